This design comes from an exercise in tuning for small area, a short achievable clock period and few clock cycles per item on the open sky130 flow, not from production work.
Where RTL was checked, it was by simulation tests only, not by an equivalence proof against the original.
Runs are listed by start time; runs that overlapped did not see each other's results, and the first one shown may already differ from the original design.
Not every run is shown, and edits may drop behaviour that the tests do not exercise.
No functional check of the RTL was part of runs 1 to 6, 10 to 15, 18 to 21, 23, 26 and 27.
The flow treats the clock pin as an ideal source, which a real chip does not have.

## flow/run.sh

```bash
#!/bin/bash
# synth_recipe.tcl (not shown) runs the flow's synth.tcl, then flattens the netlist and writes it again
# the make line also repeats each setting of config.mk as NAME=value (left out here)
make -C /OpenROAD-flow-scripts/flow DESIGN_CONFIG=/design/flow/config.mk WORK_HOME=/design/flow/orfs CLKGATE_MAP_FILE= SYNTH_SCRIPT=/design/flow/synth_recipe.tcl finish
```

## flow/config.mk

```make
export PLATFORM = sky130hd
export DESIGN_NAME = xu_aes
export DESIGN_NICKNAME = xu_aes
export VERILOG_FILES = /design/flow/design.v
export SDC_FILE = /design/flow/constraint.sdc
export NUM_CORES = 4
export LEC_CHECK = 0
export ABC_CLOCK_PERIOD_IN_PS = 5000
export CAP_MARGIN = 20
export CORE_MARGIN = 2
export CORE_UTILIZATION = 25
export PLACE_DENSITY = 0.45
export SLEW_MARGIN = 20
```

## flow/constraint.sdc

```tcl
create_clock -name core_clock -period 10.0 [get_ports {clk}]
set_input_delay 2.0000 -clock core_clock [delete_from_list [all_inputs] [get_ports {clk}]]
set_output_delay 2.0000 -clock core_clock [all_outputs]
set_load 0.01 [all_outputs]
```

## flow/design.v

```verilog
module xu_aes_sbox (
    input  wire [7:0] a,
    output reg  [7:0] y
);
  always @* begin
    case (a)
      8'h00: y = 8'h63;
      8'h01: y = 8'h7c;
      8'h02: y = 8'h77;
      8'h03: y = 8'h7b;
      8'h04: y = 8'hf2;
      8'h05: y = 8'h6b;
      8'h06: y = 8'h6f;
      8'h07: y = 8'hc5;
      8'h08: y = 8'h30;
      8'h09: y = 8'h01;
      8'h0a: y = 8'h67;
      8'h0b: y = 8'h2b;
      8'h0c: y = 8'hfe;
      8'h0d: y = 8'hd7;
      8'h0e: y = 8'hab;
      8'h0f: y = 8'h76;
      8'h10: y = 8'hca;
      8'h11: y = 8'h82;
      8'h12: y = 8'hc9;
      8'h13: y = 8'h7d;
      8'h14: y = 8'hfa;
      8'h15: y = 8'h59;
      8'h16: y = 8'h47;
      8'h17: y = 8'hf0;
      8'h18: y = 8'had;
      8'h19: y = 8'hd4;
      8'h1a: y = 8'ha2;
      8'h1b: y = 8'haf;
      8'h1c: y = 8'h9c;
      8'h1d: y = 8'ha4;
      8'h1e: y = 8'h72;
      8'h1f: y = 8'hc0;
      8'h20: y = 8'hb7;
      8'h21: y = 8'hfd;
      8'h22: y = 8'h93;
      8'h23: y = 8'h26;
      8'h24: y = 8'h36;
      8'h25: y = 8'h3f;
      8'h26: y = 8'hf7;
      8'h27: y = 8'hcc;
      8'h28: y = 8'h34;
      8'h29: y = 8'ha5;
      8'h2a: y = 8'he5;
      8'h2b: y = 8'hf1;
      8'h2c: y = 8'h71;
      8'h2d: y = 8'hd8;
      8'h2e: y = 8'h31;
      8'h2f: y = 8'h15;
      8'h30: y = 8'h04;
      8'h31: y = 8'hc7;
      8'h32: y = 8'h23;
      8'h33: y = 8'hc3;
      8'h34: y = 8'h18;
      8'h35: y = 8'h96;
      8'h36: y = 8'h05;
      8'h37: y = 8'h9a;
      8'h38: y = 8'h07;
      8'h39: y = 8'h12;
      8'h3a: y = 8'h80;
      8'h3b: y = 8'he2;
      8'h3c: y = 8'heb;
      8'h3d: y = 8'h27;
      8'h3e: y = 8'hb2;
      8'h3f: y = 8'h75;
      8'h40: y = 8'h09;
      8'h41: y = 8'h83;
      8'h42: y = 8'h2c;
      8'h43: y = 8'h1a;
      8'h44: y = 8'h1b;
      8'h45: y = 8'h6e;
      8'h46: y = 8'h5a;
      8'h47: y = 8'ha0;
      8'h48: y = 8'h52;
      8'h49: y = 8'h3b;
      8'h4a: y = 8'hd6;
      8'h4b: y = 8'hb3;
      8'h4c: y = 8'h29;
      8'h4d: y = 8'he3;
      8'h4e: y = 8'h2f;
      8'h4f: y = 8'h84;
      8'h50: y = 8'h53;
      8'h51: y = 8'hd1;
      8'h52: y = 8'h00;
      8'h53: y = 8'hed;
      8'h54: y = 8'h20;
      8'h55: y = 8'hfc;
      8'h56: y = 8'hb1;
      8'h57: y = 8'h5b;
      8'h58: y = 8'h6a;
      8'h59: y = 8'hcb;
      8'h5a: y = 8'hbe;
      8'h5b: y = 8'h39;
      8'h5c: y = 8'h4a;
      8'h5d: y = 8'h4c;
      8'h5e: y = 8'h58;
      8'h5f: y = 8'hcf;
      8'h60: y = 8'hd0;
      8'h61: y = 8'hef;
      8'h62: y = 8'haa;
      8'h63: y = 8'hfb;
      8'h64: y = 8'h43;
      8'h65: y = 8'h4d;
      8'h66: y = 8'h33;
      8'h67: y = 8'h85;
      8'h68: y = 8'h45;
      8'h69: y = 8'hf9;
      8'h6a: y = 8'h02;
      8'h6b: y = 8'h7f;
      8'h6c: y = 8'h50;
      8'h6d: y = 8'h3c;
      8'h6e: y = 8'h9f;
      8'h6f: y = 8'ha8;
      8'h70: y = 8'h51;
      8'h71: y = 8'ha3;
      8'h72: y = 8'h40;
      8'h73: y = 8'h8f;
      8'h74: y = 8'h92;
      8'h75: y = 8'h9d;
      8'h76: y = 8'h38;
      8'h77: y = 8'hf5;
      8'h78: y = 8'hbc;
      8'h79: y = 8'hb6;
      8'h7a: y = 8'hda;
      8'h7b: y = 8'h21;
      8'h7c: y = 8'h10;
      8'h7d: y = 8'hff;
      8'h7e: y = 8'hf3;
      8'h7f: y = 8'hd2;
      8'h80: y = 8'hcd;
      8'h81: y = 8'h0c;
      8'h82: y = 8'h13;
      8'h83: y = 8'hec;
      8'h84: y = 8'h5f;
      8'h85: y = 8'h97;
      8'h86: y = 8'h44;
      8'h87: y = 8'h17;
      8'h88: y = 8'hc4;
      8'h89: y = 8'ha7;
      8'h8a: y = 8'h7e;
      8'h8b: y = 8'h3d;
      8'h8c: y = 8'h64;
      8'h8d: y = 8'h5d;
      8'h8e: y = 8'h19;
      8'h8f: y = 8'h73;
      8'h90: y = 8'h60;
      8'h91: y = 8'h81;
      8'h92: y = 8'h4f;
      8'h93: y = 8'hdc;
      8'h94: y = 8'h22;
      8'h95: y = 8'h2a;
      8'h96: y = 8'h90;
      8'h97: y = 8'h88;
      8'h98: y = 8'h46;
      8'h99: y = 8'hee;
      8'h9a: y = 8'hb8;
      8'h9b: y = 8'h14;
      8'h9c: y = 8'hde;
      8'h9d: y = 8'h5e;
      8'h9e: y = 8'h0b;
      8'h9f: y = 8'hdb;
      8'ha0: y = 8'he0;
      8'ha1: y = 8'h32;
      8'ha2: y = 8'h3a;
      8'ha3: y = 8'h0a;
      8'ha4: y = 8'h49;
      8'ha5: y = 8'h06;
      8'ha6: y = 8'h24;
      8'ha7: y = 8'h5c;
      8'ha8: y = 8'hc2;
      8'ha9: y = 8'hd3;
      8'haa: y = 8'hac;
      8'hab: y = 8'h62;
      8'hac: y = 8'h91;
      8'had: y = 8'h95;
      8'hae: y = 8'he4;
      8'haf: y = 8'h79;
      8'hb0: y = 8'he7;
      8'hb1: y = 8'hc8;
      8'hb2: y = 8'h37;
      8'hb3: y = 8'h6d;
      8'hb4: y = 8'h8d;
      8'hb5: y = 8'hd5;
      8'hb6: y = 8'h4e;
      8'hb7: y = 8'ha9;
      8'hb8: y = 8'h6c;
      8'hb9: y = 8'h56;
      8'hba: y = 8'hf4;
      8'hbb: y = 8'hea;
      8'hbc: y = 8'h65;
      8'hbd: y = 8'h7a;
      8'hbe: y = 8'hae;
      8'hbf: y = 8'h08;
      8'hc0: y = 8'hba;
      8'hc1: y = 8'h78;
      8'hc2: y = 8'h25;
      8'hc3: y = 8'h2e;
      8'hc4: y = 8'h1c;
      8'hc5: y = 8'ha6;
      8'hc6: y = 8'hb4;
      8'hc7: y = 8'hc6;
      8'hc8: y = 8'he8;
      8'hc9: y = 8'hdd;
      8'hca: y = 8'h74;
      8'hcb: y = 8'h1f;
      8'hcc: y = 8'h4b;
      8'hcd: y = 8'hbd;
      8'hce: y = 8'h8b;
      8'hcf: y = 8'h8a;
      8'hd0: y = 8'h70;
      8'hd1: y = 8'h3e;
      8'hd2: y = 8'hb5;
      8'hd3: y = 8'h66;
      8'hd4: y = 8'h48;
      8'hd5: y = 8'h03;
      8'hd6: y = 8'hf6;
      8'hd7: y = 8'h0e;
      8'hd8: y = 8'h61;
      8'hd9: y = 8'h35;
      8'hda: y = 8'h57;
      8'hdb: y = 8'hb9;
      8'hdc: y = 8'h86;
      8'hdd: y = 8'hc1;
      8'hde: y = 8'h1d;
      8'hdf: y = 8'h9e;
      8'he0: y = 8'he1;
      8'he1: y = 8'hf8;
      8'he2: y = 8'h98;
      8'he3: y = 8'h11;
      8'he4: y = 8'h69;
      8'he5: y = 8'hd9;
      8'he6: y = 8'h8e;
      8'he7: y = 8'h94;
      8'he8: y = 8'h9b;
      8'he9: y = 8'h1e;
      8'hea: y = 8'h87;
      8'heb: y = 8'he9;
      8'hec: y = 8'hce;
      8'hed: y = 8'h55;
      8'hee: y = 8'h28;
      8'hef: y = 8'hdf;
      8'hf0: y = 8'h8c;
      8'hf1: y = 8'ha1;
      8'hf2: y = 8'h89;
      8'hf3: y = 8'h0d;
      8'hf4: y = 8'hbf;
      8'hf5: y = 8'he6;
      8'hf6: y = 8'h42;
      8'hf7: y = 8'h68;
      8'hf8: y = 8'h41;
      8'hf9: y = 8'h99;
      8'hfa: y = 8'h2d;
      8'hfb: y = 8'h0f;
      8'hfc: y = 8'hb0;
      8'hfd: y = 8'h54;
      8'hfe: y = 8'hbb;
      8'hff: y = 8'h16;
      default: y = 8'h00;
    endcase
  end
endmodule
module xu_aes (
    input  wire         clk,
    input  wire         rst,         
    input  wire         in_valid,
    output wire         in_ready,
    input  wire         in_key256,   
    input  wire [255:0] in_key,
    input  wire [127:0] in_block,
    output reg          out_valid,
    output wire [127:0] out_data
);
  reg         busy;
  reg         key256;
  reg  [3:0]  round;       
  reg  [7:0]  rcon;
  reg [127:0] state;
  reg [127:0] ka;          
  reg [127:0] kb;          
  assign in_ready = !busy;
  assign out_data = state;
  wire [3:0] last_round = key256 ? 4'd14 : 4'd10;
  wire       last       = (round == last_round);
  wire         rot_step = !key256 || !round[0];
  wire [31:0]  kw_last  = kb[127:96];
  wire [31:0]  kw_in    = rot_step ? {kw_last[7:0], kw_last[31:8]} : kw_last;
  wire [31:0]  kw_sub;
  genvar gi;
  generate
    for (gi = 0; gi < 4; gi = gi + 1) begin : g_ksbox
      xu_aes_sbox u_sbox (.a(kw_in[8*gi +: 8]), .y(kw_sub[8*gi +: 8]));
    end
  endgenerate
  wire [31:0]  kw_t    = kw_sub ^ (rot_step ? {24'd0, rcon} : 32'd0);
  wire [127:0] kprev   = key256 ? ka : kb;
  wire [31:0]  nw0     = kprev[31:0]   ^ kw_t;
  wire [31:0]  nw1     = kprev[63:32]  ^ nw0;
  wire [31:0]  nw2     = kprev[95:64]  ^ nw1;
  wire [31:0]  nw3     = kprev[127:96] ^ nw2;
  wire [127:0] knext   = {nw3, nw2, nw1, nw0};
  wire         first256 = key256 && (round == 4'd1);
  wire [127:0] rkey     = first256 ? kb : knext;
  wire [127:0] sb;
  generate
    for (gi = 0; gi < 16; gi = gi + 1) begin : g_sbox
      xu_aes_sbox u_sbox (.a(state[8*gi +: 8]), .y(sb[8*gi +: 8]));
    end
  endgenerate
  wire [127:0] sr;
  generate
    for (gi = 0; gi < 16; gi = gi + 1) begin : g_shift
      assign sr[8*gi +: 8] = sb[8*((gi + 4*(gi % 4)) % 16) +: 8];
    end
  endgenerate
  function [7:0] xtime;
    input [7:0] b;
    xtime = {b[6:0], 1'b0} ^ (b[7] ? 8'h1b : 8'h00);
  endfunction
  wire [127:0] mc;
  generate
    for (gi = 0; gi < 4; gi = gi + 1) begin : g_mix
      wire [7:0] a0 = sr[32*gi +: 8];
      wire [7:0] a1 = sr[32*gi + 8 +: 8];
      wire [7:0] a2 = sr[32*gi + 16 +: 8];
      wire [7:0] a3 = sr[32*gi + 24 +: 8];
      wire [7:0] t  = a0 ^ a1 ^ a2 ^ a3;
      assign mc[32*gi +: 8]      = a0 ^ t ^ xtime(a0 ^ a1);
      assign mc[32*gi + 8 +: 8]  = a1 ^ t ^ xtime(a1 ^ a2);
      assign mc[32*gi + 16 +: 8] = a2 ^ t ^ xtime(a2 ^ a3);
      assign mc[32*gi + 24 +: 8] = a3 ^ t ^ xtime(a3 ^ a0);
    end
  endgenerate
  wire [127:0] round_out = (last ? sr : mc) ^ rkey;
  always @(posedge clk) begin
    if (rst) begin
      busy      <= 1'b0;
      out_valid <= 1'b0;
    end else begin
      out_valid <= 1'b0;
      if (busy) begin
        state <= round_out;
        round <= round + 4'd1;
        if (!first256) begin
          kb <= knext;
          ka <= kb;
          if (rot_step)
            rcon <= xtime(rcon);
        end
        if (last) begin
          busy      <= 1'b0;
          out_valid <= 1'b1;
        end
      end else if (in_valid) begin
        busy   <= 1'b1;
        key256 <= in_key256;
        round  <= 4'd1;
        rcon   <= 8'h01;
        state  <= in_block ^ in_key[127:0];
        ka     <= in_key[127:0];
        kb     <= in_key256 ? in_key[255:128] : in_key[127:0];
      end
    end
  end
endmodule
```

==> results of run 1 <==
-- registers in the layout, indices dropped and copies added, names as in the netlist --
register / flops
ka: 128
out_valid: 1
g_mix.a1: 32
g_mix.a3: 32
g_mix.a2: 32
busy: 1
round: 4
g_mix.a0: 32
state: 128
kb: 128
key256: 1
rcon: 8
-- final cells by class --
type                    instances  area [um2]  share of cell area (%)
clock buffers                 112        2370                    1.88
flip-flops and latches        527       14500                    11.5
diodes                         37        92.6                  0.0734
multi-input cells           13400       86600                    68.6
inverters                     207         795                   0.629
clock inverters                49         483                   0.383
well taps                    5710        7140                    5.66
repair buffers               1650       14200                    11.3
-- path summary, 6_finish.rpt --
kind	start	to	slack [ps]	cells after the start
max	round[0]	g_mix[3].a3[2]	540	25
max reg2reg	round[0]	g_mix[3].a3[2]	540	25
min reg2reg	kb[91]	ka[91]	540	1
min	kb[91]	ka[91]	540	1
-- logic make-up (layout without fill, tap and decap cells) --
family                   Yosys count  after routing  share of synthesized area (%)
AO/OA/AOI/OAI                   6267           6267                           39.3
AND/OR/NAND/NOR                 5402           5402                           23.2
buffers and inverters           1830           2018                           7.55
XOR/XNOR                        1002           1002                           8.59
flip-flops                       527            527                           13.4
multiplexers                     524            524                           5.17
adder cells (fa/ha/maj)          238            238                           2.75
other                              0             37                              0
-- worst max-delay path, delay by kind of cell, from the launching register on --
family	cells	cell delay [ps]
compound gates	9	2470
xor+xnor	1	510
fa+ha+maj	2	1530
buf+inv	6	1440
flops	1	480
mux	1	830
simple gates	6	2100
-- through the flow --
step / utilization [%] / instances / setup WS [ps]
2_1_floorplan: - / 15800 / 331
6_report: 29.3 / 21700 / 537
5_1_grt: 29.2 / 21700 / 556
4_1_cts: 29.2 / 21700 / 1160
3_5_place_dp: 28.5 / 21500 / 1150
3_3_place_gp: 28.5 / 21500 / 1140
-- metal layers --
layer | GRT usage, % | routed length (um) | share of wire (%) | vias up
li1 | - | - | - | 60700
met1 | 43.6 | 308000 | 37 | 71200
met3 | 10.1 | 98900 | 12 | 2787
met4 | 26.9 | 79000 | 9.6 | 42
met5 | 0 | 284 | 0.034 | -
met2 | 51.6 | 339000 | 41 | 11900
-- Yosys cell counts, types with 155 or more instances --
library cell  number
mux2_2           215
a311oi_1         181
buf_2            510
nand3_1          568
clkbuf_1         821
inv_1            168
o311ai_0         155
nor3_1           574
nor2_1          1544
edfxtp_1         397
nand2_1         1564
xnor2_1          639
ha_1             238
a221oi_1         190
o211ai_1         370
a21oi_1         1366
o22ai_1          166
xor2_1           321
a31oi_1          345
a211oi_1         399
mux2i_1          295
o21ai_0         1328
==> reports/results.txt, run 1 <==
Status: no timing/DRC/antenna violations
Initial antenna violation count: 56
Area grow syn2layout: 16.4%
Commonest non-fill, non-tap cell in the layout: nand2_1
Initial Util: 25.1%
Main synth FF type: edfxtp_1
Post-CTS Setup Bufs: 0
GP Congestion: 1.10
Slowest stage delay, CP: 830 ps
EDFF count, synth: 397
Final ANT Viol Nets: 0
Largest net degree at the start of global routing: 135
Final instance area: 126,000 um2
Vias per cell: 6.75
Max Cap Violations: 0
Clk Tree Root Cell: clkbuf_16
Vias in the first global route: 134k
WL per Instance: 38.0 um
I/O Buffers: 517
# setup viols final: 0
Mapped cell area: 108,000 um2
Sequential element share of the synthesized area: 13.4%
HPWL reported at the end of detailed placement: 628 mm
Placement row count: 241
Core box area: 432,000 um2
First-pass GRT wire length: 1130 mm
# IOs: 518
GRT overflow: 0
CP dominant cell by count: buf_4
Worst Max-Slew Pin Slew: 1430 ps
Most frequent cells in the layout: 1,557 x nand2_1, 1,526 x nor2_1, 1,359 x a21oi_1
Clock Skew: 72.1 ps
Crit path max fanout: 23
Clock tree buffer depth: 4
Total CTS buffers: 89
Slew margin rel.: 4.15%
WP data arrival: 10,260 ps
Via count: 147k
DRC viols: 0
Final Hold Viols: 0
Drt initial violations: 26.9k
Crit Path Class: reg2reg
Final nets: 16.5k
Share of the synthesized area in the top cell type: 11.0%
Die area: 439,000 um2
Final period utilization: 94.6%
Post-synth cell types: 147
Insertion delay to the later sink of the worst-skew pair: 910 ps
RSZ-0062 raised after global routing: no
Ys async rst share: 0%
Crit path capture type: flop
Period minus WS final: 9460 ps
Sum Neg Setup Slack: 0 ps
H-tree levels: 3
Mapped Cells: 15.8k
Syn. warnings: 2
HP Class: reg2reg
Share of post-route cells with drive strength above 1: 12.2%
Register bit total from synthesis: 527
Pins Over Slew Limit: 0
Slowest stage cell, crit path: mux2i_1
CP Data Required Time: 10,800 ps
Mean post-synth cell area: 6.87 um2
GRT Total Usage: 35.3%
Largest cells by area after synthesis: edfxtp_1 11%, a21oi_1 6.3%, o21ai_0 6.1%, nand2_1 5.4%, nor2_1 5.3%
Fmax: 106 MHz
Fillers: 47.8k
CTS sink cnt: 527
Minimum hold slack: 545 ps
Placed cell area: 123,000 um2
CP Launch Type: flop
Hold-fix buffers at CTS: 0
DRT Pass-1 Iters: 10
CTS resizes: 0
Cell taking the most area after synthesis: edfxtp_1
Die Y-Extent: 663 um
Die width: 663 um
CTS tree: built
Syn_nets: 16.4k
Clock transition at path regs: 60 ps
Detailed-route wire length: 826 mm
Power of run 1 is not shown: the default activity estimate is doubtful for this run.
==> run 2: changes to the inputs <==
==> flow/design.v (replaced) <==
module xu_aes_sbox (
    input  wire [7:0] a,
    output wire [7:0] y
);
  wire U0, U1, U2, U3, U4, U5, U6, U7;
  assign U0 = a[7];
  assign U1 = a[6];
  assign U2 = a[5];
  assign U3 = a[4];
  assign U4 = a[3];
  assign U5 = a[2];
  assign U6 = a[1];
  assign U7 = a[0];
  wire T1, T2, T3, T4, T5, T6, T7, T8, T9, T10, T11, T12;
  wire T13, T14, T15, T16, T17, T18, T19, T20, T21, T22, T23, T24;
  wire T25, T26, T27, M1, M2, M3, M4, M5, M6, M7, M8, M9;
  wire M10, M11, M12, M13, M14, M15, M16, M17, M18, M19, M20, M21;
  wire M22, M23, M24, M25, M26, M27, M28, M29, M30, M31, M32, M33;
  wire M34, M35, M36, M37, M38, M39, M40, M41, M42, M43, M44, M45;
  wire M46, M47, M48, M49, M50, M51, M52, M53, M54, M55, M56, M57;
  wire M58, M59, M60, M61, M62, M63, L0, L1, L2, L3, L4, L5;
  wire L6, L7, L8, L9, L10, L11, L12, L13, L14, L15, L16, L17;
  wire L18, L19, L20, L21, L22, L23, L24, L25, L26, L27, L28, L29;
  assign T1 = U0 ^ U3;
  assign T2 = U0 ^ U5;
  assign T3 = U0 ^ U6;
  assign T4 = U3 ^ U5;
  assign T5 = U4 ^ U6;
  assign T6 = T1 ^ T5;
  assign T7 = U1 ^ U2;
  assign T8 = U7 ^ T6;
  assign T9 = U7 ^ T7;
  assign T10 = T6 ^ T7;
  assign T11 = U1 ^ U5;
  assign T12 = U2 ^ U5;
  assign T13 = T3 ^ T4;
  assign T14 = T6 ^ T11;
  assign T15 = T5 ^ T11;
  assign T16 = T5 ^ T12;
  assign T17 = T9 ^ T16;
  assign T18 = U3 ^ U7;
  assign T19 = T7 ^ T18;
  assign T20 = T1 ^ T19;
  assign T21 = U6 ^ U7;
  assign T22 = T7 ^ T21;
  assign T23 = T2 ^ T22;
  assign T24 = T2 ^ T10;
  assign T25 = T20 ^ T17;
  assign T26 = T3 ^ T16;
  assign T27 = T1 ^ T12;
  assign M1 = T13 & T6;
  assign M2 = T23 & T8;
  assign M3 = T14 ^ M1;
  assign M4 = T19 & U7;
  assign M5 = M4 ^ M1;
  assign M6 = T3 & T16;
  assign M7 = T22 & T9;
  assign M8 = T26 ^ M6;
  assign M9 = T20 & T17;
  assign M10 = M9 ^ M6;
  assign M11 = T1 & T15;
  assign M12 = T4 & T27;
  assign M13 = M12 ^ M11;
  assign M14 = T2 & T10;
  assign M15 = M14 ^ M11;
  assign M16 = M3 ^ M2;
  assign M17 = M5 ^ T24;
  assign M18 = M8 ^ M7;
  assign M19 = M10 ^ M15;
  assign M20 = M16 ^ M13;
  assign M21 = M17 ^ M15;
  assign M22 = M18 ^ M13;
  assign M23 = M19 ^ T25;
  assign M24 = M22 ^ M23;
  assign M25 = M22 & M20;
  assign M26 = M21 ^ M25;
  assign M27 = M20 ^ M21;
  assign M28 = M23 ^ M25;
  assign M29 = M28 & M27;
  assign M30 = M26 & M24;
  assign M31 = M20 & M23;
  assign M32 = M27 & M31;
  assign M33 = M27 ^ M25;
  assign M34 = M21 & M22;
  assign M35 = M24 & M34;
  assign M36 = M24 ^ M25;
  assign M37 = M21 ^ M29;
  assign M38 = M32 ^ M33;
  assign M39 = M23 ^ M30;
  assign M40 = M35 ^ M36;
  assign M41 = M38 ^ M40;
  assign M42 = M37 ^ M39;
  assign M43 = M37 ^ M38;
  assign M44 = M39 ^ M40;
  assign M45 = M42 ^ M41;
  assign M46 = M44 & T6;
  assign M47 = M40 & T8;
  assign M48 = M39 & U7;
  assign M49 = M43 & T16;
  assign M50 = M38 & T9;
  assign M51 = M37 & T17;
  assign M52 = M42 & T15;
  assign M53 = M45 & T27;
  assign M54 = M41 & T10;
  assign M55 = M44 & T13;
  assign M56 = M40 & T23;
  assign M57 = M39 & T19;
  assign M58 = M43 & T3;
  assign M59 = M38 & T22;
  assign M60 = M37 & T20;
  assign M61 = M42 & T1;
  assign M62 = M45 & T4;
  assign M63 = M41 & T2;
  assign L0 = M61 ^ M62;
  assign L1 = M50 ^ M56;
  assign L2 = M46 ^ M48;
  assign L3 = M47 ^ M55;
  assign L4 = M54 ^ M58;
  assign L5 = M49 ^ M61;
  assign L6 = M62 ^ L5;
  assign L7 = M46 ^ L3;
  assign L8 = M51 ^ M59;
  assign L9 = M52 ^ M53;
  assign L10 = M53 ^ L4;
  assign L11 = M60 ^ L2;
  assign L12 = M48 ^ M51;
  assign L13 = M50 ^ L0;
  assign L14 = M52 ^ M61;
  assign L15 = M55 ^ L1;
  assign L16 = M56 ^ L0;
  assign L17 = M57 ^ L1;
  assign L18 = M58 ^ L8;
  assign L19 = M63 ^ L4;
  assign L20 = L0 ^ L1;
  assign L21 = L1 ^ L7;
  assign L22 = L3 ^ L12;
  assign L23 = L18 ^ L2;
  assign L24 = L15 ^ L9;
  assign L25 = L6 ^ L10;
  assign L26 = L7 ^ L9;
  assign L27 = L8 ^ L10;
  assign L28 = L11 ^ L14;
  assign L29 = L11 ^ L17;
  assign y[7] = L6 ^ L24;
  assign y[6] = ~(L16 ^ L26);
  assign y[5] = ~(L19 ^ L28);
  assign y[4] = L6 ^ L21;
  assign y[3] = L20 ^ L22;
  assign y[2] = L25 ^ L29;
  assign y[1] = ~(L13 ^ L27);
  assign y[0] = ~(L6 ^ L23);
endmodule
module xu_aes (
    input  wire         clk,
    input  wire         rst,         
    input  wire         in_valid,
    output wire         in_ready,
    input  wire         in_key256,   
    input  wire [255:0] in_key,
    input  wire [127:0] in_block,
    output reg          out_valid,
    output wire [127:0] out_data
);
  reg         busy;
  reg         key256;
  reg  [3:0]  round;       
  reg  [7:0]  rcon;
  reg [127:0] state;
  reg [127:0] ka;          
  reg [127:0] kb;          
  assign in_ready = !busy;
  assign out_data = state;
  wire last = key256 ? (round == 4'd14) : (round == 4'd10);
  function [7:0] xtime;
    input [7:0] b;
    xtime = {b[6:0], 1'b0} ^ (b[7] ? 8'h1b : 8'h00);
  endfunction
  wire         rot_step = !key256 || round[0];
  wire [31:0]  kw_last  = kb[127:96];
  wire [31:0]  kw_in    = rot_step ? {kw_last[7:0], kw_last[31:8]} : kw_last;
  wire [31:0]  kw_sub;
  genvar gi;
  generate
    for (gi = 0; gi < 4; gi = gi + 1) begin : g_ksbox
      xu_aes_sbox u_sbox (.a(kw_in[8*gi +: 8]), .y(kw_sub[8*gi +: 8]));
    end
  endgenerate
  wire [31:0]  kw_t    = kw_sub ^ {24'd0, rot_step ? rcon : 8'd0};
  wire [127:0] kprev   = ka;
  wire [31:0]  p0      = kprev[31:0];
  wire [31:0]  p1      = p0 ^ kprev[63:32];
  wire [31:0]  p2      = p1 ^ kprev[95:64];
  wire [31:0]  p3      = p2 ^ kprev[127:96];
  wire [127:0] knext   = {p3, p2, p1, p0} ^ {4{kw_t}};
  wire [127:0] rkey    = key256 ? kb : knext;
  wire [127:0] sb;
  generate
    for (gi = 0; gi < 16; gi = gi + 1) begin : g_sbox
      xu_aes_sbox u_sbox (.a(state[8*gi +: 8]), .y(sb[8*gi +: 8]));
    end
  endgenerate
  wire [127:0] sr;
  generate
    for (gi = 0; gi < 16; gi = gi + 1) begin : g_shift
      assign sr[8*gi +: 8] = sb[8*((gi + 4*(gi % 4)) % 16) +: 8];
    end
  endgenerate
  wire [127:0] mx;
  generate
    for (gi = 0; gi < 4; gi = gi + 1) begin : g_mix
      wire [7:0] a0 = sr[32*gi +: 8];
      wire [7:0] a1 = sr[32*gi + 8 +: 8];
      wire [7:0] a2 = sr[32*gi + 16 +: 8];
      wire [7:0] a3 = sr[32*gi + 24 +: 8];
      wire [7:0] t  = a0 ^ a1 ^ a2 ^ a3;
      assign mx[32*gi +: 8]      = t ^ xtime(a0 ^ a1);
      assign mx[32*gi + 8 +: 8]  = t ^ xtime(a1 ^ a2);
      assign mx[32*gi + 16 +: 8] = t ^ xtime(a2 ^ a3);
      assign mx[32*gi + 24 +: 8] = t ^ xtime(a3 ^ a0);
    end
  endgenerate
  wire [127:0] addend    = busy ? rkey : in_block ^ in_key[127:0];
  wire [127:0] state_nxt = (sr & {128{busy}}) ^ (mx & {128{busy && !last}}) ^ addend;
  always @(posedge clk) begin
    if (rst) begin
      busy      <= 1'b0;
      out_valid <= 1'b0;
    end else begin
      out_valid <= busy && last;
      if (busy)
        busy <= !last;
      else
        busy <= in_valid;
    end
  end
  always @(posedge clk) begin
    state <= state_nxt;
    if (busy) begin
      round <= round + 4'd1;
      kb    <= knext;
      ka    <= key256 ? kb : knext;
      if (rot_step)
        rcon <= xtime(rcon);
    end else begin
      key256 <= in_key256;
      round  <= 4'd1;
      rcon   <= 8'h01;
      ka     <= in_key[127:0];
      kb     <= in_key256 ? in_key[255:128] : in_key[127:0];
    end
  end
endmodule
==> flow/flow/run.sh (new file) <==
#!/bin/bash
# Standard ORFS layout, with the same synthesis script as the standard synthesis except
# that abc maps the logic with flow/abc_nf.script (an &nf area-oriented mapping) in place of
# ORFS's abc script. Registers, flattening and renaming are exactly as the standard synthesis.
set -euo pipefail
W=$(pwd)
cat > "$W/my_synth.tcl" <<EOT
proc abc {args} {
  set i [lsearch -exact \$args -script]
  if {\$i >= 0} { set args [lreplace \$args \$i [expr {\$i + 1}] -script $W/flow/abc_nf.script] }
  puts "abc with flow/abc_nf.script: \$args"
  yosys abc {*}\$args
}
source $W/synth_recipe.tcl
EOT
bash standard.sh SYNTH_SCRIPT="$W/my_synth.tcl" finish > "$W/standard.log" 2>&1
==> flow/flow/abc_nf.script (new file) <==
strash
&get -n
&fraig -x
&put
scorr
dc2
dretime
strash
&get -n
&dch -f
&nf {D}
&put
buffer -c
topo
stime -c
upsize -c
dnsize -c
==> flow/standard.sh (new file) <==
#!/bin/bash
# synth_recipe.tcl (not shown) runs the flow's synth.tcl, then flattens the netlist and writes it again
# the make line also repeats each setting of config.mk as NAME=value (left out here)
make -C /OpenROAD-flow-scripts/flow DESIGN_CONFIG=/design/flow/config.mk WORK_HOME=/design/flow/orfs CLKGATE_MAP_FILE= SYNTH_SCRIPT=/design/flow/synth_recipe.tcl "${@:-finish}"
--- a/flow/config.mk
+++ b/flow/config.mk
@@ -9,5 +9,5 @@
 export CAP_MARGIN = 20
 export CORE_MARGIN = 2
-export CORE_UTILIZATION = 25
-export PLACE_DENSITY = 0.45
+export CORE_UTILIZATION = 50
+export PLACE_DENSITY = 0.6
 export SLEW_MARGIN = 20
removed: flow/run.sh
==> run 2 against run 1 <==
Effect of this change:
- sequential share of layout area rose by 3.0 points
- clock-buffer cell count shrank 51
- area after synthesis down 57%
- first-iteration DRC count shrank 85%
- register-to-register slack improved by 1200 ps
- cell area shrank 56%
- fmax increased by 15%
- die area decreased by 78%
- synthesized cell count down 65%
- global-route usage increased by 1.2 points
- sequential cell count down 128
- critical path type unchanged
- largest cell class unchanged
- highest routed layer unchanged
==> reports/results.txt, run 2 <==
Status: no timing/DRC/antenna violations
Minimum hold slack: 456 ps (-88.9 ps)
Initial Util: 50.4% (+25 points)
Sum Neg Setup Slack: 0 ps (unchanged)
Crit Path Class: reg2reg
Max Cap Violations: 0 (unchanged)
Final Hold Viols: 0 (unchanged)
Period minus WS final: 8230 ps (-1230 ps)
WL per Instance: 25.5 um (-33%)
RSZ-0062 raised after global routing: no
DRT Pass-1 Iters: 8 (-2)
Most frequent cell after synthesis: xnor2_1
Die width: 311 um (-53%)
End of the worst hold path: round[3]
Crit path capture type: flop
Insertion delay to the later sink of the worst-skew pair: 620 ps (-290 ps)
Reg-to-Reg End: state[121]
Fillers: 8,536 (-82%)
Final period utilization: 82.3% (-12 points)
Syn_nets: 5,920 (-64%)
Worst R2R Start: key256
Final ANT Viol Nets: 0 (unchanged)
Slowest stage delay, CP: 910 ps (+80 ps)
Clock transition at path regs: 60 ps (about the same)
CTS sink cnt: 399 (-24%)
Vias in the first global route: 38.9k (-71%)
Main synth FF type: dfxtp_1
Hold_sp: round[3]
Final nets: 6,333 (-62%)
GRT overflow: 0 (unchanged)
Drt initial violations: 4,070 (-85%)
Worst R2R Path Depth: 22 (-12%)
Post-CTS Setup Bufs: 0 (unchanged)
H-tree levels: 2 (-1)
Core box area: 93,300 um2 (-78%)
Die area: 96,600 um2 (-78%)
Area grow syn2layout: 17.1%
CTS resizes: 0 (unchanged)
Largest cells by area after synthesis: xnor2_1 19%, dfxtp_1 17%, xor2_1 11%, xnor3_1 9.2%, o21ai_0 5.6%
Top post-synthesis cells by count: 1,045 x xnor2_1, 580 x xor2_1, 543 x nand2_1
Crit path max fanout: 57 (+150%)
Slowest stage cell, crit path: xnor2_1
Area occupied by multi-input gates: 37,700 um2 (-56%)
Worst Max-Slew Pin Slew: 1290 ps (-147 ps)
Share of the synthesized area in the top cell type: 19.5% (+8.5 points)
EDFF count, synth: 1 (-99.7%)
Clk Tree Root Cell: clkbuf_16
First-pass GRT wire length: 263 mm (-77%)
Ys async rst share: 0% (unchanged)
Syn. warnings: 1 (-1)
Clock tree buffer depth: 3 (-1)
Via count: 41.5k (-72%)
Share of post-route cells with drive strength above 1: 5.64% (-6.5 points)
Initial antenna violation count: 7 (-88%)
GRT Total Usage: 36.5% (+1.2 points)
Most frequent cells in the layout: 1,045 x xnor2_1, 580 x xor2_1, 542 x nand2_1
Hold-fix buffers at CTS: 0 (unchanged)
Mean post-synth cell area: 8.57 um2 (+25%)
Clock Skew: 31.7 ps (-40.4 ps)
Detailed-route wire length: 183 mm (-78%)
Fmax: 121 MHz (+15%)
DRC viols: 0 (unchanged)
Placement row count: 112 (-54%)
I/O Buffers: 517 (unchanged)
Register bit total from synthesis: 399 (-24%)
Post-synth cell types: 112 (-24%)
GP Congestion: 1.01 (-8.8%)
Cell taking the most area after synthesis: xnor2_1
CP Data Required Time: 10,400 ps (-400 ps)
Commonest non-fill, non-tap cell in the layout: xnor2_1
Pins Over Slew Limit: 0 (unchanged)
Largest regs: ka x128, kb x128, state x128
CP Cell Sequence: buf_4 -> nand2b_1 -> buf_4 -> mux2i_2 -> xor2_1 -> xor2_1 -> xnor2_1 -> ha_1 -> xnor2_1 -> xnor2_1 -> xor2_1 -> a21oi_1 -> xnor2_1 -> xnor2_1 -> and2_1 -> xnor3_1 -> xnor3_1 -> xor3_1 -> xor2_1 -> o21bai_1 -> nand2_1 -> xnor2_1
Slew margin rel.: 13.6% (+9.5 points)
Vias per cell: 5.76 (-15%)
Mapped Cells: 5,490 (-65%)
HP Class: reg2reg
Total CTS buffers: 50 (-44%)
CP Launch Type: flop
Mapped cell area: 47,100 um2 (-57%)
Die Y-Extent: 311 um (-53%)
WHS Path Cells: 1 (unchanged)
WP data arrival: 8640 ps (-1620 ps)
R2r setup slk: 1770 ps (+1230 ps)
CTS tree: built
HPWL reported at the end of detailed placement: 153 mm (-76%)
# IOs: 518 (unchanged)
Sequential element share of the synthesized area: 17.0% (+3.6 points)
# setup viols final: 0 (unchanged)
CP dominant cell by count: xnor2_1
Largest net degree at the start of global routing: 198 (+47%)
Sequential cell area: 8000 um2 (-45%)
[run 2: worst max-delay path, delay by kind of cell (launching register included)]
family | cells | cell delay, ps
xor+xnor | 13 | 4880
buf+inv | 2 | 990
simple gates | 3 | 670
mux | 1 | 390
flops | 1 | 370
fa+ha+maj | 1 | 340
compound gates | 2 | 330
[run 2: how the worst max path moves through the flow]
stage / start / to / slack (ps) / cells after the start
after CTS: key256 / state[121] / 1840 / 22
after global placement: key256 / state[121] / 1820 / 22
after detailed placement: key256 / state[121] / 1880 / 22
after floorplan: key256 / state[105] / 4210 / 25
after global routing: key256 / state[121] / 1420 / 22
final: key256 / state[121] / 1770 / 22
[run 2: cell families after synthesis]
| family | Yosys count | synth area share (%) |
|---|---|---|
| and+or+nand+nor | 1179 | 11.7 |
| xor gates and xnor gates | 1964 | 45.6 |
| buffers and inverters | 355 | 2.96 |
| adders and majority gates | 42 | 1.12 |
| muxes | 145 | 3.31 |
| DFF | 399 | 17.0 |
| AOI/OAI and AO/OA | 1406 | 18.3 |
[run 2: stage by stage]
step	worst slack [ps]	utilization (%)	cell area, um2	cells
finish	1770	59.0	55100	7200
global route	1420	59.0	55100	7199
CTS	1840	59.0	55100	7196
detailed placement	1880	57.2	53300	7105
global placement	1820	57.2	53300	7105
floorplan	4210	-	47100	5490
[run 2: area by class of cell]
type                    count  area share [%]
inverters                 162            1.11
repair buffers            554            9.93
diodes                      4          0.0182
flip-flops and latches    399            14.5
multi-input cells        4736            68.4
well taps                1254            2.85
clock inverters            30           0.686
clock buffers              61            2.47
[run 2: routing by layer]
| layer | track usage (%) | part of all wire [%] | vias to the layer above |
|---|---|---|---|
| met4 | 14.1 | 4.2 | 4 |
| met1 | 50.6 | 44 | 19800 |
| met3 | 5.41 | 7.8 | 239 |
| met5 | 0 | 0.015 | - |
| li1 | - | - | 19700 |
| met2 | 57.2 | 44 | 1703 |
Power of run 2 is left out: the tool's default activity adds up to more than one toggle a clock period on the data nets, which glitch-free logic cannot reach.
==> run 3: changes to the inputs <==
--- a/flow/design.v
+++ b/flow/design.v
@@ -171,20 +171,19 @@
   assign in_ready = !busy;
   assign out_data = state;
-  wire last = key256 ? (round == 4'd14) : (round == 4'd10);
+  reg         last;        
+  reg         rot_step;    
   function [7:0] xtime;
     input [7:0] b;
     xtime = {b[6:0], 1'b0} ^ (b[7] ? 8'h1b : 8'h00);
   endfunction
-  wire         rot_step = !key256 || round[0];
   wire [31:0]  kw_last  = kb[127:96];
-  wire [31:0]  kw_in    = rot_step ? {kw_last[7:0], kw_last[31:8]} : kw_last;
   wire [31:0]  kw_sub;
   genvar gi;
   generate
     for (gi = 0; gi < 4; gi = gi + 1) begin : g_ksbox
-      xu_aes_sbox u_sbox (.a(kw_in[8*gi +: 8]), .y(kw_sub[8*gi +: 8]));
-    end
-  endgenerate
-  wire [31:0]  kw_t    = kw_sub ^ {24'd0, rot_step ? rcon : 8'd0};
+      xu_aes_sbox u_sbox (.a(kw_last[8*gi +: 8]), .y(kw_sub[8*gi +: 8]));
+    end
+  endgenerate
+  wire [31:0]  kw_t    = rot_step ? {kw_sub[7:0], kw_sub[31:8]} ^ {24'd0, rcon} : kw_sub;
   wire [127:0] kprev   = ka;
   wire [31:0]  p0      = kprev[31:0];
@@ -237,5 +236,7 @@
     state <= state_nxt;
     if (busy) begin
-      round <= round + 4'd1;
+      round    <= round + 4'd1;
+      last     <= key256 ? (round == 4'd13) : (round == 4'd9);
+      rot_step <= !key256 || !rot_step;
       kb    <= knext;
       ka    <= key256 ? kb : knext;
@@ -244,5 +245,7 @@
     end else begin
       key256 <= in_key256;
-      round  <= 4'd1;
+      round    <= 4'd1;
+      last     <= 1'b0;
+      rot_step <= 1'b1;
       rcon   <= 8'h01;
       ka     <= in_key[127:0];
--- a/flow/config.mk
+++ b/flow/config.mk
@@ -11,3 +11,4 @@
 export CORE_UTILIZATION = 50
 export PLACE_DENSITY = 0.6
+export SETUP_SLACK_MARGIN = 4
 export SLEW_MARGIN = 20
==> run 3 against run 2 <==
Effect of this change:
- still clean on timing, DRC and antenna
- critical path depth decreased by 1
- fmax increased by 34%
- global-route usage increased by 0.40 points
- non-clock buffer count increased by 219
- cell count increased by 2.5%
- register-to-register slack improved by 2100 ps
- sequential share of layout area decreased by 1.0 points
- largest cell class unchanged
==> reports/results.txt, run 3 <==
Status: no timing/DRC/antenna violations
End of the worst hold path: round[0]
WP data arrival: 6670 ps (-1970 ps)
Max Cap Violations: 0 (unchanged)
# IOs: 518 (unchanged)
Cell taking the most area after synthesis: xnor2_1
Share of the synthesized area in the top cell type: 22.2% (+2.7 points)
Share of post-route cells with drive strength above 1: 20.4% (+15 points)
Critical path buffer and inverter count: 1 (-1)
GRT overflow: 0 (unchanged)
Most frequent cells in the layout: 841 x xnor2_1, 603 x nand2_1, 561 x o21ai_0
CTS sink cnt: 401 (+0.50%)
CP Launch Type: flop
Area occupied by multi-input gates: 41,200 um2 (+9.4%)
DRT Pass-1 Iters: 5 (-3)
RSZ-0062 raised after global routing: yes
Most frequent cell after synthesis: xnor2_1
Hold-fix buffers at CTS: 0 (unchanged)
Final ANT Viol Nets: 0 (unchanged)
CP Cell Sequence: xnor3_2 -> xnor2_2 -> ha_1 -> xnor2_2 -> xnor2_2 -> xor2_2 -> buf_4 -> o211ai_1 -> nand3_1 -> xor2_1 -> nand2_1 -> xnor2_2 -> xor2_2 -> xnor3_2 -> mux2i_4 -> xnor3_2 -> xnor2_4 -> xor2_2 -> nand2_2 -> a31oi_4 -> xor2_4
WL per Instance: 24.7 um (-3.1%)
Largest family of logic cells by synthesized area: XOR/XNOR gates
Reg-to-Reg End: state[113]
Placement row count: 110 (-1.8%)
GRT Total Usage: 36.9% (+0.40 points)
Multiplexer area fraction after synthesis: 3.31% (+0.0055 points)
Die area: 92,600 um2 (-4.1%)
Slowest stage cell, crit path: xnor3_2
Final Hold Viols: 0 (unchanged)
Fillers: 7,295 (-15%)
CP Data Required Time: 10,510 ps (+110 ps)
Largest regs: ka x128, kb x128, state x128
Clock tree buffer depth: 3 (unchanged)
HP Class: reg2reg
Final period utilization: 61.6% (-21 points)
Sum Neg Setup Slack: 0 ps (unchanged)
HPWL reported at the end of detailed placement: 143 mm (-6.5%)
# setup viols final: 0 (unchanged)
GP Congestion: 0.998 (-0.87%)
I/O Buffers: 517 (unchanged)
Ys async rst share: 0% (unchanged)
Main synth FF type: dfxtp_1
EDFF count, synth: 1 (unchanged)
Die Y-Extent: 304 um (-2.1%)
WHS Path Cells: 1 (unchanged)
Crit path capture type: flop
CP top delay family: XOR/XNOR gates
Crit path launch: kb[126]
Insertion delay to the later sink of the worst-skew pair: 630 ps (about the same)
Simple-gate area share of the yosys netlist: 11.9% (+0.21 points)
Worst R2R Path Depth: 21 (-4.5%)
Final nets: 6,589 (+4.0%)
Commonest non-fill, non-tap cell in the layout: xnor2_1
Sequential element share of the synthesized area: 17.8% (+0.83 points)
Mapped Cells: 5,525 (+0.64%)
Mapped cell area: 45,100 um2 (-4.2%)
First-pass GRT wire length: 257 mm (-2.2%)
Largest cells by area after synthesis: xnor2_1 22%, dfxtp_1 18%, xor2_1 13%, o21ai_0 6.4%, xnor3_1 5.2%
Slowest stage delay, CP: 530 ps (-380 ps)
XOR/XNOR Fraction of Synth Area: 44.7% (-0.92 points)
Period minus WS final: 6160 ps (-2070 ps)
Worst Max-Slew Pin Slew: 1090 ps (-199 ps)
Area grow syn2layout: 34.7%
Slew margin rel.: 27.5% (+14 points)
Clock transition at path regs: 70 ps (about the same)
Initial antenna violation count: 7 (unchanged)
R2r setup slk: 3840 ps (+2070 ps)
CP dominant cell by count: xnor2_2
CTS tree: built
Hold_sp: round[0]
Adder-Cell Fraction of Synth Area: 1.17% (+0.049 points)
Clk Tree Root Cell: clkbuf_16
Detailed-route wire length: 182 mm (-0.63%)
Syn. warnings: 1 (unchanged)
Fmax: 162 MHz (+34%)
Total CTS buffers: 52 (+4.0%)
Crit path max fanout: 4 (-93%)
Pins Over Slew Limit: 0 (unchanged)
Post-synth cell types: 92 (-18%)
Crit Path Class: reg2reg
Core box area: 89,700 um2 (-3.9%)
Initial Util: 50.2% (-0.17 points)
Die width: 304 um (-2.1%)
Register bit total from synthesis: 401 (+0.50%)
Drt initial violations: 3,917 (-3.8%)
Syn_nets: 5,955 (+0.59%)
Clock Skew: 36.9 ps (+5.19 ps)
Largest net degree at the start of global routing: 180 (-9.1%)
DRC viols: 0 (unchanged)
Vias per cell: 5.72 (-0.75%)
Sequential cell area: 8200 um2 (+2.5%)
Compound-Gate Fraction of Synth Area: 18.2% (-0.19 points)
Top post-synthesis cells by count: 1,141 x xnor2_1, 649 x xor2_1, 613 x nand2_1
Worst R2R Start: kb[126]
Via count: 42.2k (+1.7%)
Vias in the first global route: 39.3k (+1.2%)
Mean post-synth cell area: 8.16 um2 (-4.8%)
H-tree levels: 2 (unchanged)
-- run 3: changes by cell type in the layout (fill, tap and decap cells not counted), sizes merged, moves of 17 or more --
cell   delta
buf     +218
xnor2   +100
xnor3    -97
nand2    +70
xor2     +60
nor2     +42
o21ai    +38
nand3    -20
xor3     -20
o211a    -18
a31oi    -17
-- run 3: through the flow --
stage | utilization [%] | cells | area [um2] | hold WS (ps) | setup WS, ps
final | 67.7 | 7381 | 60700 | 423 | 3840
after global routing | 67.7 | 7379 | 60700 | 433 | 3730
after CTS | 62.6 | 7202 | 56200 | 429 | 3890
after detailed placement | 57.1 | 7046 | 51200 | 416 | 2310
after global placement | 57.1 | 7046 | 51200 | 413 | 2080
after floorplan | - | 5525 | 45100 | 396 | 4460
-- run 3: area by class of cell --
class,count,share of cell area (%)
clock buffer,68,2.45
inverter,156,0.972
multi-input combinational,4775,67.9
antenna,3,0.0124
clock inverter,29,0.797
tap,1176,2.42
sequential,401,13.5
timing repair buffer,773,11.9
-- run 3: worst max-delay path by stage --
stage	depth (start not counted)	slack (ps)	to
after floorplan	21	4460	state[106]
after global placement	20	2080	state[113]
after detailed placement	21	2310	state[113]
after CTS	19	3890	state[113]
after global routing	21	3730	state[113]
final	21	3840	state[113]
-- run 3: timing repair --
action,4_1_cts,5_1_grt
pin swaps,48,146
resized for setup,418,502
cloned,0,0
setup buffers,59,176
endpoints found under the setup margin,291,214
-- run 3: metal layers --
layer	GRT usage [%]	vias to the layer above	share of wire, %
met1	47.7	20200	41
met2	59.8	1851	46
met5	0	-	0.021
met3	7.23	311	8.4
li1	-	19900	-
met4	16.0	6	5.2
-- run 3: cell families after synthesis --
group	after synthesis
flip-flops	401
buffers and inverters	349
XOR/XNOR	2007
adder cells (fa/ha/maj)	42
AO/OA/AOI/OAI	1369
multiplexers	148
AND/OR/NAND/NOR	1209
Power of run 3 is left out for the same reason.
==> run 4: changes to the inputs <==
--- a/flow/config.mk
+++ b/flow/config.mk
@@ -11,4 +11,3 @@
 export CORE_UTILIZATION = 50
 export PLACE_DENSITY = 0.6
-export SETUP_SLACK_MARGIN = 4
 export SLEW_MARGIN = 20
==> run 4 against run 3 <==
Effect of this change:
- critical path depth unchanged
- critical endpoint unchanged
- setup slack got worse by 1900 ps
- largest cell class unchanged
- sequential share of layout area increased by 1.6 points
- critical path type unchanged
- register-to-register slack got worse by 1900 ps
- synthesized cell count unchanged
- first-iteration DRC count decreased by 11%
==> reports/results.txt, run 4 <==
Reg-to-Reg End: state[113]
Sequential element share of the synthesized area: 17.8% (unchanged)
Vias in the first global route: 38.4k (-2.4%)
Core box area: 89,700 um2 (unchanged)
Drt initial violations: 3,473 (-11%)
Die area: 92,600 um2 (unchanged)
Hold_sp: round[0]
Placement row count: 110 (unchanged)
Fmax: 125 MHz (-23%)
Util after Layout: 59.3% (-8.4 points)
Crit path max fanout: 8 (+4)
WL per Instance: 24.4 um (-1.4%)
Syn. warnings: 1 (unchanged)
Top post-synthesis cells by count: 1,141 x xnor2_1, 649 x xor2_1, 613 x nand2_1
Worst Max-Slew Pin Slew: 1050 ps (-38.9 ps)
Clk Tree Root Cell: clkbuf_16
R2r setup slk: 1970 ps (-1870 ps)
Register bit total from synthesis: 401 (unchanged)
Syn_nets: 5,955 (unchanged)
Insertion delay to the later sink of the worst-skew pair: 630 ps (about the same)
Share of the synthesized area in the top cell type: 22.2% (unchanged)
Final nets: 6,354 (-3.6%)
Sum Neg Setup Slack: 0 ps (unchanged)
Mapped cell area: 45,100 um2 (unchanged)
Clock transition at path regs: 70 ps (about the same)
Worst R2R Path Depth: 21 (unchanged)
CP Launch Type: flop
Initial antenna violation count: 7 (unchanged)
Most frequent cell after synthesis: xnor2_1
First-pass GRT wire length: 252 mm (-2.1%)
Pins Over Slew Limit: 0 (unchanged)
H-tree levels: 2 (unchanged)
Grt met3 use: 6.03% (-1.2 points)
Main synth FF type: dfxtp_1
EDFF count, synth: 1 (unchanged)
Clock Skew: 35.7 ps (-1.20 ps)
Largest cells by area after synthesis: xnor2_1 22%, dfxtp_1 18%, xor2_1 13%, o21ai_0 6.4%, xnor3_1 5.2%
Period minus WS final: 8030 ps (+1870 ps)
Gr busiest metal: met2
Most frequent cells in the layout: 1,141 x xnor2_1, 649 x xor2_1, 613 x nand2_1
Mean post-synth cell area: 8.16 um2 (unchanged)
# setup viols final: 0 (unchanged)
Largest regs: ka x128, kb x128, state x128
Status: no timing/DRC/antenna violations
Cell taking the most area after synthesis: xnor2_1
WP data arrival: 8470 ps (+1800 ps)
Met1 usage: 47.8% (+0.058 points)
DRT Pass-1 Iters: 5 (unchanged)
Ys async rst share: 0% (unchanged)
Final Hold Viols: 0 (unchanged)
Die width: 304 um (unchanged)
CTS resizes: 0 (-100%)
Crit path capture type: flop
CTS tree: built
DRC viols: 0 (unchanged)
Vias per cell: 5.69 (-0.50%)
GRT overflow: 0 (unchanged)
I/O Buffers: 517 (unchanged)
GP Congestion: 0.998 (unchanged)
Grt met2 use: 58.1% (-1.7 points)
Final ANT Viol Nets: 0 (unchanged)
Worst R2R Start: kb[122]
RSZ-0062 raised after global routing: no
HPWL reported at the end of detailed placement: 143 mm (unchanged)
Total CTS buffers: 52 (unchanged)
Post-synth cell types: 92 (unchanged)
Post-CTS Setup Bufs: 0 (-100%)
# IOs: 518 (unchanged)
GRT Total Usage: 36.1% (-0.75 points)
HP Class: reg2reg
Clock tree buffer depth: 3 (unchanged)
Final period utilization: 80.3% (+19 points)
Initial Util: 50.2% (unchanged)
CTS sink cnt: 401 (unchanged)
CP Data Required Time: 10,440 ps (-70 ps)
Commonest non-fill, non-tap cell in the layout: xnor2_1
Crit Path Class: reg2reg
Hold-fix buffers at CTS: 0 (unchanged)
Die Y-Extent: 304 um (unchanged)
Max Cap Violations: 0 (unchanged)
Slew margin rel.: 30.1% (+2.6 points)
WHS Path Cells: 1 (unchanged)
End of the worst hold path: round[0]
Detailed-route wire length: 174 mm (-4.5%)
Mapped Cells: 5,525 (unchanged)
Area grow syn2layout: 17.9%
Via count: 40.6k (-3.7%)
Share of post-route cells with drive strength above 1: 4.71% (-16 points)
Largest net degree at the start of global routing: 180 (unchanged)
-- run 4: cell count changes in the layout (fill, tap and decap cells not counted), sizes merged --
cell   delta
buf     -235
diode     -2
-- run 4: metrics by stage --
stage                     hold WS (ps)  instances  setup WS [ps]  cell area, um2
final                              423       7144           1970           53200
after CTS                          429       7143           2220           53200
after detailed placement           416       7046           2310           51200
after global placement             413       7046           2080           51200
after floorplan                    396       5525           4460           45100
after global routing               433       7144           1770           53200
-- run 4: how the worst max path moves through the flow --
stage	startpoint	to	slack, ps	depth (start not counted)
after global placement	kb[126]	state[113]	2080	20
after detailed placement	kb[121]	state[113]	2310	21
after global routing	kb[122]	state[113]	1770	21
final	kb[122]	state[113]	1970	21
after floorplan	kb[111]	state[106]	4460	21
after CTS	kb[121]	state[113]	2220	21
-- run 4: worst max-delay path, stage by stage, from the launching register on --
cell	delay, ps
dfxtp_1	430
xor2_1	310
xor2_1	420
xnor2_1	160
ha_1	330
xnor2_1	190
xnor2_1	130
xnor2_1	520
a211oi_1	210
a211oi_2	380
xor2_1	240
nand2_1	110
xnor2_1	320
xor2_1	320
xnor3_1	560
mux2i_1	490
xnor3_1	480
xnor2_1	390
xor2_1	250
nand2_1	100
a31oi_1	810
xor2_1	690
-- run 4: logic make-up (layout without fill, tap and decap cells) --
group / count (synthesis) / count (layout) / share of synthesized area (%)
XOR/XNOR: 2007 / 2007 / 44.7
flip-flops: 401 / 401 / 17.8
adder cells (fa/ha/maj): 42 / 42 / 1.17
AND/OR/NAND/NOR: 1209 / 1209 / 11.9
multiplexers: 148 / 148 / 3.31
AO/OA/AOI/OAI: 1369 / 1369 / 18.2
buffers and inverters: 349 / 791 / 2.97
other: 0 / 1 / 0
-- run 4: layout make-up --
cell class                      count  area [um2]
Clock inverter                     29         484
Inverter                          156         591
Antenna cell                        1        2.50
Sequential cell                   401        8040
Tap cell                         1176        1470
Timing Repair Buffer              538        5370
Fill cell                        8266       36600
Clock buffer                       68        1490
Multi-Input combinational cell   4775       35700
-- run 4: metal layers --
layer  wire length, um  part of all wire (%)  up-vias
li1                  -                     -    19500
met1             73900                    42    19200
met2             77600                    45     1693
met3             13900                   8.0      264
met4              8610                   4.9        2
met5                16                0.0092        -
Power of run 4 is left out for the same reason.
==> run 5: changes to the inputs <==
--- a/flow/config.mk
+++ b/flow/config.mk
@@ -9,5 +9,7 @@
 export CAP_MARGIN = 20
 export CORE_MARGIN = 2
-export CORE_UTILIZATION = 50
-export PLACE_DENSITY = 0.6
+export CORE_UTILIZATION = 60
+export PLACE_DENSITY = 0.7
+export SETUP_SLACK_MARGIN = 5
 export SLEW_MARGIN = 20
+export TNS_END_PERCENT = 100
==> run 5 against run 4 <==
Effect of this change:
- the flow now stops in global routing
- area after synthesis is the same
- synthesized cell count unchanged
==> reports/results.txt, run 5 <==
Multiplexer area fraction after synthesis: 3.31% (unchanged)
H-tree levels: 2 (unchanged)
Most frequent cell after synthesis: xnor2_1
Mean post-synth cell area: 8.16 um2 (unchanged)
Clock tree buffer depth: 3 (unchanged)
Adder-Cell Fraction of Synth Area: 1.17% (unchanged)
Sequential element share of the synthesized area: 17.8% (unchanged)
Largest cells by area after synthesis: xnor2_1 22%, dfxtp_1 18%, xor2_1 13%, o21ai_0 6.4%, xnor3_1 5.2%
Post-synth cell types: 92 (unchanged)
Status: aborted with a tool error
Total CTS buffers: 47 (-9.6%)
Ys async rst share: 0% (unchanged)
GP Congestion: 1.05 (+4.8%)
Initial Util: 60.6% (+10 points)
CTS sink cnt: 401 (unchanged)
Setup slack at placement: 3210 ps (+901 ps)
Largest family of logic cells by synthesized area: XOR/XNOR gates
Cell taking the most area after synthesis: xnor2_1
Share of the synthesized area in the top cell type: 22.2% (unchanged)
Mapped Cells: 5,525 (unchanged)
Mapped cell area: 45,100 um2 (unchanged)
Syn. warnings: 1 (unchanged)
Main synth FF type: dfxtp_1
GRT overflow: 60
HPWL reported at the end of detailed placement: 137 mm (-4.1%)
Syn_nets: 5,955 (unchanged)
Tool error: [ERROR GRT-0232] Routing congestion too high. Check the congestion heatmap in the GUI.
EDFF count, synth: 1 (unchanged)
XOR/XNOR Fraction of Synth Area: 44.7% (unchanged)
Die width: 278 um (-8.6%)
Largest net degree at the start of global routing: 218
Placement row count: 100 (-9.1%)
Simple-gate area share of the yosys netlist: 11.9% (unchanged)
Top post-synthesis cells by count: 1,141 x xnor2_1, 649 x xor2_1, 613 x nand2_1
GRT Total Usage: 75.9%
I/O Buffers: 517 (unchanged)
Register bit total from synthesis: 401 (unchanged)
Compound-Gate Fraction of Synth Area: 18.2% (unchanged)
Clk Tree Root Cell: clkbuf_16
Fail Step: global routing
# IOs: 518 (unchanged)
Die Y-Extent: 278 um (-8.6%)
[run 5: cell counts after synthesis]
No cell type changed its count.
[run 5: layer usage]
metal | overflow | track usage (%)
met3 | 3 | 60.4
met5 | 1 | 41.0
met4 | 22 | 73.6
met1 | 2 | 75.9
met2 | 32 | 92.4
[run 5: logic make-up after synthesis]
kind of cell / after synthesis
AND/OR/NAND/NOR: 1209
AO/OA/AOI/OAI: 1369
adder cells (fa/ha/maj): 42
XOR/XNOR: 2007
buffers and inverters: 349
flip-flops: 401
multiplexers: 148
[run 5: timing repair]
| item | in CTS |
|---|---|
| gates resized for setup | 1553 |
| hold buffers | 0 |
| pin swaps | 579 |
| setup endpoints to repair | 380 |
| setup buffers | 665 |
[run 5: worst max-delay path by stage]
| stage | end |
|---|---|
| after detailed placement | state[71] |
| after floorplan | state[105] |
| after global placement | state[124] |
| after CTS | state[99] |
[run 5: per-stage QoR]
| stage | std cells | instance area (um2) |
|---|---|---|
| 2_1_floorplan | 5525 | 46600 |
| 3_3_place_gp | 6835 | 52400 |
| 3_5_place_dp | 6835 | 52400 |
| 4_1_cts | 7588 | 67900 |
==> run 6: changes to the inputs <==
--- a/flow/design.v
+++ b/flow/design.v
@@ -185,12 +185,14 @@
     end
   endgenerate
-  wire [31:0]  kw_t    = rot_step ? {kw_sub[7:0], kw_sub[31:8]} ^ {24'd0, rcon} : kw_sub;
-  wire [127:0] kprev   = ka;
-  wire [31:0]  p0      = kprev[31:0];
-  wire [31:0]  p1      = p0 ^ kprev[63:32];
-  wire [31:0]  p2      = p1 ^ kprev[95:64];
-  wire [31:0]  p3      = p2 ^ kprev[127:96];
+  wire [31:0]  kw_rot  = {kw_sub[7:0], kw_sub[31:8]};
+  wire [31:0]  rc      = {24'd0, rot_step ? rcon : 8'd0};
+  wire [31:0]  p0      = ka[31:0] ^ rc;
+  wire [31:0]  p1      = p0 ^ ka[63:32];
+  wire [31:0]  p2      = p1 ^ ka[95:64];
+  wire [31:0]  p3      = p2 ^ ka[127:96];
+  wire [31:0]  kw_t    = rot_step ? kw_rot : kw_sub;
   wire [127:0] knext   = {p3, p2, p1, p0} ^ {4{kw_t}};
-  wire [127:0] rkey    = key256 ? kb : knext;
+  wire [127:0] k128    = {p3, p2, p1, p0} ^ {4{kw_rot}};
+  wire [127:0] rkey    = key256 ? kb : k128;
   wire [127:0] sb;
   generate
==> flow/flow/run.sh (replaced) <==
#!/bin/bash
# Standard ORFS layout (standard.sh) with two changes:
#  - synthesis: the same script as the standard synthesis, except that abc maps the
#    logic with flow/abc_nf.script (an area-oriented &nf mapping) in place of ORFS's
#    abc script; registers, flattening and renaming are exactly as the standard synthesis.
#  - port buffering: every input and output port still gets a buffer, but a buf_1 instead
#    of ORFS's default choice.
set -euo pipefail
W=$(pwd)
cat > "$W/my_synth.tcl" <<EOT
proc abc {args} {
  set i [lsearch -exact \$args -script]
  if {\$i >= 0} { set args [lreplace \$args \$i [expr {\$i + 1}] -script $W/flow/abc_nf.script] }
  puts "abc with flow/abc_nf.script: \$args"
  yosys abc {*}\$args
}
source $W/synth_recipe.tcl
EOT
bash standard.sh SYNTH_SCRIPT="$W/my_synth.tcl" \
  BUFFER_PORTS_ARGS="-buffer_cell sky130_fd_sc_hd__buf_1" finish > "$W/standard.log" 2>&1
--- a/flow/config.mk
+++ b/flow/config.mk
@@ -9,7 +9,6 @@
 export CAP_MARGIN = 20
 export CORE_MARGIN = 2
-export CORE_UTILIZATION = 60
-export PLACE_DENSITY = 0.7
+export CORE_UTILIZATION = 50
+export PLACE_DENSITY = 0.6
 export SETUP_SLACK_MARGIN = 5
 export SLEW_MARGIN = 20
-export TNS_END_PERCENT = 100
==> run 6 against run 5 <==
Effect of this change:
- the run now finishes clean
- area after synthesis up 3.9%
- synthesized cell count up 4.4%
==> reports/results.txt, run 6 <==
Status: no timing/DRC/antenna violations
Hold-fix buffers at CTS: 0 (unchanged)
Final Hold Viols: 0
Share of post-route cells with drive strength above 1: 37.5%
Fin cells: 8,393
Syn. warnings: 1 (unchanged)
Largest net degree at the start of global routing: 148
Total CTS buffers: 50 (+6.4%)
Clock Skew: 43.4 ps
CP Data Required Time: 10,570 ps
Crit Path Class: reg2reg
Max Cap Violations: 0
Drt initial violations: 6,045
RSZ-0062 raised after global routing: yes
Worst R2R Start: state[56]
GRT Total Usage: 41.6%
First-pass GRT wire length: 295 mm
Final ANT Viol Nets: 0
H-tree levels: 2 (unchanged)
Placement row count: 112 (+12%)
Final nets: 7,527
Register bit total from synthesis: 401 (unchanged)
Slowest stage delay, CP: 550 ps
Commonest non-fill, non-tap cell in the layout: xnor2_1
Most frequent cell after synthesis: xnor2_1
Clock transition at path regs: 60 ps
Die width: 310 um (+11%)
Slowest stage cell, crit path: xnor3_2
Initial Util: 50.3% (-10 points)
R2r setup slk: 3890 ps
Vias in the first global route: 45.0k
Area occupied by multi-input gates: 50,600 um2
Worst R2R Path Depth: 23
WP data arrival: 6680 ps
Main synth FF type: dfxtp_1
I/O Buffers: 517 (unchanged)
Setup slack at placement: 3430 ps (+222 ps)
CP Cell Sequence: xnor3_2 -> xnor2_2 -> ha_1 -> xnor2_2 -> xnor2_2 -> xor2_2 -> nor2_4 -> o41ai_4 -> xnor2_2 -> xnor3_1 -> buf_6 -> nand2_4 -> xnor2_4 -> buf_6 -> xnor3_2 -> xor2_4 -> buf_12 -> buf_4 -> xnor2_4 -> o21ai_2 -> a21oi_4 -> mux2i_2 -> xor2_1
Detailed-route wire length: 236 mm
Util after Layout: 78.3%
Crit path max fanout: 5
WL per Instance: 28.1 um
WHS Path Cells: 1
Pins Over Slew Limit: 0
End of the worst hold path: round[0]
Mean post-synth cell area: 8.12 um2 (-0.53%)
DRT Pass-1 Iters: 8
Die Y-Extent: 310 um (+11%)
DP Cell Count: 7,410 (+8.4%)
Hold_sp: round[0]
CTS tree: built
Vias per cell: 6.10
Die area: 96,100 um2
GP Congestion: 1.03 (-1.5%)
Sequential cell area: 8410 um2
Area grow syn2layout: 55.5%
Reg-to-Reg End: state[80]
Syn_nets: 6,200 (+4.1%)
Post-synth cell types: 101 (+9.8%)
HP Class: reg2reg
Crit path capture type: flop
Worst Max-Slew Pin Slew: 1150 ps
Core box area: 93,000 um2
Most frequent cells in the layout: 790 x xnor2_1, 744 x buf_4, 516 x buf_1
Sum Neg Setup Slack: 0 ps
CP dominant cell by count: xnor2_2
Fillers: 5,936
Clk Tree Root Cell: clkbuf_16
Clock tree buffer depth: 3 (unchanged)
GRT overflow: 0
Slew margin rel.: 23.4%
Top post-synthesis cells by count: 1,348 x xnor2_1, 768 x xor2_1, 580 x o21ai_0
# IOs: 518 (unchanged)
# setup viols final: 0
Largest regs: ka x128, kb x128, state x128
Largest cells by area after synthesis: xnor2_1 25%, dfxtp_1 17%, xor2_1 14%, o21ai_0 6.2%, nor2_1 3.9%
Fmax: 164 MHz
Fin worst setup slack: 3890 ps
CTS sink cnt: 401 (unchanged)
Final period utilization: 61.1%
EDFF count, synth: 1 (unchanged)
Mapped cell area: 46,800 um2 (+3.9%)
Share of the synthesized area in the top cell type: 25.2% (+3.0 points)
Period minus WS final: 6110 ps
Mapped Cells: 5,770 (+4.4%)
Via count: 51.2k
Sequential element share of the synthesized area: 17.2% (-0.67 points)
Insertion delay to the later sink of the worst-skew pair: 680 ps
Cell taking the most area after synthesis: xnor2_1
Ys async rst share: 0% (unchanged)
Initial antenna violation count: 11
CP Launch Type: flop
HPWL reported at the end of detailed placement: 153 mm (+12%)
DRC viols: 0
==> run 6: cell count changes after synthesis, sizes merged, moves of 82 or more <==
cell     change
xor2       +111
nor2       +208
inv        -120
xnor2      +187
nand2      -128
o2bb2ai    +116
o21bai      -82
==> run 6: logic make-up after synthesis <==
kind of cell	Yosys count	synth area share (%)
flip-flops	401	17.2
buffers and inverters	240	1.98
XOR/XNOR	2270	46.3
adder cells (fa/ha/maj)	42	1.12
AND/OR/NAND/NOR	1288	12.1
AO/OA/AOI/OAI	1348	17.4
multiplexers	181	3.92
==> run 6: worst max path at each step <==
stage / startpoint / to / slack [ps] / cells past startpoint
6_report: state[56] / state[80] / 3890 / 23
3_5_place_dp: kb[97] / state[95] / 3430 / 19
2_1_floorplan: state[95] / state[104] / 4990 / 20
4_1_cts: state[61] / state[80] / 4430 / 20
3_3_place_gp: state[1] / state[25] / 3440 / 19
5_1_grt: state[56] / state[80] / 3850 / 23
==> run 6: layer usage <==
layer	share of wire, %	vias to the layer above	track usage [%]	routed length (um)
met5	0.038	-	0	89
li1	-	22100	-	-
met3	11	1117	9.00	26300
met4	8.5	12	22.5	20000
met2	44	3373	64.8	103000
met1	37	24600	53.7	86200
==> run 6: area by class of cell <==
| cell class | instances | share of cell area (%) |
|---|---|---|
| antenna | 5 | 0.0172 |
| inverter | 36 | 0.196 |
| sequential | 401 | 11.5 |
| clock buffer | 73 | 1.99 |
| tap | 1254 | 2.15 |
| clock inverter | 16 | 0.304 |
| multi-input combinational | 5130 | 69.5 |
| timing repair buffer | 1478 | 14.3 |
==> run 6: metrics by stage <==
stage               hold WS [ps]  area [um2]
floorplan                    397       47800
global placement             414       51100
detailed placement           419       51100
CTS                          430       64700
global route                 440       72900
finish                       433       72900
==> run 6: what timing repair did <==
item                        CTS  global route
pin swaps                   479           516
gates resized for setup    1356           853
setup buffers               538           350
setup endpoints to repair   384           378
cloned                        0             1
==> run 6: worst max-delay path: cells and delay by family (launching register included) <==
family	cells	cell delay, ps
xor+xnor	12	3470
buf+inv	4	570
flops	1	400
mux	1	320
fa+ha+maj	1	380
simple gates	2	200
compound gates	3	650
Power of run 6 is left out for the same reason.
==> run 7: changes to the inputs <==
--- a/flow/design.v
+++ b/flow/design.v
@@ -1,5 +1,5 @@
-module xu_aes_sbox (
-    input  wire [7:0] a,
-    output wire [7:0] y
+module xu_aes_sbox_top (
+    input  wire [7:0]  a,
+    output wire [17:0] m
 );
   wire U0, U1, U2, U3, U4, U5, U6, U7;
@@ -19,7 +19,5 @@
   wire M34, M35, M36, M37, M38, M39, M40, M41, M42, M43, M44, M45;
   wire M46, M47, M48, M49, M50, M51, M52, M53, M54, M55, M56, M57;
-  wire M58, M59, M60, M61, M62, M63, L0, L1, L2, L3, L4, L5;
-  wire L6, L7, L8, L9, L10, L11, L12, L13, L14, L15, L16, L17;
-  wire L18, L19, L20, L21, L22, L23, L24, L25, L26, L27, L28, L29;
+  wire M58, M59, M60, M61, M62, M63;
   assign T1 = U0 ^ U3;
   assign T2 = U0 ^ U5;
@@ -112,4 +110,49 @@
   assign M62 = M45 & T4;
   assign M63 = M41 & T2;
+  assign m[0] = M46;
+  assign m[1] = M47;
+  assign m[2] = M48;
+  assign m[3] = M49;
+  assign m[4] = M50;
+  assign m[5] = M51;
+  assign m[6] = M52;
+  assign m[7] = M53;
+  assign m[8] = M54;
+  assign m[9] = M55;
+  assign m[10] = M56;
+  assign m[11] = M57;
+  assign m[12] = M58;
+  assign m[13] = M59;
+  assign m[14] = M60;
+  assign m[15] = M61;
+  assign m[16] = M62;
+  assign m[17] = M63;
+endmodule
+module xu_aes_sbox_bot (
+    input  wire [17:0] m,
+    output wire [7:0]  y
+);
+  wire M46, M47, M48, M49, M50, M51, M52, M53, M54, M55, M56, M57, M58, M59, M60, M61, M62, M63;
+  assign M46 = m[0];
+  assign M47 = m[1];
+  assign M48 = m[2];
+  assign M49 = m[3];
+  assign M50 = m[4];
+  assign M51 = m[5];
+  assign M52 = m[6];
+  assign M53 = m[7];
+  assign M54 = m[8];
+  assign M55 = m[9];
+  assign M56 = m[10];
+  assign M57 = m[11];
+  assign M58 = m[12];
+  assign M59 = m[13];
+  assign M60 = m[14];
+  assign M61 = m[15];
+  assign M62 = m[16];
+  assign M63 = m[17];
+  wire L0, L1, L2, L3, L4, L5, L6, L7, L8, L9, L10, L11;
+  wire L12, L13, L14, L15, L16, L17, L18, L19, L20, L21, L22, L23;
+  wire L24, L25, L26, L27, L28, L29;
   assign L0 = M61 ^ M62;
   assign L1 = M50 ^ M56;
@@ -151,4 +194,12 @@
   assign y[0] = ~(L6 ^ L23);
 endmodule
+module xu_aes_sbox (
+    input  wire [7:0] a,
+    output wire [7:0] y
+);
+  wire [17:0] m;
+  xu_aes_sbox_top u_top (.a(a), .m(m));
+  xu_aes_sbox_bot u_bot (.m(m), .y(y));
+endmodule
 module xu_aes (
     input  wire         clk,
@@ -162,41 +213,63 @@
     output wire [127:0] out_data
 );
-  reg         busy;
-  reg         key256;
-  reg  [3:0]  round;       
-  reg  [7:0]  rcon;
-  reg [127:0] state;
-  reg [127:0] ka;          
-  reg [127:0] kb;          
-  assign in_ready = !busy;
-  assign out_data = state;
-  reg         last;        
-  reg         rot_step;    
   function [7:0] xtime;
     input [7:0] b;
     xtime = {b[6:0], 1'b0} ^ (b[7] ? 8'h1b : 8'h00);
   endfunction
-  wire [31:0]  kw_last  = kb[127:96];
-  wire [31:0]  kw_sub;
+  reg         q_act;       
+  reg         q_k256;
+  reg  [3:0]  q_rnd;       
+  reg  [7:0]  q_rcon;
+  reg         q_rot;       
+  reg [127:0] q_state;
+  reg [127:0] q_ka;        
+  reg [127:0] q_kb;        
+  reg         p_act;
+  reg         p_k256;
+  reg  [3:0]  p_rnd;       
+  reg         p_last;      
+  reg  [7:0]  p_rcon;
+  reg         p_rot;
+  reg [287:0] p_m;         
+  reg  [71:0] p_km;        
+  reg [127:0] p_ka;
+  reg [127:0] p_kb;
+  assign out_data = q_state;
+  wire order_ok = !q_act || !q_k256 || (q_rnd >= 4'd4);
+  assign in_ready = !p_act && order_ok;
+  wire [287:0] m_nxt;
+  wire  [71:0] km_nxt;
   genvar gi;
   generate
-    for (gi = 0; gi < 4; gi = gi + 1) begin : g_ksbox
-      xu_aes_sbox u_sbox (.a(kw_last[8*gi +: 8]), .y(kw_sub[8*gi +: 8]));
+    for (gi = 0; gi < 16; gi = gi + 1) begin : g_sa
+      xu_aes_sbox_top u_top (.a(q_state[8*gi +: 8]), .m(m_nxt[18*gi +: 18]));
+    end
+    for (gi = 0; gi < 4; gi = gi + 1) begin : g_ka
+      xu_aes_sbox_top u_top (.a(q_kb[96 + 8*gi +: 8]), .m(km_nxt[18*gi +: 18]));
     end
   endgenerate
-  wire [31:0]  kw_rot  = {kw_sub[7:0], kw_sub[31:8]};
-  wire [31:0]  rc      = {24'd0, rot_step ? rcon : 8'd0};
-  wire [31:0]  p0      = ka[31:0] ^ rc;
-  wire [31:0]  p1      = p0 ^ ka[63:32];
-  wire [31:0]  p2      = p1 ^ ka[95:64];
-  wire [31:0]  p3      = p2 ^ ka[127:96];
-  wire [31:0]  kw_t    = rot_step ? kw_rot : kw_sub;
-  wire [127:0] knext   = {p3, p2, p1, p0} ^ {4{kw_t}};
-  wire [127:0] k128    = {p3, p2, p1, p0} ^ {4{kw_rot}};
-  wire [127:0] rkey    = key256 ? kb : k128;
+  always @(posedge clk) begin
+    if (rst)
+      p_act <= 1'b0;
+    else
+      p_act <= q_act;
+    p_k256 <= q_k256;
+    p_rnd  <= q_rnd + 4'd1;
+    p_last <= q_k256 ? (q_rnd == 4'd13) : (q_rnd == 4'd9);
+    p_rcon <= q_rcon;
+    p_rot  <= q_rot;
+    p_m    <= m_nxt;
+    p_km   <= km_nxt;
+    p_ka   <= q_ka;
+    p_kb   <= q_kb;
+  end
   wire [127:0] sb;
+  wire  [31:0] ksub;
   generate
-    for (gi = 0; gi < 16; gi = gi + 1) begin : g_sbox
-      xu_aes_sbox u_sbox (.a(state[8*gi +: 8]), .y(sb[8*gi +: 8]));
+    for (gi = 0; gi < 16; gi = gi + 1) begin : g_sb
+      xu_aes_sbox_bot u_bot (.m(p_m[18*gi +: 18]), .y(sb[8*gi +: 8]));
+    end
+    for (gi = 0; gi < 4; gi = gi + 1) begin : g_kb
+      xu_aes_sbox_bot u_bot (.m(p_km[18*gi +: 18]), .y(ksub[8*gi +: 8]));
     end
   endgenerate
@@ -221,36 +294,39 @@
     end
   endgenerate
-  wire [127:0] addend    = busy ? rkey : in_block ^ in_key[127:0];
-  wire [127:0] state_nxt = (sr & {128{busy}}) ^ (mx & {128{busy && !last}}) ^ addend;
+  wire [31:0]  kw_rot  = {ksub[7:0], ksub[31:8]};
+  wire [31:0]  rc      = {24'd0, p_rot ? p_rcon : 8'd0};
+  wire [31:0]  k0      = p_ka[31:0] ^ rc;
+  wire [31:0]  k1      = k0 ^ p_ka[63:32];
+  wire [31:0]  k2      = k1 ^ p_ka[95:64];
+  wire [31:0]  k3      = k2 ^ p_ka[127:96];
+  wire [31:0]  kw_t    = p_rot ? kw_rot : ksub;
+  wire [127:0] knext   = {k3, k2, k1, k0} ^ {4{kw_t}};
+  wire [127:0] k128    = {k3, k2, k1, k0} ^ {4{kw_rot}};
+  wire [127:0] rkey    = p_k256 ? p_kb : k128;
+  wire [127:0] addend    = p_act ? rkey : in_block ^ in_key[127:0];
+  wire [127:0] state_nxt = (sr & {128{p_act}}) ^ (mx & {128{p_act && !p_last}}) ^ addend;
   always @(posedge clk) begin
     if (rst) begin
-      busy      <= 1'b0;
+      q_act     <= 1'b0;
       out_valid <= 1'b0;
     end else begin
-      out_valid <= busy && last;
-      if (busy)
-        busy <= !last;
-      else
-        busy <= in_valid;
-    end
-  end
-  always @(posedge clk) begin
-    state <= state_nxt;
-    if (busy) begin
-      round    <= round + 4'd1;
-      last     <= key256 ? (round == 4'd13) : (round == 4'd9);
-      rot_step <= !key256 || !rot_step;
-      kb    <= knext;
-      ka    <= key256 ? kb : knext;
-      if (rot_step)
-        rcon <= xtime(rcon);
+      q_act     <= p_act ? !p_last : (in_valid && order_ok);
+      out_valid <= p_act && p_last;
+    end
+    q_state <= state_nxt;
+    if (p_act) begin
+      q_k256 <= p_k256;
+      q_rnd  <= p_rnd;
+      q_rcon <= p_rot ? xtime(p_rcon) : p_rcon;
+      q_rot  <= !p_k256 || !p_rot;
+      q_ka   <= p_k256 ? p_kb : knext;
+      q_kb   <= knext;
     end else begin
-      key256 <= in_key256;
-      round    <= 4'd1;
-      last     <= 1'b0;
-      rot_step <= 1'b1;
-      rcon   <= 8'h01;
-      ka     <= in_key[127:0];
-      kb     <= in_key256 ? in_key[255:128] : in_key[127:0];
+      q_k256 <= in_key256;
+      q_rnd  <= 4'd0;
+      q_rcon <= 8'h01;
+      q_rot  <= 1'b1;
+      q_ka   <= in_key[127:0];
+      q_kb   <= in_key256 ? in_key[255:128] : in_key[127:0];
     end
   end
==> run 7 against run 6 <==
Effect of this change:
- via count is 8.1% lower
- highest routed layer unchanged
- clock skew is 26 ps lower
- largest cell class unchanged
- critical path type unchanged
- clock-buffer cell count is 91 higher
- critical endpoint is now p_m[196]
- first-iteration DRC count is 34% lower
- critical path depth is 11 lower
- cell area is 9.9% lower
- synthesized cell count is 13% higher
==> reports/results.txt, run 7 <==
Status: no timing/DRC/antenna violations
Max Cap Violations: 0 (unchanged)
Fin cells: 8,654 (+3.1%)
Worst R2R Path Depth: 12 (-48%)
Initial antenna violation count: 6 (-5)
Mean post-synth cell area: 8.89 um2 (+9.4%)
Most frequent cell after synthesis: xnor2_1
Syn_nets: 6,971 (+12%)
CP Launch Type: flop
Mapped Cells: 6,541 (+13%)
Crit path capture type: flop
Worst Max-Slew Pin Slew: 1300 ps (+152 ps)
First-pass GRT wire length: 293 mm (-0.63%)
Largest Register: p_m
Final period utilization: 40.9% (-20 points)
Via count: 47.0k (-8.1%)
Final ANT Viol Nets: 0 (unchanged)
Hold-fix buffers at CTS: 0 (unchanged)
Total CTS buffers: 110 (+120%)
Sequential element share of the synthesized area: 35.5% (+18 points)
Clock transition at path regs: 60 ps (about the same)
Die width: 345 um (+11%)
Sum Neg Setup Slack: 0 ps (unchanged)
Ys async rst share: 0% (unchanged)
Syn. warnings: 1 (unchanged)
Insertion delay to the later sink of the worst-skew pair: 710 ps (+30 ps)
Clock Skew: 17.7 ps (-25.6 ps)
GRT overflow: 0 (unchanged)
H-tree levels: 3 (+1)
Largest net degree at the start of global routing: 170 (+15%)
Vias per cell: 5.43 (-11%)
RSZ-0062 raised after global routing: no
CTS resizes: 0 (-100%)
GRT Total Usage: 33.5% (-8.1 points)
Max reg flops: 288
Clock tree buffer depth: 3 (unchanged)
Clk Tree Root Cell: clkbuf_16
Main synth FF type: dfxtp_1
Crit Path Class: reg2reg
DRC viols: 0 (unchanged)
Crit path max fanout: 6 (+1)
I/O Buffers: 517 (unchanged)
DP Cell Count: 8,451 (+14%)
Slew margin rel.: 12.4% (-11 points)
Fmax: 244 MHz (+49%)
Pins Over Slew Limit: 0 (unchanged)
Setup slack at placement: 5950 ps (+2520 ps)
Die area: 119,000 um2 (+24%)
Final nets: 7,469 (-0.77%)
Register bit total from synthesis: 1,032 (+160%)
WHS Path Cells: 0 (-1)
Detailed-route wire length: 205 mm (-13%)
CP Data Required Time: 10,590 ps (+20 ps)
Core box area: 116,000 um2 (+24%)
Period minus WS final: 4090 ps (-2010 ps)
Vias in the first global route: 44.5k (-1.2%)
Area grow syn2layout: 12.9%
Share of the synthesized area in the top cell type: 35.5% (+10 points)
CTS sink cnt: 1,032 (+160%)
Initial Util: 50.2% (-0.12 points)
Placement row count: 125 (+12%)
CTS tree: built
Fin worst setup slack: 5910 ps (+2010 ps)
Util after Layout: 56.7% (-22 points)
Commonest non-fill, non-tap cell in the layout: xnor2_1
Cell taking the most area after synthesis: dfxtp_1
Fillers: 10.6k (+79%)
DRT Pass-1 Iters: 6 (-2)
Most frequent cells in the layout: 1,469 x xnor2_1, 1,029 x dfxtp_1, 784 x nor2_1
GP Congestion: 1.02 (-1.2%)
Share of post-route cells with drive strength above 1: 4.84% (-33 points)
HPWL reported at the end of detailed placement: 165 mm (+7.6%)
Drt initial violations: 3,973 (-34%)
WP data arrival: 4680 ps (-2000 ps)
Top post-synthesis cells by count: 1,475 x xnor2_1, 1,032 x dfxtp_1, 784 x nor2_1
EDFF count, synth: 0 (-1)
Die Y-Extent: 345 um (+11%)
Largest cells by area after synthesis: dfxtp_1 36%, xnor2_1 22%, xor2_1 12%, nor2_1 5.1%, o21ai_0 5.0%
Post-synth cell types: 78 (-23%)
# IOs: 518 (unchanged)
HP Class: reg2reg
WL per Instance: 23.7 um (-16%)
Mapped cell area: 58,100 um2 (+24%)
Final Hold Viols: 0 (unchanged)
Post-CTS Setup Bufs: 0 (-100%)
# setup viols final: 0 (unchanged)
[run 7: cell count changes after synthesis, moves of 118 or more]
cell      change
dfxtp_1     +632
mux2i_1     -134
nand2_1     -161
nor2_1      +298
o211ai_1    +118
xnor2_1     +127
[run 7: final timing paths]
| path | to | start | slack [ps] |
|---|---|---|---|
| max | p_m[196] | q_state[83] | 5910 |
| min reg2reg | p_ka[113] | q_ka[113] | 320 |
| min | p_ka[113] | q_ka[113] | 320 |
| max reg2reg | p_m[196] | q_state[83] | 5910 |
[run 7: metrics by stage]
step / hold slack, ps / area, um2
6_report: 316 / 65600
5_1_grt: 326 / 65600
4_1_cts: 321 / 65600
3_5_place_dp: 312 / 61900
3_3_place_gp: 310 / 61900
2_1_floorplan: 310 / 58100
[run 7: metal layers]
metal,global-route usage [%],vias up,part of all wire (%)
met5,0,-,0.011
met4,13.1,4,4.4
met3,5.80,340,7.9
met2,52.4,1773,44
met1,45.9,22300,44
li1,-,22600,-
[run 7: logic make-up after synthesis]
kind of cell | Yosys count | share of synthesized area (%)
fa+ha+maj | 42 | 0.904
compound gates | 1324 | 13.7
mux | 48 | 0.859
simple gates | 1438 | 10.8
flops | 1032 | 35.5
buf+inv | 345 | 2.27
xor+xnor | 2312 | 36.0
[run 7: area by class of cell]
class | count | area (um2) | area share (%)
inverters | 133 | 512 | 0.780
well taps | 1524 | 1910 | 2.91
flip-flops and latches | 1032 | 20700 | 31.5
repair buffers | 598 | 2560 | 3.91
multi-input cells | 5164 | 36200 | 55.2
diodes | 1 | 2.50 | 0.00381
clock inverters | 38 | 572 | 0.871
clock buffers | 164 | 3180 | 4.84
[run 7: critical path: stages, from the launching register on]
cell and delay [ps]:
dfxtp_1 720, xnor2_4 220, xnor2_1 420, xnor2_1 160
ha_1 230, or3_1 420, nand2_1 140, xnor3_1 430
o2111ai_1 330, o311ai_4 170, xnor2_1 210, and3_1 230
nor3_1 270
Testbench counts for the RTL of run 7, summed over its fixed seeds: cycles 26,824, blocks 2,048.
Power of run 7 is left out for the same reason.
==> run 8: changes to the inputs <==
==> flow/flow/run.sh (replaced) <==
#!/bin/bash
set -euo pipefail
W=$(pwd)
SETUP_MARGIN=6.5
cat > "$W/my_synth.tcl" <<EOT
proc abc {args} {
  set i [lsearch -exact \$args -script]
  if {\$i >= 0} { set args [lreplace \$args \$i [expr {\$i + 1}] -script $W/flow/abc_nf.script] }
  puts "abc with flow/abc_nf.script: \$args"
  yosys abc {*}\$args
}
source $W/synth_recipe.tcl
EOT
bash standard.sh SYNTH_SCRIPT="$W/my_synth.tcl" \
  BUFFER_PORTS_ARGS="-buffer_cell sky130_fd_sc_hd__buf_1" \
  SETUP_SLACK_MARGIN="$SETUP_MARGIN" finish > "$W/standard.log" 2>&1
==> run 8 against run 7 <==
Effect of this change:
- still clean
- global-route usage rose by 0.20 points
- fmax grew 14%
- synthesized cell count stayed put
- register-to-register slack improved by 520 ps
- largest cell class unchanged
- highest routed layer unchanged
==> reports/results.txt, run 8 <==
Status: no timing/DRC/antenna violations
CP Launch Type: flop
Initial antenna violation count: 9 (+3)
Crit path capture: q_state[50]
Largest cells by area after synthesis: dfxtp_1 36%, xnor2_1 22%, xor2_1 12%, nor2_1 5.1%, o21ai_0 5.0%
Area grow syn2layout: 17.7%
Hold-fix buffers at CTS: 0 (unchanged)
Clock tree buffer depth: 3 (unchanged)
Max Cap Violations: 0 (unchanged)
Initial Util: 50.2% (unchanged)
Crit Path Class: reg2reg
Largest Register: p_m
Mapped cell area: 58,100 um2 (unchanged)
Share of the synthesized area in the top cell type: 35.5% (unchanged)
Final nets: 7,527 (+0.78%)
HP Class: reg2reg
Die Y-Extent: 345 um (unchanged)
Crit path max fanout: 169 (+163)
Most frequent cells in the layout: 1,323 x xnor2_1, 943 x dfxtp_1, 782 x nor2_1
Main synth FF type: dfxtp_1
Clk Tree Root Cell: clkbuf_16
Register bit total from synthesis: 1,032 (unchanged)
Crit path launch: p_act
Fmax: 280 MHz (+14%)
GRT overflow: 0 (unchanged)
Detailed-route wire length: 208 mm (+1.4%)
# setup viols final: 0 (unchanged)
Mean post-synth cell area: 8.89 um2 (unchanged)
HPWL reported at the end of detailed placement: 165 mm (unchanged)
Gr busiest metal: met2
DP Cell Count: 8,451 (unchanged)
Drt initial violations: 4,173 (+5.0%)
Met1 usage: 45.8% (-0.15 points)
EDFF count, synth: 0 (unchanged)
Clock transition at path regs: 60 ps (about the same)
GRT Total Usage: 33.7% (+0.20 points)
Grt met2 use: 52.9% (+0.46 points)
GP Congestion: 1.02 (unchanged)
Post-synth cell types: 78 (unchanged)
Clock Skew: 21.1 ps (+3.33 ps)
CTS sink cnt: 1,032 (unchanged)
H-tree levels: 3 (unchanged)
Crit path capture type: flop
Syn. warnings: 1 (unchanged)
Worst R2R Path Depth: 6 (-6)
Die width: 345 um (unchanged)
WP data arrival: 4130 ps (-550 ps)
Mapped Cells: 6,541 (unchanged)
WL per Instance: 23.9 um (+0.70%)
Vias in the first global route: 44.8k (+0.67%)
Core box area: 116,000 um2 (unchanged)
Via count: 47.4k (+0.86%)
Pins Over Slew Limit: 0 (unchanged)
R2r setup slk: 6430 ps (+520 ps)
I/O Buffers: 517 (unchanged)
Commonest non-fill, non-tap cell in the layout: xnor2_1
Syn_nets: 6,971 (unchanged)
Sequential element share of the synthesized area: 35.5% (unchanged)
CTS tree: built
Insertion delay to the later sink of the worst-skew pair: 710 ps (about the same)
Worst Max-Slew Pin Slew: 1190 ps (-115 ps)
Largest net degree at the start of global routing: 170 (unchanged)
# IOs: 518 (unchanged)
Final Hold Viols: 0 (unchanged)
CP Cell Sequence: buf_12 -> buf_4 -> buf_6 -> o211ai_1 -> o31ai_1 -> xnor2_1
Total CTS buffers: 110 (unchanged)
Slew margin rel.: 20.5% (+8.1 points)
RSZ-0062 raised after global routing: yes
Slowest stage delay, CP: 680 ps (-40 ps)
DRT Pass-1 Iters: 6 (unchanged)
Reg-to-Reg End: q_state[50]
CP Data Required Time: 10,560 ps (-30 ps)
Share of post-route cells with drive strength above 1: 10.5% (+5.6 points)
Top post-synthesis cells by count: 1,475 x xnor2_1, 1,032 x dfxtp_1, 784 x nor2_1
Max reg flops: 288 (unchanged)
Cell taking the most area after synthesis: dfxtp_1
Sum Neg Setup Slack: 0 ps (unchanged)
Vias per cell: 5.44 (+0.18%)
Die area: 119,000 um2 (unchanged)
DRC viols: 0 (unchanged)
Worst R2R Start: p_act
Period minus WS final: 3570 ps (-516 ps)
Most frequent cell after synthesis: xnor2_1
First-pass GRT wire length: 295 mm (+0.58%)
Ys async rst share: 0% (unchanged)
Slowest stage cell, crit path: buf_4
Grt met3 use: 6.32% (+0.52 points)
Fin cells: 8,713 (+0.68%)
Placement row count: 125 (unchanged)
Final period utilization: 35.7% (-5.2 points)
Final ANT Viol Nets: 0 (unchanged)
[run 8: area by class of cell]
type                       instances  area (um2)
sequential                      1032       20800
timing repair buffer             656        3050
multi-input combinational       5164       38400
tap                             1524        1910
fill                           10400       47300
clock inverter                    38         572
inverter                         133         512
clock buffer                     164        3180
antenna                            2        5.00
[run 8: routing by layer]
| metal | part of all wire [%] | routed length (um) |
|---|---|---|
| met2 | 44 | 92600 |
| met3 | 8.1 | 16900 |
| met4 | 4.3 | 8980 |
| met1 | 43 | 89700 |
| met5 | 0.017 | 36 |
[run 8: cell families after synthesis]
| logic type | Yosys count | synth area share (%) |
|---|---|---|
| AO/OA/AOI/OAI | 1324 | 13.7 |
| XOR/XNOR | 2312 | 36.0 |
| adder cells (fa/ha/maj) | 42 | 0.904 |
| buffers and inverters | 345 | 2.27 |
| flip-flops | 1032 | 35.5 |
| multiplexers | 48 | 0.859 |
| AND/OR/NAND/NOR | 1438 | 10.8 |
[run 8: how the worst min path moves through the flow]
stage / start / depth (start not counted) / endpoint / slack, ps
final: q_ka[113] / 0 / p_ka[113] / 320
after detailed placement: q_ka[112] / 0 / p_ka[112] / 310
after CTS: q_ka[113] / 0 / p_ka[113] / 320
after floorplan: q_ka[0] / 0 / p_ka[0] / 310
after global placement: q_ka[114] / 0 / p_ka[114] / 310
after global routing: q_ka[98] / 0 / p_ka[98] / 330
[run 8: repair_timing]
action / CTS / global route
pin swaps: 10 / 35
endpoints found under the setup margin: 224 / 227
setup buffers: 10 / 48
endpoints found under the hold margin: 0 / 0
resized for setup: 174 / 257
[run 8: critical path: cells and delay by family, from the launching register on]
| kind | cells | cell delay [ps] |
|---|---|---|
| AO/OA/AOI/OAI | 2 | 830 |
| XOR/XNOR | 1 | 150 |
| buffers and inverters | 3 | 1610 |
| flip-flops | 1 | 510 |
[run 8: stage by stage]
step	hold slack [ps]	utilization [%]	instance area, um2	setup slack (ps)
floorplan	310	-	58100	6630
global placement	310	53.4	61900	5940
detailed placement	312	53.5	61900	5950
CTS	321	57.6	66600	6460
global route	326	59.1	68400	6390
finish	315	59.1	68400	6430
Power of run 8 is left out for the same reason.
==> run 9: changes to the inputs <==
==> flow/flow/abc_nf.script (replaced) <==
strash
&get -n
&fraig -x
&put
scorr
dc2
dretime
strash
&get -n
&dch -f
&nf -R 10
&put
buffer -c
topo
stime -c
upsize -c
dnsize -c
==> run 9 against run 8 <==
Effect of this change:
- still clean on timing, DRC and antenna
- global-route usage grew 0.85 points
- hold slack is essentially flat
- cell count shrank 1.2%
- core utilization shrank 0.22 points
- non-clock buffer count shrank 17
- synthesized cell count shrank 1.2%
- register-to-register slack gained 130 ps
- via count shrank 1.2%
- clock-buffer cell count shrank 7
- critical endpoint is now in_ready
- largest cell class unchanged
- highest routed layer unchanged
==> reports/results.txt, run 9 <==
I/O Buffers: 517 (unchanged)
H-tree levels: 3 (unchanged)
WL per Instance: 24.6 um (+2.9%)
Max Cap Violations: 0 (unchanged)
Mean post-synth cell area: 8.93 um2 (+0.46%)
Drt initial violations: 4,608 (+10%)
Syn_nets: 6,893 (-1.1%)
Largest Register: p_m
End of the worst hold path: p_ka[53]
GP Congestion: 0.972 (-4.5%)
Final ANT Viol Nets: 0 (unchanged)
Top post-synthesis cells by count: 1,462 x xnor2_1, 1,032 x dfxtp_1, 764 x nor2_1
Crit Path Class: reg2out
Reg-to-Reg End: q_state[100]
Insertion delay to the later sink of the worst-skew pair: 750 ps (+40 ps)
Final Hold Viols: 0 (unchanged)
Vias in the first global route: 44.2k (-1.2%)
EDFF count, synth: 0 (unchanged)
Sequential element share of the synthesized area: 35.8% (+0.26 points)
Cell taking the most area after synthesis: dfxtp_1
WP data arrival: 1590 ps (-2540 ps)
Main synth FF type: dfxtp_1
Clk Tree Root Cell: clkbuf_16
Most frequent cell after synthesis: xnor2_1
Ys async rst share: 0% (unchanged)
Register bit total from synthesis: 1,032 (unchanged)
Initial antenna violation count: 9 (unchanged)
Mapped cell area: 57,700 um2 (-0.74%)
DRC viols: 0 (unchanged)
Final nets: 7,439 (-1.2%)
Area grow syn2layout: 16.7%
CP Launch Type: flop
Fmax: 278 MHz (-0.55%)
Core box area: 114,000 um2 (-1.2%)
Crit path capture type: primary output
WHS Path Cells: 0 (unchanged)
Clock transition at path regs: 70 ps (about the same)
Period minus WS final: 3590 ps (+19.7 ps)
Clock tree buffer depth: 3 (unchanged)
Final period utilization: 35.9% (+0.20 points)
R2r setup slk: 6560 ps (+130 ps)
Worst Max-Slew Pin Slew: 1190 ps (+0.0269 ps)
Syn. warnings: 1 (unchanged)
# IOs: 518 (unchanged)
Detailed-route wire length: 212 mm (+1.6%)
Status: no timing/DRC/antenna violations
Mapped Cells: 6,463 (-1.2%)
Vias per cell: 5.44 (about the same)
Die Y-Extent: 344 um (-0.37%)
Worst R2R Start: p_rot
Share of the synthesized area in the top cell type: 35.8% (+0.26 points)
Largest net degree at the start of global routing: 157 (-7.6%)
Share of post-route cells with drive strength above 1: 10.1% (-0.37 points)
Hold_sp: q_ka[53]
Util after Layout: 58.9% (-0.22 points)
GRT overflow: 0 (unchanged)
Total CTS buffers: 111 (+0.91%)
# setup viols final: 0 (unchanged)
Die width: 344 um (-0.37%)
Die area: 118,000 um2 (-0.73%)
Clock Skew: 56.5 ps (+35.5 ps)
HPWL reported at the end of detailed placement: 166 mm (+0.44%)
Placement row count: 124 (-0.80%)
CTS sink cnt: 1,032 (unchanged)
Via count: 46.9k (-1.2%)
DRT Pass-1 Iters: 6 (unchanged)
CTS tree: built
Slew margin rel.: 20.2% (-0.31 points)
RSZ-0062 raised after global routing: yes
Commonest non-fill, non-tap cell in the layout: xnor2_1
CP Data Required Time: 8000 ps (-2560 ps)
Post-synth cell types: 61 (-22%)
Largest cells by area after synthesis: dfxtp_1 36%, xnor2_1 22%, xor2_1 12%, nor2_1 5.0%, o21ai_0 4.8%
Initial Util: 50.5% (+0.24 points)
Crit path max fanout: 3 (-98%)
Max reg flops: 288 (unchanged)
First-pass GRT wire length: 298 mm (+1.1%)
Most frequent cells in the layout: 1,317 x xnor2_1, 955 x dfxtp_1, 764 x nor2_1
Sum Neg Setup Slack: 0 ps (unchanged)
Pins Over Slew Limit: 0 (unchanged)
Worst R2R Path Depth: 9 (+3)
HP Class: reg2reg
GRT Total Usage: 34.6% (+0.85 points)
[run 9: cell count changes after synthesis, moves of 25 or more]
cell and delta:
o21ai_0 -33, xnor2_2 +44, nand2b_1 +25, inv_1 +28, o211ai_1 +34, nand2_1 +33
[run 9: worst max-delay path, stage by stage, from the launching register on]
cell,delay [ps]
dfxtp_4,410
nor2b_4,200
a31oi_4,100
buf_6,130
[run 9: metal layers]
layer / wire (um) / vias up / global-route usage, %
met5: 30 / - / 0
met4: 9370 / 4 / 13.2
met3: 18200 / 378 / 6.18
met2: 92000 / 2001 / 52.8
met1: 92000 / 22400 / 48.4
li1: - / 22100 / -
[run 9: final cells by class]
cell class / instances / area (um2)
clock buffer: 157 / 3220
clock inverter: 43 / 561
fill: 10300 / 47000
timing repair buffer: 639 / 3020
tap: 1512 / 1890
antenna: 1 / 2.50
inverter: 160 / 613
sequential: 1032 / 20800
multi-input combinational: 5065 / 37200
[run 9: worst max-delay path by stage]
stage	depth (start not counted)	to	slack [ps]	startpoint
floorplan	13	p_m[178]	6750	q_state[79]
global placement	5	q_kb[43]	5750	in_key256
detailed placement	5	q_kb[43]	5730	in_key256
CTS	3	in_ready	6250	q_k256
global route	3	in_ready	6370	q_k256
finish	3	in_ready	6410	q_k256
[run 9: through the flow]
stage	setup slack [ps]	std cells	hold WS [ps]	cell area (um2)
after floorplan	6750	6463	310	57700
after global placement	5750	8362	310	61400
after detailed placement	5730	8362	312	61400
after CTS	6250	8571	324	65900
after global routing	6370	8608	323	67300
final	6410	8609	315	67300
[run 9: cells by family after synthesis]
logic type               Yosys count  synth area share (%)
AND/OR/NAND/NOR                 1395                  10.3
XOR/XNOR                        2324                  36.8
multiplexers                      47                 0.850
adder cells (fa/ha/maj)           42                 0.911
flip-flops                      1032                  35.8
buffers and inverters            366                  2.39
AO/OA/AOI/OAI                   1257                  12.9
[run 9: repair_timing]
| item | CTS | global route |
|---|---|---|
| hold buffers | 0 | 0 |
| gates cloned | 0 | 2 |
| setup buffers | 9 | 35 |
| gates resized for setup | 124 | 189 |
| pin swaps | 5 | 22 |
| endpoints found under the setup margin | 191 | 244 |
Power of run 9 is left out for the same reason.
==> run 10: changes to the inputs <==
--- a/flow/design.v
+++ b/flow/design.v
@@ -217,6 +217,7 @@
     xtime = {b[6:0], 1'b0} ^ (b[7] ? 8'h1b : 8'h00);
   endfunction
-  reg         q_act;       
-  reg         q_k256;
+  localparam NC = 8;
+  reg [NC-1:0] q_act;      
+  reg [NC-1:0] q_k256;
   reg  [3:0]  q_rnd;       
   reg  [7:0]  q_rcon;
@@ -225,8 +226,8 @@
   reg [127:0] q_ka;        
   reg [127:0] q_kb;        
-  reg         p_act;
-  reg         p_k256;
+  reg [NC-1:0] p_act;
+  reg [NC-1:0] p_k256;
   reg  [3:0]  p_rnd;       
-  reg         p_last;      
+  reg [NC-1:0] p_last;     
   reg  [7:0]  p_rcon;
   reg         p_rot;
@@ -236,9 +237,17 @@
   reg [127:0] p_kb;
   assign out_data = q_state;
-  wire order_ok = !q_act || !q_k256 || (q_rnd >= 4'd4);
-  assign in_ready = !p_act && order_ok;
+  genvar gi;
+  wire order_ok = !q_act[0] || !q_k256[0] || (q_rnd >= 4'd4);
+  assign in_ready = !p_act[0] && order_ok;
+  wire [127:0] act_w, k256_w, last_w;
+  generate
+    for (gi = 0; gi < 128; gi = gi + 1) begin : g_ctl
+      assign act_w[gi]  = p_act[gi / 16];
+      assign k256_w[gi] = p_k256[gi / 16];
+      assign last_w[gi] = p_last[gi / 16];
+    end
+  endgenerate
   wire [287:0] m_nxt;
   wire  [71:0] km_nxt;
-  genvar gi;
   generate
     for (gi = 0; gi < 16; gi = gi + 1) begin : g_sa
@@ -251,10 +260,10 @@
   always @(posedge clk) begin
     if (rst)
-      p_act <= 1'b0;
+      p_act <= {NC{1'b0}};
     else
       p_act <= q_act;
     p_k256 <= q_k256;
     p_rnd  <= q_rnd + 4'd1;
-    p_last <= q_k256 ? (q_rnd == 4'd13) : (q_rnd == 4'd9);
+    p_last <= (q_k256 & {NC{q_rnd == 4'd13}}) | (~q_k256 & {NC{q_rnd == 4'd9}});
     p_rcon <= q_rcon;
     p_rot  <= q_rot;
@@ -303,30 +312,33 @@
   wire [127:0] knext   = {k3, k2, k1, k0} ^ {4{kw_t}};
   wire [127:0] k128    = {k3, k2, k1, k0} ^ {4{kw_rot}};
-  wire [127:0] rkey    = p_k256 ? p_kb : k128;
-  wire [127:0] addend    = p_act ? rkey : in_block ^ in_key[127:0];
-  wire [127:0] state_nxt = (sr & {128{p_act}}) ^ (mx & {128{p_act && !p_last}}) ^ addend;
+  wire [127:0] rkey    = (k256_w & p_kb) | (~k256_w & k128);
+  wire [127:0] round_out = sr ^ (mx & ~last_w) ^ rkey;
+  wire [127:0] state_nxt = (act_w & round_out) | (~act_w & (in_block ^ in_key[127:0]));
+  wire [127:0] ka_run = (k256_w & p_kb) | (~k256_w & knext);
+  wire [127:0] kb_in  = {in_key256 ? in_key[255:224] : in_key[127:96], in_key[223:128]};
+  integer c;
   always @(posedge clk) begin
-    if (rst) begin
-      q_act     <= 1'b0;
-      out_valid <= 1'b0;
-    end else begin
-      q_act     <= p_act ? !p_last : (in_valid && order_ok);
-      out_valid <= p_act && p_last;
+    for (c = 0; c < NC; c = c + 1) begin
+      if (rst)
+        q_act[c] <= 1'b0;
+      else
+        q_act[c] <= p_act[c] ? !p_last[c] : (in_valid && order_ok);
+      q_k256[c] <= p_act[c] ? p_k256[c] : in_key256;
     end
+    if (rst)
+      out_valid <= 1'b0;
+    else
+      out_valid <= p_act[0] && p_last[0];
     q_state <= state_nxt;
-    if (p_act) begin
-      q_k256 <= p_k256;
+    q_ka    <= (act_w & ka_run) | (~act_w & in_key[127:0]);
+    q_kb    <= (act_w & knext) | (~act_w & kb_in);
+    if (p_act[0]) begin
       q_rnd  <= p_rnd;
       q_rcon <= p_rot ? xtime(p_rcon) : p_rcon;
-      q_rot  <= !p_k256 || !p_rot;
-      q_ka   <= p_k256 ? p_kb : knext;
-      q_kb   <= knext;
+      q_rot  <= !p_k256[0] || !p_rot;
     end else begin
-      q_k256 <= in_key256;
       q_rnd  <= 4'd0;
       q_rcon <= 8'h01;
       q_rot  <= 1'b1;
-      q_ka   <= in_key[127:0];
-      q_kb   <= in_key256 ? in_key[255:128] : in_key[127:0];
     end
   end
==> run 10 against run 9 <==
Effect of this change:
- routed wire length down 3.9%
- critical path depth is the same
- sequential cell count grew 35
- via count shrank 3.8%
==> reports/results.txt, run 10 <==
Final Hold Viols: 0 (unchanged)
Adder-Cell Fraction of Synth Area: 0.913% (+0.0026 points)
Worst R2R Path Depth: 11 (+2)
Crit Path Class: reg2out
R2r setup slk: 6450 ps (-110 ps)
# setup viols final: 0 (unchanged)
HPWL reported at the end of detailed placement: 163 mm (-1.8%)
WHS Path Cells: 0 (unchanged)
Die Y-Extent: 343 um (-0.14%)
Sequential element share of the synthesized area: 37.1% (+1.3 points)
DP Cell Count: 8,161 (-2.4%)
Multiplexer area fraction after synthesis: 0.659% (-0.19 points)
Clock Skew: 30.8 ps (-25.7 ps)
Compound-Gate Fraction of Synth Area: 11.1% (-1.8 points)
Main synth FF type: dfxtp_1
CTS sink cnt: 1,067 (+3.4%)
Total CTS buffers: 113 (+1.8%)
Final instance area: 68,300 um2 (+1.5%)
Clock tree buffer depth: 3 (unchanged)
# IOs: 518 (unchanged)
CTS tree: built
Placed cell area: 61,300 um2 (-0.20%)
Fin cells: 8,457 (-1.8%)
Worst Max-Slew Pin Slew: 1250 ps (+69.2 ps)
Slew margin rel.: 16.1% (-4.1 points)
Crit path max fanout: 3 (unchanged)
Largest cells by area after synthesis: dfxtp_1 37%, xnor2_1 22%, xor2_1 13%, nor2_1 4.7%, o21ai_0 3.2%
Clk Tree Root Cell: clkbuf_16
Period minus WS final: 3620 ps (+26.3 ps)
DRT Pass-1 Iters: 6 (unchanged)
Sum Neg Setup Slack: 0 ps (unchanged)
Setup slack at placement: 6000 ps (+274 ps)
Share of the synthesized area in the top cell type: 37.1% (+1.3 points)
Hold_sp: q_ka[81]
Initial antenna violation count: 10 (+1)
GRT Total Usage: 33.4% (-1.1 points)
Most frequent cells in the layout: 1,307 x xnor2_1, 976 x dfxtp_1, 769 x xor2_1
Syn_nets: 6,666 (-3.3%)
Mapped Cells: 6,236 (-3.5%)
Mapped cell area: 57,500 um2 (-0.28%)
Die area: 118,000 um2 (-0.28%)
Area grow syn2layout: 18.8%
XOR/XNOR Fraction of Synth Area: 39.1% (+2.3 points)
Top post-synthesis cells by count: 1,476 x xnor2_1, 1,067 x dfxtp_1, 836 x xor2_1
Slowest stage cell, crit path: nor4bb_4
I/O Buffers: 517 (unchanged)
End of the worst hold path: p_ka[81]
Share of post-route cells with drive strength above 1: 12.7% (+2.6 points)
Detailed-route wire length: 203 mm (-3.9%)
CP Cell Sequence: nor4bb_4 -> nor2_1 -> buf_2
GRT overflow: 0 (unchanged)
Fmax: 276 MHz (-0.73%)
Max Cap Violations: 0 (unchanged)
DRC viols: 0 (unchanged)
Vias per cell: 5.33 (-2.1%)
Crit path capture type: primary output
Vias in the first global route: 42.9k (-3.0%)
H-tree levels: 3 (unchanged)
CP Data Required Time: 8000 ps (about the same)
Die width: 343 um (-0.14%)
EDFF count, synth: 0 (unchanged)
Post-synth cell types: 64 (+4.9%)
Final nets: 7,278 (-2.2%)
Cell taking the most area after synthesis: dfxtp_1
Hold-fix buffers at CTS: 0 (unchanged)
Pins Over Slew Limit: 0 (unchanged)
HP Class: reg2reg
Largest net degree at the start of global routing: 101 (-36%)
RSZ-0062 raised after global routing: yes
GP Congestion: 0.980 (+0.83%)
Most frequent cell after synthesis: xnor2_1
Ys async rst share: 0% (unchanged)
Clock transition at path regs: 60 ps (about the same)
Worst R2R Start: p_m[69]
Drt initial violations: 3,682 (-20%)
Mean post-synth cell area: 9.23 um2 (+3.4%)
Simple-gate area share of the yosys netlist: 9.46% (-0.83 points)
Fin worst setup slack: 6380 ps (-26.3 ps)
Max reg flops: 288 (unchanged)
Largest family of logic cells by synthesized area: XOR/XNOR gates
CP Launch Type: flop
Status: no timing/DRC/antenna violations
Syn. warnings: 1 (unchanged)
Via count: 45.1k (-3.8%)
First-pass GRT wire length: 287 mm (-3.7%)
Reg-to-Reg End: q_state[55]
Core box area: 114,000 um2 (-0.14%)
Slowest stage delay, CP: 350 ps (-60 ps)
WL per Instance: 24.0 um (-2.2%)
Commonest non-fill, non-tap cell in the layout: xnor2_1
Largest Register: p_m
Initial Util: 50.4% (-0.073 points)
Insertion delay to the later sink of the worst-skew pair: 730 ps (-20 ps)
Placement row count: 124 (unchanged)
WP data arrival: 1620 ps (+30 ps)
Final period utilization: 36.2% (+0.26 points)
Register bit total from synthesis: 1,067 (+3.4%)
Final ANT Viol Nets: 0 (unchanged)
-- run 10: cell types whose count changed in the layout (fill, tap and decap cells not counted), sizes merged, moves of 94 or more --
cell / before / now
o21ai: 592 / 398
a21oi: 212 / 339
o21a: 6 / 133
o211ai: 205 / 82
nand2b: 126 / 24
xor2: 786 / 880
-- run 10: timing repair --
| item | in CTS | in global routing |
|---|---|---|
| resized for setup | 177 | 247 |
| pin swaps | 10 | 52 |
| gates cloned | 1 | 0 |
| setup buffers | 14 | 69 |
| setup endpoints to repair | 180 | 212 |
-- run 10: worst max-delay path by stage --
stage | startpoint | depth (start not counted) | endpoint | slack, ps
6_report | q_k256[0] | 3 | in_ready | 6380
5_1_grt | q_rnd[3] | 3 | in_ready | 6320
4_1_cts | q_rnd[3] | 3 | in_ready | 6300
3_5_place_dp | p_rot | 10 | q_state[66] | 6000
3_3_place_gp | p_rot | 10 | q_state[65] | 5860
2_1_floorplan | q_state[31] | 14 | p_m[70] | 6580
-- run 10: metal layers --
metal	track usage [%]	vias up	wire, um
met2	52.1	1826	90400
met4	15.1	10	10800
li1	-	21300	-
met1	45.4	21500	86800
met3	5.44	395	15300
met5	0.280	-	67
-- run 10: cell type report --
class | count | area [um2]
Sequential cell | 1067 | 21500
Inverter | 72 | 270
Fill cell | 10100 | 45900
Tap cell | 1512 | 1890
Clock inverter | 57 | 662
Antenna cell | 2 | 5.00
Multi-Input combinational cell | 4918 | 37500
Timing Repair Buffer | 676 | 3220
Clock buffer | 153 | 3250
-- run 10: cells by family after synthesis --
group / after synthesis
AOI/OAI and AO/OA: 1092
adders and majority gates: 42
xor gates and xnor gates: 2437
DFF: 1067
and+or+nand+nor: 1311
muxes: 36
buffers and inverters: 251
-- run 10: critical path, delay by kind of cell (launching register included) --
kind                   cells  cell delay [ps]
DFF                        1              340
buffers and inverters      1              140
and+or+nand+nor            2              410
-- run 10: stage by stage --
| stage | hold slack, ps | util (%) |
|---|---|---|
| final | 307 | 59.8 |
| after global routing | 324 | 59.8 |
| after CTS | 309 | 58.1 |
| after detailed placement | 312 | 53.7 |
| after global placement | 310 | 53.7 |
| after floorplan | 310 | - |
Power of run 10 is left out for the same reason.
==> run 11: changes to the inputs <==
--- a/flow/design.v
+++ b/flow/design.v
@@ -226,8 +226,9 @@
   reg [127:0] q_ka;        
   reg [127:0] q_kb;        
-  reg [NC-1:0] p_act;
+  reg         p_act;
   reg [NC-1:0] p_k256;
   reg  [3:0]  p_rnd;       
   reg [NC-1:0] p_last;     
+  reg [NC-1:0] p_cont;     
   reg  [7:0]  p_rcon;
   reg         p_rot;
@@ -236,12 +237,13 @@
   reg [127:0] p_ka;
   reg [127:0] p_kb;
-  assign out_data = q_state;
+  reg [127:0] r_out;       
+  assign out_data = r_out;
   genvar gi;
   wire order_ok = !q_act[0] || !q_k256[0] || (q_rnd >= 4'd4);
-  assign in_ready = !p_act[0] && order_ok;
+  assign in_ready = !p_cont[0] && order_ok;
   wire [127:0] act_w, k256_w, last_w;
   generate
     for (gi = 0; gi < 128; gi = gi + 1) begin : g_ctl
-      assign act_w[gi]  = p_act[gi / 16];
+      assign act_w[gi]  = p_cont[gi / 16];
       assign k256_w[gi] = p_k256[gi / 16];
       assign last_w[gi] = p_last[gi / 16];
@@ -260,10 +262,14 @@
   always @(posedge clk) begin
     if (rst)
-      p_act <= {NC{1'b0}};
+      p_act <= 1'b0;
     else
-      p_act <= q_act;
+      p_act <= q_act[0];
     p_k256 <= q_k256;
     p_rnd  <= q_rnd + 4'd1;
     p_last <= (q_k256 & {NC{q_rnd == 4'd13}}) | (~q_k256 & {NC{q_rnd == 4'd9}});
+    if (rst)
+      p_cont <= {NC{1'b0}};
+    else
+      p_cont <= q_act & ~((q_k256 & {NC{q_rnd == 4'd13}}) | (~q_k256 & {NC{q_rnd == 4'd9}}));
     p_rcon <= q_rcon;
     p_rot  <= q_rot;
@@ -323,15 +329,16 @@
         q_act[c] <= 1'b0;
       else
-        q_act[c] <= p_act[c] ? !p_last[c] : (in_valid && order_ok);
-      q_k256[c] <= p_act[c] ? p_k256[c] : in_key256;
+        q_act[c] <= p_cont[c] || (in_valid && order_ok);
+      q_k256[c] <= p_cont[c] ? p_k256[c] : in_key256;
     end
     if (rst)
       out_valid <= 1'b0;
     else
-      out_valid <= p_act[0] && p_last[0];
+      out_valid <= p_act && p_last[0];
     q_state <= state_nxt;
+    r_out   <= round_out;
     q_ka    <= (act_w & ka_run) | (~act_w & in_key[127:0]);
     q_kb    <= (act_w & knext) | (~act_w & kb_in);
-    if (p_act[0]) begin
+    if (p_cont[0]) begin
       q_rnd  <= p_rnd;
       q_rcon <= p_rot ? xtime(p_rcon) : p_rcon;
==> run 11 against run 10 <==
Effect of this change:
- clock-buffer cell count rose by 44
- register-to-register slack improved by 70 ps
- hold slack got worse by 6.3 ps
- via count rose by 0.23%
- synthesized cell count rose by 1.6%
- largest cell class unchanged
- global-route usage grew 0.26 points
- cell area up 4.3%
- routed wire length rose by 4.4%
==> reports/results.txt, run 11 <==
GP Congestion: 0.968 (-1.2%)
Final ANT Viol Nets: 0 (unchanged)
Worst R2R Start: p_m[123]
Cell taking the most area after synthesis: dfxtp_1
CP Data Required Time: 8000 ps (about the same)
Initial antenna violation count: 11 (+1)
Sum Neg Setup Slack: 0 ps (unchanged)
CTS sink cnt: 1,196 (+12%)
Mapped Cells: 6,335 (+1.6%)
I/O Buffers: 517 (unchanged)
First-pass GRT wire length: 296 mm (+3.3%)
R2r setup slk: 6520 ps (+70 ps)
Hold-fix buffers at CTS: 0 (unchanged)
Sequential element share of the synthesized area: 39.9% (+2.8 points)
Final instance area: 71,300 um2 (+4.3%)
Worst R2R Path Depth: 12 (+1)
Insertion delay to the later sink of the worst-skew pair: 770 ps (+40 ps)
Max Cap Violations: 0 (unchanged)
Fmax: 275 MHz (-0.32%)
Area grow syn2layout: 18.8% (about the same)
Most frequent cells in the layout: 1,397 x xnor2_1, 1,143 x dfxtp_1, 696 x xor2_1
Worst Max-Slew Pin Slew: 1160 ps (-95.6 ps)
Largest net degree at the start of global routing: 100 (-0.99%)
CTS tree: built
# setup viols final: 0 (unchanged)
HPWL reported at the end of detailed placement: 170 mm (+4.2%)
Post-synth cell types: 60 (-6.3%)
Clk Tree Root Cell: clkbuf_16
Final period utilization: 36.3% (+0.12 points)
Share of the synthesized area in the top cell type: 39.9% (+2.8 points)
Register bit total from synthesis: 1,196 (+12%)
DRC viols: 0 (unchanged)
Ys async rst share: 0% (unchanged)
Commonest non-fill, non-tap cell in the layout: xnor2_1
RSZ-0062 raised after global routing: yes
Status: no timing/DRC/antenna violations
Crit path max fanout: 2 (-1)
Vias in the first global route: 43.4k (+0.99%)
Initial Util: 50.2% (-0.17 points)
Fillers: 10.6k (+4.8%)
Setup slack at placement: 5650 ps (-358 ps)
Clock transition at path regs: 60 ps (about the same)
Pins Over Slew Limit: 0 (unchanged)
Mean post-synth cell area: 9.47 um2 (+2.7%)
Crit path capture: in_ready
Reg-to-Reg End: q_state[108]
Top post-synthesis cells by count: 1,579 x xnor2_1, 1,196 x dfxtp_1, 755 x xor2_1
Final Hold Viols: 0 (unchanged)
GRT Total Usage: 33.7% (+0.26 points)
Total CTS buffers: 134 (+19%)
H-tree levels: 4 (+1)
WP data arrival: 1630 ps (about the same)
Most frequent cell after synthesis: xnor2_1
Syn_nets: 6,765 (+1.5%)
Clock tree buffer depth: 3 (unchanged)
# IOs: 518 (unchanged)
Main synth FF type: dfxtp_1
Drt initial violations: 4,033 (+9.5%)
Largest Register: p_m
EDFF count, synth: 0 (unchanged)
WL per Instance: 24.5 um (+2.0%)
Via count: 45.2k (+0.23%)
GRT overflow: 0 (unchanged)
Placement row count: 127 (+2.4%)
Clock Skew: 28.5 ps (-2.35 ps)
Share of post-route cells with drive strength above 1: 11.6% (-1.1 points)
Crit path launch: q_rnd[2]
Die area: 123,000 um2 (+4.2%)
Detailed-route wire length: 212 mm (+4.4%)
Slew margin rel.: 22.7% (+6.6 points)
Core box area: 119,000 um2 (+4.6%)
Period minus WS final: 3630 ps (+11.7 ps)
Mapped cell area: 60,000 um2 (+4.3%)
Crit path capture type: primary output
Die Y-Extent: 350 um (+2.1%)
Util after Layout: 59.6% (-0.20 points)
Syn. warnings: 1 (unchanged)
DRT Pass-1 Iters: 6 (unchanged)
Die width: 350 um (+2.1%)
Vias per cell: 5.22 (-2.1%)
Crit Path Class: reg2out
Fin worst setup slack: 6370 ps (-11.7 ps)
Placed cell area: 63,800 um2 (+4.1%)
CP Launch Type: flop
Largest cells by area after synthesis: dfxtp_1 40%, xnor2_1 23%, xor2_1 11%, nor2_1 4.1%, nand2_1 3.0%
HP Class: reg2reg
Final nets: 7,369 (+1.3%)
Max reg flops: 288 (unchanged)
run 11: worst min path at each step:
stage,slack (ps),cells after the start,from,to
final,300,0,q_ka[70],p_ka[70]
after global routing,310,0,q_ka[70],p_ka[70]
after CTS,310,0,q_ka[70],p_ka[70]
after detailed placement,310,0,q_ka[104],p_ka[104]
after global placement,310,0,q_kb[12],p_kb[12]
after floorplan,310,0,q_ka[0],p_ka[0]
run 11: cells by family after synthesis:
group,count (synthesis),share of synthesized area [%]
AOI/OAI and AO/OA,1023,9.92
DFF,1196,39.9
buffers and inverters,262,1.77
xor gates and xnor gates,2463,37.9
and+or+nand+nor,1313,8.98
adders and majority gates,42,0.876
muxes,36,0.634
run 11: critical path, stage by stage (launching register included):
cell and delay [ps]:
dfxtp_4 340, nand3b_1 170, o21a_1 210, buf_2 140
run 11: timing repair:
action | in CTS | in global routing
setup endpoints to repair | 215 | 250
setup buffers | 7 | 54
resized for setup | 135 | 223
pin swaps | 6 | 39
run 11: per-stage QoR:
step | hold WS [ps] | cells
after global placement | 310 | 8354
after CTS | 308 | 8603
after detailed placement | 312 | 8354
after global routing | 314 | 8657
final | 301 | 8659
after floorplan | 310 | 6335
run 11: cell type report:
class	instances	area, um2	area share, %
multi-input cells	4877	37400	52.4
flip-flops and latches	1196	24000	33.7
clock buffers	197	4050	5.68
repair buffers	640	2950	4.13
well taps	1612	2020	2.83
clock inverters	45	518	0.727
inverters	90	342	0.479
diodes	2	5.00	0.00702
run 11: per-layer routing:
| layer | global-route usage (%) | part of all wire [%] | wire, um | vias to the layer above |
|---|---|---|---|---|
| li1 | - | - | - | 21500 |
| met1 | 44.4 | 43 | 90400 | 21600 |
| met2 | 54.3 | 46 | 97300 | 1654 |
| met3 | 5.25 | 6.7 | 14100 | 389 |
| met4 | 15.6 | 4.9 | 10400 | 8 |
| met5 | 0 | 0.030 | 64 | - |
Power of run 11 is left out for the same reason.
==> run 12: changes to the inputs <==
--- a/flow/design.v
+++ b/flow/design.v
@@ -241,5 +241,18 @@
   genvar gi;
   wire order_ok = !q_act[0] || !q_k256[0] || (q_rnd >= 4'd4);
-  assign in_ready = !p_cont[0] && order_ok;
+  reg  r_ready;
+  assign in_ready = r_ready;
+  wire       lastq0     = q_k256[0] ? (q_rnd == 4'd13) : (q_rnd == 4'd9);
+  wire       p_cont_n   = q_act[0] && !lastq0;
+  wire       q_act_n    = p_cont[0] || (in_valid && order_ok);
+  wire       q_k256_n   = p_cont[0] ? p_k256[0] : in_key256;
+  wire [3:0] q_rnd_n    = p_cont[0] ? p_rnd : 4'd0;
+  wire       order_ok_n = !q_act_n || !q_k256_n || (q_rnd_n >= 4'd4);
+  always @(posedge clk) begin
+    if (rst)
+      r_ready <= 1'b1;
+    else
+      r_ready <= !p_cont_n && order_ok_n;
+  end
   wire [127:0] act_w, k256_w, last_w;
   generate
==> run 12 against run 11 <==
Effect of this change:
- critical path depth increased by 6
- register-to-register slack worse by 60 ps
- setup slack improved by 88 ps
- routed wire length down 4.2%
- hold slack better by 12 ps
- first-iteration DRC count down 6.0%
- synthesized cell count increased by 0.27%
- non-clock buffer count rose by 7
- sequential cell count is 1 higher
- critical endpoint is now q_state[44]
- largest cell class unchanged
- highest routed layer unchanged
==> reports/results.txt, run 12 <==
Final period utilization: 35.4% (-0.88 points)
Most frequent cells in the layout: 1,391 x xnor2_1, 1,164 x dfxtp_1, 714 x xor2_1
Pins Over Slew Limit: 0 (unchanged)
Syn_nets: 6,782 (+0.25%)
Worst Max-Slew Pin Slew: 1110 ps (-46.5 ps)
Drt initial violations: 3,791 (-6.0%)
Sum Neg Setup Slack: 0 ps (unchanged)
CTS tree: built
WL per Instance: 23.4 um (-4.4%)
Mapped cell area: 60,200 um2 (+0.36%)
Share of post-route cells with drive strength above 1: 10.8% (-0.76 points)
Clock transition at path regs: 60 ps (about the same)
Final ANT Viol Nets: 0 (unchanged)
Largest cells by area after synthesis: dfxtp_1 40%, xnor2_1 23%, xor2_1 11%, nor2_1 4.1%, nand2_1 3.0%
Via count: 45.0k (-0.33%)
Total CTS buffers: 131 (-2.2%)
Die Y-Extent: 351 um (+0.18%)
Status: no timing/DRC/antenna violations
Crit path capture: q_state[44]
GP Congestion: 1.00 (+3.5%)
Sequential element share of the synthesized area: 39.8% (-0.11 points)
Max reg flops: 288 (unchanged)
Initial antenna violation count: 12 (+1)
Placement row count: 127 (unchanged)
Crit path max fanout: 4 (+2)
Most frequent cell after synthesis: xnor2_1
Post-synth cell types: 63 (+5.0%)
Crit Path Class: reg2reg
Period minus WS final: 3540 ps (-88.5 ps)
Core box area: 120,000 um2 (+0.13%)
Cell taking the most area after synthesis: dfxtp_1
Insertion delay to the later sink of the worst-skew pair: 760 ps (about the same)
Max Cap Violations: 0 (unchanged)
I/O Buffers: 517 (unchanged)
Clk Tree Root Cell: clkbuf_16
H-tree levels: 4 (unchanged)
Die width: 351 um (+0.18%)
R2r setup slk: 6460 ps (-60 ps)
Fin worst setup slack: 6460 ps (+88.5 ps)
Crit path capture type: flop
Reg-to-Reg End: q_state[44]
DRC viols: 0 (unchanged)
Clock Skew: 24.4 ps (-4.09 ps)
Main synth FF type: dfxtp_1
WP data arrival: 4090 ps (+2460 ps)
# IOs: 518 (unchanged)
Die area: 123,000 um2 (+0.36%)
Detailed-route wire length: 203 mm (-4.2%)
CTS sink cnt: 1,197 (+0.084%)
Largest Register: p_m
Commonest non-fill, non-tap cell in the layout: xnor2_1
HPWL reported at the end of detailed placement: 162 mm (-4.4%)
GRT Total Usage: 31.9% (-1.8 points)
Syn. warnings: 1 (unchanged)
CP Launch Type: flop
Register bit total from synthesis: 1,197 (+0.084%)
Vias per cell: 5.19 (-0.56%)
EDFF count, synth: 0 (unchanged)
Final nets: 7,391 (+0.30%)
Ys async rst share: 0% (unchanged)
Mapped Cells: 6,352 (+0.27%)
Hold-fix buffers at CTS: 0 (unchanged)
HP Class: reg2reg
Final Hold Viols: 0 (unchanged)
Clock tree buffer depth: 3 (unchanged)
First-pass GRT wire length: 285 mm (-3.9%)
Fmax: 282 MHz (+2.5%)
RSZ-0062 raised after global routing: yes
Area grow syn2layout: 17.8%
GRT overflow: 0 (unchanged)
Share of the synthesized area in the top cell type: 39.8% (-0.11 points)
Slew margin rel.: 23.7% (+1.1 points)
Worst R2R Start: p_m[267]
# setup viols final: 0 (unchanged)
Initial Util: 50.3% (+0.12 points)
Worst R2R Path Depth: 9 (-3)
CP Data Required Time: 10,540 ps (+2540 ps)
DRT Pass-1 Iters: 6 (unchanged)
Setup slack at placement: 5860 ps (+217 ps)
Mean post-synth cell area: 9.48 um2 (about the same)
Largest net degree at the start of global routing: 100 (unchanged)
Vias in the first global route: 42.8k (-1.2%)
Top post-synthesis cells by count: 1,556 x xnor2_1, 1,197 x dfxtp_1, 765 x xor2_1
Crit path launch: p_m[267]
[run 12: cell count changes after synthesis, moves of 6 or more]
| cell | before | now |
|---|---|---|
| nand2_1 | 477 | 486 |
| clkbuf_8 | 6 | 0 |
| xnor2_1 | 1579 | 1556 |
| xor2_4 | 3 | 9 |
| o21a_1 | 101 | 110 |
| nor2b_1 | 80 | 73 |
| xor2_1 | 755 | 765 |
[run 12: metrics by stage]
| stage | instance area, um2 | hold slack [ps] | utilization [%] | std cells |
|---|---|---|---|---|
| 6_report | 70900 | 312 | 59.3 | 8679 |
| 5_1_grt | 70900 | 323 | 59.3 | 8678 |
| 4_1_cts | 69000 | 312 | 57.7 | 8624 |
| 3_5_place_dp | 64200 | 312 | 53.6 | 8384 |
| 3_3_place_gp | 64200 | 310 | 53.6 | 8384 |
| 2_1_floorplan | 60200 | 310 | - | 6352 |
[run 12: layout make-up]
| cell class | instances | area, um2 |
|---|---|---|
| antenna | 1 | 2.50 |
| clock inverter | 52 | 599 |
| multi-input combinational | 4890 | 37200 |
| timing repair buffer | 647 | 2960 |
| sequential | 1197 | 24000 |
| inverter | 94 | 353 |
| clock buffer | 186 | 3750 |
| fill | 10600 | 48700 |
| tap | 1612 | 2020 |
[run 12: cell families after synthesis]
family / Yosys count / share of synthesized area (%)
DFF: 1197 / 39.8
and+or+nand+nor: 1319 / 8.96
buffers and inverters: 265 / 1.66
xor gates and xnor gates: 2460 / 38.0
AOI/OAI and AO/OA: 1033 / 10.0
adders and majority gates: 42 / 0.873
muxes: 36 / 0.634
[run 12: worst max-delay path: stages (launching register included)]
cell     delay, ps
dfxtp_1        390
xor2_2         360
xnor2_2        190
xnor2_1        740
xnor2_1        310
xor2_1         250
o21ai_0        550
xnor2_1        270
nand2_1        120
o21ai_0        160
[run 12: worst min-delay path by stage]
| stage | start | cells past startpoint | to | slack [ps] |
|---|---|---|---|---|
| final | q_ka[111] | 0 | p_ka[111] | 310 |
| after global routing | q_kb[1] | 0 | p_kb[1] | 320 |
| after CTS | q_ka[111] | 0 | p_ka[111] | 310 |
| after detailed placement | q_ka[5] | 0 | p_ka[5] | 310 |
| after global placement | q_kb[75] | 0 | p_kb[75] | 310 |
| after floorplan | q_ka[0] | 0 | p_ka[0] | 310 |
[run 12: layer usage]
metal / GRT usage (%) / vias to the layer above / wire length (um)
met5: 0 / - / 34
met3: 3.87 / 333 / 12200
met4: 13.7 / 4 / 9250
met1: 43.3 / 21500 / 88900
li1: - / 21600 / -
met2: 51.2 / 1553 / 92900
[run 12: repair_timing]
action,in CTS,in global routing
pin swaps,3,38
setup buffers,2,54
setup endpoints to repair,155,248
gates resized for setup,75,216
endpoints found under the hold margin,0,0
Power of run 12 is left out for the same reason.
==> run 13: changes to the inputs <==
--- a/flow/flow/run.sh
+++ b/flow/flow/run.sh
@@ -2,5 +2,5 @@
 set -euo pipefail
 W=$(pwd)
-SETUP_MARGIN=6.5
+SETUP_MARGIN=7.2
 cat > "$W/my_synth.tcl" <<EOT
 proc abc {args} {
==> run 13 against run 12 <==
Effect of this change:
- still clean
- sequential share of layout area fell by 7.4 points
- first-iteration DRC count up 22%
- clock-buffer cell count grew 1
- cell count up 11%
- sequential cell count did not move
- register-to-register slack better by 230 ps
- core utilization grew 19 points
- critical path depth decreased by 8
- global-route usage up 2.9 points
- clock skew is 11 ps higher
==> reports/results.txt, run 13 <==
Cell taking the most area after synthesis: dfxtp_1
Total CTS buffers: 132 (+0.76%)
Most frequent cells in the layout: 903 x buf_4, 898 x xnor2_1, 875 x dfxtp_1
Most frequent cell after synthesis: xnor2_1
GRT Total Usage: 34.9% (+2.9 points)
CP top delay family: flip-flops
Share of the synthesized area in the top cell type: 39.8% (unchanged)
XOR/XNOR Fraction of Synth Area: 38.0% (unchanged)
Hold-fix buffers at CTS: 0 (unchanged)
DRC viols: 0 (unchanged)
Post-synth cell types: 63 (unchanged)
Slew margin rel.: 26.4% (+2.7 points)
HP Class: reg2reg
Syn. warnings: 1 (unchanged)
Simple-gate area share of the yosys netlist: 8.96% (unchanged)
Period minus WS final: 3310 ps (-233 ps)
CP Cell Sequence: buf_6
Max Cap Violations: 0 (unchanged)
GRT overflow: 0 (unchanged)
Clock tree buffer depth: 3 (unchanged)
Clock Skew: 35.4 ps (+11.0 ps)
Register bit total from synthesis: 1,197 (unchanged)
Largest cells by area after synthesis: dfxtp_1 40%, xnor2_1 23%, xor2_1 11%, nor2_1 4.1%, nand2_1 3.0%
Main synth FF type: dfxtp_1
Placement row count: 127 (unchanged)
GP Congestion: 0.977 (-2.5%)
Critical path buffer and inverter count: 1 (+1)
# IOs: 518 (unchanged)
Crit path max fanout: 1 (-3)
Crit path capture type: primary output
Mapped cell area: 60,200 um2 (unchanged)
Share of post-route cells with drive strength above 1: 43.5% (+33 points)
Initial antenna violation count: 10 (-2)
Final ANT Viol Nets: 0 (unchanged)
Compound-Gate Fraction of Synth Area: 10.0% (unchanged)
Final period utilization: 33.1% (-2.3 points)
Sequential element share of the synthesized area: 39.8% (unchanged)
Mean post-synth cell area: 9.48 um2 (unchanged)
Ys async rst share: 0% (unchanged)
Mapped Cells: 6,352 (unchanged)
Clk Tree Root Cell: clkbuf_16
Max reg flops: 288 (unchanged)
Initial Util: 50.3% (unchanged)
Area grow syn2layout: 55.7%
Largest net degree at the start of global routing: 100 (unchanged)
Top post-synthesis cells by count: 1,556 x xnor2_1, 1,197 x dfxtp_1, 765 x xor2_1
Adder-Cell Fraction of Synth Area: 0.873% (unchanged)
Status: no timing/DRC/antenna violations
Crit Path Class: reg2out
EDFF count, synth: 0 (unchanged)
Pins Over Slew Limit: 0 (unchanged)
Drt initial violations: 4,623 (+22%)
WP data arrival: 1310 ps (-2780 ps)
Detailed-route wire length: 245 mm (+21%)
CP Launch Type: flop
Sum Neg Setup Slack: 0 ps (unchanged)
Clock transition at path regs: 60 ps (about the same)
Largest family of logic cells by synthesized area: XOR/XNOR gates
Die area: 123,000 um2 (unchanged)
Syn_nets: 6,782 (unchanged)
H-tree levels: 4 (unchanged)
Vias in the first global route: 47.7k (+11%)
Die width: 351 um (unchanged)
First-pass GRT wire length: 312 mm (+9.4%)
Slowest stage cell, crit path: dfxtp_4
Vias per cell: 5.43 (+4.6%)
# setup viols final: 0 (unchanged)
Largest Register: p_m
CTS sink cnt: 1,197 (unchanged)
CP Data Required Time: 8000 ps (-2540 ps)
Final Hold Viols: 0 (unchanged)
WL per Instance: 25.4 um (+8.4%)
DRT Pass-1 Iters: 6 (unchanged)
Worst Max-Slew Pin Slew: 1100 ps (-8.35 ps)
Fillers: 7,242 (-32%)
Slowest stage delay, CP: 410 ps (-330 ps)
RSZ-0062 raised after global routing: yes
HPWL reported at the end of detailed placement: 163 mm (+0.28%)
Via count: 52.4k (+16%)
I/O Buffers: 517 (unchanged)
Core box area: 120,000 um2 (unchanged)
Final nets: 8,367 (+13%)
Multiplexer area fraction after synthesis: 0.634% (unchanged)
CTS tree: built
Insertion delay to the later sink of the worst-skew pair: 790 ps (+30 ps)
Fmax: 302 MHz (+7.0%)
Commonest non-fill, non-tap cell in the layout: buf_4
Die Y-Extent: 351 um (unchanged)
==> run 13: cell counts after synthesis <==
Identical to the previous run, type by type.
==> run 13: per-layer routing <==
| metal | vias to the layer above | track usage, % | routed length [um] |
|---|---|---|---|
| li1 | 23400 | - | - |
| met1 | 25700 | 45.4 | 94500 |
| met2 | 2509 | 56.3 | 114000 |
| met3 | 788 | 4.23 | 16700 |
| met4 | 10 | 19.4 | 19500 |
| met5 | - | 0 | 62 |
==> run 13: through the flow <==
| stage | util, % | hold slack (ps) | worst slack (ps) | instance area [um2] | cells |
|---|---|---|---|---|---|
| 3_5_place_dp | 54.4 | 312 | 5740 | 65100 | 8390 |
| 2_1_floorplan | - | 310 | 6990 | 61200 | 6352 |
| 3_3_place_gp | 54.4 | 310 | 5760 | 65100 | 8390 |
| 4_1_cts | 68.9 | 313 | 6690 | 82400 | 9189 |
| 6_report | 78.4 | 310 | 6690 | 93800 | 9654 |
| 5_1_grt | 78.4 | 321 | 6630 | 93800 | 9650 |
==> run 13: worst paths after layout <==
path                from           end  slack [ps]  depth (start not counted)
max            r_out[82]  out_data[82]        6690                          1
min            q_ka[106]     p_ka[106]         310                          0
max reg2reg  q_state[92]      p_m[214]        6690                         12
min reg2reg    q_ka[106]     p_ka[106]         310                          0
==> run 13: cell type report <==
type | count | area (um2) | share of cell area (%)
flip-flops and latches | 1197 | 24800 | 26.4
well taps | 1612 | 2020 | 2.15
multi-input cells | 4891 | 49800 | 53.1
diodes | 4 | 10.0 | 0.0107
repair buffers | 1621 | 12300 | 13.1
clock buffers | 187 | 3880 | 4.14
inverters | 94 | 353 | 0.376
clock inverters | 48 | 614 | 0.655
==> run 13: logic make-up after synthesis <==
kind of cell | after synthesis
compound gates | 1033
xor+xnor | 2460
fa+ha+maj | 42
buf+inv | 265
flops | 1197
mux | 36
simple gates | 1319
==> run 13: timing repair <==
item | in CTS | in global routing
pin swaps | 493 | 762
resized for setup | 1608 | 1368
setup buffers | 561 | 461
gates cloned | 3 | 0
setup endpoints to repair | 870 | 675
Power of run 13 is left out for the same reason.
==> run 14: changes to the inputs <==
--- a/flow/flow/run.sh
+++ b/flow/flow/run.sh
@@ -2,5 +2,5 @@
 set -euo pipefail
 W=$(pwd)
-SETUP_MARGIN=7.2
+SETUP_MARGIN=6.5
 cat > "$W/my_synth.tcl" <<EOT
 proc abc {args} {
--- a/flow/config.mk
+++ b/flow/config.mk
@@ -10,4 +10,6 @@
 export CORE_MARGIN = 2
 export CORE_UTILIZATION = 50
+export CTS_BUF_LIST = sky130_fd_sc_hd__clkbuf_8
+export CTS_CLUSTER_SIZE = 20
 export PLACE_DENSITY = 0.6
 export SETUP_SLACK_MARGIN = 5
==> run 14 against run 13 <==
Effect of this change:
- still clean
- clock-buffer cell count increased by 72
- area after synthesis unchanged
- cell area decreased by 24%
- cell count decreased by 8.8%
- fmax decreased by 4.2%
- first-iteration DRC count decreased by 22%
- hold slack got worse by 16 ps
- non-clock buffer count decreased by 972
- register-to-register slack got worse by 150 ps
- routed wire length decreased by 17%
- via count decreased by 13%
- critical endpoint is now q_ka[2]
==> reports/results.txt, run 14 <==
Clock transition at path regs: 60 ps (about the same)
Status: no timing/DRC/antenna violations
Most frequent cells in the layout: 1,390 x xnor2_1, 1,101 x dfxtp_1, 705 x xor2_1
DRT Pass-1 Iters: 8 (+2)
Via count: 45.3k (-13%)
CTS sink cnt: 1,197 (unchanged)
CP top delay family: XOR/XNOR gates
Hold-fix buffers at CTS: 0 (unchanged)
CP Data Required Time: 10,780 ps (+2780 ps)
Crit path capture type: flop
Die Y-Extent: 351 um (unchanged)
Worst Max-Slew Pin Slew: 1200 ps (+92.3 ps)
Largest cells by area after synthesis: dfxtp_1 40%, xnor2_1 23%, xor2_1 11%, nor2_1 4.1%, nand2_1 3.0%
Largest Register: p_m
Clock Skew: 62.4 ps (+27.1 ps)
Final nets: 7,460 (-11%)
WP data arrival: 4230 ps (+2920 ps)
Fin worst setup slack: 6540 ps (-146 ps)
Die area: 123,000 um2 (unchanged)
Critical path buffer and inverter count: 1 (unchanged)
Final ANT Viol Nets: 0 (unchanged)
Slowest stage delay, CP: 700 ps (+290 ps)
Max Cap Violations: 0 (unchanged)
Post-synth cell types: 63 (unchanged)
HPWL reported at the end of detailed placement: 162 mm (-0.28%)
Crit Path Class: reg2reg
Vias per cell: 5.15 (-5.1%)
Syn. warnings: 1 (unchanged)
Vias in the first global route: 43.5k (-8.9%)
Total CTS buffers: 198 (+50%)
Initial Util: 50.3% (unchanged)
Area grow syn2layout: 18.6%
Share of the synthesized area in the top cell type: 39.8% (unchanged)
Main synth FF type: dfxtp_1
Top post-synthesis cells by count: 1,556 x xnor2_1, 1,197 x dfxtp_1, 765 x xor2_1
Cell taking the most area after synthesis: dfxtp_1
Placement row count: 127 (unchanged)
I/O Buffers: 517 (unchanged)
Register bit total from synthesis: 1,197 (unchanged)
CP dominant cell by count: xnor2_1
CP Cell Sequence: xor2_1 -> xnor2_1 -> xor2_1 -> xnor2_1 -> buf_4 -> mux2i_1 -> xnor2_1 -> nand2_1 -> nand2_1 -> a21oi_1
Period minus WS final: 3460 ps (+146 ps)
Initial antenna violation count: 6 (-4)
GRT overflow: 0 (unchanged)
Detailed-route wire length: 204 mm (-17%)
Mapped cell area: 60,200 um2 (unchanged)
Final Hold Viols: 0 (unchanged)
Largest net degree at the start of global routing: 100 (unchanged)
Slew margin rel.: 19.7% (-6.7 points)
Drt initial violations: 3,623 (-22%)
Syn_nets: 6,782 (unchanged)
Sequential element share of the synthesized area: 39.8% (unchanged)
CP Launch Type: flop
Pins Over Slew Limit: 0 (unchanged)
Die width: 351 um (unchanged)
Final period utilization: 34.6% (+1.5 points)
HP Class: reg2reg
RSZ-0062 raised after global routing: yes
Commonest non-fill, non-tap cell in the layout: xnor2_1
EDFF count, synth: 0 (unchanged)
Insertion delay to the later sink of the worst-skew pair: 940 ps (+150 ps)
Mean post-synth cell area: 9.48 um2 (unchanged)
Crit path max fanout: 6 (+5)
Max reg flops: 288 (unchanged)
Sum Neg Setup Slack: 0 ps (unchanged)
Most frequent cell after synthesis: xnor2_1
CTS tree: built
Share of post-route cells with drive strength above 1: 14.0% (-29 points)
Ys async rst share: 0% (unchanged)
First-pass GRT wire length: 286 mm (-8.3%)
Mapped Cells: 6,352 (unchanged)
Fmax: 289 MHz (-4.2%)
Clk Tree Root Cell: clkbuf_8
H-tree levels: 4 (unchanged)
# setup viols final: 0 (unchanged)
Core box area: 120,000 um2 (unchanged)
Clock tree buffer depth: 3 (unchanged)
Setup slack at placement: 5860 ps (+127 ps)
DRC viols: 0 (unchanged)
GRT Total Usage: 32.0% (-2.9 points)
WL per Instance: 23.2 um (-8.7%)
Slowest stage cell, crit path: mux2i_1
GP Congestion: 1.00 (+2.5%)
# IOs: 518 (unchanged)
[run 14: area by class of cell]
| class | instances | area (um2) |
|---|---|---|
| tap | 1612 | 2020 |
| fill | 10700 | 48200 |
| timing repair buffer | 649 | 3280 |
| clock inverter | 100 | 754 |
| clock buffer | 259 | 3560 |
| multi-input combinational | 4890 | 37300 |
| antenna | 1 | 2.50 |
| inverter | 94 | 353 |
| sequential | 1197 | 24200 |
[run 14: final timing paths]
check | start | endpoint | slack, ps | depth (start not counted)
max reg2reg | p_km[33] | q_ka[2] | 6540 | 10
min | q_kb[36] | p_kb[36] | 290 | 0
max | p_km[33] | q_ka[2] | 6540 | 10
min reg2reg | q_kb[36] | p_kb[36] | 290 | 0
[run 14: per-stage QoR]
stage / hold slack [ps] / cell area, um2 / util [%] / std cells
after floorplan: 310 / 60200 / - / 6352
after global placement: 310 / 64200 / 53.6 / 8384
after detailed placement: 312 / 64200 / 53.6 / 8384
after CTS: 268 / 69500 / 58.1 / 8747
after global routing: 299 / 71400 / 59.7 / 8802
final: 294 / 71400 / 59.7 / 8802
[run 14: per-layer routing]
layer	part of all wire, %	track usage [%]
met1	44	43.0
met2	46	51.1
met3	6.1	4.51
met4	4.5	14.5
met5	0.0064	0
[run 14: logic make-up after synthesis]
kind of cell             count (synthesis)  synth area share (%)
adder cells (fa/ha/maj)                 42                 0.873
buffers and inverters                  265                  1.66
AND/OR/NAND/NOR                       1319                  8.96
flip-flops                            1197                  39.8
AO/OA/AOI/OAI                         1033                  10.0
XOR/XNOR                              2460                  38.0
multiplexers                            36                 0.634
[run 14: timing repair]
action,4_1_cts,5_1_grt
setup buffers,4,54
pin swaps,4,36
resized for setup,272,220
endpoints found under the setup margin,235,255
Power of run 14 is left out for the same reason.
==> run 15: changes to the inputs <==
==> flow/flow/abc_nf.script (replaced) <==
strash
&get -n
&fraig -x
&put
scorr
dc2
dretime
strash
&get -n
&dch -f
&nf -R 20
&put
buffer -c
topo
stime -c
upsize -c
dnsize -c
--- a/flow/config.mk
+++ b/flow/config.mk
@@ -10,6 +10,4 @@
 export CORE_MARGIN = 2
 export CORE_UTILIZATION = 50
-export CTS_BUF_LIST = sky130_fd_sc_hd__clkbuf_8
-export CTS_CLUSTER_SIZE = 20
 export PLACE_DENSITY = 0.6
 export SETUP_SLACK_MARGIN = 5
==> run 15 against run 14 <==
Effect of this change:
- global-route usage fell by 0.25 points
- synthesized cell count rose by 0.24%
- cell count fell by 1.5%
- sequential share of layout area rose by 0.059 points
- fmax fell by 0.52%
- non-clock buffer count fell by 28
- highest routed layer unchanged
- area after synthesis rose by 0.15%
==> reports/results.txt, run 15 <==
Status: no timing/DRC/antenna violations
HP Class: reg2reg
Clock Skew: 24.7 ps (-37.7 ps)
Die area: 123,000 um2 (+0.15%)
Sum Neg Setup Slack: 0 ps (unchanged)
Commonest non-fill, non-tap cell in the layout: xnor2_1
CP Launch Type: flop
Initial Util: 50.3% (about the same)
Largest net degree at the start of global routing: 80 (-20%)
Multiplexer area fraction after synthesis: 0.502% (-0.13 points)
First-pass GRT wire length: 284 mm (-0.68%)
Sequential element share of the synthesized area: 39.7% (-0.061 points)
Mean post-synth cell area: 9.47 um2 (about the same)
Final period utilization: 34.7% (+0.18 points)
GP Congestion: 0.986 (-1.5%)
Vias per cell: 5.17 (+0.47%)
Clk Tree Root Cell: clkbuf_16
Initial antenna violation count: 9 (+3)
Final nets: 7,380 (-1.1%)
WP data arrival: 4160 ps (-70 ps)
GRT overflow: 0 (unchanged)
Pins Over Slew Limit: 0 (unchanged)
Post-synth cell types: 52 (-17%)
Share of the synthesized area in the top cell type: 39.7% (-0.061 points)
Slowest stage cell, crit path: dfxtp_4
GRT Total Usage: 31.8% (-0.25 points)
Max Cap Violations: 0 (unchanged)
DRC viols: 0 (unchanged)
Worst Max-Slew Pin Slew: 1170 ps (-27.7 ps)
Placement row count: 127 (unchanged)
Clock tree buffer depth: 3 (unchanged)
Share of post-route cells with drive strength above 1: 10.8% (-3.2 points)
Vias in the first global route: 43.4k (-0.19%)
Largest cells by area after synthesis: dfxtp_1 40%, xnor2_1 23%, xor2_1 11%, nor2_1 4.1%, nand2_1 3.1%
Adder-Cell Fraction of Synth Area: 0.871% (-0.0013 points)
Slowest stage delay, CP: 570 ps (-130 ps)
Clock transition at path regs: 60 ps (about the same)
Final ANT Viol Nets: 0 (unchanged)
Syn_nets: 6,797 (+0.22%)
Crit Path Class: reg2reg
WL per Instance: 23.3 um (+0.48%)
Most frequent cells in the layout: 1,410 x xnor2_1, 1,155 x dfxtp_1, 694 x xor2_1
Period minus WS final: 3470 ps (+18.1 ps)
Largest Register: p_m
Top post-synthesis cells by count: 1,557 x xnor2_1, 1,197 x dfxtp_1, 749 x xor2_1
CP dominant cell by count: xor2_1
Total CTS buffers: 132 (-33%)
Mapped cell area: 60,300 um2 (+0.15%)
Final Hold Viols: 0 (unchanged)
CTS tree: built
Area grow syn2layout: 17.6%
CP Data Required Time: 10,680 ps (-100 ps)
Compound-Gate Fraction of Synth Area: 9.70% (-0.33 points)
Crit path capture type: flop
Detailed-route wire length: 202 mm (-1.0%)
Drt initial violations: 3,679 (+1.5%)
# IOs: 518 (unchanged)
HPWL reported at the end of detailed placement: 163 mm (+0.56%)
Ys async rst share: 0% (unchanged)
Syn. warnings: 1 (unchanged)
Cell taking the most area after synthesis: dfxtp_1
# setup viols final: 0 (unchanged)
Via count: 44.9k (-1.0%)
Fmax: 288 MHz (-0.52%)
Simple-gate area share of the yosys netlist: 9.18% (+0.21 points)
Fillers: 10.6k (-0.99%)
Insertion delay to the later sink of the worst-skew pair: 750 ps (-190 ps)
Main synth FF type: dfxtp_1
Crit path max fanout: 26 (+20)
Max reg flops: 288 (unchanged)
Core box area: 120,000 um2 (+0.13%)
H-tree levels: 4 (unchanged)
Register bit total from synthesis: 1,197 (unchanged)
RSZ-0062 raised after global routing: yes
Die Y-Extent: 351 um (about the same)
EDFF count, synth: 0 (unchanged)
Die width: 351 um (about the same)
CTS sink cnt: 1,197 (unchanged)
R2r setup slk: 6530 ps (-20 ps)
Mapped Cells: 6,367 (+0.24%)
Largest family of logic cells by synthesized area: XOR/XNOR gates
Most frequent cell after synthesis: xnor2_1
CP Cell Sequence: nand2_1 -> xor2_1 -> xor2_2 -> xor2_1 -> xor2_1 -> xor2_1 -> o21ai_0 -> xor2_1 -> xnor2_1 -> nand2_1 -> o21ai_1
I/O Buffers: 517 (unchanged)
Slew margin rel.: 19.9% (+0.19 points)
XOR/XNOR Fraction of Synth Area: 38.4% (+0.34 points)
DRT Pass-1 Iters: 5 (-3)
## run 15: worst max-delay path: cells and delay by family, from the launching register on
kind / cells / cell delay [ps]
and+or+nand+nor: 2 / 250
xor gates and xnor gates: 7 / 2170
DFF: 1 / 570
AOI/OAI and AO/OA: 2 / 400
## run 15: layout make-up
cell class,count,area [um2],share of cell area (%)
diodes,4,10.0,0.0141
clock buffers,184,3870,5.45
clock inverters,56,661,0.931
inverters,89,334,0.471
multi-input cells,4909,37300,52.6
flip-flops and latches,1197,24000,33.9
well taps,1612,2020,2.84
repair buffers,621,2730,3.85
## run 15: logic make-up after synthesis
group	Yosys count
xor+xnor	2472
flops	1197
fa+ha+maj	42
buf+inv	261
compound gates	1017
simple gates	1349
mux	29
## run 15: timing repair
item / 4_1_cts / 5_1_grt
setup buffers: 1 / 27
endpoints found under the setup margin: 99 / 245
pin swaps: 0 / 17
hold buffers: 0 / 0
gates cloned: 0 / 0
resized for setup: 59 / 212
## run 15: final timing paths
path                                start            to  cells after the start
worst min-delay path            q_ka[114]     p_ka[114]                      0
worst max-delay path                p_rot  q_state[100]                     11
worst min register to register  q_ka[114]     p_ka[114]                      0
worst max register to register      p_rot  q_state[100]                     11
## run 15: metal layers
metal	vias to the layer above	global-route usage (%)	share of wire (%)
li1	21500	-	-
met5	-	0	0.013
met4	4	15.0	5.0
met1	21400	42.2	43
met3	376	4.88	6.4
met2	1551	50.6	45
## run 15: per-stage QoR
stage / util [%] / cells / hold slack (ps) / area, um2 / setup WS (ps)
floorplan: - / 6367 / 310 / 60300 / 6840
global placement: 53.6 / 8400 / 310 / 64300 / 5790
detailed placement: 53.7 / 8400 / 312 / 64300 / 5850
CTS: 57.8 / 8641 / 320 / 69200 / 6460
global route: 59.2 / 8669 / 325 / 70900 / 6420
finish: 59.2 / 8672 / 312 / 70900 / 6530
Power of run 15 is left out for the same reason.
==> run 16: changes to the inputs <==
--- a/flow/design.v
+++ b/flow/design.v
@@ -217,5 +217,5 @@
     xtime = {b[6:0], 1'b0} ^ (b[7] ? 8'h1b : 8'h00);
   endfunction
-  localparam NC = 8;
+  localparam NC = 1;
   reg [NC-1:0] q_act;      
   reg [NC-1:0] q_k256;
@@ -258,7 +258,7 @@
   generate
     for (gi = 0; gi < 128; gi = gi + 1) begin : g_ctl
-      assign act_w[gi]  = p_cont[gi / 16];
-      assign k256_w[gi] = p_k256[gi / 16];
-      assign last_w[gi] = p_last[gi / 16];
+      assign act_w[gi]  = p_cont[gi * NC / 128];
+      assign k256_w[gi] = p_k256[gi * NC / 128];
+      assign last_w[gi] = p_last[gi * NC / 128];
     end
   endgenerate
==> flow/flow/abc_nf.script (replaced) <==
strash
&get -n
&fraig -x
&put
scorr
dc2
dretime
strash
&get -n
&dch -f
&nf -R 10
&put
buffer -c
topo
stime -c
upsize -c
dnsize -c
--- a/flow/config.mk
+++ b/flow/config.mk
@@ -9,6 +9,6 @@
 export CAP_MARGIN = 20
 export CORE_MARGIN = 2
-export CORE_UTILIZATION = 50
-export PLACE_DENSITY = 0.6
+export CORE_UTILIZATION = 55
+export PLACE_DENSITY = 0.65
 export SETUP_SLACK_MARGIN = 5
 export SLEW_MARGIN = 20
==> run 16 against run 15 <==
Effect of this change:
- via count about the same
- sequential share of layout area down 0.45 points
- area after synthesis down 1.8%
- clock-buffer cell count down 10
- fmax down 1.9%
- critical path type unchanged
- highest routed layer unchanged
- cell area down 1.6%
- non-clock buffer count up 3
==> reports/results.txt, run 16 <==
Via count: 44.8k (-0.080%)
WL per Instance: 23.9 um (+2.6%)
RSZ-0062 raised after global routing: yes
CP dominant cell by count: xnor2_1
# setup viols final: 0 (unchanged)
Clk Tree Root Cell: clkbuf_16
HPWL reported at the end of detailed placement: 160 mm (-1.8%)
Crit path capture type: flop
Commonest non-fill, non-tap cell in the layout: xnor2_1
Largest Register: p_m
First-pass GRT wire length: 284 mm (about the same)
Fmax: 282 MHz (-1.9%)
Largest net degree at the start of global routing: 195 (+140%)
Die Y-Extent: 332 um (-5.4%)
Cell taking the most area after synthesis: dfxtp_1
Initial Util: 55.4% (+5.1 points)
Minimum hold slack: 314 ps (+2.24 ps)
Status: no timing/DRC/antenna violations
Initial antenna violation count: 14 (+5)
Die width: 332 um (-5.4%)
Grt met2 use: 56.6% (+5.9 points)
Share of the synthesized area in the top cell type: 39.3% (-0.46 points)
Area grow syn2layout: 17.8%
Die area: 110,000 um2 (-11%)
H-tree levels: 3 (-1)
Met1 usage: 46.0% (+3.8 points)
CP Cell Sequence: xor2_1 -> xnor2_1 -> xnor2_1 -> xnor2_2 -> xnor2_1 -> xnor2_1 -> xnor2_1 -> nor2_1 -> xnor2_1 -> nand2_1 -> o21ai_0
DRC viols: 0 (unchanged)
Vias per cell: 5.30 (+2.5%)
CP Launch Type: flop
Most frequent cell after synthesis: xnor2_1
Vias in the first global route: 42.6k (-1.7%)
Total CTS buffers: 119 (-9.8%)
EDFF count, synth: 0 (unchanged)
Util after Layout: 65.3% (+6.1 points)
GRT overflow: 0 (unchanged)
Period minus WS final: 3540 ps (+67.9 ps)
Grt met3 use: 6.71% (+1.8 points)
I/O Buffers: 517 (unchanged)
Register bit total from synthesis: 1,162 (-2.9%)
Syn. warnings: 1 (unchanged)
Core box area: 107,000 um2 (-11%)
# IOs: 518 (unchanged)
Max reg flops: 288 (unchanged)
Top post-synthesis cells by count: 1,520 x xnor2_1, 1,162 x dfxtp_1, 794 x xor2_1
Ys async rst share: 0% (unchanged)
Clock transition at path regs: 60 ps (about the same)
Fin worst setup slack: 6460 ps (-67.9 ps)
Pins Over Slew Limit: 0 (unchanged)
Drt initial violations: 4,108 (+12%)
CTS tree: built
CP top delay family: XOR/XNOR gates
Clock Skew: 31.5 ps (+6.71 ps)
Gr busiest metal: met2
CP Data Required Time: 10,630 ps (-50 ps)
Worst Max-Slew Pin Slew: 1210 ps (+37.1 ps)
Post-synth cell types: 62 (+19%)
GRT Total Usage: 35.1% (+3.4 points)
Final Hold Viols: 0 (unchanged)
Slowest stage cell, crit path: xnor2_2
Crit Path Class: reg2reg
Main synth FF type: dfxtp_1
GP Congestion: 1.00 (+1.8%)
Syn_nets: 6,787 (-0.15%)
Final ANT Viol Nets: 0 (unchanged)
Mean post-synth cell area: 9.32 um2 (-1.6%)
Detailed-route wire length: 202 mm (about the same)
Critical path buffer and inverter count: 0 (unchanged)
Slew margin rel.: 19.2% (-0.64 points)
DRT Pass-1 Iters: 6 (+1)
Setup slack at placement: 5870 ps (+18.8 ps)
Mapped Cells: 6,357 (-0.16%)
CTS sink cnt: 1,162 (-2.9%)
Final nets: 7,373 (-0.095%)
Sum Neg Setup Slack: 0 ps (unchanged)
Final period utilization: 35.4% (+0.68 points)
Clock tree buffer depth: 3 (unchanged)
Share of post-route cells with drive strength above 1: 10.8% (about the same)
Insertion delay to the later sink of the worst-skew pair: 720 ps (-30 ps)
Slowest stage delay, CP: 600 ps (+30 ps)
R2r setup slk: 6460 ps (-70 ps)
HP Class: reg2reg
Max Cap Violations: 0 (unchanged)
Mapped cell area: 59,200 um2 (-1.8%)
Largest cells by area after synthesis: dfxtp_1 39%, xnor2_1 22%, xor2_1 12%, nor2_1 4.3%, nand2_1 3.9%
Placement row count: 120 (-5.5%)
Crit path max fanout: 4 (-85%)
WP data arrival: 4170 ps (about the same)
Most frequent cells in the layout: 1,336 x xnor2_1, 1,124 x dfxtp_1, 736 x xor2_1
Sequential element share of the synthesized area: 39.3% (-0.46 points)
## run 16: cell types whose count changed in the layout (fill, tap and decap cells not counted), sizes merged, moves of 12 or more
cell    delta
clkinv    -12
dfxtp     -35
nand2    +119
and2      -19
o211ai    -74
xor2      +49
nor2      +24
o221ai    -22
xnor2     -71
## run 16: final timing paths
check | start | to | cells after the start
setup / recovery | p_m[108] | q_state[125] | 11
hold / removal | q_ka[52] | p_ka[52] | 0
setup reg to reg | p_m[108] | q_state[125] | 11
hold reg to reg | q_ka[52] | p_ka[52] | 0
## run 16: logic make-up (layout without fill, tap and decap cells)
group           count (synthesis)  after routing  share of synthesized area [%]
compound gates                935            935                           8.80
xor+xnor                     2461           2461                           38.7
fa+ha+maj                      42             42                          0.887
buf+inv                       240            925                           1.54
flops                        1162           1162                           39.3
mux                            33             33                          0.596
other cells                     0              6                              0
simple gates                 1484           1484                           10.2
## run 16: through the flow
stage / instances / instance area, um2
2_1_floorplan: 6357 / 59200
6_report: 8451 / 69800
5_1_grt: 8450 / 69800
3_3_place_gp: 8169 / 62800
4_1_cts: 8399 / 67800
3_5_place_dp: 8171 / 62900
## run 16: cell type report
cell class,count,area [um2]
multi-input cells,4955,37400
clock buffers,174,3480
clock inverters,46,623
fillers,8924,37100
well taps,1403,1760
flip-flops and latches,1162,23300
repair buffers,624,2850
inverters,81,304
diodes,6,15.0
## run 16: metal layers
metal | part of all wire (%) | vias to the layer above
met5 | 0.015 | -
met4 | 5.0 | 4
met3 | 7.6 | 366
met2 | 46 | 1727
met1 | 42 | 21400
li1 | - | 21400
## run 16: timing repair
action                     CTS  global route
cloned                       1             0
setup endpoints to repair  179           270
pin swaps                    6            36
hold buffers                 0             0
setup buffers                7            46
resized for setup           95           246
Testbench counts for the RTL of run 16, summed over its fixed seeds: cycles 24,800, blocks 2,048.
Power of run 16 is left out for the same reason.
==> run 17: changes to the inputs <==
--- a/flow/config.mk
+++ b/flow/config.mk
@@ -9,6 +9,6 @@
 export CAP_MARGIN = 20
 export CORE_MARGIN = 2
-export CORE_UTILIZATION = 55
-export PLACE_DENSITY = 0.65
+export CORE_UTILIZATION = 50
+export PLACE_DENSITY = 0.6
 export SETUP_SLACK_MARGIN = 5
 export SLEW_MARGIN = 20
==> run 17 against run 16 <==
Effect of this change:
- still clean
- synthesized cell count stayed put
- fmax grew 0.50%
- critical path depth unchanged
- first-iteration DRC count down 6.3%
- routed wire length increased by 0.27%
- register-to-register slack better by 20 ps
- via count is 0.74% lower
- global-route usage down 2.8 points
- cell count is 1.8% higher
- largest cell class unchanged
==> reports/results.txt, run 17 <==
Crit path max fanout: 3 (-1)
Final nets: 7,385 (+0.16%)
Crit path capture type: flop
Top post-synthesis cells by count: 1,520 x xnor2_1, 1,162 x dfxtp_1, 794 x xor2_1
Commonest non-fill, non-tap cell in the layout: xnor2_1
Area grow syn2layout: 18.4%
Placement row count: 126 (+5.0%)
DRT Pass-1 Iters: 8 (+2)
EDFF count, synth: 0 (unchanged)
Die width: 348 um (+4.8%)
Largest Register: p_m
RSZ-0062 raised after global routing: yes
Initial antenna violation count: 7 (-7)
CP Data Required Time: 10,610 ps (-20 ps)
Vias in the first global route: 42.8k (+0.33%)
Via count: 44.5k (-0.74%)
GP Congestion: 0.978 (-2.6%)
Sequential element share of the synthesized area: 39.3% (unchanged)
WP data arrival: 4130 ps (-40 ps)
Cell taking the most area after synthesis: dfxtp_1
Clock tree buffer depth: 3 (unchanged)
Post-synth cell types: 62 (unchanged)
# setup viols final: 0 (unchanged)
Status: no timing/DRC/antenna violations
I/O Buffers: 517 (unchanged)
Share of post-route cells with drive strength above 1: 11.1% (+0.28 points)
DRC viols: 0 (unchanged)
Crit Path Class: reg2reg
Slew margin rel.: 10.6% (-8.6 points)
Final period utilization: 35.3% (-0.18 points)
Die area: 121,000 um2 (+9.9%)
Fmax: 284 MHz (+0.50%)
Mapped cell area: 59,200 um2 (unchanged)
Max reg flops: 288 (unchanged)
Vias per cell: 5.17 (-2.5%)
CP Launch Type: flop
# IOs: 518 (unchanged)
Core box area: 118,000 um2 (+10%)
Hold_sp: q_ka[44]
Worst R2R Start: p_m[189]
WL per Instance: 23.6 um (-1.5%)
Drt initial violations: 3,848 (-6.3%)
Largest cells by area after synthesis: dfxtp_1 39%, xnor2_1 22%, xor2_1 12%, nor2_1 4.3%, nand2_1 3.9%
Most frequent cell after synthesis: xnor2_1
Final ANT Viol Nets: 0 (unchanged)
Worst R2R Path Depth: 11 (unchanged)
Slowest stage cell, crit path: xnor2_1
Syn_nets: 6,787 (unchanged)
Hold-fix buffers at CTS: 0 (unchanged)
Fillers: 10.4k (+17%)
Most frequent cells in the layout: 1,357 x xnor2_1, 1,125 x dfxtp_1, 730 x xor2_1
Die Y-Extent: 348 um (+4.8%)
CP Cell Sequence: xor2_1 -> xnor2_1 -> xor2_1 -> xnor2_1 -> xnor2_1 -> xnor2_1 -> xnor2_1 -> nor2_1 -> xnor2_1 -> nand2_1 -> o21ai_1
Detailed-route wire length: 203 mm (+0.27%)
Sum Neg Setup Slack: 0 ps (unchanged)
Initial Util: 50.3% (-5.1 points)
First-pass GRT wire length: 286 mm (+0.88%)
Worst Max-Slew Pin Slew: 1330 ps (+126 ps)
GRT overflow: 0 (unchanged)
GRT Total Usage: 32.3% (-2.8 points)
Ys async rst share: 0% (unchanged)
Main synth FF type: dfxtp_1
Clk Tree Root Cell: clkbuf_16
Total CTS buffers: 121 (+1.7%)
Max Cap Violations: 0 (unchanged)
HP Class: reg2reg
CTS tree: built
Crit path launch: p_m[189]
Slowest stage delay, CP: 700 ps (+100 ps)
Pins Over Slew Limit: 0 (unchanged)
Clock transition at path regs: 60 ps (about the same)
Share of the synthesized area in the top cell type: 39.3% (unchanged)
HPWL reported at the end of detailed placement: 162 mm (+1.2%)
Mapped Cells: 6,357 (unchanged)
Syn. warnings: 1 (unchanged)
Mean post-synth cell area: 9.32 um2 (unchanged)
Final Hold Viols: 0 (unchanged)
Clock Skew: 30.1 ps (-1.39 ps)
Period minus WS final: 3530 ps (-17.8 ps)
# diodes: 0 (-6)
CTS sink cnt: 1,162 (unchanged)
WHS Path Cells: 0 (unchanged)
H-tree levels: 3 (unchanged)
Register bit total from synthesis: 1,162 (unchanged)
CP dominant cell by count: xnor2_1
Insertion delay to the later sink of the worst-skew pair: 740 ps (+20 ps)
Largest net degree at the start of global routing: 193 (-1.0%)
-- run 17: critical path: cells and delay by family, from the launching register on --
family,cells,cell delay (ps)
simple gates,2,190
flops,1,370
compound gates,1,220
xor+xnor,8,2620
-- run 17: final cells by class --
cell class                 instances  area, um2  area share [%]
clock inverter                    68        815            1.16
timing repair buffer             634       2910            4.15
tap                             1536       1920            2.74
inverter                          81        304           0.434
multi-input combinational       4955      37300            53.2
clock buffer                     163       3510            5.00
sequential                      1162      23300            33.3
-- run 17: what timing repair did --
| item | CTS | global route |
|---|---|---|
| pin swaps | 8 | 27 |
| setup buffers | 11 | 49 |
| endpoints found under the setup margin | 175 | 274 |
| resized for setup | 89 | 240 |
| hold endpoints to repair | 0 | 0 |
-- run 17: logic make-up after synthesis --
kind of cell    count (synthesis)  share of synthesized area (%)
compound gates                935                           8.80
xor+xnor                     2461                           38.7
fa+ha+maj                      42                          0.887
buf+inv                       240                           1.54
flops                        1162                           39.3
mux                            33                          0.596
simple gates                 1484                           10.2
-- run 17: metrics by stage --
stage | setup slack [ps] | cells | instance area [um2] | hold WS, ps | util (%)
global route | 6400 | 8599 | 70100 | 316 | 59.5
global placement | 5610 | 8307 | 63000 | 310 | 53.5
detailed placement | 5780 | 8308 | 63100 | 312 | 53.6
floorplan | 6630 | 6357 | 59200 | 310 | -
CTS | 6470 | 8550 | 68100 | 309 | 57.8
finish | 6470 | 8599 | 70100 | 317 | 59.5
-- run 17: routing by layer --
metal | vias up | track usage (%) | part of all wire (%)
li1 | 21400 | - | -
met1 | 21300 | 43.5 | 43
met2 | 1550 | 52.5 | 46
met3 | 307 | 4.62 | 6.4
met4 | 2 | 12.5 | 4.3
met5 | - | 0 | 0.0064
-- run 17: final timing paths --
kind	to	slack, ps
min reg2reg	p_ka[44]	320
max	q_state[20]	6470
min	p_ka[44]	320
max reg2reg	q_state[20]	6470
Power of run 17 is left out for the same reason.
==> run 18: changes to the inputs <==
--- a/flow/design.v
+++ b/flow/design.v
@@ -334,5 +334,4 @@
   wire [127:0] round_out = sr ^ (mx & ~last_w) ^ rkey;
   wire [127:0] state_nxt = (act_w & round_out) | (~act_w & (in_block ^ in_key[127:0]));
-  wire [127:0] ka_run = (k256_w & p_kb) | (~k256_w & knext);
   wire [127:0] kb_in  = {in_key256 ? in_key[255:224] : in_key[127:96], in_key[223:128]};
   integer c;
@@ -351,5 +350,5 @@
     q_state <= state_nxt;
     r_out   <= round_out;
-    q_ka    <= (act_w & ka_run) | (~act_w & in_key[127:0]);
+    q_ka    <= (act_w & rkey) | (~act_w & in_key[127:0]);
     q_kb    <= (act_w & knext) | (~act_w & kb_in);
     if (p_cont[0]) begin
==> run 18 against run 17 <==
Effect of this change:
- fmax shrank 0.18%
- die area fell by 0.62%
- clock skew is essentially flat
- critical path type unchanged
==> reports/results.txt, run 18 <==
Crit path max fanout: 4 (+1)
Sequential element share of the synthesized area: 39.5% (+0.25 points)
Insertion delay to the later sink of the worst-skew pair: 740 ps (about the same)
Share of the synthesized area in the top cell type: 39.5% (+0.25 points)
Initial Util: 50.5% (+0.22 points)
Slowest stage delay, CP: 900 ps (+200 ps)
I/O Buffers: 517 (unchanged)
CP dominant cell by count: xor2_1
Largest cells by area after synthesis: dfxtp_1 40%, xnor2_1 22%, xor2_1 11%, nor2_1 5.5%, a21oi_1 3.1%
Gr busiest metal: met2
Compound-Gate Fraction of Synth Area: 7.94% (-0.86 points)
HPWL reported at the end of detailed placement: 160 mm (-1.1%)
CTS tree: built
Syn_nets: 6,629 (-2.3%)
Period minus WS final: 3530 ps (+6.39 ps)
Crit Path Class: reg2reg
Commonest non-fill, non-tap cell in the layout: xnor2_1
Fmax: 283 MHz (-0.18%)
Register bit total from synthesis: 1,162 (unchanged)
Final nets: 7,229 (-2.1%)
First-pass GRT wire length: 279 mm (-2.4%)
DP Cell Count: 8,152 (-1.9%)
Cell taking the most area after synthesis: dfxtp_1
Final period utilization: 35.3% (+0.064 points)
Pins Over Slew Limit: 0 (unchanged)
Clock tree buffer depth: 3 (unchanged)
Initial antenna violation count: 7 (unchanged)
GP Congestion: 0.974 (-0.37%)
XOR/XNOR Fraction of Synth Area: 38.2% (-0.51 points)
Vias in the first global route: 41.9k (-2.0%)
# setup viols final: 0 (unchanged)
Largest net degree at the start of global routing: 177 (-8.3%)
CP Cell Sequence: xnor2_1 -> xor2_1 -> xor2_1 -> mux2i_1 -> xor2_1 -> xnor2_2 -> nand2_1 -> o21ai_0
Crit path launch: p_ka[20]
Core box area: 117,000 um2 (-1.1%)
RSZ-0062 raised after global routing: yes
DRT Pass-1 Iters: 6 (-2)
Max reg flops: 288 (unchanged)
Multiplexer area fraction after synthesis: 2.23% (+1.6 points)
Mapped cell area: 58,900 um2 (-0.62%)
Die width: 347 um (-0.31%)
Placement row count: 125 (-0.79%)
Share of post-route cells with drive strength above 1: 12.0% (+0.89 points)
Worst R2R Start: p_ka[20]
Detailed-route wire length: 199 mm (-2.0%)
Top post-synthesis cells by count: 1,502 x xnor2_1, 1,162 x dfxtp_1, 865 x nor2_1
Critical path buffer and inverter count: 0 (unchanged)
GRT overflow: 0 (unchanged)
Met1 usage: 43.9% (+0.42 points)
Grt met3 use: 3.68% (-0.93 points)
Area grow syn2layout: 18.2%
Clock Skew: 29.6 ps (-0.434 ps)
Syn. warnings: 1 (unchanged)
Largest family of logic cells by synthesized area: XOR/XNOR gates
Final ANT Viol Nets: 0 (unchanged)
Via count: 43.3k (-2.7%)
Largest Register: p_m
Slowest stage cell, crit path: xnor2_1
Final Hold Viols: 0 (unchanged)
# IOs: 518 (unchanged)
Die area: 120,000 um2 (-0.62%)
WL per Instance: 23.6 um (about the same)
GRT Total Usage: 31.7% (-0.59 points)
Clk Tree Root Cell: clkbuf_16
Drt initial violations: 3,659 (-4.9%)
CTS sink cnt: 1,162 (unchanged)
Mapped Cells: 6,199 (-2.5%)
Clock transition at path regs: 60 ps (about the same)
CP Launch Type: flop
Most frequent cells in the layout: 1,331 x xnor2_1, 1,120 x dfxtp_1, 865 x nor2_1
Post-synth cell types: 64 (+3.2%)
Total CTS buffers: 121 (unchanged)
Adder-Cell Fraction of Synth Area: 0.893% (+0.0056 points)
H-tree levels: 3 (unchanged)
CP top delay family: XOR/XNOR gates
Mean post-synth cell area: 9.49 um2 (+1.9%)
Sum Neg Setup Slack: 0 ps (unchanged)
Most frequent cell after synthesis: xnor2_1
Die Y-Extent: 347 um (-0.31%)
Slew margin rel.: 17.5% (+6.9 points)
CP Data Required Time: 10,570 ps (-40 ps)
EDFF count, synth: 0 (unchanged)
WP data arrival: 4100 ps (-30 ps)
Hold_sp: q_ka[71]
Status: no timing/DRC/antenna violations
Ys async rst share: 0% (unchanged)
Hold-fix buffers at CTS: 0 (unchanged)
Fin cells: 8,431 (-2.0%)
DRC viols: 0 (unchanged)
Main synth FF type: dfxtp_1
Max Cap Violations: 0 (unchanged)
Fillers: 10.2k (-2.1%)
Simple-gate area share of the yosys netlist: 9.58% (-0.60 points)
Vias per cell: 5.13 (-0.79%)
HP Class: reg2reg
Worst Max-Slew Pin Slew: 1240 ps (-93.7 ps)
Crit path capture type: flop
Grt met2 use: 50.4% (-2.1 points)
[run 18: per-layer routing]
layer	up-vias	part of all wire [%]
li1	20900	-
met1	20500	44
met2	1513	45
met3	289	6.3
met4	4	4.3
met5	-	0.016
[run 18: layout make-up]
type,count,area (um2),share of cell area (%)
Clock inverter,73,967,1.39
Inverter,107,402,0.577
Timing Repair Buffer,622,2800,4.03
Multi-Input combinational cell,4785,36800,52.9
Clock buffer,155,3360,4.83
Sequential cell,1162,23300,33.5
Tap cell,1524,1910,2.74
Antenna cell,3,7.51,0.0108
[run 18: kinds of logic after synthesis]
logic type,Yosys count
AOI/OAI and AO/OA,840
xor gates and xnor gates,2402
adders and majority gates,42
buffers and inverters,252
DFF,1162
muxes,123
and+or+nand+nor,1378
[run 18: path summary, 6_finish.rpt]
path | endpoint | slack, ps | depth (start not counted)
hold / removal | p_ka[71] | 320 | 0
hold reg to reg | p_ka[71] | 320 | 0
setup reg to reg | q_state[84] | 6470 | 8
setup / recovery | q_state[84] | 6470 | 8
[run 18: timing repair]
item | in CTS | in global routing
setup buffers | 9 | 38
gates resized for setup | 96 | 227
gates cloned | 0 | 1
endpoints found under the setup margin | 155 | 246
pin swaps | 7 | 35
[run 18: through the flow]
stage          cell area [um2]  setup slack (ps)  util, %  hold WS (ps)
2_1_floorplan            58900              6620        -           310
3_3_place_gp             62700              6070     53.8           310
3_5_place_dp             62700              5970     53.8           312
4_1_cts                  67800              6470     58.2           314
5_1_grt                  69500              6400     59.7           323
6_report                 69500              6470     59.7           318
Power of run 18 is left out for the same reason.
==> run 19: changes to the inputs <==
--- a/flow/flow/run.sh
+++ b/flow/flow/run.sh
@@ -2,5 +2,5 @@
 set -euo pipefail
 W=$(pwd)
-SETUP_MARGIN=6.5
+SETUP_MARGIN=6.8
 cat > "$W/my_synth.tcl" <<EOT
 proc abc {args} {
==> run 19 against run 18 <==
Effect of this change:
- clock skew up 1.5 ps
- non-clock buffer count up 264
- largest cell class unchanged
- first-iteration DRC count up 8.7%
==> reports/results.txt, run 19 <==
Insertion delay to the later sink of the worst-skew pair: 760 ps (+20 ps)
Ys async rst share: 0% (unchanged)
Top post-synthesis cells by count: 1,502 x xnor2_1, 1,162 x dfxtp_1, 865 x nor2_1
First-pass GRT wire length: 290 mm (+3.7%)
Die Y-Extent: 347 um (unchanged)
Multiplexer area fraction after synthesis: 2.23% (unchanged)
CTS sink cnt: 1,162 (unchanged)
Crit Path Class: reg2out
Total CTS buffers: 131 (+8.3%)
Share of post-route cells with drive strength above 1: 23.4% (+11 points)
EDFF count, synth: 0 (unchanged)
Worst R2R Start: q_state[95]
Register bit total from synthesis: 1,162 (unchanged)
Largest net degree at the start of global routing: 131 (-26%)
Largest cells by area after synthesis: dfxtp_1 40%, xnor2_1 22%, xor2_1 11%, nor2_1 5.5%, a21oi_1 3.1%
# setup viols final: 0 (unchanged)
CP Data Required Time: 8000 ps (-2570 ps)
Mean post-synth cell area: 9.49 um2 (unchanged)
Final instance area: 76,000 um2 (+9.3%)
Crit path capture type: primary output
GRT Total Usage: 33.1% (+1.4 points)
Core box area: 117,000 um2 (unchanged)
Syn_nets: 6,629 (unchanged)
XOR/XNOR Fraction of Synth Area: 38.2% (unchanged)
Sum Neg Setup Slack: 0 ps (unchanged)
Reg-to-Reg End: p_m[214]
Vias in the first global route: 43.3k (+3.3%)
HPWL reported at the end of detailed placement: 163 mm (+1.7%)
Hold_sp: q_kb[91]
WP data arrival: 1320 ps (-2780 ps)
Detailed-route wire length: 210 mm (+5.9%)
Slowest stage cell, crit path: dfxtp_4
Die width: 347 um (unchanged)
Worst Max-Slew Pin Slew: 1220 ps (-21.7 ps)
Placed cell area: 63,000 um2 (+0.38%)
Simple-gate area share of the yosys netlist: 9.58% (unchanged)
CTS tree: built
Placement row count: 125 (unchanged)
Vias per cell: 5.21 (+1.6%)
Final nets: 7,504 (+3.8%)
WL per Instance: 24.2 um (+2.6%)
Syn. warnings: 1 (unchanged)
Cell taking the most area after synthesis: dfxtp_1
Most frequent cell after synthesis: xnor2_1
CP Launch Type: flop
Fmax: 301 MHz (+6.3%)
HP Class: reg2reg
Clock transition at path regs: 60 ps (about the same)
Sequential element share of the synthesized area: 39.5% (unchanged)
Max reg flops: 288 (unchanged)
GP Congestion: 1.01 (+3.7%)
End of the worst hold path: p_kb[91]
RSZ-0062 raised after global routing: yes
Final ANT Viol Nets: 0 (unchanged)
Critical path buffer and inverter count: 1 (+1)
Area occupied by multi-input gates: 40,100 um2 (+9.2%)
Largest Register: p_m
Slew margin rel.: 18.4% (+0.90 points)
Max Cap Violations: 0 (unchanged)
WHS Path Cells: 0 (unchanged)
Initial antenna violation count: 5 (-2)
Slowest stage delay, CP: 440 ps (-460 ps)
# IOs: 518 (unchanged)
Share of the synthesized area in the top cell type: 39.5% (unchanged)
Hold-fix buffers at CTS: 0 (unchanged)
Main synth FF type: dfxtp_1
Mapped Cells: 6,199 (unchanged)
Pins Over Slew Limit: 0 (unchanged)
Largest family of logic cells by synthesized area: XOR/XNOR gates
Clock tree buffer depth: 3 (unchanged)
Commonest non-fill, non-tap cell in the layout: xnor2_1
Via count: 45.4k (+4.8%)
Crit path max fanout: 1 (-3)
Adder-Cell Fraction of Synth Area: 0.893% (unchanged)
R2r setup slk: 6800 ps (+330 ps)
Status: no timing/DRC/antenna violations
Period minus WS final: 3320 ps (-208 ps)
Die area: 120,000 um2 (unchanged)
Fillers: 9,483 (-7.1%)
Post-synth cell types: 64 (unchanged)
Clk Tree Root Cell: clkbuf_16
Final period utilization: 33.2% (-2.1 points)
DRC viols: 0 (unchanged)
Worst R2R Path Depth: 11 (+3)
DRT Pass-1 Iters: 6 (unchanged)
CP top delay family: flip-flops
Drt initial violations: 3,978 (+8.7%)
I/O Buffers: 517 (unchanged)
CP Cell Sequence: buf_6
H-tree levels: 4 (+1)
Compound-Gate Fraction of Synth Area: 7.94% (unchanged)
Final Hold Viols: 0 (unchanged)
Most frequent cells in the layout: 1,175 x xnor2_1, 957 x dfxtp_1, 859 x nor2_1
Area grow syn2layout: 29.2%
Clock Skew: 31.1 ps (+1.50 ps)
GRT overflow: 0 (unchanged)
Mapped cell area: 58,900 um2 (unchanged)
Initial Util: 50.5% (unchanged)
Sequential cell area: 23,600 um2 (+1.2%)
-- run 19: metal layers --
metal	vias up	GRT usage [%]	share of wire [%]
met2	1670	53.2	46
met3	330	4.20	6.1
met4	0	14.9	4.7
li1	21400	-	-
met5	-	0	0
met1	21900	44.5	43
-- run 19: worst max path at each step --
stage                  from            end  depth (start not counted)
2_1_floorplan  q_state[127]       p_m[286]                         14
3_3_place_gp       p_km[51]   q_state[106]                         10
3_5_place_dp       p_km[51]   q_state[106]                         10
4_1_cts          r_out[120]  out_data[120]                          1
5_1_grt            p_m[108]   q_state[117]                         12
6_report         r_out[120]  out_data[120]                          1
-- run 19: stage by stage --
step	setup WS, ps	instances	utilization, %	hold slack (ps)
2_1_floorplan	6800	6199	-	310
3_3_place_gp	6010	8164	54.0	310
3_5_place_dp	6040	8164	54.0	312
4_1_cts	6670	8478	61.2	311
5_1_grt	6620	8698	65.2	315
6_report	6680	8699	65.2	306
-- run 19: timing repair --
item	CTS	global route
resized for setup	671	503
pin swaps	81	180
setup buffers	81	218
cloned	0	2
endpoints found under the setup margin	594	412
-- run 19: cell type report --
type / count / area share [%]
clock buffer: 183 / 4.92
tap: 1524 / 2.51
multi-input combinational: 4786 / 52.8
timing repair buffer: 886 / 7.46
antenna: 1 / 0.00329
sequential: 1162 / 31.1
clock inverter: 50 / 0.721
inverter: 107 / 0.528
-- run 19: kinds of logic after synthesis --
family                   after synthesis
buffers and inverters                252
adder cells (fa/ha/maj)               42
flip-flops                          1162
AO/OA/AOI/OAI                        840
multiplexers                         123
XOR/XNOR                            2402
AND/OR/NAND/NOR                     1378
Power of run 19 is left out for the same reason.
==> run 20: changes to the inputs <==
--- a/flow/flow/run.sh
+++ b/flow/flow/run.sh
@@ -2,5 +2,5 @@
 set -euo pipefail
 W=$(pwd)
-SETUP_MARGIN=6.8
+SETUP_MARGIN=6.2
 cat > "$W/my_synth.tcl" <<EOT
 proc abc {args} {
==> run 20 against run 19 <==
Effect of this change:
- die area did not move
- clock skew fell by 7.7 ps
- routed wire length fell by 6.5%
- largest cell class unchanged
- non-clock buffer count fell by 302
- fmax fell by 11%
- cell count fell by 3.5%
- first-iteration DRC count fell by 9.0%
==> reports/results.txt, run 20 <==
Final ANT Viol Nets: 0 (unchanged)
CP Data Required Time: 10,560 ps (+2560 ps)
Setup slack at placement: 5970 ps (-74.8 ps)
Insertion delay to the later sink of the worst-skew pair: 740 ps (-20 ps)
RSZ-0062 raised after global routing: no
Fillers: 10.4k (+10%)
Syn_nets: 6,629 (unchanged)
Crit path capture type: flop
Total CTS buffers: 121 (-7.6%)
Main synth FF type: dfxtp_1
Cell taking the most area after synthesis: dfxtp_1
# setup viols final: 0 (unchanged)
Final nets: 7,191 (-4.2%)
WP data arrival: 4300 ps (+2980 ps)
Die area: 120,000 um2 (unchanged)
Fmax: 267 MHz (-11%)
Slowest stage delay, CP: 930 ps (+490 ps)
DP Cell Count: 8,152 (-0.15%)
GRT overflow: 0 (unchanged)
Syn. warnings: 1 (unchanged)
Clock Skew: 23.4 ps (-7.71 ps)
Hold_sp: q_ka[71]
HP Class: reg2reg
Clock transition at path regs: 60 ps (about the same)
Period minus WS final: 3740 ps (+421 ps)
Fin worst setup slack: 6260 ps (-421 ps)
Minimum hold slack: 322 ps (+15.8 ps)
First-pass GRT wire length: 278 mm (-4.1%)
I/O Buffers: 517 (unchanged)
Crit path max fanout: 4 (+3)
Register bit total from synthesis: 1,162 (unchanged)
Worst R2R Start: p_ka[20]
Sum Neg Setup Slack: 0 ps (unchanged)
Top post-synthesis cells by count: 1,502 x xnor2_1, 1,162 x dfxtp_1, 865 x nor2_1
WL per Instance: 23.4 um (-3.1%)
CP top delay family: XOR/XNOR gates
Most frequent cell after synthesis: xnor2_1
Drt initial violations: 3,620 (-9.0%)
Placement row count: 125 (unchanged)
Die width: 347 um (unchanged)
DRC viols: 0 (unchanged)
CTS sink cnt: 1,162 (unchanged)
Clk Tree Root Cell: clkbuf_16
GP Congestion: 0.974 (-3.6%)
EDFF count, synth: 0 (unchanged)
Mapped Cells: 6,199 (unchanged)
CP dominant cell by count: xor2_1
Mapped cell area: 58,900 um2 (unchanged)
Largest cells by area after synthesis: dfxtp_1 40%, xnor2_1 22%, xor2_1 11%, nor2_1 5.5%, a21oi_1 3.1%
GRT Total Usage: 31.6% (-1.5 points)
Worst Max-Slew Pin Slew: 1180 ps (-39.5 ps)
Core box area: 117,000 um2 (unchanged)
Slew margin rel.: 21.0% (+2.6 points)
Fin cells: 8,393 (-3.5%)
Crit Path Class: reg2reg
CTS tree: built
Max Cap Violations: 0 (unchanged)
Ys async rst share: 0% (unchanged)
Vias in the first global route: 41.8k (-3.6%)
Initial antenna violation count: 5 (unchanged)
Area occupied by multi-input gates: 35,200 um2 (-12%)
HPWL reported at the end of detailed placement: 160 mm (-1.6%)
Final period utilization: 37.4% (+4.2 points)
CP Cell Sequence: xnor2_1 -> xor2_1 -> xor2_1 -> mux2i_1 -> xor2_1 -> xnor2_1 -> nand2_1 -> o21ai_0
Largest net degree at the start of global routing: 177 (+35%)
Via count: 43.0k (-5.2%)
Sequential cell area: 23,300 um2 (-1.4%)
Vias per cell: 5.12 (-1.8%)
Commonest non-fill, non-tap cell in the layout: xnor2_1
Sequential element share of the synthesized area: 39.5% (unchanged)
H-tree levels: 3 (-1)
Die Y-Extent: 347 um (unchanged)
Slowest stage cell, crit path: xnor2_1
Mean post-synth cell area: 9.49 um2 (unchanged)
Share of the synthesized area in the top cell type: 39.5% (unchanged)
Area grow syn2layout: 14.9%
DRT Pass-1 Iters: 6 (unchanged)
# IOs: 518 (unchanged)
CP Launch Type: flop
Initial Util: 50.5% (unchanged)
Pins Over Slew Limit: 0 (unchanged)
Detailed-route wire length: 197 mm (-6.5%)
Post-synth cell types: 64 (unchanged)
Most frequent cells in the layout: 1,442 x xnor2_1, 1,153 x dfxtp_1, 865 x nor2_1
Crit path launch: p_ka[20]
Clock tree buffer depth: 3 (unchanged)
Final Hold Viols: 0 (unchanged)
Critical path buffer and inverter count: 0 (-1)
Share of post-route cells with drive strength above 1: 8.62% (-15 points)
Hold-fix buffers at CTS: 0 (unchanged)
Max reg flops: 288 (unchanged)
Largest Register: p_m
Status: no timing/DRC/antenna violations
-- run 20: cell counts after synthesis --
Identical to the previous run, type by type.
-- run 20: cell families after synthesis --
family	share of synthesized area, %
AND/OR/NAND/NOR	9.58
XOR/XNOR	38.2
multiplexers	2.23
adder cells (fa/ha/maj)	0.893
buffers and inverters	1.62
AO/OA/AOI/OAI	7.94
flip-flops	39.5
-- run 20: worst register-to-register path: stages (launching register included) --
cell	delay [ps]
dfxtp_1	370
xnor2_1	930
xor2_1	340
xor2_1	250
mux2i_1	660
xor2_1	180
xnor2_1	490
nand2_1	100
o21ai_0	250
-- run 20: layout make-up --
type,instances,area share [%]
flip-flops and latches,1162,34.4
inverters,107,0.594
repair buffers,584,3.67
multi-input cells,4785,52.1
clock inverters,73,1.43
clock buffers,155,4.96
diodes,3,0.0111
well taps,1524,2.82
-- run 20: per-layer routing --
layer / part of all wire [%] / vias to the layer above / global-route usage, %
li1: - / 20800 / -
met5: 0.016 / - / 0
met2: 45 / 1467 / 50.5
met4: 4.2 / 4 / 12.1
met3: 6.0 / 288 / 3.73
met1: 45 / 20400 / 43.6
-- run 20: repair_timing --
action,in CTS,in global routing
pin swaps,0,5
endpoints found under the setup margin,14,110
setup buffers,0,10
gates resized for setup,8,68
-- run 20: metrics by stage --
stage          instance area [um2]  utilization, %
2_1_floorplan                58900               -
4_1_cts                      67100            57.6
3_3_place_gp                 62700            53.8
3_5_place_dp                 62700            53.8
5_1_grt                      67600            58.1
6_report                     67600            58.1
-- run 20: worst paths after layout --
| path | endpoint | slack, ps | cells past startpoint |
|---|---|---|---|
| max | q_state[84] | 6260 | 8 |
| min | p_ka[71] | 320 | 0 |
| max reg2reg | q_state[84] | 6260 | 8 |
| min reg2reg | p_ka[71] | 320 | 0 |
Power of run 20 is left out for the same reason.
==> run 21: changes to the inputs <==
--- a/flow/design.v
+++ b/flow/design.v
@@ -330,6 +330,5 @@
   wire [31:0]  kw_t    = p_rot ? kw_rot : ksub;
   wire [127:0] knext   = {k3, k2, k1, k0} ^ {4{kw_t}};
-  wire [127:0] k128    = {k3, k2, k1, k0} ^ {4{kw_rot}};
-  wire [127:0] rkey    = (k256_w & p_kb) | (~k256_w & k128);
+  wire [127:0] rkey    = (k256_w & p_kb) | (~k256_w & knext);
   wire [127:0] round_out = sr ^ (mx & ~last_w) ^ rkey;
   wire [127:0] state_nxt = (act_w & round_out) | (~act_w & (in_block ^ in_key[127:0]));
--- a/flow/flow/run.sh
+++ b/flow/flow/run.sh
@@ -2,5 +2,5 @@
 set -euo pipefail
 W=$(pwd)
-SETUP_MARGIN=6.2
+SETUP_MARGIN=6.5
 cat > "$W/my_synth.tcl" <<EOT
 proc abc {args} {
==> run 21 against run 20 <==
Effect of this change:
- critical path type unchanged
- routed wire length is 4.5% lower
- critical path depth rose by 4
- area after synthesis shrank 3.1%
- highest routed layer unchanged
==> reports/results.txt, run 21 <==
Commonest non-fill, non-tap cell in the layout: dfxtp_1
Share of the synthesized area in the top cell type: 40.8% (+1.3 points)
Share of post-route cells with drive strength above 1: 16.7% (+8.1 points)
Crit path capture type: flop
Slew margin rel.: 29.6% (+8.6 points)
GRT overflow: 0 (unchanged)
Mapped Cells: 5,843 (-5.7%)
HPWL reported at the end of detailed placement: 147 mm (-8.1%)
Die area: 117,000 um2 (-3.1%)
RSZ-0062 raised after global routing: yes
Final ANT Viol Nets: 0 (unchanged)
Initial Util: 50.5% (about the same)
Die Y-Extent: 342 um (-1.6%)
Most frequent cell after synthesis: xnor2_1
Total CTS buffers: 130 (+7.4%)
Clk Tree Root Cell: clkbuf_16
Mapped cell area: 57,000 um2 (-3.1%)
Final period utilization: 35.2% (-2.3 points)
CTS tree: built
Critical path buffer and inverter count: 2 (+2)
Placement row count: 123 (-1.6%)
DRC viols: 0 (unchanged)
Clock tree buffer depth: 3 (unchanged)
CP Data Required Time: 10,670 ps (+110 ps)
Sequential cell area: 23,300 um2 (+0.28%)
Fmax: 284 MHz (+6.4%)
CP Launch Type: flop
Hold-fix buffers at CTS: 0 (unchanged)
Most frequent cells in the layout: 1,107 x dfxtp_1, 1,076 x xnor2_1, 811 x nor2_1
Worst R2R Start: p_km[54]
HP Class: reg2reg
First-pass GRT wire length: 268 mm (-3.6%)
Slowest stage delay, CP: 530 ps (-400 ps)
Drt initial violations: 3,640 (+0.55%)
Mean post-synth cell area: 9.76 um2 (+2.8%)
Largest cells by area after synthesis: dfxtp_1 41%, xnor2_1 20%, xor2_1 12%, nor2_1 5.4%, a21oi_1 3.5%
Slowest stage cell, crit path: xor2_1
Crit path launch: p_km[54]
Largest Register: p_m
Clock transition at path regs: 70 ps (about the same)
WL per Instance: 23.1 um (-1.4%)
Detailed-route wire length: 188 mm (-4.5%)
Pins Over Slew Limit: 0 (unchanged)
Insertion delay to the later sink of the worst-skew pair: 760 ps (+20 ps)
Initial antenna violation count: 8 (+3)
Worst Max-Slew Pin Slew: 1060 ps (-121 ps)
Via count: 42.1k (-2.1%)
Sequential element share of the synthesized area: 40.8% (+1.3 points)
CP dominant cell by count: buf_4
Crit path max fanout: 3 (-1)
Period minus WS final: 3520 ps (-225 ps)
Setup slack at placement: 5600 ps (-367 ps)
Sum Neg Setup Slack: 0 ps (unchanged)
Die width: 342 um (-1.6%)
H-tree levels: 4 (+1)
Fillers: 9,439 (-9.5%)
EDFF count, synth: 0 (unchanged)
Final Hold Viols: 0 (unchanged)
Area occupied by multi-input gates: 37,200 um2 (+5.5%)
Syn_nets: 6,273 (-5.4%)
Vias in the first global route: 41.0k (-1.9%)
Max Cap Violations: 0 (unchanged)
Top post-synthesis cells by count: 1,334 x xnor2_1, 1,162 x dfxtp_1, 814 x nor2_1
Hold_sp: q_ka[14]
GRT Total Usage: 31.2% (-0.44 points)
Register bit total from synthesis: 1,162 (unchanged)
WP data arrival: 4190 ps (-110 ps)
Fin worst setup slack: 6480 ps (+225 ps)
# setup viols final: 0 (unchanged)
Core box area: 113,000 um2 (-3.2%)
Post-synth cell types: 57 (-11%)
Final nets: 6,955 (-3.3%)
GP Congestion: 0.979 (+0.50%)
CP top delay family: XOR/XNOR gates
I/O Buffers: 517 (unchanged)
Ys async rst share: 0% (unchanged)
CP Cell Sequence: xnor3_1 -> xnor3_2 -> mux2i_4 -> xnor2_2 -> buf_4 -> buf_4 -> nor2_1 -> a21oi_1 -> xnor2_1 -> xor2_1 -> nand2_1 -> o21ai_0
DRT Pass-1 Iters: 6 (unchanged)
CTS sink cnt: 1,162 (unchanged)
Clock Skew: 32.8 ps (+9.41 ps)
Main synth FF type: dfxtp_1
# IOs: 518 (unchanged)
Crit Path Class: reg2reg
Syn. warnings: 1 (unchanged)
Status: no timing/DRC/antenna violations
Cell taking the most area after synthesis: dfxtp_1
Max reg flops: 288 (unchanged)
Area grow syn2layout: 24.0%
Vias per cell: 5.18 (+1.1%)
Largest net degree at the start of global routing: 174 (-1.7%)
run 21: cell types whose count changed in the layout (fill, tap and decap cells not counted), sizes merged, moves of 51 or more:
cell,before,now
nor2,870,816
xnor3,11,71
o21ai,319,268
nand2,335,242
xnor2,1602,1374
buf,584,696
run 21: worst paths after layout:
path         depth (start not counted)     endpoint  slack (ps)
max                                 12  q_state[28]        6480
min                                  0     p_ka[14]         300
max reg2reg                         12  q_state[28]        6480
min reg2reg                          0     p_ka[14]         300
run 21: kinds of logic after synthesis:
family	count (synthesis)	synth area share, %
AO/OA/AOI/OAI	778	7.32
XOR/XNOR	2244	37.7
flip-flops	1162	40.8
multiplexers	145	2.76
buffers and inverters	226	1.53
AND/OR/NAND/NOR	1246	9.01
adder cells (fa/ha/maj)	42	0.922
run 21: stage by stage:
stage	hold WS, ps	cell area, um2	instances	utilization [%]
2_1_floorplan	310	57000	5843	-
3_3_place_gp	310	60500	7736	53.6
3_5_place_dp	312	60500	7736	53.6
4_1_cts	304	67600	8028	59.9
5_1_grt	308	70700	8128	62.7
6_report	301	70700	8129	62.7
run 21: timing repair:
action,4_1_cts,5_1_grt
gates resized for setup,289,361
setup endpoints to repair,354,281
setup buffers,58,99
pin swaps,39,89
endpoints found under the hold margin,0,0
run 21: metal layers:
layer / GRT usage, % / up-vias / share of wire [%]
met1: 43.6 / 20300 / 44
met4: 10.1 / 6 / 3.5
li1: - / 20000 / -
met5: 0 / - / 0.018
met3: 3.91 / 279 / 6.2
met2: 49.9 / 1511 / 46
run 21: cell type report:
class,count,share of cell area (%)
repair buffers,697,4.88
inverters,79,0.427
diodes,2,0.00708
clock inverters,58,1.08
clock buffers,176,5.29
well taps,1500,2.66
multi-input cells,4455,52.6
flip-flops and latches,1162,33.0
Power of run 21 is left out for the same reason.
==> run 22: changes to the inputs <==
--- a/flow/design.v
+++ b/flow/design.v
@@ -255,10 +255,9 @@
       r_ready <= !p_cont_n && order_ok_n;
   end
-  wire [127:0] act_w, k256_w, last_w;
+  wire [127:0] act_w, k256_w;
   generate
     for (gi = 0; gi < 128; gi = gi + 1) begin : g_ctl
       assign act_w[gi]  = p_cont[gi * NC / 128];
       assign k256_w[gi] = p_k256[gi * NC / 128];
-      assign last_w[gi] = p_last[gi * NC / 128];
     end
   endgenerate
@@ -331,5 +330,6 @@
   wire [127:0] knext   = {k3, k2, k1, k0} ^ {4{kw_t}};
   wire [127:0] rkey    = (k256_w & p_kb) | (~k256_w & knext);
-  wire [127:0] round_out = sr ^ (mx & ~last_w) ^ rkey;
+  wire [127:0] last_out  = sr ^ rkey;
+  wire [127:0] round_out = last_out ^ mx;
   wire [127:0] state_nxt = (act_w & round_out) | (~act_w & (in_block ^ in_key[127:0]));
   wire [127:0] kb_in  = {in_key256 ? in_key[255:224] : in_key[127:96], in_key[223:128]};
@@ -348,5 +348,5 @@
       out_valid <= p_act && p_last[0];
     q_state <= state_nxt;
-    r_out   <= round_out;
+    r_out   <= last_out;
     q_ka    <= (act_w & rkey) | (~act_w & in_key[127:0]);
     q_kb    <= (act_w & knext) | (~act_w & kb_in);
==> run 22 against run 21 <==
Effect of this change:
- critical path type unchanged
- critical path depth unchanged
- still clean on timing, DRC and antenna
- core utilization shrank 1.6 points
- via count down 2.9%
- fmax shrank 0.43%
- cell area decreased by 4.3%
- area after synthesis down 1.8%
- global-route usage rose by 0.14 points
- synthesized cell count fell by 1.8%
- clock skew fell by 13 ps
- cell count down 2.3%
- sequential share of layout area increased by 1.5 points
- first-iteration DRC count decreased by 3.7%
==> reports/results.txt, run 22 <==
Slew margin rel.: 31.6% (+2.0 points)
Max reg flops: 288 (unchanged)
Mapped cell area: 56,000 um2 (-1.8%)
Max Cap Violations: 0 (unchanged)
Die width: 339 um (-0.89%)
Most frequent cell after synthesis: xnor2_1
CTS tree: built
Crit Path Class: reg2reg
HPWL reported at the end of detailed placement: 150 mm (+1.6%)
Vias in the first global route: 40.0k (-2.5%)
Die area: 115,000 um2 (-1.8%)
GRT overflow: 0 (unchanged)
Status: no timing/DRC/antenna violations
Via count: 40.9k (-2.9%)
Largest family of logic cells by synthesized area: XOR/XNOR gates
Mapped Cells: 5,736 (-1.8%)
Final nets: 6,781 (-2.5%)
Clock transition at path regs: 60 ps (about the same)
Syn. warnings: 1 (unchanged)
Pins Over Slew Limit: 0 (unchanged)
Compound-Gate Fraction of Synth Area: 7.23% (-0.086 points)
Worst R2R Start: p_km[16]
Main synth FF type: dfxtp_1
# setup viols final: 0 (unchanged)
Syn_nets: 6,166 (-1.7%)
Crit path capture: q_state[96]
Initial antenna violation count: 8 (unchanged)
Placed cell area: 59,500 um2 (-1.6%)
Crit path max fanout: 4 (+1)
Core box area: 111,000 um2 (-1.8%)
Mean post-synth cell area: 9.76 um2 (about the same)
Largest Register: p_m
Share of the synthesized area in the top cell type: 41.5% (+0.74 points)
Largest cells by area after synthesis: dfxtp_1 42%, xnor2_1 22%, xor2_1 11%, nor2_1 5.5%, a21oi_1 3.7%
First-pass GRT wire length: 264 mm (-1.5%)
Die Y-Extent: 339 um (-0.89%)
WP data arrival: 4090 ps (-100 ps)
Multiplexer area fraction after synthesis: 1.70% (-1.1 points)
Period minus WS final: 3530 ps (+15.2 ps)
Commonest non-fill, non-tap cell in the layout: xnor2_1
CP Launch Type: flop
Fillers: 9,515 (+0.81%)
DRT Pass-1 Iters: 6 (unchanged)
Final period utilization: 35.3% (+0.15 points)
Clock Skew: 19.8 ps (-13.0 ps)
Sum Neg Setup Slack: 0 ps (unchanged)
Simple-gate area share of the yosys netlist: 8.96% (-0.048 points)
RSZ-0062 raised after global routing: yes
Worst R2R Path Depth: 12 (unchanged)
EDFF count, synth: 0 (unchanged)
CP Cell Sequence: xnor3_2 -> xnor3_1 -> mux2i_1 -> xnor2_1 -> buf_4 -> xor2_1 -> nor2_1 -> a21oi_1 -> xor2_1 -> xnor2_1 -> nand2_1 -> o21ai_0
CTS sink cnt: 1,162 (unchanged)
Most frequent cells in the layout: 1,219 x xnor2_1, 1,093 x dfxtp_1, 815 x nor2_1
Placement row count: 122 (-0.81%)
XOR/XNOR Fraction of Synth Area: 38.2% (+0.50 points)
WL per Instance: 23.5 um (+1.9%)
I/O Buffers: 517 (unchanged)
GP Congestion: 0.979 (about the same)
Vias per cell: 5.15 (-0.61%)
Sequential element share of the synthesized area: 41.5% (+0.74 points)
Insertion delay to the later sink of the worst-skew pair: 710 ps (-50 ps)
GRT Total Usage: 31.3% (+0.14 points)
Slowest stage cell, crit path: xnor3_2
Drt initial violations: 3,505 (-3.7%)
Clock tree buffer depth: 3 (unchanged)
Adder-Cell Fraction of Synth Area: 0.939% (+0.017 points)
Crit path capture type: flop
CP Data Required Time: 10,560 ps (-110 ps)
Ys async rst share: 0% (unchanged)
Cell taking the most area after synthesis: dfxtp_1
Share of post-route cells with drive strength above 1: 13.1% (-3.7 points)
Area grow syn2layout: 20.9%
Slowest stage delay, CP: 510 ps (-20 ps)
Detailed-route wire length: 187 mm (-0.43%)
Final ANT Viol Nets: 0 (unchanged)
Total CTS buffers: 119 (-8.5%)
DRC viols: 0 (unchanged)
Register bit total from synthesis: 1,162 (unchanged)
H-tree levels: 3 (-1)
Worst Max-Slew Pin Slew: 1030 ps (-30.3 ps)
Util after Layout: 61.1% (-1.6 points)
Fmax: 283 MHz (-0.43%)
Final Hold Viols: 0 (unchanged)
# IOs: 518 (unchanged)
Largest net degree at the start of global routing: 175 (+0.57%)
Top post-synthesis cells by count: 1,417 x xnor2_1, 1,162 x dfxtp_1, 816 x nor2_1
HP Class: reg2reg
R2r setup slk: 6470 ps (-20 ps)
Reg-to-Reg End: q_state[96]
Crit path launch: p_km[16]
Final instance area: 67,700 um2 (-4.3%)
Post-synth cell types: 53 (-7.0%)
Clk Tree Root Cell: clkbuf_16
Initial Util: 50.5% (about the same)
[run 22: cell count changes in the layout (fill, tap and decap cells not counted), sizes merged, moves of 21 or more]
cell | previous run | this run
nand2 | 242 | 219
xor2 | 786 | 745
buf | 696 | 630
xnor2 | 1374 | 1428
o21ai | 268 | 193
mux2 | 86 | 36
nor2b | 93 | 72
[run 22: how the worst min path moves through the flow]
| stage | startpoint | endpoint | slack (ps) | cells after the start |
|---|---|---|---|---|
| 2_1_floorplan | q_ka[0] | p_ka[0] | 310 | 0 |
| 3_3_place_gp | q_kb[42] | p_kb[42] | 310 | 0 |
| 3_5_place_dp | q_ka[18] | p_ka[18] | 310 | 0 |
| 4_1_cts | q_kb[59] | p_kb[59] | 310 | 0 |
| 5_1_grt | q_kb[69] | p_kb[69] | 320 | 0 |
| 6_report | q_kb[59] | p_kb[59] | 320 | 0 |
[run 22: cells by family (layout without fill, tap and decap cells)]
kind of cell,count (synthesis),after routing
adders and majority gates,42,42
other,0,1
xor gates and xnor gates,2268,2268
and+or+nand+nor,1218,1218
buffers and inverters,215,930
DFF,1162,1162
muxes,88,88
AOI/OAI and AO/OA,743,743
[run 22: per-layer routing]
metal  GRT usage (%)  vias to the layer above  part of all wire (%)
met3            3.93                      317                   6.3
met5               0                        -                 0.022
met1            42.8                    19600                    44
li1                -                    19500                     -
met2            49.6                     1461                    45
met4            13.8                        6                   4.7
[run 22: critical path: cells and delay by family (launching register included)]
kind | cells | cell delay (ps)
multiplexers | 1 | 320
AO/OA/AOI/OAI | 2 | 550
XOR/XNOR | 6 | 1740
buffers and inverters | 1 | 240
flip-flops | 1 | 390
AND/OR/NAND/NOR | 2 | 130
[run 22: repair_timing]
item,4_1_cts,5_1_grt
hold buffers,0,0
pin swaps,32,49
setup buffers,36,51
setup endpoints to repair,283,273
gates resized for setup,222,308
[run 22: area by class of cell]
type	instances	area, um2	share of cell area [%]
multi-input combinational	4359	35000	51.8
sequential	1162	23400	34.5
clock buffer	159	3420	5.06
timing repair buffer	631	2930	4.33
tap	1488	1860	2.75
clock inverter	62	758	1.12
inverter	78	295	0.436
antenna	1	2.50	0.00370
[run 22: stage by stage]
stage | worst slack, ps | cells | hold slack [ps]
floorplan | 6510 | 5736 | 310
global placement | 5710 | 7631 | 310
detailed placement | 5690 | 7631 | 312
CTS | 6380 | 7888 | 310
global route | 6370 | 7939 | 321
finish | 6470 | 7940 | 318
Testbench counts for the RTL of run 22, summed over its fixed seeds: cycles 24,800, blocks 2,048.
Power of run 22 is left out for the same reason.
==> run 23: changes to the inputs <==
--- a/flow/design.v
+++ b/flow/design.v
@@ -255,9 +255,10 @@
       r_ready <= !p_cont_n && order_ok_n;
   end
-  wire [127:0] act_w, k256_w;
+  wire [127:0] act_w, k256_w, last_w;
   generate
     for (gi = 0; gi < 128; gi = gi + 1) begin : g_ctl
       assign act_w[gi]  = p_cont[gi * NC / 128];
       assign k256_w[gi] = p_k256[gi * NC / 128];
+      assign last_w[gi] = p_last[gi * NC / 128];
     end
   endgenerate
@@ -329,7 +330,7 @@
   wire [31:0]  kw_t    = p_rot ? kw_rot : ksub;
   wire [127:0] knext   = {k3, k2, k1, k0} ^ {4{kw_t}};
-  wire [127:0] rkey    = (k256_w & p_kb) | (~k256_w & knext);
-  wire [127:0] last_out  = sr ^ rkey;
-  wire [127:0] round_out = last_out ^ mx;
+  wire [127:0] k128    = {k3, k2, k1, k0} ^ {4{kw_rot}};
+  wire [127:0] rkey    = (k256_w & p_kb) | (~k256_w & k128);
+  wire [127:0] round_out = sr ^ (mx & ~last_w) ^ rkey;
   wire [127:0] state_nxt = (act_w & round_out) | (~act_w & (in_block ^ in_key[127:0]));
   wire [127:0] kb_in  = {in_key256 ? in_key[255:224] : in_key[127:96], in_key[223:128]};
@@ -348,5 +349,5 @@
       out_valid <= p_act && p_last[0];
     q_state <= state_nxt;
-    r_out   <= last_out;
+    r_out   <= round_out;
     q_ka    <= (act_w & rkey) | (~act_w & in_key[127:0]);
     q_kb    <= (act_w & knext) | (~act_w & kb_in);
--- a/flow/config.mk
+++ b/flow/config.mk
@@ -10,4 +10,6 @@
 export CORE_MARGIN = 2
 export CORE_UTILIZATION = 50
+export CTS_BUF_LIST = sky130_fd_sc_hd__clkbuf_8
+export CTS_CLUSTER_SIZE = 20
 export PLACE_DENSITY = 0.6
 export SETUP_SLACK_MARGIN = 5
==> run 23 against run 22 <==
Effect of this change:
- fmax is 2.0% lower
- critical endpoint is now q_state[84]
- highest routed layer unchanged
- sequential cell count stayed put
- synthesized cell count is 8.1% higher
- first-iteration DRC count is 5.3% higher
- critical path depth is 4 lower
==> reports/results.txt, run 23 <==
Clock Skew: 41.6 ps (+21.8 ps)
Cell taking the most area after synthesis: dfxtp_1
Initial antenna violation count: 13 (+5)
CP dominant cell by count: xor2_1
CTS tree: built
First-pass GRT wire length: 281 mm (+6.4%)
CTS sink cnt: 1,162 (unchanged)
Largest family of logic cells by synthesized area: XOR/XNOR gates
Placement row count: 125 (+2.5%)
Final Hold Viols: 0 (unchanged)
# IOs: 518 (unchanged)
Via count: 43.9k (+7.4%)
Area grow syn2layout: 17.7%
Max Cap Violations: 0 (unchanged)
Clk Tree Root Cell: clkbuf_8
WP data arrival: 4340 ps (+250 ps)
Worst Max-Slew Pin Slew: 1240 ps (+212 ps)
Slowest stage cell, crit path: xnor2_1
Initial Util: 50.5% (about the same)
EDFF count, synth: 0 (unchanged)
Largest cells by area after synthesis: dfxtp_1 40%, xnor2_1 22%, xor2_1 11%, nor2_1 5.5%, a21oi_1 3.1%
Slowest stage delay, CP: 980 ps (+470 ps)
CP top delay family: XOR/XNOR gates
Main synth FF type: dfxtp_1
Max reg flops: 288 (unchanged)
Largest Register: p_m
Most frequent cell after synthesis: xnor2_1
Final period utilization: 36.1% (+0.71 points)
Insertion delay to the later sink of the worst-skew pair: 910 ps (+200 ps)
HPWL reported at the end of detailed placement: 160 mm (+7.0%)
Crit path max fanout: 4 (unchanged)
Total CTS buffers: 191 (+61%)
Commonest non-fill, non-tap cell in the layout: xnor2_1
DRT Pass-1 Iters: 6 (unchanged)
HP Class: reg2reg
CP Cell Sequence: xnor2_1 -> xor2_1 -> xor2_1 -> mux2i_1 -> xor2_1 -> xnor2_2 -> nand2_1 -> o21ai_0
Status: no timing/DRC/antenna violations
Detailed-route wire length: 200 mm (+6.9%)
Fmax: 277 MHz (-2.0%)
R2r setup slk: 6390 ps (-70 ps)
Hold-fix buffers at CTS: 0 (unchanged)
Largest net degree at the start of global routing: 177 (+1.1%)
Register bit total from synthesis: 1,162 (unchanged)
Mean post-synth cell area: 9.49 um2 (-2.7%)
Multiplexer area fraction after synthesis: 2.23% (+0.53 points)
Syn. warnings: 1 (unchanged)
Share of the synthesized area in the top cell type: 39.5% (-2.0 points)
Mapped Cells: 6,199 (+8.1%)
Minimum hold slack: 301 ps (-16.6 ps)
CP Data Required Time: 10,740 ps (+180 ps)
DP Cell Count: 8,152 (+6.8%)
Die area: 120,000 um2 (+5.1%)
RSZ-0062 raised after global routing: yes
Crit path capture type: flop
Compound-Gate Fraction of Synth Area: 7.94% (+0.70 points)
Core box area: 117,000 um2 (+5.1%)
Vias in the first global route: 42.4k (+6.0%)
Syn_nets: 6,629 (+7.5%)
Top post-synthesis cells by count: 1,502 x xnor2_1, 1,162 x dfxtp_1, 865 x nor2_1
Ys async rst share: 0% (unchanged)
Most frequent cells in the layout: 1,336 x xnor2_1, 1,106 x dfxtp_1, 864 x nor2_1
# setup viols final: 0 (unchanged)
CP Launch Type: flop
Mapped cell area: 58,900 um2 (+5.1%)
Die width: 347 um (+2.5%)
Clock tree buffer depth: 3 (unchanged)
H-tree levels: 4 (+1)
XOR/XNOR Fraction of Synth Area: 38.2% (+0.056 points)
Period minus WS final: 3610 ps (+70.7 ps)
GRT overflow: 0 (unchanged)
I/O Buffers: 517 (unchanged)
Final ANT Viol Nets: 0 (unchanged)
GRT Total Usage: 32.0% (+0.74 points)
Critical path buffer and inverter count: 0 (-1)
Share of post-route cells with drive strength above 1: 13.2% (+0.12 points)
WL per Instance: 23.4 um (-0.61%)
Pins Over Slew Limit: 0 (unchanged)
Vias per cell: 5.14 (-0.17%)
Final nets: 7,298 (+7.6%)
Adder-Cell Fraction of Synth Area: 0.893% (-0.046 points)
Fin cells: 8,543 (+7.6%)
Clock transition at path regs: 60 ps (about the same)
Slew margin rel.: 16.9% (-15 points)
Post-synth cell types: 64 (+21%)
Drt initial violations: 3,691 (+5.3%)
Sequential element share of the synthesized area: 39.5% (-2.0 points)
GP Congestion: 0.974 (-0.44%)
Final instance area: 69,300 um2 (+2.4%)
Crit Path Class: reg2reg
DRC viols: 0 (unchanged)
Placed cell area: 62,700 um2 (+5.4%)
Die Y-Extent: 347 um (+2.5%)
Simple-gate area share of the yosys netlist: 9.58% (+0.62 points)
Sum Neg Setup Slack: 0 ps (unchanged)
==> run 23: cell count changes in the layout (fill, tap and decap cells not counted), moves of 30 or more <==
cell,delta
a21oi_1,-30
o21ai_0,+66
clkbuf_8,+219
xnor3_1,-42
xor2_1,+49
mux2i_1,+33
nand2_1,+116
inv_1,+85
xnor2_1,+117
clkbuf_16,-121
nor2_1,+49
o21ai_1,+59
xnor2_2,+50
==> run 23: stage by stage <==
stage,util [%],setup slack (ps)
2_1_floorplan,-,6620
3_3_place_gp,53.8,6070
3_5_place_dp,53.8,5970
4_1_cts,58.1,6410
5_1_grt,59.5,6380
6_report,59.5,6390
==> run 23: cells by family after synthesis <==
logic type | after synthesis
compound gates | 840
mux | 123
xor+xnor | 2402
buf+inv | 252
flops | 1162
simple gates | 1378
fa+ha+maj | 42
==> run 23: final timing paths <==
check            from     endpoint  cells past startpoint
max          p_ka[20]  q_state[84]                      8
min          q_kb[27]     p_kb[27]                      0
max reg2reg  p_ka[20]  q_state[84]                      8
min reg2reg  q_kb[27]     p_kb[27]                      0
==> run 23: what timing repair did <==
action                                  4_1_cts  5_1_grt
endpoints found under the setup margin      179      244
cloned                                        0        1
gates resized for setup                     135      216
pin swaps                                     9       36
setup buffers                                10       36
==> run 23: final cells by class <==
cell class	count	area, um2
fill	10300	47200
multi-input combinational	4785	36700
sequential	1162	23400
clock buffer	243	3340
timing repair buffer	621	2820
tap	1524	1910
clock inverter	97	769
inverter	107	402
antenna	4	10.0
==> run 23: routing by layer <==
metal | up-vias | part of all wire [%] | track usage (%)
met5 | - | 0.022 | 0
li1 | 21100 | - | -
met1 | 20900 | 44 | 43.6
met4 | 6 | 4.3 | 12.9
met3 | 312 | 6.7 | 4.91
met2 | 1568 | 45 | 50.8
==> run 23: worst reg2reg max path, stage by stage, from the launching register on <==
cell and delay (ps):
dfxtp_1 370, xnor2_1 980, xor2_1 330, xor2_1 250, mux2i_1 630, xor2_1 230
xnor2_2 320, nand2_1 90, o21ai_0 240
Power of run 23 is left out for the same reason.
==> run 24: changes to the inputs <==
--- a/flow/design.v
+++ b/flow/design.v
@@ -255,10 +255,9 @@
       r_ready <= !p_cont_n && order_ok_n;
   end
-  wire [127:0] act_w, k256_w, last_w;
+  wire [127:0] act_w, k256_w;
   generate
     for (gi = 0; gi < 128; gi = gi + 1) begin : g_ctl
       assign act_w[gi]  = p_cont[gi * NC / 128];
       assign k256_w[gi] = p_k256[gi * NC / 128];
-      assign last_w[gi] = p_last[gi * NC / 128];
     end
   endgenerate
@@ -330,7 +329,7 @@
   wire [31:0]  kw_t    = p_rot ? kw_rot : ksub;
   wire [127:0] knext   = {k3, k2, k1, k0} ^ {4{kw_t}};
-  wire [127:0] k128    = {k3, k2, k1, k0} ^ {4{kw_rot}};
-  wire [127:0] rkey    = (k256_w & p_kb) | (~k256_w & k128);
-  wire [127:0] round_out = sr ^ (mx & ~last_w) ^ rkey;
+  wire [127:0] rkey    = (k256_w & p_kb) | (~k256_w & knext);
+  wire [127:0] last_out  = sr ^ rkey;
+  wire [127:0] round_out = last_out ^ mx;
   wire [127:0] state_nxt = (act_w & round_out) | (~act_w & (in_block ^ in_key[127:0]));
   wire [127:0] kb_in  = {in_key256 ? in_key[255:224] : in_key[127:96], in_key[223:128]};
@@ -349,5 +348,5 @@
       out_valid <= p_act && p_last[0];
     q_state <= state_nxt;
-    r_out   <= round_out;
+    r_out   <= last_out;
     q_ka    <= (act_w & rkey) | (~act_w & in_key[127:0]);
     q_kb    <= (act_w & knext) | (~act_w & kb_in);
--- a/flow/flow/run.sh
+++ b/flow/flow/run.sh
@@ -2,5 +2,5 @@
 set -euo pipefail
 W=$(pwd)
-SETUP_MARGIN=6.5
+SETUP_MARGIN=6.7
 cat > "$W/my_synth.tcl" <<EOT
 proc abc {args} {
--- a/flow/config.mk
+++ b/flow/config.mk
@@ -10,6 +10,4 @@
 export CORE_MARGIN = 2
 export CORE_UTILIZATION = 50
-export CTS_BUF_LIST = sky130_fd_sc_hd__clkbuf_8
-export CTS_CLUSTER_SIZE = 20
 export PLACE_DENSITY = 0.6
 export SETUP_SLACK_MARGIN = 5
==> run 24 against run 23 <==
Effect of this change:
- still clean on timing, DRC and antenna
- routed wire length decreased by 5.7%
- first-iteration DRC count is 12% lower
- sequential cell count is the same
- non-clock buffer count grew 201
- global-route usage is 0.80 points lower
- critical path depth grew 5
- clock skew fell by 14 ps
- fmax rose by 5.2%
- synthesized cell count is 7.5% lower
- hold slack better by 16 ps
- via count down 5.3%
- critical endpoint is now q_state[98]
- highest routed layer unchanged
==> reports/results.txt, run 24 <==
Syn. warnings: 1 (unchanged)
Largest cells by area after synthesis: dfxtp_1 42%, xnor2_1 22%, xor2_1 11%, nor2_1 5.5%, a21oi_1 3.7%
RSZ-0062 raised after global routing: yes
HP Class: reg2reg
CP Data Required Time: 10,570 ps (-170 ps)
Final instance area: 72,400 um2 (+4.5%)
CTS tree: built
Most frequent cells in the layout: 1,094 x xnor2_1, 1,019 x dfxtp_1, 804 x nor2_1
WP data arrival: 4000 ps (-340 ps)
Period minus WS final: 3430 ps (-179 ps)
Hold_sp: q_kb[46]
Drt initial violations: 3,254 (-12%)
Cell taking the most area after synthesis: dfxtp_1
Clock tree buffer depth: 3 (unchanged)
Mean post-synth cell area: 9.76 um2 (+2.8%)
CP Launch Type: flop
HPWL reported at the end of detailed placement: 148 mm (-8.0%)
Clock transition at path regs: 70 ps (about the same)
Final nets: 6,971 (-4.5%)
Final ANT Viol Nets: 0 (unchanged)
DRC viols: 0 (unchanged)
Placement row count: 122 (-2.4%)
Most frequent cell after synthesis: xnor2_1
Detailed-route wire length: 189 mm (-5.7%)
Insertion delay to the later sink of the worst-skew pair: 720 ps (-190 ps)
Vias per cell: 5.11 (-0.55%)
Final Hold Viols: 0 (unchanged)
Reg-to-Reg End: q_state[98]
Total CTS buffers: 118 (-38%)
Gr busiest metal: met2
Area grow syn2layout: 29.4%
Fmax: 292 MHz (+5.2%)
Top post-synthesis cells by count: 1,417 x xnor2_1, 1,162 x dfxtp_1, 816 x nor2_1
I/O Buffers: 517 (unchanged)
Grt met2 use: 50.3% (-0.53 points)
End of the worst hold path: p_kb[46]
Status: no timing/DRC/antenna violations
Core box area: 111,000 um2 (-4.9%)
WL per Instance: 23.2 um (-0.94%)
GRT overflow: 0 (unchanged)
Vias in the first global route: 40.3k (-4.8%)
CTS sink cnt: 1,162 (unchanged)
Via count: 41.6k (-5.3%)
Clk Tree Root Cell: clkbuf_16
Pins Over Slew Limit: 0 (unchanged)
Die area: 115,000 um2 (-4.8%)
First-pass GRT wire length: 264 mm (-6.1%)
Ys async rst share: 0% (unchanged)
Max Cap Violations: 0 (unchanged)
Worst R2R Path Depth: 13 (+5)
Share of post-route cells with drive strength above 1: 21.5% (+8.3 points)
Initial antenna violation count: 11 (-2)
Register bit total from synthesis: 1,162 (unchanged)
Mapped cell area: 56,000 um2 (-4.9%)
Worst Max-Slew Pin Slew: 1100 ps (-140 ps)
Slew margin rel.: 26.7% (+9.8 points)
Main synth FF type: dfxtp_1
Die width: 339 um (-2.4%)
Max reg flops: 288 (unchanged)
GP Congestion: 0.970 (-0.44%)
# setup viols final: 0 (unchanged)
Sum Neg Setup Slack: 0 ps (unchanged)
GRT Total Usage: 31.2% (-0.80 points)
Fin worst setup slack: 6570 ps (+179 ps)
Worst R2R Start: p_km[34]
H-tree levels: 3 (-1)
# IOs: 518 (unchanged)
Crit Path Class: reg2reg
Grt met3 use: 4.50% (-0.41 points)
Met1 usage: 42.2% (-1.4 points)
Minimum hold slack: 318 ps (+16.3 ps)
DRT Pass-1 Iters: 5 (-1)
Crit path capture type: flop
Crit path launch: p_km[34]
Share of the synthesized area in the top cell type: 41.5% (+2.0 points)
Placed cell area: 59,600 um2 (-5.0%)
Final period utilization: 34.3% (-1.8 points)
WHS Path Cells: 0 (unchanged)
Die Y-Extent: 339 um (-2.4%)
Crit path max fanout: 3 (-1)
Largest net degree at the start of global routing: 164 (-7.3%)
Mapped Cells: 5,736 (-7.5%)
Syn_nets: 6,166 (-7.0%)
R2r setup slk: 6570 ps (+180 ps)
Fillers: 9,033 (-13%)
Commonest non-fill, non-tap cell in the layout: xnor2_1
Initial Util: 50.5% (about the same)
Sequential element share of the synthesized area: 41.5% (+2.0 points)
Largest Register: p_m
Clock Skew: 27.4 ps (-14.2 ps)
Post-synth cell types: 53 (-17%)
Setup slack at placement: 5670 ps (-297 ps)
EDFF count, synth: 0 (unchanged)
==> run 24: logic make-up (layout without fill, tap and decap cells) <==
kind of cell	Yosys count	in the layout	synth area share, %
simple gates	1218	1218	8.96
buf+inv	215	1122	1.46
other cells	0	3	0
compound gates	743	743	7.23
flops	1162	1162	41.5
xor+xnor	2268	2268	38.2
fa+ha+maj	42	42	0.939
mux	88	88	1.70
==> run 24: per-stage QoR <==
step,cells,utilization (%)
CTS,7978,61.5
floorplan,5736,-
detailed placement,7633,53.7
finish,8134,65.4
global placement,7633,53.7
global route,8132,65.4
==> run 24: what timing repair did <==
item | CTS | global route
endpoints found under the setup margin | 536 | 339
pin swaps | 122 | 203
gates cloned | 0 | 1
setup buffers | 123 | 151
gates resized for setup | 587 | 517
hold buffers | 0 | 0
==> run 24: layout make-up <==
type | instances | area (um2) | area share [%]
Antenna cell | 3 | 7.51 | 0.0104
Multi-Input combinational cell | 4359 | 37800 | 52.2
Inverter | 78 | 295 | 0.408
Clock buffer | 158 | 3320 | 4.59
Tap cell | 1488 | 1860 | 2.57
Timing Repair Buffer | 822 | 4650 | 6.42
Clock inverter | 64 | 911 | 1.26
Sequential cell | 1162 | 23500 | 32.5
==> run 24: worst max path at each step <==
stage	endpoint	slack, ps	depth (start not counted)
2_1_floorplan	p_m[106]	6700	14
3_3_place_gp	q_kb[97]	5710	6
3_5_place_dp	q_kb[97]	5670	6
4_1_cts	q_state[120]	6490	10
5_1_grt	q_state[66]	6490	14
6_report	q_state[98]	6570	13
==> run 24: worst max-delay path, cell delays in order, from the launching register on <==
cell and delay (ps):
dfxtp_4 360, xnor3_2 480, xnor2_2 220, xnor3_2 370, buf_6 140, mux2i_4 150, xnor3_2 290, buf_12 160
xor2_4 270, xnor2_2 120, mux2_4 320, xnor2_4 150, xnor2_2 200, a21oi_2 70
==> run 24: layer usage <==
layer	routed length (um)	share of wire, %
met1	80700	43
met2	87000	46
met3	12400	6.6
met4	8400	4.5
met5	43	0.023
Testbench counts for the RTL of run 24, summed over its fixed seeds: cycles 24,800, blocks 2,048.
Power of run 24 is left out for the same reason.
==> run 25: changes to the inputs <==
--- a/flow/flow/run.sh
+++ b/flow/flow/run.sh
@@ -2,5 +2,5 @@
 set -euo pipefail
 W=$(pwd)
-SETUP_MARGIN=6.7
+SETUP_MARGIN=6.5
 cat > "$W/my_synth.tcl" <<EOT
 proc abc {args} {
--- a/flow/config.mk
+++ b/flow/config.mk
@@ -10,4 +10,6 @@
 export CORE_MARGIN = 2
 export CORE_UTILIZATION = 50
+export CTS_BUF_LIST = sky130_fd_sc_hd__clkbuf_8
+export CTS_CLUSTER_SIZE = 20
 export PLACE_DENSITY = 0.6
 export SETUP_SLACK_MARGIN = 5
==> run 25 against run 24 <==
Effect of this change:
- still clean on timing, DRC and antenna
- via count down 0.72%
- area after synthesis unchanged
- setup slack worse by 110 ps
- core utilization down 4.2 points
- sequential share of layout area up 2.0 points
- clock-buffer cell count up 76
- cell area down 6.4%
- clock skew up 22 ps
- non-clock buffer count down 181
- global-route usage up 0.30 points
- critical path type unchanged
==> reports/results.txt, run 25 <==
Clock tree buffer depth: 3 (unchanged)
Syn. warnings: 1 (unchanged)
Post-synth cell types: 53 (unchanged)
CTS tree: built
Final nets: 6,860 (-1.6%)
GP Congestion: 0.979 (+0.89%)
Final instance area: 67,800 um2 (-6.4%)
CTS sink cnt: 1,162 (unchanged)
Share of post-route cells with drive strength above 1: 14.8% (-6.7 points)
Fmax: 283 MHz (-3.0%)
Fillers: 9,660 (+6.9%)
Final Hold Viols: 0 (unchanged)
WP data arrival: 4240 ps (+240 ps)
Mapped Cells: 5,736 (unchanged)
DRT Pass-1 Iters: 5 (unchanged)
Share of the synthesized area in the top cell type: 41.5% (unchanged)
Crit Path Class: reg2reg
Drt initial violations: 3,321 (+2.1%)
Final ANT Viol Nets: 0 (unchanged)
R2r setup slk: 6470 ps (-110 ps)
Area grow syn2layout: 21.1%
Via count: 41.3k (-0.72%)
Worst Max-Slew Pin Slew: 1000 ps (-92.9 ps)
I/O Buffers: 517 (unchanged)
Max reg flops: 288 (unchanged)
Placed cell area: 59,500 um2 (about the same)
Initial antenna violation count: 7 (-4)
Mean post-synth cell area: 9.76 um2 (unchanged)
Util after Layout: 61.2% (-4.2 points)
Die Y-Extent: 339 um (unchanged)
Initial Util: 50.5% (unchanged)
Crit path capture type: flop
Grt met2 use: 49.9% (-0.39 points)
Pins Over Slew Limit: 0 (unchanged)
Crit path max fanout: 3 (unchanged)
Worst R2R Start: p_km[54]
GRT Total Usage: 31.5% (+0.30 points)
Syn_nets: 6,166 (unchanged)
Slew margin rel.: 32.5% (+5.8 points)
Top post-synthesis cells by count: 1,417 x xnor2_1, 1,162 x dfxtp_1, 816 x nor2_1
WL per Instance: 23.3 um (+0.45%)
DRC viols: 0 (unchanged)
RSZ-0062 raised after global routing: yes
Period minus WS final: 3530 ps (+107 ps)
Sum Neg Setup Slack: 0 ps (unchanged)
CP Data Required Time: 10,710 ps (+140 ps)
H-tree levels: 4 (+1)
GRT overflow: 0 (unchanged)
Largest net degree at the start of global routing: 175 (+6.7%)
Die area: 115,000 um2 (unchanged)
Commonest non-fill, non-tap cell in the layout: xnor2_1
Register bit total from synthesis: 1,162 (unchanged)
HPWL reported at the end of detailed placement: 150 mm (+1.5%)
Insertion delay to the later sink of the worst-skew pair: 870 ps (+150 ps)
First-pass GRT wire length: 265 mm (+0.59%)
Hold_sp: q_kb[87]
Main synth FF type: dfxtp_1
# IOs: 518 (unchanged)
CP Launch Type: flop
Final period utilization: 35.3% (+1.1 points)
Largest Register: p_m
HP Class: reg2reg
Placement row count: 122 (unchanged)
Vias per cell: 5.12 (+0.12%)
Met1 usage: 42.5% (+0.31 points)
Die width: 339 um (unchanged)
Core box area: 111,000 um2 (unchanged)
Gr busiest metal: met2
Ys async rst share: 0% (unchanged)
Most frequent cell after synthesis: xnor2_1
Clock Skew: 49.3 ps (+21.9 ps)
Most frequent cells in the layout: 1,217 x xnor2_1, 1,077 x dfxtp_1, 815 x nor2_1
Mapped cell area: 56,000 um2 (unchanged)
Largest cells by area after synthesis: dfxtp_1 42%, xnor2_1 22%, xor2_1 11%, nor2_1 5.5%, a21oi_1 3.7%
Status: no timing/DRC/antenna violations
Cell taking the most area after synthesis: dfxtp_1
Crit path launch: p_km[54]
Clk Tree Root Cell: clkbuf_8
# setup viols final: 0 (unchanged)
EDFF count, synth: 0 (unchanged)
Vias in the first global route: 40.5k (+0.42%)
Detailed-route wire length: 188 mm (-0.39%)
Clock transition at path regs: 70 ps (about the same)
Max Cap Violations: 0 (unchanged)
Grt met3 use: 5.04% (+0.54 points)
Total CTS buffers: 188 (+59%)
Sequential element share of the synthesized area: 41.5% (unchanged)
## run 25: cell counts after synthesis
Identical to the previous run, type by type.
## run 25: cell type report
| cell class | count | area, um2 | area share, % |
|---|---|---|---|
| Antenna cell | 4 | 10.0 | 0.0148 |
| Clock buffer | 234 | 3220 | 4.75 |
| Clock inverter | 100 | 801 | 1.18 |
| Inverter | 78 | 295 | 0.436 |
| Multi-Input combinational cell | 4359 | 35200 | 51.9 |
| Sequential cell | 1162 | 23400 | 34.5 |
| Tap cell | 1488 | 1860 | 2.75 |
| Timing Repair Buffer | 641 | 3050 | 4.50 |
## run 25: repair_timing
| item | 4_1_cts | 5_1_grt |
|---|---|---|
| hold buffers | 0 | 0 |
| endpoints found under the hold margin | 0 | 0 |
| setup buffers | 40 | 57 |
| gates resized for setup | 256 | 336 |
| pin swaps | 36 | 75 |
| endpoints found under the setup margin | 297 | 270 |
## run 25: layer usage
metal | wire, um | up-vias
li1 | - | 19700
met3 | 11700 | 320
met2 | 85600 | 1466
met4 | 8260 | 6
met1 | 82300 | 19800
met5 | 41 | -
## run 25: critical path: stages (launching register included)
cell and delay, ps:
dfxtp_4 360, xnor3_1 380, xnor3_2 460, o21ai_4 230, xor3_2 580, xor2_4 260, buf_4 180, nor2_1 40
a21oi_1 350, xor2_2 290, xnor2_1 160, o21ai_0 90
## run 25: worst paths after layout
check,to,cells after the start
worst max register to register,q_state[88],11
worst min register to register,p_kb[87],0
worst max-delay path,q_state[88],11
worst min-delay path,p_kb[87],0
## run 25: cells by family (layout without fill, tap and decap cells)
family | after synthesis | count (layout) | synth area share (%)
muxes | 88 | 88 | 1.70
and+or+nand+nor | 1218 | 1218 | 8.96
DFF | 1162 | 1162 | 41.5
buffers and inverters | 215 | 1053 | 1.46
AOI/OAI and AO/OA | 743 | 743 | 7.23
xor gates and xnor gates | 2268 | 2268 | 38.2
other | 0 | 4 | 0
adders and majority gates | 42 | 42 | 0.939
## run 25: per-stage QoR
step                cells  worst slack, ps  hold slack [ps]
detailed placement   7631             5690              312
global route         8063             6390              311
finish               8066             6470              297
floorplan            5736             6510              310
CTS                  8005             6410              290
global placement     7631             5710              310
Power of run 25 is left out for the same reason.
==> run 26: changes to the inputs <==
--- a/flow/design.v
+++ b/flow/design.v
@@ -1,5 +1,5 @@
 module xu_aes_sbox_top (
     input  wire [7:0]  a,
-    output wire [17:0] m
+    output wire [15:0] m
 );
   wire U0, U1, U2, U3, U4, U5, U6, U7;
@@ -19,5 +19,7 @@
   wire M34, M35, M36, M37, M38, M39, M40, M41, M42, M43, M44, M45;
   wire M46, M47, M48, M49, M50, M51, M52, M53, M54, M55, M56, M57;
-  wire M58, M59, M60, M61, M62, M63;
+  wire M58, M59, M60, M61, M62, M63, L0, L1, L2, L3, L4, L5;
+  wire L6, L7, L8, L9, L10, L11, L12, L14, L15, L17, L18, L19;
+  wire L22, L23;
   assign T1 = U0 ^ U3;
   assign T2 = U0 ^ U5;
@@ -110,49 +112,4 @@
   assign M62 = M45 & T4;
   assign M63 = M41 & T2;
-  assign m[0] = M46;
-  assign m[1] = M47;
-  assign m[2] = M48;
-  assign m[3] = M49;
-  assign m[4] = M50;
-  assign m[5] = M51;
-  assign m[6] = M52;
-  assign m[7] = M53;
-  assign m[8] = M54;
-  assign m[9] = M55;
-  assign m[10] = M56;
-  assign m[11] = M57;
-  assign m[12] = M58;
-  assign m[13] = M59;
-  assign m[14] = M60;
-  assign m[15] = M61;
-  assign m[16] = M62;
-  assign m[17] = M63;
-endmodule
-module xu_aes_sbox_bot (
-    input  wire [17:0] m,
-    output wire [7:0]  y
-);
-  wire M46, M47, M48, M49, M50, M51, M52, M53, M54, M55, M56, M57, M58, M59, M60, M61, M62, M63;
-  assign M46 = m[0];
-  assign M47 = m[1];
-  assign M48 = m[2];
-  assign M49 = m[3];
-  assign M50 = m[4];
-  assign M51 = m[5];
-  assign M52 = m[6];
-  assign M53 = m[7];
-  assign M54 = m[8];
-  assign M55 = m[9];
-  assign M56 = m[10];
-  assign M57 = m[11];
-  assign M58 = m[12];
-  assign M59 = m[13];
-  assign M60 = m[14];
-  assign M61 = m[15];
-  assign M62 = m[16];
-  assign M63 = m[17];
-  wire L0, L1, L2, L3, L4, L5, L6, L7, L8, L9, L10, L11;
-  wire L12, L13, L14, L15, L16, L17, L18, L19, L20, L21, L22, L23;
-  wire L24, L25, L26, L27, L28, L29;
   assign L0 = M61 ^ M62;
   assign L1 = M50 ^ M56;
@@ -168,15 +125,54 @@
   assign L11 = M60 ^ L2;
   assign L12 = M48 ^ M51;
-  assign L13 = M50 ^ L0;
   assign L14 = M52 ^ M61;
   assign L15 = M55 ^ L1;
-  assign L16 = M56 ^ L0;
   assign L17 = M57 ^ L1;
   assign L18 = M58 ^ L8;
   assign L19 = M63 ^ L4;
-  assign L20 = L0 ^ L1;
-  assign L21 = L1 ^ L7;
   assign L22 = L3 ^ L12;
   assign L23 = L18 ^ L2;
+  assign m[0] = M50;
+  assign m[1] = M56;
+  assign m[2] = L0;
+  assign m[3] = L1;
+  assign m[4] = L6;
+  assign m[5] = L7;
+  assign m[6] = L8;
+  assign m[7] = L9;
+  assign m[8] = L10;
+  assign m[9] = L11;
+  assign m[10] = L14;
+  assign m[11] = L15;
+  assign m[12] = L17;
+  assign m[13] = L19;
+  assign m[14] = L22;
+  assign m[15] = L23;
+endmodule
+module xu_aes_sbox_bot (
+    input  wire [15:0] m,
+    output wire [7:0]  y
+);
+  wire M50, M56, L0, L1, L6, L7, L8, L9, L10, L11, L14, L15, L17, L19, L22, L23;
+  assign M50 = m[0];
+  assign M56 = m[1];
+  assign L0 = m[2];
+  assign L1 = m[3];
+  assign L6 = m[4];
+  assign L7 = m[5];
+  assign L8 = m[6];
+  assign L9 = m[7];
+  assign L10 = m[8];
+  assign L11 = m[9];
+  assign L14 = m[10];
+  assign L15 = m[11];
+  assign L17 = m[12];
+  assign L19 = m[13];
+  assign L22 = m[14];
+  assign L23 = m[15];
+  wire L13, L16, L20, L21, L24, L25, L26, L27, L28, L29;
+  assign L13 = M50 ^ L0;
+  assign L16 = M56 ^ L0;
+  assign L20 = L0 ^ L1;
+  assign L21 = L1 ^ L7;
   assign L24 = L15 ^ L9;
   assign L25 = L6 ^ L10;
@@ -198,5 +194,5 @@
     output wire [7:0] y
 );
-  wire [17:0] m;
+  wire [15:0] m;
   xu_aes_sbox_top u_top (.a(a), .m(m));
   xu_aes_sbox_bot u_bot (.m(m), .y(y));
@@ -233,6 +229,7 @@
   reg  [7:0]  p_rcon;
   reg         p_rot;
-  reg [287:0] p_m;         
-  reg  [71:0] p_km;        
+  localparam MW = 16;      
+  reg [16*MW-1:0] p_m;     
+  reg  [4*MW-1:0] p_km;    
   reg [127:0] p_ka;
   reg [127:0] p_kb;
@@ -262,12 +259,12 @@
     end
   endgenerate
-  wire [287:0] m_nxt;
-  wire  [71:0] km_nxt;
+  wire [16*MW-1:0] m_nxt;
+  wire  [4*MW-1:0] km_nxt;
   generate
     for (gi = 0; gi < 16; gi = gi + 1) begin : g_sa
-      xu_aes_sbox_top u_top (.a(q_state[8*gi +: 8]), .m(m_nxt[18*gi +: 18]));
+      xu_aes_sbox_top u_top (.a(q_state[8*gi +: 8]), .m(m_nxt[MW*gi +: MW]));
     end
     for (gi = 0; gi < 4; gi = gi + 1) begin : g_ka
-      xu_aes_sbox_top u_top (.a(q_kb[96 + 8*gi +: 8]), .m(km_nxt[18*gi +: 18]));
+      xu_aes_sbox_top u_top (.a(q_kb[96 + 8*gi +: 8]), .m(km_nxt[MW*gi +: MW]));
     end
   endgenerate
@@ -295,8 +292,8 @@
   generate
     for (gi = 0; gi < 16; gi = gi + 1) begin : g_sb
-      xu_aes_sbox_bot u_bot (.m(p_m[18*gi +: 18]), .y(sb[8*gi +: 8]));
+      xu_aes_sbox_bot u_bot (.m(p_m[MW*gi +: MW]), .y(sb[8*gi +: 8]));
     end
     for (gi = 0; gi < 4; gi = gi + 1) begin : g_kb
-      xu_aes_sbox_bot u_bot (.m(p_km[18*gi +: 18]), .y(ksub[8*gi +: 8]));
+      xu_aes_sbox_bot u_bot (.m(p_km[MW*gi +: MW]), .y(ksub[8*gi +: 8]));
     end
   endgenerate
==> run 26 against run 25 <==
Effect of this change:
- clock skew down 4.1 ps
- setup slack worse by 180 ps
- routed wire length up 1.1%
- clock-buffer cell count down 7
- register-to-register slack worse by 180 ps
- area after synthesis down 2.3%
- cell count up 2.5%
- first-iteration DRC count down 8.4%
- core utilization up 5.0 points
- critical path depth up 5
- hold slack worse by 4.7 ps
- die area down 2.3%
- largest cell class unchanged
- highest routed layer unchanged
==> reports/results.txt, run 26 <==
Largest Register: p_m
Die width: 335 um (-1.1%)
Pins Over Slew Limit: 0 (unchanged)
Die area: 112,000 um2 (-2.3%)
Initial Util: 50.3% (-0.20 points)
Simple-gate area share of the yosys netlist: 9.38% (+0.42 points)
Largest net degree at the start of global routing: 91 (-48%)
Largest cells by area after synthesis: dfxtp_1 41%, xnor2_1 22%, xor2_1 14%, nor2_1 4.3%, a21oi_1 4.2%
Adder-Cell Fraction of Synth Area: 0.961% (+0.022 points)
Clk Tree Root Cell: clkbuf_8
Vias in the first global route: 40.8k (+0.85%)
Clock transition at path regs: 60 ps (about the same)
Slowest stage cell, crit path: xor2_1
Mapped cell area: 54,700 um2 (-2.3%)
Final Hold Viols: 0 (unchanged)
Mean post-synth cell area: 9.49 um2 (-2.8%)
Main synth FF type: dfxtp_1
Top post-synthesis cells by count: 1,372 x xnor2_1, 1,122 x dfxtp_1, 869 x xor2_1
Vias per cell: 5.15 (+0.56%)
Fmax: 270 MHz (-4.7%)
CTS tree: built
Period minus WS final: 3710 ps (+175 ps)
First-pass GRT wire length: 264 mm (-0.58%)
Initial antenna violation count: 10 (+3)
# IOs: 518 (unchanged)
HP Class: reg2reg
Placement row count: 121 (-0.82%)
Ys async rst share: 0% (unchanged)
CP Launch Type: flop
Compound-Gate Fraction of Synth Area: 7.76% (+0.52 points)
# setup viols final: 0 (unchanged)
Total CTS buffers: 183 (-2.7%)
Crit path capture type: flop
RSZ-0062 raised after global routing: yes
CTS sink cnt: 1,122 (-3.4%)
GP Congestion: 0.977 (-0.13%)
Clock Skew: 45.2 ps (-4.10 ps)
Slew margin rel.: 19.3% (-13 points)
Register bit total from synthesis: 1,122 (-3.4%)
Mapped Cells: 5,764 (+0.49%)
Sum Neg Setup Slack: 0 ps (unchanged)
Slowest stage delay, CP: 410 ps (-170 ps)
Syn_nets: 6,194 (+0.45%)
EDFF count, synth: 0 (unchanged)
Worst Max-Slew Pin Slew: 1200 ps (+197 ps)
Share of the synthesized area in the top cell type: 41.1% (-0.49 points)
Post-synth cell types: 58 (+9.4%)
CP Data Required Time: 10,780 ps (+70 ps)
Multiplexer area fraction after synthesis: 1.37% (-0.32 points)
WP data arrival: 4490 ps (+250 ps)
GRT Total Usage: 32.0% (+0.45 points)
Cell taking the most area after synthesis: dfxtp_1
Detailed-route wire length: 190 mm (+1.1%)
Area grow syn2layout: 31.5%
Max reg flops: 256 (-11%)
Die Y-Extent: 335 um (-1.1%)
HPWL reported at the end of detailed placement: 145 mm (-3.0%)
DRT Pass-1 Iters: 6 (+1)
Status: no timing/DRC/antenna violations
Max Cap Violations: 0 (unchanged)
XOR/XNOR Fraction of Synth Area: 38.0% (-0.20 points)
Commonest non-fill, non-tap cell in the layout: xnor2_1
WL per Instance: 23.0 um (-1.3%)
Largest family of logic cells by synthesized area: XOR/XNOR gates
Drt initial violations: 3,041 (-8.4%)
Via count: 42.5k (+3.1%)
Insertion delay to the later sink of the worst-skew pair: 890 ps (+20 ps)
Most frequent cell after synthesis: xnor2_1
Crit Path Class: reg2reg
Final nets: 7,132 (+4.0%)
Final ANT Viol Nets: 0 (unchanged)
I/O Buffers: 517 (unchanged)
GRT overflow: 0 (unchanged)
Most frequent cells in the layout: 1,096 x xnor2_1, 978 x dfxtp_1, 647 x xor2_1
Syn. warnings: 1 (unchanged)
Sequential element share of the synthesized area: 41.1% (-0.49 points)
Crit path max fanout: 5 (+2)
DRC viols: 0 (unchanged)
CP Cell Sequence: xnor2_4 -> xor2_2 -> buf_4 -> xor2_1 -> xnor2_1 -> nand2_1 -> xnor2_2 -> buf_4 -> nand2_1 -> o211ai_1 -> buf_4 -> xor2_2 -> xor2_2 -> nor2_2 -> xnor2_2 -> xor2_1
Final period utilization: 37.1% (+1.8 points)
Core box area: 109,000 um2 (-1.9%)
H-tree levels: 4 (unchanged)
Share of post-route cells with drive strength above 1: 23.2% (+8.4 points)
Clock tree buffer depth: 3 (unchanged)
run 26: changes by cell type in the layout (fill, tap and decap cells not counted), moves of 72 or more:
cell / delta
buf_4: +228
dfxtp_1: -99
nand2_1: +142
nor2_1: -236
xnor2_1: -121
xor2_2: +72
run 26: stage by stage:
stage                     utilization (%)  instances  area [um2]  setup slack (ps)  hold slack, ps
after global routing                 66.2       8268       71900              6190             295
after detailed placement             53.6       7598       58200              5550             312
after CTS                            61.2       8025       66500              6490             295
after floorplan                         -       5764       54700              6500             310
final                                66.2       8268       71900              6290             292
after global placement               53.6       7598       58200              5630             310
run 26: kinds of logic (layout without fill, tap and decap cells):
kind of cell | after synthesis | count (layout)
muxes | 71 | 71
other | 0 | 4
and+or+nand+nor | 1226 | 1226
AOI/OAI and AO/OA | 782 | 782
DFF | 1122 | 1122
buffers and inverters | 218 | 1304
adders and majority gates | 42 | 42
xor gates and xnor gates | 2303 | 2303
run 26: metal layers:
layer / track usage, % / wire length [um]
met4: 13.4 / 8490
met2: 51.5 / 88900
met5: 0 / 47
met1: 43.1 / 81600
met3: 4.52 / 11000
run 26: worst max-delay path, delay by kind of cell, from the launching register on:
kind,cells,cell delay [ps]
xor gates and xnor gates,9,2290
buffers and inverters,3,550
DFF,1,370
and+or+nand+nor,3,310
AOI/OAI and AO/OA,1,110
run 26: path summary, 6_finish.rpt:
kind	from	end	depth (start not counted)	slack, ps
hold reg to reg	q_ka[114]	p_ka[114]	0	290
hold / removal	q_ka[114]	p_ka[114]	0	290
setup / recovery	q_state[37]	p_m[68]	16	6290
setup reg to reg	q_state[37]	p_m[68]	16	6290
run 26: layout make-up:
type                    instances  area [um2]
clock buffers                 227        3120
inverters                      88         333
repair buffers                883        4960
multi-input cells            4424       38000
flip-flops and latches       1122       22800
fillers                      8840       36800
clock inverters               106         921
well taps                    1414        1770
diodes                          4        10.0
run 26: what timing repair did:
action | 4_1_cts | 5_1_grt
gates resized for setup | 561 | 591
setup buffers | 94 | 238
gates cloned | 0 | 1
pin swaps | 110 | 326
hold buffers | 0 | 0
setup endpoints to repair | 536 | 274
Power of run 26 is left out for the same reason.
==> run 27: changes to the inputs <==
--- a/flow/design.v
+++ b/flow/design.v
@@ -1,5 +1,5 @@
 module xu_aes_sbox_top (
     input  wire [7:0]  a,
-    output wire [15:0] m
+    output wire [17:0] m
 );
   wire U0, U1, U2, U3, U4, U5, U6, U7;
@@ -19,7 +19,5 @@
   wire M34, M35, M36, M37, M38, M39, M40, M41, M42, M43, M44, M45;
   wire M46, M47, M48, M49, M50, M51, M52, M53, M54, M55, M56, M57;
-  wire M58, M59, M60, M61, M62, M63, L0, L1, L2, L3, L4, L5;
-  wire L6, L7, L8, L9, L10, L11, L12, L14, L15, L17, L18, L19;
-  wire L22, L23;
+  wire M58, M59, M60, M61, M62, M63;
   assign T1 = U0 ^ U3;
   assign T2 = U0 ^ U5;
@@ -112,4 +110,49 @@
   assign M62 = M45 & T4;
   assign M63 = M41 & T2;
+  assign m[0] = M46;
+  assign m[1] = M47;
+  assign m[2] = M48;
+  assign m[3] = M49;
+  assign m[4] = M50;
+  assign m[5] = M51;
+  assign m[6] = M52;
+  assign m[7] = M53;
+  assign m[8] = M54;
+  assign m[9] = M55;
+  assign m[10] = M56;
+  assign m[11] = M57;
+  assign m[12] = M58;
+  assign m[13] = M59;
+  assign m[14] = M60;
+  assign m[15] = M61;
+  assign m[16] = M62;
+  assign m[17] = M63;
+endmodule
+module xu_aes_sbox_bot (
+    input  wire [17:0] m,
+    output wire [7:0]  y
+);
+  wire M46, M47, M48, M49, M50, M51, M52, M53, M54, M55, M56, M57, M58, M59, M60, M61, M62, M63;
+  assign M46 = m[0];
+  assign M47 = m[1];
+  assign M48 = m[2];
+  assign M49 = m[3];
+  assign M50 = m[4];
+  assign M51 = m[5];
+  assign M52 = m[6];
+  assign M53 = m[7];
+  assign M54 = m[8];
+  assign M55 = m[9];
+  assign M56 = m[10];
+  assign M57 = m[11];
+  assign M58 = m[12];
+  assign M59 = m[13];
+  assign M60 = m[14];
+  assign M61 = m[15];
+  assign M62 = m[16];
+  assign M63 = m[17];
+  wire L0, L1, L2, L3, L4, L5, L6, L7, L8, L9, L10, L11;
+  wire L12, L13, L14, L15, L16, L17, L18, L19, L20, L21, L22, L23;
+  wire L24, L25, L26, L27, L28, L29;
   assign L0 = M61 ^ M62;
   assign L1 = M50 ^ M56;
@@ -125,54 +168,15 @@
   assign L11 = M60 ^ L2;
   assign L12 = M48 ^ M51;
+  assign L13 = M50 ^ L0;
   assign L14 = M52 ^ M61;
   assign L15 = M55 ^ L1;
+  assign L16 = M56 ^ L0;
   assign L17 = M57 ^ L1;
   assign L18 = M58 ^ L8;
   assign L19 = M63 ^ L4;
-  assign L22 = L3 ^ L12;
-  assign L23 = L18 ^ L2;
-  assign m[0] = M50;
-  assign m[1] = M56;
-  assign m[2] = L0;
-  assign m[3] = L1;
-  assign m[4] = L6;
-  assign m[5] = L7;
-  assign m[6] = L8;
-  assign m[7] = L9;
-  assign m[8] = L10;
-  assign m[9] = L11;
-  assign m[10] = L14;
-  assign m[11] = L15;
-  assign m[12] = L17;
-  assign m[13] = L19;
-  assign m[14] = L22;
-  assign m[15] = L23;
-endmodule
-module xu_aes_sbox_bot (
-    input  wire [15:0] m,
-    output wire [7:0]  y
-);
-  wire M50, M56, L0, L1, L6, L7, L8, L9, L10, L11, L14, L15, L17, L19, L22, L23;
-  assign M50 = m[0];
-  assign M56 = m[1];
-  assign L0 = m[2];
-  assign L1 = m[3];
-  assign L6 = m[4];
-  assign L7 = m[5];
-  assign L8 = m[6];
-  assign L9 = m[7];
-  assign L10 = m[8];
-  assign L11 = m[9];
-  assign L14 = m[10];
-  assign L15 = m[11];
-  assign L17 = m[12];
-  assign L19 = m[13];
-  assign L22 = m[14];
-  assign L23 = m[15];
-  wire L13, L16, L20, L21, L24, L25, L26, L27, L28, L29;
-  assign L13 = M50 ^ L0;
-  assign L16 = M56 ^ L0;
   assign L20 = L0 ^ L1;
   assign L21 = L1 ^ L7;
+  assign L22 = L3 ^ L12;
+  assign L23 = L18 ^ L2;
   assign L24 = L15 ^ L9;
   assign L25 = L6 ^ L10;
@@ -194,5 +198,5 @@
     output wire [7:0] y
 );
-  wire [15:0] m;
+  wire [17:0] m;
   xu_aes_sbox_top u_top (.a(a), .m(m));
   xu_aes_sbox_bot u_bot (.m(m), .y(y));
@@ -229,8 +233,7 @@
   reg  [7:0]  p_rcon;
   reg         p_rot;
-  localparam MW = 16;      
-  reg [16*MW-1:0] p_m;     
-  reg  [4*MW-1:0] p_km;    
-  reg [127:0] p_ka;
+  reg [287:0] p_m;         
+  reg  [71:0] p_km;        
+  reg [127:0] p_kp;        
   reg [127:0] p_kb;
   reg [127:0] r_out;       
@@ -259,12 +262,13 @@
     end
   endgenerate
-  wire [16*MW-1:0] m_nxt;
-  wire  [4*MW-1:0] km_nxt;
+  wire [31:0]  q_rc    = {24'd0, q_rot ? q_rcon : 8'd0};
+  wire [287:0] m_nxt;
+  wire  [71:0] km_nxt;
   generate
     for (gi = 0; gi < 16; gi = gi + 1) begin : g_sa
-      xu_aes_sbox_top u_top (.a(q_state[8*gi +: 8]), .m(m_nxt[MW*gi +: MW]));
+      xu_aes_sbox_top u_top (.a(q_state[8*gi +: 8]), .m(m_nxt[18*gi +: 18]));
     end
     for (gi = 0; gi < 4; gi = gi + 1) begin : g_ka
-      xu_aes_sbox_top u_top (.a(q_kb[96 + 8*gi +: 8]), .m(km_nxt[MW*gi +: MW]));
+      xu_aes_sbox_top u_top (.a(q_kb[96 + 8*gi +: 8]), .m(km_nxt[18*gi +: 18]));
     end
   endgenerate
@@ -285,5 +289,8 @@
     p_m    <= m_nxt;
     p_km   <= km_nxt;
-    p_ka   <= q_ka;
+    p_kp   <= {q_ka[127:96] ^ q_ka[95:64] ^ q_ka[63:32] ^ q_ka[31:0] ^ q_rc,
+               q_ka[95:64] ^ q_ka[63:32] ^ q_ka[31:0] ^ q_rc,
+               q_ka[63:32] ^ q_ka[31:0] ^ q_rc,
+               q_ka[31:0] ^ q_rc};
     p_kb   <= q_kb;
   end
@@ -292,8 +299,8 @@
   generate
     for (gi = 0; gi < 16; gi = gi + 1) begin : g_sb
-      xu_aes_sbox_bot u_bot (.m(p_m[MW*gi +: MW]), .y(sb[8*gi +: 8]));
+      xu_aes_sbox_bot u_bot (.m(p_m[18*gi +: 18]), .y(sb[8*gi +: 8]));
     end
     for (gi = 0; gi < 4; gi = gi + 1) begin : g_kb
-      xu_aes_sbox_bot u_bot (.m(p_km[MW*gi +: MW]), .y(ksub[8*gi +: 8]));
+      xu_aes_sbox_bot u_bot (.m(p_km[18*gi +: 18]), .y(ksub[8*gi +: 8]));
     end
   endgenerate
@@ -319,9 +326,8 @@
   endgenerate
   wire [31:0]  kw_rot  = {ksub[7:0], ksub[31:8]};
-  wire [31:0]  rc      = {24'd0, p_rot ? p_rcon : 8'd0};
-  wire [31:0]  k0      = p_ka[31:0] ^ rc;
-  wire [31:0]  k1      = k0 ^ p_ka[63:32];
-  wire [31:0]  k2      = k1 ^ p_ka[95:64];
-  wire [31:0]  k3      = k2 ^ p_ka[127:96];
+  wire [31:0]  k0      = p_kp[31:0];
+  wire [31:0]  k1      = p_kp[63:32];
+  wire [31:0]  k2      = p_kp[95:64];
+  wire [31:0]  k3      = p_kp[127:96];
   wire [31:0]  kw_t    = p_rot ? kw_rot : ksub;
   wire [127:0] knext   = {k3, k2, k1, k0} ^ {4{kw_t}};
==> run 27 against run 26 <==
Effect of this change:
- routed wire length rose by 0.42%
- cell count decreased by 1.3%
- synthesized cell count grew 1.9%
- global-route usage shrank 0.16 points
- critical path depth is 5 lower
- clock skew rose by 16 ps
- sequential cell count increased by 40
- hold slack gained 10 ps
==> reports/results.txt, run 27 <==
Worst Max-Slew Pin Slew: 1050 ps (-156 ps)
Drt initial violations: 3,346 (+10%)
Largest net degree at the start of global routing: 96 (+5.5%)
Period minus WS final: 3490 ps (-220 ps)
Hold-fix buffers at CTS: 0 (unchanged)
Clk Tree Root Cell: clkbuf_8
I/O Buffers: 517 (unchanged)
Share of post-route cells with drive strength above 1: 12.4% (-11 points)
CTS sink cnt: 1,162 (+3.6%)
Crit path capture type: flop
Syn_nets: 6,305 (+1.8%)
GRT Total Usage: 31.8% (-0.16 points)
Max Cap Violations: 0 (unchanged)
Final nets: 6,939 (-2.7%)
CP Data Required Time: 10,730 ps (-50 ps)
DRT Pass-1 Iters: 5 (-1)
Largest cells by area after synthesis: dfxtp_1 41%, xnor2_1 22%, xor2_1 12%, nor2_1 5.2%, a21oi_1 3.9%
CTS tree: built
Initial antenna violation count: 6 (-4)
Sequential element share of the synthesized area: 40.8% (-0.23 points)
Mean post-synth cell area: 9.70 um2 (+2.2%)
Area grow syn2layout: 17.2%
# IOs: 518 (unchanged)
Crit path max fanout: 4 (-1)
Final Hold Viols: 0 (unchanged)
Mapped Cells: 5,875 (+1.9%)
CP Launch Type: flop
Most frequent cells in the layout: 1,276 x xnor2_1, 1,106 x dfxtp_1, 792 x nor2_1
Vias per cell: 5.09 (-1.1%)
Insertion delay to the later sink of the worst-skew pair: 910 ps (+20 ps)
Placement row count: 123 (+1.7%)
GP Congestion: 0.949 (-2.9%)
Initial Util: 50.5% (+0.18 points)
Pins Over Slew Limit: 0 (unchanged)
Most frequent cell after synthesis: xnor2_1
Register bit total from synthesis: 1,162 (+3.6%)
First-pass GRT wire length: 270 mm (+2.3%)
Total CTS buffers: 189 (+3.3%)
EDFF count, synth: 0 (unchanged)
Vias in the first global route: 41.3k (+1.1%)
Mapped cell area: 57,000 um2 (+4.1%)
Main synth FF type: dfxtp_1
Final period utilization: 34.9% (-2.2 points)
Cell taking the most area after synthesis: dfxtp_1
HP Class: reg2reg
WL per Instance: 23.4 um (+1.8%)
Die Y-Extent: 342 um (+2.0%)
WP data arrival: 4220 ps (-270 ps)
Core box area: 113,000 um2 (+3.8%)
Ys async rst share: 0% (unchanged)
Die area: 117,000 um2 (+4.1%)
GRT overflow: 0 (unchanged)
HPWL reported at the end of detailed placement: 154 mm (+6.3%)
Top post-synthesis cells by count: 1,416 x xnor2_1, 1,162 x dfxtp_1, 793 x nor2_1, 793 x xor2_1, 439 x a21oi_1
Max reg flops: 288 (+13%)
DRC viols: 0 (unchanged)
H-tree levels: 4 (unchanged)
Share of the synthesized area in the top cell type: 40.8% (-0.23 points)
Util after Layout: 59.2% (-6.9 points)
Crit Path Class: reg2reg
Clock Skew: 61.0 ps (+15.9 ps)
Sum Neg Setup Slack: 0 ps (unchanged)
Detailed-route wire length: 191 mm (+0.42%)
Syn. warnings: 1 (unchanged)
Clock transition at path regs: 60 ps (about the same)
Post-synth cell types: 63 (+8.6%)
# setup viols final: 0 (unchanged)
Fmax: 287 MHz (+6.3%)
Clock tree buffer depth: 3 (unchanged)
Commonest non-fill, non-tap cell in the layout: xnor2_1
Status: no timing/DRC/antenna violations
Via count: 41.5k (-2.5%)
Final ANT Viol Nets: 0 (unchanged)
R2r setup slk: 6510 ps (+220 ps)
RSZ-0062 raised after global routing: yes
Largest Register: p_m
Slew margin rel.: 30.3% (+11 points)
Fin cells: 8,157 (-1.3%)
Die width: 342 um (+2.0%)
DP Cell Count: 7,790 (+2.5%)
run 27: cell count changes after synthesis, moves of 19 or more:
cell      before   now
and2_1        29    48
dfxtp_1     1122  1162
nand2_1      376   202
nand2b_1      47    12
nand3_1       29     9
nor2_1       626   793
nor2b_1       59    83
o21ai_0      179   151
o21ai_1       12    80
xnor2_1     1372  1416
xnor2_2       35    89
xor2_1       869   793
xor2_2         7    36
run 27: per-stage QoR:
step,setup WS (ps),hold slack (ps),instance area [um2]
3_5_place_dp,6210,312,60600
3_3_place_gp,6160,309,60600
6_report,6510,303,66800
4_1_cts,6450,301,65300
5_1_grt,6370,311,66800
2_1_floorplan,6720,310,57000
run 27: cells by family after synthesis:
kind of cell / Yosys count / synth area share (%)
compound gates: 827 / 8.02
xor+xnor: 2371 / 39.0
fa+ha+maj: 42 / 0.922
buf+inv: 234 / 1.55
flops: 1162 / 40.8
mux: 52 / 0.960
simple gates: 1187 / 8.71
run 27: worst max-delay path: stages, from the launching register on:
cell,delay (ps)
dfxtp_1,350
xnor2_1,400
xnor3_1,410
xnor2_1,210
mux2i_2,540
xnor2_1,220
nor2_1,70
a21oi_1,530
xnor2_1,250
o21ai_1,90
a21oi_1,190
a21oi_1,60
run 27: layout make-up:
class | count | area (um2)
fillers | 10200 | 46000
multi-input cells | 4480 | 34600
flip-flops and latches | 1162 | 23300
clock buffers | 236 | 3250
repair buffers | 580 | 2470
well taps | 1500 | 1880
clock inverters | 100 | 853
inverters | 96 | 364
diodes | 3 | 7.51
run 27: layer usage:
metal | global-route usage, % | up-vias | wire (um)
li1 | - | 20000 | -
met2 | 51.0 | 1303 | 86800
met4 | 12.2 | 2 | 7910
met5 | 0 | - | 10
met1 | 43.7 | 19900 | 86300
met3 | 4.09 | 315 | 9770
run 27: repair_timing:
action,in CTS,in global routing
gates resized for setup,114,216
setup buffers,7,20
pin swaps,4,20
endpoints found under the setup margin,118,236
gates cloned,0,1
run 27: final timing paths:
path	to	cells after the start	start
max	q_state[70]	11	p_km[33]
min	p_kb[40]	0	q_kb[40]
max reg2reg	q_state[70]	11	p_km[33]
min reg2reg	p_kb[40]	0	q_kb[40]
Power of run 27 is left out for the same reason.
==> run 28: changes to the inputs <==
--- a/flow/design.v
+++ b/flow/design.v
@@ -235,5 +235,5 @@
   reg [287:0] p_m;         
   reg  [71:0] p_km;        
-  reg [127:0] p_kp;        
+  reg [127:0] p_ka;
   reg [127:0] p_kb;
   reg [127:0] r_out;       
@@ -262,5 +262,4 @@
     end
   endgenerate
-  wire [31:0]  q_rc    = {24'd0, q_rot ? q_rcon : 8'd0};
   wire [287:0] m_nxt;
   wire  [71:0] km_nxt;
@@ -289,8 +288,5 @@
     p_m    <= m_nxt;
     p_km   <= km_nxt;
-    p_kp   <= {q_ka[127:96] ^ q_ka[95:64] ^ q_ka[63:32] ^ q_ka[31:0] ^ q_rc,
-               q_ka[95:64] ^ q_ka[63:32] ^ q_ka[31:0] ^ q_rc,
-               q_ka[63:32] ^ q_ka[31:0] ^ q_rc,
-               q_ka[31:0] ^ q_rc};
+    p_ka   <= q_ka;
     p_kb   <= q_kb;
   end
@@ -326,8 +322,9 @@
   endgenerate
   wire [31:0]  kw_rot  = {ksub[7:0], ksub[31:8]};
-  wire [31:0]  k0      = p_kp[31:0];
-  wire [31:0]  k1      = p_kp[63:32];
-  wire [31:0]  k2      = p_kp[95:64];
-  wire [31:0]  k3      = p_kp[127:96];
+  wire [31:0]  rc      = {24'd0, p_rot ? p_rcon : 8'd0};
+  wire [31:0]  k0      = p_ka[31:0] ^ rc;
+  wire [31:0]  k1      = k0 ^ p_ka[63:32];
+  wire [31:0]  k2      = k1 ^ p_ka[95:64];
+  wire [31:0]  k3      = k2 ^ p_ka[127:96];
   wire [31:0]  kw_t    = p_rot ? kw_rot : ksub;
   wire [127:0] knext   = {k3, k2, k1, k0} ^ {4{kw_t}};
--- a/flow/config.mk
+++ b/flow/config.mk
@@ -12,5 +12,5 @@
 export CTS_BUF_LIST = sky130_fd_sc_hd__clkbuf_8
 export CTS_CLUSTER_SIZE = 20
-export PLACE_DENSITY = 0.6
+export PLACE_DENSITY = 0.7
 export SETUP_SLACK_MARGIN = 5
 export SLEW_MARGIN = 20
==> run 28 against run 27 <==
Effect of this change:
- clock skew down 24 ps
- via count grew 1.2%
- first-iteration DRC count increased by 9.4%
- critical path depth rose by 1
- area after synthesis is 1.7% lower
==> reports/results.txt, run 28 <==
Die width: 339 um (-0.86%)
Insertion delay to the later sink of the worst-skew pair: 880 ps (-30 ps)
Post-synth cell types: 53 (-16%)
DRT Pass-1 Iters: 5 (unchanged)
Clock Skew: 36.7 ps (-24.3 ps)
Largest cells by area after synthesis: dfxtp_1 42%, xnor2_1 22%, xor2_1 11%, nor2_1 5.5%, a21oi_1 3.7%
Final period utilization: 35.8% (+0.91 points)
Syn_nets: 6,166 (-2.2%)
DP Cell Count: 7,625 (-2.1%)
GRT overflow: 0 (unchanged)
First-pass GRT wire length: 262 mm (-2.9%)
Syn. warnings: 1 (unchanged)
Fmax: 279 MHz (-2.6%)
Crit path max fanout: 3 (-1)
EDFF count, synth: 0 (unchanged)
CP Data Required Time: 10,710 ps (-20 ps)
Top post-synthesis cells by count: 1,417 x xnor2_1, 1,162 x dfxtp_1, 816 x nor2_1
R2r setup slk: 6420 ps (-90 ps)
Worst R2R Path Depth: 12 (+1)
Worst Max-Slew Pin Slew: 1160 ps (+119 ps)
Via count: 42.0k (+1.2%)
Area grow syn2layout: 21.0%
CTS tree: built
# setup viols final: 0 (unchanged)
Mapped cell area: 56,000 um2 (-1.7%)
Main synth FF type: dfxtp_1
Sum Neg Setup Slack: 0 ps (unchanged)
Sequential element share of the synthesized area: 41.5% (+0.72 points)
Fin cells: 8,055 (-1.3%)
Total CTS buffers: 187 (-1.1%)
Die area: 115,000 um2 (-1.7%)
Initial Util: 50.5% (about the same)
Fillers: 9,323 (-8.5%)
Clk Tree Root Cell: clkbuf_8
Vias in the first global route: 41.1k (-0.33%)
Mean post-synth cell area: 9.76 um2 (+0.66%)
Crit path capture: q_state[103]
Commonest non-fill, non-tap cell in the layout: xnor2_1
Register bit total from synthesis: 1,162 (unchanged)
Core box area: 111,000 um2 (-1.8%)
Status: no timing/DRC/antenna violations
# IOs: 518 (unchanged)
WP data arrival: 4290 ps (+70 ps)
Max Cap Violations: 0 (unchanged)
Mapped Cells: 5,736 (-2.4%)
Share of the synthesized area in the top cell type: 41.5% (+0.72 points)
H-tree levels: 4 (unchanged)
Initial antenna violation count: 7 (+1)
Cell taking the most area after synthesis: dfxtp_1
Share of post-route cells with drive strength above 1: 14.6% (+2.2 points)
Pins Over Slew Limit: 0 (unchanged)
GRT Total Usage: 30.8% (-1.0 points)
Slowest stage cell, crit path: xnor3_2
DRC viols: 0 (unchanged)
Final nets: 6,844 (-1.4%)
Most frequent cells in the layout: 1,216 x xnor2_1, 1,085 x dfxtp_1, 815 x nor2_1
WL per Instance: 22.9 um (-2.2%)
Slew margin rel.: 22.4% (-7.9 points)
Slowest stage delay, CP: 460 ps (-80 ps)
Die Y-Extent: 339 um (-0.86%)
CP dominant cell by count: xnor2_2
HP Class: reg2reg
Vias per cell: 5.21 (+2.5%)
Largest Register: p_m
Clock transition at path regs: 60 ps (about the same)
CP top delay family: XOR/XNOR gates
Placed cell area: 59,500 um2 (-1.9%)
I/O Buffers: 517 (unchanged)
HPWL reported at the end of detailed placement: 145 mm (-5.8%)
Max reg flops: 288 (unchanged)
Clock tree buffer depth: 3 (unchanged)
Drt initial violations: 3,661 (+9.4%)
CP Cell Sequence: xnor3_1 -> xnor3_2 -> mux2i_2 -> xnor2_2 -> buf_6 -> xor3_2 -> xnor2_2 -> mux2_2 -> xor2_2 -> xor2_1 -> xnor2_1 -> o21ai_1
Period minus WS final: 3580 ps (+91.4 ps)
Worst path depth: 12 (+1)
CP Launch Type: flop
Crit path capture type: flop
Reg-to-Reg End: q_state[103]
Final Hold Viols: 0 (unchanged)
Sequential cell area: 23,400 um2 (+0.24%)
Largest net degree at the start of global routing: 170 (+77%)
Final instance area: 67,800 um2 (+1.5%)
Critical path buffer and inverter count: 1 (+1)
Area occupied by multi-input gates: 35,200 um2 (+1.6%)
CTS sink cnt: 1,162 (unchanged)
Final ANT Viol Nets: 0 (unchanged)
RSZ-0062 raised after global routing: yes
Placement row count: 122 (-0.81%)
Crit Path Class: reg2reg
Worst R2R Start: p_km[10]
Detailed-route wire length: 184 mm (-3.5%)
GP Congestion: 0.996 (+4.9%)
Most frequent cell after synthesis: xnor2_1
Ys async rst share: 0% (unchanged)
Crit path launch: p_km[10]
[run 28: cell types whose count changed in the layout (fill, tap and decap cells not counted), moves of 25 or more]
cell     before   now
xnor2_2     209   181
a21oi_1     426   383
xor2_1      757   639
xnor2_1    1276  1216
o21ai_1      80    21
xor2_4        2    31
buf_4        58    92
mux2_2        9    34
[run 28: repair_timing]
action / in CTS / in global routing
setup buffers: 46 / 41
gates resized for setup: 274 / 305
hold buffers: 0 / 0
setup endpoints to repair: 334 / 258
pin swaps: 54 / 60
[run 28: how the worst min path moves through the flow]
stage	from	endpoint	slack [ps]	depth (start not counted)
after detailed placement	q_ka[2]	p_ka[2]	310	0
after floorplan	q_ka[0]	p_ka[0]	310	0
after global routing	q_ka[39]	p_ka[39]	310	0
after global placement	q_kb[1]	p_kb[1]	310	0
after CTS	q_ka[39]	p_ka[39]	290	0
final	q_kb[47]	p_kb[47]	310	0
[run 28: cells by family after synthesis]
logic type	synth area share, %
simple gates	8.96
mux	1.70
flops	41.5
fa+ha+maj	0.939
buf+inv	1.46
compound gates	7.23
xor+xnor	38.2
[run 28: worst reg2reg max path, cell delays in order, from the launching register on]
cell,delay (ps)
dfxtp_1,400
xnor3_1,420
xnor3_2,460
mux2i_2,220
xnor2_2,170
buf_6,170
xor3_2,450
xnor2_2,180
mux2_2,300
xor2_2,190
xor2_1,180
xnor2_1,210
o21ai_1,70
[run 28: metrics by stage]
stage          hold slack [ps]  worst slack [ps]  utilization (%)
3_5_place_dp               312              5830             53.7
3_3_place_gp               310              5800             53.7
2_1_floorplan              310              6510                -
4_1_cts                    295              6420             59.2
6_report                   307              6420             61.2
5_1_grt                    307              6310             61.2
[run 28: layer usage]
layer  global-route usage (%)  vias up  routed length [um]
met5                        0        -                  24
met4                     15.9        4               10000
met3                     4.72      395               13100
met2                     48.6     1758               83700
met1                     40.9    20200               77300
li1                         -    19700                   -
[run 28: final cells by class]
cell class	count	share of cell area, %
multi-input cells	4359	51.9
well taps	1488	2.75
clock buffers	231	4.69
flip-flops and latches	1162	34.5
inverters	78	0.436
repair buffers	626	4.37
clock inverters	108	1.32
diodes	3	0.0111
Testbench counts for the RTL of run 28, summed over its fixed seeds: cycles 24,800, blocks 2,048.
Power of run 28 is left out for the same reason.
==> run 29: changes to the inputs <==
--- a/flow/design.v
+++ b/flow/design.v
@@ -226,4 +226,5 @@
   reg [127:0] q_ka;        
   reg [127:0] q_kb;        
+  reg  [31:0] q_kw;        
   reg         p_act;
   reg [NC-1:0] p_k256;
@@ -235,5 +236,5 @@
   reg [287:0] p_m;         
   reg  [71:0] p_km;        
-  reg [127:0] p_ka;
+  reg [127:0] p_kp;        
   reg [127:0] p_kb;
   reg [127:0] r_out;       
@@ -262,4 +263,5 @@
     end
   endgenerate
+  wire [31:0]  q_rc    = {24'd0, q_rot ? q_rcon : 8'd0};
   wire [287:0] m_nxt;
   wire  [71:0] km_nxt;
@@ -269,5 +271,5 @@
     end
     for (gi = 0; gi < 4; gi = gi + 1) begin : g_ka
-      xu_aes_sbox_top u_top (.a(q_kb[96 + 8*gi +: 8]), .m(km_nxt[18*gi +: 18]));
+      xu_aes_sbox_top u_top (.a(q_kw[8*gi +: 8]), .m(km_nxt[18*gi +: 18]));
     end
   endgenerate
@@ -288,5 +290,8 @@
     p_m    <= m_nxt;
     p_km   <= km_nxt;
-    p_ka   <= q_ka;
+    p_kp   <= {q_ka[127:96] ^ q_ka[95:64] ^ q_ka[63:32] ^ q_ka[31:0] ^ q_rc,
+               q_ka[95:64] ^ q_ka[63:32] ^ q_ka[31:0] ^ q_rc,
+               q_ka[63:32] ^ q_ka[31:0] ^ q_rc,
+               q_ka[31:0] ^ q_rc};
     p_kb   <= q_kb;
   end
@@ -321,17 +326,16 @@
     end
   endgenerate
-  wire [31:0]  kw_rot  = {ksub[7:0], ksub[31:8]};
-  wire [31:0]  rc      = {24'd0, p_rot ? p_rcon : 8'd0};
-  wire [31:0]  k0      = p_ka[31:0] ^ rc;
-  wire [31:0]  k1      = k0 ^ p_ka[63:32];
-  wire [31:0]  k2      = k1 ^ p_ka[95:64];
-  wire [31:0]  k3      = k2 ^ p_ka[127:96];
-  wire [31:0]  kw_t    = p_rot ? kw_rot : ksub;
-  wire [127:0] knext   = {k3, k2, k1, k0} ^ {4{kw_t}};
+  wire [31:0]  k0      = p_kp[31:0];
+  wire [31:0]  k1      = p_kp[63:32];
+  wire [31:0]  k2      = p_kp[95:64];
+  wire [31:0]  k3      = p_kp[127:96];
+  wire [127:0] knext   = {k3, k2, k1, k0} ^ {4{ksub}};
   wire [127:0] rkey    = (k256_w & p_kb) | (~k256_w & knext);
   wire [127:0] last_out  = sr ^ rkey;
   wire [127:0] round_out = last_out ^ mx;
   wire [127:0] state_nxt = (act_w & round_out) | (~act_w & (in_block ^ in_key[127:0]));
-  wire [127:0] kb_in  = {in_key256 ? in_key[255:224] : in_key[127:96], in_key[223:128]};
+  wire [31:0]  kw_in  = in_key256 ? in_key[255:224] : in_key[127:96];
+  wire         rot_n  = !p_k256[0] || !p_rot;       
+  wire [31:0]  kw_n   = rot_n ? {knext[103:96], knext[127:104]} : knext[127:96];
   integer c;
   always @(posedge clk) begin
@@ -350,9 +354,10 @@
     r_out   <= last_out;
     q_ka    <= (act_w & rkey) | (~act_w & in_key[127:0]);
-    q_kb    <= (act_w & knext) | (~act_w & kb_in);
+    q_kb    <= (act_w & knext) | (~act_w & in_key[255:128]);
+    q_kw    <= p_cont[0] ? kw_n : {kw_in[7:0], kw_in[31:8]};
     if (p_cont[0]) begin
       q_rnd  <= p_rnd;
       q_rcon <= p_rot ? xtime(p_rcon) : p_rcon;
-      q_rot  <= !p_k256[0] || !p_rot;
+      q_rot  <= rot_n;
     end else begin
       q_rnd  <= 4'd0;
--- a/flow/config.mk
+++ b/flow/config.mk
@@ -12,5 +12,5 @@
 export CTS_BUF_LIST = sky130_fd_sc_hd__clkbuf_8
 export CTS_CLUSTER_SIZE = 20
-export PLACE_DENSITY = 0.7
+export PLACE_DENSITY = 0.6
 export SETUP_SLACK_MARGIN = 5
 export SLEW_MARGIN = 20
==> run 29 against run 28 <==
Effect of this change:
- register-to-register slack improved by 110 ps
- core utilization down 2.2 points
- clock skew rose by 24 ps
- non-clock buffer count decreased by 47
- via count fell by 0.12%
- highest routed layer is now met4
- still clean on timing, DRC and antenna
- sequential cell count is 32 higher
- cell count grew 2.7%
==> reports/results.txt, run 29 <==
Final Hold Viols: 0 (unchanged)
Hold-fix buffers at CTS: 0 (unchanged)
Vias in the first global route: 41.1k (-0.15%)
Mapped Cells: 5,959 (+3.9%)
Final nets: 7,023 (+2.6%)
Clock Skew: 60.6 ps (+23.8 ps)
Share of the synthesized area in the top cell type: 41.8% (+0.26 points)
Cell taking the most area after synthesis: dfxtp_1
Die area: 117,000 um2 (+2.1%)
DRC viols: 0 (unchanged)
Final ANT Viol Nets: 0 (unchanged)
CTS tree: built
Total CTS buffers: 197 (+5.3%)
CP Data Required Time: 10,660 ps (-50 ps)
Commonest non-fill, non-tap cell in the layout: xnor2_1
Via count: 42.0k (-0.12%)
Clk Tree Root Cell: clkbuf_8
Clock transition at path regs: 60 ps (about the same)
GRT Total Usage: 31.4% (+0.59 points)
Slew margin rel.: 29.0% (+6.6 points)
Syn. warnings: 1 (unchanged)
WL per Instance: 22.8 um (about the same)
HPWL reported at the end of detailed placement: 152 mm (+4.4%)
Crit Path Class: reg2reg
# setup viols final: 0 (unchanged)
Initial antenna violation count: 8 (+1)
Post-synth cell types: 55 (+3.8%)
Initial Util: 50.2% (-0.32 points)
Insertion delay to the later sink of the worst-skew pair: 910 ps (+30 ps)
Syn_nets: 6,389 (+3.6%)
Placement row count: 124 (+1.6%)
Top post-synthesis cells by count: 1,460 x xnor2_1, 1,194 x dfxtp_1, 853 x nor2_1
H-tree levels: 4 (unchanged)
Slowest stage cell, crit path: xor2_2
Clock tree buffer depth: 3 (unchanged)
# IOs: 518 (unchanged)
Worst Max-Slew Pin Slew: 1060 ps (-107 ps)
CP Cell Sequence: xor2_2 -> xnor2_2 -> xor2_1 -> xor2_2 -> xor2_4 -> xnor2_2 -> xnor2_1 -> xor2_1 -> nand2_1 -> o21ai_0
Detailed-route wire length: 189 mm (+2.6%)
GRT overflow: 0 (unchanged)
WP data arrival: 4130 ps (-160 ps)
Area grow syn2layout: 17.5%
Period minus WS final: 3470 ps (-110 ps)
Die Y-Extent: 342 um (+1.0%)
Core box area: 114,000 um2 (+2.8%)
DRT Pass-1 Iters: 6 (+1)
First-pass GRT wire length: 268 mm (+2.2%)
I/O Buffers: 517 (unchanged)
Vias per cell: 5.07 (-2.7%)
Max reg flops: 288 (unchanged)
Slowest stage delay, CP: 560 ps (+100 ps)
Main synth FF type: dfxtp_1
Most frequent cell after synthesis: xnor2_1
Max Cap Violations: 0 (unchanged)
Largest Register: p_m
Share of post-route cells with drive strength above 1: 11.4% (-3.2 points)
Mean post-synth cell area: 9.59 um2 (-1.7%)
Crit path capture type: flop
CP Launch Type: flop
Largest net degree at the start of global routing: 175 (+2.9%)
CTS sink cnt: 1,194 (+2.8%)
Sum Neg Setup Slack: 0 ps (unchanged)
Ys async rst share: 0% (unchanged)
EDFF count, synth: 0 (unchanged)
GP Congestion: 0.950 (-4.6%)
Crit path max fanout: 5 (+2)
Pins Over Slew Limit: 0 (unchanged)
Sequential element share of the synthesized area: 41.8% (+0.26 points)
Mapped cell area: 57,200 um2 (+2.1%)
Largest cells by area after synthesis: dfxtp_1 42%, xnor2_1 22%, xor2_1 13%, nor2_1 5.6%, a21oi_1 4.0%
Drt initial violations: 3,292 (-10%)
Status: no timing/DRC/antenna violations
Register bit total from synthesis: 1,194 (+2.8%)
Fmax: 288 MHz (+3.2%)
Final period utilization: 34.7% (-1.1 points)
Most frequent cells in the layout: 1,314 x xnor2_1, 1,146 x dfxtp_1, 851 x nor2_1
HP Class: reg2reg
Die width: 342 um (+1.0%)
RSZ-0062 raised after global routing: yes
-- run 29: path summary, 6_finish.rpt --
| check | end | from | depth (start not counted) | slack [ps] |
|---|---|---|---|---|
| max | q_state[55] | p_m[69] | 10 | 6530 |
| min | p_kb[63] | q_kb[63] | 0 | 300 |
| max reg2reg | q_state[55] | p_m[69] | 10 | 6530 |
| min reg2reg | p_kb[63] | q_kb[63] | 0 | 300 |
-- run 29: critical path: cells and delay by family (launching register included) --
kind / cells / cell delay (ps)
AND/OR/NAND/NOR: 1 / 80
XOR/XNOR: 8 / 2580
flip-flops: 1 / 390
AO/OA/AOI/OAI: 1 / 200
-- run 29: cells by family after synthesis --
family | share of synthesized area (%)
AO/OA/AOI/OAI | 7.84
XOR/XNOR | 38.2
adder cells (fa/ha/maj) | 0.919
buffers and inverters | 1.61
flip-flops | 41.8
multiplexers | 0.648
AND/OR/NAND/NOR | 8.97
-- run 29: timing repair --
item | CTS | global route
setup buffers | 2 | 31
setup endpoints to repair | 100 | 221
pin swaps | 2 | 23
resized for setup | 98 | 203
-- run 29: metrics by stage --
| step | cells | utilization [%] | hold slack [ps] | worst slack (ps) | area [um2] |
|---|---|---|---|---|---|
| CTS | 8235 | 57.5 | 298 | 6450 | 65500 |
| global placement | 7873 | 53.4 | 310 | 6240 | 60800 |
| global route | 8267 | 59.0 | 300 | 6430 | 67100 |
| finish | 8271 | 59.0 | 298 | 6530 | 67100 |
| floorplan | 5959 | - | 310 | 6810 | 57200 |
| detailed placement | 7873 | 53.4 | 312 | 6230 | 60800 |
-- run 29: final cells by class --
cell class,instances,area [um2]
well taps,1512,1890
clock buffers,241,3320
inverters,99,372
multi-input cells,4522,34100
fillers,10200,46700
diodes,5,12.5
repair buffers,579,2480
flip-flops and latches,1194,24000
clock inverters,119,953
-- run 29: routing by layer --
metal	vias up	track usage (%)	part of all wire (%)
met5	-	0	0
met4	0	11.8	3.8
met3	297	4.24	5.7
met2	1455	51.0	46
met1	20000	42.4	44
li1	20200	-	-
Testbench counts for the RTL of run 29, summed over its fixed seeds: cycles 24,800, blocks 2,048.
Power of run 29 is left out for the same reason.
==> run 30: changes to the inputs <==
--- a/flow/config.mk
+++ b/flow/config.mk
@@ -10,6 +10,4 @@
 export CORE_MARGIN = 2
 export CORE_UTILIZATION = 50
-export CTS_BUF_LIST = sky130_fd_sc_hd__clkbuf_8
-export CTS_CLUSTER_SIZE = 20
 export PLACE_DENSITY = 0.6
 export SETUP_SLACK_MARGIN = 5
==> run 30 against run 29 <==
Effect of this change:
- cell area about the same
- largest cell class unchanged
- global-route usage about the same
- sequential cell count unchanged
- hold slack better by 15 ps
- still clean on timing, DRC and antenna
- die area unchanged
- critical path type unchanged
- sequential share of layout area down 0.051 points
- critical endpoint is now q_state[113]
==> reports/results.txt, run 30 <==
WP data arrival: 4190 ps (+60 ps)
Syn_nets: 6,389 (unchanged)
Die Y-Extent: 342 um (unchanged)
Share of post-route cells with drive strength above 1: 9.49% (-1.9 points)
DRC viols: 0 (unchanged)
Grt met3 use: 4.13% (-0.11 points)
CTS sink cnt: 1,194 (unchanged)
Largest family of logic cells by synthesized area: XOR/XNOR gates
Crit path max fanout: 4 (-1)
Met1 usage: 42.6% (+0.18 points)
Final ANT Viol Nets: 0 (unchanged)
Die width: 342 um (unchanged)
Hold_sp: q_kb[75]
Pins Over Slew Limit: 0 (unchanged)
Util after Layout: 59.0% (about the same)
WHS Path Cells: 0 (unchanged)
Clk Tree Root Cell: clkbuf_16
HPWL reported at the end of detailed placement: 152 mm (unchanged)
# IOs: 518 (unchanged)
Worst Max-Slew Pin Slew: 1150 ps (+89.7 ps)
Minimum hold slack: 312 ps (+14.7 ps)
Top post-synthesis cells by count: 1,460 x xnor2_1, 1,194 x dfxtp_1, 853 x nor2_1
Syn. warnings: 1 (unchanged)
Total CTS buffers: 130 (-34%)
Grt met2 use: 51.0% (-0.055 points)
Largest Register: p_m
GRT overflow: 0 (unchanged)
EDFF count, synth: 0 (unchanged)
Slew margin rel.: 22.9% (-6.0 points)
Clock tree buffer depth: 3 (unchanged)
# setup viols final: 0 (unchanged)
Sequential element share of the synthesized area: 41.8% (unchanged)
Final nets: 6,952 (-1.0%)
GP Congestion: 0.950 (unchanged)
R2r setup slk: 6400 ps (-130 ps)
I/O Buffers: 517 (unchanged)
Placement row count: 124 (unchanged)
Crit path launch: p_m[33]
Ys async rst share: 0% (unchanged)
Largest net degree at the start of global routing: 175 (unchanged)
Share of the synthesized area in the top cell type: 41.8% (unchanged)
Cell taking the most area after synthesis: dfxtp_1
GRT Total Usage: 31.4% (about the same)
Crit Path Class: reg2reg
Mean post-synth cell area: 9.59 um2 (unchanged)
XOR/XNOR Fraction of Synth Area: 38.2% (unchanged)
Vias per cell: 5.10 (+0.64%)
CTS tree: built
HP Class: reg2reg
Initial antenna violation count: 7 (-1)
Register bit total from synthesis: 1,194 (unchanged)
Commonest non-fill, non-tap cell in the layout: xnor2_1
Via count: 41.6k (-0.92%)
Worst R2R Path Depth: 9 (-1)
Crit path capture type: flop
Gr busiest metal: met2
Fmax: 278 MHz (-3.6%)
Period minus WS final: 3600 ps (+130 ps)
CP Launch Type: flop
Drt initial violations: 3,120 (-5.2%)
End of the worst hold path: p_kb[75]
Adder-Cell Fraction of Synth Area: 0.919% (unchanged)
Simple-gate area share of the yosys netlist: 8.97% (unchanged)
Die area: 117,000 um2 (unchanged)
Reg-to-Reg End: q_state[113]
Sum Neg Setup Slack: 0 ps (unchanged)
Mapped Cells: 5,959 (unchanged)
Insertion delay to the later sink of the worst-skew pair: 770 ps (-140 ps)
Core box area: 114,000 um2 (unchanged)
Clock Skew: 31.8 ps (-28.7 ps)
Post-synth cell types: 55 (unchanged)
Final period utilization: 36.0% (+1.3 points)
H-tree levels: 4 (unchanged)
Area grow syn2layout: 17.5% (about the same)
Multiplexer area fraction after synthesis: 0.648% (unchanged)
Vias in the first global route: 40.6k (-1.1%)
Most frequent cells in the layout: 1,311 x xnor2_1, 1,160 x dfxtp_1, 850 x nor2_1
Max Cap Violations: 0 (unchanged)
Compound-Gate Fraction of Synth Area: 7.84% (unchanged)
Final Hold Viols: 0 (unchanged)
Status: no timing/DRC/antenna violations
DRT Pass-1 Iters: 7 (+1)
Hold-fix buffers at CTS: 0 (unchanged)
Detailed-route wire length: 189 mm (about the same)
RSZ-0062 raised after global routing: yes
Mapped cell area: 57,200 um2 (unchanged)
CP Data Required Time: 10,590 ps (-70 ps)
WL per Instance: 23.2 um (+1.5%)
Max reg flops: 288 (unchanged)
Main synth FF type: dfxtp_1
First-pass GRT wire length: 267 mm (-0.13%)
Largest cells by area after synthesis: dfxtp_1 42%, xnor2_1 22%, xor2_1 13%, nor2_1 5.6%, a21oi_1 4.0%
Clock transition at path regs: 60 ps (about the same)
Worst R2R Start: p_m[33]
Most frequent cell after synthesis: xnor2_1
Initial Util: 50.2% (unchanged)
[run 30: changes by cell type in the layout (fill, tap and decap cells not counted), sizes merged]
cell	previous run	this run
inv	169	109
buf	579	575
clkinvlp	4	3
bufinv	13	9
diode	5	4
clkinv	32	36
clkbuf	241	179
[run 30: layout make-up]
cell class / instances / area [um2]
antenna: 4 / 10.0
clock buffer: 179 / 3660
clock inverter: 58 / 709
fill: 10100 / 46700
inverter: 99 / 372
multi-input combinational: 4522 / 34200
sequential: 1194 / 24000
tap: 1512 / 1890
timing repair buffer: 575 / 2410
[run 30: cell families after synthesis]
kind of cell               after synthesis
xor gates and xnor gates              2398
and+or+nand+nor                       1245
DFF                                   1194
AOI/OAI and AO/OA                      803
buffers and inverters                  243
adders and majority gates               42
muxes                                   34
[run 30: worst max-delay path: stages (launching register included)]
cell and delay [ps]:
dfxtp_1 390, xor2_2 290, xnor2_1 180, xnor2_1 120, xnor2_1 900, xnor2_1 280
xnor2_1 530, xnor2_1 210, xnor2_1 350, a21oi_1 190
[run 30: what timing repair did]
item / 4_1_cts / 5_1_grt
resized for setup: 51 / 204
setup buffers: 4 / 25
endpoints found under the setup margin: 72 / 215
pin swaps: 3 / 20
[run 30: stage by stage]
stage	instance area, um2	setup slack (ps)	instances
after global routing	67200	6450	8139
after floorplan	57200	6810	5959
after detailed placement	60800	6230	7873
after CTS	65600	6490	8114
final	67200	6400	8143
after global placement	60800	6240	7873
[run 30: how the worst max path moves through the flow]
| stage | cells past startpoint | slack (ps) | endpoint |
|---|---|---|---|
| 2_1_floorplan | 13 | 6810 | p_m[268] |
| 3_3_place_gp | 12 | 6240 | p_m[268] |
| 3_5_place_dp | 12 | 6230 | p_m[268] |
| 4_1_cts | 10 | 6490 | q_state[32] |
| 5_1_grt | 10 | 6450 | q_state[69] |
| 6_report | 9 | 6400 | q_state[113] |
[run 30: routing by layer]
metal  share of wire, %  wire (um)  vias up
li1                   -          -    20100
met1                 44      82800    19800
met2                 46      87400     1387
met3                6.0      11400      270
met4                3.8       7240        0
met5                  0          0        -
Power of run 30 is left out for the same reason.
==> run 31: changes to the inputs <==
--- a/flow/config.mk
+++ b/flow/config.mk
@@ -10,4 +10,6 @@
 export CORE_MARGIN = 2
 export CORE_UTILIZATION = 50
+export CTS_BUF_LIST = sky130_fd_sc_hd__clkbuf_8
+export CTS_CLUSTER_SIZE = 20
 export PLACE_DENSITY = 0.6
 export SETUP_SLACK_MARGIN = 5
==> run 31 against run 30 <==
Effect of this change:
- still clean
- global-route usage about the same
- die area unchanged
- sequential cell count unchanged
- fmax increased by 3.7%
- cell area about the same
- synthesized cell count unchanged
- routed wire length about the same
- critical path depth increased by 1
- critical endpoint is now q_state[55]
- highest routed layer unchanged
==> reports/results.txt, run 31 <==
WP data arrival: 4130 ps (-60 ps)
DRT Pass-1 Iters: 6 (-1)
Sum Neg Setup Slack: 0 ps (unchanged)
Minimum hold slack: 298 ps (-14.7 ps)
Hold-fix buffers at CTS: 0 (unchanged)
CP Launch Type: flop
EDFF count, synth: 0 (unchanged)
Crit path capture type: flop
Max reg flops: 288 (unchanged)
HPWL reported at the end of detailed placement: 152 mm (unchanged)
Sequential element share of the synthesized area: 41.8% (unchanged)
Fmax: 288 MHz (+3.7%)
Commonest non-fill, non-tap cell in the layout: xnor2_1
Post-synth cell types: 55 (unchanged)
Most frequent cells in the layout: 1,314 x xnor2_1, 1,146 x dfxtp_1, 851 x nor2_1
R2r setup slk: 6530 ps (+130 ps)
HP Class: reg2reg
H-tree levels: 4 (unchanged)
Mapped cell area: 57,200 um2 (unchanged)
Fin worst setup slack: 6530 ps (+130 ps)
Drt initial violations: 3,292 (+5.5%)
Final nets: 7,023 (+1.0%)
Ys async rst share: 0% (unchanged)
Clock Skew: 60.6 ps (+28.7 ps)
# IOs: 518 (unchanged)
First-pass GRT wire length: 268 mm (+0.13%)
Area occupied by multi-input gates: 34,100 um2 (about the same)
Worst R2R Start: p_m[69]
Crit path capture: q_state[55]
Worst R2R Path Depth: 10 (+1)
Most frequent cell after synthesis: xnor2_1
Die width: 342 um (unchanged)
Via count: 42.0k (+0.92%)
Vias in the first global route: 41.1k (+1.1%)
Cell taking the most area after synthesis: dfxtp_1
Main synth FF type: dfxtp_1
DRC viols: 0 (unchanged)
Crit Path Class: reg2reg
GRT Total Usage: 31.4% (about the same)
CTS tree: built
Fillers: 10.2k (+0.25%)
# setup viols final: 0 (unchanged)
Syn. warnings: 1 (unchanged)
I/O Buffers: 517 (unchanged)
Initial Util: 50.2% (unchanged)
Largest net degree at the start of global routing: 175 (unchanged)
Placement row count: 124 (unchanged)
Die area: 117,000 um2 (unchanged)
Final ANT Viol Nets: 0 (unchanged)
Syn_nets: 6,389 (unchanged)
Core box area: 114,000 um2 (unchanged)
Crit path max fanout: 5 (+1)
Clk Tree Root Cell: clkbuf_8
GRT overflow: 0 (unchanged)
Status: no timing/DRC/antenna violations
CTS sink cnt: 1,194 (unchanged)
Final instance area: 67,100 um2 (about the same)
Initial antenna violation count: 8 (+1)
Reg-to-Reg End: q_state[55]
Largest cells by area after synthesis: dfxtp_1 42%, xnor2_1 22%, xor2_1 13%, nor2_1 5.6%, a21oi_1 4.0%
Clock tree buffer depth: 3 (unchanged)
Die Y-Extent: 342 um (unchanged)
Largest Register: p_m
Sequential cell area: 24,000 um2 (+0.11%)
Worst Max-Slew Pin Slew: 1060 ps (-89.7 ps)
Period minus WS final: 3470 ps (-130 ps)
RSZ-0062 raised after global routing: yes
Insertion delay to the later sink of the worst-skew pair: 910 ps (+140 ps)
Mapped Cells: 5,959 (unchanged)
Max Cap Violations: 0 (unchanged)
WL per Instance: 22.8 um (-1.5%)
Final period utilization: 34.7% (-1.3 points)
Final Hold Viols: 0 (unchanged)
CP Data Required Time: 10,660 ps (+70 ps)
Pins Over Slew Limit: 0 (unchanged)
Share of post-route cells with drive strength above 1: 11.4% (+1.9 points)
Top post-synthesis cells by count: 1,460 x xnor2_1, 1,194 x dfxtp_1, 853 x nor2_1
Share of the synthesized area in the top cell type: 41.8% (unchanged)
Clock transition at path regs: 60 ps (about the same)
Slew margin rel.: 29.0% (+6.0 points)
Placed cell area: 60,800 um2 (unchanged)
Area grow syn2layout: 17.5% (about the same)
Setup slack at placement: 6230 ps (unchanged)
Crit path launch: p_m[69]
Vias per cell: 5.07 (-0.64%)
Register bit total from synthesis: 1,194 (unchanged)
Total CTS buffers: 197 (+52%)
Detailed-route wire length: 189 mm (about the same)
Mean post-synth cell area: 9.59 um2 (unchanged)
GP Congestion: 0.950 (unchanged)
[run 31: cell types whose count changed in the layout (fill, tap and decap cells not counted), sizes merged]
cell | previous run | this run
clkbuf | 179 | 241
clkinv | 36 | 32
clkinvlp | 3 | 4
buf | 575 | 579
diode | 4 | 5
inv | 109 | 169
bufinv | 9 | 13
[run 31: cells by family after synthesis]
kind of cell             Yosys count  share of synthesized area, %
buffers and inverters            243                          1.61
AO/OA/AOI/OAI                    803                          7.84
XOR/XNOR                        2398                          38.2
adder cells (fa/ha/maj)           42                         0.919
flip-flops                      1194                          41.8
multiplexers                      34                         0.648
AND/OR/NAND/NOR                 1245                          8.97
[run 31: stage by stage]
step	cells	util (%)
floorplan	5959	-
detailed placement	7873	53.4
global placement	7873	53.4
global route	8267	59.0
CTS	8235	57.5
finish	8271	59.0
[run 31: worst min-delay path by stage]
stage | depth (start not counted) | from | endpoint
4_1_cts | 0 | q_kb[63] | p_kb[63]
5_1_grt | 0 | q_kb[73] | p_kb[73]
2_1_floorplan | 0 | q_kb[0] | p_kb[0]
6_report | 0 | q_kb[63] | p_kb[63]
3_3_place_gp | 0 | q_kb[102] | p_kb[102]
3_5_place_dp | 0 | q_kb[102] | p_kb[102]
[run 31: timing repair]
item | in CTS | in global routing
hold endpoints to repair | 0 | 0
resized for setup | 98 | 203
pin swaps | 2 | 23
setup buffers | 2 | 31
setup endpoints to repair | 100 | 221
[run 31: per-layer routing]
layer	global-route usage, %	part of all wire (%)	vias to the layer above
met1	42.4	44	20000
met3	4.24	5.7	297
met2	51.0	46	1455
met5	0	0	-
met4	11.8	3.8	0
li1	-	-	20200
[run 31: worst max-delay path, stage by stage (launching register included)]
cell	delay, ps
dfxtp_1	390
xor2_2	380
xnor2_2	200
xor2_1	390
xor2_2	560
xor2_4	240
xnor2_2	430
xnor2_1	190
xor2_1	190
nand2_1	80
o21ai_0	200
[run 31: layout make-up]
type / instances / area share, %
Clock buffer: 241 / 4.94
Inverter: 99 / 0.553
Antenna cell: 5 / 0.0186
Clock inverter: 119 / 1.42
Timing Repair Buffer: 579 / 3.69
Sequential cell: 1194 / 35.7
Tap cell: 1512 / 2.82
Multi-Input combinational cell: 4522 / 50.9
Power of run 31 is left out for the same reason.
==> run 32: changes to the inputs <==
--- a/flow/config.mk
+++ b/flow/config.mk
@@ -10,5 +10,5 @@
 export CORE_MARGIN = 2
 export CORE_UTILIZATION = 50
-export CTS_BUF_LIST = sky130_fd_sc_hd__clkbuf_8
+export CTS_BUF_LIST = sky130_fd_sc_hd__clkbuf_4 sky130_fd_sc_hd__clkbuf_8
 export CTS_CLUSTER_SIZE = 20
 export PLACE_DENSITY = 0.6
==> run 32 against run 31 <==
Effect of this change:
- non-clock buffer count rose by 1
- setup slack worse by 5.4 ps
- clock skew about the same
- register-to-register slack hardly changed
- largest cell class unchanged
- still clean
- sequential share of layout area shrank 0.14 points
- area after synthesis unchanged
- first-iteration DRC count fell by 6.0%
- cell count barely moved
==> reports/results.txt, run 32 <==
Status: no timing/DRC/antenna violations
Post-synth cell types: 55 (unchanged)
Vias in the first global route: 41.1k (+0.14%)
Clock Skew: 60.2 ps (-0.407 ps)
Worst Max-Slew Pin Slew: 1130 ps (+67.8 ps)
Period minus WS final: 3470 ps (+5.37 ps)
Fmax: 288 MHz (-0.15%)
Mean post-synth cell area: 9.59 um2 (unchanged)
Mapped Cells: 5,959 (unchanged)
GP Congestion: 0.950 (unchanged)
DRT Pass-1 Iters: 5 (-1)
First-pass GRT wire length: 268 mm (about the same)
Mapped cell area: 57,200 um2 (unchanged)
Initial Util: 50.2% (unchanged)
Max Cap Violations: 0 (unchanged)
Sum Neg Setup Slack: 0 ps (unchanged)
Cell taking the most area after synthesis: dfxtp_1
CTS tree: built
Drt initial violations: 3,095 (-6.0%)
Final nets: 7,024 (+0.014%)
WL per Instance: 22.9 um (+0.14%)
Clock transition at path regs: 60 ps (about the same)
Clk Tree Root Cell: clkbuf_8
Largest cells by area after synthesis: dfxtp_1 42%, xnor2_1 22%, xor2_1 13%, nor2_1 5.6%, a21oi_1 4.0%
Placement row count: 124 (unchanged)
Top post-synthesis cells by count: 1,460 x xnor2_1, 1,194 x dfxtp_1, 853 x nor2_1
Largest net degree at the start of global routing: 175 (unchanged)
Area occupied by multi-input gates: 34,200 um2 (about the same)
CTS sink cnt: 1,194 (unchanged)
CP Launch Type: flop
H-tree levels: 4 (unchanged)
Pins Over Slew Limit: 0 (unchanged)
Die Y-Extent: 342 um (unchanged)
Main synth FF type: dfxtp_1
Register bit total from synthesis: 1,194 (unchanged)
Most frequent cells in the layout: 1,313 x xnor2_1, 1,145 x dfxtp_1, 851 x nor2_1
Via count: 42.1k (+0.44%)
Final Hold Viols: 0 (unchanged)
Clock tree buffer depth: 3 (unchanged)
Most frequent cell after synthesis: xnor2_1
Largest Register: p_m
EDFF count, synth: 0 (unchanged)
Crit path capture type: flop
WP data arrival: 4140 ps (about the same)
Syn. warnings: 1 (unchanged)
HP Class: reg2reg
GRT Total Usage: 31.4% (about the same)
DRC viols: 0 (unchanged)
Commonest non-fill, non-tap cell in the layout: xnor2_1
Detailed-route wire length: 189 mm (+0.19%)
Slew margin rel.: 24.7% (-4.3 points)
Total CTS buffers: 197 (unchanged)
Ys async rst share: 0% (unchanged)
Hold-fix buffers at CTS: 0 (unchanged)
Max reg flops: 288 (unchanged)
I/O Buffers: 517 (unchanged)
Syn_nets: 6,389 (unchanged)
HPWL reported at the end of detailed placement: 152 mm (unchanged)
GRT overflow: 0 (unchanged)
Crit path max fanout: 5 (unchanged)
RSZ-0062 raised after global routing: yes
Share of post-route cells with drive strength above 1: 12.4% (+0.95 points)
Initial antenna violation count: 9 (+1)
Core box area: 114,000 um2 (unchanged)
# IOs: 518 (unchanged)
Insertion delay to the later sink of the worst-skew pair: 910 ps (about the same)
Fillers: 10.1k (-0.32%)
Crit Path Class: reg2reg
Die area: 117,000 um2 (unchanged)
Share of the synthesized area in the top cell type: 41.8% (unchanged)
Final ANT Viol Nets: 0 (unchanged)
Final period utilization: 34.7% (+0.054 points)
# setup viols final: 0 (unchanged)
CP Data Required Time: 10,660 ps (about the same)
Sequential cell area: 24,000 um2 (about the same)
Die width: 342 um (unchanged)
Vias per cell: 5.09 (+0.39%)
Area grow syn2layout: 17.9%
Sequential element share of the synthesized area: 41.8% (unchanged)
[run 32: cell types whose count changed in the layout (fill, tap and decap cells not counted), moves of 2 or more]
cell,before,now
xnor2_4,27,29
buf_1,488,486
clkbuf_4,0,61
xor2_1,793,795
diode_2,5,8
xor2_2,74,72
buf_2,28,30
inv_1,160,99
[run 32: worst max-delay path: stages, from the launching register on]
cell and delay [ps]:
dfxtp_1 390, xor2_2 370, xnor2_2 200, xor2_1 410
xor2_2 540, xor2_4 230, xnor2_2 420, xnor2_1 190
xor2_1 190, nand2_1 80, o21ai_0 200
[run 32: logic make-up (layout without fill, tap and decap cells)]
kind of cell | Yosys count | after routing | synth area share [%]
flip-flops | 1194 | 1194 | 41.8
other | 0 | 8 | 0
XOR/XNOR | 2398 | 2398 | 38.2
buffers and inverters | 243 | 1039 | 1.61
adder cells (fa/ha/maj) | 42 | 42 | 0.919
AND/OR/NAND/NOR | 1245 | 1245 | 8.97
multiplexers | 34 | 34 | 0.648
AO/OA/AOI/OAI | 803 | 803 | 7.84
[run 32: per-layer routing]
metal	global-route usage, %	vias to the layer above	routed length [um]
met3	4.30	290	11400
li1	-	20200	-
met2	51.0	1525	87400
met4	11.8	0	6920
met5	0	-	0
met1	42.4	20100	83600
[run 32: final timing paths]
kind | cells after the start | endpoint | start | slack [ps]
worst max-delay path | 10 | q_state[55] | p_m[69] | 6530
worst min-delay path | 0 | p_kb[63] | q_kb[63] | 300
worst max register to register | 10 | q_state[55] | p_m[69] | 6530
worst min register to register | 0 | p_kb[63] | q_kb[63] | 300
[run 32: per-stage QoR]
| step | area [um2] | hold WS (ps) | util, % | worst slack [ps] | cells |
|---|---|---|---|---|---|
| 6_report | 67400 | 301 | 59.2 | 6530 | 8275 |
| 5_1_grt | 67400 | 299 | 59.2 | 6420 | 8268 |
| 4_1_cts | 65800 | 298 | 57.7 | 6450 | 8235 |
| 3_5_place_dp | 60800 | 312 | 53.4 | 6230 | 7873 |
| 3_3_place_gp | 60800 | 310 | 53.4 | 6240 | 7873 |
| 2_1_floorplan | 57200 | 310 | - | 6810 | 5959 |
[run 32: repair_timing]
| item | CTS | global route |
|---|---|---|
| setup buffers | 2 | 32 |
| endpoints found under the setup margin | 103 | 219 |
| gates resized for setup | 100 | 205 |
| pin swaps | 2 | 23 |
| hold endpoints to repair | 0 | 0 |
[run 32: layout make-up]
cell class / count / share of cell area, %
inverters: 99 / 0.551
repair buffers: 580 / 3.69
clock inverters: 58 / 1.07
diodes: 8 / 0.0297
well taps: 1512 / 2.81
flip-flops and latches: 1194 / 35.6
clock buffers: 302 / 5.60
multi-input cells: 4522 / 50.7
Power of run 32 is left out for the same reason.
==> run 33: changes to the inputs <==
--- a/flow/flow/run.sh
+++ b/flow/flow/run.sh
@@ -14,3 +14,5 @@
 bash standard.sh SYNTH_SCRIPT="$W/my_synth.tcl" \
   BUFFER_PORTS_ARGS="-buffer_cell sky130_fd_sc_hd__buf_1" \
-  SETUP_SLACK_MARGIN="$SETUP_MARGIN" finish > "$W/standard.log" 2>&1
+  SETUP_SLACK_MARGIN="$SETUP_MARGIN" \
+  CTS_ARGS="-sink_clustering_enable -repair_clock_nets -buf_list sky130_fd_sc_hd__clkbuf_8 -sink_clustering_size 20 -dont_use_dummy_load" \
+  finish > "$W/standard.log" 2>&1
--- a/flow/config.mk
+++ b/flow/config.mk
@@ -10,5 +10,5 @@
 export CORE_MARGIN = 2
 export CORE_UTILIZATION = 50
-export CTS_BUF_LIST = sky130_fd_sc_hd__clkbuf_4 sky130_fd_sc_hd__clkbuf_8
+export CTS_BUF_LIST = sky130_fd_sc_hd__clkbuf_8
 export CTS_CLUSTER_SIZE = 20
 export PLACE_DENSITY = 0.6
==> run 33 against run 32 <==
Effect of this change:
- setup slack better by 13 ps
- clock skew is 55 ps higher
- area after synthesis unchanged
- non-clock buffer count up 1
- via count down 1.3%
- routed wire length shrank 0.51%
- cell count decreased by 2.0%
- register-to-register slack about the same
- cell area shrank 2.7%
- first-iteration DRC count is 0.52% higher
- core utilization is 1.6 points lower
- fmax rose by 0.36%
- critical path type unchanged
==> reports/results.txt, run 33 <==
Share of post-route cells with drive strength above 1: 9.72% (-2.6 points)
Sum Neg Setup Slack: 0 ps (unchanged)
Clock transition at path regs: 60 ps (about the same)
CP Launch Type: flop
CP Data Required Time: 10,620 ps (-40 ps)
Clock Skew: 115 ps (+54.5 ps)
Cell taking the most area after synthesis: dfxtp_1
Max reg flops: 288 (unchanged)
Clock tree buffer depth: 3 (unchanged)
Crit Path Class: reg2reg
Syn_nets: 6,389 (unchanged)
Slew margin rel.: 27.4% (+2.7 points)
Initial Util: 50.2% (unchanged)
Max Cap Violations: 0 (unchanged)
# IOs: 518 (unchanged)
WP data arrival: 4080 ps (-60 ps)
Fillers: 10.3k (+1.7%)
Final ANT Viol Nets: 0 (unchanged)
Via count: 41.6k (-1.3%)
Placement row count: 124 (unchanged)
Detailed-route wire length: 188 mm (-0.51%)
Vias per cell: 5.13 (+0.71%)
Worst Max-Slew Pin Slew: 1090 ps (-39.1 ps)
# setup viols final: 0 (unchanged)
Crit path max fanout: 5 (unchanged)
Share of the synthesized area in the top cell type: 41.8% (unchanged)
Largest cells by area after synthesis: dfxtp_1 42%, xnor2_1 22%, xor2_1 13%, nor2_1 5.6%, a21oi_1 4.0%
DP Cell Count: 7,873 (unchanged)
Mean post-synth cell area: 9.59 um2 (unchanged)
GRT overflow: 0 (unchanged)
Sequential element share of the synthesized area: 41.8% (unchanged)
Ys async rst share: 0% (unchanged)
Largest Register: p_m
First-pass GRT wire length: 267 mm (-0.46%)
HP Class: reg2reg
CTS sink cnt: 1,194 (unchanged)
HPWL reported at the end of detailed placement: 152 mm (unchanged)
Mapped cell area: 57,200 um2 (unchanged)
H-tree levels: 4 (unchanged)
EDFF count, synth: 0 (unchanged)
Die Y-Extent: 342 um (unchanged)
Top post-synthesis cells by count: 1,460 x xnor2_1, 1,194 x dfxtp_1, 853 x nor2_1
Status: no timing/DRC/antenna violations
Syn. warnings: 1 (unchanged)
Final Hold Viols: 0 (unchanged)
RSZ-0062 raised after global routing: yes
Largest net degree at the start of global routing: 175 (unchanged)
CTS tree: built
Die area: 117,000 um2 (unchanged)
WL per Instance: 23.2 um (+1.5%)
Fin worst setup slack: 6540 ps (+12.5 ps)
Final nets: 7,025 (+0.014%)
GP Congestion: 0.950 (unchanged)
Post-synth cell types: 55 (unchanged)
Commonest non-fill, non-tap cell in the layout: xnor2_1
Clk Tree Root Cell: clkbuf_8
Die width: 342 um (unchanged)
Mapped Cells: 5,959 (unchanged)
Crit path capture type: flop
Setup slack at placement: 6230 ps (unchanged)
Fmax: 289 MHz (+0.36%)
Main synth FF type: dfxtp_1
Core box area: 114,000 um2 (unchanged)
Vias in the first global route: 40.7k (-0.96%)
DRC viols: 0 (unchanged)
Pins Over Slew Limit: 0 (unchanged)
Initial antenna violation count: 8 (-1)
Area grow syn2layout: 14.7%
Insertion delay to the later sink of the worst-skew pair: 910 ps (about the same)
Most frequent cell after synthesis: xnor2_1
Final period utilization: 34.6% (-0.13 points)
Total CTS buffers: 197 (unchanged)
Hold-fix buffers at CTS: 0 (unchanged)
Period minus WS final: 3460 ps (-12.5 ps)
Most frequent cells in the layout: 1,315 x xnor2_1, 1,152 x dfxtp_1, 851 x nor2_1
Drt initial violations: 3,111 (+0.52%)
Fin cells: 8,112 (-2.0%)
Register bit total from synthesis: 1,194 (unchanged)
GRT Total Usage: 31.3% (-0.094 points)
I/O Buffers: 517 (unchanged)
DRT Pass-1 Iters: 6 (+1)
==> run 33: cell counts after synthesis <==
No cell type changed its count.
==> run 33: layout make-up <==
type                    count  area [um2]  share of cell area [%]
multi-input cells        4522       34200                    52.1
flip-flops and latches   1194       24000                    36.5
clock buffers             197        2710                    4.14
repair buffers            581        2460                    3.75
well taps                1512        1890                    2.89
inverters                  99         372                   0.567
diodes                      7        17.5                  0.0267
==> run 33: cells by family (layout without fill, tap and decap cells) <==
kind of cell	after synthesis	after routing	share of synthesized area, %
buffers and inverters	243	877	1.61
AND/OR/NAND/NOR	1245	1245	8.97
adder cells (fa/ha/maj)	42	42	0.919
AO/OA/AOI/OAI	803	803	7.84
multiplexers	34	34	0.648
flip-flops	1194	1194	41.8
other	0	7	0
XOR/XNOR	2398	2398	38.2
==> run 33: critical path: stages, from the launching register on <==
cell     delay [ps]
dfxtp_1         390
xor2_2          380
xnor2_2         210
xor2_1          390
xor2_2          500
xor2_2          300
xnor2_2         430
xnor2_1         180
xor2_1          190
nand2_1          80
o21ai_0         190
==> run 33: through the flow <==
stage / utilization [%] / hold slack [ps] / instance area (um2)
after floorplan: - / 310 / 57200
after global placement: 53.4 / 310 / 60800
after detailed placement: 53.4 / 312 / 60800
after CTS: 56.2 / 252 / 64000
after global routing: 57.6 / 254 / 65600
final: 57.6 / 256 / 65600
==> run 33: routing by layer <==
| layer | GRT usage, % | vias up | wire length, um |
|---|---|---|---|
| met3 | 4.47 | 302 | 12300 |
| met4 | 11.6 | 0 | 6830 |
| met5 | 0 | - | 0 |
| met1 | 42.2 | 19800 | 82500 |
| li1 | - | 20100 | - |
| met2 | 50.8 | 1456 | 86700 |
==> run 33: path summary, 6_finish.rpt <==
path / slack [ps] / cells after the start / endpoint / start
min reg2reg: 260 / 0 / p_kb[63] / q_kb[63]
max reg2reg: 6540 / 10 / q_state[55] / p_m[69]
max: 6540 / 10 / q_state[55] / p_m[69]
min: 260 / 0 / p_kb[63] / q_kb[63]
==> run 33: what timing repair did <==
| action | in CTS | in global routing |
|---|---|---|
| gates resized for setup | 69 | 200 |
| pin swaps | 2 | 25 |
| setup buffers | 2 | 33 |
| endpoints found under the setup margin | 89 | 202 |
Power of run 33 is left out for the same reason.
==> run 34: changes to the inputs <==
--- a/flow/flow/run.sh
+++ b/flow/flow/run.sh
@@ -15,4 +15,4 @@
   BUFFER_PORTS_ARGS="-buffer_cell sky130_fd_sc_hd__buf_1" \
   SETUP_SLACK_MARGIN="$SETUP_MARGIN" \
-  CTS_ARGS="-sink_clustering_enable -repair_clock_nets -buf_list sky130_fd_sc_hd__clkbuf_8 -sink_clustering_size 20 -dont_use_dummy_load" \
+  CTS_ARGS="-sink_clustering_enable -repair_clock_nets -buf_list sky130_fd_sc_hd__clkbuf_8 -sink_clustering_size 12 -sink_clustering_max_diameter 100 -dont_use_dummy_load" \
   finish > "$W/standard.log" 2>&1
==> run 34 against run 33 <==
Effect of this change:
- sequential cell count stayed put
- largest cell class unchanged
- area after synthesis stayed put
- cell area is 2.2% lower
- critical path depth is 1 lower
==> reports/results.txt, run 34 <==
# setup viols final: 0 (unchanged)
Total CTS buffers: 109 (-45%)
Gr busiest metal: met2
GRT overflow: 0 (unchanged)
CP Data Required Time: 10,630 ps (about the same)
WL per Instance: 23.4 um (+0.73%)
Die area: 117,000 um2 (unchanged)
GP Congestion: 0.950 (unchanged)
CTS tree: built
DRC viols: 0 (unchanged)
Vias per cell: 5.15 (+0.41%)
Sequential element share of the synthesized area: 41.8% (unchanged)
RSZ-0062 raised after global routing: yes
Mean post-synth cell area: 9.59 um2 (unchanged)
Clk Tree Root Cell: clkbuf_8
Grt met2 use: 50.7% (-0.13 points)
Post-synth cell types: 55 (unchanged)
CP Launch Type: flop
Hold-fix buffers at CTS: 0 (unchanged)
Core box area: 114,000 um2 (unchanged)
Register bit total from synthesis: 1,194 (unchanged)
Ys async rst share: 0% (unchanged)
Slowest stage cell, crit path: xnor2_1
CP dominant cell by count: xnor2_1
Period minus WS final: 3590 ps (+126 ps)
Worst Max-Slew Pin Slew: 1110 ps (+19.0 ps)
Detailed-route wire length: 187 mm (-0.52%)
Crit Path Class: reg2reg
Top post-synthesis cells by count: 1,460 x xnor2_1, 1,194 x dfxtp_1, 853 x nor2_1
# IOs: 518 (unchanged)
Largest cells by area after synthesis: dfxtp_1 42%, xnor2_1 22%, xor2_1 13%, nor2_1 5.6%, a21oi_1 4.0%
Critical path buffer and inverter count: 0 (unchanged)
Die Y-Extent: 342 um (unchanged)
H-tree levels: 3 (-1)
CTS sink cnt: 1,194 (unchanged)
Cell taking the most area after synthesis: dfxtp_1
Largest net degree at the start of global routing: 175 (unchanged)
Pins Over Slew Limit: 0 (unchanged)
I/O Buffers: 517 (unchanged)
Insertion delay to the later sink of the worst-skew pair: 820 ps (-90 ps)
WP data arrival: 4220 ps (+140 ps)
Commonest non-fill, non-tap cell in the layout: xnor2_1
Initial antenna violation count: 8 (unchanged)
First-pass GRT wire length: 265 mm (-0.59%)
Clock tree buffer depth: 3 (unchanged)
Drt initial violations: 3,174 (+2.0%)
Max Cap Violations: 0 (unchanged)
Mapped Cells: 5,959 (unchanged)
Met1 usage: 42.5% (+0.30 points)
HPWL reported at the end of detailed placement: 152 mm (unchanged)
Initial Util: 50.2% (unchanged)
Final nets: 6,925 (-1.4%)
Grt met3 use: 3.60% (-0.87 points)
Area occupied by multi-input gates: 34,100 um2 (-0.29%)
Via count: 41.3k (-0.84%)
DRT Pass-1 Iters: 5 (-1)
Final Hold Viols: 0 (unchanged)
Final ANT Viol Nets: 0 (unchanged)
CP top delay family: XOR/XNOR gates
Fmax: 279 MHz (-3.5%)
Share of the synthesized area in the top cell type: 41.8% (unchanged)
Minimum hold slack: 309 ps (+52.8 ps)
Fin cells: 8,011 (-1.2%)
GRT Total Usage: 31.1% (-0.23 points)
Status: no timing/DRC/antenna violations
Most frequent cells in the layout: 1,319 x xnor2_1, 1,150 x dfxtp_1, 850 x nor2_1
Clock transition at path regs: 90 ps (+30 ps)
Slowest stage delay, CP: 870 ps (+370 ps)
Mapped cell area: 57,200 um2 (unchanged)
Syn. warnings: 1 (unchanged)
Placement row count: 124 (unchanged)
Die width: 342 um (unchanged)
DP Cell Count: 7,873 (unchanged)
CP Cell Sequence: xor2_2 -> xnor2_1 -> xnor2_1 -> xnor2_1 -> xnor2_1 -> xnor2_1 -> xnor2_1 -> xnor2_1 -> a21oi_1
Sequential cell area: 24,000 um2 (unchanged)
Most frequent cell after synthesis: xnor2_1
Slew margin rel.: 25.8% (-1.6 points)
Vias in the first global route: 40.1k (-1.6%)
Fillers: 10.5k (+1.4%)
Final period utilization: 35.9% (+1.3 points)
EDFF count, synth: 0 (unchanged)
Clock Skew: 63.7 ps (-50.9 ps)
Syn_nets: 6,389 (unchanged)
Crit path capture type: flop
Area grow syn2layout: 12.2%
Max reg flops: 288 (unchanged)
Largest Register: p_m
Main synth FF type: dfxtp_1
HP Class: reg2reg
Sum Neg Setup Slack: 0 ps (unchanged)
Share of post-route cells with drive strength above 1: 8.07% (-1.7 points)
Crit path max fanout: 4 (-1)
==> run 34: logic make-up (layout without fill, tap and decap cells) <==
group,Yosys count,after routing,share of synthesized area [%]
fa+ha+maj,42,42,0.919
mux,34,34,0.648
buf+inv,243,777,1.61
other cells,0,6,0
flops,1194,1194,41.8
simple gates,1245,1245,8.97
xor+xnor,2398,2398,38.2
compound gates,803,803,7.84
==> run 34: worst paths after layout <==
path | slack [ps] | cells past startpoint | startpoint | end
setup / recovery | 6410 | 9 | p_m[33] | q_state[113]
hold / removal | 310 | 0 | q_kb[97] | p_kb[97]
setup reg to reg | 6410 | 9 | p_m[33] | q_state[113]
hold reg to reg | 310 | 0 | q_kb[97] | p_kb[97]
==> run 34: repair_timing <==
| action | 4_1_cts | 5_1_grt |
|---|---|---|
| endpoints found under the setup margin | 71 | 220 |
| gates resized for setup | 50 | 201 |
| setup buffers | 4 | 19 |
| cloned | 0 | 0 |
| pin swaps | 3 | 18 |
==> run 34: metrics by stage <==
stage               utilization (%)  area [um2]  worst slack (ps)
floorplan                         -       57200              6810
global placement               53.4       60800              6240
detailed placement             53.4       60800              6230
CTS                            55.0       62700              6500
global route                   56.3       64100              6430
finish                         56.3       64200              6410
==> run 34: metal layers <==
metal  share of wire [%]  routed length [um]
met1                  44               82600
met2                  46               86500
met3                 6.1               11400
met4                 3.7                6940
met5              0.0037                   7
==> run 34: cell type report <==
class                           instances  share of cell area (%)
Antenna cell                            6                  0.0234
Clock buffer                          109                    2.34
Inverter                               99                   0.579
Multi-Input combinational cell       4522                    53.1
Sequential cell                      1194                    37.3
Tap cell                             1512                    2.95
Timing Repair Buffer                  569                    3.68
Power of run 34 is left out for the same reason.
==> run 35: changes to the inputs <==
--- a/flow/flow/run.sh
+++ b/flow/flow/run.sh
@@ -15,4 +15,4 @@
   BUFFER_PORTS_ARGS="-buffer_cell sky130_fd_sc_hd__buf_1" \
   SETUP_SLACK_MARGIN="$SETUP_MARGIN" \
-  CTS_ARGS="-sink_clustering_enable -repair_clock_nets -buf_list sky130_fd_sc_hd__clkbuf_8 -sink_clustering_size 12 -sink_clustering_max_diameter 100 -dont_use_dummy_load" \
+  CTS_ARGS="-sink_clustering_enable -repair_clock_nets -buf_list sky130_fd_sc_hd__clkbuf_16 -sink_clustering_size 20 -sink_clustering_max_diameter 100 -dont_use_dummy_load" \
   finish > "$W/standard.log" 2>&1
==> run 35 against run 34 <==
Effect of this change:
- still clean
- critical path depth did not move
- register-to-register slack better by 80 ps
- global-route usage down 0.10 points
- non-clock buffer count rose by 5
- sequential cell count unchanged
- cell area up 0.57%
- clock skew is 6.1 ps lower
- core utilization is 0.32 points higher
- die area unchanged
- critical path type unchanged
- critical endpoint is now q_state[126]
- largest cell class unchanged
==> reports/results.txt, run 35 <==
Clk Tree Root Cell: clkbuf_16
Period minus WS final: 3500 ps (-84.0 ps)
Core box area: 114,000 um2 (unchanged)
Crit path max fanout: 4 (unchanged)
Share of the synthesized area in the top cell type: 41.8% (unchanged)
Fmax: 285 MHz (+2.4%)
EDFF count, synth: 0 (unchanged)
Final Hold Viols: 0 (unchanged)
Initial Util: 50.2% (unchanged)
I/O Buffers: 517 (unchanged)
DRT Pass-1 Iters: 5 (unchanged)
HP Class: reg2reg
# IOs: 518 (unchanged)
First-pass GRT wire length: 264 mm (-0.37%)
Insertion delay to the later sink of the worst-skew pair: 670 ps (-150 ps)
GP Congestion: 0.950 (unchanged)
Final ANT Viol Nets: 0 (unchanged)
Syn_nets: 6,389 (unchanged)
Largest net degree at the start of global routing: 175 (unchanged)
Worst Max-Slew Pin Slew: 1080 ps (-22.8 ps)
Vias per cell: 5.15 (about the same)
Share of post-route cells with drive strength above 1: 7.66% (-0.41 points)
HPWL reported at the end of detailed placement: 152 mm (unchanged)
Ys async rst share: 0% (unchanged)
Post-synth cell types: 55 (unchanged)
Drt initial violations: 3,189 (+0.47%)
Hold-fix buffers at CTS: 0 (unchanged)
Cell taking the most area after synthesis: dfxtp_1
CP Launch Type: flop
Crit Path Class: reg2reg
Sequential element share of the synthesized area: 41.8% (unchanged)
Max reg flops: 288 (unchanged)
CP Data Required Time: 10,460 ps (-170 ps)
Clock transition at path regs: 90 ps (about the same)
Placement row count: 124 (unchanged)
Max Cap Violations: 0 (unchanged)
Pins Over Slew Limit: 0 (unchanged)
Top post-synthesis cells by count: 1,460 x xnor2_1, 1,194 x dfxtp_1, 853 x nor2_1
Die width: 342 um (unchanged)
Slew margin rel.: 27.6% (+1.9 points)
Via count: 41.0k (-0.51%)
Clock Skew: 57.6 ps (-6.07 ps)
CTS tree: built
GRT Total Usage: 31.0% (-0.10 points)
WL per Instance: 23.4 um (+0.18%)
Detailed-route wire length: 187 mm (-0.28%)
Area grow syn2layout: 12.9%
DRC viols: 0 (unchanged)
Vias in the first global route: 39.8k (-0.70%)
Clock tree buffer depth: 3 (unchanged)
Mapped cell area: 57,200 um2 (unchanged)
Final nets: 6,891 (-0.49%)
Largest Register: p_m
WP data arrival: 3970 ps (-250 ps)
Mean post-synth cell area: 9.59 um2 (unchanged)
Total CTS buffers: 70 (-36%)
H-tree levels: 3 (unchanged)
Mapped Cells: 5,959 (unchanged)
Initial antenna violation count: 7 (-1)
Largest cells by area after synthesis: dfxtp_1 42%, xnor2_1 22%, xor2_1 13%, nor2_1 5.6%, a21oi_1 4.0%
# setup viols final: 0 (unchanged)
Die area: 117,000 um2 (unchanged)
CTS sink cnt: 1,194 (unchanged)
GRT overflow: 0 (unchanged)
RSZ-0062 raised after global routing: yes
Register bit total from synthesis: 1,194 (unchanged)
Final period utilization: 35.0% (-0.84 points)
Sum Neg Setup Slack: 0 ps (unchanged)
Most frequent cell after synthesis: xnor2_1
Die Y-Extent: 342 um (unchanged)
Main synth FF type: dfxtp_1
Status: no timing/DRC/antenna violations
Crit path capture type: flop
Syn. warnings: 1 (unchanged)
Commonest non-fill, non-tap cell in the layout: xnor2_1
Fillers: 10.4k (-0.56%)
Most frequent cells in the layout: 1,315 x xnor2_1, 1,152 x dfxtp_1, 851 x nor2_1
[run 35: cell counts after synthesis]
Identical to the previous run, type by type.
[run 35: metrics by stage]
step                      instances  setup WS (ps)  hold WS (ps)  instance area, um2  utilization, %
after floorplan                5959           6810           310               57200               -
after global placement         7873           6240           310               60800            53.4
after detailed placement       7873           6230           312               60800            53.4
after CTS                      7945           6500           322               62900            55.3
after global routing           7971           6430           332               64500            56.7
final                          7974           6500           322               64500            56.7
[run 35: final cells by class]
| cell class | instances | area (um2) | area share, % |
|---|---|---|---|
| clock buffers | 70 | 1750 | 2.71 |
| repair buffers | 574 | 2400 | 3.72 |
| multi-input cells | 4522 | 34100 | 52.9 |
| flip-flops and latches | 1194 | 24000 | 37.1 |
| inverters | 99 | 372 | 0.576 |
| diodes | 3 | 7.51 | 0.0116 |
| well taps | 1512 | 1890 | 2.93 |
[run 35: cell families after synthesis]
logic type / Yosys count / synth area share (%)
AOI/OAI and AO/OA: 803 / 7.84
xor gates and xnor gates: 2398 / 38.2
adders and majority gates: 42 / 0.919
buffers and inverters: 243 / 1.61
DFF: 1194 / 41.8
muxes: 34 / 0.648
and+or+nand+nor: 1245 / 8.97
[run 35: critical path, stage by stage (launching register included)]
cell and delay (ps):
dfxtp_1 370, xor2_1 350, xor2_1 210, xnor2_1 130
xnor2_2 370, xor2_1 550, o21ai_1 320, xor2_1 280
xnor2_1 480, a21oi_1 220
[run 35: what timing repair did]
action,CTS,global route
pin swaps,2,21
setup endpoints to repair,67,224
cloned,0,0
setup buffers,2,26
resized for setup,47,210
[run 35: final timing paths]
check,startpoint,end,slack (ps),cells past startpoint
worst min register to register,q_kb[67],p_kb[67],320,0
worst max register to register,p_km[55],q_state[126],6500,9
worst max-delay path,p_km[55],q_state[126],6500,9
worst min-delay path,q_kb[67],p_kb[67],320,0
[run 35: routing by layer]
metal	up-vias	part of all wire [%]	GRT usage [%]
met5	-	0	0
met4	0	3.7	10.6
met3	247	5.9	3.52
met2	1363	46	50.5
met1	19600	44	42.5
li1	19800	-	-
Power of run 35 is left out for the same reason.
==> run 36: changes to the inputs <==
--- a/flow/config.mk
+++ b/flow/config.mk
@@ -10,5 +10,6 @@
 export CORE_MARGIN = 2
 export CORE_UTILIZATION = 50
-export CTS_BUF_LIST = sky130_fd_sc_hd__clkbuf_8
+export CTS_BUF_LIST = sky130_fd_sc_hd__clkbuf_16
+export CTS_CLUSTER_DIAMETER = 100
 export CTS_CLUSTER_SIZE = 20
 export PLACE_DENSITY = 0.6
==> run 36 against run 35 <==
Effect of this change:
- cell count is the same
- non-clock buffer count is the same
- routed wire length is the same
- first-iteration DRC count is the same
- critical path depth is the same
- highest routed layer unchanged
- hold slack is the same
- setup slack is the same
- global-route usage is the same
- core utilization is the same
- cell area is the same
- register-to-register slack is essentially flat
- via count is the same
==> reports/results.txt, run 36 <==
Status: no timing/DRC/antenna violations
Sequential element share of the synthesized area: 41.8% (unchanged)
Total CTS buffers: 70 (unchanged)
Final nets: 6,891 (unchanged)
Mapped Cells: 5,959 (unchanged)
Max Cap Violations: 0 (unchanged)
GRT Total Usage: 31.0% (unchanged)
Hold_sp: q_kb[67]
Mean post-synth cell area: 9.59 um2 (unchanged)
Critical path buffer and inverter count: 0 (unchanged)
Mapped cell area: 57,200 um2 (unchanged)
Slowest stage cell, crit path: xor2_1
CP Data Required Time: 10,460 ps (about the same)
HP Class: reg2reg
CTS sink cnt: 1,194 (unchanged)
Via count: 41.0k (unchanged)
Die Y-Extent: 342 um (unchanged)
Core box area: 114,000 um2 (unchanged)
Worst R2R Start: p_km[55]
Initial antenna violation count: 7 (unchanged)
Syn_nets: 6,389 (unchanged)
DRT Pass-1 Iters: 5 (unchanged)
DRC viols: 0 (unchanged)
Most frequent cells in the layout: 1,315 x xnor2_1, 1,152 x dfxtp_1, 851 x nor2_1
Minimum hold slack: 322 ps (unchanged)
Slowest stage delay, CP: 550 ps (about the same)
Clock tree buffer depth: 3 (unchanged)
Crit path capture type: flop
Vias in the first global route: 39.8k (unchanged)
Fmax: 285 MHz (unchanged)
Largest cells by area after synthesis: dfxtp_1 42%, xnor2_1 22%, xor2_1 13%, nor2_1 5.6%, a21oi_1 4.0%
H-tree levels: 3 (unchanged)
Commonest non-fill, non-tap cell in the layout: xnor2_1
CP Launch Type: flop
# IOs: 518 (unchanged)
Clock transition at path regs: 90 ps (about the same)
Main synth FF type: dfxtp_1
Clock Skew: 57.6 ps (unchanged)
R2r setup slk: 6500 ps (about the same)
Met1 usage: 42.5% (unchanged)
Drt initial violations: 3,189 (unchanged)
Ys async rst share: 0% (unchanged)
Hold-fix buffers at CTS: 0 (unchanged)
Crit Path Class: reg2reg
RSZ-0062 raised after global routing: yes
Grt met3 use: 3.52% (unchanged)
Cell taking the most area after synthesis: dfxtp_1
Most frequent cell after synthesis: xnor2_1
Pins Over Slew Limit: 0 (unchanged)
WP data arrival: 3970 ps (about the same)
End of the worst hold path: p_kb[67]
WL per Instance: 23.4 um (unchanged)
Area grow syn2layout: 12.9% (unchanged)
Initial Util: 50.2% (unchanged)
Placed cell area: 60,800 um2 (unchanged)
Largest net degree at the start of global routing: 175 (unchanged)
HPWL reported at the end of detailed placement: 152 mm (unchanged)
Sequential cell area: 24,000 um2 (unchanged)
CTS tree: built
Reg-to-Reg End: q_state[126]
Die area: 117,000 um2 (unchanged)
Final Hold Viols: 0 (unchanged)
Slew margin rel.: 27.6% (unchanged)
CP Cell Sequence: xor2_1 -> xor2_1 -> xnor2_1 -> xnor2_2 -> xor2_1 -> o21ai_1 -> xor2_1 -> xnor2_1 -> a21oi_1
Register bit total from synthesis: 1,194 (unchanged)
GRT overflow: 0 (unchanged)
Final ANT Viol Nets: 0 (unchanged)
WHS Path Cells: 0 (unchanged)
Share of the synthesized area in the top cell type: 41.8% (unchanged)
Detailed-route wire length: 187 mm (unchanged)
Worst R2R Path Depth: 9 (unchanged)
Top post-synthesis cells by count: 1,460 x xnor2_1, 1,194 x dfxtp_1, 853 x nor2_1
# setup viols final: 0 (unchanged)
Final instance area: 64,500 um2 (unchanged)
First-pass GRT wire length: 264 mm (unchanged)
Share of post-route cells with drive strength above 1: 7.66% (unchanged)
Gr busiest metal: met2
Die width: 342 um (unchanged)
CP top delay family: XOR/XNOR gates
Max reg flops: 288 (unchanged)
EDFF count, synth: 0 (unchanged)
Vias per cell: 5.15 (unchanged)
Fillers: 10.4k (unchanged)
Area occupied by multi-input gates: 34,100 um2 (unchanged)
GP Congestion: 0.950 (unchanged)
Insertion delay to the later sink of the worst-skew pair: 670 ps (about the same)
Clk Tree Root Cell: clkbuf_16
Crit path max fanout: 4 (unchanged)
Grt met2 use: 50.5% (unchanged)
Final period utilization: 35.0% (unchanged)
I/O Buffers: 517 (unchanged)
Syn. warnings: 1 (unchanged)
Sum Neg Setup Slack: 0 ps (unchanged)
Largest Register: p_m
CP dominant cell by count: xor2_1
Period minus WS final: 3500 ps (unchanged)
Worst Max-Slew Pin Slew: 1080 ps (unchanged)
Placement row count: 124 (unchanged)
Post-synth cell types: 55 (unchanged)
-- run 36: cell counts after synthesis --
Identical to the previous run, type by type.
-- run 36: worst max-delay path by stage --
| stage | from | end | slack, ps | cells after the start |
|---|---|---|---|---|
| global route | p_km[0] | q_state[69] | 6430 | 10 |
| global placement | q_state[119] | p_m[268] | 6240 | 12 |
| floorplan | q_state[119] | p_m[268] | 6810 | 13 |
| finish | p_km[55] | q_state[126] | 6500 | 9 |
| CTS | p_km[15] | q_state[32] | 6500 | 10 |
| detailed placement | q_state[119] | p_m[268] | 6230 | 12 |
-- run 36: metrics by stage --
step / util [%] / setup WS, ps / instances
after global routing: 56.7 / 6430 / 7971
after detailed placement: 53.4 / 6230 / 7873
after global placement: 53.4 / 6240 / 7873
after floorplan: - / 6810 / 5959
after CTS: 55.3 / 6500 / 7945
final: 56.7 / 6500 / 7974
-- run 36: layout make-up --
class / instances / share of cell area, %
multi-input cells: 4522 / 52.9
flip-flops and latches: 1194 / 37.1
repair buffers: 574 / 3.72
well taps: 1512 / 2.93
clock buffers: 70 / 2.71
inverters: 99 / 0.576
diodes: 3 / 0.0116
-- run 36: logic make-up after synthesis --
family                     share of synthesized area, %
xor gates and xnor gates                           38.2
and+or+nand+nor                                    8.97
DFF                                                41.8
AOI/OAI and AO/OA                                  7.84
buffers and inverters                              1.61
adders and majority gates                         0.919
muxes                                             0.648
-- run 36: what timing repair did --
item / CTS / global route
gates resized for setup: 47 / 210
pin swaps: 2 / 21
setup buffers: 2 / 26
setup endpoints to repair: 67 / 224
-- run 36: routing by layer --
metal	share of wire, %	up-vias
met4	3.7	0
met3	5.9	247
li1	-	19800
met1	44	19600
met5	0	-
met2	46	1363
Power of run 36 is left out for the same reason.
==> run 37: changes to the inputs <==
--- a/flow/flow/run.sh
+++ b/flow/flow/run.sh
@@ -2,5 +2,5 @@
 set -euo pipefail
 W=$(pwd)
-SETUP_MARGIN=6.5
+SETUP_MARGIN=6.4
 cat > "$W/my_synth.tcl" <<EOT
 proc abc {args} {
==> run 37 against run 36 <==
Effect of this change:
- still clean
- setup slack lost 130 ps
- critical path depth did not move
- die area did not move
- critical endpoint is now q_state[91]
- highest routed layer unchanged
==> reports/results.txt, run 37 <==
Insertion delay to the later sink of the worst-skew pair: 670 ps (about the same)
Clock transition at path regs: 90 ps (about the same)
EDFF count, synth: 0 (unchanged)
RSZ-0062 raised after global routing: yes
Vias per cell: 5.12 (-0.50%)
Placed cell area: 60,800 um2 (unchanged)
Mean post-synth cell area: 9.59 um2 (unchanged)
CP Cell Sequence: xor2_1 -> xor2_1 -> xnor2_1 -> xnor2_1 -> xnor2_1 -> xnor2_2 -> xnor2_1 -> xnor2_1 -> a21oi_1
WL per Instance: 23.4 um (-0.17%)
DP Cell Count: 7,873 (unchanged)
Commonest non-fill, non-tap cell in the layout: xnor2_1
CTS sink cnt: 1,194 (unchanged)
Slew margin rel.: 18.5% (-9.1 points)
Area grow syn2layout: 11.7%
Final period utilization: 36.4% (+1.3 points)
Crit path capture type: flop
Clk Tree Root Cell: clkbuf_16
Period minus WS final: 3640 ps (+130 ps)
Slowest stage delay, CP: 870 ps (+320 ps)
Initial antenna violation count: 6 (-1)
Final nets: 6,874 (-0.25%)
Slowest stage cell, crit path: xnor2_1
HP Class: reg2reg
Largest cells by area after synthesis: dfxtp_1 42%, xnor2_1 22%, xor2_1 13%, nor2_1 5.6%, a21oi_1 4.0%
Ys async rst share: 0% (unchanged)
GRT Total Usage: 30.9% (about the same)
Top post-synthesis cells by count: 1,460 x xnor2_1, 1,194 x dfxtp_1, 853 x nor2_1
Worst R2R Path Depth: 9 (unchanged)
Crit Path Class: reg2reg
HPWL reported at the end of detailed placement: 152 mm (unchanged)
H-tree levels: 3 (unchanged)
Initial Util: 50.2% (unchanged)
Most frequent cells in the layout: 1,346 x xnor2_1, 1,174 x dfxtp_1, 851 x nor2_1
Main synth FF type: dfxtp_1
Max reg flops: 288 (unchanged)
Largest net degree at the start of global routing: 175 (unchanged)
Sequential element share of the synthesized area: 41.8% (unchanged)
Die Y-Extent: 342 um (unchanged)
Share of post-route cells with drive strength above 1: 6.27% (-1.4 points)
# IOs: 518 (unchanged)
Sum Neg Setup Slack: 0 ps (unchanged)
Crit path max fanout: 4 (unchanged)
Fin cells: 7,962 (-0.15%)
CTS tree: built
Worst R2R Start: p_m[51]
Mapped cell area: 57,200 um2 (unchanged)
Fmax: 275 MHz (-3.6%)
CP dominant cell by count: xnor2_1
Die area: 117,000 um2 (unchanged)
Most frequent cell after synthesis: xnor2_1
Largest Register: p_m
GP Congestion: 0.950 (unchanged)
Final ANT Viol Nets: 0 (unchanged)
Final instance area: 63,800 um2 (-1.1%)
Total CTS buffers: 70 (unchanged)
Post-synth cell types: 55 (unchanged)
Pins Over Slew Limit: 0 (unchanged)
Mapped Cells: 5,959 (unchanged)
Die width: 342 um (unchanged)
Worst Max-Slew Pin Slew: 1210 ps (+131 ps)
Placement row count: 124 (unchanged)
Register bit total from synthesis: 1,194 (unchanged)
Cell taking the most area after synthesis: dfxtp_1
WP data arrival: 4150 ps (+180 ps)
Reg-to-Reg End: q_state[91]
Crit path launch: p_m[51]
Via count: 40.8k (-0.65%)
Clock tree buffer depth: 3 (unchanged)
Drt initial violations: 3,278 (+2.8%)
CP Launch Type: flop
Crit path capture: q_state[91]
Max Cap Violations: 0 (unchanged)
First-pass GRT wire length: 264 mm (about the same)
Hold-fix buffers at CTS: 0 (unchanged)
I/O Buffers: 517 (unchanged)
Vias in the first global route: 39.7k (-0.17%)
Final Hold Viols: 0 (unchanged)
Syn. warnings: 1 (unchanged)
DRT Pass-1 Iters: 5 (unchanged)
Status: no timing/DRC/antenna violations
R2r setup slk: 6360 ps (-130 ps)
DRC viols: 0 (unchanged)
Core box area: 114,000 um2 (unchanged)
CP Data Required Time: 10,520 ps (+60 ps)
Detailed-route wire length: 186 mm (-0.32%)
Share of the synthesized area in the top cell type: 41.8% (unchanged)
GRT overflow: 0 (unchanged)
# setup viols final: 0 (unchanged)
Clock Skew: 54.7 ps (-2.94 ps)
Syn_nets: 6,389 (unchanged)
==> run 37: cell counts after synthesis <==
Identical to the previous run, type by type.
==> run 37: worst min-delay path by stage <==
stage	startpoint	end	cells past startpoint
2_1_floorplan	q_kb[0]	p_kb[0]	0
3_3_place_gp	q_kb[102]	p_kb[102]	0
3_5_place_dp	q_kb[102]	p_kb[102]	0
4_1_cts	q_kb[67]	p_kb[67]	0
5_1_grt	q_kb[33]	p_kb[33]	0
6_report	q_kb[67]	p_kb[67]	0
==> run 37: timing repair <==
| item | CTS | global route |
|---|---|---|
| pin swaps | 0 | 11 |
| setup endpoints to repair | 14 | 186 |
| resized for setup | 14 | 152 |
| setup buffers | 0 | 11 |
==> run 37: logic make-up (layout without fill, tap and decap cells) <==
kind of cell	count (synthesis)	after routing	share of synthesized area [%]
flops	1194	1194	41.8
fa+ha+maj	42	42	0.919
buf+inv	243	726	1.61
other cells	0	8	0
compound gates	803	803	7.84
xor+xnor	2398	2398	38.2
simple gates	1245	1245	8.97
mux	34	34	0.648
==> run 37: worst max-delay path, delay by kind of cell (launching register included) <==
| family | cells | cell delay (ps) |
|---|---|---|
| compound gates | 1 | 110 |
| flops | 1 | 380 |
| xor+xnor | 8 | 3020 |
==> run 37: metrics by stage <==
step	hold WS [ps]	setup WS [ps]	utilization, %
after global routing	332	6350	56.0
after detailed placement	312	6230	53.4
after floorplan	310	6810	-
after global placement	310	6240	53.4
after CTS	322	6400	55.0
final	325	6360	56.1
==> run 37: final cells by class <==
| cell class | count | area (um2) |
|---|---|---|
| Antenna cell | 8 | 20.0 |
| Clock buffer | 70 | 1750 |
| Fill cell | 10500 | 50000 |
| Inverter | 99 | 372 |
| Multi-Input combinational cell | 4522 | 33600 |
| Sequential cell | 1194 | 23900 |
| Tap cell | 1512 | 1890 |
| Timing Repair Buffer | 557 | 2270 |
==> run 37: routing by layer <==
metal | up-vias | GRT usage (%) | part of all wire (%)
li1 | 19800 | - | -
met1 | 19500 | 42.4 | 45
met2 | 1227 | 50.4 | 46
met3 | 228 | 3.53 | 5.2
met4 | 0 | 10.8 | 3.6
met5 | - | 0 | 0
Power of run 37 is left out for the same reason.
==> run 38: changes to the inputs <==
--- a/flow/flow/run.sh
+++ b/flow/flow/run.sh
@@ -2,5 +2,5 @@
 set -euo pipefail
 W=$(pwd)
-SETUP_MARGIN=6.4
+SETUP_MARGIN=6.6
 cat > "$W/my_synth.tcl" <<EOT
 proc abc {args} {
==> run 38 against run 37 <==
Effect of this change:
- first-iteration DRC count decreased by 2.7%
- critical path depth up 1
- core utilization up 1.5 points
- synthesized cell count stayed put
- via count grew 1.2%
- non-clock buffer count rose by 54
- cell area rose by 2.7%
- global-route usage rose by 0.11 points
- hold slack got worse by 3.7 ps
- cell count up 0.65%
- routed wire length is 0.97% higher
- largest cell class unchanged
==> reports/results.txt, run 38 <==
Hold-fix buffers at CTS: 0 (unchanged)
Slowest stage cell, crit path: xor2_2
Mapped cell area: 57,200 um2 (unchanged)
Register bit total from synthesis: 1,194 (unchanged)
Placement row count: 124 (unchanged)
Fmax: 290 MHz (+5.4%)
Final Hold Viols: 0 (unchanged)
Clock Skew: 54.7 ps (-0.0557 ps)
WL per Instance: 23.5 um (+0.31%)
Crit path capture type: flop
CTS tree: built
Die width: 342 um (unchanged)
Initial antenna violation count: 7 (+1)
Cell taking the most area after synthesis: dfxtp_1
H-tree levels: 3 (unchanged)
Detailed-route wire length: 188 mm (+0.97%)
Syn_nets: 6,389 (unchanged)
Die area: 117,000 um2 (unchanged)
Final period utilization: 34.5% (-1.8 points)
Crit Path Class: reg2reg
Largest Register: p_m
Drt initial violations: 3,189 (-2.7%)
R2r setup slk: 6550 ps (+180 ps)
Fin worst setup slack: 6550 ps (+185 ps)
Sequential element share of the synthesized area: 41.8% (unchanged)
Syn. warnings: 1 (unchanged)
Largest cells by area after synthesis: dfxtp_1 42%, xnor2_1 22%, xor2_1 13%, nor2_1 5.6%, a21oi_1 4.0%
DRC viols: 0 (unchanged)
Share of the synthesized area in the top cell type: 41.8% (unchanged)
Largest net degree at the start of global routing: 175 (unchanged)
# setup viols final: 0 (unchanged)
Via count: 41.3k (+1.2%)
Main synth FF type: dfxtp_1
Most frequent cells in the layout: 1,275 x xnor2_1, 1,136 x dfxtp_1, 851 x nor2_1
EDFF count, synth: 0 (unchanged)
Commonest non-fill, non-tap cell in the layout: xnor2_1
Max reg flops: 288 (unchanged)
CTS sink cnt: 1,194 (unchanged)
Sum Neg Setup Slack: 0 ps (unchanged)
Area grow syn2layout: 14.7%
Initial Util: 50.2% (unchanged)
Mean post-synth cell area: 9.59 um2 (unchanged)
Top post-synthesis cells by count: 1,460 x xnor2_1, 1,194 x dfxtp_1, 853 x nor2_1
Core box area: 114,000 um2 (unchanged)
CP Cell Sequence: xor2_2 -> xnor2_2 -> xor2_1 -> xor2_2 -> xor2_4 -> xnor2_2 -> xnor2_1 -> xor2_1 -> nand2_1 -> o21ai_0
Die Y-Extent: 342 um (unchanged)
Sequential cell area: 24,000 um2 (+0.23%)
Pins Over Slew Limit: 0 (unchanged)
Clk Tree Root Cell: clkbuf_16
Fillers: 10.3k (-1.9%)
Max Cap Violations: 0 (unchanged)
Post-synth cell types: 55 (unchanged)
Vias per cell: 5.15 (+0.55%)
I/O Buffers: 517 (unchanged)
Worst Max-Slew Pin Slew: 1080 ps (-137 ps)
Mapped Cells: 5,959 (unchanged)
Critical path buffer and inverter count: 0 (unchanged)
Share of post-route cells with drive strength above 1: 9.50% (+3.2 points)
Slew margin rel.: 28.1% (+9.6 points)
Area occupied by multi-input gates: 34,800 um2 (+3.7%)
CP Launch Type: flop
First-pass GRT wire length: 265 mm (+0.32%)
Insertion delay to the later sink of the worst-skew pair: 670 ps (about the same)
Clock transition at path regs: 90 ps (about the same)
Most frequent cell after synthesis: xnor2_1
Clock tree buffer depth: 3 (unchanged)
Setup slack at placement: 6230 ps (unchanged)
CP top delay family: XOR/XNOR gates
RSZ-0062 raised after global routing: yes
GP Congestion: 0.950 (unchanged)
Crit path max fanout: 5 (+1)
Period minus WS final: 3450 ps (-185 ps)
GRT Total Usage: 31.0% (+0.11 points)
Vias in the first global route: 39.9k (+0.47%)
Final nets: 6,928 (+0.79%)
Total CTS buffers: 70 (unchanged)
DRT Pass-1 Iters: 5 (unchanged)
WP data arrival: 3900 ps (-250 ps)
HP Class: reg2reg
Ys async rst share: 0% (unchanged)
Status: no timing/DRC/antenna violations
HPWL reported at the end of detailed placement: 152 mm (unchanged)
CP Data Required Time: 10,450 ps (-70 ps)
Slowest stage delay, CP: 570 ps (-300 ps)
# IOs: 518 (unchanged)
Final ANT Viol Nets: 0 (unchanged)
GRT overflow: 0 (unchanged)
## run 38: what timing repair did
item	CTS	global route
pin swaps	8	41
endpoints found under the setup margin	150	215
gates resized for setup	116	254
setup buffers	8	57
## run 38: kinds of logic (layout without fill, tap and decap cells)
kind of cell / count (synthesis) / count (layout) / synth area share, %
adder cells (fa/ha/maj): 42 / 42 / 0.919
AO/OA/AOI/OAI: 803 / 803 / 7.84
buffers and inverters: 243 / 780 / 1.61
multiplexers: 34 / 34 / 0.648
flip-flops: 1194 / 1194 / 41.8
other: 0 / 6 / 0
AND/OR/NAND/NOR: 1245 / 1245 / 8.97
XOR/XNOR: 2398 / 2398 / 38.2
## run 38: through the flow
step	cell area, um2	util, %	hold WS [ps]	cells
3_5_place_dp	60800	53.4	312	7873
6_report	65600	57.6	321	8014
5_1_grt	65600	57.6	332	8008
2_1_floorplan	57200	-	310	5959
4_1_cts	63500	55.7	322	7951
3_3_place_gp	60800	53.4	310	7873
## run 38: final cells by class
type | count | area share, %
Multi-Input combinational cell | 4522 | 53.1
Tap cell | 1512 | 2.89
Sequential cell | 1194 | 36.6
Antenna cell | 6 | 0.0229
Inverter | 99 | 0.567
Timing Repair Buffer | 611 | 4.12
Clock buffer | 70 | 2.67
## run 38: metal layers
layer / share of wire [%] / vias up / global-route usage (%) / routed length (um)
li1: - / 19900 / - / -
met1: 44 / 19800 / 42.5 / 82500
met2: 46 / 1371 / 50.8 / 87200
met3: 6.2 / 244 / 3.58 / 11700
met4: 3.5 / 0 / 10.5 / 6650
met5: 0 / - / 0 / 0
## run 38: final timing paths
kind | start | to | cells after the start
setup / recovery | p_m[69] | q_state[55] | 10
hold / removal | q_kb[33] | p_kb[33] | 0
setup reg to reg | p_m[69] | q_state[55] | 10
hold reg to reg | q_kb[33] | p_kb[33] | 0
Power of run 38 is left out for the same reason.

[port drivers added, routing unchanged]
Ports are ideal in the flow. The routed layouts listed here were re-timed in OpenROAD. Step 1: set_driving_cell puts a clkbuf_16 on clk and a buf_2 on each other input, an assumption about the parent block. Step 2 adds t to the input delays and takes it off the output delays; t is the mean of the earliest and latest rising clock arrival at the registers after step 1. Input paths then give back, and output paths get back, about the clock's delay inside the block. Slacks: ideal ports / drivers / drivers and shift; pairs: ideal ports / drivers.
run	shift t [ns]	slack for setup (ns)	worst setup path at the end	worst slew at a driven data input, ns
run 1	0.972	0.537 / 0.537 / 0.537	register to register	0.29
run 2	0.673	1.766 / 1.766 / 1.766	register to register	0.08
run 3	0.688	3.839 / 3.839 / 3.839	register to register	0.11
run 4	0.686	1.972 / 1.972 / 1.972	register to register	0.11
run 6	0.730	3.894 / 3.894 / 3.894	register to register	0.16
run 7	0.776	5.909 / 5.909 / 5.909	register to register	0.16
run 8	0.777	6.425 / 6.425 / 5.993	input to register	0.16
run 9	0.802	6.406 / 6.327 / 5.876	input to register	0.18
run 10	0.797	6.379 / 6.301 / 6.221	input to register	0.17
run 11	0.831	6.368 / 6.288 / 6.239	input to register	0.16
run 12	0.818	6.456 / 6.439 / 6.310	input to register	0.08
run 13	0.853	6.689 / 6.607 / 6.510	input to register	0.08
run 14	0.990	6.543 / 6.475 / 6.317	input to register	0.07
run 15	0.817	6.525 / 6.450 / 6.337	input to register	0.08
run 16	0.785	6.457 / 6.457 / 6.240	input to register	0.12
run 17	0.802	6.475 / 6.475 / 5.863	input to register	0.11
run 18	0.805	6.469 / 6.469 / 6.297	input to register	0.17
run 19	0.824	6.677 / 6.598 / 6.327	input to register	0.08
run 20	0.804	6.255 / 6.255 / 6.255	register to register	0.17
run 21	0.822	6.481 / 6.481 / 6.214	input to register	0.11
run 22	0.778	6.465 / 6.465 / 6.361	input to register	0.19
run 23	0.968	6.395 / 6.395 / 6.300	input to register	0.16
run 24	0.788	6.574 / 6.574 / 6.127	input to register	0.18
run 25	0.927	6.467 / 6.467 / 6.373	input to register	0.20
run 26	0.941	6.291 / 6.291 / 5.903	input to register	0.21
run 27	0.957	6.512 / 6.477 / 6.286	input to register	0.11
run 28	0.927	6.420 / 6.420 / 6.419	input to register	0.14
run 29	0.955	6.530 / 6.485 / 6.246	input to register	0.19
run 30	0.829	6.400 / 6.400 / 6.247	input to register	0.18
run 31	0.955	6.530 / 6.485 / 6.246	input to register	0.19
run 32	0.958	6.525 / 6.471 / 6.235	input to register	0.18
run 33	0.925	6.538 / 6.474 / 6.201	input to register	0.21
run 34	0.865	6.411 / 6.411 / 6.237	input to register	0.18
run 35	0.724	6.495 / 6.495 / 6.300	input to register	0.18
run 36	0.724	6.495 / 6.495 / 6.300	input to register	0.18
run 37	0.722	6.365 / 6.365 / 6.268	input to register	0.19
run 38	0.722	6.550 / 6.550 / 6.270	input to register	0.20
After both steps setup and hold are still met in every run listed. The setup slack of run 17, which loses most, moves by 0.000 ns with the drivers and by -0.612 ns with both steps.
